From an optimization exercise on the open Yosys and OpenROAD flow, aimed at small area and a short achievable clock period; shortcuts taken in it are not production practice.
Where RTL was checked, it was by simulation tests only, not by an equivalence proof against the original.
Order is by start time. A run may have started before the one above it ended, and the first run may already hold edits.
The series may have gaps, and a smaller design here may also do less where the tests do not look.
For runs 2 to 6, 9 and 10, only the layout was checked, not whether the RTL still works.

[flow/constraint.sdc]
create_clock -name core_clock -period 24.0 [get_ports {clk}]
set_input_delay 4.8000 -clock core_clock [delete_from_list [all_inputs] [get_ports {clk}]]
set_output_delay 4.8000 -clock core_clock [all_outputs]
set_load 0.01 [all_outputs]
[flow/run.sh]
#!/bin/bash
# synth_recipe.tcl (not shown) runs the flow's synth.tcl, then flattens the netlist and writes it again
# the make line also repeats each setting of config.mk as NAME=value (left out here)
make -C /OpenROAD-flow-scripts/flow DESIGN_CONFIG=/design/flow/config.mk WORK_HOME=/design/flow/orfs CLKGATE_MAP_FILE= SYNTH_SCRIPT=/design/flow/synth_recipe.tcl finish
[flow/design.v]
module cast_unit (
    input  wire        clk,
    input  wire        rst,
    input  wire        in_valid,
    input  wire [5:0]  in_src_fmt,
    input  wire [5:0]  in_dst_fmt,
    input  wire [1:0]  in_round,
    input  wire        in_ovf,
    input  wire [31:0] in_code,
    input  wire [63:0] in_seed,
    input  wire [15:0] in_tag,
    input  wire [47:0] in_idx,
    output reg         out_valid,
    output reg  [31:0] out_code,
    output reg         out_sat,
    output reg         out_nan,
    output reg         out_err
);
    reg        r_valid;
    reg [5:0]  r_src, r_dst;
    reg [1:0]  r_round;
    reg        r_ovf;
    reg [31:0] r_code;
    reg [63:0] r_seed;
    reg [15:0] r_tag;
    reg [47:0] r_idx;
    always @(posedge clk) begin
        if (rst)
            r_valid <= 1'b0;
        else
            r_valid <= in_valid;
        r_src   <= in_src_fmt;
        r_dst   <= in_dst_fmt;
        r_round <= in_round;
        r_ovf   <= in_ovf;
        r_code  <= in_code;
        r_seed  <= in_seed;
        r_tag   <= in_tag;
        r_idx   <= in_idx;
    end
    wire [31:0] x0 = r_idx[31:0] ^ r_seed[31:0];
    wire [31:0] y0 = {r_tag, r_idx[47:32]} ^ r_seed[63:32];
    wire [31:0] xa1 = x0 + y0 + 32'h9E37_79B9;
    wire [31:0] y1  = {y0[19:0], y0[31:20]} ^ xa1;
    wire [31:0] x1  = {xa1[11:0], xa1[31:12]} ^ y1;
    wire [31:0] xa2 = x1 + y1 + 32'h3C6E_F372;
    wire [31:0] y2  = {y1[19:0], y1[31:20]} ^ xa2;
    wire [31:0] x2  = {xa2[11:0], xa2[31:12]} ^ y2;
    wire [31:0] xa3 = x2 + y2 + 32'hDAA6_6D2B;
    wire [31:0] y3  = {y2[19:0], y2[31:20]} ^ xa3;
    wire [31:0] x3  = {xa3[11:0], xa3[31:12]} ^ y3;
    wire [31:0] xa4 = x3 + y3 + 32'h78DD_E6E4;
    wire [31:0] y4  = {y3[19:0], y3[31:20]} ^ xa4;
    wire [31:0] x4  = {xa4[11:0], xa4[31:12]} ^ y4;
    wire [31:0] dsum = x4 + y4;
    wire [15:0] draw = dsum[31:16];
    localparam CL_ZERO = 2'd0, CL_FIN = 2'd1, CL_INF = 2'd2, CL_NAN = 2'd3;
    reg        s_ok;         
    reg        s_float;
    reg        s_sign;
    reg [7:0]  s_exp;        
    reg [22:0] s_man;        
    reg [4:0]  s_mb;         
    reg [7:0]  s_top;        
    reg [7:0]  s_bias;
    reg        s_hasinf;
    reg        s_e4m3;
    reg [31:0] s_imag;       
    always @* begin
        s_ok = 1'b1; s_float = 1'b0; s_sign = 1'b0;
        s_exp = 8'd0; s_man = 23'd0; s_mb = 5'd0; s_top = 8'd0;
        s_bias = 8'd0; s_hasinf = 1'b0; s_e4m3 = 1'b0; s_imag = 32'd0;
        case (r_src)
            6'h01: begin  
                s_float = 1'b1; s_sign = r_code[31]; s_exp = r_code[30:23];
                s_man = r_code[22:0]; s_mb = 5'd23; s_top = 8'd255;
                s_bias = 8'd127; s_hasinf = 1'b1;
            end
            6'h02: begin  
                s_float = 1'b1; s_sign = r_code[15]; s_exp = r_code[14:7];
                s_man = {16'd0, r_code[6:0]}; s_mb = 5'd7; s_top = 8'd255;
                s_bias = 8'd127; s_hasinf = 1'b1;
            end
            6'h03: begin  
                s_float = 1'b1; s_sign = r_code[15]; s_exp = {3'd0, r_code[14:10]};
                s_man = {13'd0, r_code[9:0]}; s_mb = 5'd10; s_top = 8'd31;
                s_bias = 8'd15; s_hasinf = 1'b1;
            end
            6'h04: begin  
                s_float = 1'b1; s_sign = r_code[7]; s_exp = {4'd0, r_code[6:3]};
                s_man = {20'd0, r_code[2:0]}; s_mb = 5'd3; s_top = 8'd15;
                s_bias = 8'd7; s_e4m3 = 1'b1;
            end
            6'h05: begin  
                s_float = 1'b1; s_sign = r_code[7]; s_exp = {3'd0, r_code[6:2]};
                s_man = {21'd0, r_code[1:0]}; s_mb = 5'd2; s_top = 8'd31;
                s_bias = 8'd15; s_hasinf = 1'b1;
            end
            6'h06: begin  
                s_float = 1'b1; s_sign = r_code[5]; s_exp = {5'd0, r_code[4:2]};
                s_man = {21'd0, r_code[1:0]}; s_mb = 5'd2; s_top = 8'd7;
                s_bias = 8'd3;
            end
            6'h07: begin  
                s_float = 1'b1; s_sign = r_code[5]; s_exp = {6'd0, r_code[4:3]};
                s_man = {20'd0, r_code[2:0]}; s_mb = 5'd3; s_top = 8'd3;
                s_bias = 8'd1;
            end
            6'h08: begin  
                s_float = 1'b1; s_sign = r_code[3]; s_exp = {6'd0, r_code[2:1]};
                s_man = {22'd0, r_code[0]}; s_mb = 5'd1; s_top = 8'd3;
                s_bias = 8'd1;
            end
            6'h10: begin  
                s_sign = r_code[31];
                s_imag = r_code[31] ? (~r_code + 32'd1) : r_code;
            end
            6'h11: begin  
                s_sign = r_code[15];
                s_imag = r_code[15] ? (~{{16{1'b1}}, r_code[15:0]} + 32'd1)
                                    : {16'd0, r_code[15:0]};
            end
            6'h12: begin  
                s_sign = r_code[7];
                s_imag = r_code[7] ? (~{{24{1'b1}}, r_code[7:0]} + 32'd1)
                                   : {24'd0, r_code[7:0]};
            end
            6'h13: begin  
                s_imag = {24'd0, r_code[7:0]};
            end
            6'h14: begin  
                s_sign = r_code[3];
                s_imag = r_code[3] ? (~{{28{1'b1}}, r_code[3:0]} + 32'd1)
                                   : {28'd0, r_code[3:0]};
            end
            6'h15: begin  
                s_imag = {28'd0, r_code[3:0]};
            end
            6'h16: begin  
                s_sign = r_code[2];
                s_imag = r_code[2] ? (~{{29{1'b1}}, r_code[2:0]} + 32'd1)
                                   : {29'd0, r_code[2:0]};
            end
            6'h17: begin  
                s_sign = r_code[1];
                s_imag = r_code[1] ? (~{{30{1'b1}}, r_code[1:0]} + 32'd1)
                                   : {30'd0, r_code[1:0]};
            end
            6'h18: begin  
                s_sign = (r_code[1:0] == 2'd0);
                s_imag = (r_code[1:0] == 2'd0 || r_code[1:0] == 2'd2) ? 32'd1 : 32'd0;
            end
            6'h19: begin  
                s_imag = {31'd0, r_code[0]};
            end
            default: s_ok = 1'b0;
        endcase
    end
    reg [1:0]        v_cls;
    reg [31:0]       v_m;
    reg signed [9:0] v_e;
    always @* begin
        v_m = 32'd0;
        v_e = 10'sd0;
        if (s_float) begin
            if (s_exp == s_top && s_hasinf)
                v_cls = (s_man == 23'd0) ? CL_INF : CL_NAN;
            else if (s_e4m3 && s_exp == s_top && s_man[2:0] == 3'b111)
                v_cls = CL_NAN;
            else begin
                if (s_exp == 8'd0) begin
                    v_m = {9'd0, s_man};
                    v_e = $signed(10'd1) - $signed({2'b0, s_bias}) - $signed({5'b0, s_mb});
                end else begin
                    v_m = {9'd0, s_man} | (32'd1 << s_mb);
                    v_e = $signed({2'b0, s_exp}) - $signed({2'b0, s_bias}) - $signed({5'b0, s_mb});
                end
                v_cls = (v_m == 32'd0) ? CL_ZERO : CL_FIN;
            end
        end else begin
            v_m   = s_imag;
            v_cls = (s_imag == 32'd0) ? CL_ZERO : CL_FIN;
        end
    end
    reg [5:0] lz;
    integer i;
    always @* begin
        lz = 6'd32;
        for (i = 0; i < 32; i = i + 1)
            if (v_m[i])
                lz = 6'd31 - i[5:0];
    end
    wire [31:0]       mn = v_m << lz;
    wire signed [9:0] lg = v_e + $signed(10'd31) - $signed({4'd0, lz});
    reg        d_ok, d_float, d_int, d_uint, d_tern, d_mask;
    reg [5:0]  d_w;          
    reg [4:0]  d_mb;
    reg [7:0]  d_bias;
    reg        d_hasinf, d_e4m3;
    reg [7:0]  d_expall;     
    reg [30:0] d_maxcode;    
    reg [31:0] d_nancode;    
    reg [32:0] d_maxpos;     
    reg [32:0] d_maxneg;     
    always @* begin
        d_ok = 1'b1; d_float = 1'b0; d_int = 1'b0; d_uint = 1'b0;
        d_tern = 1'b0; d_mask = 1'b0; d_w = 6'd0; d_mb = 5'd0; d_bias = 8'd0;
        d_hasinf = 1'b0; d_e4m3 = 1'b0; d_expall = 8'd0; d_maxcode = 31'd0;
        d_nancode = 32'd0; d_maxpos = 33'd0; d_maxneg = 33'd0;
        case (r_dst)
            6'h01: begin d_float = 1'b1; d_w = 6'd32; d_mb = 5'd23; d_bias = 8'd127;
                d_hasinf = 1'b1; d_expall = 8'd255; d_maxcode = 31'h7F7F_FFFF;
                d_nancode = 32'h7FC0_0000; end
            6'h02: begin d_float = 1'b1; d_w = 6'd16; d_mb = 5'd7; d_bias = 8'd127;
                d_hasinf = 1'b1; d_expall = 8'd255; d_maxcode = 31'h7F7F;
                d_nancode = 32'h7FC0; end
            6'h03: begin d_float = 1'b1; d_w = 6'd16; d_mb = 5'd10; d_bias = 8'd15;
                d_hasinf = 1'b1; d_expall = 8'd31; d_maxcode = 31'h7BFF;
                d_nancode = 32'h7E00; end
            6'h04: begin d_float = 1'b1; d_w = 6'd8; d_mb = 5'd3; d_bias = 8'd7;
                d_e4m3 = 1'b1; d_expall = 8'd15; d_maxcode = 31'h7E;
                d_nancode = 32'h7F; end
            6'h05: begin d_float = 1'b1; d_w = 6'd8; d_mb = 5'd2; d_bias = 8'd15;
                d_hasinf = 1'b1; d_expall = 8'd31; d_maxcode = 31'h7B;
                d_nancode = 32'h7E; end
            6'h06: begin d_float = 1'b1; d_w = 6'd6; d_mb = 5'd2; d_bias = 8'd3;
                d_expall = 8'd7; d_maxcode = 31'h1F; end
            6'h07: begin d_float = 1'b1; d_w = 6'd6; d_mb = 5'd3; d_bias = 8'd1;
                d_expall = 8'd3; d_maxcode = 31'h1F; end
            6'h08: begin d_float = 1'b1; d_w = 6'd4; d_mb = 5'd1; d_bias = 8'd1;
                d_expall = 8'd3; d_maxcode = 31'h7; end
            6'h10: begin d_int = 1'b1; d_w = 6'd32;
                d_maxpos = 33'h0_7FFF_FFFF; d_maxneg = 33'h0_8000_0000; end
            6'h11: begin d_int = 1'b1; d_w = 6'd16;
                d_maxpos = 33'h7FFF; d_maxneg = 33'h8000; end
            6'h12: begin d_int = 1'b1; d_w = 6'd8;
                d_maxpos = 33'h7F; d_maxneg = 33'h80; end
            6'h13: begin d_uint = 1'b1; d_w = 6'd8;
                d_maxpos = 33'hFF; d_maxneg = 33'h0; end
            6'h14: begin d_int = 1'b1; d_w = 6'd4;
                d_maxpos = 33'h7; d_maxneg = 33'h8; end
            6'h15: begin d_uint = 1'b1; d_w = 6'd4;
                d_maxpos = 33'hF; d_maxneg = 33'h0; end
            6'h16: begin d_int = 1'b1; d_w = 6'd3;
                d_maxpos = 33'h3; d_maxneg = 33'h4; end
            6'h17: begin d_int = 1'b1; d_w = 6'd2;
                d_maxpos = 33'h1; d_maxneg = 33'h2; end
            6'h18: begin d_tern = 1'b1; d_w = 6'd2;
                d_maxpos = 33'h1; d_maxneg = 33'h1; d_nancode = 32'd1; end
            6'h19: begin d_mask = 1'b1; d_w = 6'd1; end
            default: d_ok = 1'b0;
        endcase
    end
    wire signed [9:0] emin  = $signed(10'd1) - $signed({2'b0, d_bias});
    wire signed [9:0] e_q   = (lg > emin) ? lg : emin;        
    wire signed [9:0] k     = d_float ? (lg - e_q + $signed({5'b0, d_mb})) : lg;
    wire              big   = (k > $signed(10'd32));
    wire signed [9:0] kc    = (k > $signed(10'd32))  ? $signed(10'd32)  :
                              (k < -$signed(10'd17)) ? -$signed(10'd17) : k;
    wire [5:0]        sh    = 6'd32 - kc[5:0];              
    wire [48:0] wide   = {mn, 17'd0};
    wire [48:0] u      = wide >> sh;
    wire [48:0] lost   = wide & ~({49{1'b1}} << sh);
    wire        sticky = |lost;
    wire [32:0] steps  = u[48:16];
    wire [15:0] f16    = u[15:0];
    wire [16:0] sr_sum = {1'b0, f16} + {1'b0, draw};
    reg         up;
    always @* begin
        case (r_round)
            2'd0:    up = f16[15] & ((|f16[14:0]) | sticky | steps[0]);
            2'd2:    up = sr_sum[16];
            default: up = 1'b0;
        endcase
    end
    wire [33:0] r = {1'b0, steps} + {33'd0, up};
    wire signed [9:0] bexp    = e_q + $signed({2'b0, d_bias}) - $signed(10'd1);
    wire [33:0]       fl_mag  = ({24'd0, bexp} << d_mb) + r;
    wire              fl_over = (fl_mag > {3'd0, d_maxcode});
    wire              in_over = big | (s_sign ? (r > {1'b0, d_maxneg}) : (r > {1'b0, d_maxpos}));
    wire [31:0]       in_val  = s_sign ? (32'd0 - r[31:0]) : r[31:0];
    wire [31:0]       wmask   = (d_w == 6'd32) ? 32'hFFFF_FFFF : ((32'd1 << d_w) - 32'd1);
    wire [31:0] sign_bit = {31'd0, s_sign} << (d_w - 6'd1);
    reg  [31:0] ovf_code;
    always @* begin
        if (d_float) begin
            if (r_ovf && r_round != 2'd1 && d_hasinf)
                ovf_code = sign_bit | ({24'd0, d_expall} << d_mb);
            else if (r_ovf && r_round != 2'd1 && d_e4m3)
                ovf_code = s_sign ? 32'hFF : 32'h7F;
            else
                ovf_code = sign_bit | {1'b0, d_maxcode};
        end else if (d_tern) begin
            ovf_code = s_sign ? 32'd0 : 32'd2;
        end else begin
            ovf_code = (s_sign ? (32'd0 - d_maxneg[31:0]) : d_maxpos[31:0]) & wmask;
        end
    end
    reg [31:0] res_code;
    reg        res_sat, res_nan, res_err;
    always @* begin
        res_code = 32'd0;
        res_sat  = 1'b0;
        res_nan  = 1'b0;
        res_err  = 1'b0;
        if (!s_ok || !d_ok || r_round == 2'd3) begin
            res_err = 1'b1;
        end else if (d_mask) begin
            res_code = (v_cls == CL_ZERO) ? 32'd0 : 32'd1;
            res_nan  = (v_cls == CL_NAN);
        end else if (v_cls == CL_NAN) begin
            res_code = d_nancode;
            res_nan  = 1'b1;
        end else if (v_cls == CL_INF) begin
            res_code = ovf_code;
            res_sat  = 1'b1;
        end else if (v_cls == CL_ZERO) begin
            res_code = d_float ? sign_bit : (d_tern ? 32'd1 : 32'd0);
        end else if (d_float) begin
            if (fl_over) begin
                res_code = ovf_code;
                res_sat  = 1'b1;
            end else
                res_code = sign_bit | fl_mag[31:0];
        end else begin
            if (in_over) begin
                res_code = ovf_code;
                res_sat  = 1'b1;
            end else if (d_tern)
                res_code = in_val + 32'd1;
            else
                res_code = in_val & wmask;
        end
    end
    always @(posedge clk) begin
        if (rst)
            out_valid <= 1'b0;
        else
            out_valid <= r_valid;
        out_code <= res_code;
        out_sat  <= res_sat;
        out_nan  <= res_nan;
        out_err  <= res_err;
    end
endmodule
[flow/config.mk]
export PLATFORM = sky130hd
export DESIGN_NAME = cast_unit
export DESIGN_NICKNAME = cast_unit
export VERILOG_FILES = /design/flow/design.v
export SDC_FILE = /design/flow/constraint.sdc
export NUM_CORES = 4
export LEC_CHECK = 0
export CAP_MARGIN = 20
export CORE_MARGIN = 2
export CORE_UTILIZATION = 40
export SLEW_MARGIN = 20
==> metrics.md, run 1 <==
| Metric | Value |
|---|---|
| Vias | `46,600` |
| Hold Crit Class | `reg -> reg` |
| Final hold vios | `0` |
| Crit path required time | `~25 ns` |
| GRT met3 Usage | `0.0666` |
| Crit path max fanout | `21` |
| Synthesized net count | `roughly 6,200` |
| Final setup vio count | `0` |
| Vias per inst | `6.36` |
| Drc violations | `0` |
| # H-tree levels | `1` |
| Crit path buf inv count | `17` |
| Fmax | `between 40 and 50 MHz` |
| Slew margin rel. | `0.273` |
| Average wire per standard cell | `about 27 um` |
| CORE AREA | `101,000 um^2` |
| CTS max path bufs | `3` |
| Die H | `323 um` |
| Global-route wire length before repair | `282,000 um` |
| Period utilization | `0.942` |
| Finished Cell Area | `about 48,000 um^2` |
| Fillers | `10,300` |
| Mapped Area | `40,800 um^2` |
| GRT Residual Overflow | `0` |
| Async SR Flop Fraction | `0` |
| Seq/Total Area, Yosys | `0.122` |
| CTS root buffer | `clkbuf_16` |
| Chip width | `323 um` |
| # port buffers | `213` |
| Clk slew on worst S/H paths | `approximately 0.060 ns` |
| Share of layout cells above drive strength 1 | `0.125` |
| CP max stage cell | `a211oi_1` |
| Register Area | `between 4000 and 5000 um^2` |
| Initial antenna violation count | `4` |
| Number of synthesized register bits | `248` |
| Hold_ws | `0.445 ns` |
| I/O pin cnt | `214` |
| Synth Instances | `5,607` |
| Worst skew pair latency | `0.65 ns` |
| Startpoint types | `flip-flop` |
| Pins Over Slew Limit | `0` |
| Worst Tran Pin Value | `~1.1 ns` |
| Largest delay share family, worst path | `compound AO/OA/AOI/OAI gates` |
| Setup ws final | `roughly 1.4 ns` |
| Share of the core filled with cells | `0.472` |
| Top FF cell, synth | `dfxtp_1` |
| Final min period | `22.61 ns` |
| Routed WL | `195,000 um` |
| YS warnings | `1` |
| CTS tree | `built` |
| DP Area | `roughly 46,000 um^2` |
| Standard-cell rows | `117` |
| Die area | `105,000 um^2` |
| Largest area contributor in the netlist | `ha_1` |
| Aggregate global-route resource usage | `0.356` |
| DRT Pass-1 Iters | `7` |
| Netlist cell types | `149` |
| Area Growth Syn to Fin | `17.4%` |
| Endpoint type of the worst setup path | `flip-flop` |
| Top-area cell type share of the netlist area | `0.125` |
| Clock skew | `0.0432 ns` |
| Pre-CTS setup slack | `-0.386 ns` |
| Post-CTS Hold Fix Bufs | `0` |
| Setup Crit Path Kind | `reg -> reg` |
| Critical Path Max Stage Delay | `0.90 ns` |
| Status | `no timing/DRC/antenna violations` |
| Area contributors post-synth | `ha_1, dfxtp_1, xnor2_1` |
| Detail Route Antenna Nets | `0` |
| Initial Util | `0.402` |
| Post-synth EDFFs | `0` |
| Final HPWL DP | `159,000 um` |
| Routability cong. | `1.01` |
| Nets | `6,531` |
| Num CTS Buffers | `29` |
| Met1 usage | `0.498` |
| Avg Inst Size Synth | `roughly 7.3 um^2` |
| Largest net degree at the start of global routing | `54` |
| Max Cap Violations | `0` |
| 1st-iter DRT viols | `5,949` |
| Gr busiest metal | `met2` |
| Clock sinks | `~250` |
| Vias in the first global route | `42,200` |
| Met2 Resource Use GR | `0.545` |
| Area of the multi-input gates | `about 34,000 um^2` |
| CP Data Arrival Time | `23.17 ns` |
==> area by class of cell <==
cell class,count,area share
multi-input cells,4797,0.716
flip-flops and latches,248,0.104
repair buffers,556,0.0992
well taps,1368,0.0357
inverters,301,0.0238
clock buffers,38,0.0167
clock inverters,14,0.00481
diodes,1,0.0000523
==> cell families after synthesis <==
logic type / after synthesis / synth area share
multiplexers: 175 / 0.0464
AO/OA/AOI/OAI: 1731 / 0.290
flip-flops: 248 / 0.122
AND/OR/NAND/NOR: 1958 / 0.239
XOR/XNOR: 510 / 0.114
buffers and inverters: 562 / 0.0565
adder cells (fa/ha/maj): 423 / 0.132
==> metal layers <==
layer	routed length [um]	vias to the layer above
met5	11	-
met2	83100	2563
li1	-	21300
met3	18800	428
met4	8080	2
met1	85100	22300
==> worst reg2reg max path, delay by kind of cell, from the launching register on <==
kind / cells / cell delay [ns]
AO/OA/AOI/OAI: 46 / 10.09
adder cells (fa/ha/maj): 14 / 4.62
AND/OR/NAND/NOR: 22 / 3.54
buffers and inverters: 17 / 3.01
XOR/XNOR: 2 / 0.51
flip-flops: 1 / 0.44
multiplexers: 1 / 0.35
==> what timing repair did <==
action	4_1_cts	5_1_grt
hold endpoints to repair	0	0
setup buffers	1	20
pin swaps	3	71
gates resized for setup	20	156
setup endpoints to repair	33	33
==> cells in the mapped netlist (52+ instances only) <==
cell	count
a21oi_1	414
nand2_1	466
xnor2_1	314
clkbuf_1	163
a21o_1	100
dfxtp_1	248
nor2b_1	70
nand3_1	143
nor4_1	61
and2_1	61
a31oi_1	90
o22ai_1	59
nor3_1	186
nand4_1	61
a211oi_1	83
inv_1	290
and3_1	52
nand2b_1	57
xor2_1	180
or3_1	63
ha_1	406
o21ai_0	335
nor2_1	545
mux2i_1	131
==> stage by stage <==
stage          std cells  setup TNS, ns
6_report            7323              0
5_1_grt             7322          -3.71
4_1_cts             7302              0
3_5_place_dp        7249          -7.02
3_3_place_gp        7249              0
2_1_floorplan       5607              0
==> final timing paths <==
| check | slack, ns | from | to | depth (start not counted) |
|---|---|---|---|---|
| min reg2reg | 0.44 | r_valid | out_valid | 1 |
| max reg2reg | 1.39 | r_src[1] | out_code[27] | 102 |
| min | 0.44 | r_valid | out_valid | 1 |
| max | 1.39 | r_src[1] | out_code[27] | 102 |
==> cell usage in the layout, fill, tap and decap left out, drive strengths merged, types with 61 or more instances in the layout <==
master | netlist | routed
buf | 98 | 343
and2 | 64 | 64
dfxtp | 248 | 248
nand2 | 469 | 469
nor3 | 197 | 197
mux2i | 135 | 135
clkdlybuf4s50 | 0 | 213
ha | 406 | 406
or3 | 64 | 64
a21o | 100 | 100
a31oi | 92 | 92
a21oi | 418 | 418
nand4 | 62 | 62
nor4 | 70 | 70
xnor2 | 317 | 317
nor2 | 555 | 555
nor2b | 70 | 70
inv | 297 | 297
o21ai | 359 | 359
xor2 | 181 | 181
nand3 | 146 | 146
a211oi | 89 | 89
o22ai | 61 | 61
Power of run 1 is not shown: default switching activity piles up to over one toggle a cycle in this logic, so the estimate is an artifact.
==> inputs of run 2 (changes only) <==
==> flow/design.v (replaced) <==
module cast_unit_add32 (
    input  wire [31:0] a,
    input  wire [31:0] b,
    output wire [31:0] s,
    output wire [31:0] c       
);
    wire [191:0] g, p;
    assign g[31:0] = a & b;
    assign p[31:0] = a ^ b;
    genvar l, i;
    generate
        for (l = 0; l < 5; l = l + 1) begin : lv
            for (i = 0; i < 32; i = i + 1) begin : bt
                if ((i >> l) & 1) begin : n
                    localparam integer J = ((i >> l) << l) - 1;
                    assign g[(l+1)*32+i] = g[l*32+i] | (p[l*32+i] & g[l*32+J]);
                    assign p[(l+1)*32+i] = p[l*32+i] & p[l*32+J];
                end else begin : w
                    assign g[(l+1)*32+i] = g[l*32+i];
                    assign p[(l+1)*32+i] = p[l*32+i];
                end
            end
        end
    endgenerate
    assign c = g[191:160];
    assign s = p[31:0] ^ {c[30:0], 1'b0};
endmodule
module cast_unit_round #(parameter [31:0] K = 32'd0) (
    input  wire [31:0] x,
    input  wire [31:0] y,
    output wire [31:0] xo,
    output wire [31:0] yo
);
    wire [31:0] cs = x ^ y ^ K;
    wire [31:0] cc = (x & y) | (x & K) | (y & K);
    wire [31:0] xa;
    wire [31:0] unused_c;
    cast_unit_add32 add (.a(cs), .b({cc[30:0], 1'b0}), .s(xa), .c(unused_c));
    assign yo = {y[19:0], y[31:20]} ^ xa;
    assign xo = {xa[11:0], xa[31:12]} ^ yo;
endmodule
module cast_unit (
    input  wire        clk,
    input  wire        rst,
    input  wire        in_valid,
    input  wire [5:0]  in_src_fmt,
    input  wire [5:0]  in_dst_fmt,
    input  wire [1:0]  in_round,
    input  wire        in_ovf,
    input  wire [31:0] in_code,
    input  wire [63:0] in_seed,
    input  wire [15:0] in_tag,
    input  wire [47:0] in_idx,
    output reg         out_valid,
    output reg  [31:0] out_code,
    output reg         out_sat,
    output reg         out_nan,
    output reg         out_err
);
    reg        a_valid;
    reg [5:0]  a_src, a_dst;
    reg [1:0]  a_rnd;
    reg        a_ovf;
    reg [31:0] a_code;
    reg [31:0] a_x, a_y;
    always @(posedge clk) begin
        if (rst)
            a_valid <= 1'b0;
        else
            a_valid <= in_valid;
        a_src  <= in_src_fmt;
        a_dst  <= in_dst_fmt;
        a_rnd  <= in_round;
        a_ovf  <= in_ovf;
        a_code <= in_code;
        a_x    <= in_idx[31:0] ^ in_seed[31:0];
        a_y    <= {in_tag, in_idx[47:32]} ^ in_seed[63:32];
    end
    wire [31:0] x1, y1, x2, y2;
    cast_unit_round #(.K(32'h9E37_79B9)) rd1 (.x(a_x), .y(a_y), .xo(x1), .yo(y1));
    cast_unit_round #(.K(32'h3C6E_F372)) rd2 (.x(x1), .y(y1), .xo(x2), .yo(y2));
    wire sF32 = (a_src == 6'h01), sB16 = (a_src == 6'h02), sF16 = (a_src == 6'h03);
    wire sE43 = (a_src == 6'h04), sE52 = (a_src == 6'h05), sE32 = (a_src == 6'h06);
    wire sE23 = (a_src == 6'h07), sE21 = (a_src == 6'h08);
    wire sI32 = (a_src == 6'h10), sI16 = (a_src == 6'h11), sI8  = (a_src == 6'h12);
    wire sU8  = (a_src == 6'h13), sI4  = (a_src == 6'h14), sU4  = (a_src == 6'h15);
    wire sI3  = (a_src == 6'h16), sI2  = (a_src == 6'h17), sTN  = (a_src == 6'h18);
    wire sMK  = (a_src == 6'h19);
    wire s_fl = sF32 | sB16 | sF16 | sE43 | sE52 | sE32 | sE23 | sE21;
    wire s_in = sI32 | sI16 | sI8 | sU8 | sI4 | sU4 | sI3 | sI2 | sTN | sMK;
    wire [31:0] c = a_code;
    wire        f_sg = (sF32 & c[31]) | ((sB16 | sF16) & c[15]) | ((sE43 | sE52) & c[7]) |
                       ((sE32 | sE23) & c[5]) | (sE21 & c[3]);
    wire [7:0]  f_ef = ({8{sF32}} & c[30:23]) | ({8{sB16}} & c[14:7]) |
                       ({8{sF16}} & {3'd0, c[14:10]}) | ({8{sE43}} & {4'd0, c[6:3]}) |
                       ({8{sE52}} & {3'd0, c[6:2]}) | ({8{sE32}} & {5'd0, c[4:2]}) |
                       ({8{sE23}} & {6'd0, c[4:3]}) | ({8{sE21}} & {6'd0, c[2:1]});
    wire [22:0] f_mf = ({23{sF32}} & c[22:0]) | ({23{sB16}} & {c[6:0], 16'd0}) |
                       ({23{sF16}} & {c[9:0], 13'd0}) | ({23{sE43 | sE23}} & {c[2:0], 20'd0}) |
                       ({23{sE52 | sE32}} & {c[1:0], 21'd0}) | ({23{sE21}} & {c[0], 22'd0});
    wire        f_efmax = (sF32 & (&c[30:23])) | (sB16 & (&c[14:7])) | (sF16 & (&c[14:10])) |
                          (sE43 & (&c[6:3])) | (sE52 & (&c[6:2]));
    wire        f_hasinf = sF32 | sB16 | sF16 | sE52;
    wire        f_efz  = (f_ef == 8'd0);
    wire        f_mz   = (f_mf == 23'd0);
    wire        fl_inf = f_hasinf & f_efmax & f_mz;
    wire        fl_nan = (f_hasinf & f_efmax & ~f_mz) | (sE43 & f_efmax & (&c[2:0]));
    wire [7:0]  f_bias = ({8{sF32 | sB16}} & 8'd127) | ({8{sF16 | sE52}} & 8'd15) |
                         ({8{sE43}} & 8'd7) | ({8{sE32}} & 8'd3) | ({8{sE23 | sE21}} & 8'd1);
    wire [9:0]  f_e    = {2'b0, f_ef[7:1], f_ef[0] | f_efz} - {2'b0, f_bias};
    wire        tern_n = (c[1:0] == 2'd0), tern_p = (c[1:0] == 2'd2);
    wire        i_neg  = (sI32 & c[31]) | (sI16 & c[15]) | (sI8 & c[7]) | (sI4 & c[3]) |
                         (sI3 & c[2]) | (sI2 & c[1]) | (sTN & tern_n);
    wire [31:0] i_sx   = ({32{sI32}} & c) | ({32{sI16}} & {{16{c[15]}}, c[15:0]}) |
                         ({32{sI8}} & {{24{c[7]}}, c[7:0]}) | ({32{sU8}} & {24'd0, c[7:0]}) |
                         ({32{sI4}} & {{28{c[3]}}, c[3:0]}) | ({32{sU4}} & {28'd0, c[3:0]}) |
                         ({32{sI3}} & {{29{c[2]}}, c[2:0]}) | ({32{sI2}} & {{30{c[1]}}, c[1:0]}) |
                         ({32{sTN}} & {{31{tern_n}}, tern_n | tern_p}) | ({32{sMK}} & {31'd0, c[0]});
    wire [31:0] i_mag  = (i_sx ^ {32{i_neg}}) + {31'd0, i_neg};
    wire [31:0] f_in  = s_fl ? {~f_efz, f_mf, 8'd0} : i_mag;
    wire [9:0]  e31   = s_fl ? f_e : 10'd31;
    wire        sgn   = s_fl ? f_sg : i_neg;
    wire        v_zero = ~(|f_in);
    wire [4:0] lz, tz;
    cast_unit_lzc lzc (.v(f_in), .n(lz));
    cast_unit_lzc tzc (.v({f_in[0], f_in[1], f_in[2], f_in[3], f_in[4], f_in[5], f_in[6], f_in[7],
                           f_in[8], f_in[9], f_in[10], f_in[11], f_in[12], f_in[13], f_in[14], f_in[15],
                           f_in[16], f_in[17], f_in[18], f_in[19], f_in[20], f_in[21], f_in[22], f_in[23],
                           f_in[24], f_in[25], f_in[26], f_in[27], f_in[28], f_in[29], f_in[30], f_in[31]}),
                       .n(tz));
    wire signed [9:0] lg = $signed(e31) - $signed({5'd0, lz});    
    wire dF32 = (a_dst == 6'h01), dB16 = (a_dst == 6'h02), dF16 = (a_dst == 6'h03);
    wire dE43 = (a_dst == 6'h04), dE52 = (a_dst == 6'h05), dE32 = (a_dst == 6'h06);
    wire dE23 = (a_dst == 6'h07), dE21 = (a_dst == 6'h08);
    wire d_fl = dF32 | dB16 | dF16 | dE43 | dE52 | dE32 | dE23 | dE21;
    wire d_in = (a_dst[5:3] == 3'b010) | (a_dst == 6'h18) | (a_dst == 6'h19);
    wire [4:0] d_mb   = ({5{dF32}} & 5'd23) | ({5{dB16}} & 5'd7) | ({5{dF16}} & 5'd10) |
                        ({5{dE43 | dE23}} & 5'd3) | ({5{dE52 | dE32}} & 5'd2) | ({5{dE21}} & 5'd1);
    wire [7:0] d_bias = ({8{dF32 | dB16}} & 8'd127) | ({8{dF16 | dE52}} & 8'd15) |
                        ({8{dE43}} & 8'd7) | ({8{dE32}} & 8'd3) | ({8{dE23 | dE21}} & 8'd1);
    wire signed [9:0] emin = $signed(10'd1) - $signed({2'b0, d_bias});
    wire              sub  = d_fl & (lg < emin);
    wire signed [9:0] d_i  = $signed(10'd15) - $signed(e31);
    wire signed [9:0] d_fs = $signed(10'd15) - $signed({5'd0, d_mb}) + emin - $signed(e31);
    wire signed [9:0] d_fn = $signed(10'd15) - $signed({5'd0, d_mb}) - $signed({5'd0, lz});
    wire signed [9:0] d    = ~d_fl ? d_i : (sub ? d_fs : d_fn);
    wire signed [9:0] t0   = d + $signed(10'd39);
    wire [6:0]        t    = t0[9] ? 7'd0 : (|t0[8:7]) ? 7'd127 : t0[6:0];
    wire [70:0]       ext  = {f_in, 39'd0};
    wire [70:0]       ush  = ext >> t;
    wire [47:0]       u    = ush[47:0];
    wire              lost = ($signed({5'd0, tz}) < d);
    wire              big  = ~d_fl & (lg > $signed(10'd31));
    wire signed [9:0] ebx  = lg + $signed({2'b0, d_bias});        
    wire              a_err = ~(s_fl | s_in) | ~(d_fl | d_in) | (a_rnd == 2'd3);
    reg        b_valid;
    reg [31:0] b_x, b_y;
    reg [31:0] b_stp;
    reg [15:0] b_f16;
    reg        b_lost, b_rne, b_sr, b_rtz;
    reg        b_sgn, b_err, b_nan, b_inf, b_zero, b_big, b_sub, b_ovf;
    reg [5:0]  b_dst;
    reg [7:0]  b_ebx;
    always @(posedge clk) begin
        if (rst)
            b_valid <= 1'b0;
        else
            b_valid <= a_valid;
        b_x    <= x2;
        b_y    <= y2;
        b_stp  <= u[47:16];
        b_f16  <= u[15:0];
        b_lost <= lost;
        b_rne  <= (a_rnd == 2'd0);
        b_sr   <= (a_rnd == 2'd2);
        b_rtz  <= (a_rnd == 2'd1);
        b_sgn  <= sgn;
        b_err  <= a_err;
        b_nan  <= s_fl & fl_nan;
        b_inf  <= s_fl & fl_inf;
        b_zero <= v_zero;
        b_big  <= big;
        b_sub  <= sub;
        b_ovf  <= a_ovf;
        b_dst  <= a_dst;
        b_ebx  <= ebx[7:0];
    end
    wire [31:0] x3, y3, x4, y4;
    cast_unit_round #(.K(32'hDAA6_6D2B)) rd3 (.x(b_x), .y(b_y), .xo(x3), .yo(y3));
    cast_unit_round #(.K(32'h78DD_E6E4)) rd4 (.x(x3), .y(y3), .xo(x4), .yo(y4));
    wire [31:0] dsum, dcar;
    cast_unit_add32 fin (.a(x4), .b(y4), .s(dsum), .c(dcar));
    wire [31:0] ssum, scar;
    cast_unit_add32 srs (.a({b_f16, 16'd0}), .b({dsum[31:16], 16'd0}), .s(ssum), .c(scar));
    wire        sr_up  = scar[31];
    wire        rne_up = b_f16[15] & ((|b_f16[14:0]) | b_lost | b_stp[0]);
    wire        up     = (b_rne & rne_up) | (b_sr & sr_up);
    wire eF32 = (b_dst == 6'h01), eB16 = (b_dst == 6'h02), eF16 = (b_dst == 6'h03);
    wire eE43 = (b_dst == 6'h04), eE52 = (b_dst == 6'h05), eE32 = (b_dst == 6'h06);
    wire eE23 = (b_dst == 6'h07), eE21 = (b_dst == 6'h08);
    wire eI32 = (b_dst == 6'h10), eI16 = (b_dst == 6'h11), eI8  = (b_dst == 6'h12);
    wire eU8  = (b_dst == 6'h13), eI4  = (b_dst == 6'h14), eU4  = (b_dst == 6'h15);
    wire eI3  = (b_dst == 6'h16), eI2  = (b_dst == 6'h17), eTN  = (b_dst == 6'h18);
    wire eMK  = (b_dst == 6'h19);
    wire e_fl = eF32 | eB16 | eF16 | eE43 | eE52 | eE32 | eE23 | eE21;
    wire e_int = eI32 | eI16 | eI8 | eU8 | eI4 | eU4 | eI3 | eI2;
    wire [7:0]  ex  = b_sub ? 8'd0 : b_ebx;
    wire [31:0] m   = b_stp;
    wire [31:0] fmag0 = ({32{eF32}} & {1'b0, ex, m[22:0]}) | ({32{eB16}} & {16'd0, 1'b0, ex, m[6:0]}) |
                        ({32{eF16}} & {13'd0, 1'b0, ex, m[9:0]}) | ({32{eE43 | eE23}} & {20'd0, 1'b0, ex, m[2:0]}) |
                        ({32{eE52 | eE32}} & {21'd0, 1'b0, ex, m[1:0]}) | ({32{eE21}} & {22'd0, 1'b0, ex, m[0]});
    wire [31:0] mag0 = e_fl ? fmag0 : m;
    wire [31:0] lim = ({32{eF32}} & 32'h7F7F_FFFF) | ({32{eB16}} & 32'h7F7F) | ({32{eF16}} & 32'h7BFF) |
                      ({32{eE43}} & 32'h7E) | ({32{eE52}} & 32'h7B) | ({32{eE32 | eE23}} & 32'h1F) |
                      ({32{eE21}} & 32'h7) |
                      ({32{eI32}} & {b_sgn, {31{~b_sgn}}}) | ({32{eI16}} & {16'd0, b_sgn, {15{~b_sgn}}}) |
                      ({32{eI8}} & {24'd0, b_sgn, {7{~b_sgn}}}) | ({32{eU8}} & {24'd0, {8{~b_sgn}}}) |
                      ({32{eI4}} & {28'd0, b_sgn, {3{~b_sgn}}}) | ({32{eU4}} & {28'd0, {4{~b_sgn}}}) |
                      ({32{eI3}} & {29'd0, b_sgn, {2{~b_sgn}}}) | ({32{eI2}} & {30'd0, b_sgn, ~b_sgn}) |
                      ({32{eTN}} & 32'd1);
    wire        gt   = b_big | (mag0 > lim);
    wire        eq   = ~b_big & (mag0 == lim);
    wire        over = gt | (eq & up);
    wire        neg  = b_sgn & ~e_fl;
    wire [31:0] res  = (mag0 ^ {32{neg}}) + {31'd0, up ^ neg};
    wire [31:0] sbit = {b_sgn & eF32, 15'd0, b_sgn & (eB16 | eF16), 7'd0, b_sgn & (eE43 | eE52), 1'b0,
                        b_sgn & (eE32 | eE23), 1'b0, b_sgn & eE21, 3'd0};
    wire [31:0] wmask = ({32{eI32}} & 32'hFFFF_FFFF) | ({32{eI16}} & 32'hFFFF) | ({32{eI8 | eU8}} & 32'hFF) |
                        ({32{eI4 | eU4}} & 32'hF) | ({32{eI3}} & 32'h7) | ({32{eI2}} & 32'h3);
    wire        inf_ok = b_ovf & ~b_rtz;
    reg [31:0]  ovf_code;
    always @* begin
        ovf_code = sbit | lim;
        if (inf_ok & eF32) ovf_code = sbit | 32'h7F80_0000;
        if (inf_ok & eB16) ovf_code = sbit | 32'h7F80;
        if (inf_ok & eF16) ovf_code = sbit | 32'h7C00;
        if (inf_ok & eE52) ovf_code = sbit | 32'h7C;
        if (inf_ok & eE43) ovf_code = sbit | 32'h7F;
        if (e_int) ovf_code = lim;
        if (eTN) ovf_code = b_sgn ? 32'd0 : 32'd2;
    end
    reg [31:0] res_code;
    reg        res_sat;
    always @* begin
        res_code = 32'd0;
        res_sat  = 1'b0;
        if (b_err) begin
            res_code = 32'd0;
        end else if (eMK) begin
            res_code = {31'd0, ~b_zero};
        end else if (b_nan) begin
            res_code = ({32{eF32}} & 32'h7FC0_0000) | ({32{eB16}} & 32'h7FC0) | ({32{eF16}} & 32'h7E00) |
                       ({32{eE43}} & 32'h7F) | ({32{eE52}} & 32'h7E) | ({32{eTN}} & 32'd1);
        end else if (b_inf) begin
            res_code = ovf_code;
            res_sat  = 1'b1;
        end else if (b_zero) begin
            res_code = e_fl ? sbit : {31'd0, eTN};
        end else if (over) begin
            res_code = ovf_code;
            res_sat  = 1'b1;
        end else if (e_fl) begin
            res_code = sbit | res;
        end else if (eTN) begin
            res_code = (mag0[0] | up) ? (b_sgn ? 32'd0 : 32'd2) : 32'd1;
        end else begin
            res_code = res & wmask;
        end
    end
    always @(posedge clk) begin
        if (rst)
            out_valid <= 1'b0;
        else
            out_valid <= b_valid;
        out_code <= res_code;
        out_sat  <= res_sat;
        out_nan  <= b_nan & ~b_err;
        out_err  <= b_err;
    end
endmodule
module cast_unit_lzc (
    input  wire [31:0] v,
    output wire [4:0]  n
);
    wire [15:0] a1;           
    wire [15:0] n1;           
    genvar i;
    generate
        for (i = 0; i < 16; i = i + 1) begin : l1
            assign a1[i] = v[2*i+1] | v[2*i];
            assign n1[i] = ~v[2*i+1];
        end
    endgenerate
    wire [7:0] a2; wire [15:0] n2;
    generate
        for (i = 0; i < 8; i = i + 1) begin : l2
            assign a2[i] = a1[2*i+1] | a1[2*i];
            assign n2[2*i+1:2*i] = a1[2*i+1] ? {1'b0, n1[2*i+1]} : {1'b1, n1[2*i]};
        end
    endgenerate
    wire [3:0] a3; wire [11:0] n3;
    generate
        for (i = 0; i < 4; i = i + 1) begin : l3
            assign a3[i] = a2[2*i+1] | a2[2*i];
            assign n3[3*i+2:3*i] = a2[2*i+1] ? {1'b0, n2[4*i+3:4*i+2]} : {1'b1, n2[4*i+1:4*i]};
        end
    endgenerate
    wire [1:0] a4; wire [7:0] n4;
    generate
        for (i = 0; i < 2; i = i + 1) begin : l4
            assign a4[i] = a3[2*i+1] | a3[2*i];
            assign n4[4*i+3:4*i] = a3[2*i+1] ? {1'b0, n3[6*i+5:6*i+3]} : {1'b1, n3[6*i+2:6*i]};
        end
    endgenerate
    assign n = a4[1] ? {1'b0, n4[7:4]} : {1'b1, n4[3:0]};
endmodule
==> run 2 against run 1 <==
  * Via count shrank 42%
  * Synthesized cell count decreased by 35%
  * Sequential cell count rose by 39
  * Still clean on timing, DRC and antenna
  * Largest cell class unchanged
  * Final cell count fell by 35%
  * Routed wire length is 53% lower
  * Hold slack lost 0.12 ns
  * Non-clock buffer count shrank 317
==> metrics.md, run 2 <==
| Metric | Value |
|---|---|
| CP max stage cell | `o41ai_1 (was a211oi_1)` |
| Num CTS Buffers | `36 (was 29)` |
| CP Data Arrival Time | `14.39 ns (was 23.17 ns)` |
| Post_cts resized | `0 (was 20)` |
| Finished Cell Area | `32,900 um^2 (was 47,900 um^2)` |
| # H-tree levels | `2 (was 1)` |
| Share of layout cells above drive strength 1 | `0.0475 (was 0.125)` |
| RSZ-0062 raised after global routing | `no` |
| Area Growth Syn to Fin | `14.2% (was 17.4%)` |
| Synth cell count leaders | `inv_1, nand2_1, ha_1 (was nor2_1, nand2_1, a21oi_1)` |
| Area contributors post-synth | `dfxtp_1, ha_1, xnor2_1 (was ha_1, dfxtp_1, xnor2_1)` |
| Commonest non-fill, non-tap cell in the layout | `inv_1 (was nor2_1)` |
| Metal3 WL | `6610 um (was 18,800 um)` |
| Fmax | `71.7 MHz (was 44.2 MHz)` |
| CTS root buffer | `clkbuf_16 (unchanged)` |
| Final setup vio count | `0 (unchanged)` |
| Pins Over Slew Limit | `0 (unchanged)` |
| Top-area cell type share of the netlist area | `0.200 (was 0.125)` |
| Drc violations | `0 (unchanged)` |
| Commonest non-fill, non-tap cells in the layout | `inv_1, nand2_1, ha_1, dfxtp_1, nor2_1 (was nor2_1, nand2_1, ha_1, a21oi_1, buf_4)` |
| Routability cong. | `0.961 (was 1.01)` |
| Crit path buf inv count | `3 (was 17)` |
| Largest area contributor in the netlist | `dfxtp_1 (was ha_1)` |
| CORE AREA | `71,400 um^2 (was 101,000 um^2)` |
| Post-CTS Setup Inserts | `0 (was 1)` |
| Average wire per standard cell | `19.4 um (was 26.6 um)` |
| Mapped Area | `28,800 um^2 (was 40,800 um^2)` |
| Crit path max fanout | `7 (was 21)` |
| Routed met1 length | `42,300 um (was 85,100 um)` |
| Worst Tran Pin Value | `1.19 ns (was 1.08 ns)` |
| Async SR Flop Fraction | `0 (unchanged)` |
| Hold Crit Class | `reg -> reg (unchanged)` |
| Number of synthesized register bits | `287 (was 248)` |
| Clock sinks | `287 (was 248)` |
| YS warnings | `1 (unchanged)` |
| Vias | `27,200 (was 46,600)` |
| Vias per inst | `5.68 (was 6.36)` |
| CTS max path bufs | `3 (unchanged)` |
| Synth Instances | `3,669 (was 5,607)` |
| Final min period | `13.94 ns (was 22.61 ns)` |
| Cell mode on critical path | `a21o_1` |
| Period utilization | `0.581 (was 0.942)` |
| Post-CTS Hold Fix Bufs | `0 (unchanged)` |
| Initial antenna violation count | `4 (unchanged)` |
| Clk slew on worst S/H paths | `0.06 ns (about the same)` |
| Crit path required time | `24.45 ns (was 24.57 ns)` |
| Die H | `272 um (was 323 um)` |
| Most numerous cell in the Yosys netlist | `inv_1 (was nor2_1)` |
| Die area | `74,100 um^2 (was 105,000 um^2)` |
| DRT Pass-1 Iters | `7 (unchanged)` |
| Setup Crit Path Kind | `reg -> reg (unchanged)` |
| Routed WL | `92,700 um (was 195,000 um)` |
| Clock skew | `0.0152 ns (was 0.0432 ns)` |
| Detail Route Antenna Nets | `0 (unchanged)` |
| Global-route wire length before repair | `144,000 um (was 282,000 um)` |
| Chip width | `272 um (was 323 um)` |
| Standard-cell rows | `98 (was 117)` |
| Final hold vios | `0 (unchanged)` |
| Post-synth EDFFs | `0 (unchanged)` |
| DR WL met2 | `40,900 um (was 83,100 um)` |
| Post-route setup TNS | `0 ns (unchanged)` |
| DP Area | `31,700 um^2 (was 46,000 um^2)` |
| Critical Path Max Stage Delay | `0.61 ns (was 0.90 ns)` |
| GRT Residual Overflow | `0 (unchanged)` |
| # port buffers | `213 (unchanged)` |
| Endpoint type of the worst setup path | `flip-flop (unchanged)` |
| Aggregate global-route resource usage | `0.242 (was 0.356)` |
| Seq/Total Area, Yosys | `0.200 (was 0.122)` |
| Largest delay share family, worst path | `compound AO/OA/AOI/OAI gates (unchanged)` |
| Avg Inst Size Synth | `7.85 um^2 (was 7.27 um^2)` |
| Fillers | `7,189 (was 10,300)` |
| Netlist cell types | `122 (was 149)` |
| Largest net degree at the start of global routing | `42 (was 54)` |
| Slew margin rel. | `0.200 (was 0.273)` |
| Vias in the first global route | `25,500 (was 42,200)` |
| Final HPWL DP | `75,800 um (was 159,000 um)` |
| Worst skew pair latency | `0.56 ns (was 0.65 ns)` |
| Synthesized net count | `4,169 (was 6,205)` |
| I/O pin cnt | `214 (unchanged)` |
| Max Cap Violations | `0 (unchanged)` |
| Top Metal Used | `met5 (unchanged)` |
| Top FF cell, synth | `dfxtp_1 (unchanged)` |
| Nets | `4,309 (was 6,531)` |
| Status | `no timing/DRC/antenna violations (unchanged)` |
| 1st-iter DRT viols | `2,270 (was 5,949)` |
| Initial Util | `0.403 (was 0.402)` |
| CTS tree | `built (unchanged)` |
| Startpoint types | `flip-flop (unchanged)` |
[run 2: cell count changes after synthesis, moves of 71 or more]
cell / before / now
nor2_1: 545 / 275
a21oi_1: 414 / 228
nand2_1: 466 / 301
o21ai_0: 335 / 193
ha_1: 406 / 300
nor3_1: 186 / 88
xnor2_1: 314 / 239
clkbuf_1: 163 / 91
nand3_1: 143 / 72
[run 2: logic make-up (layout without fill, tap and decap cells)]
family | Yosys count | count (layout) | share of synthesized area
adder cells (fa/ha/maj) | 327 | 327 | 0.148
AO/OA/AOI/OAI | 938 | 938 | 0.218
XOR/XNOR | 469 | 469 | 0.147
buffers and inverters | 442 | 603 | 0.0604
multiplexers | 93 | 93 | 0.0347
other | 0 | 1 | 0
AND/OR/NAND/NOR | 1113 | 1113 | 0.193
flip-flops | 287 | 287 | 0.200
[run 2: cell type report]
cell class,instances,area [um^2],share of cell area
clock buffer,47,982,0.0299
clock inverter,12,150,0.00457
sequential,287,5750,0.175
tap,950,1190,0.0362
inverter,305,1140,0.0348
antenna,1,2.50,0.0000761
timing repair buffer,239,2320,0.0707
multi-input combinational,2940,21300,0.649
[run 2: metal layers]
layer  up-vias  track usage
li1      13300            -
met1     12600        0.337
met2      1089        0.384
met3       171       0.0366
met4         4       0.0749
met5         -            0
[run 2: path summary, 6_finish.rpt]
| check | start | end | slack [ns] | cells past startpoint |
|---|---|---|---|---|
| worst max register to register | b_y[2] | out_code[31] | 10.06 | 64 |
| worst min register to register | a_ovf | b_ovf | 0.33 | 0 |
| worst max-delay path | b_y[2] | out_code[31] | 10.06 | 64 |
| worst min-delay path | a_ovf | b_ovf | 0.33 | 0 |
[run 2: metrics by stage]
stage,setup slack (ns),hold slack [ns],util,cells
final,10.06,0.329,0.461,4781
after global routing,8.84,0.353,0.461,4780
after CTS,9.85,0.336,0.460,4778
after detailed placement,9.85,0.323,0.444,4719
after global placement,10.25,0.312,0.444,4719
after floorplan,11.42,0.310,-,3669
Power of run 2 is left out for the same reason.
==> inputs of run 3 (changes only) <==
--- a/flow/design.v
+++ b/flow/design.v
@@ -1,12 +1,12 @@
 module cast_unit_add32 (
     input  wire [31:0] a,
-    input  wire [31:0] b,
-    output wire [31:0] s,
-    output wire [31:0] c       
+    input  wire [30:0] b,
+    output wire [31:0] s
 );
+    wire [31:0]  bb = {b, 1'b0};
     wire [191:0] g, p;
-    assign g[31:0] = a & b;
-    assign p[31:0] = a ^ b;
+    assign g[31:0] = a & bb;
+    assign p[31:0] = a ^ bb;
     genvar l, i;
     generate
         for (l = 0; l < 5; l = l + 1) begin : lv
@@ -22,22 +22,55 @@
             end
         end
     endgenerate
-    assign c = g[191:160];
-    assign s = p[31:0] ^ {c[30:0], 1'b0};
+    assign s = p[31:0] ^ {g[190:160], 1'b0};
 endmodule
-module cast_unit_round #(parameter [31:0] K = 32'd0) (
-    input  wire [31:0] x,
+module cast_unit_cout32 (
+    input  wire [31:0] a,
+    input  wire [31:0] b,
+    output wire        co
+);
+    wire [63:0] g, p;
+    assign g[31:0] = a & b;
+    assign p[31:0] = a ^ b;
+    genvar i;
+    generate
+        for (i = 0; i < 16; i = i + 1) begin : l1
+            assign g[32+i] = g[2*i+1] | (p[2*i+1] & g[2*i]);
+            assign p[32+i] = p[2*i+1] & p[2*i];
+        end
+        for (i = 0; i < 8; i = i + 1) begin : l2
+            assign g[48+i] = g[32+2*i+1] | (p[32+2*i+1] & g[32+2*i]);
+            assign p[48+i] = p[32+2*i+1] & p[32+2*i];
+        end
+        for (i = 0; i < 4; i = i + 1) begin : l3
+            assign g[56+i] = g[48+2*i+1] | (p[48+2*i+1] & g[48+2*i]);
+            assign p[56+i] = p[48+2*i+1] & p[48+2*i];
+        end
+        for (i = 0; i < 2; i = i + 1) begin : l4
+            assign g[60+i] = g[56+2*i+1] | (p[56+2*i+1] & g[56+2*i]);
+            assign p[60+i] = p[56+2*i+1] & p[56+2*i];
+        end
+    endgenerate
+    assign g[63:62] = 2'b00;
+    assign p[63:62] = 2'b00;
+    assign co = g[61] | (p[61] & g[60]);
+endmodule
+module cast_unit_round #(parameter [31:0] KN = 32'd0) (
+    input  wire [31:0] cs,
+    input  wire [30:0] cc,
     input  wire [31:0] y,
-    output wire [31:0] xo,
-    output wire [31:0] yo
+    output wire [31:0] ao,
+    output wire [31:0] yo,
+    output wire [31:0] cso,
+    output wire [30:0] cco
 );
-    wire [31:0] cs = x ^ y ^ K;
-    wire [31:0] cc = (x & y) | (x & K) | (y & K);
     wire [31:0] xa;
-    wire [31:0] unused_c;
-    cast_unit_add32 add (.a(cs), .b({cc[30:0], 1'b0}), .s(xa), .c(unused_c));
-    assign yo = {y[19:0], y[31:20]} ^ xa;
-    assign xo = {xa[11:0], xa[31:12]} ^ yo;
+    cast_unit_add32 add (.a(cs), .b(cc), .s(xa));
+    assign yo  = {y[19:0], y[31:20]} ^ xa;
+    assign ao  = {xa[11:0], xa[31:12]};
+    assign cso = ao ^ KN;
+    wire [31:0] ccw = (KN & (ao | yo)) | (~KN & ~ao & yo);
+    assign cco = ccw[30:0];
 endmodule
 module cast_unit (
     input  wire        clk,
@@ -57,6 +90,8 @@
     output reg         out_nan,
     output reg         out_err
 );
+    localparam [31:0] K1 = 32'h9E37_79B9, K2 = 32'h3C6E_F372,
+                      K3 = 32'hDAA6_6D2B, K4 = 32'h78DD_E6E4;
     reg        a_valid;
     reg [5:0]  a_src, a_dst;
     reg [1:0]  a_rnd;
@@ -76,9 +111,12 @@
         a_x    <= in_idx[31:0] ^ in_seed[31:0];
         a_y    <= {in_tag, in_idx[47:32]} ^ in_seed[63:32];
     end
-    wire [31:0] x1, y1, x2, y2;
-    cast_unit_round #(.K(32'h9E37_79B9)) rd1 (.x(a_x), .y(a_y), .xo(x1), .yo(y1));
-    cast_unit_round #(.K(32'h3C6E_F372)) rd2 (.x(x1), .y(y1), .xo(x2), .yo(y2));
+    wire [31:0] cs1  = a_x ^ a_y ^ K1;
+    wire [31:0] cc1w = (a_x & a_y) | (a_x & K1) | (a_y & K1);
+    wire [31:0] a1, y1, cs2, a2, y2, cs3_u;
+    wire [30:0] cc2, cc3_u;
+    cast_unit_round #(.KN(K2)) rd1 (.cs(cs1), .cc(cc1w[30:0]), .y(a_y), .ao(a1), .yo(y1), .cso(cs2), .cco(cc2));
+    cast_unit_round #(.KN(K3)) rd2 (.cs(cs2), .cc(cc2), .y(y1), .ao(a2), .yo(y2), .cso(cs3_u), .cco(cc3_u));
     wire sF32 = (a_src == 6'h01), sB16 = (a_src == 6'h02), sF16 = (a_src == 6'h03);
     wire sE43 = (a_src == 6'h04), sE52 = (a_src == 6'h05), sE32 = (a_src == 6'h06);
     wire sE23 = (a_src == 6'h07), sE21 = (a_src == 6'h08);
@@ -116,10 +154,12 @@
                          ({32{sI4}} & {{28{c[3]}}, c[3:0]}) | ({32{sU4}} & {28'd0, c[3:0]}) |
                          ({32{sI3}} & {{29{c[2]}}, c[2:0]}) | ({32{sI2}} & {{30{c[1]}}, c[1:0]}) |
                          ({32{sTN}} & {{31{tern_n}}, tern_n | tern_p}) | ({32{sMK}} & {31'd0, c[0]});
-    wire [31:0] i_mag  = (i_sx ^ {32{i_neg}}) + {31'd0, i_neg};
-    wire [31:0] f_in  = s_fl ? {~f_efz, f_mf, 8'd0} : i_mag;
-    wire [9:0]  e31   = s_fl ? f_e : 10'd31;
-    wire        sgn   = s_fl ? f_sg : i_neg;
+    wire [31:0] por;
+    cast_unit_por por_i (.v(i_sx), .o(por));
+    wire [31:0] i_mag  = i_sx ^ ({32{i_neg}} & por);
+    wire [31:0] f_in   = s_fl ? {~f_efz, f_mf, 8'd0} : i_mag;
+    wire [9:0]  e31    = s_fl ? f_e : 10'd31;
+    wire        sgn    = s_fl ? f_sg : i_neg;
     wire        v_zero = ~(|f_in);
     wire [4:0] lz, tz;
     cast_unit_lzc lzc (.v(f_in), .n(lz));
@@ -128,33 +168,30 @@
                            f_in[16], f_in[17], f_in[18], f_in[19], f_in[20], f_in[21], f_in[22], f_in[23],
                            f_in[24], f_in[25], f_in[26], f_in[27], f_in[28], f_in[29], f_in[30], f_in[31]}),
                        .n(tz));
-    wire signed [9:0] lg = $signed(e31) - $signed({5'd0, lz});    
     wire dF32 = (a_dst == 6'h01), dB16 = (a_dst == 6'h02), dF16 = (a_dst == 6'h03);
     wire dE43 = (a_dst == 6'h04), dE52 = (a_dst == 6'h05), dE32 = (a_dst == 6'h06);
     wire dE23 = (a_dst == 6'h07), dE21 = (a_dst == 6'h08);
     wire d_fl = dF32 | dB16 | dF16 | dE43 | dE52 | dE32 | dE23 | dE21;
     wire d_in = (a_dst[5:3] == 3'b010) | (a_dst == 6'h18) | (a_dst == 6'h19);
-    wire [4:0] d_mb   = ({5{dF32}} & 5'd23) | ({5{dB16}} & 5'd7) | ({5{dF16}} & 5'd10) |
-                        ({5{dE43 | dE23}} & 5'd3) | ({5{dE52 | dE32}} & 5'd2) | ({5{dE21}} & 5'd1);
-    wire [7:0] d_bias = ({8{dF32 | dB16}} & 8'd127) | ({8{dF16 | dE52}} & 8'd15) |
-                        ({8{dE43}} & 8'd7) | ({8{dE32}} & 8'd3) | ({8{dE23 | dE21}} & 8'd1);
-    wire signed [9:0] emin = $signed(10'd1) - $signed({2'b0, d_bias});
-    wire              sub  = d_fl & (lg < emin);
-    wire signed [9:0] d_i  = $signed(10'd15) - $signed(e31);
-    wire signed [9:0] d_fs = $signed(10'd15) - $signed({5'd0, d_mb}) + emin - $signed(e31);
-    wire signed [9:0] d_fn = $signed(10'd15) - $signed({5'd0, d_mb}) - $signed({5'd0, lz});
-    wire signed [9:0] d    = ~d_fl ? d_i : (sub ? d_fs : d_fn);
-    wire signed [9:0] t0   = d + $signed(10'd39);
-    wire [6:0]        t    = t0[9] ? 7'd0 : (|t0[8:7]) ? 7'd127 : t0[6:0];
-    wire [70:0]       ext  = {f_in, 39'd0};
-    wire [70:0]       ush  = ext >> t;
-    wire [47:0]       u    = ush[47:0];
-    wire              lost = ($signed({5'd0, tz}) < d);
+    wire [5:0] d_cm   = ({6{dF32}} & 6'd31) | ({6{dB16}} & 6'd47) | ({6{dF16}} & 6'd44) |
+                        ({6{dE43 | dE23}} & 6'd51) | ({6{dE52 | dE32}} & 6'd52) | ({6{dE21}} & 6'd53);
+    wire [6:0] d_bm   = ({7{dF32 | dB16}} & 7'd126) | ({7{dF16 | dE52}} & 7'd14) |
+                        ({7{dE43}} & 7'd6) | ({7{dE32}} & 7'd2);
+    wire signed [9:0] eb   = $signed(e31) + $signed({3'd0, d_bm});
+    wire              sub  = d_fl & ($signed({5'd0, lz}) > eb);
+    wire signed [9:0] t_i  = $signed(10'd54) - $signed(e31);
+    wire signed [9:0] t_f  = $signed({4'd0, d_cm}) - (sub ? eb : $signed({5'd0, lz}));
+    wire signed [9:0] t0   = d_fl ? t_f : t_i;
+    wire [6:0]        t    = t0[9] ? 7'd0 : (t0 > 10'sd70) ? 7'd127 : t0[6:0];
+    wire [47:0]       u;
+    cast_unit_shr shr (.v(f_in), .t(t), .u(u));
+    wire              lost = ($signed({5'd0, tz}) + $signed(10'd39) < t0);
+    wire signed [9:0] lg   = $signed(e31) - $signed({5'd0, lz});
     wire              big  = ~d_fl & (lg > $signed(10'd31));
-    wire signed [9:0] ebx  = lg + $signed({2'b0, d_bias});        
+    wire signed [9:0] ebx  = eb - $signed({5'd0, lz}) + $signed(10'd1);    
     wire              a_err = ~(s_fl | s_in) | ~(d_fl | d_in) | (a_rnd == 2'd3);
     reg        b_valid;
-    reg [31:0] b_x, b_y;
+    reg [31:0] b_a, b_y;
     reg [31:0] b_stp;
     reg [15:0] b_f16;
     reg        b_lost, b_rne, b_sr, b_rtz;
@@ -166,7 +203,7 @@
             b_valid <= 1'b0;
         else
             b_valid <= a_valid;
-        b_x    <= x2;
+        b_a    <= a2;
         b_y    <= y2;
         b_stp  <= u[47:16];
         b_f16  <= u[15:0];
@@ -185,14 +222,21 @@
         b_dst  <= a_dst;
         b_ebx  <= ebx[7:0];
     end
-    wire [31:0] x3, y3, x4, y4;
-    cast_unit_round #(.K(32'hDAA6_6D2B)) rd3 (.x(b_x), .y(b_y), .xo(x3), .yo(y3));
-    cast_unit_round #(.K(32'h78DD_E6E4)) rd4 (.x(x3), .y(y3), .xo(x4), .yo(y4));
-    wire [31:0] dsum, dcar;
-    cast_unit_add32 fin (.a(x4), .b(y4), .s(dsum), .c(dcar));
-    wire [31:0] ssum, scar;
-    cast_unit_add32 srs (.a({b_f16, 16'd0}), .b({dsum[31:16], 16'd0}), .s(ssum), .c(scar));
-    wire        sr_up  = scar[31];
+    wire [31:0] cs3  = b_a ^ K3;
+    wire [31:0] cc3w = (K3 & (b_a | b_y)) | (~K3 & ~b_a & b_y);
+    wire [31:0] a3, y3, cs4, a4, y4, cs5_u;
+    wire [30:0] cc4, cc5_u;
+    cast_unit_round #(.KN(K4)) rd3 (.cs(cs3), .cc(cc3w[30:0]), .y(b_y), .ao(a3), .yo(y3), .cso(cs4), .cco(cc4));
+    cast_unit_round #(.KN(32'd0)) rd4 (.cs(cs4), .cc(cc4), .y(y3), .ao(a4), .yo(y4), .cso(cs5_u), .cco(cc5_u));
+    wire [31:0] ev  = ~a4 & y4;
+    wire [31:0] e2  = {ev[30:0], 1'b0};
+    wire [31:0] ff  = {b_f16, 16'd0};
+    wire [31:0] ts  = a4 ^ e2 ^ ff;
+    wire [31:0] tc  = (a4 & e2) | (a4 & ff) | (e2 & ff);
+    wire        c_s, c_t;
+    cast_unit_cout32 co_s (.a(a4), .b(e2), .co(c_s));
+    cast_unit_cout32 co_t (.a(ts), .b({tc[30:0], 1'b0}), .co(c_t));
+    wire        sr_up  = c_s ? (tc[31] & c_t) : (tc[31] ^ c_t);
     wire        rne_up = b_f16[15] & ((|b_f16[14:0]) | b_lost | b_stp[0]);
     wire        up     = (b_rne & rne_up) | (b_sr & sr_up);
     wire eF32 = (b_dst == 6'h01), eB16 = (b_dst == 6'h02), eF16 = (b_dst == 6'h03);
@@ -222,7 +266,16 @@
     wire        eq   = ~b_big & (mag0 == lim);
     wire        over = gt | (eq & up);
     wire        neg  = b_sgn & ~e_fl;
-    wire [31:0] res  = (mag0 ^ {32{neg}}) + {31'd0, up ^ neg};
+    wire [31:0] ma   = mag0 ^ {32{neg}};
+    wire [31:0] pand;                            
+    assign pand[0] = 1'b1;
+    genvar gi;
+    generate
+        for (gi = 1; gi < 32; gi = gi + 1) begin : pa
+            assign pand[gi] = pand[gi-1] & ma[gi-1];
+        end
+    endgenerate
+    wire [31:0] res  = ma ^ ({32{up ^ neg}} & pand);
     wire [31:0] sbit = {b_sgn & eF32, 15'd0, b_sgn & (eB16 | eF16), 7'd0, b_sgn & (eE43 | eE52), 1'b0,
                         b_sgn & (eE32 | eE23), 1'b0, b_sgn & eE21, 3'd0};
     wire [31:0] wmask = ({32{eI32}} & 32'hFFFF_FFFF) | ({32{eI16}} & 32'hFFFF) | ({32{eI8 | eU8}} & 32'hFF) |
@@ -278,12 +331,86 @@
         out_err  <= b_err;
     end
 endmodule
+module cast_unit_por (
+    input  wire [31:0] v,
+    output wire [31:0] o
+);
+    wire [191:0] q;
+    assign q[31:0] = v;
+    genvar l, i;
+    generate
+        for (l = 0; l < 5; l = l + 1) begin : lv
+            for (i = 0; i < 32; i = i + 1) begin : bt
+                if ((i >> l) & 1) begin : n
+                    localparam integer J = ((i >> l) << l) - 1;
+                    assign q[(l+1)*32+i] = q[l*32+i] | q[l*32+J];
+                end else begin : w
+                    assign q[(l+1)*32+i] = q[l*32+i];
+                end
+            end
+        end
+    endgenerate
+    assign o = {q[190:160], 1'b0};
+endmodule
+module cast_unit_shr (
+    input  wire [31:0] v,
+    input  wire [6:0]  t,
+    output wire [47:0] u
+);
+    wire [31:0]  w0 = v;
+    wire [32:0]  w1;
+    wire [34:0]  w2;
+    wire [38:0]  w3;
+    wire [46:0]  w4;
+    wire [62:0]  w5;
+    wire [94:0]  w6;
+    wire [158:0] w7;
+    genvar k;
+    generate
+        for (k = 0; k < 33; k = k + 1) begin : s0
+            wire hi = (k     <= 31) ? w0[(k     <= 31) ? k     : 0] : 1'b0;    
+            wire lo = (k - 1 >= 0)  ? w0[(k - 1 >= 0)  ? k - 1 : 0] : 1'b0;    
+            assign w1[k] = t[0] ? hi : lo;
+        end
+        for (k = 0; k < 35; k = k + 1) begin : s1
+            wire hi = (k     <= 32) ? w1[(k     <= 32) ? k     : 0] : 1'b0;
+            wire lo = (k - 2 >= 0)  ? w1[(k - 2 >= 0)  ? k - 2 : 0] : 1'b0;
+            assign w2[k] = t[1] ? hi : lo;
+        end
+        for (k = 0; k < 39; k = k + 1) begin : s2
+            wire hi = (k     <= 34) ? w2[(k     <= 34) ? k     : 0] : 1'b0;
+            wire lo = (k - 4 >= 0)  ? w2[(k - 4 >= 0)  ? k - 4 : 0] : 1'b0;
+            assign w3[k] = t[2] ? hi : lo;
+        end
+        for (k = 0; k < 47; k = k + 1) begin : s3
+            wire hi = (k     <= 38) ? w3[(k     <= 38) ? k     : 0] : 1'b0;
+            wire lo = (k - 8 >= 0)  ? w3[(k - 8 >= 0)  ? k - 8 : 0] : 1'b0;
+            assign w4[k] = t[3] ? hi : lo;
+        end
+        for (k = 0; k < 63; k = k + 1) begin : s4
+            wire hi = (k     <= 46) ? w4[(k     <= 46) ? k     : 0] : 1'b0;
+            wire lo = (k - 16 >= 0) ? w4[(k - 16 >= 0) ? k - 16 : 0] : 1'b0;
+            assign w5[k] = t[4] ? hi : lo;
+        end
+        for (k = 0; k < 95; k = k + 1) begin : s5
+            wire hi = (k     <= 62) ? w5[(k     <= 62) ? k     : 0] : 1'b0;
+            wire lo = (k - 32 >= 0) ? w5[(k - 32 >= 0) ? k - 32 : 0] : 1'b0;
+            assign w6[k] = t[5] ? hi : lo;
+        end
+        for (k = 0; k < 159; k = k + 1) begin : s6
+            wire hi = (k     <= 94) ? w6[(k     <= 94) ? k     : 0] : 1'b0;
+            wire lo = (k - 64 >= 0) ? w6[(k - 64 >= 0) ? k - 64 : 0] : 1'b0;
+            assign w7[k] = t[6] ? hi : lo;
+        end
+    endgenerate
+    assign u = w7[135:88];
+endmodule
 module cast_unit_lzc (
     input  wire [31:0] v,
     output wire [4:0]  n
 );
-    wire [15:0] a1;           
-    wire [15:0] n1;           
+    wire [15:0] a1;
+    wire [15:0] n1;
     genvar i;
     generate
         for (i = 0; i < 16; i = i + 1) begin : l1
==> flow/flow/run.sh (new file) <==
#!/bin/bash
set -euo pipefail
bash standard.sh SETUP_SLACK_MARGIN=14 finish > make.log 2>&1
==> flow/standard.sh (new file) <==
#!/bin/bash
# synth_recipe.tcl (not shown) runs the flow's synth.tcl, then flattens the netlist and writes it again
# the make line also repeats each setting of config.mk as NAME=value (left out here)
make -C /OpenROAD-flow-scripts/flow DESIGN_CONFIG=/design/flow/config.mk WORK_HOME=/design/flow/orfs CLKGATE_MAP_FILE= SYNTH_SCRIPT=/design/flow/synth_recipe.tcl "${@:-finish}"
removed: flow/run.sh
==> run 3 against run 2 <==
  * Critical path depth decreased by 17
  * Core utilization rose by 4.0 points
  * Hold slack got worse by 0.0023 ns
  * Maximum frequency grew 44%
  * Still clean on timing, DRC and antenna
  * Synthesized area decreased by 2.6%
  * Final cell count up 1.1%
  * Register-to-register slack better by 4.2 ns
  * Die area is 2.5% lower
  * Setup slack gained 4.2 ns
  * Highest routed layer is now met4
  * Synthesized cell count decreased by 2.5%
  * Global-route usage up 1.6 points
==> metrics.md, run 3 <==
| Metric | Value |
|---|---|
| CP Data Arrival Time | `10.10 ns (was 14.39 ns)` |
| Average wire per standard cell | `20.1 um (was 19.4 um)` |
| RSZ-0062 raised after global routing | `yes (was no)` |
| Fillers | `6,878 (was 7,189)` |
| Chip width | `269 um (was 272 um)` |
| Top FF cell, synth | `dfxtp_1 (unchanged)` |
| Hold Crit Class | `reg -> reg (unchanged)` |
| Final setup vio count | `0 (unchanged)` |
| Synth cell count leaders | `nand2_1, inv_1, ha_1 (was inv_1, nand2_1, ha_1)` |
| Share of layout cells above drive strength 1 | `0.148 (was 0.0475)` |
| Final min period | `9.71 ns (was 13.94 ns)` |
| Number of synthesized register bits | `287 (unchanged)` |
| Critical Path Max Stage Delay | `0.65 ns (was 0.61 ns)` |
| Crit path max fanout | `11 (was 7)` |
| CTS root buffer | `clkbuf_16 (unchanged)` |
| Commonest non-fill, non-tap cell in the layout | `nand2_1 (was inv_1)` |
| CTS tree | `built (unchanged)` |
| Final HPWL DP | `76,200 um (was 75,800 um)` |
| Max Cap Violations | `0 (unchanged)` |
| Vias per inst | `5.74 (was 5.68)` |
| Startpoint types | `flip-flop (unchanged)` |
| Netlist cell types | `102 (was 122)` |
| Worst skew pair latency | `0.58 ns (was 0.56 ns)` |
| Area Growth Syn to Fin | `24.6% (was 14.2%)` |
| YS warnings | `1 (unchanged)` |
| Most numerous cell in the Yosys netlist | `nand2_1 (was inv_1)` |
| Post-CTS Hold Fix Bufs | `0 (unchanged)` |
| Synth Instances | `3,576 (was 3,669)` |
| CTS max path bufs | `3 (unchanged)` |
| Num CTS Buffers | `35 (was 36)` |
| Clock skew | `0.0467 ns (was 0.0152 ns)` |
| Worst Tran Pin Value | `1.23 ns (was 1.19 ns)` |
| Post-route setup TNS | `0 ns (unchanged)` |
| CP max stage cell | `or4_4 (was o41ai_1)` |
| Post-synth EDFFs | `0 (unchanged)` |
| I/O pin cnt | `214 (unchanged)` |
| Vias in the first global route | `25,900 (was 25,500)` |
| Setup ws final | `14.29 ns (was 10.06 ns)` |
| Vias | `27,700 (was 27,200)` |
| CP startpoint | `a_src[3] (was b_y[2])` |
| Drc violations | `0 (unchanged)` |
| Die area | `72,300 um^2 (was 74,100 um^2)` |
| Async SR Flop Fraction | `0 (unchanged)` |
| Die H | `269 um (was 272 um)` |
| Routability cong. | `0.971 (was 0.961)` |
| Setup Crit Path Kind | `reg -> reg (unchanged)` |
| # port buffers | `213 (unchanged)` |
| R2R depth | `47 (was 64)` |
| Global-route wire length before repair | `148,000 um (was 144,000 um)` |
| DRT Pass-1 Iters | `6 (was 7)` |
| Commonest non-fill, non-tap cells in the layout | `nand2_1, inv_1, ha_1, dfxtp_1, nor2_1 (was inv_1, nand2_1, ha_1, dfxtp_1, nor2_1)` |
| Mapped Area | `28,100 um^2 (was 28,800 um^2)` |
| End point of the critical path | `b_stp[14] (was out_code[31])` |
| Standard-cell rows | `97 (was 98)` |
| Area contributors post-synth | `dfxtp_1, ha_1, xnor2_1 (unchanged)` |
| Avg Inst Size Synth | `7.85 um^2 (about the same)` |
| Slew margin rel. | `0.155 (was 0.200)` |
| Initial Util | `0.402 (was 0.403)` |
| Initial antenna violation count | `0 (was 4)` |
| Ant diodes | `0 (was 1)` |
| Seq/Total Area, Yosys | `0.205 (was 0.200)` |
| Largest net degree at the start of global routing | `51 (was 42)` |
| Top-area cell type share of the netlist area | `0.205 (was 0.200)` |
| DP Area | `31,100 um^2 (was 31,700 um^2)` |
| Fmax | `103 MHz (was 71.7 MHz)` |
| Top Metal Used | `met4 (was met5)` |
| Synthesized net count | `4,091 (was 4,169)` |
| Clk slew on worst S/H paths | `0.07 ns (was 0.06 ns)` |
| Detail Route Antenna Nets | `0 (unchanged)` |
| Metal3 WL | `7120 um (was 6610 um)` |
| Final hold vios | `0 (unchanged)` |
| Crit path required time | `24.39 ns (was 24.45 ns)` |
| Endpoint type of the worst setup path | `flip-flop (unchanged)` |
| Pins Over Slew Limit | `0 (unchanged)` |
| Finished Cell Area | `35,000 um^2 (was 32,900 um^2)` |
| Routed WL | `97,200 um (was 92,700 um)` |
| RR Endpoint | `b_stp[14] (was out_code[31])` |
| Aggregate global-route resource usage | `0.258 (was 0.242)` |
| Period utilization | `0.405 (was 0.581)` |
| Status | `no timing/DRC/antenna violations (unchanged)` |
| DR WL met2 | `43,500 um (was 40,900 um)` |
| Nets | `4,383 (was 4,309)` |
| Reg2Reg Setup Slack | `14.29 ns (was 10.06 ns)` |
| Worst r2r src | `a_src[3] (was b_y[2])` |
| Hold_ws | `0.327 ns (was 0.329 ns)` |
| # H-tree levels | `2 (unchanged)` |
| Routed met1 length | `42,600 um (was 42,300 um)` |
| Clock sinks | `287 (unchanged)` |
| CORE AREA | `69,800 um^2 (was 71,400 um^2)` |
| GRT Residual Overflow | `0 (unchanged)` |
| Pre-CTS setup slack | `11.62 ns (was 9.85 ns)` |
| 1st-iter DRT viols | `2,325 (was 2,270)` |
| Largest area contributor in the netlist | `dfxtp_1 (unchanged)` |
run 3: critical path, delay by kind of cell, from the launching register on:
| kind | cells | cell delay, ns |
|---|---|---|
| AND/OR/NAND/NOR | 13 | 2.51 |
| AO/OA/AOI/OAI | 20 | 3.85 |
| buffers and inverters | 7 | 0.81 |
| flip-flops | 1 | 0.40 |
| adder cells (fa/ha/maj) | 5 | 1.42 |
| multiplexers | 2 | 0.49 |
run 3: repair_timing:
item / CTS / global route
cloned: 5 / 6
pin swaps: 34 / 77
resized for setup: 152 / 162
setup endpoints to repair: 82 / 81
hold endpoints to repair: 0 / 0
setup buffers: 48 / 79
run 3: cell families after synthesis:
logic type | Yosys count | synth area share
buf+inv | 429 | 0.0603
mux | 95 | 0.0356
flops | 287 | 0.205
compound gates | 954 | 0.229
fa+ha+maj | 337 | 0.162
simple gates | 1118 | 0.196
xor+xnor | 356 | 0.112
run 3: area by class of cell:
cell class,count,area (um^2),area share
Sequential cell,287,5770,0.165
Multi-Input combinational cell,2866,22100,0.631
Tap cell,940,1180,0.0336
Inverter,303,1150,0.0328
Clock inverter,15,235,0.00673
Timing Repair Buffer,375,3560,0.102
Clock buffer,47,1000,0.0286
run 3: routing by layer:
metal	vias up	global-route usage
li1	13300	-
met1	12900	0.348
met2	1243	0.418
met3	257	0.0403
met4	0	0.0914
met5	-	0
run 3: worst min-delay path by stage:
stage	startpoint	endpoint	slack, ns	cells after the start
6_report	a_ovf	b_ovf	0.33	0
5_1_grt	a_ovf	b_ovf	0.34	0
4_1_cts	a_ovf	b_ovf	0.33	0
3_5_place_dp	a_ovf	b_ovf	0.32	0
3_3_place_gp	a_ovf	b_ovf	0.32	0
2_1_floorplan	a_ovf	b_ovf	0.31	0
run 3: per-stage QoR:
step | utilization | std cells
2_1_floorplan | - | 3576
3_3_place_gp | 0.446 | 4633
3_5_place_dp | 0.446 | 4633
4_1_cts | 0.481 | 4748
5_1_grt | 0.501 | 4833
6_report | 0.501 | 4833
Power of run 3 is left out for the same reason.
==> inputs of run 4 (changes only) <==
==> flow/flow/run.sh (replaced) <==
#!/bin/bash
set -euo pipefail
bash standard.sh SETUP_SLACK_MARGIN=17 finish > make.log 2>&1
==> run 4 against run 3 <==
  * Register-to-register slack improved by 0.17 ns
  * Routed wire length is 12% higher
  * Core utilization grew 6.4 points
  * Via count is 6.9% higher
  * First-iteration DRC count grew 41%
  * Synthesized cell count did not move
  * Maximum frequency rose by 1.8%
==> metrics.md, run 4 <==
| Metric | Value |
|---|---|
| Worst skew pair latency | `0.59 ns (was 0.58 ns)` |
| RSZ-0062 raised after global routing | `yes (unchanged)` |
| Clock skew | `0.0262 ns (was 0.0467 ns)` |
| Seq/Total Area, Yosys | `0.205 (unchanged)` |
| Simple-gate area share of the yosys netlist | `0.196 (unchanged)` |
| Vias per inst | `5.87 (was 5.74)` |
| Commonest non-fill, non-tap cells in the layout | `nand2_1, inv_1, dfxtp_1, ha_1, buf_4 (was nand2_1, inv_1, ha_1, dfxtp_1, nor2_1)` |
| Avg Inst Size Synth | `7.85 um^2 (unchanged)` |
| Critical Path Max Stage Delay | `0.63 ns (was 0.65 ns)` |
| Vias in the first global route | `27,600 (was 25,900)` |
| Most numerous cell in the Yosys netlist | `nand2_1 (unchanged)` |
| Hold Crit Class | `reg -> reg (unchanged)` |
| Fmax | `105 MHz (was 103 MHz)` |
| I/O pin cnt | `214 (unchanged)` |
| Compound-gate portion of the synthesized area | `0.229 (unchanged)` |
| Aggregate global-route resource usage | `0.276 (was 0.258)` |
| CORE AREA | `69,800 um^2 (unchanged)` |
| Number of synthesized register bits | `287 (unchanged)` |
| Layout Cells excl Fill | `5,049 (was 4,833)` |
| Setup Crit Path Kind | `reg -> reg (unchanged)` |
| DRT Pass-1 Iters | `11 (was 6)` |
| Clk slew on worst S/H paths | `0.07 ns (about the same)` |
| Mux contribution to synthesized area | `0.0356 (unchanged)` |
| Startpoint types | `flip-flop (unchanged)` |
| Routed WL | `109,000 um (was 97,200 um)` |
| Chip width | `269 um (unchanged)` |
| Crit path required time | `24.52 ns (was 24.39 ns)` |
| YS warnings | `1 (unchanged)` |
| Crit path max fanout | `7 (was 11)` |
| Synthesized net count | `4,091 (unchanged)` |
| Drc violations | `0 (unchanged)` |
| Die H | `269 um (unchanged)` |
| Hold path cells | `0 (unchanged)` |
| # port buffers | `213 (unchanged)` |
| 1st-iter DRT viols | `3,286 (was 2,325)` |
| Mapped Area | `28,100 um^2 (unchanged)` |
| CP max stage cell | `or4_4 (unchanged)` |
| CTS tree | `built (unchanged)` |
| Final min period | `9.54 ns (was 9.71 ns)` |
| Cells after DPL | `4,626 (was 4,633)` |
| Final hold vios | `0 (unchanged)` |
| Top-area cell type share of the netlist area | `0.205 (unchanged)` |
| Xor/xnor share of the synthesized area | `0.112 (unchanged)` |
| Num CTS Buffers | `36 (was 35)` |
| Largest family of logic cells by synthesized area | `compound AO/OA/AOI/OAI gates (unchanged)` |
| Area contributors post-synth | `dfxtp_1, ha_1, xnor2_1 (unchanged)` |
| CP Data Arrival Time | `10.06 ns (was 10.10 ns)` |
| Initial Util | `0.402 (unchanged)` |
| Hold_ws | `0.325 ns (was 0.327 ns)` |
| Cell mode on critical path | `buf_4` |
| Pins Over Slew Limit | `0 (unchanged)` |
| Die area | `72,300 um^2 (unchanged)` |
| Slew margin rel. | `0.321 (was 0.155)` |
| Async SR Flop Fraction | `0 (unchanged)` |
| Average wire per standard cell | `21.5 um (was 20.1 um)` |
| R2R depth | `50 (was 47)` |
| Final setup vio count | `0 (unchanged)` |
| Detail Route Antenna Nets | `0 (unchanged)` |
| Post-synthesis adder-cell area fraction | `0.162 (unchanged)` |
| Top FF cell, synth | `dfxtp_1 (unchanged)` |
| Clock sinks | `287 (unchanged)` |
| CTS max path bufs | `3 (unchanged)` |
| Synth Instances | `3,576 (unchanged)` |
| Netlist cell types | `102 (unchanged)` |
| Post-synth EDFFs | `0 (unchanged)` |
| Worst Tran Pin Value | `1.01 ns (was 1.23 ns)` |
| GRT Residual Overflow | `0 (unchanged)` |
| CTS root buffer | `clkbuf_16 (unchanged)` |
| Period utilization | `0.397 (was 0.405)` |
| Largest area contributor in the netlist | `dfxtp_1 (unchanged)` |
| Final HPWL DP | `76,300 um (was 76,200 um)` |
| Post-route setup TNS | `0 ns (unchanged)` |
| Max Cap Violations | `0 (unchanged)` |
| Status | `no timing/DRC/antenna violations (unchanged)` |
| Nets | `4,598 (was 4,383)` |
| Commonest non-fill, non-tap cell in the layout | `nand2_1 (unchanged)` |
| Initial antenna violation count | `0 (unchanged)` |
| Area Growth Syn to Fin | `40.6% (was 24.6%)` |
| Standard-cell rows | `97 (unchanged)` |
| # H-tree levels | `2 (unchanged)` |
| Routability cong. | `0.966 (was 0.971)` |
| Synth cell count leaders | `nand2_1, inv_1, ha_1 (unchanged)` |
| Vias | `29,700 (was 27,700)` |
| Share of layout cells above drive strength 1 | `0.253 (was 0.148)` |
| Largest net degree at the start of global routing | `40 (was 51)` |
| Global-route wire length before repair | `157,000 um (was 148,000 um)` |
| Endpoint type of the worst setup path | `flip-flop (unchanged)` |
[run 4: cell count changes in the layout (fill, tap and decap cells not counted), moves of 18 or more]
cell / change
o21ai_0: -45
a21oi_1: -29
buf_12: +18
a21oi_2: +20
buf_6: +91
nor2_1: -21
nand2_1: -25
buf_4: +92
o21ai_1: +26
[run 4: worst paths after layout]
| path | startpoint | end | slack [ns] |
|---|---|---|---|
| worst max-delay path | a_src[4] | b_f16[13] | 14.46 |
| worst min-delay path | a_ovf | b_ovf | 0.32 |
| worst max register to register | a_src[4] | b_f16[13] | 14.46 |
| worst min register to register | a_ovf | b_ovf | 0.32 |
[run 4: final cells by class]
class	count	area (um^2)
well taps	940	1180
clock inverters	17	303
clock buffers	46	968
inverters	303	1150
fillers	6143	30300
multi-input cells	2868	24200
repair buffers	587	5860
flip-flops and latches	287	5790
diodes	1	2.50
[run 4: per-stage QoR]
step                      worst slack, ns  utilization  cell area, um^2
after floorplan                     14.72            -            28800
after global placement              11.94        0.453            31600
after detailed placement            11.95        0.453            31600
after CTS                           14.65        0.532            37100
after global routing                14.05        0.565            39400
final                               14.46        0.565            39400
[run 4: routing by layer]
metal | part of all wire | vias up | track usage | routed length, um
li1 | - | 13800 | - | -
met1 | 0.41 | 13700 | 0.362 | 44400
met2 | 0.44 | 1692 | 0.443 | 48200
met3 | 0.089 | 511 | 0.0448 | 9650
met4 | 0.058 | 0 | 0.129 | 6310
met5 | 0 | - | 0 | 0
[run 4: critical path, delay by kind of cell (launching register included)]
family	cells	cell delay, ns
compound gates	20	3.88
fa+ha+maj	4	0.94
buf+inv	15	1.66
flops	1	0.37
mux	2	0.57
simple gates	9	2.01
[run 4: repair_timing]
item,CTS,global route
hold buffers,0,0
pin swaps,201,174
cloned,15,4
gates resized for setup,430,297
endpoints found under the setup margin,99,93
setup buffers,235,105
[run 4: kinds of logic after synthesis]
logic type	Yosys count
simple gates	1118
compound gates	954
buf+inv	429
xor+xnor	356
fa+ha+maj	337
flops	287
mux	95
Power of run 4 is left out for the same reason.
==> inputs of run 5 (changes only) <==
--- a/flow/design.v
+++ b/flow/design.v
@@ -92,41 +92,17 @@
 );
     localparam [31:0] K1 = 32'h9E37_79B9, K2 = 32'h3C6E_F372,
                       K3 = 32'hDAA6_6D2B, K4 = 32'h78DD_E6E4;
-    reg        a_valid;
-    reg [5:0]  a_src, a_dst;
-    reg [1:0]  a_rnd;
-    reg        a_ovf;
-    reg [31:0] a_code;
-    reg [31:0] a_x, a_y;
-    always @(posedge clk) begin
-        if (rst)
-            a_valid <= 1'b0;
-        else
-            a_valid <= in_valid;
-        a_src  <= in_src_fmt;
-        a_dst  <= in_dst_fmt;
-        a_rnd  <= in_round;
-        a_ovf  <= in_ovf;
-        a_code <= in_code;
-        a_x    <= in_idx[31:0] ^ in_seed[31:0];
-        a_y    <= {in_tag, in_idx[47:32]} ^ in_seed[63:32];
-    end
-    wire [31:0] cs1  = a_x ^ a_y ^ K1;
-    wire [31:0] cc1w = (a_x & a_y) | (a_x & K1) | (a_y & K1);
-    wire [31:0] a1, y1, cs2, a2, y2, cs3_u;
-    wire [30:0] cc2, cc3_u;
-    cast_unit_round #(.KN(K2)) rd1 (.cs(cs1), .cc(cc1w[30:0]), .y(a_y), .ao(a1), .yo(y1), .cso(cs2), .cco(cc2));
-    cast_unit_round #(.KN(K3)) rd2 (.cs(cs2), .cc(cc2), .y(y1), .ao(a2), .yo(y2), .cso(cs3_u), .cco(cc3_u));
-    wire sF32 = (a_src == 6'h01), sB16 = (a_src == 6'h02), sF16 = (a_src == 6'h03);
-    wire sE43 = (a_src == 6'h04), sE52 = (a_src == 6'h05), sE32 = (a_src == 6'h06);
-    wire sE23 = (a_src == 6'h07), sE21 = (a_src == 6'h08);
-    wire sI32 = (a_src == 6'h10), sI16 = (a_src == 6'h11), sI8  = (a_src == 6'h12);
-    wire sU8  = (a_src == 6'h13), sI4  = (a_src == 6'h14), sU4  = (a_src == 6'h15);
-    wire sI3  = (a_src == 6'h16), sI2  = (a_src == 6'h17), sTN  = (a_src == 6'h18);
-    wire sMK  = (a_src == 6'h19);
+    wire [5:0]  sf = in_src_fmt;
+    wire [31:0] c  = in_code;
+    wire sF32 = (sf == 6'h01), sB16 = (sf == 6'h02), sF16 = (sf == 6'h03);
+    wire sE43 = (sf == 6'h04), sE52 = (sf == 6'h05), sE32 = (sf == 6'h06);
+    wire sE23 = (sf == 6'h07), sE21 = (sf == 6'h08);
+    wire sI32 = (sf == 6'h10), sI16 = (sf == 6'h11), sI8  = (sf == 6'h12);
+    wire sU8  = (sf == 6'h13), sI4  = (sf == 6'h14), sU4  = (sf == 6'h15);
+    wire sI3  = (sf == 6'h16), sI2  = (sf == 6'h17), sTN  = (sf == 6'h18);
+    wire sMK  = (sf == 6'h19);
     wire s_fl = sF32 | sB16 | sF16 | sE43 | sE52 | sE32 | sE23 | sE21;
     wire s_in = sI32 | sI16 | sI8 | sU8 | sI4 | sU4 | sI3 | sI2 | sTN | sMK;
-    wire [31:0] c = a_code;
     wire        f_sg = (sF32 & c[31]) | ((sB16 | sF16) & c[15]) | ((sE43 | sE52) & c[7]) |
                        ((sE32 | sE23) & c[5]) | (sE21 & c[3]);
     wire [7:0]  f_ef = ({8{sF32}} & c[30:23]) | ({8{sB16}} & c[14:7]) |
@@ -145,7 +121,7 @@
     wire        fl_nan = (f_hasinf & f_efmax & ~f_mz) | (sE43 & f_efmax & (&c[2:0]));
     wire [7:0]  f_bias = ({8{sF32 | sB16}} & 8'd127) | ({8{sF16 | sE52}} & 8'd15) |
                          ({8{sE43}} & 8'd7) | ({8{sE32}} & 8'd3) | ({8{sE23 | sE21}} & 8'd1);
-    wire [9:0]  f_e    = {2'b0, f_ef[7:1], f_ef[0] | f_efz} - {2'b0, f_bias};
+    wire [7:0]  f_e    = {f_ef[7:1], f_ef[0] | f_efz} - f_bias;
     wire        tern_n = (c[1:0] == 2'd0), tern_p = (c[1:0] == 2'd2);
     wire        i_neg  = (sI32 & c[31]) | (sI16 & c[15]) | (sI8 & c[7]) | (sI4 & c[3]) |
                          (sI3 & c[2]) | (sI2 & c[1]) | (sTN & tern_n);
@@ -157,10 +133,40 @@
     wire [31:0] por;
     cast_unit_por por_i (.v(i_sx), .o(por));
     wire [31:0] i_mag  = i_sx ^ ({32{i_neg}} & por);
-    wire [31:0] f_in   = s_fl ? {~f_efz, f_mf, 8'd0} : i_mag;
-    wire [9:0]  e31    = s_fl ? f_e : 10'd31;
-    wire        sgn    = s_fl ? f_sg : i_neg;
-    wire        v_zero = ~(|f_in);
+    reg        a_valid;
+    reg [31:0] a_fin;        
+    reg [7:0]  a_e31;
+    reg        a_sgn, a_nan, a_inf, a_sok;
+    reg [5:0]  a_dst;
+    reg [1:0]  a_rnd;
+    reg        a_ovf;
+    reg [31:0] a_x, a_y;
+    always @(posedge clk) begin
+        if (rst)
+            a_valid <= 1'b0;
+        else
+            a_valid <= in_valid;
+        a_fin  <= s_fl ? {~f_efz, f_mf, 8'd0} : i_mag;
+        a_e31  <= s_fl ? f_e : 8'd31;
+        a_sgn  <= s_fl ? f_sg : i_neg;
+        a_nan  <= s_fl & fl_nan;
+        a_inf  <= s_fl & fl_inf;
+        a_sok  <= s_fl | s_in;
+        a_dst  <= in_dst_fmt;
+        a_rnd  <= in_round;
+        a_ovf  <= in_ovf;
+        a_x    <= in_idx[31:0] ^ in_seed[31:0];
+        a_y    <= {in_tag, in_idx[47:32]} ^ in_seed[63:32];
+    end
+    wire [31:0] cs1  = a_x ^ a_y ^ K1;
+    wire [31:0] cc1w = (a_x & a_y) | (a_x & K1) | (a_y & K1);
+    wire [31:0] a1, y1, cs2, a2, y2, cs3_u;
+    wire [30:0] cc2, cc3_u;
+    cast_unit_round #(.KN(K2)) rd1 (.cs(cs1), .cc(cc1w[30:0]), .y(a_y), .ao(a1), .yo(y1), .cso(cs2), .cco(cc2));
+    cast_unit_round #(.KN(K3)) rd2 (.cs(cs2), .cc(cc2), .y(y1), .ao(a2), .yo(y2), .cso(cs3_u), .cco(cc3_u));
+    wire [31:0]       f_in   = a_fin;
+    wire signed [9:0] e31    = {{2{a_e31[7]}}, a_e31};
+    wire              v_zero = ~(|f_in);
     wire [4:0] lz, tz;
     cast_unit_lzc lzc (.v(f_in), .n(lz));
     cast_unit_lzc tzc (.v({f_in[0], f_in[1], f_in[2], f_in[3], f_in[4], f_in[5], f_in[6], f_in[7],
@@ -177,19 +183,19 @@
                         ({6{dE43 | dE23}} & 6'd51) | ({6{dE52 | dE32}} & 6'd52) | ({6{dE21}} & 6'd53);
     wire [6:0] d_bm   = ({7{dF32 | dB16}} & 7'd126) | ({7{dF16 | dE52}} & 7'd14) |
                         ({7{dE43}} & 7'd6) | ({7{dE32}} & 7'd2);
-    wire signed [9:0] eb   = $signed(e31) + $signed({3'd0, d_bm});
+    wire signed [9:0] eb   = e31 + $signed({3'd0, d_bm});
     wire              sub  = d_fl & ($signed({5'd0, lz}) > eb);
-    wire signed [9:0] t_i  = $signed(10'd54) - $signed(e31);
+    wire signed [9:0] t_i  = $signed(10'd54) - e31;
     wire signed [9:0] t_f  = $signed({4'd0, d_cm}) - (sub ? eb : $signed({5'd0, lz}));
     wire signed [9:0] t0   = d_fl ? t_f : t_i;
     wire [6:0]        t    = t0[9] ? 7'd0 : (t0 > 10'sd70) ? 7'd127 : t0[6:0];
     wire [47:0]       u;
     cast_unit_shr shr (.v(f_in), .t(t), .u(u));
     wire              lost = ($signed({5'd0, tz}) + $signed(10'd39) < t0);
-    wire signed [9:0] lg   = $signed(e31) - $signed({5'd0, lz});
+    wire signed [9:0] lg   = e31 - $signed({5'd0, lz});
     wire              big  = ~d_fl & (lg > $signed(10'd31));
     wire signed [9:0] ebx  = eb - $signed({5'd0, lz}) + $signed(10'd1);    
-    wire              a_err = ~(s_fl | s_in) | ~(d_fl | d_in) | (a_rnd == 2'd3);
+    wire              a_err = ~a_sok | ~(d_fl | d_in) | (a_rnd == 2'd3);
     reg        b_valid;
     reg [31:0] b_a, b_y;
     reg [31:0] b_stp;
@@ -211,10 +217,10 @@
         b_rne  <= (a_rnd == 2'd0);
         b_sr   <= (a_rnd == 2'd2);
         b_rtz  <= (a_rnd == 2'd1);
-        b_sgn  <= sgn;
+        b_sgn  <= a_sgn;
         b_err  <= a_err;
-        b_nan  <= s_fl & fl_nan;
-        b_inf  <= s_fl & fl_inf;
+        b_nan  <= a_nan;
+        b_inf  <= a_inf;
         b_zero <= v_zero;
         b_big  <= big;
         b_sub  <= sub;
@@ -247,7 +253,6 @@
     wire eI3  = (b_dst == 6'h16), eI2  = (b_dst == 6'h17), eTN  = (b_dst == 6'h18);
     wire eMK  = (b_dst == 6'h19);
     wire e_fl = eF32 | eB16 | eF16 | eE43 | eE52 | eE32 | eE23 | eE21;
-    wire e_int = eI32 | eI16 | eI8 | eU8 | eI4 | eU4 | eI3 | eI2;
     wire [7:0]  ex  = b_sub ? 8'd0 : b_ebx;
     wire [31:0] m   = b_stp;
     wire [31:0] fmag0 = ({32{eF32}} & {1'b0, ex, m[22:0]}) | ({32{eB16}} & {16'd0, 1'b0, ex, m[6:0]}) |
@@ -264,7 +269,6 @@
                       ({32{eTN}} & 32'd1);
     wire        gt   = b_big | (mag0 > lim);
     wire        eq   = ~b_big & (mag0 == lim);
-    wire        over = gt | (eq & up);
     wire        neg  = b_sgn & ~e_fl;
     wire [31:0] ma   = mag0 ^ {32{neg}};
     wire [31:0] pand;                            
@@ -275,7 +279,6 @@
             assign pand[gi] = pand[gi-1] & ma[gi-1];
         end
     endgenerate
-    wire [31:0] res  = ma ^ ({32{up ^ neg}} & pand);
     wire [31:0] sbit = {b_sgn & eF32, 15'd0, b_sgn & (eB16 | eF16), 7'd0, b_sgn & (eE43 | eE52), 1'b0,
                         b_sgn & (eE32 | eE23), 1'b0, b_sgn & eE21, 3'd0};
     wire [31:0] wmask = ({32{eI32}} & 32'hFFFF_FFFF) | ({32{eI16}} & 32'hFFFF) | ({32{eI8 | eU8}} & 32'hFF) |
@@ -289,48 +292,64 @@
         if (inf_ok & eF16) ovf_code = sbit | 32'h7C00;
         if (inf_ok & eE52) ovf_code = sbit | 32'h7C;
         if (inf_ok & eE43) ovf_code = sbit | 32'h7F;
-        if (e_int) ovf_code = lim;
+        if (~e_fl) ovf_code = lim;
         if (eTN) ovf_code = b_sgn ? 32'd0 : 32'd2;
     end
-    reg [31:0] res_code;
-    reg        res_sat;
-    always @* begin
-        res_code = 32'd0;
-        res_sat  = 1'b0;
-        if (b_err) begin
-            res_code = 32'd0;
-        end else if (eMK) begin
-            res_code = {31'd0, ~b_zero};
-        end else if (b_nan) begin
-            res_code = ({32{eF32}} & 32'h7FC0_0000) | ({32{eB16}} & 32'h7FC0) | ({32{eF16}} & 32'h7E00) |
-                       ({32{eE43}} & 32'h7F) | ({32{eE52}} & 32'h7E) | ({32{eTN}} & 32'd1);
-        end else if (b_inf) begin
-            res_code = ovf_code;
-            res_sat  = 1'b1;
-        end else if (b_zero) begin
-            res_code = e_fl ? sbit : {31'd0, eTN};
-        end else if (over) begin
-            res_code = ovf_code;
-            res_sat  = 1'b1;
-        end else if (e_fl) begin
-            res_code = sbit | res;
-        end else if (eTN) begin
-            res_code = (mag0[0] | up) ? (b_sgn ? 32'd0 : 32'd2) : 32'd1;
-        end else begin
-            res_code = res & wmask;
-        end
-    end
+    wire [31:0] rc0, rc1;
+    wire        rs0, rs1;
+    cast_unit_pick p0 (.err(b_err), .mask(eMK), .nan(b_nan), .inf(b_inf), .zero(b_zero), .fl(e_fl), .tern(eTN),
+                       .sgn(b_sgn), .over(gt), .res(ma ^ ({32{neg}} & pand)), .r1(mag0[0]),
+                       .sbit(sbit), .wmask(wmask), .ovf_code(ovf_code), .code(rc0), .sat(rs0));
+    cast_unit_pick p1 (.err(b_err), .mask(eMK), .nan(b_nan), .inf(b_inf), .zero(b_zero), .fl(e_fl), .tern(eTN),
+                       .sgn(b_sgn), .over(gt | eq), .res(ma ^ ({32{~neg}} & pand)), .r1(1'b1),
+                       .sbit(sbit), .wmask(wmask), .ovf_code(ovf_code), .code(rc1), .sat(rs1));
+    wire [31:0] nan_code = ({32{eF32}} & 32'h7FC0_0000) | ({32{eB16}} & 32'h7FC0) | ({32{eF16}} & 32'h7E00) |
+                           ({32{eE43}} & 32'h7F) | ({32{eE52}} & 32'h7E) | ({32{eTN}} & 32'd1);
     always @(posedge clk) begin
         if (rst)
             out_valid <= 1'b0;
         else
             out_valid <= b_valid;
-        out_code <= res_code;
-        out_sat  <= res_sat;
+        out_code <= (~b_err & ~eMK & b_nan) ? nan_code : (up ? rc1 : rc0);
+        out_sat  <= up ? rs1 : rs0;
         out_nan  <= b_nan & ~b_err;
         out_err  <= b_err;
     end
 endmodule
+module cast_unit_pick (
+    input  wire        err, mask, nan, inf, zero, fl, tern, sgn, over,
+    input  wire [31:0] res,
+    input  wire        r1,
+    input  wire [31:0] sbit, wmask, ovf_code,
+    output reg  [31:0] code,
+    output reg         sat
+);
+    always @* begin
+        code = 32'd0;
+        sat  = 1'b0;
+        if (err) begin
+            code = 32'd0;
+        end else if (mask) begin
+            code = {31'd0, ~zero};
+        end else if (nan) begin
+            code = 32'd0;
+        end else if (inf) begin
+            code = ovf_code;
+            sat  = 1'b1;
+        end else if (zero) begin
+            code = fl ? sbit : {31'd0, tern};
+        end else if (over) begin
+            code = ovf_code;
+            sat  = 1'b1;
+        end else if (fl) begin
+            code = sbit | res;
+        end else if (tern) begin
+            code = r1 ? (sgn ? 32'd0 : 32'd2) : 32'd1;
+        end else begin
+            code = res & wmask;
+        end
+    end
+endmodule
 module cast_unit_por (
     input  wire [31:0] v,
     output wire [31:0] o
==> flow/flow/run.sh (replaced) <==
#!/bin/bash
# The standard layout (standard.sh), with these make settings:
#   ADDER_MAP_FILE=  (no full/half-adder cell extraction before abc)
#   ABC_AREA=1
# Constraints and clock period are the standard flow's. make's output goes to make.log;
# each ORFS step keeps its own log under orfs/logs.
set -euo pipefail
bash standard.sh ADDER_MAP_FILE= ABC_AREA=1 finish > make.log 2>&1
==> run 5 against run 4 <==
  * Clock-buffer cell count is 1 higher
  * Critical path depth decreased by 25
  * Routed wire length decreased by 3.5%
  * Still clean
==> metrics.md, run 5 <==
| Metric | Value |
|---|---|
| Initial Util | `0.403 (was 0.402)` |
| Setup Crit Path Kind | `in -> reg (was reg -> reg)` |
| Crit path max fanout | `9 (was 7)` |
| Mapped Area | `29,800 um^2 (was 28,100 um^2)` |
| CORE AREA | `74,100 um^2 (was 69,800 um^2)` |
| Share of layout cells above drive strength 1 | `0.0439 (was 0.253)` |
| Commonest non-fill, non-tap cell in the layout | `nand2_1 (unchanged)` |
| Slew margin rel. | `0.306 (was 0.321)` |
| Final min period | `9.09 ns (was 9.54 ns)` |
| Largest delay share family, worst path | `simple AND/OR/NAND/NOR gates (was compound AO/OA/AOI/OAI gates)` |
| CP max stage cell | `clkdlybuf4s50_1 (was or4_4)` |
| Global-route wire length before repair | `166,000 um (was 157,000 um)` |
| Crit path required time | `24.40 ns (was 24.52 ns)` |
| Fmax | `110 MHz (was 105 MHz)` |
| Routability cong. | `0.995 (was 0.966)` |
| Fillers | `8,194 (was 6,143)` |
| Post-CTS Setup Inserts | `0 (was 235)` |
| Worst skew pair latency | `0.57 ns (was 0.59 ns)` |
| Avg Inst Size Synth | `5.51 um^2 (was 7.85 um^2)` |
| CTS tree | `built (unchanged)` |
| Final hold vios | `0 (unchanged)` |
| Area contributors post-synth | `nand2_1, dfxtp_1, nand3_1 (was dfxtp_1, ha_1, xnor2_1)` |
| RSZ-0062 raised after global routing | `no (was yes)` |
| Seq/Total Area, Yosys | `0.197 (was 0.205)` |
| CTS max path bufs | `3 (unchanged)` |
| Synth Instances | `5,416 (was 3,576)` |
| Aggregate global-route resource usage | `0.265 (was 0.276)` |
| Nets | `5,759 (was 4,598)` |
| CP Data Arrival Time | `9.48 ns (was 10.06 ns)` |
| Crit path buf inv count | `5 (was 15)` |
| Chip width | `277 um (was 269 um)` |
| # H-tree levels | `2 (unchanged)` |
| Clock skew | `0.0465 ns (was 0.0262 ns)` |
| Drc violations | `0 (unchanged)` |
| Post-CTS Hold Fix Bufs | `0 (unchanged)` |
| Die area | `76,800 um^2 (was 72,300 um^2)` |
| Status | `no timing/DRC/antenna violations (unchanged)` |
| Hold_ws | `0.327 ns (was 0.325 ns)` |
| Number of synthesized register bits | `293 (was 287)` |
| Routed WL | `105,000 um (was 109,000 um)` |
| I/O pin cnt | `214 (unchanged)` |
| Netlist cell types | `77 (was 102)` |
| Post-route setup TNS | `0 ns (unchanged)` |
| Commonest non-fill, non-tap cells in the layout | `nand2_1, nand3_1, inv_1, nor2_1, dfxtp_1 (was nand2_1, inv_1, dfxtp_1, ha_1, buf_4)` |
| Max Cap Violations | `0 (unchanged)` |
| Area Growth Syn to Fin | `14.3% (was 40.6%)` |
| Initial antenna violation count | `1 (was 0)` |
| Die H | `277 um (was 269 um)` |
| Pins Over Slew Limit | `0 (unchanged)` |
| Register Area | `5870 um^2 (was 5790 um^2)` |
| Area of the multi-input gates | `20,600 um^2 (was 24,200 um^2)` |
| Synth cell count leaders | `nand2_1, nand3_1, inv_1 (was nand2_1, inv_1, ha_1)` |
| Period utilization | `0.379 (was 0.397)` |
| Vias in the first global route | `31,500 (was 27,600)` |
| Vias | `34,800 (was 29,700)` |
| Clk slew on worst S/H paths | `0.06 ns (was 0.07 ns)` |
| Num CTS Buffers | `35 (was 36)` |
| CTS root buffer | `clkbuf_16 (unchanged)` |
| Reg2Reg Setup Slack | `17.38 ns (was 14.46 ns)` |
| Cells after DPL | `6,513 (was 4,626)` |
| Synthesized net count | `5,594 (was 4,091)` |
| Share of the core filled with cells | `0.460 (was 0.565)` |
| Startpoint types | `primary input (was flip-flop)` |
| Largest area contributor in the netlist | `nand2_1 (was dfxtp_1)` |
| Top-area cell type share of the netlist area | `0.210 (was 0.205)` |
| Ant diodes | `0 (was 1)` |
| YS warnings | `2 (was 1)` |
| Vias per inst | `5.30 (was 5.87)` |
| Critical Path Max Stage Delay | `0.64 ns (was 0.63 ns)` |
| Final setup vio count | `0 (unchanged)` |
| Final HPWL DP | `87,600 um (was 76,300 um)` |
| GRT Residual Overflow | `0 (unchanged)` |
| Clock sinks | `293 (was 287)` |
| Async SR Flop Fraction | `0 (unchanged)` |
| Largest net degree at the start of global routing | `48 (was 40)` |
| Worst Tran Pin Value | `1.03 ns (was 1.01 ns)` |
| Hold Crit Class | `reg -> reg (unchanged)` |
| DRT Pass-1 Iters | `6 (was 11)` |
| Detail Route Antenna Nets | `0 (unchanged)` |
| Top FF cell, synth | `dfxtp_1 (unchanged)` |
| Standard-cell rows | `100 (was 97)` |
| # port buffers | `213 (unchanged)` |
| Post-synth EDFFs | `0 (unchanged)` |
| Endpoint type of the worst setup path | `flip-flop (unchanged)` |
| Most numerous cell in the Yosys netlist | `nand2_1 (unchanged)` |
| Layout Cells excl Fill | `6,575 (was 5,049)` |
| Post_cts resized | `0 (was 430)` |
| Average wire per standard cell | `15.9 um (was 21.5 um)` |
| 1st-iter DRT viols | `3,237 (was 3,286)` |
==> run 5: changes by cell type after synthesis, sizes merged, moves of 45 or more <==
| cell | delta |
|---|---|
| nor2b | -72 |
| inv | +454 |
| nand3 | +773 |
| nand2 | +1398 |
| a21o | -89 |
| fa | -45 |
| nand2b | -47 |
| nor2 | +281 |
| xnor2 | -127 |
| mux2i | -65 |
| ha | -292 |
| nand4 | +80 |
==> run 5: worst register-to-register path: cells and delay by family (launching register included) <==
| family | cells | cell delay [ns] |
|---|---|---|
| AOI/OAI and AO/OA | 10 | 1.51 |
| and+or+nand+nor | 16 | 3.07 |
| buffers and inverters | 7 | 1.49 |
| DFF | 1 | 0.43 |
==> run 5: worst paths after layout <==
check | startpoint | endpoint | cells after the start
worst min register to register | a_ovf | b_ovf | 0
worst min-delay path | a_ovf | b_ovf | 0
worst max-delay path | in_code[0] | a_fin[30] | 25
worst max register to register | b_dst[0] | out_code[22] | 33
==> run 5: logic make-up (layout without fill, tap and decap cells) <==
kind of cell / after synthesis / after routing / synth area share
AND/OR/NAND/NOR: 3381 / 3381 / 0.493
buffers and inverters: 864 / 1054 / 0.112
AO/OA/AOI/OAI: 642 / 642 / 0.126
flip-flops: 293 / 293 / 0.197
XOR/XNOR: 234 / 234 / 0.0720
adder cells (fa/ha/maj): 2 / 2 / 0.000671
==> run 5: final cells by class <==
cell class	instances	area share
inverter	766	0.0844
clock inverter	15	0.00675
timing repair buffer	226	0.0654
clock buffer	47	0.0300
tap	969	0.0356
sequential	293	0.172
multi-input combinational	4259	0.606
==> run 5: layer usage <==
metal	part of all wire	wire (um)	vias up	track usage
met4	0.033	3430	0	0.0863
met2	0.43	45500	1127	0.427
met3	0.060	6250	188	0.0267
li1	-	-	18000	-
met5	0	0	-	0
met1	0.47	49600	15600	0.369
==> run 5: stage by stage <==
step,setup WS [ns],area [um^2]
finish,14.91,34100
global route,14.37,34100
CTS,14.95,34100
detailed placement,14.42,32800
global placement,14.49,32800
floorplan,15.72,29800
Power of run 5 is left out for the same reason.
==> inputs of run 6 (changes only) <==
==> flow/flow/run.sh (replaced) <==
#!/bin/bash
# The standard layout (standard.sh), with these make settings:
#   ADDER_MAP_FILE=  (no full/half-adder cell extraction before abc)
#   ABC_AREA=1 SETUP_SLACK_MARGIN=17
# Constraints and clock period are the standard flow's. make's output goes to make.log;
# each ORFS step keeps its own log under orfs/logs.
set -euo pipefail
bash standard.sh ADDER_MAP_FILE= ABC_AREA=1 SETUP_SLACK_MARGIN=17 finish > make.log 2>&1
==> run 6 against run 5 <==
  * First-iteration DRC count decreased by 5.6%
  * Global-route usage rose by 0.57 points
  * Sequential cell count is the same
  * Routed wire length grew 2.3%
  * Maximum frequency increased by 20%
  * Clock-buffer cell count fell by 8
  * Synthesized area unchanged
  * Register-to-register slack improved by 0.25 ns
  * Die area stayed put
==> metrics.md, run 6 <==
| Metric | Value |
|---|---|
| Status | `no timing/DRC/antenna violations (unchanged)` |
| Register Area | `5870 um^2 (unchanged)` |
| Clock sinks | `293 (unchanged)` |
| Netlist cell types | `77 (unchanged)` |
| Aggregate global-route resource usage | `0.270 (was 0.265)` |
| # port buffers | `213 (unchanged)` |
| Final min period | `7.59 ns (was 9.09 ns)` |
| Pins Over Slew Limit | `0 (unchanged)` |
| Seq/Total Area, Yosys | `0.197 (unchanged)` |
| Max Cap Violations | `0 (unchanged)` |
| Avg Inst Size Synth | `5.51 um^2 (unchanged)` |
| Post-synth EDFFs | `0 (unchanged)` |
| Chip width | `277 um (unchanged)` |
| Die area | `76,800 um^2 (unchanged)` |
| Share of layout cells above drive strength 1 | `0.0730 (was 0.0439)` |
| Post-CTS Hold Fix Bufs | `0 (unchanged)` |
| R2R depth | `39 (was 33)` |
| Pre-CTS setup slack | `14.99 ns (was 14.42 ns)` |
| Mapped Area | `29,800 um^2 (unchanged)` |
| Average wire per standard cell | `16.1 um (was 15.9 um)` |
| Crit path max fanout | `4 (was 9)` |
| Top FF cell, synth | `dfxtp_1 (unchanged)` |
| Most numerous cell in the Yosys netlist | `nand2_1 (unchanged)` |
| Period utilization | `0.316 (was 0.379)` |
| Largest net degree at the start of global routing | `48 (unchanged)` |
| Synth cell count leaders | `nand2_1, nand3_1, inv_1 (unchanged)` |
| Cell mode on critical path | `nor2_4` |
| Fillers | `8,032 (was 8,194)` |
| CP max stage cell | `nor4_4 (was clkdlybuf4s50_1)` |
| Detail Route Antenna Nets | `0 (unchanged)` |
| Hold path startpoint | `a_ovf (unchanged)` |
| Fmax | `132 MHz (was 110 MHz)` |
| Async SR Flop Fraction | `0 (unchanged)` |
| Endpoint type of the worst setup path | `flip-flop (unchanged)` |
| Setup ws final | `16.41 ns (was 14.91 ns)` |
| Crit path required time | `24.43 ns (was 24.40 ns)` |
| Clk slew on worst S/H paths | `0.06 ns (about the same)` |
| Ant diodes | `0 (unchanged)` |
| Routed WL | `107,000 um (was 105,000 um)` |
| Final HPWL DP | `88,400 um (was 87,600 um)` |
| Synth Instances | `5,416 (unchanged)` |
| Area Growth Syn to Fin | `17.3% (was 14.3%)` |
| Num CTS Buffers | `35 (unchanged)` |
| Commonest non-fill, non-tap cells in the layout | `nand2_1, nand3_1, inv_1, nor2_1, dfxtp_1 (unchanged)` |
| Routability cong. | `0.967 (was 0.995)` |
| Reg2Reg Setup Slack | `17.63 ns (was 17.38 ns)` |
| Vias in the first global route | `31,900 (was 31,500)` |
| Number of synthesized register bits | `293 (unchanged)` |
| CTS max path bufs | `3 (unchanged)` |
| CTS root buffer | `clkbuf_16 (unchanged)` |
| Synthesized net count | `5,594 (unchanged)` |
| Standard-cell rows | `100 (unchanged)` |
| Vias per inst | `5.30 (about the same)` |
| Die H | `277 um (unchanged)` |
| Setup Crit Path Kind | `in -> reg (unchanged)` |
| Critical Path Max Stage Delay | `0.31 ns (was 0.64 ns)` |
| RR Endpoint | `out_code[31] (was out_code[22])` |
| Vias | `35,200 (was 34,800)` |
| Initial antenna violation count | `0 (was 1)` |
| Drc violations | `0 (unchanged)` |
| Final hold vios | `0 (unchanged)` |
| Commonest non-fill, non-tap cell in the layout | `nand2_1 (unchanged)` |
| Worst r2r src | `b_a[0] (was b_dst[0])` |
| Global-route wire length before repair | `169,000 um (was 166,000 um)` |
| Hold path cells | `0 (unchanged)` |
| Clock skew | `0.0447 ns (was 0.0465 ns)` |
| CTS tree | `built (unchanged)` |
| Nets | `5,824 (was 5,759)` |
| Post-route setup TNS | `0 ns (unchanged)` |
| Final setup vio count | `0 (unchanged)` |
| Hold worst-path end | `b_ovf (unchanged)` |
| YS warnings | `2 (unchanged)` |
| DRT Pass-1 Iters | `6 (unchanged)` |
| Slew margin rel. | `0.248 (was 0.306)` |
| RSZ-0062 raised after global routing | `yes (was no)` |
| Top-area cell type share of the netlist area | `0.210 (unchanged)` |
| CP Data Arrival Time | `8.02 ns (was 9.48 ns)` |
| Startpoint types | `primary input (unchanged)` |
| Largest area contributor in the netlist | `nand2_1 (unchanged)` |
| Worst Tran Pin Value | `1.12 ns (was 1.03 ns)` |
| # H-tree levels | `2 (unchanged)` |
| CORE AREA | `74,100 um^2 (unchanged)` |
| Worst skew pair latency | `0.58 ns (was 0.57 ns)` |
| Initial Util | `0.403 (unchanged)` |
| Hold Crit Class | `reg -> reg (unchanged)` |
| GRT Residual Overflow | `0 (unchanged)` |
| Area of the multi-input gates | `21,100 um^2 (was 20,600 um^2)` |
| 1st-iter DRT viols | `3,055 (was 3,237)` |
| I/O pin cnt | `214 (unchanged)` |
| Area contributors post-synth | `nand2_1, dfxtp_1, nand3_1 (unchanged)` |
[run 6: area by class of cell]
cell class | count | area share
clock buffer | 39 | 0.0264
clock inverter | 24 | 0.00830
inverter | 766 | 0.0830
multi-input combinational | 4259 | 0.602
sequential | 293 | 0.168
tap | 969 | 0.0347
timing repair buffer | 291 | 0.0782
[run 6: how the worst max path moves through the flow]
stage,start,to,slack [ns],depth (start not counted)
3_3_place_gp,in_src_fmt[0],a_e31[6],15.01,18
5_1_grt,in_src_fmt[4],a_fin[30],16.23,29
4_1_cts,in_src_fmt[4],a_fin[30],16.59,29
6_report,in_src_fmt[4],a_fin[30],16.41,29
2_1_floorplan,in_src_fmt[2],a_fin[30],16.16,27
3_5_place_dp,in_src_fmt[0],a_e31[6],14.99,18
[run 6: metal layers]
layer,up-vias,part of all wire,wire length [um],GRT usage
met5,-,0,0,0
met4,0,0.041,4390,0.105
met3,225,0.066,7030,0.0334
met2,1267,0.43,46000,0.429
met1,15600,0.46,49800,0.372
li1,18100,-,-,-
[run 6: worst max-delay path: cells and delay by family]
family	cells	cell delay [ns]
AOI/OAI and AO/OA	3	0.41
buffers and inverters	5	0.37
and+or+nand+nor	21	2.46
[run 6: repair_timing]
| item | CTS | global route |
|---|---|---|
| pin swaps | 25 | 21 |
| gates cloned | 1 | 0 |
| gates resized for setup | 114 | 30 |
| endpoints found under the setup margin | 37 | 81 |
| setup buffers | 48 | 17 |
[run 6: logic make-up (layout without fill, tap and decap cells)]
family	Yosys count	after routing	synth area share
buf+inv	864	1120	0.112
flops	293	293	0.197
simple gates	3381	3381	0.493
fa+ha+maj	2	2	0.000671
xor+xnor	234	234	0.0720
compound gates	642	642	0.126
[run 6: metrics by stage]
step           utilization  hold WS (ns)  area (um^2)  std cells
3_3_place_gp         0.444         0.311        32900       6512
3_5_place_dp         0.444         0.315        32900       6512
2_1_floorplan            -         0.310        29900       5416
4_1_cts              0.469         0.328        34700       6624
5_1_grt              0.472         0.345        35000       6641
6_report             0.472         0.325        35000       6641
Power of run 6 is left out for the same reason.
==> inputs of run 7 (changes only) <==
--- a/flow/design.v
+++ b/flow/design.v
@@ -92,8 +92,33 @@
 );
     localparam [31:0] K1 = 32'h9E37_79B9, K2 = 32'h3C6E_F372,
                       K3 = 32'hDAA6_6D2B, K4 = 32'h78DD_E6E4;
-    wire [5:0]  sf = in_src_fmt;
-    wire [31:0] c  = in_code;
+    reg        a_valid;
+    reg [5:0]  a_src, a_dst;
+    reg [1:0]  a_rnd;
+    reg        a_ovf;
+    reg [31:0] a_code;
+    reg [31:0] a_x, a_y;
+    always @(posedge clk) begin
+        if (rst)
+            a_valid <= 1'b0;
+        else
+            a_valid <= in_valid;
+        a_src  <= in_src_fmt;
+        a_dst  <= in_dst_fmt;
+        a_rnd  <= in_round;
+        a_ovf  <= in_ovf;
+        a_code <= in_code;
+        a_x    <= in_idx[31:0] ^ in_seed[31:0];
+        a_y    <= {in_tag, in_idx[47:32]} ^ in_seed[63:32];
+    end
+    wire [31:0] cs1  = a_x ^ a_y ^ K1;
+    wire [31:0] cc1w = (a_x & a_y) | (a_x & K1) | (a_y & K1);
+    wire [31:0] a1, y1, cs2, a2, y2, cs3_u;
+    wire [30:0] cc2, cc3_u;
+    cast_unit_round #(.KN(K2)) rd1 (.cs(cs1), .cc(cc1w[30:0]), .y(a_y), .ao(a1), .yo(y1), .cso(cs2), .cco(cc2));
+    cast_unit_round #(.KN(K3)) rd2 (.cs(cs2), .cc(cc2), .y(y1), .ao(a2), .yo(y2), .cso(cs3_u), .cco(cc3_u));
+    wire [5:0]  sf = a_src;
+    wire [31:0] c  = a_code;
     wire sF32 = (sf == 6'h01), sB16 = (sf == 6'h02), sF16 = (sf == 6'h03);
     wire sE43 = (sf == 6'h04), sE52 = (sf == 6'h05), sE32 = (sf == 6'h06);
     wire sE23 = (sf == 6'h07), sE21 = (sf == 6'h08);
@@ -119,54 +144,34 @@
     wire        f_mz   = (f_mf == 23'd0);
     wire        fl_inf = f_hasinf & f_efmax & f_mz;
     wire        fl_nan = (f_hasinf & f_efmax & ~f_mz) | (sE43 & f_efmax & (&c[2:0]));
-    wire [7:0]  f_bias = ({8{sF32 | sB16}} & 8'd127) | ({8{sF16 | sE52}} & 8'd15) |
-                         ({8{sE43}} & 8'd7) | ({8{sE32}} & 8'd3) | ({8{sE23 | sE21}} & 8'd1);
-    wire [7:0]  f_e    = {f_ef[7:1], f_ef[0] | f_efz} - f_bias;
+    wire [7:0]  e_f32 = {c[30:24], c[23] | ~(|c[30:23])} - 8'd127;
+    wire [7:0]  e_b16 = {c[14:8],  c[7]  | ~(|c[14:7])}  - 8'd127;
+    wire [7:0]  e_f16 = {3'd0, c[14:11], c[10] | ~(|c[14:10])} - 8'd15;
+    wire [7:0]  e_e43 = {4'd0, c[6:4], c[3] | ~(|c[6:3])} - 8'd7;
+    wire [7:0]  e_e52 = {3'd0, c[6:3], c[2] | ~(|c[6:2])} - 8'd15;
+    wire [7:0]  e_e32 = {5'd0, c[4:3], c[2] | ~(|c[4:2])} - 8'd3;
+    wire [7:0]  e_e23 = {6'd0, c[4], c[3] | ~(|c[4:3])} - 8'd1;
+    wire [7:0]  e_e21 = {6'd0, c[2], c[1] | ~(|c[2:1])} - 8'd1;
+    wire [7:0]  f_e   = ({8{sF32}} & e_f32) | ({8{sB16}} & e_b16) | ({8{sF16}} & e_f16) |
+                        ({8{sE43}} & e_e43) | ({8{sE52}} & e_e52) | ({8{sE32}} & e_e32) |
+                        ({8{sE23}} & e_e23) | ({8{sE21}} & e_e21);
     wire        tern_n = (c[1:0] == 2'd0), tern_p = (c[1:0] == 2'd2);
     wire        i_neg  = (sI32 & c[31]) | (sI16 & c[15]) | (sI8 & c[7]) | (sI4 & c[3]) |
                          (sI3 & c[2]) | (sI2 & c[1]) | (sTN & tern_n);
-    wire [31:0] i_sx   = ({32{sI32}} & c) | ({32{sI16}} & {{16{c[15]}}, c[15:0]}) |
-                         ({32{sI8}} & {{24{c[7]}}, c[7:0]}) | ({32{sU8}} & {24'd0, c[7:0]}) |
-                         ({32{sI4}} & {{28{c[3]}}, c[3:0]}) | ({32{sU4}} & {28'd0, c[3:0]}) |
-                         ({32{sI3}} & {{29{c[2]}}, c[2:0]}) | ({32{sI2}} & {{30{c[1]}}, c[1:0]}) |
-                         ({32{sTN}} & {{31{tern_n}}, tern_n | tern_p}) | ({32{sMK}} & {31'd0, c[0]});
     wire [31:0] por;
-    cast_unit_por por_i (.v(i_sx), .o(por));
-    wire [31:0] i_mag  = i_sx ^ ({32{i_neg}} & por);
-    reg        a_valid;
-    reg [31:0] a_fin;        
-    reg [7:0]  a_e31;
-    reg        a_sgn, a_nan, a_inf, a_sok;
-    reg [5:0]  a_dst;
-    reg [1:0]  a_rnd;
-    reg        a_ovf;
-    reg [31:0] a_x, a_y;
-    always @(posedge clk) begin
-        if (rst)
-            a_valid <= 1'b0;
-        else
-            a_valid <= in_valid;
-        a_fin  <= s_fl ? {~f_efz, f_mf, 8'd0} : i_mag;
-        a_e31  <= s_fl ? f_e : 8'd31;
-        a_sgn  <= s_fl ? f_sg : i_neg;
-        a_nan  <= s_fl & fl_nan;
-        a_inf  <= s_fl & fl_inf;
-        a_sok  <= s_fl | s_in;
-        a_dst  <= in_dst_fmt;
-        a_rnd  <= in_round;
-        a_ovf  <= in_ovf;
-        a_x    <= in_idx[31:0] ^ in_seed[31:0];
-        a_y    <= {in_tag, in_idx[47:32]} ^ in_seed[63:32];
-    end
-    wire [31:0] cs1  = a_x ^ a_y ^ K1;
-    wire [31:0] cc1w = (a_x & a_y) | (a_x & K1) | (a_y & K1);
-    wire [31:0] a1, y1, cs2, a2, y2, cs3_u;
-    wire [30:0] cc2, cc3_u;
-    cast_unit_round #(.KN(K2)) rd1 (.cs(cs1), .cc(cc1w[30:0]), .y(a_y), .ao(a1), .yo(y1), .cso(cs2), .cco(cc2));
-    cast_unit_round #(.KN(K3)) rd2 (.cs(cs2), .cc(cc2), .y(y1), .ao(a2), .yo(y2), .cso(cs3_u), .cco(cc3_u));
-    wire [31:0]       f_in   = a_fin;
-    wire signed [9:0] e31    = {{2{a_e31[7]}}, a_e31};
-    wire              v_zero = ~(|f_in);
+    cast_unit_por por_i (.v(c), .o(por));
+    wire [31:0] m_i32 = c ^ ({32{c[31]}} & por);
+    wire [15:0] m_i16 = c[15:0] ^ ({16{c[15]}} & por[15:0]);
+    wire [7:0]  m_i8  = c[7:0] ^ ({8{c[7]}} & por[7:0]);
+    wire [3:0]  m_i4  = c[3:0] ^ ({4{c[3]}} & por[3:0]);
+    wire [2:0]  m_i3  = c[2:0] ^ ({3{c[2]}} & por[2:0]);
+    wire [1:0]  m_i2  = c[1:0] ^ ({2{c[1]}} & por[1:0]);
+    wire [31:0] i_mag = ({32{sI32}} & m_i32) | ({32{sI16}} & {16'd0, m_i16}) |
+                        ({32{sI8}} & {24'd0, m_i8}) | ({32{sU8}} & {24'd0, c[7:0]}) |
+                        ({32{sI4}} & {28'd0, m_i4}) | ({32{sU4}} & {28'd0, c[3:0]}) |
+                        ({32{sI3}} & {29'd0, m_i3}) | ({32{sI2}} & {30'd0, m_i2}) |
+                        ({32{sTN}} & {31'd0, tern_n | tern_p}) | ({32{sMK}} & {31'd0, c[0]});
+    wire [31:0] f_in = s_fl ? {~f_efz, f_mf, 8'd0} : i_mag;
     wire [4:0] lz, tz;
     cast_unit_lzc lzc (.v(f_in), .n(lz));
     cast_unit_lzc tzc (.v({f_in[0], f_in[1], f_in[2], f_in[3], f_in[4], f_in[5], f_in[6], f_in[7],
@@ -174,87 +179,112 @@
                            f_in[16], f_in[17], f_in[18], f_in[19], f_in[20], f_in[21], f_in[22], f_in[23],
                            f_in[24], f_in[25], f_in[26], f_in[27], f_in[28], f_in[29], f_in[30], f_in[31]}),
                        .n(tz));
-    wire dF32 = (a_dst == 6'h01), dB16 = (a_dst == 6'h02), dF16 = (a_dst == 6'h03);
-    wire dE43 = (a_dst == 6'h04), dE52 = (a_dst == 6'h05), dE32 = (a_dst == 6'h06);
-    wire dE23 = (a_dst == 6'h07), dE21 = (a_dst == 6'h08);
+    wire d_ok = (a_dst[5:3] == 3'b010) | (a_dst == 6'h18) | (a_dst == 6'h19) |
+                ((a_dst[5:4] == 2'b00) & (a_dst[3:0] != 4'd0) & (a_dst[3:0] <= 4'd8));
+    reg        p_valid;
+    reg [31:0] p_fin;        
+    reg [7:0]  p_e31;
+    reg [4:0]  p_lz, p_tz;
+    reg        p_sgn, p_nan, p_inf, p_zero, p_err;
+    reg [5:0]  p_dst;
+    reg [1:0]  p_rnd;
+    reg        p_ovf;
+    reg [31:0] p_a, p_y;
+    always @(posedge clk) begin
+        if (rst)
+            p_valid <= 1'b0;
+        else
+            p_valid <= a_valid;
+        p_fin  <= f_in;
+        p_e31  <= s_fl ? f_e : 8'd31;
+        p_lz   <= lz;
+        p_tz   <= tz;
+        p_sgn  <= s_fl ? f_sg : i_neg;
+        p_nan  <= s_fl & fl_nan;
+        p_inf  <= s_fl & fl_inf;
+        p_zero <= ~(|f_in);
+        p_err  <= ~(s_fl | s_in) | ~d_ok | (a_rnd == 2'd3);
+        p_dst  <= a_dst;
+        p_rnd  <= a_rnd;
+        p_ovf  <= a_ovf;
+        p_a    <= a2;
+        p_y    <= y2;
+    end
+    wire [31:0] cs3  = p_a ^ K3;
+    wire [31:0] cc3w = (K3 & (p_a | p_y)) | (~K3 & ~p_a & p_y);
+    wire [31:0] a3, y3, cs4, a4, y4, cs5_u;
+    wire [30:0] cc4, cc5_u;
+    cast_unit_round #(.KN(K4)) rd3 (.cs(cs3), .cc(cc3w[30:0]), .y(p_y), .ao(a3), .yo(y3), .cso(cs4), .cco(cc4));
+    cast_unit_round #(.KN(32'd0)) rd4 (.cs(cs4), .cc(cc4), .y(y3), .ao(a4), .yo(y4), .cso(cs5_u), .cco(cc5_u));
+    wire [31:0] ev = ~a4 & y4;
+    wire [31:0] dsum;
+    cast_unit_add32 fin (.a(a4), .b(ev[30:0]), .s(dsum));
+    wire [31:0]       f_v = p_fin;
+    wire signed [9:0] e31 = {{2{p_e31[7]}}, p_e31};
+    wire dF32 = (p_dst == 6'h01), dB16 = (p_dst == 6'h02), dF16 = (p_dst == 6'h03);
+    wire dE43 = (p_dst == 6'h04), dE52 = (p_dst == 6'h05), dE32 = (p_dst == 6'h06);
+    wire dE23 = (p_dst == 6'h07), dE21 = (p_dst == 6'h08);
     wire d_fl = dF32 | dB16 | dF16 | dE43 | dE52 | dE32 | dE23 | dE21;
-    wire d_in = (a_dst[5:3] == 3'b010) | (a_dst == 6'h18) | (a_dst == 6'h19);
     wire [5:0] d_cm   = ({6{dF32}} & 6'd31) | ({6{dB16}} & 6'd47) | ({6{dF16}} & 6'd44) |
                         ({6{dE43 | dE23}} & 6'd51) | ({6{dE52 | dE32}} & 6'd52) | ({6{dE21}} & 6'd53);
     wire [6:0] d_bm   = ({7{dF32 | dB16}} & 7'd126) | ({7{dF16 | dE52}} & 7'd14) |
                         ({7{dE43}} & 7'd6) | ({7{dE32}} & 7'd2);
     wire signed [9:0] eb   = e31 + $signed({3'd0, d_bm});
-    wire              sub  = d_fl & ($signed({5'd0, lz}) > eb);
+    wire              sub  = d_fl & ($signed({5'd0, p_lz}) > eb);
     wire signed [9:0] t_i  = $signed(10'd54) - e31;
-    wire signed [9:0] t_f  = $signed({4'd0, d_cm}) - (sub ? eb : $signed({5'd0, lz}));
+    wire signed [9:0] t_f  = $signed({4'd0, d_cm}) - (sub ? eb : $signed({5'd0, p_lz}));
     wire signed [9:0] t0   = d_fl ? t_f : t_i;
     wire [6:0]        t    = t0[9] ? 7'd0 : (t0 > 10'sd70) ? 7'd127 : t0[6:0];
     wire [47:0]       u;
-    cast_unit_shr shr (.v(f_in), .t(t), .u(u));
-    wire              lost = ($signed({5'd0, tz}) + $signed(10'd39) < t0);
-    wire signed [9:0] lg   = e31 - $signed({5'd0, lz});
+    cast_unit_shr shr (.v(f_v), .t(t), .u(u));
+    wire              lost = ($signed({5'd0, p_tz}) + $signed(10'd39) < t0);
+    wire signed [9:0] lg   = e31 - $signed({5'd0, p_lz});
     wire              big  = ~d_fl & (lg > $signed(10'd31));
-    wire signed [9:0] ebx  = eb - $signed({5'd0, lz}) + $signed(10'd1);    
-    wire              a_err = ~a_sok | ~(d_fl | d_in) | (a_rnd == 2'd3);
-    reg        b_valid;
-    reg [31:0] b_a, b_y;
-    reg [31:0] b_stp;
-    reg [15:0] b_f16;
-    reg        b_lost, b_rne, b_sr, b_rtz;
-    reg        b_sgn, b_err, b_nan, b_inf, b_zero, b_big, b_sub, b_ovf;
-    reg [5:0]  b_dst;
-    reg [7:0]  b_ebx;
+    wire signed [9:0] ebx  = eb - $signed({5'd0, p_lz}) + $signed(10'd1);    
+    reg        q_valid;
+    reg [31:0] q_stp;
+    reg [15:0] q_f16, q_draw;
+    reg        q_lost, q_rne, q_sr, q_rtz;
+    reg        q_sgn, q_err, q_nan, q_inf, q_zero, q_big, q_sub, q_ovf;
+    reg [5:0]  q_dst;
+    reg [7:0]  q_ebx;
     always @(posedge clk) begin
         if (rst)
-            b_valid <= 1'b0;
+            q_valid <= 1'b0;
         else
-            b_valid <= a_valid;
-        b_a    <= a2;
-        b_y    <= y2;
-        b_stp  <= u[47:16];
-        b_f16  <= u[15:0];
-        b_lost <= lost;
-        b_rne  <= (a_rnd == 2'd0);
-        b_sr   <= (a_rnd == 2'd2);
-        b_rtz  <= (a_rnd == 2'd1);
-        b_sgn  <= a_sgn;
-        b_err  <= a_err;
-        b_nan  <= a_nan;
-        b_inf  <= a_inf;
-        b_zero <= v_zero;
-        b_big  <= big;
-        b_sub  <= sub;
-        b_ovf  <= a_ovf;
-        b_dst  <= a_dst;
-        b_ebx  <= ebx[7:0];
+            q_valid <= p_valid;
+        q_stp  <= u[47:16];
+        q_f16  <= u[15:0];
+        q_draw <= dsum[31:16];
+        q_lost <= lost;
+        q_rne  <= (p_rnd == 2'd0);
+        q_sr   <= (p_rnd == 2'd2);
+        q_rtz  <= (p_rnd == 2'd1);
+        q_sgn  <= p_sgn;
+        q_err  <= p_err;
+        q_nan  <= p_nan;
+        q_inf  <= p_inf;
+        q_zero <= p_zero;
+        q_big  <= big;
+        q_sub  <= sub;
+        q_ovf  <= p_ovf;
+        q_dst  <= p_dst;
+        q_ebx  <= ebx[7:0];
     end
-    wire [31:0] cs3  = b_a ^ K3;
-    wire [31:0] cc3w = (K3 & (b_a | b_y)) | (~K3 & ~b_a & b_y);
-    wire [31:0] a3, y3, cs4, a4, y4, cs5_u;
-    wire [30:0] cc4, cc5_u;
-    cast_unit_round #(.KN(K4)) rd3 (.cs(cs3), .cc(cc3w[30:0]), .y(b_y), .ao(a3), .yo(y3), .cso(cs4), .cco(cc4));
-    cast_unit_round #(.KN(32'd0)) rd4 (.cs(cs4), .cc(cc4), .y(y3), .ao(a4), .yo(y4), .cso(cs5_u), .cco(cc5_u));
-    wire [31:0] ev  = ~a4 & y4;
-    wire [31:0] e2  = {ev[30:0], 1'b0};
-    wire [31:0] ff  = {b_f16, 16'd0};
-    wire [31:0] ts  = a4 ^ e2 ^ ff;
-    wire [31:0] tc  = (a4 & e2) | (a4 & ff) | (e2 & ff);
-    wire        c_s, c_t;
-    cast_unit_cout32 co_s (.a(a4), .b(e2), .co(c_s));
-    cast_unit_cout32 co_t (.a(ts), .b({tc[30:0], 1'b0}), .co(c_t));
-    wire        sr_up  = c_s ? (tc[31] & c_t) : (tc[31] ^ c_t);
-    wire        rne_up = b_f16[15] & ((|b_f16[14:0]) | b_lost | b_stp[0]);
-    wire        up     = (b_rne & rne_up) | (b_sr & sr_up);
-    wire eF32 = (b_dst == 6'h01), eB16 = (b_dst == 6'h02), eF16 = (b_dst == 6'h03);
-    wire eE43 = (b_dst == 6'h04), eE52 = (b_dst == 6'h05), eE32 = (b_dst == 6'h06);
-    wire eE23 = (b_dst == 6'h07), eE21 = (b_dst == 6'h08);
-    wire eI32 = (b_dst == 6'h10), eI16 = (b_dst == 6'h11), eI8  = (b_dst == 6'h12);
-    wire eU8  = (b_dst == 6'h13), eI4  = (b_dst == 6'h14), eU4  = (b_dst == 6'h15);
-    wire eI3  = (b_dst == 6'h16), eI2  = (b_dst == 6'h17), eTN  = (b_dst == 6'h18);
-    wire eMK  = (b_dst == 6'h19);
+    wire        sr_up;
+    cast_unit_cout32 co_t (.a({q_f16, 16'd0}), .b({q_draw, 16'd0}), .co(sr_up));
+    wire        rne_up = q_f16[15] & ((|q_f16[14:0]) | q_lost | q_stp[0]);
+    wire        up     = (q_rne & rne_up) | (q_sr & sr_up);
+    wire eF32 = (q_dst == 6'h01), eB16 = (q_dst == 6'h02), eF16 = (q_dst == 6'h03);
+    wire eE43 = (q_dst == 6'h04), eE52 = (q_dst == 6'h05), eE32 = (q_dst == 6'h06);
+    wire eE23 = (q_dst == 6'h07), eE21 = (q_dst == 6'h08);
+    wire eI32 = (q_dst == 6'h10), eI16 = (q_dst == 6'h11), eI8  = (q_dst == 6'h12);
+    wire eU8  = (q_dst == 6'h13), eI4  = (q_dst == 6'h14), eU4  = (q_dst == 6'h15);
+    wire eI3  = (q_dst == 6'h16), eI2  = (q_dst == 6'h17), eTN  = (q_dst == 6'h18);
+    wire eMK  = (q_dst == 6'h19);
     wire e_fl = eF32 | eB16 | eF16 | eE43 | eE52 | eE32 | eE23 | eE21;
-    wire [7:0]  ex  = b_sub ? 8'd0 : b_ebx;
-    wire [31:0] m   = b_stp;
+    wire [7:0]  ex  = q_sub ? 8'd0 : q_ebx;
+    wire [31:0] m   = q_stp;
     wire [31:0] fmag0 = ({32{eF32}} & {1'b0, ex, m[22:0]}) | ({32{eB16}} & {16'd0, 1'b0, ex, m[6:0]}) |
                         ({32{eF16}} & {13'd0, 1'b0, ex, m[9:0]}) | ({32{eE43 | eE23}} & {20'd0, 1'b0, ex, m[2:0]}) |
                         ({32{eE52 | eE32}} & {21'd0, 1'b0, ex, m[1:0]}) | ({32{eE21}} & {22'd0, 1'b0, ex, m[0]});
@@ -262,14 +292,14 @@
     wire [31:0] lim = ({32{eF32}} & 32'h7F7F_FFFF) | ({32{eB16}} & 32'h7F7F) | ({32{eF16}} & 32'h7BFF) |
                       ({32{eE43}} & 32'h7E) | ({32{eE52}} & 32'h7B) | ({32{eE32 | eE23}} & 32'h1F) |
                       ({32{eE21}} & 32'h7) |
-                      ({32{eI32}} & {b_sgn, {31{~b_sgn}}}) | ({32{eI16}} & {16'd0, b_sgn, {15{~b_sgn}}}) |
-                      ({32{eI8}} & {24'd0, b_sgn, {7{~b_sgn}}}) | ({32{eU8}} & {24'd0, {8{~b_sgn}}}) |
-                      ({32{eI4}} & {28'd0, b_sgn, {3{~b_sgn}}}) | ({32{eU4}} & {28'd0, {4{~b_sgn}}}) |
-                      ({32{eI3}} & {29'd0, b_sgn, {2{~b_sgn}}}) | ({32{eI2}} & {30'd0, b_sgn, ~b_sgn}) |
+                      ({32{eI32}} & {q_sgn, {31{~q_sgn}}}) | ({32{eI16}} & {16'd0, q_sgn, {15{~q_sgn}}}) |
+                      ({32{eI8}} & {24'd0, q_sgn, {7{~q_sgn}}}) | ({32{eU8}} & {24'd0, {8{~q_sgn}}}) |
+                      ({32{eI4}} & {28'd0, q_sgn, {3{~q_sgn}}}) | ({32{eU4}} & {28'd0, {4{~q_sgn}}}) |
+                      ({32{eI3}} & {29'd0, q_sgn, {2{~q_sgn}}}) | ({32{eI2}} & {30'd0, q_sgn, ~q_sgn}) |
                       ({32{eTN}} & 32'd1);
-    wire        gt   = b_big | (mag0 > lim);
-    wire        eq   = ~b_big & (mag0 == lim);
-    wire        neg  = b_sgn & ~e_fl;
+    wire        gt   = q_big | (mag0 > lim);
+    wire        eq   = ~q_big & (mag0 == lim);
+    wire        neg  = q_sgn & ~e_fl;
     wire [31:0] ma   = mag0 ^ {32{neg}};
     wire [31:0] pand;                            
     assign pand[0] = 1'b1;
@@ -279,11 +309,11 @@
             assign pand[gi] = pand[gi-1] & ma[gi-1];
         end
     endgenerate
-    wire [31:0] sbit = {b_sgn & eF32, 15'd0, b_sgn & (eB16 | eF16), 7'd0, b_sgn & (eE43 | eE52), 1'b0,
-                        b_sgn & (eE32 | eE23), 1'b0, b_sgn & eE21, 3'd0};
+    wire [31:0] sbit = {q_sgn & eF32, 15'd0, q_sgn & (eB16 | eF16), 7'd0, q_sgn & (eE43 | eE52), 1'b0,
+                        q_sgn & (eE32 | eE23), 1'b0, q_sgn & eE21, 3'd0};
     wire [31:0] wmask = ({32{eI32}} & 32'hFFFF_FFFF) | ({32{eI16}} & 32'hFFFF) | ({32{eI8 | eU8}} & 32'hFF) |
                         ({32{eI4 | eU4}} & 32'hF) | ({32{eI3}} & 32'h7) | ({32{eI2}} & 32'h3);
-    wire        inf_ok = b_ovf & ~b_rtz;
+    wire        inf_ok = q_ovf & ~q_rtz;
     reg [31:0]  ovf_code;
     always @* begin
         ovf_code = sbit | lim;
@@ -293,15 +323,15 @@
         if (inf_ok & eE52) ovf_code = sbit | 32'h7C;
         if (inf_ok & eE43) ovf_code = sbit | 32'h7F;
         if (~e_fl) ovf_code = lim;
-        if (eTN) ovf_code = b_sgn ? 32'd0 : 32'd2;
+        if (eTN) ovf_code = q_sgn ? 32'd0 : 32'd2;
     end
     wire [31:0] rc0, rc1;
     wire        rs0, rs1;
-    cast_unit_pick p0 (.err(b_err), .mask(eMK), .nan(b_nan), .inf(b_inf), .zero(b_zero), .fl(e_fl), .tern(eTN),
-                       .sgn(b_sgn), .over(gt), .res(ma ^ ({32{neg}} & pand)), .r1(mag0[0]),
+    cast_unit_pick p0 (.err(q_err), .mask(eMK), .nan(q_nan), .inf(q_inf), .zero(q_zero), .fl(e_fl), .tern(eTN),
+                       .sgn(q_sgn), .over(gt), .res(ma ^ ({32{neg}} & pand)), .r1(mag0[0]),
                        .sbit(sbit), .wmask(wmask), .ovf_code(ovf_code), .code(rc0), .sat(rs0));
-    cast_unit_pick p1 (.err(b_err), .mask(eMK), .nan(b_nan), .inf(b_inf), .zero(b_zero), .fl(e_fl), .tern(eTN),
-                       .sgn(b_sgn), .over(gt | eq), .res(ma ^ ({32{~neg}} & pand)), .r1(1'b1),
+    cast_unit_pick p1 (.err(q_err), .mask(eMK), .nan(q_nan), .inf(q_inf), .zero(q_zero), .fl(e_fl), .tern(eTN),
+                       .sgn(q_sgn), .over(gt | eq), .res(ma ^ ({32{~neg}} & pand)), .r1(1'b1),
                        .sbit(sbit), .wmask(wmask), .ovf_code(ovf_code), .code(rc1), .sat(rs1));
     wire [31:0] nan_code = ({32{eF32}} & 32'h7FC0_0000) | ({32{eB16}} & 32'h7FC0) | ({32{eF16}} & 32'h7E00) |
                            ({32{eE43}} & 32'h7F) | ({32{eE52}} & 32'h7E) | ({32{eTN}} & 32'd1);
@@ -309,11 +339,11 @@
         if (rst)
             out_valid <= 1'b0;
         else
-            out_valid <= b_valid;
-        out_code <= (~b_err & ~eMK & b_nan) ? nan_code : (up ? rc1 : rc0);
+            out_valid <= q_valid;
+        out_code <= (~q_err & ~eMK & q_nan) ? nan_code : (up ? rc1 : rc0);
         out_sat  <= up ? rs1 : rs0;
-        out_nan  <= b_nan & ~b_err;
-        out_err  <= b_err;
+        out_nan  <= q_nan & ~q_err;
+        out_err  <= q_err;
     end
 endmodule
 module cast_unit_pick (
==> flow/flow/run.sh (replaced) <==
#!/bin/bash
# Own flow: the standard layout (standard.sh) with a different logic
# mapping step in synthesis; floorplan, placement, CTS and routing are the
# standard flow's, at the design's clock period and constraints.
#  - synthesis is ORFS synth.tcl run through synth_recipe.tcl as usual, except
#    that abc maps with flow/abc.script (area mapping under a delay target)
#    instead of abc_speed.script, and full/half-adder cells are not extracted
#    (ADDER_MAP_FILE empty). Registers are inferred before abc, so they are the
#    standard synthesis's.
#  - ABC_CLOCK_PERIOD_IN_PS is the delay target handed to abc's sizing.
#  - SETUP_SLACK_MARGIN=17.5
# make's output goes to make.log here; each ORFS step logs under orfs/logs.
set -euo pipefail
W=$PWD
sed 's|  log_cmd abc {\*}$abc_args|  set abc_args [lreplace $abc_args 1 1 '"$W"'/flow/abc.script]\n  log_cmd abc {*}$abc_args|' "$FLOW_HOME/scripts/synth.tcl" > "$W/flow_synth.tcl"
grep -q "flow/abc.script" "$W/flow_synth.tcl"
sed "s|\$::env(SCRIPTS_DIR)/synth.tcl|$W/flow_synth.tcl|" "$W/synth_recipe.tcl" > "$W/flow_synth_recipe.tcl"
grep -q flow_synth.tcl "$W/flow_synth_recipe.tcl"
sed "s|SYNTH_SCRIPT=[^ ]*|SYNTH_SCRIPT=$W/flow_synth_recipe.tcl|" "$W/standard.sh" > "$W/flow_standard.sh"
grep -q flow_synth_recipe.tcl "$W/flow_standard.sh"
bash "$W/flow_standard.sh" ADDER_MAP_FILE= ABC_CLOCK_PERIOD_IN_PS=5000 SETUP_SLACK_MARGIN=17.5 finish > "$W/make.log" 2>&1
==> flow/flow/abc.script (new file) <==
strash
dch -f
map -D 5000
topo
stime -c
buffer -c
upsize -c
dnsize -c
==> run 7 against run 6 <==
  * First-iteration DRC count down 19%
  * Synthesized area down 8.3%
  * Core utilization up 3.6 points
==> metrics.md, run 7 <==
| Metric | Value |
|---|---|
| Commonest non-fill, non-tap cells in the layout | `nor2_1, nand2_1, inv_1, dfxtp_1, xor2_1 (was nand2_1, nand3_1, inv_1, nor2_1, dfxtp_1)` |
| CTS tree | `built (unchanged)` |
| Nets | `4,820 (was 5,824)` |
| Post-route setup TNS | `0 ns (unchanged)` |
| CTS max path bufs | `3 (unchanged)` |
| Async SR Flop Fraction | `0 (unchanged)` |
| Area Growth Syn to Fin | `25.2% (was 17.3%)` |
| Register Area | `7420 um^2 (was 5870 um^2)` |
| Fillers | `6,777 (was 8,032)` |
| Area contributors post-synth | `dfxtp_1, nor2_1, nand2_1 (was nand2_1, dfxtp_1, nand3_1)` |
| Num CTS Buffers | `42 (was 35)` |
| YS warnings | `2 (unchanged)` |
| Standard-cell rows | `95 (was 100)` |
| Seq/Total Area, Yosys | `0.269 (was 0.197)` |
| Detail Route Antenna Nets | `0 (unchanged)` |
| 1st-iter DRT viols | `2,460 (was 3,055)` |
| Synthesized net count | `4,501 (was 5,594)` |
| Avg Inst Size Synth | `6.33 um^2 (was 5.51 um^2)` |
| Hold Crit Class | `reg -> reg (unchanged)` |
| Largest area contributor in the netlist | `dfxtp_1 (was nand2_1)` |
| Final min period | `6.44 ns (was 7.59 ns)` |
| Share of layout cells above drive strength 1 | `0.141 (was 0.0730)` |
| Status | `no timing/DRC/antenna violations (unchanged)` |
| Crit path required time | `24.46 ns (was 24.43 ns)` |
| Initial Util | `0.406 (was 0.403)` |
| Routability cong. | `1.01 (was 0.967)` |
| Vias | `29,300 (was 35,200)` |
| Top-area cell type share of the netlist area | `0.269 (was 0.210)` |
| Number of synthesized register bits | `368 (was 293)` |
| Commonest non-fill, non-tap cell in the layout | `nor2_1 (was nand2_1)` |
| Most numerous cell in the Yosys netlist | `nor2_1 (was nand2_1)` |
| Fmax | `155 MHz (was 132 MHz)` |
| Cell mode on critical path | `nor2_4 (unchanged)` |
| CP max stage cell | `dfxtp_4 (was nor4_4)` |
| Final hold vios | `0 (unchanged)` |
| Vias in the first global route | `26,200 (was 31,900)` |
| Clk slew on worst S/H paths | `0.06 ns (about the same)` |
| Critical Path Max Stage Delay | `0.37 ns (was 0.31 ns)` |
| Synth Instances | `4,323 (was 5,416)` |
| Die H | `266 um (was 277 um)` |
| Global-route wire length before repair | `143,000 um (was 169,000 um)` |
| CP Data Arrival Time | `6.90 ns (was 8.02 ns)` |
| Clock sinks | `368 (was 293)` |
| CORE AREA | `67,400 um^2 (was 74,100 um^2)` |
| # H-tree levels | `2 (unchanged)` |
| Pins Over Slew Limit | `0 (unchanged)` |
| CTS root buffer | `clkbuf_16 (unchanged)` |
| Setup Crit Path Kind | `reg -> reg (was in -> reg)` |
| Vias per inst | `5.28 (was 5.30)` |
| Period utilization | `0.268 (was 0.316)` |
| Ant diodes | `0 (unchanged)` |
| Startpoint types | `flip-flop (was primary input)` |
| I/O pin cnt | `214 (unchanged)` |
| Area of the multi-input gates | `18,500 um^2 (was 21,100 um^2)` |
| Final setup vio count | `0 (unchanged)` |
| Post-CTS Hold Fix Bufs | `0 (unchanged)` |
| Drc violations | `0 (unchanged)` |
| RSZ-0062 raised after global routing | `yes (unchanged)` |
| # port buffers | `213 (unchanged)` |
| Post-synth EDFFs | `0 (unchanged)` |
| Initial antenna violation count | `0 (unchanged)` |
| Clock skew | `0.0258 ns (was 0.0447 ns)` |
| Die area | `70,500 um^2 (was 76,800 um^2)` |
| Routed WL | `94,800 um (was 107,000 um)` |
| Endpoint type of the worst setup path | `flip-flop (unchanged)` |
| Worst skew pair latency | `0.60 ns (was 0.58 ns)` |
| Aggregate global-route resource usage | `0.253 (was 0.270)` |
| Top FF cell, synth | `dfxtp_1 (unchanged)` |
| Chip width | `266 um (was 277 um)` |
| Synth cell count leaders | `nor2_1, nand2_1, inv_1 (was nand2_1, nand3_1, inv_1)` |
| Netlist cell types | `99 (was 77)` |
| GRT Residual Overflow | `0 (unchanged)` |
| Worst Tran Pin Value | `0.823 ns (was 1.12 ns)` |
| Crit path max fanout | `5 (was 4)` |
| Max Cap Violations | `0 (unchanged)` |
| DRT Pass-1 Iters | `6 (unchanged)` |
| Largest net degree at the start of global routing | `49 (was 48)` |
| Average wire per standard cell | `17.1 um (was 16.1 um)` |
| Slew margin rel. | `0.449 (was 0.248)` |
| Final HPWL DP | `74,900 um (was 88,400 um)` |
| Mapped Area | `27,400 um^2 (was 29,800 um^2)` |
-- run 7: cell types whose count changed after synthesis, sizes merged, moves of 33 or more --
cell	previous run	this run
nand2	1717	732
nand3	848	106
nor2	549	868
xor2	170	270
inv	756	664
o21ai	222	313
nand4	112	27
dfxtp	293	368
a31oi	21	65
nor3	69	113
o22ai	20	53
-- run 7: per-stage QoR --
step | setup WS, ns | instances | instance area, um^2 | util | hold slack (ns)
2_1_floorplan | 18.59 | 4323 | 27400 | - | 0.310
3_3_place_gp | 16.91 | 5350 | 30200 | 0.448 | 0.311
3_5_place_dp | 16.77 | 5350 | 30200 | 0.448 | 0.312
4_1_cts | 17.51 | 5442 | 31900 | 0.473 | 0.327
5_1_grt | 17.24 | 5546 | 34300 | 0.508 | 0.332
6_report | 17.56 | 5546 | 34300 | 0.508 | 0.325
-- run 7: layout make-up --
type / count / share of cell area
Timing Repair inverter: 5 / 0.00102
Inverter: 671 / 0.0748
Multi-Input combinational cell: 3220 / 0.541
Tap cell: 873 / 0.0319
Clock buffer: 55 / 0.0348
Timing Repair Buffer: 334 / 0.0937
Sequential cell: 368 / 0.217
Clock inverter: 20 / 0.00588
-- run 7: worst max-delay path: cells and delay by family, from the launching register on --
family | cells | cell delay, ns
AO/OA/AOI/OAI | 10 | 1.85
buffers and inverters | 8 | 0.76
AND/OR/NAND/NOR | 23 | 2.89
XOR/XNOR | 2 | 0.42
flip-flops | 1 | 0.37
-- run 7: worst paths after layout --
| path | startpoint | endpoint | slack [ns] | depth (start not counted) |
|---|---|---|---|---|
| hold / removal | a_ovf | p_ovf | 0.32 | 0 |
| hold reg to reg | a_ovf | p_ovf | 0.32 | 0 |
| setup reg to reg | p_y[11] | q_draw[14] | 17.56 | 43 |
| setup / recovery | p_y[11] | q_draw[14] | 17.56 | 43 |
-- run 7: what timing repair did --
action / 4_1_cts / 5_1_grt
gates cloned: 4 / 9
setup buffers: 13 / 95
pin swaps: 6 / 115
resized for setup: 29 / 406
setup endpoints to repair: 63 / 98
-- run 7: cell families after synthesis --
group / share of synthesized area
flops: 0.269
simple gates: 0.296
buf+inv: 0.109
compound gates: 0.204
fa+ha+maj: 0.00197
mux: 0.00874
xor+xnor: 0.111
-- run 7: layer usage --
layer  track usage  part of all wire  vias to the layer above
li1              -                 -                    14700
met5             0                 0                        -
met1         0.351              0.45                    13300
met4        0.0875             0.036                        0
met3        0.0295             0.065                      201
met2         0.406              0.45                     1138
Power of run 7 is left out for the same reason.
==> inputs of run 8 (changes only) <==
--- a/flow/flow/run.sh
+++ b/flow/flow/run.sh
@@ -8,7 +8,8 @@
 #    (ADDER_MAP_FILE empty). Registers are inferred before abc, so they are the
 #    standard synthesis's.
 #  - ABC_CLOCK_PERIOD_IN_PS is the delay target handed to abc's sizing.
-#  - SETUP_SLACK_MARGIN=17.5
+#  - SETUP_SLACK_MARGIN=18.1: timing repair aims for that much setup slack
+#  - port buffers are sky130_fd_sc_hd__buf_2 (one per input and output port)
 # make's output goes to make.log here; each ORFS step logs under orfs/logs.
 set -euo pipefail
 W=$PWD
@@ -18,4 +19,4 @@
 grep -q flow_synth.tcl "$W/flow_synth_recipe.tcl"
 sed "s|SYNTH_SCRIPT=[^ ]*|SYNTH_SCRIPT=$W/flow_synth_recipe.tcl|" "$W/standard.sh" > "$W/flow_standard.sh"
 grep -q flow_synth_recipe.tcl "$W/flow_standard.sh"
-bash "$W/flow_standard.sh" ADDER_MAP_FILE= ABC_CLOCK_PERIOD_IN_PS=5000 SETUP_SLACK_MARGIN=17.5 finish > "$W/make.log" 2>&1
+bash "$W/flow_standard.sh" ADDER_MAP_FILE= ABC_CLOCK_PERIOD_IN_PS=5000 SETUP_SLACK_MARGIN=18.1 "BUFFER_PORTS_ARGS=-buffer_cell sky130_fd_sc_hd__buf_2" finish > "$W/make.log" 2>&1
==> run 8 against run 7 <==
  * Synthesized area unchanged
  * Critical path depth decreased by 1
  * Critical endpoint is now q_draw[13]
  * Hold slack got worse by 0.0098 ns
  * Critical path type unchanged
  * Maximum frequency increased by 3.4%
  * Highest routed layer is now met5
  * Routed wire length decreased by 0.42%
  * Global-route usage about the same
  * Synthesized cell count unchanged
  * Still clean
  * Core utilization increased by 0.25 points
  * Largest cell class unchanged
  * Sequential share of layout area decreased by 0.093 points
  * Design area increased by 0.50%
==> metrics.md, run 8 <==
| Metric | Value |
|---|---|
| Hold path cells | `0 (unchanged)` |
| Average wire per standard cell | `16.8 um (was 17.1 um)` |
| CTS tree | `built (unchanged)` |
| RSZ-0062 raised after global routing | `yes (unchanged)` |
| Status | `no timing/DRC/antenna violations (unchanged)` |
| CORE AREA | `67,400 um^2 (unchanged)` |
| GRT Residual Overflow | `0 (unchanged)` |
| Slew margin rel. | `0.339 (was 0.449)` |
| Share of layout cells above drive strength 1 | `0.215 (was 0.141)` |
| Routability cong. | `0.993 (was 1.01)` |
| Synth Instances | `4,323 (unchanged)` |
| Finished Cell Area | `34,400 um^2 (was 34,300 um^2)` |
| Num CTS Buffers | `43 (was 42)` |
| Hold path startpoint | `p_ovf (was a_ovf)` |
| Routed WL | `94,400 um (was 94,800 um)` |
| Final HPWL DP | `73,200 um (was 74,900 um)` |
| Synth cell count leaders | `nor2_1, nand2_1, inv_1 (unchanged)` |
| Post-synth EDFFs | `0 (unchanged)` |
| Clock sinks | `368 (unchanged)` |
| Mapped Area | `27,400 um^2 (unchanged)` |
| Avg Inst Size Synth | `6.33 um^2 (unchanged)` |
| Drc violations | `0 (unchanged)` |
| Detail Route Antenna Nets | `0 (unchanged)` |
| # port buffers | `213 (unchanged)` |
| Cell mode on critical path | `nor2_4 (unchanged)` |
| Vias | `29,600 (was 29,300)` |
| Final min period | `6.23 ns (was 6.44 ns)` |
| R2R depth | `42 (was 43)` |
| Largest net degree at the start of global routing | `50 (was 49)` |
| Clock skew | `0.0262 ns (was 0.0258 ns)` |
| Top FF cell, synth | `dfxtp_1 (unchanged)` |
| Final hold vios | `0 (unchanged)` |
| Hold Crit Class | `reg -> reg (unchanged)` |
| Async SR Flop Fraction | `0 (unchanged)` |
| Setup Crit Path Kind | `reg -> reg (unchanged)` |
| Clk slew on worst S/H paths | `0.06 ns (about the same)` |
| CP max stage cell | `dfxtp_4 (unchanged)` |
| Critical Path Max Stage Delay | `0.37 ns (about the same)` |
| Initial Util | `0.406 (unchanged)` |
| CTS max path bufs | `3 (unchanged)` |
| Global-route wire length before repair | `144,000 um (was 143,000 um)` |
| Commonest non-fill, non-tap cell in the layout | `nor2_1 (unchanged)` |
| Most numerous cell in the Yosys netlist | `nor2_1 (unchanged)` |
| Worst Tran Pin Value | `0.979 ns (was 0.823 ns)` |
| Crit path required time | `24.50 ns (was 24.46 ns)` |
| DP Area | `29,100 um^2 (was 30,200 um^2)` |
| I/O pin cnt | `214 (unchanged)` |
| Period utilization | `0.260 (was 0.268)` |
| Commonest non-fill, non-tap cells in the layout | `nor2_1, nand2_1, inv_1, dfxtp_1, xor2_1 (unchanged)` |
| Cells after DPL | `5,349 (was 5,350)` |
| Fillers | `6,699 (was 6,777)` |
| Fmax | `160 MHz (was 155 MHz)` |
| Post-route setup TNS | `0 ns (unchanged)` |
| 1st-iter DRT viols | `2,401 (was 2,460)` |
| Die area | `70,500 um^2 (unchanged)` |
| Area contributors post-synth | `dfxtp_1, nor2_1, nand2_1 (unchanged)` |
| Seq/Total Area, Yosys | `0.269 (unchanged)` |
| Die H | `266 um (unchanged)` |
| Initial antenna violation count | `3 (was 0)` |
| Endpoint type of the worst setup path | `flip-flop (unchanged)` |
| Area of the multi-input gates | `19,000 um^2 (was 18,500 um^2)` |
| CTS root buffer | `clkbuf_16 (unchanged)` |
| Nets | `4,896 (was 4,820)` |
| Max Cap Violations | `0 (unchanged)` |
| Startpoint types | `flip-flop (unchanged)` |
| YS warnings | `2 (unchanged)` |
| Crit path max fanout | `6 (was 5)` |
| # H-tree levels | `2 (unchanged)` |
| Netlist cell types | `99 (unchanged)` |
| Chip width | `266 um (unchanged)` |
| Top-area cell type share of the netlist area | `0.269 (unchanged)` |
| DRT Pass-1 Iters | `5 (was 6)` |
| Standard-cell rows | `95 (unchanged)` |
| Final setup vio count | `0 (unchanged)` |
| Vias in the first global route | `26,700 (was 26,200)` |
| CP Data Arrival Time | `6.73 ns (was 6.90 ns)` |
| Layout Cells excl Fill | `5,625 (was 5,546)` |
| Vias per inst | `5.27 (was 5.28)` |
| Number of synthesized register bits | `368 (unchanged)` |
| Aggregate global-route resource usage | `0.254 (was 0.253)` |
| Hold_ws | `0.315 ns (was 0.325 ns)` |
| Synthesized net count | `4,501 (unchanged)` |
| Register Area | `7430 um^2 (was 7420 um^2)` |
| Area Growth Syn to Fin | `25.9% (was 25.2%)` |
| Worst skew pair latency | `0.59 ns (was 0.60 ns)` |
| Pins Over Slew Limit | `0 (unchanged)` |
| CP startpoint | `p_y[11] (unchanged)` |
| Worst r2r src | `p_y[11] (unchanged)` |
| Reg2Reg Setup Slack | `17.77 ns (was 17.56 ns)` |
| Largest area contributor in the netlist | `dfxtp_1 (unchanged)` |
## run 8: changes by cell type in the layout (fill, tap and decap cells not counted), moves of 8 or more
cell and change:
buf_2 +213, clkdlybuf4s50_1 -213, buf_4 +69, nor2_1 -20, nor2_4 +17, a21oi_1 -13
a21oi_2 +12, xor2_1 -10, o21ai_0 -9, xor2_2 +9, mux2i_4 +8, nand2_1 -8
## run 8: final timing paths
path | to
setup / recovery | q_draw[13]
hold / removal | q_ovf
setup reg to reg | q_draw[13]
hold reg to reg | q_ovf
## run 8: critical path, delay by kind of cell (launching register included)
family                 cells  cell delay (ns)
AO/OA/AOI/OAI              8             1.45
XOR/XNOR                   3             0.68
buffers and inverters      5             0.38
flip-flops                 1             0.37
AND/OR/NAND/NOR           26             3.24
## run 8: cells by family (layout without fill, tap and decap cells)
logic type,count (synthesis),after routing,synth area share
buffers and inverters,743,1167,0.109
adder cells (fa/ha/maj),5,5,0.00197
AO/OA/AOI/OAI,894,898,0.204
AND/OR/NAND/NOR,1948,1948,0.296
other,0,1,0
XOR/XNOR,342,342,0.111
flip-flops,368,368,0.269
multiplexers,23,23,0.00874
## run 8: per-stage QoR
| stage | setup WS (ns) | utilization |
|---|---|---|
| floorplan | 18.59 | - |
| global placement | 16.76 | 0.432 |
| detailed placement | 16.62 | 0.432 |
| CTS | 17.78 | 0.483 |
| global route | 17.38 | 0.511 |
| finish | 17.77 | 0.511 |
## run 8: final cells by class
type | count | share of cell area
Timing Repair Buffer | 413 | 0.0815
Antenna cell | 1 | 0.0000727
Timing Repair inverter | 5 | 0.000981
Multi-Input combinational cell | 3216 | 0.552
Tap cell | 873 | 0.0317
Sequential cell | 368 | 0.216
Inverter | 671 | 0.0749
Clock inverter | 23 | 0.00890
Clock buffer | 55 | 0.0337
## run 8: routing by layer
metal	routed length, um	GRT usage	up-vias
met1	41800	0.342	13500
met3	6640	0.0392	174
li1	-	-	14900
met5	27	0	-
met2	43000	0.415	1119
met4	2950	0.0831	4
## run 8: repair_timing
| item | in CTS | in global routing |
|---|---|---|
| hold buffers | 0 | 0 |
| hold endpoints to repair | 0 | 0 |
| gates cloned | 10 | 0 |
| pin swaps | 86 | 123 |
| resized for setup | 256 | 304 |
| setup buffers | 104 | 83 |
| setup endpoints to repair | 129 | 128 |
Power of run 8 is left out for the same reason.
==> inputs of run 9 (changes only) <==
--- a/flow/design.v
+++ b/flow/design.v
@@ -217,8 +217,9 @@
     cast_unit_round #(.KN(K4)) rd3 (.cs(cs3), .cc(cc3w[30:0]), .y(p_y), .ao(a3), .yo(y3), .cso(cs4), .cco(cc4));
     cast_unit_round #(.KN(32'd0)) rd4 (.cs(cs4), .cc(cc4), .y(y3), .ao(a4), .yo(y4), .cso(cs5_u), .cco(cc5_u));
     wire [31:0] ev = ~a4 & y4;
-    wire [31:0] dsum;
-    cast_unit_add32 fin (.a(a4), .b(ev[30:0]), .s(dsum));
+    wire [31:0] e2 = {ev[30:0], 1'b0};
+    wire        c16;
+    cast_unit_cout32 co_l (.a({a4[15:0], 16'd0}), .b({e2[15:0], 16'd0}), .co(c16));
     wire [31:0]       f_v = p_fin;
     wire signed [9:0] e31 = {{2{p_e31[7]}}, p_e31};
     wire dF32 = (p_dst == 6'h01), dB16 = (p_dst == 6'h02), dF16 = (p_dst == 6'h03);
@@ -243,7 +244,8 @@
     wire signed [9:0] ebx  = eb - $signed({5'd0, p_lz}) + $signed(10'd1);    
     reg        q_valid;
     reg [31:0] q_stp;
-    reg [15:0] q_f16, q_draw;
+    reg [15:0] q_f16, q_ah, q_eh;
+    reg        q_c16;
     reg        q_lost, q_rne, q_sr, q_rtz;
     reg        q_sgn, q_err, q_nan, q_inf, q_zero, q_big, q_sub, q_ovf;
     reg [5:0]  q_dst;
@@ -255,7 +257,9 @@
             q_valid <= p_valid;
         q_stp  <= u[47:16];
         q_f16  <= u[15:0];
-        q_draw <= dsum[31:16];
+        q_ah   <= a4[31:16];
+        q_eh   <= e2[31:16];
+        q_c16  <= c16;
         q_lost <= lost;
         q_rne  <= (p_rnd == 2'd0);
         q_sr   <= (p_rnd == 2'd2);
@@ -271,8 +275,12 @@
         q_dst  <= p_dst;
         q_ebx  <= ebx[7:0];
     end
-    wire        sr_up;
-    cast_unit_cout32 co_t (.a({q_f16, 16'd0}), .b({q_draw, 16'd0}), .co(sr_up));
+    wire [15:0] ts = q_ah ^ q_eh ^ q_f16;
+    wire [15:0] tc = (q_ah & q_eh) | (q_ah & q_f16) | (q_eh & q_f16);
+    wire        c_s, c_t;
+    cast_unit_cout32 co_s (.a({q_ah, 1'b1, 15'd0}), .b({q_eh, q_c16, 15'd0}), .co(c_s));
+    cast_unit_cout32 co_t (.a({ts, 1'b1, 15'd0}), .b({tc[14:0], 1'b0, q_c16, 15'd0}), .co(c_t));
+    wire        sr_up = c_s ? (tc[15] & c_t) : (tc[15] ^ c_t);
     wire        rne_up = q_f16[15] & ((|q_f16[14:0]) | q_lost | q_stp[0]);
     wire        up     = (q_rne & rne_up) | (q_sr & sr_up);
     wire eF32 = (q_dst == 6'h01), eB16 = (q_dst == 6'h02), eF16 = (q_dst == 6'h03);
--- a/flow/flow/run.sh
+++ b/flow/flow/run.sh
@@ -8,7 +8,7 @@
 #    (ADDER_MAP_FILE empty). Registers are inferred before abc, so they are the
 #    standard synthesis's.
 #  - ABC_CLOCK_PERIOD_IN_PS is the delay target handed to abc's sizing.
-#  - SETUP_SLACK_MARGIN=18.1: timing repair aims for that much setup slack
+#  - SETUP_SLACK_MARGIN=18.2: timing repair aims for that much setup slack
 #  - port buffers are sky130_fd_sc_hd__buf_2 (one per input and output port)
 # make's output goes to make.log here; each ORFS step logs under orfs/logs.
 set -euo pipefail
@@ -19,4 +19,4 @@
 grep -q flow_synth.tcl "$W/flow_synth_recipe.tcl"
 sed "s|SYNTH_SCRIPT=[^ ]*|SYNTH_SCRIPT=$W/flow_synth_recipe.tcl|" "$W/standard.sh" > "$W/flow_standard.sh"
 grep -q flow_synth_recipe.tcl "$W/flow_standard.sh"
-bash "$W/flow_standard.sh" ADDER_MAP_FILE= ABC_CLOCK_PERIOD_IN_PS=5000 SETUP_SLACK_MARGIN=18.1 "BUFFER_PORTS_ARGS=-buffer_cell sky130_fd_sc_hd__buf_2" finish > "$W/make.log" 2>&1
+bash "$W/flow_standard.sh" ADDER_MAP_FILE= ABC_CLOCK_PERIOD_IN_PS=4000 SETUP_SLACK_MARGIN=18.2 "BUFFER_PORTS_ARGS=-buffer_cell sky130_fd_sc_hd__buf_2" finish > "$W/make.log" 2>&1
==> flow/flow/abc.script (replaced) <==
strash
dch -f
map -D 4000
topo
stime -c
buffer -c
upsize -c
dnsize -c
--- a/flow/config.mk
+++ b/flow/config.mk
@@ -7,5 +7,5 @@
 export LEC_CHECK = 0
 export CAP_MARGIN = 20
 export CORE_MARGIN = 2
-export CORE_UTILIZATION = 40
+export CORE_UTILIZATION = 55
 export SLEW_MARGIN = 20
==> run 9 against run 8 <==
  * Synthesized cell count increased by 3.6%
  * Synthesized area increased by 3.2%
  * Clock-buffer cell count increased by 3
  * Critical path type unchanged
==> metrics.md, run 9 <==
| Metric | Value |
|---|---|
| Status | `no timing/DRC/antenna violations (unchanged)` |
| Drc violations | `0 (unchanged)` |
| Largest net degree at the start of global routing | `43 (was 50)` |
| Post-synth EDFFs | `0 (unchanged)` |
| Average wire per standard cell | `17.3 um (was 16.8 um)` |
| Nets | `4,939 (was 4,896)` |
| Synth cell count leaders | `nor2_1, inv_1, nand2_1 (was nor2_1, nand2_1, inv_1)` |
| Routed met1 length | `41,700 um (was 41,800 um)` |
| Startpoint types | `flip-flop (unchanged)` |
| Period utilization | `0.254 (was 0.260)` |
| Commonest non-fill, non-tap cell in the layout | `nor2_1 (unchanged)` |
| CTS tree | `built (unchanged)` |
| Standard-cell rows | `83 (was 95)` |
| Clock sinks | `385 (was 368)` |
| Hold Crit Class | `reg -> reg (unchanged)` |
| Critical Path Max Stage Delay | `0.37 ns (about the same)` |
| Cells after DPL | `5,311 (was 5,349)` |
| Cell mode on critical path | `nand3_2 (was nor2_4)` |
| DRT Pass-1 Iters | `7 (was 5)` |
| Ant diodes | `0 (was 1)` |
| Aggregate global-route resource usage | `0.340 (was 0.254)` |
| CORE AREA | `51,000 um^2 (was 67,400 um^2)` |
| Final min period | `6.09 ns (was 6.23 ns)` |
| CTS max path bufs | `3 (unchanged)` |
| Seq/Total Area, Yosys | `0.273 (was 0.269)` |
| Most numerous cell in the Yosys netlist | `nor2_1 (unchanged)` |
| Routability cong. | `1.00 (was 0.993)` |
| Top FF cell, synth | `dfxtp_1 (unchanged)` |
| Chip width | `231 um (was 266 um)` |
| Crit path max fanout | `6 (unchanged)` |
| Worst skew pair latency | `0.60 ns (was 0.59 ns)` |
| I/O pin cnt | `214 (unchanged)` |
| # H-tree levels | `2 (unchanged)` |
| Layout Cells excl Fill | `5,475 (was 5,625)` |
| Commonest non-fill, non-tap cells in the layout | `nor2_1, inv_1, nand2_1, dfxtp_1, nand3_1 (was nor2_1, nand2_1, inv_1, dfxtp_1, xor2_1)` |
| Max Cap Violations | `0 (unchanged)` |
| Final setup vio count | `0 (unchanged)` |
| Vias | `30,900 (was 29,600)` |
| Top-area cell type share of the netlist area | `0.273 (was 0.269)` |
| Fmax | `164 MHz (was 160 MHz)` |
| Routed WL | `94,900 um (was 94,400 um)` |
| Clock skew | `0.0230 ns (was 0.0262 ns)` |
| 1st-iter DRT viols | `3,358 (was 2,401)` |
| GRT Residual Overflow | `0 (unchanged)` |
| Async SR Flop Fraction | `0 (unchanged)` |
| Initial Util | `0.554 (was 0.406)` |
| Final HPWL DP | `73,100 um (was 73,200 um)` |
| Initial antenna violation count | `1 (was 3)` |
| CTS root buffer | `clkbuf_16 (unchanged)` |
| YS warnings | `2 (unchanged)` |
| Vias in the first global route | `27,500 (was 26,700)` |
| Mapped Area | `28,200 um^2 (was 27,400 um^2)` |
| Largest area contributor in the netlist | `dfxtp_1 (unchanged)` |
| Detail Route Antenna Nets | `0 (unchanged)` |
| Netlist cell types | `77 (was 99)` |
| DR WL met2 | `41,100 um (was 43,000 um)` |
| Die area | `53,200 um^2 (was 70,500 um^2)` |
| Fillers | `4,810 (was 6,699)` |
| Global-route wire length before repair | `146,000 um (was 144,000 um)` |
| Worst Tran Pin Value | `0.851 ns (was 0.979 ns)` |
| Setup Crit Path Kind | `reg -> reg (unchanged)` |
| Die H | `231 um (was 266 um)` |
| Metal3 WL | `8300 um (was 6640 um)` |
| Clk slew on worst S/H paths | `0.07 ns (was 0.06 ns)` |
| Area Growth Syn to Fin | `19.7% (was 25.9%)` |
| CP max stage cell | `o41ai_4 (was dfxtp_4)` |
| Number of synthesized register bits | `385 (was 368)` |
| Endpoint type of the worst setup path | `flip-flop (unchanged)` |
| Crit path required time | `24.49 ns (was 24.50 ns)` |
| Post-route setup TNS | `0 ns (unchanged)` |
| Area contributors post-synth | `dfxtp_1, nor2_1, inv_1 (was dfxtp_1, nor2_1, nand2_1)` |
| Synth Instances | `4,480 (was 4,323)` |
| Pins Over Slew Limit | `0 (unchanged)` |
| RSZ-0062 raised after global routing | `yes (unchanged)` |
| Share of layout cells above drive strength 1 | `0.149 (was 0.215)` |
| Avg Inst Size Synth | `6.30 um^2 (was 6.33 um^2)` |
| CP Data Arrival Time | `6.58 ns (was 6.73 ns)` |
| Vias per inst | `5.64 (was 5.27)` |
| # port buffers | `213 (unchanged)` |
| Slew margin rel. | `0.427 (was 0.339)` |
| Top Metal Used | `met5 (unchanged)` |
| Final hold vios | `0 (unchanged)` |
| Synthesized net count | `4,658 (was 4,501)` |
| Num CTS Buffers | `43 (unchanged)` |
run 9: layer usage:
metal / GRT usage / vias up
li1: - / 15300
met1: 0.477 / 13800
met2: 0.532 / 1512
met3: 0.0450 / 264
met4: 0.129 / 2
met5: 0 / -
run 9: kinds of logic after synthesis:
family                   share of synthesized area
AO/OA/AOI/OAI                                0.200
XOR/XNOR                                     0.105
adder cells (fa/ha/maj)                    0.00177
buffers and inverters                        0.108
flip-flops                                   0.273
multiplexers                              0.000354
AND/OR/NAND/NOR                              0.312
run 9: stage by stage:
step                hold slack, ns  setup WS, ns  utilization  instance area, um^2
global route                 0.341         17.69        0.663                33800
detailed placement           0.319         17.21        0.586                29900
finish                       0.329         17.91        0.663                33800
floorplan                    0.310         18.87            -                28200
global placement             0.313         17.31        0.586                29900
CTS                          0.333         18.15        0.634                32300
run 9: worst max-delay path: cells and delay by family (launching register included):
kind / cells / cell delay, ns
AO/OA/AOI/OAI: 10 / 1.85
XOR/XNOR: 1 / 0.24
buffers and inverters: 6 / 0.90
flip-flops: 1 / 0.33
AND/OR/NAND/NOR: 21 / 2.62
run 9: layout make-up:
| cell class | count | area, um^2 | area share |
|---|---|---|---|
| clock buffer | 58 | 1230 | 0.0364 |
| clock inverter | 21 | 272 | 0.00803 |
| inverter | 709 | 2720 | 0.0804 |
| multi-input combinational | 3309 | 18900 | 0.558 |
| sequential | 385 | 7730 | 0.229 |
| tap | 680 | 851 | 0.0252 |
| timing repair buffer | 313 | 2140 | 0.0633 |
run 9: worst paths after layout:
kind / start / endpoint / slack, ns / cells after the start
worst min-delay path: a_ovf / p_ovf / 0.33 / 0
worst min register to register: a_ovf / p_ovf / 0.33 / 0
worst max register to register: p_dst[5] / q_stp[14] / 17.91 / 38
worst max-delay path: p_dst[5] / q_stp[14] / 17.91 / 38
run 9: what timing repair did:
action	in CTS	in global routing
pin swaps	65	95
cloned	10	0
endpoints found under the setup margin	128	175
hold buffers	0	0
setup buffers	34	40
resized for setup	105	280
Power of run 9 is not shown: the default activity estimate is doubtful for this run.
==> inputs of run 10 (changes only) <==
--- a/flow/config.mk
+++ b/flow/config.mk
@@ -7,5 +7,5 @@
 export LEC_CHECK = 0
 export CAP_MARGIN = 20
 export CORE_MARGIN = 2
-export CORE_UTILIZATION = 55
+export CORE_UTILIZATION = 40
 export SLEW_MARGIN = 20
==> run 10 against run 9 <==
  * Still clean on timing, DRC and antenna
  * Maximum frequency rose by 1.6%
  * Core utilization fell by 16 points
  * Routed wire length rose by 4.3%
  * Die area rose by 37%
  * Sequential cell count did not move
  * Hold slack got worse by 0.0027 ns
  * Critical path depth rose by 1
  * Register-to-register slack improved by 0.09 ns
  * First-iteration DRC count fell by 19%
  * Non-clock buffer count rose by 26
  * Clock skew rose by 0.012 ns
  * Synthesized cell count did not move
  * Critical endpoint is now q_f16[1]
  * Largest cell class unchanged
  * Highest routed layer is now met4
==> metrics.md, run 10 <==
| Metric | Value |
|---|---|
| CP Data Arrival Time | `6.46 ns (was 6.58 ns)` |
| Aggregate global-route resource usage | `0.254 (was 0.340)` |
| Nets | `4,966 (was 4,939)` |
| Hold Crit Class | `reg -> reg (unchanged)` |
| Cell mode on critical path | `nor2_4 (was nand3_2)` |
| Initial Util | `0.404 (was 0.554)` |
| Fmax | `167 MHz (was 164 MHz)` |
| Synth Instances | `4,480 (unchanged)` |
| Pre-CTS setup slack | `17.40 ns (was 17.21 ns)` |
| Pins Over Slew Limit | `0 (unchanged)` |
| Hold path cells | `0 (unchanged)` |
| Largest area contributor in the netlist | `dfxtp_1 (unchanged)` |
| Crit path max fanout | `12 (was 6)` |
| Chip width | `270 um (was 231 um)` |
| Worst Tran Pin Value | `1.12 ns (was 0.851 ns)` |
| Avg Inst Size Synth | `6.30 um^2 (unchanged)` |
| Met2 Resource Use GR | `0.417 (was 0.532)` |
| R2R depth | `39 (was 38)` |
| Setup ws final | `18.00 ns (was 17.91 ns)` |
| Endpoint type of the worst setup path | `flip-flop (unchanged)` |
| CP max stage cell | `o41ai_4 (unchanged)` |
| Gr busiest metal | `met2 (unchanged)` |
| Crit path required time | `24.46 ns (was 24.49 ns)` |
| Clock skew | `0.0350 ns (was 0.0230 ns)` |
| Post-synth EDFFs | `0 (unchanged)` |
| CORE AREA | `69,900 um^2 (was 51,000 um^2)` |
| Clk slew on worst S/H paths | `0.07 ns (about the same)` |
| Die area | `72,700 um^2 (was 53,200 um^2)` |
| Hold path startpoint | `p_zero (was a_ovf)` |
| Post-CTS Hold Fix Bufs | `0 (unchanged)` |
| DRT Pass-1 Iters | `6 (was 7)` |
| CTS root buffer | `clkbuf_16 (unchanged)` |
| Num CTS Buffers | `44 (was 43)` |
| 1st-iter DRT viols | `2,721 (was 3,358)` |
| Worst r2r src | `p_dst[4] (was p_dst[5])` |
| Slew margin rel. | `0.250 (was 0.427)` |
| Hold worst-path end | `q_zero (was p_ovf)` |
| Drc violations | `0 (unchanged)` |
| # H-tree levels | `2 (unchanged)` |
| Met1 usage | `0.340 (was 0.477)` |
| Share of layout cells above drive strength 1 | `0.176 (was 0.149)` |
| Max Cap Violations | `0 (unchanged)` |
| Initial antenna violation count | `1 (unchanged)` |
| Critical Path Max Stage Delay | `0.39 ns (was 0.37 ns)` |
| Vias | `30,600 (was 30,900)` |
| Die H | `270 um (was 231 um)` |
| Final hold vios | `0 (unchanged)` |
| Vias in the first global route | `27,900 (was 27,500)` |
| Final min period | `6.00 ns (was 6.09 ns)` |
| Netlist cell types | `77 (unchanged)` |
| Area contributors post-synth | `dfxtp_1, nor2_1, inv_1 (unchanged)` |
| Top-area cell type share of the netlist area | `0.273 (unchanged)` |
| Routed WL | `99,000 um (was 94,900 um)` |
| Standard-cell rows | `97 (was 83)` |
| Vias per inst | `5.32 (was 5.64)` |
| RR Endpoint | `q_f16[1] (was q_stp[14])` |
| Commonest non-fill, non-tap cell in the layout | `nor2_1 (unchanged)` |
| Seq/Total Area, Yosys | `0.273 (unchanged)` |
| Worst skew pair latency | `0.60 ns (about the same)` |
| CTS max path bufs | `3 (unchanged)` |
| Clock sinks | `385 (unchanged)` |
| Final HPWL DP | `76,700 um (was 73,100 um)` |
| Mapped Area | `28,200 um^2 (unchanged)` |
| Startpoint types | `flip-flop (unchanged)` |
| Period utilization | `0.250 (was 0.254)` |
| Final setup vio count | `0 (unchanged)` |
| GRT Residual Overflow | `0 (unchanged)` |
| CTS tree | `built (unchanged)` |
| Synth cell count leaders | `nor2_1, inv_1, nand2_1 (unchanged)` |
| Area of the multi-input gates | `19,400 um^2 (was 18,900 um^2)` |
| Number of synthesized register bits | `385 (unchanged)` |
| GRT met3 Usage | `0.0313 (was 0.0450)` |
| I/O pin cnt | `214 (unchanged)` |
| Detail Route Antenna Nets | `0 (unchanged)` |
| Routability cong. | `0.992 (was 1.00)` |
| Register Area | `7730 um^2 (about the same)` |
| Average wire per standard cell | `17.2 um (was 17.3 um)` |
| Global-route wire length before repair | `149,000 um (was 146,000 um)` |
| Synthesized net count | `4,658 (unchanged)` |
| YS warnings | `2 (unchanged)` |
| Post-route setup TNS | `0 ns (unchanged)` |
| Reg2Reg Setup Slack | `18.00 ns (was 17.91 ns)` |
| Largest net degree at the start of global routing | `49 (was 43)` |
| Commonest non-fill, non-tap cells in the layout | `nor2_1, inv_1, nand2_1, dfxtp_1, xor2_1 (was nor2_1, inv_1, nand2_1, dfxtp_1, nand3_1)` |
| Status | `no timing/DRC/antenna violations (unchanged)` |
| RSZ-0062 raised after global routing | `yes (unchanged)` |
| # port buffers | `213 (unchanged)` |
| Area Growth Syn to Fin | `24.2% (was 19.7%)` |
| Top FF cell, synth | `dfxtp_1 (unchanged)` |
| Fillers | `7,183 (was 4,810)` |
| Most numerous cell in the Yosys netlist | `nor2_1 (unchanged)` |
| Async SR Flop Fraction | `0 (unchanged)` |
| Setup Crit Path Kind | `reg -> reg (unchanged)` |
==> run 10: worst max-delay path: cells and delay by family, from the launching register on <==
family,cells,cell delay (ns)
buffers and inverters,7,0.99
AOI/OAI and AO/OA,11,1.71
and+or+nand+nor,21,2.83
DFF,1,0.33
==> run 10: kinds of logic (layout without fill, tap and decap cells) <==
group                      Yosys count  after routing  synth area share
adders and majority gates            5              5           0.00177
AOI/OAI and AO/OA                  894            894             0.200
xor gates and xnor gates           324            324             0.105
other                                0              1                 0
buffers and inverters              788           1130             0.108
muxes                                1              1          0.000354
and+or+nand+nor                   2083           2084             0.312
DFF                                385            385             0.273
==> run 10: cell type report <==
class / count / area share
Clock inverter: 28 / 0.0118
Clock buffer: 53 / 0.0344
Antenna cell: 1 / 0.0000713
Timing Repair Buffer: 339 / 0.0693
Tap cell: 940 / 0.0335
Inverter: 709 / 0.0784
Multi-Input combinational cell: 3308 / 0.552
Timing Repair inverter: 1 / 0.000143
Sequential cell: 385 / 0.220
==> run 10: per-stage QoR <==
| step | hold slack (ns) | cells | utilization | area [um^2] |
|---|---|---|---|---|
| 6_report | 0.326 | 5764 | 0.502 | 35100 |
| 5_1_grt | 0.341 | 5763 | 0.502 | 35100 |
| 3_5_place_dp | 0.313 | 5574 | 0.433 | 30200 |
| 2_1_floorplan | 0.310 | 4480 | - | 28200 |
| 3_3_place_gp | 0.312 | 5574 | 0.433 | 30200 |
| 4_1_cts | 0.327 | 5698 | 0.469 | 32800 |
==> run 10: worst max path at each step <==
stage	startpoint	end	slack [ns]
after detailed placement	p_dst[5]	q_stp[7]	17.40
after global routing	p_dst[4]	q_f16[1]	17.64
after floorplan	p_dst[5]	q_stp[2]	18.87
after CTS	out_code[1]	out_code[1]	18.14
final	p_dst[4]	q_f16[1]	18.00
after global placement	p_dst[5]	q_stp[23]	17.53
==> run 10: what timing repair did <==
| item | in CTS | in global routing |
|---|---|---|
| pin swaps | 30 | 176 |
| cloned | 6 | 11 |
| setup buffers | 37 | 54 |
| resized for setup | 125 | 397 |
| endpoints found under the setup margin | 172 | 179 |
==> run 10: layer usage <==
metal | vias to the layer above | share of wire | wire (um)
met5 | - | 0 | 0
met3 | 278 | 0.069 | 6850
met1 | 13800 | 0.44 | 43600
met4 | 0 | 0.043 | 4210
met2 | 1261 | 0.45 | 44400
li1 | 15300 | - | -
Power of run 10 is not shown: the default activity estimate is doubtful for this run.
==> inputs of run 11 (changes only) <==
--- a/flow/design.v
+++ b/flow/design.v
@@ -171,20 +171,35 @@
                         ({32{sI4}} & {28'd0, m_i4}) | ({32{sU4}} & {28'd0, c[3:0]}) |
                         ({32{sI3}} & {29'd0, m_i3}) | ({32{sI2}} & {30'd0, m_i2}) |
                         ({32{sTN}} & {31'd0, tern_n | tern_p}) | ({32{sMK}} & {31'd0, c[0]});
+    wire [7:0]  e31s = s_fl ? f_e : 8'd31;
     wire [31:0] f_in = s_fl ? {~f_efz, f_mf, 8'd0} : i_mag;
-    wire [4:0] lz, tz;
+    wire [4:0] lz;
     cast_unit_lzc lzc (.v(f_in), .n(lz));
-    cast_unit_lzc tzc (.v({f_in[0], f_in[1], f_in[2], f_in[3], f_in[4], f_in[5], f_in[6], f_in[7],
-                           f_in[8], f_in[9], f_in[10], f_in[11], f_in[12], f_in[13], f_in[14], f_in[15],
-                           f_in[16], f_in[17], f_in[18], f_in[19], f_in[20], f_in[21], f_in[22], f_in[23],
-                           f_in[24], f_in[25], f_in[26], f_in[27], f_in[28], f_in[29], f_in[30], f_in[31]}),
-                       .n(tz));
+    wire signed [9:0] e31 = {{2{e31s[7]}}, e31s};
+    wire dF32 = (a_dst == 6'h01), dB16 = (a_dst == 6'h02), dF16 = (a_dst == 6'h03);
+    wire dE43 = (a_dst == 6'h04), dE52 = (a_dst == 6'h05), dE32 = (a_dst == 6'h06);
+    wire dE23 = (a_dst == 6'h07), dE21 = (a_dst == 6'h08);
+    wire d_fl = dF32 | dB16 | dF16 | dE43 | dE52 | dE32 | dE23 | dE21;
+    wire [5:0] d_cm   = ({6{dF32}} & 6'd31) | ({6{dB16}} & 6'd47) | ({6{dF16}} & 6'd44) |
+                        ({6{dE43 | dE23}} & 6'd51) | ({6{dE52 | dE32}} & 6'd52) | ({6{dE21}} & 6'd53);
+    wire [6:0] d_bm   = ({7{dF32 | dB16}} & 7'd126) | ({7{dF16 | dE52}} & 7'd14) |
+                        ({7{dE43}} & 7'd6) | ({7{dE32}} & 7'd2);
+    wire signed [9:0] eb   = e31 + $signed({3'd0, d_bm});
+    wire              sub  = d_fl & ($signed({5'd0, lz}) > eb);
+    wire signed [9:0] t_i  = $signed(10'd54) - e31;
+    wire signed [9:0] t_f  = $signed({4'd0, d_cm}) - (sub ? eb : $signed({5'd0, lz}));
+    wire signed [9:0] t0   = d_fl ? t_f : t_i;
+    wire [6:0]        t    = t0[9] ? 7'd0 : (t0 > 10'sd70) ? 7'd127 : t0[6:0];
+    wire signed [9:0] lg   = e31 - $signed({5'd0, lz});
+    wire              big  = ~d_fl & (lg > $signed(10'd31));
+    wire signed [9:0] ebx  = eb - $signed({5'd0, lz}) + $signed(10'd1);    
     wire d_ok = (a_dst[5:3] == 3'b010) | (a_dst == 6'h18) | (a_dst == 6'h19) |
                 ((a_dst[5:4] == 2'b00) & (a_dst[3:0] != 4'd0) & (a_dst[3:0] <= 4'd8));
     reg        p_valid;
-    reg [31:0] p_fin;        
-    reg [7:0]  p_e31;
-    reg [4:0]  p_lz, p_tz;
+    reg [31:0] p_fin;
+    reg [6:0]  p_t;          
+    reg        p_sub, p_big;
+    reg [7:0]  p_ebx;
     reg        p_sgn, p_nan, p_inf, p_zero, p_err;
     reg [5:0]  p_dst;
     reg [1:0]  p_rnd;
@@ -196,9 +211,10 @@
         else
             p_valid <= a_valid;
         p_fin  <= f_in;
-        p_e31  <= s_fl ? f_e : 8'd31;
-        p_lz   <= lz;
-        p_tz   <= tz;
+        p_t    <= t;
+        p_sub  <= sub;
+        p_big  <= big;
+        p_ebx  <= ebx[7:0];
         p_sgn  <= s_fl ? f_sg : i_neg;
         p_nan  <= s_fl & fl_nan;
         p_inf  <= s_fl & fl_inf;
@@ -221,27 +237,15 @@
     wire        c16;
     cast_unit_cout32 co_l (.a({a4[15:0], 16'd0}), .b({e2[15:0], 16'd0}), .co(c16));
     wire [31:0]       f_v = p_fin;
-    wire signed [9:0] e31 = {{2{p_e31[7]}}, p_e31};
-    wire dF32 = (p_dst == 6'h01), dB16 = (p_dst == 6'h02), dF16 = (p_dst == 6'h03);
-    wire dE43 = (p_dst == 6'h04), dE52 = (p_dst == 6'h05), dE32 = (p_dst == 6'h06);
-    wire dE23 = (p_dst == 6'h07), dE21 = (p_dst == 6'h08);
-    wire d_fl = dF32 | dB16 | dF16 | dE43 | dE52 | dE32 | dE23 | dE21;
-    wire [5:0] d_cm   = ({6{dF32}} & 6'd31) | ({6{dB16}} & 6'd47) | ({6{dF16}} & 6'd44) |
-                        ({6{dE43 | dE23}} & 6'd51) | ({6{dE52 | dE32}} & 6'd52) | ({6{dE21}} & 6'd53);
-    wire [6:0] d_bm   = ({7{dF32 | dB16}} & 7'd126) | ({7{dF16 | dE52}} & 7'd14) |
-                        ({7{dE43}} & 7'd6) | ({7{dE32}} & 7'd2);
-    wire signed [9:0] eb   = e31 + $signed({3'd0, d_bm});
-    wire              sub  = d_fl & ($signed({5'd0, p_lz}) > eb);
-    wire signed [9:0] t_i  = $signed(10'd54) - e31;
-    wire signed [9:0] t_f  = $signed({4'd0, d_cm}) - (sub ? eb : $signed({5'd0, p_lz}));
-    wire signed [9:0] t0   = d_fl ? t_f : t_i;
-    wire [6:0]        t    = t0[9] ? 7'd0 : (t0 > 10'sd70) ? 7'd127 : t0[6:0];
+    wire [4:0] p_tz;
+    cast_unit_lzc tzc (.v({f_v[0], f_v[1], f_v[2], f_v[3], f_v[4], f_v[5], f_v[6], f_v[7],
+                           f_v[8], f_v[9], f_v[10], f_v[11], f_v[12], f_v[13], f_v[14], f_v[15],
+                           f_v[16], f_v[17], f_v[18], f_v[19], f_v[20], f_v[21], f_v[22], f_v[23],
+                           f_v[24], f_v[25], f_v[26], f_v[27], f_v[28], f_v[29], f_v[30], f_v[31]}),
+                       .n(p_tz));
     wire [47:0]       u;
-    cast_unit_shr shr (.v(f_v), .t(t), .u(u));
-    wire              lost = ($signed({5'd0, p_tz}) + $signed(10'd39) < t0);
-    wire signed [9:0] lg   = e31 - $signed({5'd0, p_lz});
-    wire              big  = ~d_fl & (lg > $signed(10'd31));
-    wire signed [9:0] ebx  = eb - $signed({5'd0, p_lz}) + $signed(10'd1);    
+    cast_unit_shr shr (.v(f_v), .t(p_t), .u(u));
+    wire              lost = ({2'b0, p_tz} + 7'd39 < p_t);
     reg        q_valid;
     reg [31:0] q_stp;
     reg [15:0] q_f16, q_ah, q_eh;
@@ -269,11 +273,11 @@
         q_nan  <= p_nan;
         q_inf  <= p_inf;
         q_zero <= p_zero;
-        q_big  <= big;
-        q_sub  <= sub;
+        q_big  <= p_big;
+        q_sub  <= p_sub;
         q_ovf  <= p_ovf;
         q_dst  <= p_dst;
-        q_ebx  <= ebx[7:0];
+        q_ebx  <= p_ebx;
     end
     wire [15:0] ts = q_ah ^ q_eh ^ q_f16;
     wire [15:0] tc = (q_ah & q_eh) | (q_ah & q_f16) | (q_eh & q_f16);
@@ -333,14 +337,11 @@
         if (~e_fl) ovf_code = lim;
         if (eTN) ovf_code = q_sgn ? 32'd0 : 32'd2;
     end
-    wire [31:0] rc0, rc1;
-    wire        rs0, rs1;
-    cast_unit_pick p0 (.err(q_err), .mask(eMK), .nan(q_nan), .inf(q_inf), .zero(q_zero), .fl(e_fl), .tern(eTN),
-                       .sgn(q_sgn), .over(gt), .res(ma ^ ({32{neg}} & pand)), .r1(mag0[0]),
-                       .sbit(sbit), .wmask(wmask), .ovf_code(ovf_code), .code(rc0), .sat(rs0));
-    cast_unit_pick p1 (.err(q_err), .mask(eMK), .nan(q_nan), .inf(q_inf), .zero(q_zero), .fl(e_fl), .tern(eTN),
-                       .sgn(q_sgn), .over(gt | eq), .res(ma ^ ({32{~neg}} & pand)), .r1(1'b1),
-                       .sbit(sbit), .wmask(wmask), .ovf_code(ovf_code), .code(rc1), .sat(rs1));
+    wire [31:0] rc;
+    wire        rs;
+    cast_unit_pick pk (.err(q_err), .mask(eMK), .nan(q_nan), .inf(q_inf), .zero(q_zero), .fl(e_fl), .tern(eTN),
+                       .sgn(q_sgn), .over(gt | (eq & up)), .res(ma ^ ({32{up ^ neg}} & pand)), .r1(mag0[0] | up),
+                       .sbit(sbit), .wmask(wmask), .ovf_code(ovf_code), .code(rc), .sat(rs));
     wire [31:0] nan_code = ({32{eF32}} & 32'h7FC0_0000) | ({32{eB16}} & 32'h7FC0) | ({32{eF16}} & 32'h7E00) |
                            ({32{eE43}} & 32'h7F) | ({32{eE52}} & 32'h7E) | ({32{eTN}} & 32'd1);
     always @(posedge clk) begin
@@ -348,8 +349,8 @@
             out_valid <= 1'b0;
         else
             out_valid <= q_valid;
-        out_code <= (~q_err & ~eMK & q_nan) ? nan_code : (up ? rc1 : rc0);
-        out_sat  <= up ? rs1 : rs0;
+        out_code <= (~q_err & ~eMK & q_nan) ? nan_code : rc;
+        out_sat  <= rs;
         out_nan  <= q_nan & ~q_err;
         out_err  <= q_err;
     end
--- a/flow/flow/run.sh
+++ b/flow/flow/run.sh
@@ -8,7 +8,7 @@
 #    (ADDER_MAP_FILE empty). Registers are inferred before abc, so they are the
 #    standard synthesis's.
 #  - ABC_CLOCK_PERIOD_IN_PS is the delay target handed to abc's sizing.
-#  - SETUP_SLACK_MARGIN=18.2: timing repair aims for that much setup slack
+#  - SETUP_SLACK_MARGIN=18.3: timing repair aims for that much setup slack
 #  - port buffers are sky130_fd_sc_hd__buf_2 (one per input and output port)
 # make's output goes to make.log here; each ORFS step logs under orfs/logs.
 set -euo pipefail
@@ -19,4 +19,4 @@
 grep -q flow_synth.tcl "$W/flow_synth_recipe.tcl"
 sed "s|SYNTH_SCRIPT=[^ ]*|SYNTH_SCRIPT=$W/flow_synth_recipe.tcl|" "$W/standard.sh" > "$W/flow_standard.sh"
 grep -q flow_synth_recipe.tcl "$W/flow_standard.sh"
-bash "$W/flow_standard.sh" ADDER_MAP_FILE= ABC_CLOCK_PERIOD_IN_PS=4000 SETUP_SLACK_MARGIN=18.2 "BUFFER_PORTS_ARGS=-buffer_cell sky130_fd_sc_hd__buf_2" finish > "$W/make.log" 2>&1
+bash "$W/flow_standard.sh" ADDER_MAP_FILE= ABC_CLOCK_PERIOD_IN_PS=4000 SETUP_SLACK_MARGIN=18.3 "BUFFER_PORTS_ARGS=-buffer_cell sky130_fd_sc_hd__buf_2" finish > "$W/make.log" 2>&1
--- a/flow/config.mk
+++ b/flow/config.mk
@@ -7,5 +7,5 @@
 export LEC_CHECK = 0
 export CAP_MARGIN = 20
 export CORE_MARGIN = 2
-export CORE_UTILIZATION = 40
+export CORE_UTILIZATION = 55
 export SLEW_MARGIN = 20
==> run 11 against run 10 <==
  * Still clean on timing, DRC and antenna
  * Clock skew is 0.016 ns lower
  * Register-to-register slack better by 0.26 ns
  * Synthesized cell count is 4.2% lower
  * Clock-buffer cell count shrank 8
  * Synthesized area is 4.0% lower
  * Critical endpoint is now out_code[3]
  * Highest routed layer is now met5
==> metrics.md, run 11 <==
| Metric | Value |
|---|---|
| Mapped Area | `27,100 um^2 (was 28,200 um^2)` |
| Crit path max fanout | `1 (was 12)` |
| Crit. path cell count | `1 (was 39)` |
| Critical Path Max Stage Delay | `0.32 ns (was 0.39 ns)` |
| Initial antenna violation count | `1 (unchanged)` |
| Netlist cell types | `82 (was 77)` |
| Chip width | `226 um (was 270 um)` |
| Ant diodes | `0 (was 1)` |
| Pins Over Slew Limit | `0 (unchanged)` |
| Fmax | `173 MHz (was 167 MHz)` |
| Clk slew on worst S/H paths | `0.06 ns (was 0.07 ns)` |
| Num CTS Buffers | `41 (was 44)` |
| Vias | `28,600 (was 30,600)` |
| Async SR Flop Fraction | `0 (unchanged)` |
| RSZ-0062 raised after global routing | `yes (unchanged)` |
| Synth Instances | `4,290 (was 4,480)` |
| Reg2Reg Setup Slack | `18.26 ns (was 18.00 ns)` |
| Area contributors post-synth | `dfxtp_1, nor2_1, nand2_1 (was dfxtp_1, nor2_1, inv_1)` |
| RR Endpoint | `p_t[3] (was q_f16[1])` |
| Routability cong. | `1.02 (was 0.992)` |
| Slew margin rel. | `0.361 (was 0.250)` |
| Synth cell count leaders | `nor2_1, nand2_1, inv_1 (was nor2_1, inv_1, nand2_1)` |
| End point of the critical path | `out_code[3] (was q_f16[1])` |
| Final hold vios | `0 (unchanged)` |
| Worst skew pair latency | `0.58 ns (was 0.60 ns)` |
| Endpoint type of the worst setup path | `primary output (was flip-flop)` |
| Vias in the first global route | `24,900 (was 27,900)` |
| Top-area cell type share of the netlist area | `0.284 (was 0.273)` |
| Final min period | `5.79 ns (was 6.00 ns)` |
| # port buffers | `213 (unchanged)` |
| Post-synth EDFFs | `0 (unchanged)` |
| Clock skew | `0.0194 ns (was 0.0350 ns)` |
| Average wire per standard cell | `16.2 um (was 17.2 um)` |
| Die area | `51,100 um^2 (was 72,700 um^2)` |
| CTS root buffer | `clkbuf_16 (unchanged)` |
| YS warnings | `2 (unchanged)` |
| Detail Route Antenna Nets | `0 (unchanged)` |
| 1st-iter DRT viols | `2,771 (was 2,721)` |
| DP Area | `28,800 um^2 (was 30,200 um^2)` |
| Max Cap Violations | `0 (unchanged)` |
| Worst-path cell chain | `buf_6` |
| Crit path buf inv count | `1 (was 7)` |
| Final HPWL DP | `67,100 um (was 76,700 um)` |
| DRT Pass-1 Iters | `6 (unchanged)` |
| Worst Tran Pin Value | `0.957 ns (was 1.12 ns)` |
| Die H | `226 um (was 270 um)` |
| Largest net degree at the start of global routing | `65 (was 49)` |
| Top FF cell, synth | `dfxtp_1 (unchanged)` |
| CTS max path bufs | `3 (unchanged)` |
| Drc violations | `0 (unchanged)` |
| Fillers | `4,504 (was 7,183)` |
| Number of synthesized register bits | `384 (was 385)` |
| Largest area contributor in the netlist | `dfxtp_1 (unchanged)` |
| Commonest non-fill, non-tap cells in the layout | `nor2_1, nand2_1, inv_1, dfxtp_1, o21ai_0 (was nor2_1, inv_1, nand2_1, dfxtp_1, xor2_1)` |
| Hold_ws | `0.311 ns (was 0.326 ns)` |
| Clock sinks | `384 (was 385)` |
| Synthesized net count | `4,468 (was 4,658)` |
| CP max stage cell | `dfxtp_2 (was o41ai_4)` |
| CORE AREA | `48,700 um^2 (was 69,900 um^2)` |
| R2R depth | `37 (was 39)` |
| Final setup vio count | `0 (unchanged)` |
| Share of layout cells above drive strength 1 | `0.165 (was 0.176)` |
| Vias per inst | `5.44 (was 5.32)` |
| Avg Inst Size Synth | `6.32 um^2 (was 6.30 um^2)` |
| Initial Util | `0.556 (was 0.404)` |
| Global-route wire length before repair | `129,000 um (was 149,000 um)` |
| # H-tree levels | `2 (unchanged)` |
| Routed WL | `85,200 um (was 99,000 um)` |
| Setup Crit Path Kind | `reg -> out (was reg -> reg)` |
| Nets | `4,752 (was 4,966)` |
| CP Data Arrival Time | `0.99 ns (was 6.46 ns)` |
| CP startpoint | `out_code[3] (was p_dst[4])` |
| CTS tree | `built (unchanged)` |
| Area Growth Syn to Fin | `19.4% (was 24.2%)` |
| Standard-cell rows | `81 (was 97)` |
| Worst r2r src | `a_code[0] (was p_dst[4])` |
| Aggregate global-route resource usage | `0.317 (was 0.254)` |
| Status | `no timing/DRC/antenna violations (unchanged)` |
| Startpoint types | `flip-flop (unchanged)` |
| Seq/Total Area, Yosys | `0.284 (was 0.273)` |
| GRT Residual Overflow | `0 (unchanged)` |
| Period utilization | `0.241 (was 0.250)` |
| Hold Crit Class | `reg -> reg (unchanged)` |
| I/O pin cnt | `214 (unchanged)` |
| Most numerous cell in the Yosys netlist | `nor2_1 (unchanged)` |
| Largest delay share family, worst path | `flip-flops (was simple AND/OR/NAND/NOR gates)` |
| Finished Cell Area | `32,300 um^2 (was 35,100 um^2)` |
| Post-route setup TNS | `0 ns (unchanged)` |
| Commonest non-fill, non-tap cell in the layout | `nor2_1 (unchanged)` |
| Share of the core filled with cells | `0.664 (was 0.502)` |
| Crit path required time | `19.20 ns (was 24.46 ns)` |
-- run 11: metal layers --
metal  vias up  share of wire  GRT usage
met3       204          0.081     0.0496
met5         -        0.00014          0
met2      1223           0.44      0.505
li1      14500              -          -
met1     12700           0.45      0.441
met4         2          0.031     0.0959
-- run 11: kinds of logic (layout without fill, tap and decap cells) --
group,Yosys count,count (layout),share of synthesized area
and+or+nand+nor,1938,1939,0.302
AOI/OAI and AO/OA,894,895,0.197
buffers and inverters,735,1045,0.103
DFF,384,384,0.284
xor gates and xnor gates,336,336,0.114
adders and majority gates,2,2,0.000739
muxes,1,1,0.000369
-- run 11: timing repair --
action | 4_1_cts | 5_1_grt
gates resized for setup | 55 | 342
pin swaps | 2 | 111
setup endpoints to repair | 102 | 135
hold endpoints to repair | 0 | 0
setup buffers | 4 | 87
hold buffers | 0 | 0
cloned | 1 | 2
-- run 11: area by class of cell --
cell class | count | area [um^2] | area share
well taps | 664 | 831 | 0.0257
repair buffers | 318 | 1920 | 0.0592
flip-flops and latches | 384 | 7750 | 0.240
clock inverters | 26 | 355 | 0.0110
inverters | 655 | 2510 | 0.0775
multi-input cells | 3173 | 17900 | 0.554
repair inverters | 1 | 5.00 | 0.000155
clock buffers | 45 | 1060 | 0.0328
-- run 11: worst min path at each step --
| stage | startpoint | endpoint | slack (ns) | cells past startpoint |
|---|---|---|---|---|
| after floorplan | a_ovf | p_ovf | 0.31 | 0 |
| after global placement | p_nan | q_nan | 0.31 | 0 |
| after detailed placement | p_dst[1] | q_dst[1] | 0.31 | 0 |
| after CTS | p_sgn | q_sgn | 0.32 | 0 |
| after global routing | p_sgn | q_sgn | 0.33 | 0 |
| final | p_sgn | q_sgn | 0.31 | 0 |
-- run 11: stage by stage --
stage | std cells | setup WS, ns
3_3_place_gp | 5101 | 17.23
4_1_cts | 5177 | 18.17
2_1_floorplan | 4290 | 18.87
3_5_place_dp | 5101 | 17.31
5_1_grt | 5266 | 17.94
6_report | 5266 | 18.21
Power of run 11 is left out: the tool's default activity adds up to more than one toggle a clock period on the data nets, which glitch-free logic cannot reach.
==> inputs of run 12 (changes only) <==
--- a/flow/flow/run.sh
+++ b/flow/flow/run.sh
@@ -19,4 +19,4 @@
 grep -q flow_synth.tcl "$W/flow_synth_recipe.tcl"
 sed "s|SYNTH_SCRIPT=[^ ]*|SYNTH_SCRIPT=$W/flow_synth_recipe.tcl|" "$W/standard.sh" > "$W/flow_standard.sh"
 grep -q flow_synth_recipe.tcl "$W/flow_standard.sh"
-bash "$W/flow_standard.sh" ADDER_MAP_FILE= ABC_CLOCK_PERIOD_IN_PS=4000 SETUP_SLACK_MARGIN=18.3 "BUFFER_PORTS_ARGS=-buffer_cell sky130_fd_sc_hd__buf_2" finish > "$W/make.log" 2>&1
+bash "$W/flow_standard.sh" ADDER_MAP_FILE= ABC_CLOCK_PERIOD_IN_PS=3500 SETUP_SLACK_MARGIN=18.3 "BUFFER_PORTS_ARGS=-buffer_cell sky130_fd_sc_hd__buf_2" finish > "$W/make.log" 2>&1
==> flow/flow/abc.script (replaced) <==
strash
dch -f
map -D 3500
topo
stime -c
buffer -c
upsize -c
dnsize -c
==> run 12 against run 11 <==
  * Still clean on timing, DRC and antenna
  * Via count grew 6.7%
  * Sequential share of layout area shrank 0.18 points
  * Synthesized cell count grew 6.5%
  * Critical path depth is the same
  * Clock skew grew 0.0027 ns
  * Non-clock buffer count shrank 48
  * Critical path type unchanged
  * Highest routed layer unchanged
==> metrics.md, run 12 <==
| Metric | Value |
|---|---|
| Worst-path cell chain | `buf_2 (was buf_6)` |
| Crit path max fanout | `1 (unchanged)` |
| Mapped Area | `28,400 um^2 (was 27,100 um^2)` |
| Final HPWL DP | `72,800 um (was 67,100 um)` |
| Worst Tran Pin Value | `1.03 ns (was 0.957 ns)` |
| Synth cell count leaders | `nand2_1, nor2_1, inv_1 (was nor2_1, nand2_1, inv_1)` |
| I/O pin cnt | `214 (unchanged)` |
| Drc violations | `0 (unchanged)` |
| Initial Util | `0.555 (was 0.556)` |
| Commonest non-fill, non-tap cell in the layout | `nand2_1 (was nor2_1)` |
| Metal3 WL | `6560 um (was 6880 um)` |
| Vias per inst | `5.55 (was 5.44)` |
| # H-tree levels | `2 (unchanged)` |
| GRT Residual Overflow | `0 (unchanged)` |
| Pins Over Slew Limit | `0 (unchanged)` |
| DRT Pass-1 Iters | `7 (was 6)` |
| Routed met1 length | `41,400 um (was 37,900 um)` |
| Max Cap Violations | `0 (unchanged)` |
| Average wire per standard cell | `16.4 um (was 16.2 um)` |
| Vias in the first global route | `26,800 (was 24,900)` |
| Aggregate global-route resource usage | `0.322 (was 0.317)` |
| CORE AREA | `51,200 um^2 (was 48,700 um^2)` |
| Synthesized net count | `4,745 (was 4,468)` |
| Register Area | `7720 um^2 (was 7750 um^2)` |
| YS warnings | `2 (unchanged)` |
| Area Growth Syn to Fin | `14.2% (was 19.4%)` |
| DR WL met2 | `39,600 um (was 37,700 um)` |
| Top-area cell type share of the netlist area | `0.271 (was 0.284)` |
| RSZ-0062 raised after global routing | `yes (unchanged)` |
| CTS max path bufs | `3 (unchanged)` |
| Routability cong. | `1.03 (was 1.02)` |
| Critical Path Max Stage Delay | `0.30 ns (was 0.32 ns)` |
| Routed WL | `90,100 um (was 85,200 um)` |
| Async SR Flop Fraction | `0 (unchanged)` |
| Final setup vio count | `0 (unchanged)` |
| Top Metal Used | `met5 (unchanged)` |
| Final min period | `5.79 ns (about the same)` |
| CP Data Arrival Time | `0.99 ns (about the same)` |
| Commonest non-fill, non-tap cells in the layout | `nand2_1, nor2_1, inv_1, dfxtp_1, o21ai_0 (was nor2_1, nand2_1, inv_1, dfxtp_1, o21ai_0)` |
| Final hold vios | `0 (unchanged)` |
| Area contributors post-synth | `dfxtp_1, nand2_1, nor2_1 (was dfxtp_1, nor2_1, nand2_1)` |
| Share of layout cells above drive strength 1 | `0.119 (was 0.165)` |
| Crit path required time | `19.20 ns (about the same)` |
| Worst skew pair latency | `0.57 ns (was 0.58 ns)` |
| Startpoint types | `flip-flop (unchanged)` |
| Clk slew on worst S/H paths | `0.07 ns (was 0.06 ns)` |
| Slew margin rel. | `0.311 (was 0.361)` |
| CP max stage cell | `dfxtp_1 (was dfxtp_2)` |
| Netlist cell types | `88 (was 82)` |
| Post-synth EDFFs | `0 (unchanged)` |
| Chip width | `231 um (was 226 um)` |
| Area of the multi-input gates | `18,400 um^2 (was 17,900 um^2)` |
| Crit path buf inv count | `1 (unchanged)` |
| Fillers | `4,953 (was 4,504)` |
| Worst r2r src | `a_code[13] (was a_code[0])` |
| Nets | `4,978 (was 4,752)` |
| Top FF cell, synth | `dfxtp_1 (unchanged)` |
| Synth Instances | `4,567 (was 4,290)` |
| Die area | `53,500 um^2 (was 51,100 um^2)` |
| Num CTS Buffers | `42 (was 41)` |
| Most numerous cell in the Yosys netlist | `nand2_1 (was nor2_1)` |
| CTS root buffer | `clkbuf_16 (unchanged)` |
| CTS tree | `built (unchanged)` |
| Vias | `30,600 (was 28,600)` |
| Die H | `231 um (was 226 um)` |
| Standard-cell rows | `83 (was 81)` |
| # port buffers | `213 (unchanged)` |
| Endpoint type of the worst setup path | `primary output (unchanged)` |
| Hold Crit Class | `reg -> reg (unchanged)` |
| Ant diodes | `0 (unchanged)` |
| 1st-iter DRT viols | `3,254 (was 2,771)` |
| Status | `no timing/DRC/antenna violations (unchanged)` |
| Largest delay share family, worst path | `flip-flops (unchanged)` |
| Hold path startpoint | `p_dst[4] (was p_sgn)` |
| Number of synthesized register bits | `384 (unchanged)` |
| Largest net degree at the start of global routing | `65 (unchanged)` |
| Period utilization | `0.241 (about the same)` |
| Clock skew | `0.0221 ns (was 0.0194 ns)` |
| Setup Crit Path Kind | `reg -> out (unchanged)` |
| Global-route wire length before repair | `139,000 um (was 129,000 um)` |
| Largest area contributor in the netlist | `dfxtp_1 (unchanged)` |
| Avg Inst Size Synth | `6.22 um^2 (was 6.32 um^2)` |
| CP startpoint | `out_code[6] (was out_code[3])` |
| Fmax | `173 MHz (about the same)` |
| Post-route setup TNS | `0 ns (unchanged)` |
| Clock sinks | `384 (unchanged)` |
| Initial antenna violation count | `1 (unchanged)` |
| Share of the core filled with cells | `0.634 (was 0.664)` |
| Seq/Total Area, Yosys | `0.271 (was 0.284)` |
| Detail Route Antenna Nets | `0 (unchanged)` |
==> run 12: cell count changes after synthesis, sizes merged, moves of 34 or more <==
cell   change
nand2    +145
nand3     +81
nand4     +46
nor2      -44
o21ai     +38
inv       +34
==> run 12: layout make-up <==
class	count	share of cell area
Clock buffer	55	0.0371
Sequential cell	384	0.238
Timing Repair inverter	2	0.000308
Clock inverter	15	0.00463
Tap cell	680	0.0262
Multi-Input combinational cell	3414	0.566
Timing Repair Buffer	270	0.0477
Inverter	686	0.0807
==> run 12: metal layers <==
layer,up-vias,track usage
met5,-,0
met3,182,0.0376
met2,1279,0.512
met4,2,0.0929
met1,13600,0.457
li1,15500,-
==> run 12: kinds of logic (layout without fill, tap and decap cells) <==
kind of cell	Yosys count	count (layout)	share of synthesized area
AO/OA/AOI/OAI	965	966	0.205
buffers and inverters	770	1028	0.102
multiplexers	1	1	0.000352
adder cells (fa/ha/maj)	3	3	0.00106
flip-flops	384	384	0.271
AND/OR/NAND/NOR	2161	2161	0.327
XOR/XNOR	283	283	0.0931
==> run 12: stage by stage <==
step	hold slack [ns]	setup slack, ns	instances	cell area, um^2
floorplan	0.310	18.87	4567	28400
global placement	0.310	18.19	5390	30100
detailed placement	0.312	18.19	5390	30100
global route	0.329	18.16	5506	32500
finish	0.325	18.21	5506	32500
CTS	0.326	18.18	5460	31500
==> run 12: worst paths after layout <==
kind	end	slack, ns	cells after the start
hold reg to reg	q_dst[4]	0.33	0
hold / removal	q_dst[4]	0.33	0
setup / recovery	out_code[6]	18.21	1
setup reg to reg	p_t[1]	18.62	29
==> run 12: worst reg2reg max path, delay by kind of cell (launching register included) <==
kind,cells,cell delay (ns)
DFF,1,0.38
buffers and inverters,1,0.12
and+or+nand+nor,18,2.58
AOI/OAI and AO/OA,10,2.16
==> run 12: what timing repair did <==
item / in CTS / in global routing
cloned: 0 / 3
gates resized for setup: 6 / 160
hold buffers: 0 / 0
setup buffers: 0 / 43
pin swaps: 0 / 22
setup endpoints to repair: 58 / 127
hold endpoints to repair: 0 / 0
Power of run 12 is not shown: the default activity estimate is doubtful for this run.
==> inputs of run 13 (changes only) <==
--- a/flow/config.mk
+++ b/flow/config.mk
@@ -7,5 +7,7 @@
 export LEC_CHECK = 0
 export CAP_MARGIN = 20
 export CORE_MARGIN = 2
-export CORE_UTILIZATION = 55
+export CORE_UTILIZATION = 65
+export CTS_CLUSTER_DIAMETER = 150
+export CTS_CLUSTER_SIZE = 20
 export SLEW_MARGIN = 20
==> run 13 against run 12 <==
  * Sequential cell count stayed put
  * Global-route usage up 5.5 points
  * Synthesized cell count unchanged
  * Setup slack lost 0.091 ns
  * Die area fell by 15%
  * Register-to-register slack about the same
  * Synthesized area unchanged
  * Largest cell class unchanged
==> metrics.md, run 13 <==
| Metric | Value |
|---|---|
| Final min period | `5.88 ns (was 5.79 ns)` |
| Number of synthesized register bits | `384 (unchanged)` |
| Pre-CTS setup slack | `18.30 ns (was 18.19 ns)` |
| DP Area | `30,000 um^2 (was 30,100 um^2)` |
| Metal3 WL | `8800 um (was 6560 um)` |
| Initial Util | `0.660 (was 0.555)` |
| Crit path max fanout | `1 (unchanged)` |
| End point of the critical path | `out_code[12] (was out_code[6])` |
| RR Endpoint | `q_c16 (was p_t[1])` |
| Async SR Flop Fraction | `0 (unchanged)` |
| Synthesized net count | `4,745 (unchanged)` |
| Netlist cell types | `88 (unchanged)` |
| Routed met1 length | `36,900 um (was 41,400 um)` |
| Finished Cell Area | `31,600 um^2 (was 32,500 um^2)` |
| Critical Path Max Stage Delay | `0.38 ns (was 0.30 ns)` |
| Die area | `45,400 um^2 (was 53,500 um^2)` |
| Top FF cell, synth | `dfxtp_1 (unchanged)` |
| Vias | `31,200 (was 30,600)` |
| Routed WL | `89,300 um (was 90,100 um)` |
| DRT Pass-1 Iters | `7 (unchanged)` |
| CTS tree | `built (unchanged)` |
| GRT Residual Overflow | `0 (unchanged)` |
| Clk slew on worst S/H paths | `0.09 ns (was 0.07 ns)` |
| Pins Over Slew Limit | `0 (unchanged)` |
| Worst skew pair latency | `0.58 ns (was 0.57 ns)` |
| Setup Crit Path Kind | `reg -> out (unchanged)` |
| Detail Route Antenna Nets | `0 (unchanged)` |
| Drc violations | `0 (unchanged)` |
| Final hold vios | `0 (unchanged)` |
| Largest delay share family, worst path | `flip-flops (unchanged)` |
| Clock skew | `0.0407 ns (was 0.0221 ns)` |
| I/O pin cnt | `214 (unchanged)` |
| Post-CTS Hold Fix Bufs | `0 (unchanged)` |
| Clock sinks | `384 (unchanged)` |
| Initial antenna violation count | `1 (unchanged)` |
| CP Data Arrival Time | `1.08 ns (was 0.99 ns)` |
| # port buffers | `213 (unchanged)` |
| DR WL met2 | `39,800 um (was 39,600 um)` |
| Aggregate global-route resource usage | `0.377 (was 0.322)` |
| Layout Cells excl Fill | `5,351 (was 5,506)` |
| Period utilization | `0.245 (was 0.241)` |
| # H-tree levels | `1 (was 2)` |
| Average wire per standard cell | `16.7 um (was 16.4 um)` |
| Synth cell count leaders | `nand2_1, nor2_1, inv_1 (unchanged)` |
| Largest area contributor in the netlist | `dfxtp_1 (unchanged)` |
| Area Growth Syn to Fin | `11.1% (was 14.2%)` |
| Avg Inst Size Synth | `6.22 um^2 (unchanged)` |
| Vias per inst | `5.83 (was 5.55)` |
| CORE AREA | `43,100 um^2 (was 51,200 um^2)` |
| Ant diodes | `0 (unchanged)` |
| Post-route setup TNS | `0 ns (unchanged)` |
| Hold Crit Class | `reg -> reg (unchanged)` |
| Startpoint types | `flip-flop (unchanged)` |
| Final HPWL DP | `71,100 um (was 72,800 um)` |
| Most numerous cell in the Yosys netlist | `nand2_1 (unchanged)` |
| Largest net degree at the start of global routing | `65 (unchanged)` |
| Seq/Total Area, Yosys | `0.271 (unchanged)` |
| Top Metal Used | `met5 (unchanged)` |
| Area contributors post-synth | `dfxtp_1, nand2_1, nor2_1 (unchanged)` |
| Die H | `213 um (was 231 um)` |
| Nets | `4,944 (was 4,978)` |
| Global-route wire length before repair | `138,000 um (was 139,000 um)` |
| Share of layout cells above drive strength 1 | `0.112 (was 0.119)` |
| Chip width | `213 um (was 231 um)` |
| CP max stage cell | `dfxtp_1 (unchanged)` |
| Endpoint type of the worst setup path | `primary output (unchanged)` |
| Post-synth EDFFs | `0 (unchanged)` |
| YS warnings | `2 (unchanged)` |
| RSZ-0062 raised after global routing | `yes (unchanged)` |
| Slew margin rel. | `0.300 (was 0.311)` |
| Status | `no timing/DRC/antenna violations (unchanged)` |
| Top-area cell type share of the netlist area | `0.271 (unchanged)` |
| Fmax | `170 MHz (was 173 MHz)` |
| CTS root buffer | `clkbuf_16 (unchanged)` |
| Final setup vio count | `0 (unchanged)` |
| Synth Instances | `4,567 (unchanged)` |
| R2R depth | `31 (was 29)` |
| Commonest non-fill, non-tap cells in the layout | `nand2_1, nor2_1, inv_1, dfxtp_1, o21ai_0 (unchanged)` |
| Num CTS Buffers | `23 (was 42)` |
| Cells after DPL | `5,292 (was 5,390)` |
| Mapped Area | `28,400 um^2 (unchanged)` |
| Crit. path cell count | `1 (unchanged)` |
| Routability cong. | `1.03 (about the same)` |
| CTS max path bufs | `3 (unchanged)` |
| Reg2Reg Setup Slack | `18.63 ns (was 18.62 ns)` |
| Crit path required time | `19.20 ns (about the same)` |
| Setup ws final | `18.12 ns (was 18.21 ns)` |
| Worst-path cell chain | `buf_2 (unchanged)` |
| Commonest non-fill, non-tap cell in the layout | `nand2_1 (unchanged)` |
| CP startpoint | `out_code[12] (was out_code[6])` |
| Fillers | `3,740 (was 4,953)` |
| Worst Tran Pin Value | `1.04 ns (was 1.03 ns)` |
| Standard-cell rows | `76 (was 83)` |
| Max Cap Violations | `0 (unchanged)` |
| Hold path startpoint | `p_dst[3] (was p_dst[4])` |
| 1st-iter DRT viols | `3,750 (was 3,254)` |
| Crit path buf inv count | `1 (unchanged)` |
| Vias in the first global route | `27,100 (was 26,800)` |
| Worst r2r src | `p_a[0] (was a_code[13])` |
==> run 13: cell counts after synthesis <==
No cell type changed its count.
==> run 13: routing by layer <==
layer / vias to the layer above / GRT usage
li1: 15300 / -
met1: 13800 / 0.510
met2: 1690 / 0.617
met3: 322 / 0.0497
met4: 2 / 0.132
met5: - / 0
==> run 13: kinds of logic after synthesis <==
| kind of cell | count (synthesis) | share of synthesized area |
|---|---|---|
| buffers and inverters | 770 | 0.102 |
| and+or+nand+nor | 2161 | 0.327 |
| muxes | 1 | 0.000352 |
| AOI/OAI and AO/OA | 965 | 0.205 |
| adders and majority gates | 3 | 0.00106 |
| xor gates and xnor gates | 283 | 0.0931 |
| DFF | 384 | 0.271 |
==> run 13: worst min path at each step <==
| stage | cells past startpoint | endpoint | slack, ns |
|---|---|---|---|
| 2_1_floorplan | 0 | p_ovf | 0.31 |
| 3_3_place_gp | 0 | q_dst[2] | 0.31 |
| 3_5_place_dp | 0 | q_dst[3] | 0.31 |
| 4_1_cts | 0 | q_dst[3] | 0.32 |
| 5_1_grt | 0 | q_dst[3] | 0.32 |
| 6_report | 0 | q_dst[3] | 0.32 |
==> run 13: area by class of cell <==
class	count	area, um^2	share of cell area
clock inverters	2	25.0	0.000793
repair inverters	1	5.00	0.000159
flip-flops and latches	384	7740	0.245
multi-input cells	3413	18300	0.581
inverters	686	2610	0.0825
well taps	585	732	0.0232
clock buffers	23	576	0.0182
repair buffers	257	1540	0.0488
==> run 13: stage by stage <==
stage	hold WS [ns]	util
after global routing	0.323	0.733
after detailed placement	0.312	0.696
after floorplan	0.310	-
final	0.316	0.733
after global placement	0.309	0.696
after CTS	0.318	0.711
==> run 13: what timing repair did <==
item,CTS,global route
endpoints found under the setup margin,43,126
setup buffers,0,33
pin swaps,0,19
gates resized for setup,13,177
cloned,0,1
Power of run 13 is not shown: the default activity estimate is doubtful for this run.
==> inputs of run 14 (changes only) <==
--- a/flow/flow/run.sh
+++ b/flow/flow/run.sh
@@ -19,4 +19,4 @@
 grep -q flow_synth.tcl "$W/flow_synth_recipe.tcl"
 sed "s|SYNTH_SCRIPT=[^ ]*|SYNTH_SCRIPT=$W/flow_synth_recipe.tcl|" "$W/standard.sh" > "$W/flow_standard.sh"
 grep -q flow_synth_recipe.tcl "$W/flow_standard.sh"
-bash "$W/flow_standard.sh" ADDER_MAP_FILE= ABC_CLOCK_PERIOD_IN_PS=3500 SETUP_SLACK_MARGIN=18.3 "BUFFER_PORTS_ARGS=-buffer_cell sky130_fd_sc_hd__buf_2" finish > "$W/make.log" 2>&1
+bash "$W/flow_standard.sh" ADDER_MAP_FILE= ABC_CLOCK_PERIOD_IN_PS=4000 SETUP_SLACK_MARGIN=18.3 "BUFFER_PORTS_ARGS=-buffer_cell sky130_fd_sc_hd__buf_2" finish > "$W/make.log" 2>&1
==> flow/flow/abc.script (replaced) <==
strash
dch -f
map -D 4000
topo
stime -c
buffer -c
upsize -c
dnsize -c
==> run 14 against run 13 <==
  * Clock skew is 0.0043 ns lower
  * Design area down 0.71%
  * Routed wire length down 5.5%
  * Maximum frequency up 0.42%
  * Critical path type is now reg -> reg
  * Via count fell by 6.2%
  * Non-clock buffer count rose by 62
  * Critical endpoint is now p_t[4]
  * Global-route usage down 2.0 points
==> metrics.md, run 14 <==
| Metric | Value |
|---|---|
| Area Growth Syn to Fin | `15.6% (was 11.1%)` |
| Average wire per standard cell | `16.6 um (was 16.7 um)` |
| Chip width | `208 um (was 213 um)` |
| I/O pin cnt | `214 (unchanged)` |
| Post-synth EDFFs | `0 (unchanged)` |
| CTS tree | `built (unchanged)` |
| Netlist cell types | `82 (was 88)` |
| Detail Route Antenna Nets | `0 (unchanged)` |
| Seq/Total Area, Yosys | `0.284 (was 0.271)` |
| Clock sinks | `384 (unchanged)` |
| Ant diodes | `0 (unchanged)` |
| Num CTS Buffers | `23 (unchanged)` |
| Startpoint types | `flip-flop (unchanged)` |
| Drc violations | `0 (unchanged)` |
| Max Cap Violations | `0 (unchanged)` |
| Top-area cell type share of the netlist area | `0.284 (was 0.271)` |
| Number of synthesized register bits | `384 (unchanged)` |
| CP Data Arrival Time | `6.34 ns (was 1.08 ns)` |
| Area contributors post-synth | `dfxtp_1, nor2_1, nand2_1 (was dfxtp_1, nand2_1, nor2_1)` |
| Initial Util | `0.661 (was 0.660)` |
| CTS max path bufs | `3 (unchanged)` |
| # H-tree levels | `1 (unchanged)` |
| Crit path max fanout | `7 (was 1)` |
| Vias | `29,200 (was 31,200)` |
| CTS root buffer | `clkbuf_16 (unchanged)` |
| Clock skew | `0.0364 ns (was 0.0407 ns)` |
| CP max stage cell | `dfxtp_4 (was dfxtp_1)` |
| Routability cong. | `1.06 (was 1.03)` |
| Synth Instances | `4,290 (was 4,567)` |
| Vias in the first global route | `25,100 (was 27,100)` |
| Pins Over Slew Limit | `0 (unchanged)` |
| Final min period | `5.86 ns (was 5.88 ns)` |
| Critical Path Max Stage Delay | `0.37 ns (was 0.38 ns)` |
| Most numerous cell in the Yosys netlist | `nor2_1 (was nand2_1)` |
| Status | `no timing/DRC/antenna violations (unchanged)` |
| Commonest non-fill, non-tap cell in the layout | `nor2_1 (was nand2_1)` |
| YS warnings | `2 (unchanged)` |
| Fmax | `171 MHz (was 170 MHz)` |
| Synthesized net count | `4,468 (was 4,745)` |
| Share of layout cells above drive strength 1 | `0.154 (was 0.112)` |
| CORE AREA | `41,000 um^2 (was 43,100 um^2)` |
| Commonest non-fill, non-tap cells in the layout | `nor2_1, nand2_1, inv_1, dfxtp_1, o21ai_0 (was nand2_1, nor2_1, inv_1, dfxtp_1, o21ai_0)` |
| Worst skew pair latency | `0.58 ns (about the same)` |
| GRT Residual Overflow | `0 (unchanged)` |
| Slew margin rel. | `0.331 (was 0.300)` |
| Nets | `4,734 (was 4,944)` |
| Avg Inst Size Synth | `6.32 um^2 (was 6.22 um^2)` |
| Top FF cell, synth | `dfxtp_1 (unchanged)` |
| Synth cell count leaders | `nor2_1, nand2_1, inv_1 (was nand2_1, nor2_1, inv_1)` |
| Final hold vios | `0 (unchanged)` |
| # port buffers | `213 (unchanged)` |
| DRT Pass-1 Iters | `6 (was 7)` |
| Clk slew on worst S/H paths | `0.08 ns (was 0.09 ns)` |
| Mapped Area | `27,100 um^2 (was 28,400 um^2)` |
| 1st-iter DRT viols | `3,323 (was 3,750)` |
| Worst Tran Pin Value | `0.995 ns (was 1.04 ns)` |
| Largest delay share family, worst path | `compound AO/OA/AOI/OAI gates (was flip-flops)` |
| RSZ-0062 raised after global routing | `yes (unchanged)` |
| Cell mode on critical path | `nand2_2` |
| Crit path buf inv count | `5 (was 1)` |
| Global-route wire length before repair | `127,000 um (was 138,000 um)` |
| Async SR Flop Fraction | `0 (unchanged)` |
| Post-route setup TNS | `0 ns (unchanged)` |
| Aggregate global-route resource usage | `0.357 (was 0.377)` |
| Routed WL | `84,400 um (was 89,300 um)` |
| Initial antenna violation count | `1 (unchanged)` |
| Largest area contributor in the netlist | `dfxtp_1 (unchanged)` |
| Hold Crit Class | `reg -> reg (unchanged)` |
| Die area | `43,300 um^2 (was 45,400 um^2)` |
| Die H | `208 um (was 213 um)` |
| Setup Crit Path Kind | `reg -> reg (was reg -> out)` |
| Crit path required time | `24.49 ns (was 19.20 ns)` |
| Final HPWL DP | `64,700 um (was 71,100 um)` |
| Standard-cell rows | `74 (was 76)` |
| Endpoint type of the worst setup path | `flip-flop (was primary output)` |
| Period utilization | `0.244 (was 0.245)` |
| Largest net degree at the start of global routing | `65 (unchanged)` |
| Vias per inst | `5.75 (was 5.83)` |
| Final setup vio count | `0 (unchanged)` |
==> run 14: logic make-up (layout without fill, tap and decap cells) <==
family	after synthesis	count (layout)	synth area share
mux	1	1	0.000369
xor+xnor	336	336	0.114
fa+ha+maj	2	2	0.000739
buf+inv	735	1000	0.103
flops	384	384	0.284
compound gates	894	895	0.197
simple gates	1938	1938	0.302
==> run 14: cell type report <==
class | instances | area [um^2]
inverters | 655 | 2500
repair inverters | 1 | 7.51
multi-input cells | 3172 | 17900
flip-flops and latches | 384 | 7750
fillers | 3321 | 9680
well taps | 532 | 666
repair buffers | 319 | 1960
clock buffers | 23 | 576
clock inverters | 2 | 25.0
==> run 14: worst paths after layout <==
| path | startpoint | to | slack, ns | depth (start not counted) |
|---|---|---|---|---|
| setup / recovery | a_code[11] | p_t[4] | 18.14 | 35 |
| hold / removal | p_dst[1] | q_dst[1] | 0.33 | 0 |
| setup reg to reg | a_code[11] | p_t[4] | 18.14 | 35 |
| hold reg to reg | p_dst[1] | q_dst[1] | 0.33 | 0 |
==> run 14: repair_timing <==
action | in CTS | in global routing
resized for setup | 54 | 317
setup endpoints to repair | 98 | 139
gates cloned | 0 | 2
setup buffers | 3 | 92
hold buffers | 0 | 0
pin swaps | 2 | 90
==> run 14: worst reg2reg max path, delay by kind of cell, from the launching register on <==
kind            cells  cell delay (ns)
simple gates       18             2.32
compound gates     12             2.50
flops               1             0.37
buf+inv             5             0.59
==> run 14: routing by layer <==
layer / global-route usage / routed length (um) / share of wire
met1: 0.486 / 34700 / 0.41
met3: 0.0491 / 8360 / 0.099
met4: 0.110 / 3440 / 0.041
met5: 0 / 13 / 0.00015
met2: 0.587 / 37900 / 0.45
==> run 14: stage by stage <==
stage | hold WS [ns] | setup WS, ns | utilization | instance area [um^2] | instances
6_report | 0.329 | 18.14 | 0.764 | 31300 | 5088
2_1_floorplan | 0.310 | 18.87 | - | 27100 | 4290
5_1_grt | 0.336 | 17.79 | 0.764 | 31300 | 5088
3_3_place_gp | 0.310 | 17.46 | 0.697 | 28600 | 4966
3_5_place_dp | 0.312 | 17.50 | 0.697 | 28600 | 4966
4_1_cts | 0.325 | 18.18 | 0.717 | 29400 | 4994
Power of run 14 is not shown: the default activity estimate is doubtful for this run.
==> inputs of run 15 (changes only) <==
--- a/flow/flow/run.sh
+++ b/flow/flow/run.sh
@@ -19,4 +19,4 @@
 grep -q flow_synth.tcl "$W/flow_synth_recipe.tcl"
 sed "s|SYNTH_SCRIPT=[^ ]*|SYNTH_SCRIPT=$W/flow_synth_recipe.tcl|" "$W/standard.sh" > "$W/flow_standard.sh"
 grep -q flow_synth_recipe.tcl "$W/flow_standard.sh"
-bash "$W/flow_standard.sh" ADDER_MAP_FILE= ABC_CLOCK_PERIOD_IN_PS=4000 SETUP_SLACK_MARGIN=18.3 "BUFFER_PORTS_ARGS=-buffer_cell sky130_fd_sc_hd__buf_2" finish > "$W/make.log" 2>&1
+bash "$W/flow_standard.sh" ADDER_MAP_FILE= ABC_CLOCK_PERIOD_IN_PS=3500 SETUP_SLACK_MARGIN=18.3 "BUFFER_PORTS_ARGS=-buffer_cell sky130_fd_sc_hd__buf_2" finish > "$W/make.log" 2>&1
==> flow/flow/abc.script (replaced) <==
strash
dch -f
map -D 3500
topo
stime -c
buffer -c
upsize -c
dnsize -c
--- a/flow/config.mk
+++ b/flow/config.mk
@@ -7,7 +7,7 @@
 export LEC_CHECK = 0
 export CAP_MARGIN = 20
 export CORE_MARGIN = 2
-export CORE_UTILIZATION = 65
+export CORE_UTILIZATION = 55
 export CTS_CLUSTER_DIAMETER = 150
-export CTS_CLUSTER_SIZE = 20
+export CTS_CLUSTER_SIZE = 30
 export SLEW_MARGIN = 20
==> run 15 against run 14 <==
  * Clock skew shrank 0.0089 ns
  * Final cell count up 7.1%
  * Synthesized cell count is 6.5% higher
  * Still clean
  * Critical path depth is 34 lower
  * Die area increased by 23%
  * Global-route usage fell by 4.0 points
==> metrics.md, run 15 <==
| Metric | Value |
|---|---|
| Final min period | `5.80 ns (was 5.86 ns)` |
| Detail Route Antenna Nets | `0 (unchanged)` |
| I/O pin cnt | `214 (unchanged)` |
| Metal3 WL | `6940 um (was 8360 um)` |
| Initial antenna violation count | `0 (was 1)` |
| Aggregate global-route resource usage | `0.317 (was 0.357)` |
| Layout Cells excl Fill | `5,450 (was 5,088)` |
| Vias | `30,300 (was 29,200)` |
| Crit path buf inv count | `1 (was 5)` |
| Clock skew | `0.0276 ns (was 0.0364 ns)` |
| Die area | `53,500 um^2 (was 43,300 um^2)` |
| Hold worst-path end | `q_dst[5] (was q_dst[1])` |
| Period utilization | `0.242 (was 0.244)` |
| Drc violations | `0 (unchanged)` |
| Worst-path cell chain | `buf_2` |
| Synth cell count leaders | `nand2_1, nor2_1, inv_1 (was nor2_1, nand2_1, inv_1)` |
| Worst Tran Pin Value | `1.00 ns (was 0.995 ns)` |
| DP Area | `30,100 um^2 (was 28,600 um^2)` |
| Routed WL | `88,900 um (was 84,400 um)` |
| Hold path cells | `0 (unchanged)` |
| Hold path startpoint | `p_dst[5] (was p_dst[1])` |
| Cells after DPL | `5,390 (was 4,966)` |
| Nets | `4,947 (was 4,734)` |
| Share of layout cells above drive strength 1 | `0.109 (was 0.154)` |
| Largest area contributor in the netlist | `dfxtp_1 (unchanged)` |
| Clock sinks | `384 (unchanged)` |
| Worst skew pair latency | `0.56 ns (was 0.58 ns)` |
| Status | `no timing/DRC/antenna violations (unchanged)` |
| Avg Inst Size Synth | `6.22 um^2 (was 6.32 um^2)` |
| Critical Path Max Stage Delay | `0.31 ns (was 0.37 ns)` |
| DR WL met2 | `38,700 um (was 37,900 um)` |
| RSZ-0062 raised after global routing | `yes (unchanged)` |
| Final HPWL DP | `72,800 um (was 64,700 um)` |
| Share of the core filled with cells | `0.615 (was 0.764)` |
| Vias per inst | `5.57 (was 5.75)` |
| Most numerous cell in the Yosys netlist | `nand2_1 (was nor2_1)` |
| Initial Util | `0.555 (was 0.661)` |
| Number of synthesized register bits | `384 (unchanged)` |
| CORE AREA | `51,200 um^2 (was 41,000 um^2)` |
| Mapped Area | `28,400 um^2 (was 27,100 um^2)` |
| Reg2Reg Setup Slack | `18.68 ns (was 18.14 ns)` |
| # H-tree levels | `1 (unchanged)` |
| Top-area cell type share of the netlist area | `0.271 (was 0.284)` |
| Top FF cell, synth | `dfxtp_1 (unchanged)` |
| GRT Residual Overflow | `0 (unchanged)` |
| Chip width | `231 um (was 208 um)` |
| CTS root buffer | `clkbuf_16 (unchanged)` |
| Startpoint types | `flip-flop (unchanged)` |
| Fillers | `5,077 (was 3,321)` |
| Setup Crit Path Kind | `reg -> out (was reg -> reg)` |
| Synth Instances | `4,567 (was 4,290)` |
| Async SR Flop Fraction | `0 (unchanged)` |
| Die H | `231 um (was 208 um)` |
| Synthesized net count | `4,745 (was 4,468)` |
| Fmax | `172 MHz (was 171 MHz)` |
| Endpoint type of the worst setup path | `primary output (was flip-flop)` |
| Crit path required time | `19.20 ns (was 24.49 ns)` |
| CTS tree | `built (unchanged)` |
| YS warnings | `2 (unchanged)` |
| Pins Over Slew Limit | `0 (unchanged)` |
| RR Endpoint | `p_t[4] (unchanged)` |
| R2R depth | `30 (was 35)` |
| # port buffers | `213 (unchanged)` |
| Finished Cell Area | `31,500 um^2 (was 31,300 um^2)` |
| Area contributors post-synth | `dfxtp_1, nand2_1, nor2_1 (was dfxtp_1, nor2_1, nand2_1)` |
| Post-synth EDFFs | `0 (unchanged)` |
| Top Metal Used | `met4 (was met5)` |
| Ant diodes | `0 (unchanged)` |
| Seq/Total Area, Yosys | `0.271 (was 0.284)` |
| CTS max path bufs | `3 (unchanged)` |
| Commonest non-fill, non-tap cell in the layout | `nand2_1 (was nor2_1)` |
| Max Cap Violations | `0 (unchanged)` |
| Slew margin rel. | `0.327 (was 0.331)` |
| Post-route setup TNS | `0 ns (unchanged)` |
| Worst r2r src | `a_code[5] (was a_code[11])` |
| Largest delay share family, worst path | `flip-flops (was compound AO/OA/AOI/OAI gates)` |
| Area Growth Syn to Fin | `10.8% (was 15.6%)` |
| Crit path max fanout | `1 (was 7)` |
| Num CTS Buffers | `16 (was 23)` |
| Routed met1 length | `40,700 um (was 34,700 um)` |
| CP Data Arrival Time | `1.00 ns (was 6.34 ns)` |
| Final hold vios | `0 (unchanged)` |
| Standard-cell rows | `83 (was 74)` |
| Average wire per standard cell | `16.3 um (was 16.6 um)` |
| Clk slew on worst S/H paths | `0.12 ns (was 0.08 ns)` |
| Routability cong. | `1.03 (was 1.06)` |
| 1st-iter DRT viols | `3,124 (was 3,323)` |
| CP max stage cell | `dfxtp_1 (was dfxtp_4)` |
| Post-CTS Hold Fix Bufs | `0 (unchanged)` |
| Final setup vio count | `0 (unchanged)` |
| Global-route wire length before repair | `137,000 um (was 127,000 um)` |
| Vias in the first global route | `26,300 (was 25,100)` |
| Commonest non-fill, non-tap cells in the layout | `nand2_1, nor2_1, inv_1, dfxtp_1, o21ai_0 (was nor2_1, nand2_1, inv_1, dfxtp_1, o21ai_0)` |
| DRT Pass-1 Iters | `6 (unchanged)` |
| Hold Crit Class | `reg -> reg (unchanged)` |
| Netlist cell types | `88 (was 82)` |
| Largest net degree at the start of global routing | `65 (unchanged)` |
[run 15: changes by cell type in the layout (fill, tap and decap cells not counted), moves of 39 or more]
cell / before / now
nand3_1: 153 / 228
buf_4: 101 / 51
inv_1: 616 / 655
nand4_1: 33 / 78
o21ai_0: 280 / 326
nand2_1: 677 / 844
[run 15: metrics by stage]
step / hold WS (ns) / setup slack [ns]
6_report: 0.325 / 18.20
5_1_grt: 0.339 / 18.16
4_1_cts: 0.321 / 18.17
3_5_place_dp: 0.312 / 18.19
3_3_place_gp: 0.310 / 18.19
2_1_floorplan: 0.310 / 18.87
[run 15: repair_timing]
item,in CTS,in global routing
endpoints found under the setup margin,60,128
cloned,0,3
pin swaps,0,12
setup buffers,0,38
resized for setup,4,153
[run 15: cell type report]
| class | instances | area, um^2 | area share |
|---|---|---|---|
| Multi-Input combinational cell | 3414 | 18300 | 0.582 |
| Sequential cell | 384 | 7720 | 0.245 |
| Inverter | 686 | 2620 | 0.0831 |
| Timing Repair Buffer | 265 | 1490 | 0.0472 |
| Tap cell | 680 | 851 | 0.0270 |
| Clock buffer | 18 | 439 | 0.0139 |
| Clock inverter | 1 | 30.0 | 0.000954 |
| Timing Repair inverter | 2 | 10.0 | 0.000318 |
[run 15: how the worst max path moves through the flow]
stage                         endpoint         start  slack, ns  cells past startpoint
after global placement     out_code[7]      q_dst[0]      18.19                     33
after global routing         out_valid     out_valid      18.16                      1
after floorplan            out_code[0]   out_code[0]      18.87                      0
after CTS                 out_code[12]  out_code[12]      18.17                      1
after detailed placement  out_code[20]      q_dst[0]      18.19                     32
final                        out_valid     out_valid      18.20                      1
[run 15: cell families after synthesis]
group,after synthesis,synth area share
xor gates and xnor gates,283,0.0931
muxes,1,0.000352
and+or+nand+nor,2161,0.327
buffers and inverters,770,0.102
DFF,384,0.271
AOI/OAI and AO/OA,965,0.205
adders and majority gates,3,0.00106
[run 15: layer usage]
metal / vias up / global-route usage
met5: - / 0
met1: 13500 / 0.455
met2: 1300 / 0.500
met3: 160 / 0.0359
met4: 0 / 0.0897
li1: 15400 / -
Power of run 15 is not shown: the default activity estimate is doubtful for this run.
==> inputs of run 16 (changes only) <==
--- a/flow/config.mk
+++ b/flow/config.mk
@@ -9,5 +9,5 @@
 export CORE_MARGIN = 2
 export CORE_UTILIZATION = 55
 export CTS_CLUSTER_DIAMETER = 150
-export CTS_CLUSTER_SIZE = 30
+export CTS_CLUSTER_SIZE = 25
 export SLEW_MARGIN = 20
==> run 16 against run 15 <==
  * Still clean on timing, DRC and antenna
  * Critical path depth is the same
  * Core utilization up 0.12 points
  * Design area up 0.20%
  * Synthesized area did not move
  * Sequential cell count stayed put
  * Critical endpoint unchanged
  * Largest cell class unchanged
==> metrics.md, run 16 <==
| Metric | Value |
|---|---|
| Vias in the first global route | `26,300 (about the same)` |
| Fillers | `5,075 (was 5,077)` |
| Vias | `30,200 (was 30,300)` |
| Largest net degree at the start of global routing | `65 (unchanged)` |
| I/O pin cnt | `214 (unchanged)` |
| Post-synth EDFFs | `0 (unchanged)` |
| Status | `no timing/DRC/antenna violations (unchanged)` |
| Largest delay share family, worst path | `flip-flops (unchanged)` |
| Startpoint types | `flip-flop (unchanged)` |
| Routability cong. | `1.03 (unchanged)` |
| Critical Path Max Stage Delay | `0.31 ns (about the same)` |
| Synth cell count leaders | `nand2_1, nor2_1, inv_1 (unchanged)` |
| Clock sinks | `384 (unchanged)` |
| Final HPWL DP | `72,800 um (unchanged)` |
| Avg Inst Size Synth | `6.22 um^2 (unchanged)` |
| Post-CTS Hold Fix Bufs | `0 (unchanged)` |
| # port buffers | `213 (unchanged)` |
| Worst skew pair latency | `0.57 ns (was 0.56 ns)` |
| Routed WL | `89,200 um (was 88,900 um)` |
| CP max stage cell | `dfxtp_1 (unchanged)` |
| Fmax | `172 MHz (about the same)` |
| Worst-path cell chain | `buf_2 (unchanged)` |
| Worst Tran Pin Value | `1.04 ns (was 1.00 ns)` |
| DRT Pass-1 Iters | `6 (unchanged)` |
| Crit path max fanout | `1 (unchanged)` |
| Initial Util | `0.555 (unchanged)` |
| Slew margin rel. | `0.299 (was 0.327)` |
| Pins Over Slew Limit | `0 (unchanged)` |
| Final hold vios | `0 (unchanged)` |
| Initial antenna violation count | `0 (unchanged)` |
| Crit path required time | `19.20 ns (about the same)` |
| Die H | `231 um (unchanged)` |
| Area Growth Syn to Fin | `11.1% (was 10.8%)` |
| Max Cap Violations | `0 (unchanged)` |
| GRT Residual Overflow | `0 (unchanged)` |
| Top FF cell, synth | `dfxtp_1 (unchanged)` |
| Top-area cell type share of the netlist area | `0.271 (unchanged)` |
| Synthesized net count | `4,745 (unchanged)` |
| Hold Crit Class | `reg -> reg (unchanged)` |
| Mapped Area | `28,400 um^2 (unchanged)` |
| Nets | `4,951 (was 4,947)` |
| Clock skew | `0.0271 ns (was 0.0276 ns)` |
| CORE AREA | `51,200 um^2 (unchanged)` |
| Ant diodes | `0 (unchanged)` |
| Standard-cell rows | `83 (unchanged)` |
| Seq/Total Area, Yosys | `0.271 (unchanged)` |
| Netlist cell types | `88 (unchanged)` |
| Chip width | `231 um (unchanged)` |
| CP Data Arrival Time | `1.00 ns (about the same)` |
| Register Area | `7710 um^2 (was 7720 um^2)` |
| CTS tree | `built (unchanged)` |
| Post-route setup TNS | `0 ns (unchanged)` |
| Async SR Flop Fraction | `0 (unchanged)` |
| Vias per inst | `5.54 (was 5.57)` |
| Crit path buf inv count | `1 (unchanged)` |
| Largest area contributor in the netlist | `dfxtp_1 (unchanged)` |
| CTS max path bufs | `3 (unchanged)` |
| Commonest non-fill, non-tap cell in the layout | `nand2_1 (unchanged)` |
| Die area | `53,500 um^2 (unchanged)` |
| Setup Crit Path Kind | `reg -> out (unchanged)` |
| Period utilization | `0.242 (about the same)` |
| Average wire per standard cell | `16.3 um (about the same)` |
| Final setup vio count | `0 (unchanged)` |
| Global-route wire length before repair | `137,000 um (about the same)` |
| YS warnings | `2 (unchanged)` |
| Clk slew on worst S/H paths | `0.11 ns (was 0.12 ns)` |
| 1st-iter DRT viols | `3,018 (was 3,124)` |
| Final min period | `5.80 ns (about the same)` |
| Synth Instances | `4,567 (unchanged)` |
| Share of layout cells above drive strength 1 | `0.111 (was 0.109)` |
| Endpoint type of the worst setup path | `primary output (unchanged)` |
| Drc violations | `0 (unchanged)` |
| Detail Route Antenna Nets | `0 (unchanged)` |
| Area of the multi-input gates | `18,400 um^2 (was 18,300 um^2)` |
| Most numerous cell in the Yosys netlist | `nand2_1 (unchanged)` |
| Number of synthesized register bits | `384 (unchanged)` |
| Commonest non-fill, non-tap cells in the layout | `nand2_1, nor2_1, inv_1, dfxtp_1, o21ai_0 (unchanged)` |
| RSZ-0062 raised after global routing | `yes (unchanged)` |
| Aggregate global-route resource usage | `0.317 (about the same)` |
| # H-tree levels | `1 (unchanged)` |
| CTS root buffer | `clkbuf_16 (unchanged)` |
| Num CTS Buffers | `19 (was 16)` |
| Area contributors post-synth | `dfxtp_1, nand2_1, nor2_1 (unchanged)` |
==> run 16: changes by cell type in the layout (fill, tap and decap cells not counted), sizes merged <==
cell / delta
buf: +1
bufinv: -1
clkbuf: +1
clkinvlp: +1
inv: +1
==> run 16: final timing paths <==
kind              startpoint         to  slack (ns)  cells after the start
setup / recovery   out_valid  out_valid       18.20                      1
hold / removal      p_ebx[0]   q_ebx[0]        0.33                      0
setup reg to reg   a_code[5]     p_t[4]       18.62                     29
hold reg to reg     p_ebx[0]   q_ebx[0]        0.33                      0
==> run 16: kinds of logic after synthesis <==
logic type,count (synthesis),synth area share
AO/OA/AOI/OAI,965,0.205
multiplexers,1,0.000352
adder cells (fa/ha/maj),3,0.00106
flip-flops,384,0.271
XOR/XNOR,283,0.0931
AND/OR/NAND/NOR,2161,0.327
buffers and inverters,770,0.102
==> run 16: layout make-up <==
| cell class | count | share of cell area |
|---|---|---|
| well taps | 680 | 0.0270 |
| repair buffers | 266 | 0.0477 |
| clock buffers | 19 | 0.0151 |
| multi-input cells | 3414 | 0.582 |
| inverters | 686 | 0.0831 |
| repair inverters | 2 | 0.000317 |
| clock inverters | 2 | 0.000634 |
| flip-flops and latches | 384 | 0.244 |
==> run 16: metal layers <==
layer | wire length, um | track usage | up-vias
met5 | 0 | 0 | -
met4 | 2660 | 0.0907 | 0
met3 | 6800 | 0.0383 | 166
met2 | 38700 | 0.499 | 1217
met1 | 41000 | 0.455 | 13500
li1 | - | - | 15400
==> run 16: per-stage QoR <==
stage | utilization | cell area [um^2] | hold WS [ns] | std cells | setup WS, ns
2_1_floorplan | - | 28400 | 0.310 | 4567 | 18.87
3_3_place_gp | 0.588 | 30100 | 0.310 | 5390 | 18.19
3_5_place_dp | 0.588 | 30100 | 0.312 | 5390 | 18.19
4_1_cts | 0.598 | 30600 | 0.331 | 5411 | 18.17
5_1_grt | 0.616 | 31600 | 0.337 | 5453 | 18.16
6_report | 0.616 | 31600 | 0.330 | 5453 | 18.20
==> run 16: repair_timing <==
action,4_1_cts,5_1_grt
gates cloned,0,3
gates resized for setup,5,158
pin swaps,0,15
endpoints found under the setup margin,61,128
setup buffers,0,39
Power of run 16 is not shown: the default activity estimate is doubtful for this run.
==> inputs of run 17 (changes only) <==
--- a/flow/design.v
+++ b/flow/design.v
@@ -246,26 +246,50 @@
     wire [47:0]       u;
     cast_unit_shr shr (.v(f_v), .t(p_t), .u(u));
     wire              lost = ({2'b0, p_tz} + 7'd39 < p_t);
+    wire gF32 = (p_dst == 6'h01), gB16 = (p_dst == 6'h02), gF16 = (p_dst == 6'h03);
+    wire gE43 = (p_dst == 6'h04), gE52 = (p_dst == 6'h05), gE32 = (p_dst == 6'h06);
+    wire gE23 = (p_dst == 6'h07), gE21 = (p_dst == 6'h08);
+    wire gI32 = (p_dst == 6'h10), gI16 = (p_dst == 6'h11), gI8  = (p_dst == 6'h12);
+    wire gU8  = (p_dst == 6'h13), gI4  = (p_dst == 6'h14), gU4  = (p_dst == 6'h15);
+    wire gI3  = (p_dst == 6'h16), gI2  = (p_dst == 6'h17), gTN  = (p_dst == 6'h18);
+    wire g_fl = gF32 | gB16 | gF16 | gE43 | gE52 | gE32 | gE23 | gE21;
+    wire [7:0]  g_ex  = p_sub ? 8'd0 : p_ebx;
+    wire [31:0] g_m   = u[47:16];
+    wire [31:0] g_fmag = ({32{gF32}} & {1'b0, g_ex, g_m[22:0]}) | ({32{gB16}} & {16'd0, 1'b0, g_ex, g_m[6:0]}) |
+                        ({32{gF16}} & {13'd0, 1'b0, g_ex, g_m[9:0]}) | ({32{gE43 | gE23}} & {20'd0, 1'b0, g_ex, g_m[2:0]}) |
+                        ({32{gE52 | gE32}} & {21'd0, 1'b0, g_ex, g_m[1:0]}) | ({32{gE21}} & {22'd0, 1'b0, g_ex, g_m[0]});
+    wire [31:0] g_mag = g_fl ? g_fmag : g_m;
+    wire [31:0] g_lim = ({32{gF32}} & 32'h7F7F_FFFF) | ({32{gB16}} & 32'h7F7F) | ({32{gF16}} & 32'h7BFF) |
+                      ({32{gE43}} & 32'h7E) | ({32{gE52}} & 32'h7B) | ({32{gE32 | gE23}} & 32'h1F) |
+                      ({32{gE21}} & 32'h7) |
+                      ({32{gI32}} & {p_sgn, {31{~p_sgn}}}) | ({32{gI16}} & {16'd0, p_sgn, {15{~p_sgn}}}) |
+                      ({32{gI8}} & {24'd0, p_sgn, {7{~p_sgn}}}) | ({32{gU8}} & {24'd0, {8{~p_sgn}}}) |
+                      ({32{gI4}} & {28'd0, p_sgn, {3{~p_sgn}}}) | ({32{gU4}} & {28'd0, {4{~p_sgn}}}) |
+                      ({32{gI3}} & {29'd0, p_sgn, {2{~p_sgn}}}) | ({32{gI2}} & {30'd0, p_sgn, ~p_sgn}) |
+                      ({32{gTN}} & 32'd1);
+    wire        g_gt   = p_big | (g_mag > g_lim);
+    wire        g_eq   = ~p_big & (g_mag == g_lim);
+    wire        rne_up = (p_rnd == 2'd0) & u[15] & ((|u[14:0]) | lost | u[16]);
     reg        q_valid;
-    reg [31:0] q_stp;
+    reg [31:0] q_mag;
     reg [15:0] q_f16, q_ah, q_eh;
     reg        q_c16;
-    reg        q_lost, q_rne, q_sr, q_rtz;
-    reg        q_sgn, q_err, q_nan, q_inf, q_zero, q_big, q_sub, q_ovf;
+    reg        q_gt, q_eq, q_rneup, q_sr, q_rtz;
+    reg        q_sgn, q_err, q_nan, q_inf, q_zero, q_ovf;
     reg [5:0]  q_dst;
-    reg [7:0]  q_ebx;
     always @(posedge clk) begin
         if (rst)
             q_valid <= 1'b0;
         else
             q_valid <= p_valid;
-        q_stp  <= u[47:16];
+        q_mag  <= g_mag;
         q_f16  <= u[15:0];
         q_ah   <= a4[31:16];
         q_eh   <= e2[31:16];
         q_c16  <= c16;
-        q_lost <= lost;
-        q_rne  <= (p_rnd == 2'd0);
+        q_gt   <= g_gt;
+        q_eq   <= g_eq;
+        q_rneup <= rne_up;
         q_sr   <= (p_rnd == 2'd2);
         q_rtz  <= (p_rnd == 2'd1);
         q_sgn  <= p_sgn;
@@ -273,11 +297,8 @@
         q_nan  <= p_nan;
         q_inf  <= p_inf;
         q_zero <= p_zero;
-        q_big  <= p_big;
-        q_sub  <= p_sub;
         q_ovf  <= p_ovf;
         q_dst  <= p_dst;
-        q_ebx  <= p_ebx;
     end
     wire [15:0] ts = q_ah ^ q_eh ^ q_f16;
     wire [15:0] tc = (q_ah & q_eh) | (q_ah & q_f16) | (q_eh & q_f16);
@@ -285,8 +306,7 @@
     cast_unit_cout32 co_s (.a({q_ah, 1'b1, 15'd0}), .b({q_eh, q_c16, 15'd0}), .co(c_s));
     cast_unit_cout32 co_t (.a({ts, 1'b1, 15'd0}), .b({tc[14:0], 1'b0, q_c16, 15'd0}), .co(c_t));
     wire        sr_up = c_s ? (tc[15] & c_t) : (tc[15] ^ c_t);
-    wire        rne_up = q_f16[15] & ((|q_f16[14:0]) | q_lost | q_stp[0]);
-    wire        up     = (q_rne & rne_up) | (q_sr & sr_up);
+    wire        up     = q_rneup | (q_sr & sr_up);
     wire eF32 = (q_dst == 6'h01), eB16 = (q_dst == 6'h02), eF16 = (q_dst == 6'h03);
     wire eE43 = (q_dst == 6'h04), eE52 = (q_dst == 6'h05), eE32 = (q_dst == 6'h06);
     wire eE23 = (q_dst == 6'h07), eE21 = (q_dst == 6'h08);
@@ -295,24 +315,8 @@
     wire eI3  = (q_dst == 6'h16), eI2  = (q_dst == 6'h17), eTN  = (q_dst == 6'h18);
     wire eMK  = (q_dst == 6'h19);
     wire e_fl = eF32 | eB16 | eF16 | eE43 | eE52 | eE32 | eE23 | eE21;
-    wire [7:0]  ex  = q_sub ? 8'd0 : q_ebx;
-    wire [31:0] m   = q_stp;
-    wire [31:0] fmag0 = ({32{eF32}} & {1'b0, ex, m[22:0]}) | ({32{eB16}} & {16'd0, 1'b0, ex, m[6:0]}) |
-                        ({32{eF16}} & {13'd0, 1'b0, ex, m[9:0]}) | ({32{eE43 | eE23}} & {20'd0, 1'b0, ex, m[2:0]}) |
-                        ({32{eE52 | eE32}} & {21'd0, 1'b0, ex, m[1:0]}) | ({32{eE21}} & {22'd0, 1'b0, ex, m[0]});
-    wire [31:0] mag0 = e_fl ? fmag0 : m;
-    wire [31:0] lim = ({32{eF32}} & 32'h7F7F_FFFF) | ({32{eB16}} & 32'h7F7F) | ({32{eF16}} & 32'h7BFF) |
-                      ({32{eE43}} & 32'h7E) | ({32{eE52}} & 32'h7B) | ({32{eE32 | eE23}} & 32'h1F) |
-                      ({32{eE21}} & 32'h7) |
-                      ({32{eI32}} & {q_sgn, {31{~q_sgn}}}) | ({32{eI16}} & {16'd0, q_sgn, {15{~q_sgn}}}) |
-                      ({32{eI8}} & {24'd0, q_sgn, {7{~q_sgn}}}) | ({32{eU8}} & {24'd0, {8{~q_sgn}}}) |
-                      ({32{eI4}} & {28'd0, q_sgn, {3{~q_sgn}}}) | ({32{eU4}} & {28'd0, {4{~q_sgn}}}) |
-                      ({32{eI3}} & {29'd0, q_sgn, {2{~q_sgn}}}) | ({32{eI2}} & {30'd0, q_sgn, ~q_sgn}) |
-                      ({32{eTN}} & 32'd1);
-    wire        gt   = q_big | (mag0 > lim);
-    wire        eq   = ~q_big & (mag0 == lim);
     wire        neg  = q_sgn & ~e_fl;
-    wire [31:0] ma   = mag0 ^ {32{neg}};
+    wire [31:0] ma   = q_mag ^ {32{neg}};
     wire [31:0] pand;                            
     assign pand[0] = 1'b1;
     genvar gi;
@@ -326,6 +330,14 @@
     wire [31:0] wmask = ({32{eI32}} & 32'hFFFF_FFFF) | ({32{eI16}} & 32'hFFFF) | ({32{eI8 | eU8}} & 32'hFF) |
                         ({32{eI4 | eU4}} & 32'hF) | ({32{eI3}} & 32'h7) | ({32{eI2}} & 32'h3);
     wire        inf_ok = q_ovf & ~q_rtz;
+    wire [31:0] lim = ({32{eF32}} & 32'h7F7F_FFFF) | ({32{eB16}} & 32'h7F7F) | ({32{eF16}} & 32'h7BFF) |
+                      ({32{eE43}} & 32'h7E) | ({32{eE52}} & 32'h7B) | ({32{eE32 | eE23}} & 32'h1F) |
+                      ({32{eE21}} & 32'h7) |
+                      ({32{eI32}} & {q_sgn, {31{~q_sgn}}}) | ({32{eI16}} & {16'd0, q_sgn, {15{~q_sgn}}}) |
+                      ({32{eI8}} & {24'd0, q_sgn, {7{~q_sgn}}}) | ({32{eU8}} & {24'd0, {8{~q_sgn}}}) |
+                      ({32{eI4}} & {28'd0, q_sgn, {3{~q_sgn}}}) | ({32{eU4}} & {28'd0, {4{~q_sgn}}}) |
+                      ({32{eI3}} & {29'd0, q_sgn, {2{~q_sgn}}}) | ({32{eI2}} & {30'd0, q_sgn, ~q_sgn}) |
+                      ({32{eTN}} & 32'd1);
     reg [31:0]  ovf_code;
     always @* begin
         ovf_code = sbit | lim;
@@ -340,7 +352,7 @@
     wire [31:0] rc;
     wire        rs;
     cast_unit_pick pk (.err(q_err), .mask(eMK), .nan(q_nan), .inf(q_inf), .zero(q_zero), .fl(e_fl), .tern(eTN),
-                       .sgn(q_sgn), .over(gt | (eq & up)), .res(ma ^ ({32{up ^ neg}} & pand)), .r1(mag0[0] | up),
+                       .sgn(q_sgn), .over(q_gt | (q_eq & up)), .res(ma ^ ({32{up ^ neg}} & pand)), .r1(q_mag[0] | up),
                        .sbit(sbit), .wmask(wmask), .ovf_code(ovf_code), .code(rc), .sat(rs));
     wire [31:0] nan_code = ({32{eF32}} & 32'h7FC0_0000) | ({32{eB16}} & 32'h7FC0) | ({32{eF16}} & 32'h7E00) |
                            ({32{eE43}} & 32'h7F) | ({32{eE52}} & 32'h7E) | ({32{eTN}} & 32'd1);
--- a/flow/config.mk
+++ b/flow/config.mk
@@ -9,5 +9,5 @@
 export CORE_MARGIN = 2
 export CORE_UTILIZATION = 55
 export CTS_CLUSTER_DIAMETER = 150
-export CTS_CLUSTER_SIZE = 25
+export CTS_CLUSTER_SIZE = 30
 export SLEW_MARGIN = 20
==> run 17 against run 16 <==
  * Synthesized area shrank 1.8%
  * Largest cell class unchanged
  * Synthesized cell count shrank 1.2%
  * Hold slack improved by 0.0092 ns
  * Critical path depth unchanged
  * Via count shrank 2.4%
  * First-iteration DRC count is 2.7% lower
  * Maximum frequency up 0.28%
  * Setup slack improved by 0.016 ns
  * Design area decreased by 2.3%
  * Routed wire length decreased by 3.4%
  * Clock skew grew 0.0013 ns
==> metrics.md, run 17 <==
| Metric | Value |
|---|---|
| Status | `no timing/DRC/antenna violations (unchanged)` |
| # H-tree levels | `1 (unchanged)` |
| Vias per inst | `5.48 (was 5.54)` |
| Routed WL | `86,200 um (was 89,200 um)` |
| Synth cell count leaders | `nand2_1, nor2_1, inv_1 (unchanged)` |
| Fillers | `4,963 (was 5,075)` |
| Setup Crit Path Kind | `reg -> out (unchanged)` |
| Top FF cell, synth | `dfxtp_1 (unchanged)` |
| CORE AREA | `50,200 um^2 (was 51,200 um^2)` |
| Commonest non-fill, non-tap cell in the layout | `nand2_1 (unchanged)` |
| Ant diodes | `0 (unchanged)` |
| Worst Tran Pin Value | `1.03 ns (was 1.04 ns)` |
| Average wire per standard cell | `16.0 um (was 16.3 um)` |
| Num CTS Buffers | `16 (was 19)` |
| Crit path required time | `19.20 ns (about the same)` |
| Seq/Total Area, Yosys | `0.269 (was 0.271)` |
| Clock skew | `0.0284 ns (was 0.0271 ns)` |
| Initial antenna violation count | `1 (was 0)` |
| Area Growth Syn to Fin | `10.4% (was 11.1%)` |
| Number of synthesized register bits | `375 (was 384)` |
| Final min period | `5.79 ns (was 5.80 ns)` |
| Standard-cell rows | `82 (was 83)` |
| Max Cap Violations | `0 (unchanged)` |
| Vias | `29,500 (was 30,200)` |
| Startpoint types | `flip-flop (unchanged)` |
| Chip width | `229 um (was 231 um)` |
| Period utilization | `0.241 (was 0.242)` |
| Simple-gate area share of the yosys netlist | `0.325 (was 0.327)` |
| Post-CTS Hold Fix Bufs | `0 (unchanged)` |
| Vias in the first global route | `26,200 (was 26,300)` |
| Final hold vios | `0 (unchanged)` |
| Pins Over Slew Limit | `0 (unchanged)` |
| Slew margin rel. | `0.312 (was 0.299)` |
| Initial Util | `0.556 (was 0.555)` |
| Largest area contributor in the netlist | `dfxtp_1 (unchanged)` |
| # port buffers | `213 (unchanged)` |
| Post-synthesis adder-cell area fraction | `0.00108 (was 0.00106)` |
| Async SR Flop Fraction | `0 (unchanged)` |
| CTS tree | `built (unchanged)` |
| Netlist cell types | `87 (was 88)` |
| CP Data Arrival Time | `0.99 ns (was 1.00 ns)` |
| Largest net degree at the start of global routing | `64 (was 65)` |
| Compound-gate portion of the synthesized area | `0.193 (was 0.205)` |
| Nets | `4,888 (was 4,951)` |
| Avg Inst Size Synth | `6.19 um^2 (was 6.22 um^2)` |
| Mux contribution to synthesized area | `0.000717 (was 0.000352)` |
| YS warnings | `2 (unchanged)` |
| CTS max path bufs | `3 (unchanged)` |
| Crit path max fanout | `1 (unchanged)` |
| Critical Path Max Stage Delay | `0.32 ns (was 0.31 ns)` |
| Die H | `229 um (was 231 um)` |
| Mapped Area | `27,900 um^2 (was 28,400 um^2)` |
| Final HPWL DP | `70,900 um (was 72,800 um)` |
| CTS root buffer | `clkbuf_16 (unchanged)` |
| Post-route setup TNS | `0 ns (unchanged)` |
| DRT Pass-1 Iters | `7 (was 6)` |
| Detail Route Antenna Nets | `0 (unchanged)` |
| Worst-path cell chain | `buf_2 (unchanged)` |
| Routability cong. | `1.09 (was 1.03)` |
| Drc violations | `0 (unchanged)` |
| Largest delay share family, worst path | `flip-flops (unchanged)` |
| Xor/xnor share of the synthesized area | `0.105 (was 0.0931)` |
| Die area | `52,600 um^2 (was 53,500 um^2)` |
| Final setup vio count | `0 (unchanged)` |
| 1st-iter DRT viols | `2,937 (was 3,018)` |
| Synthesized net count | `4,689 (was 4,745)` |
| I/O pin cnt | `214 (unchanged)` |
| Synth Instances | `4,511 (was 4,567)` |
| Largest family of logic cells by synthesized area | `simple AND/OR/NAND/NOR gates (unchanged)` |
| Area contributors post-synth | `dfxtp_1, nand2_1, nor2_1 (unchanged)` |
| Endpoint type of the worst setup path | `primary output (unchanged)` |
| Top-area cell type share of the netlist area | `0.269 (was 0.271)` |
| Share of the core filled with cells | `0.614 (was 0.616)` |
| GRT Residual Overflow | `0 (unchanged)` |
| Commonest non-fill, non-tap cells in the layout | `nand2_1, nor2_1, inv_1, dfxtp_1, o21ai_0 (unchanged)` |
| Fmax | `173 MHz (was 172 MHz)` |
| Most numerous cell in the Yosys netlist | `nand2_1 (unchanged)` |
| Hold_ws | `0.339 ns (was 0.330 ns)` |
| CP max stage cell | `dfxtp_1 (unchanged)` |
| Global-route wire length before repair | `134,000 um (was 137,000 um)` |
| RSZ-0062 raised after global routing | `yes (unchanged)` |
| Post-synth EDFFs | `0 (unchanged)` |
| Hold Crit Class | `reg -> reg (unchanged)` |
| Share of layout cells above drive strength 1 | `0.104 (was 0.111)` |
| Worst skew pair latency | `0.55 ns (was 0.57 ns)` |
| Clk slew on worst S/H paths | `0.11 ns (about the same)` |
| Crit path buf inv count | `1 (unchanged)` |
| Clock sinks | `375 (was 384)` |
| Aggregate global-route resource usage | `0.313 (was 0.317)` |
run 17: layer usage:
metal / GRT usage / wire (um)
met4: 0.104 / 3030
met1: 0.432 / 38200
met5: 0 / 13
met3: 0.0407 / 7220
met2: 0.504 / 37700
run 17: area by class of cell:
type | instances | area (um^2) | area share
Inverter | 706 | 2670 | 0.0868
Clock inverter | 1 | 16.3 | 0.000528
Tap cell | 672 | 841 | 0.0273
Multi-Input combinational cell | 3359 | 17900 | 0.582
Sequential cell | 375 | 7540 | 0.245
Clock buffer | 18 | 439 | 0.0142
Timing Repair Buffer | 250 | 1350 | 0.0439
Timing Repair inverter | 2 | 10.0 | 0.000325
run 17: worst paths after layout:
path                  start        end  slack (ns)  cells past startpoint
setup / recovery  out_valid  out_valid       18.21                      1
hold / removal        p_err      q_err        0.34                      0
setup reg to reg   a_src[0]     p_t[2]       18.55                     31
hold reg to reg       p_err      q_err        0.34                      0
run 17: kinds of logic (layout without fill, tap and decap cells):
group,count (synthesis),after routing
XOR/XNOR,318,318
buffers and inverters,780,977
AND/OR/NAND/NOR,2143,2143
AO/OA/AOI/OAI,890,893
adder cells (fa/ha/maj),3,3
multiplexers,2,2
flip-flops,375,375
run 17: metrics by stage:
step                instances  cell area, um^2  worst slack (ns)
floorplan                4511            27900             18.87
global placement         5332            29600             18.02
detailed placement       5332            29600             17.94
CTS                      5352            30100             18.19
global route             5383            30800             18.16
finish                   5383            30800             18.21
run 17: what timing repair did:
item                       in CTS  in global routing
setup endpoints to repair      44                 90
setup buffers                   0                 27
gates cloned                    1                  4
resized for setup               3                123
pin swaps                       1                 23
Power of run 17 is not shown: the default activity estimate is doubtful for this run.
==> inputs of run 18 (changes only) <==
--- a/flow/config.mk
+++ b/flow/config.mk
@@ -9,5 +9,5 @@
 export CORE_MARGIN = 2
 export CORE_UTILIZATION = 55
 export CTS_CLUSTER_DIAMETER = 150
-export CTS_CLUSTER_SIZE = 30
+export CTS_CLUSTER_SIZE = 25
 export SLEW_MARGIN = 20
==> run 18 against run 17 <==
  * Still clean
  * Critical path type unchanged
  * Critical path depth did not move
  * Die area did not move
  * Maximum frequency fell by 0.17%
  * Sequential share of layout area barely moved
==> metrics.md, run 18 <==
| Metric | Value |
|---|---|
| Standard-cell rows | `82 (unchanged)` |
| Critical Path Max Stage Delay | `0.31 ns (was 0.32 ns)` |
| Register Area | `7550 um^2 (was 7540 um^2)` |
| Worst-path cell chain | `buf_2 (unchanged)` |
| Largest area contributor in the netlist | `dfxtp_1 (unchanged)` |
| Final setup vio count | `0 (unchanged)` |
| Commonest non-fill, non-tap cells in the layout | `nand2_1, nor2_1, inv_1, dfxtp_1, o21ai_0 (unchanged)` |
| Number of synthesized register bits | `375 (unchanged)` |
| Chip width | `229 um (unchanged)` |
| Commonest non-fill, non-tap cell in the layout | `nand2_1 (unchanged)` |
| DRT Pass-1 Iters | `7 (unchanged)` |
| Post-CTS Hold Fix Bufs | `0 (unchanged)` |
| GRT Residual Overflow | `0 (unchanged)` |
| CP Data Arrival Time | `1.00 ns (was 0.99 ns)` |
| Nets | `4,894 (was 4,888)` |
| Die area | `52,600 um^2 (unchanged)` |
| Ant diodes | `0 (unchanged)` |
| Vias | `29,500 (about the same)` |
| Fmax | `173 MHz (about the same)` |
| Drc violations | `0 (unchanged)` |
| Clock sinks | `375 (unchanged)` |
| CP max stage cell | `dfxtp_1 (unchanged)` |
| Largest delay share family, worst path | `flip-flops (unchanged)` |
| Share of the core filled with cells | `0.616 (was 0.614)` |
| Clock skew | `0.0368 ns (was 0.0284 ns)` |
| Hold_ws | `0.333 ns (was 0.339 ns)` |
| Post-route setup TNS | `0 ns (unchanged)` |
| Mapped Area | `27,900 um^2 (unchanged)` |
| CTS tree | `built (unchanged)` |
| Netlist cell types | `87 (unchanged)` |
| Post-synth EDFFs | `0 (unchanged)` |
| Mux contribution to synthesized area | `0.000717 (unchanged)` |
| CTS max path bufs | `3 (unchanged)` |
| Routability cong. | `1.09 (unchanged)` |
| Num CTS Buffers | `18 (was 16)` |
| Final HPWL DP | `70,900 um (unchanged)` |
| Xor/xnor share of the synthesized area | `0.105 (unchanged)` |
| Most numerous cell in the Yosys netlist | `nand2_1 (unchanged)` |
| Async SR Flop Fraction | `0 (unchanged)` |
| Avg Inst Size Synth | `6.19 um^2 (unchanged)` |
| Average wire per standard cell | `16.0 um (about the same)` |
| Vias in the first global route | `26,200 (about the same)` |
| Routed WL | `86,400 um (was 86,200 um)` |
| Compound-gate portion of the synthesized area | `0.193 (unchanged)` |
| Detail Route Antenna Nets | `0 (unchanged)` |
| Fillers | `4,957 (was 4,963)` |
| Largest net degree at the start of global routing | `64 (unchanged)` |
| Area of the multi-input gates | `18,000 um^2 (was 17,900 um^2)` |
| Setup Crit Path Kind | `reg -> out (unchanged)` |
| CORE AREA | `50,200 um^2 (unchanged)` |
| Pins Over Slew Limit | `0 (unchanged)` |
| Crit path buf inv count | `1 (unchanged)` |
| Post-synthesis adder-cell area fraction | `0.00108 (unchanged)` |
| CTS root buffer | `clkbuf_16 (unchanged)` |
| Simple-gate area share of the yosys netlist | `0.325 (unchanged)` |
| Slew margin rel. | `0.315 (was 0.312)` |
| I/O pin cnt | `214 (unchanged)` |
| Final hold vios | `0 (unchanged)` |
| Global-route wire length before repair | `135,000 um (was 134,000 um)` |
| YS warnings | `2 (unchanged)` |
| Top FF cell, synth | `dfxtp_1 (unchanged)` |
| Hold Crit Class | `reg -> reg (unchanged)` |
| Startpoint types | `flip-flop (unchanged)` |
| # H-tree levels | `1 (unchanged)` |
| Area Growth Syn to Fin | `10.6% (was 10.4%)` |
| Synthesized net count | `4,689 (unchanged)` |
| Crit path required time | `19.20 ns (about the same)` |
| Largest family of logic cells by synthesized area | `simple AND/OR/NAND/NOR gates (unchanged)` |
| Endpoint type of the worst setup path | `primary output (unchanged)` |
| Synth cell count leaders | `nand2_1, nor2_1, inv_1 (unchanged)` |
| Aggregate global-route resource usage | `0.313 (about the same)` |
| RSZ-0062 raised after global routing | `yes (unchanged)` |
| Top-area cell type share of the netlist area | `0.269 (unchanged)` |
| Worst skew pair latency | `0.56 ns (was 0.55 ns)` |
| Status | `no timing/DRC/antenna violations (unchanged)` |
| Die H | `229 um (unchanged)` |
| Initial antenna violation count | `0 (was 1)` |
| # port buffers | `213 (unchanged)` |
| Final min period | `5.80 ns (was 5.79 ns)` |
| Max Cap Violations | `0 (unchanged)` |
| 1st-iter DRT viols | `3,063 (was 2,937)` |
| Share of layout cells above drive strength 1 | `0.106 (was 0.104)` |
| Area contributors post-synth | `dfxtp_1, nand2_1, nor2_1 (unchanged)` |
| Crit path max fanout | `1 (unchanged)` |
| Synth Instances | `4,511 (unchanged)` |
| Seq/Total Area, Yosys | `0.269 (unchanged)` |
| Vias per inst | `5.47 (was 5.48)` |
| Period utilization | `0.242 (was 0.241)` |
| Worst Tran Pin Value | `1.03 ns (about the same)` |
| Clk slew on worst S/H paths | `0.11 ns (about the same)` |
| Initial Util | `0.556 (unchanged)` |
[run 18: stage by stage]
step / area [um^2] / setup WS (ns) / instances
final: 30900 / 18.20 / 5387
after global routing: 30900 / 18.17 / 5387
after CTS: 30100 / 18.18 / 5352
after detailed placement: 29600 / 17.94 / 5332
after global placement: 29600 / 18.02 / 5332
after floorplan: 27900 / 18.87 / 4511
[run 18: logic make-up after synthesis]
kind of cell / Yosys count
AOI/OAI and AO/OA: 890
xor gates and xnor gates: 318
DFF: 375
buffers and inverters: 780
adders and majority gates: 3
muxes: 2
and+or+nand+nor: 2143
[run 18: final cells by class]
cell class | count | area share
clock buffers | 19 | 0.0154
repair buffers | 254 | 0.0448
flip-flops and latches | 375 | 0.244
well taps | 672 | 0.0272
repair inverters | 2 | 0.000324
inverters | 706 | 0.0866
multi-input cells | 3359 | 0.581
[run 18: final timing paths]
path         startpoint  depth (start not counted)        end  slack [ns]
max reg2reg    a_src[0]                         31     p_t[2]       18.55
min reg2reg       p_err                          0      q_err        0.33
max           out_valid                          1  out_valid       18.20
min               p_err                          0      q_err        0.33
[run 18: timing repair]
item                       CTS  global route
gates resized for setup      4           126
setup endpoints to repair   45            92
pin swaps                    1            27
setup buffers                0            31
cloned                       1             4
[run 18: routing by layer]
layer  up-vias  global-route usage  part of all wire
li1      15000                   -                 -
met1     13000               0.435              0.45
met2      1280               0.505              0.43
met3       217              0.0374             0.080
met4         0               0.102             0.037
met5         -                   0                 0
Power of run 18 is not shown: the default activity estimate is doubtful for this run.
==> inputs of run 19 (changes only) <==
--- a/flow/flow/run.sh
+++ b/flow/flow/run.sh
@@ -8,7 +8,7 @@
 #    (ADDER_MAP_FILE empty). Registers are inferred before abc, so they are the
 #    standard synthesis's.
 #  - ABC_CLOCK_PERIOD_IN_PS is the delay target handed to abc's sizing.
-#  - SETUP_SLACK_MARGIN=18.3: timing repair aims for that much setup slack
+#  - SETUP_SLACK_MARGIN=18.2: timing repair aims for that much setup slack
 #  - port buffers are sky130_fd_sc_hd__buf_2 (one per input and output port)
 # make's output goes to make.log here; each ORFS step logs under orfs/logs.
 set -euo pipefail
@@ -19,4 +19,4 @@
 grep -q flow_synth.tcl "$W/flow_synth_recipe.tcl"
 sed "s|SYNTH_SCRIPT=[^ ]*|SYNTH_SCRIPT=$W/flow_synth_recipe.tcl|" "$W/standard.sh" > "$W/flow_standard.sh"
 grep -q flow_synth_recipe.tcl "$W/flow_standard.sh"
-bash "$W/flow_standard.sh" ADDER_MAP_FILE= ABC_CLOCK_PERIOD_IN_PS=3500 SETUP_SLACK_MARGIN=18.3 "BUFFER_PORTS_ARGS=-buffer_cell sky130_fd_sc_hd__buf_2" finish > "$W/make.log" 2>&1
+bash "$W/flow_standard.sh" ADDER_MAP_FILE= ABC_CLOCK_PERIOD_IN_PS=4200 SETUP_SLACK_MARGIN=18.2 "BUFFER_PORTS_ARGS=-buffer_cell sky130_fd_sc_hd__buf_2" finish > "$W/make.log" 2>&1
==> flow/flow/abc.script (replaced) <==
strash
dch -f
map -D 4200
topo
stime -c
buffer -c
upsize -c
dnsize -c
==> run 19 against run 18 <==
  * Still clean on timing, DRC and antenna
  * Routed wire length down 1.2%
  * Synthesized cell count down 4.5%
  * Final cell count shrank 4.4%
  * Sequential share of layout area grew 0.57 points
  * Via count shrank 5.5%
  * Setup slack improved by 0.015 ns
  * Largest cell class unchanged
  * Highest routed layer unchanged
==> metrics.md, run 19 <==
| Metric | Value |
|---|---|
| CP max stage cell | `dfxtp_1 (unchanged)` |
| RSZ-0062 raised after global routing | `yes (unchanged)` |
| Largest area contributor in the netlist | `dfxtp_1 (unchanged)` |
| Area Growth Syn to Fin | `12.7% (was 10.6%)` |
| Share of layout cells above drive strength 1 | `0.124 (was 0.106)` |
| Area of the multi-input gates | `17,200 um^2 (was 18,000 um^2)` |
| Largest net degree at the start of global routing | `64 (unchanged)` |
| Drc violations | `0 (unchanged)` |
| Finished Cell Area | `30,200 um^2 (was 30,900 um^2)` |
| Netlist cell types | `81 (was 87)` |
| DP Area | `28,500 um^2 (was 29,600 um^2)` |
| Synth cell count leaders | `nor2_1, nand2_1, inv_1 (was nand2_1, nor2_1, inv_1)` |
| Period utilization | `0.241 (was 0.242)` |
| Top-area cell type share of the netlist area | `0.280 (was 0.269)` |
| Crit path max fanout | `1 (unchanged)` |
| Max Cap Violations | `0 (unchanged)` |
| Pins Over Slew Limit | `0 (unchanged)` |
| Synthesized net count | `4,487 (was 4,689)` |
| Clock sinks | `375 (unchanged)` |
| CTS tree | `built (unchanged)` |
| Avg Inst Size Synth | `6.23 um^2 (was 6.19 um^2)` |
| Endpoint type of the worst setup path | `primary output (unchanged)` |
| Mapped Area | `26,800 um^2 (was 27,900 um^2)` |
| Most numerous cell in the Yosys netlist | `nor2_1 (was nand2_1)` |
| CORE AREA | `47,900 um^2 (was 50,200 um^2)` |
| Register Area | `7560 um^2 (was 7550 um^2)` |
| Status | `no timing/DRC/antenna violations (unchanged)` |
| Crit path required time | `19.20 ns (about the same)` |
| # H-tree levels | `1 (unchanged)` |
| Area contributors post-synth | `dfxtp_1, nor2_1, nand2_1 (was dfxtp_1, nand2_1, nor2_1)` |
| Vias | `27,800 (was 29,500)` |
| Async SR Flop Fraction | `0 (unchanged)` |
| Number of synthesized register bits | `375 (unchanged)` |
| GRT Residual Overflow | `0 (unchanged)` |
| Startpoint types | `flip-flop (unchanged)` |
| Initial antenna violation count | `1 (was 0)` |
| Initial Util | `0.560 (was 0.556)` |
| Largest delay share family, worst path | `flip-flops (unchanged)` |
| Chip width | `225 um (was 229 um)` |
| Vias in the first global route | `24,900 (was 26,200)` |
| Die H | `225 um (was 229 um)` |
| Final HPWL DP | `70,100 um (was 70,900 um)` |
| Commonest non-fill, non-tap cell in the layout | `nor2_1 (was nand2_1)` |
| Aggregate global-route resource usage | `0.325 (was 0.313)` |
| Clk slew on worst S/H paths | `0.10 ns (was 0.11 ns)` |
| Post-CTS Hold Fix Bufs | `0 (unchanged)` |
| Crit path buf inv count | `1 (unchanged)` |
| Final hold vios | `0 (unchanged)` |
| Average wire per standard cell | `16.6 um (was 16.0 um)` |
| I/O pin cnt | `214 (unchanged)` |
| DRT Pass-1 Iters | `6 (was 7)` |
| Post-synth EDFFs | `0 (unchanged)` |
| Worst Tran Pin Value | `1.17 ns (was 1.03 ns)` |
| Fillers | `4,761 (was 4,957)` |
| Final setup vio count | `0 (unchanged)` |
| Routed WL | `85,300 um (was 86,400 um)` |
| Synth Instances | `4,309 (was 4,511)` |
| Layout Cells excl Fill | `5,149 (was 5,387)` |
| 1st-iter DRT viols | `2,658 (was 3,063)` |
| Top FF cell, synth | `dfxtp_1 (unchanged)` |
| Global-route wire length before repair | `131,000 um (was 135,000 um)` |
| Clock skew | `0.0384 ns (was 0.0368 ns)` |
| Standard-cell rows | `80 (was 82)` |
| Seq/Total Area, Yosys | `0.280 (was 0.269)` |
| Worst-path cell chain | `buf_2 (unchanged)` |
| Die area | `50,600 um^2 (was 52,600 um^2)` |
| Share of the core filled with cells | `0.631 (was 0.616)` |
| Hold Crit Class | `reg -> reg (unchanged)` |
| Post-route setup TNS | `0 ns (unchanged)` |
| CTS root buffer | `clkbuf_16 (unchanged)` |
| Setup Crit Path Kind | `reg -> out (unchanged)` |
| Commonest non-fill, non-tap cells in the layout | `nor2_1, nand2_1, inv_1, dfxtp_1, o21ai_0 (was nand2_1, nor2_1, inv_1, dfxtp_1, o21ai_0)` |
| Fmax | `173 MHz (about the same)` |
| Detail Route Antenna Nets | `0 (unchanged)` |
| YS warnings | `2 (unchanged)` |
| Nets | `4,712 (was 4,894)` |
| Worst skew pair latency | `0.57 ns (was 0.56 ns)` |
| # port buffers | `213 (unchanged)` |
| Critical Path Max Stage Delay | `0.31 ns (about the same)` |
| Cells after DPL | `5,081 (was 5,332)` |
| CTS max path bufs | `3 (unchanged)` |
| Num CTS Buffers | `18 (unchanged)` |
| CP Data Arrival Time | `0.98 ns (was 1.00 ns)` |
| Routability cong. | `1.01 (was 1.09)` |
| Slew margin rel. | `0.214 (was 0.315)` |
| Vias per inst | `5.41 (was 5.47)` |
| Final min period | `5.78 ns (was 5.80 ns)` |
-- run 19: changes by cell type after synthesis, sizes merged, moves of 14 or more --
cell    previous run  this run
a21oi            257       243
nand2            865       751
nand3            173       128
nand3b            15         1
o21ai            327       307
or2               34        52
xnor2             83       106
xor2             225       248
-- run 19: final timing paths --
check	slack [ns]	cells past startpoint	end	from
setup / recovery	18.22	1	out_code[30]	out_code[30]
hold / removal	0.34	0	p_ovf	a_ovf
setup reg to reg	18.39	37	p_t[3]	a_code[0]
hold reg to reg	0.34	0	p_ovf	a_ovf
-- run 19: what timing repair did --
item                       CTS  global route
setup endpoints to repair   40           103
pin swaps                    2            32
gates resized for setup     28           206
cloned                       2             0
setup buffers                3            43
-- run 19: layout make-up --
| type | count | area share |
|---|---|---|
| Antenna cell | 1 | 0.0000828 |
| Clock buffer | 19 | 0.0157 |
| Inverter | 691 | 0.0865 |
| Multi-Input combinational cell | 3174 | 0.568 |
| Sequential cell | 375 | 0.250 |
| Tap cell | 615 | 0.0254 |
| Timing Repair Buffer | 273 | 0.0539 |
| Timing Repair inverter | 1 | 0.000166 |
-- run 19: cells by family after synthesis --
| kind of cell | synth area share |
|---|---|
| AND/OR/NAND/NOR | 0.309 |
| multiplexers | 0.000746 |
| adder cells (fa/ha/maj) | 0.00112 |
| XOR/XNOR | 0.116 |
| buffers and inverters | 0.108 |
| AO/OA/AOI/OAI | 0.186 |
| flip-flops | 0.280 |
-- run 19: routing by layer --
layer | part of all wire | vias to the layer above | track usage
met5 | 0 | - | 0
met4 | 0.046 | 0 | 0.129
met3 | 0.073 | 200 | 0.0389
met2 | 0.45 | 1113 | 0.540
met1 | 0.43 | 12300 | 0.431
li1 | - | 14300 | -
-- run 19: stage by stage --
stage	hold slack [ns]	setup WS, ns
after floorplan	0.310	18.87
after global placement	0.310	17.51
after detailed placement	0.315	17.32
after CTS	0.345	18.20
after global routing	0.347	18.03
final	0.341	18.22
Power of run 19 is not shown: the default activity estimate is doubtful for this run.
==> inputs of run 20 (changes only) <==
--- a/flow/flow/run.sh
+++ b/flow/flow/run.sh
@@ -19,4 +19,4 @@
 grep -q flow_synth.tcl "$W/flow_synth_recipe.tcl"
 sed "s|SYNTH_SCRIPT=[^ ]*|SYNTH_SCRIPT=$W/flow_synth_recipe.tcl|" "$W/standard.sh" > "$W/flow_standard.sh"
 grep -q flow_synth_recipe.tcl "$W/flow_standard.sh"
-bash "$W/flow_standard.sh" ADDER_MAP_FILE= ABC_CLOCK_PERIOD_IN_PS=4200 SETUP_SLACK_MARGIN=18.2 "BUFFER_PORTS_ARGS=-buffer_cell sky130_fd_sc_hd__buf_2" finish > "$W/make.log" 2>&1
+bash "$W/flow_standard.sh" ADDER_MAP_FILE= ABC_CLOCK_PERIOD_IN_PS=3800 SETUP_SLACK_MARGIN=18.2 "BUFFER_PORTS_ARGS=-buffer_cell sky130_fd_sc_hd__buf_2" finish > "$W/make.log" 2>&1
==> flow/flow/abc.script (replaced) <==
strash
dch -f
map -D 3800
topo
stime -c
buffer -c
upsize -c
dnsize -c
==> run 20 against run 19 <==
  * Critical path depth did not move
  * Design area down 0.52%
  * Core utilization decreased by 2.6 points
  * Clock skew decreased by 0.014 ns
  * Non-clock buffer count is 37 lower
  * Hold slack got worse by 0.0078 ns
  * Synthesized cell count up 1.5%
  * Via count grew 1.6%
  * Setup slack improved by 0.0045 ns
==> metrics.md, run 20 <==
| Metric | Value |
|---|---|
| Global-route wire length before repair | `131,000 um (about the same)` |
| Clock sinks | `375 (unchanged)` |
| Seq/Total Area, Yosys | `0.272 (was 0.280)` |
| Synthesized net count | `4,553 (was 4,487)` |
| Share of layout cells above drive strength 1 | `0.0980 (was 0.124)` |
| Area contributors post-synth | `dfxtp_1, nor2_1, nand2_1 (unchanged)` |
| Initial antenna violation count | `2 (was 1)` |
| Routability cong. | `1.03 (was 1.01)` |
| I/O pin cnt | `214 (unchanged)` |
| Number of synthesized register bits | `375 (unchanged)` |
| DRT Pass-1 Iters | `8 (was 6)` |
| Drc violations | `0 (unchanged)` |
| RSZ-0062 raised after global routing | `yes (unchanged)` |
| Post-CTS Hold Fix Bufs | `0 (unchanged)` |
| RR Endpoint | `p_t[3] (unchanged)` |
| Status | `no timing/DRC/antenna violations (unchanged)` |
| Num CTS Buffers | `19 (was 18)` |
| Initial Util | `0.554 (was 0.560)` |
| # H-tree levels | `1 (unchanged)` |
| Worst-path cell chain | `buf_2 (unchanged)` |
| Vias | `28,300 (was 27,800)` |
| Crit path required time | `19.20 ns (about the same)` |
| Crit path max fanout | `1 (unchanged)` |
| Final hold vios | `0 (unchanged)` |
| Worst skew pair latency | `0.55 ns (was 0.57 ns)` |
| Clk slew on worst S/H paths | `0.09 ns (was 0.10 ns)` |
| Nets | `4,740 (was 4,712)` |
| Slew margin rel. | `0.336 (was 0.214)` |
| Area Growth Syn to Fin | `9.14% (was 12.7%)` |
| Most numerous cell in the Yosys netlist | `nor2_1 (unchanged)` |
| Hold_ws | `0.333 ns (was 0.341 ns)` |
| Aggregate global-route resource usage | `0.307 (was 0.325)` |
| Reg2Reg Setup Slack | `18.65 ns (was 18.39 ns)` |
| Post-route setup TNS | `0 ns (unchanged)` |
| Top FF cell, synth | `dfxtp_1 (unchanged)` |
| Fmax | `173 MHz (about the same)` |
| YS warnings | `2 (unchanged)` |
| CTS root buffer | `clkbuf_16 (unchanged)` |
| Async SR Flop Fraction | `0 (unchanged)` |
| Hold worst-path end | `q_nan (was p_ovf)` |
| Die area | `51,900 um^2 (was 50,600 um^2)` |
| Avg Inst Size Synth | `6.30 um^2 (was 6.23 um^2)` |
| Vias in the first global route | `25,500 (was 24,900)` |
| # port buffers | `213 (unchanged)` |
| Synth Instances | `4,375 (was 4,309)` |
| Crit path buf inv count | `1 (unchanged)` |
| Endpoint type of the worst setup path | `primary output (unchanged)` |
| Chip width | `228 um (was 225 um)` |
| Hold Crit Class | `reg -> reg (unchanged)` |
| Worst r2r src | `a_code[2] (was a_code[0])` |
| CTS max path bufs | `3 (unchanged)` |
| Commonest non-fill, non-tap cell in the layout | `nor2_1 (unchanged)` |
| CORE AREA | `49,800 um^2 (was 47,900 um^2)` |
| Top-area cell type share of the netlist area | `0.272 (was 0.280)` |
| Detail Route Antenna Nets | `0 (unchanged)` |
| Vias per inst | `5.40 (was 5.41)` |
| Hold path startpoint | `p_nan (was a_ovf)` |
| Largest area contributor in the netlist | `dfxtp_1 (unchanged)` |
| Synth cell count leaders | `nor2_1, nand2_1, inv_1 (unchanged)` |
| Final HPWL DP | `68,200 um (was 70,100 um)` |
| Netlist cell types | `90 (was 81)` |
| Startpoint types | `flip-flop (unchanged)` |
| Critical Path Max Stage Delay | `0.31 ns (about the same)` |
| Pins Over Slew Limit | `0 (unchanged)` |
| CP max stage cell | `dfxtp_1 (unchanged)` |
| Average wire per standard cell | `15.7 um (was 16.6 um)` |
| Clock skew | `0.0245 ns (was 0.0384 ns)` |
| CTS tree | `built (unchanged)` |
| Final setup vio count | `0 (unchanged)` |
| Routed WL | `82,300 um (was 85,300 um)` |
| Period utilization | `0.241 (about the same)` |
| Largest delay share family, worst path | `flip-flops (unchanged)` |
| Mapped Area | `27,600 um^2 (was 26,800 um^2)` |
| CP Data Arrival Time | `0.98 ns (about the same)` |
| Commonest non-fill, non-tap cells in the layout | `nor2_1, nand2_1, inv_1, dfxtp_1, o21ai_0 (unchanged)` |
| Hold path cells | `0 (unchanged)` |
| GRT Residual Overflow | `0 (unchanged)` |
| Worst Tran Pin Value | `0.988 ns (was 1.17 ns)` |
| Setup Crit Path Kind | `reg -> out (unchanged)` |
| R2R depth | `28 (was 37)` |
| 1st-iter DRT viols | `2,778 (was 2,658)` |
| Largest net degree at the start of global routing | `64 (unchanged)` |
| Max Cap Violations | `0 (unchanged)` |
| Standard-cell rows | `82 (was 80)` |
| Post-synth EDFFs | `0 (unchanged)` |
| Final min period | `5.78 ns (about the same)` |
| Ant diodes | `0 (was 1)` |
| Die H | `228 um (was 225 um)` |
-- run 20: changes by cell type in the layout (fill, tap and decap cells not counted), moves of 11 or more --
| cell | change |
|---|---|
| xnor2_1 | -32 |
| nand3_1 | +35 |
| nor2_2 | -13 |
| a21oi_1 | +11 |
| dfxtp_1 | +20 |
| buf_4 | -34 |
| xor2_1 | +17 |
| buf_6 | -12 |
| nand2_1 | +51 |
| o21ai_1 | +16 |
| nand4_1 | +11 |
| dfxtp_2 | -15 |
-- run 20: layer usage --
| layer | wire, um | up-vias | GRT usage | part of all wire |
|---|---|---|---|---|
| li1 | - | 14500 | - | - |
| met1 | 38000 | 12500 | 0.437 | 0.46 |
| met2 | 35700 | 1148 | 0.496 | 0.43 |
| met3 | 5980 | 167 | 0.0263 | 0.073 |
| met4 | 2650 | 2 | 0.0907 | 0.032 |
| met5 | 13 | - | 0 | 0.00016 |
-- run 20: kinds of logic (layout without fill, tap and decap cells) --
logic type / Yosys count / after routing / share of synthesized area
muxes: 2 / 2 / 0.000726
buffers and inverters: 755 / 942 / 0.104
adders and majority gates: 3 / 3 / 0.00109
xor gates and xnor gates: 342 / 342 / 0.116
DFF: 375 / 375 / 0.272
and+or+nand+nor: 2038 / 2039 / 0.316
AOI/OAI and AO/OA: 860 / 860 / 0.190
-- run 20: through the flow --
stage | instance area (um^2) | util | cells | setup slack (ns)
finish | 30100 | 0.604 | 5235 | 18.22
global route | 30100 | 0.604 | 5235 | 18.09
CTS | 29800 | 0.598 | 5222 | 18.19
detailed placement | 29300 | 0.588 | 5200 | 18.21
global placement | 29300 | 0.588 | 5200 | 18.25
floorplan | 27600 | - | 4375 | 18.87
-- run 20: area by class of cell --
type | count | area (um^2)
sequential | 375 | 7520
timing repair inverter | 1 | 5.00
tap | 672 | 841
multi-input combinational | 3246 | 17400
clock inverter | 3 | 30.0
clock buffer | 19 | 475
timing repair buffer | 236 | 1270
inverter | 683 | 2580
fill | 5022 | 19700
-- run 20: worst reg2reg max path: cells and delay by family (launching register included) --
family / cells / cell delay (ns)
compound gates: 8 / 1.61
buf+inv: 4 / 0.66
flops: 1 / 0.52
simple gates: 16 / 2.39
-- run 20: worst max-delay path by stage --
stage / start / endpoint / cells past startpoint
2_1_floorplan: out_code[0] / out_code[0] / 0
3_3_place_gp: a_src[1] / p_t[2] / 33
3_5_place_dp: a_src[1] / p_t[5] / 33
4_1_cts: out_valid / out_valid / 1
5_1_grt: a_y[2] / p_y[22] / 32
6_report: out_valid / out_valid / 1
-- run 20: what timing repair did --
| action | in CTS | in global routing |
|---|---|---|
| gates resized for setup | 1 | 64 |
| hold endpoints to repair | 0 | 0 |
| setup endpoints to repair | 8 | 60 |
| setup buffers | 0 | 11 |
| gates cloned | 0 | 2 |
| pin swaps | 0 | 5 |
Power of run 20 is not shown: the default activity estimate is doubtful for this run.
==> inputs of run 21 (changes only) <==
--- a/flow/flow/run.sh
+++ b/flow/flow/run.sh
@@ -8,7 +8,7 @@
 #    (ADDER_MAP_FILE empty). Registers are inferred before abc, so they are the
 #    standard synthesis's.
 #  - ABC_CLOCK_PERIOD_IN_PS is the delay target handed to abc's sizing.
-#  - SETUP_SLACK_MARGIN=18.2: timing repair aims for that much setup slack
+#  - SETUP_SLACK_MARGIN=17.8: timing repair aims for that much setup slack
 #  - port buffers are sky130_fd_sc_hd__buf_2 (one per input and output port)
 # make's output goes to make.log here; each ORFS step logs under orfs/logs.
 set -euo pipefail
@@ -19,4 +19,4 @@
 grep -q flow_synth.tcl "$W/flow_synth_recipe.tcl"
 sed "s|SYNTH_SCRIPT=[^ ]*|SYNTH_SCRIPT=$W/flow_synth_recipe.tcl|" "$W/standard.sh" > "$W/flow_standard.sh"
 grep -q flow_synth_recipe.tcl "$W/flow_standard.sh"
-bash "$W/flow_standard.sh" ADDER_MAP_FILE= ABC_CLOCK_PERIOD_IN_PS=3800 SETUP_SLACK_MARGIN=18.2 "BUFFER_PORTS_ARGS=-buffer_cell sky130_fd_sc_hd__buf_2" finish > "$W/make.log" 2>&1
+bash "$W/flow_standard.sh" ADDER_MAP_FILE= ABC_CLOCK_PERIOD_IN_PS=3800 SETUP_SLACK_MARGIN=17.8 "BUFFER_PORTS_ARGS=-buffer_cell sky130_fd_sc_hd__buf_2" finish > "$W/make.log" 2>&1
==> run 21 against run 20 <==
  * Still clean on timing, DRC and antenna
  * Design area shrank 0.94%
  * Setup slack lost 0.0013 ns
  * Synthesized cell count is the same
  * Global-route usage is the same
==> metrics.md, run 21 <==
| Metric | Value |
|---|---|
| CP max stage cell | `dfxtp_1 (unchanged)` |
| Num CTS Buffers | `19 (unchanged)` |
| Post-CTS Hold Fix Bufs | `0 (unchanged)` |
| Die area | `51,900 um^2 (unchanged)` |
| Routability cong. | `1.03 (unchanged)` |
| Area contributors post-synth | `dfxtp_1, nor2_1, nand2_1 (unchanged)` |
| GRT Residual Overflow | `0 (unchanged)` |
| Reg2Reg Setup Slack | `18.36 ns (was 18.65 ns)` |
| Vias per inst | `5.40 (about the same)` |
| Worst Tran Pin Value | `0.984 ns (was 0.988 ns)` |
| Global-route wire length before repair | `131,000 um (about the same)` |
| Clk slew on worst S/H paths | `0.09 ns (about the same)` |
| Critical Path Max Stage Delay | `0.31 ns (about the same)` |
| Clock sinks | `375 (unchanged)` |
| Area Growth Syn to Fin | `8.12% (was 9.14%)` |
| Drc violations | `0 (unchanged)` |
| Detail Route Antenna Nets | `0 (unchanged)` |
| Crit path max fanout | `1 (unchanged)` |
| Worst skew pair latency | `0.55 ns (about the same)` |
| Commonest non-fill, non-tap cell in the layout | `nor2_1 (unchanged)` |
| Synth Instances | `4,375 (unchanged)` |
| Commonest non-fill, non-tap cells in the layout | `nor2_1, nand2_1, inv_1, dfxtp_1, o21ai_0 (unchanged)` |
| Number of synthesized register bits | `375 (unchanged)` |
| Chip width | `228 um (unchanged)` |
| Initial Util | `0.554 (unchanged)` |
| Synthesized net count | `4,553 (unchanged)` |
| Fmax | `173 MHz (about the same)` |
| CTS max path bufs | `3 (unchanged)` |
| RSZ-0062 raised after global routing | `no (was yes)` |
| YS warnings | `2 (unchanged)` |
| Async SR Flop Fraction | `0 (unchanged)` |
| Final min period | `5.78 ns (about the same)` |
| Largest area contributor in the netlist | `dfxtp_1 (unchanged)` |
| Initial antenna violation count | `2 (unchanged)` |
| # port buffers | `213 (unchanged)` |
| Post-synth EDFFs | `0 (unchanged)` |
| Share of layout cells above drive strength 1 | `0.0876 (was 0.0980)` |
| Final hold vios | `0 (unchanged)` |
| Seq/Total Area, Yosys | `0.272 (unchanged)` |
| Ant diodes | `0 (unchanged)` |
| Max Cap Violations | `0 (unchanged)` |
| Largest delay share family, worst path | `flip-flops (unchanged)` |
| CTS root buffer | `clkbuf_16 (unchanged)` |
| 1st-iter DRT viols | `2,709 (was 2,778)` |
| Largest net degree at the start of global routing | `64 (unchanged)` |
| Synth cell count leaders | `nor2_1, nand2_1, inv_1 (unchanged)` |
| Slew margin rel. | `0.339 (was 0.336)` |
| Period utilization | `0.241 (about the same)` |
| CORE AREA | `49,800 um^2 (unchanged)` |
| Final setup vio count | `0 (unchanged)` |
| CP Data Arrival Time | `0.98 ns (about the same)` |
| Post-route setup TNS | `0 ns (unchanged)` |
| Final HPWL DP | `68,200 um (unchanged)` |
| Fillers | `5,050 (was 5,022)` |
| Standard-cell rows | `82 (unchanged)` |
| Setup Crit Path Kind | `reg -> out (unchanged)` |
| # H-tree levels | `1 (unchanged)` |
| Top-area cell type share of the netlist area | `0.272 (unchanged)` |
| I/O pin cnt | `214 (unchanged)` |
| Vias in the first global route | `25,500 (about the same)` |
| CTS tree | `built (unchanged)` |
| Crit path buf inv count | `1 (unchanged)` |
| Average wire per standard cell | `15.7 um (about the same)` |
| Pins Over Slew Limit | `0 (unchanged)` |
| Most numerous cell in the Yosys netlist | `nor2_1 (unchanged)` |
| Clock skew | `0.0226 ns (was 0.0245 ns)` |
| Hold Crit Class | `reg -> reg (unchanged)` |
| Endpoint type of the worst setup path | `primary output (unchanged)` |
| Avg Inst Size Synth | `6.30 um^2 (unchanged)` |
| Mapped Area | `27,600 um^2 (unchanged)` |
| Routed WL | `82,200 um (was 82,300 um)` |
| Vias | `28,200 (was 28,300)` |
| Netlist cell types | `90 (unchanged)` |
| Worst-path cell chain | `buf_2 (unchanged)` |
| Status | `no timing/DRC/antenna violations (unchanged)` |
| Aggregate global-route resource usage | `0.307 (unchanged)` |
| DRT Pass-1 Iters | `6 (was 8)` |
| Nets | `4,730 (was 4,740)` |
| Die H | `228 um (unchanged)` |
| Top FF cell, synth | `dfxtp_1 (unchanged)` |
| Crit path required time | `19.20 ns (about the same)` |
| Startpoint types | `flip-flop (unchanged)` |
[run 21: stage by stage]
| stage | instances | cell area [um^2] | util | worst slack [ns] | hold slack [ns] |
|---|---|---|---|---|---|
| final | 5225 | 29800 | 0.599 | 18.22 | 0.334 |
| after CTS | 5222 | 29800 | 0.598 | 18.16 | 0.328 |
| after detailed placement | 5200 | 29300 | 0.588 | 18.21 | 0.314 |
| after global routing | 5225 | 29800 | 0.599 | 17.84 | 0.333 |
| after floorplan | 4375 | 27600 | - | 18.87 | 0.310 |
| after global placement | 5200 | 29300 | 0.588 | 18.25 | 0.312 |
[run 21: worst paths after layout]
| kind | depth (start not counted) | to | from |
|---|---|---|---|
| worst max-delay path | 1 | out_valid | out_valid |
| worst min-delay path | 0 | q_nan | p_nan |
| worst max register to register | 35 | p_t[3] | a_code[6] |
| worst min register to register | 0 | q_nan | p_nan |
[run 21: cells by family after synthesis]
family          after synthesis  synth area share
flops                       375             0.272
buf+inv                     755             0.104
mux                           2          0.000726
xor+xnor                    342             0.116
compound gates              860             0.190
simple gates               2038             0.316
fa+ha+maj                     3           0.00109
[run 21: area by class of cell]
class	count	area [um^2]	share of cell area
multi-input combinational	3245	17200	0.577
sequential	375	7510	0.252
inverter	683	2570	0.0862
timing repair buffer	227	1170	0.0393
tap	672	841	0.0282
clock buffer	19	475	0.0160
clock inverter	3	30.0	0.00101
timing repair inverter	1	5.00	0.000168
[run 21: per-layer routing]
metal | global-route usage | wire [um] | up-vias | share of wire
li1 | - | - | 14500 | -
met3 | 0.0265 | 5550 | 176 | 0.068
met4 | 0.0935 | 2700 | 2 | 0.033
met1 | 0.436 | 38400 | 12500 | 0.47
met5 | 0 | 13 | - | 0.00016
met2 | 0.495 | 35500 | 1094 | 0.43
[run 21: timing repair]
action / 4_1_cts / 5_1_grt
setup endpoints to repair: 0 / 7
resized for setup: 0 / 8
setup buffers: 0 / 2
Power of run 21 is not shown: the default activity estimate is doubtful for this run.
==> inputs of run 22 (changes only) <==
--- a/flow/flow/run.sh
+++ b/flow/flow/run.sh
@@ -8,7 +8,7 @@
 #    (ADDER_MAP_FILE empty). Registers are inferred before abc, so they are the
 #    standard synthesis's.
 #  - ABC_CLOCK_PERIOD_IN_PS is the delay target handed to abc's sizing.
-#  - SETUP_SLACK_MARGIN=17.8: timing repair aims for that much setup slack
+#  - SETUP_SLACK_MARGIN=18.0: timing repair aims for that much setup slack
 #  - port buffers are sky130_fd_sc_hd__buf_2 (one per input and output port)
 # make's output goes to make.log here; each ORFS step logs under orfs/logs.
 set -euo pipefail
@@ -19,4 +19,4 @@
 grep -q flow_synth.tcl "$W/flow_synth_recipe.tcl"
 sed "s|SYNTH_SCRIPT=[^ ]*|SYNTH_SCRIPT=$W/flow_synth_recipe.tcl|" "$W/standard.sh" > "$W/flow_standard.sh"
 grep -q flow_synth_recipe.tcl "$W/flow_standard.sh"
-bash "$W/flow_standard.sh" ADDER_MAP_FILE= ABC_CLOCK_PERIOD_IN_PS=3800 SETUP_SLACK_MARGIN=17.8 "BUFFER_PORTS_ARGS=-buffer_cell sky130_fd_sc_hd__buf_2" finish > "$W/make.log" 2>&1
+bash "$W/flow_standard.sh" ADDER_MAP_FILE= ABC_CLOCK_PERIOD_IN_PS=3800 SETUP_SLACK_MARGIN=18.0 "BUFFER_PORTS_ARGS=-buffer_cell sky130_fd_sc_hd__buf_2" finish > "$W/make.log" 2>&1
==> run 22 against run 21 <==
  * Clock-buffer cell count is the same
  * Critical path depth is the same
  * Synthesized cell count is the same
  * Setup slack gained 0.0027 ns
==> metrics.md, run 22 <==
| Metric | Value |
|---|---|
| Avg Inst Size Synth | `6.30 um^2 (unchanged)` |
| Post-CTS Hold Fix Bufs | `0 (unchanged)` |
| Routability cong. | `1.03 (unchanged)` |
| Period utilization | `0.241 (about the same)` |
| Seq/Total Area, Yosys | `0.272 (unchanged)` |
| Most numerous cell in the Yosys netlist | `nor2_1 (unchanged)` |
| Synth Instances | `4,375 (unchanged)` |
| RSZ-0062 raised after global routing | `no (unchanged)` |
| Aggregate global-route resource usage | `0.307 (unchanged)` |
| Commonest non-fill, non-tap cells in the layout | `nor2_1, nand2_1, inv_1, dfxtp_1, o21ai_0 (unchanged)` |
| Worst Tran Pin Value | `0.966 ns (was 0.984 ns)` |
| Detail Route Antenna Nets | `0 (unchanged)` |
| Post-route setup TNS | `0 ns (unchanged)` |
| CP max stage cell | `dfxtp_1 (unchanged)` |
| Largest delay share family, worst path | `flip-flops (unchanged)` |
| Worst skew pair latency | `0.55 ns (about the same)` |
| Max Cap Violations | `0 (unchanged)` |
| CORE AREA | `49,800 um^2 (unchanged)` |
| # port buffers | `213 (unchanged)` |
| Commonest non-fill, non-tap cell in the layout | `nor2_1 (unchanged)` |
| Clock skew | `0.0214 ns (was 0.0226 ns)` |
| CTS max path bufs | `3 (unchanged)` |
| Global-route wire length before repair | `131,000 um (unchanged)` |
| Largest area contributor in the netlist | `dfxtp_1 (unchanged)` |
| Clk slew on worst S/H paths | `0.09 ns (about the same)` |
| CP Data Arrival Time | `0.98 ns (about the same)` |
| DRT Pass-1 Iters | `6 (unchanged)` |
| Nets | `4,732 (was 4,730)` |
| Status | `no timing/DRC/antenna violations (unchanged)` |
| I/O pin cnt | `214 (unchanged)` |
| Hold Crit Class | `reg -> reg (unchanged)` |
| Final min period | `5.78 ns (about the same)` |
| CTS tree | `built (unchanged)` |
| Average wire per standard cell | `15.7 um (about the same)` |
| Area contributors post-synth | `dfxtp_1, nor2_1, nand2_1 (unchanged)` |
| Mapped Area | `27,600 um^2 (unchanged)` |
| Num CTS Buffers | `19 (unchanged)` |
| Die H | `228 um (unchanged)` |
| Synthesized net count | `4,553 (unchanged)` |
| Register Area | `7510 um^2 (unchanged)` |
| Vias per inst | `5.39 (was 5.40)` |
| Clock sinks | `375 (unchanged)` |
| Die area | `51,900 um^2 (unchanged)` |
| Ant diodes | `0 (unchanged)` |
| Top-area cell type share of the netlist area | `0.272 (unchanged)` |
| Compound-gate portion of the synthesized area | `0.190 (unchanged)` |
| Final setup vio count | `0 (unchanged)` |
| Post-synthesis adder-cell area fraction | `0.00109 (unchanged)` |
| Startpoint types | `flip-flop (unchanged)` |
| Slew margin rel. | `0.351 (was 0.339)` |
| Xor/xnor share of the synthesized area | `0.116 (unchanged)` |
| Standard-cell rows | `82 (unchanged)` |
| Endpoint type of the worst setup path | `primary output (unchanged)` |
| Crit path required time | `19.20 ns (about the same)` |
| Worst-path cell chain | `buf_2 (unchanged)` |
| Final hold vios | `0 (unchanged)` |
| Fmax | `173 MHz (about the same)` |
| Initial antenna violation count | `2 (unchanged)` |
| Chip width | `228 um (unchanged)` |
| YS warnings | `2 (unchanged)` |
| Largest net degree at the start of global routing | `64 (unchanged)` |
| Area of the multi-input gates | `17,300 um^2 (was 17,200 um^2)` |
| # H-tree levels | `1 (unchanged)` |
| Drc violations | `0 (unchanged)` |
| CTS root buffer | `clkbuf_16 (unchanged)` |
| Pre-CTS setup slack | `18.21 ns (unchanged)` |
| 1st-iter DRT viols | `2,701 (was 2,709)` |
| Setup Crit Path Kind | `reg -> out (unchanged)` |
| Synth cell count leaders | `nor2_1, nand2_1, inv_1 (unchanged)` |
| Pins Over Slew Limit | `0 (unchanged)` |
| Largest family of logic cells by synthesized area | `simple AND/OR/NAND/NOR gates (unchanged)` |
| Fillers | `5,041 (was 5,050)` |
| Critical Path Max Stage Delay | `0.31 ns (about the same)` |
| Number of synthesized register bits | `375 (unchanged)` |
| Share of layout cells above drive strength 1 | `0.0907 (was 0.0876)` |
| Crit path buf inv count | `1 (unchanged)` |
| Vias in the first global route | `25,500 (unchanged)` |
| Netlist cell types | `90 (unchanged)` |
| Simple-gate area share of the yosys netlist | `0.316 (unchanged)` |
| Top FF cell, synth | `dfxtp_1 (unchanged)` |
| Setup ws final | `18.22 ns (about the same)` |
| Mux contribution to synthesized area | `0.000726 (unchanged)` |
| Post-synth EDFFs | `0 (unchanged)` |
| GRT Residual Overflow | `0 (unchanged)` |
| Final HPWL DP | `68,200 um (unchanged)` |
| Area Growth Syn to Fin | `8.41% (was 8.12%)` |
| Routed WL | `82,100 um (was 82,200 um)` |
| Share of the core filled with cells | `0.600 (was 0.599)` |
| Async SR Flop Fraction | `0 (unchanged)` |
| Vias | `28,200 (about the same)` |
| Initial Util | `0.554 (unchanged)` |
| Crit path max fanout | `1 (unchanged)` |
==> run 22: cell counts after synthesis <==
Identical to the previous run, type by type.
==> run 22: worst paths after layout <==
kind	startpoint	end	slack (ns)	cells after the start
worst min-delay path	p_nan	q_nan	0.33	0
worst max register to register	a_code[5]	p_t[3]	18.49	35
worst min register to register	p_nan	q_nan	0.33	0
worst max-delay path	out_valid	out_valid	18.22	1
==> run 22: cells by family (layout without fill, tap and decap cells) <==
group | Yosys count | count (layout)
compound gates | 860 | 860
xor+xnor | 342 | 342
fa+ha+maj | 3 | 3
buf+inv | 755 | 935
flops | 375 | 375
mux | 2 | 2
simple gates | 2038 | 2038
==> run 22: area by class of cell <==
type                            instances  area share
Sequential cell                       375       0.251
Clock buffer                           19      0.0159
Tap cell                              672      0.0281
Timing Repair inverter                  1    0.000168
Multi-Input combinational cell       3245       0.578
Clock inverter                          3     0.00101
Inverter                              683      0.0860
Timing Repair Buffer                  229      0.0397
==> run 22: stage by stage <==
step           cells  hold WS, ns  cell area, um^2
2_1_floorplan   4375        0.310            27600
3_3_place_gp    5200        0.312            29300
3_5_place_dp    5200        0.314            29300
4_1_cts         5222        0.328            29800
5_1_grt         5227        0.333            29900
6_report        5227        0.334            29900
==> run 22: what timing repair did <==
item / CTS / global route
setup endpoints to repair: 0 / 8
setup buffers: 0 / 4
resized for setup: 0 / 25
==> run 22: worst register-to-register path, delay by kind of cell, from the launching register on <==
family | cells | cell delay [ns]
compound gates | 8 | 1.16
flops | 1 | 0.46
buf+inv | 3 | 0.43
simple gates | 24 | 3.36
==> run 22: metal layers <==
metal	global-route usage	up-vias	part of all wire
met5	0	-	0.00016
met4	0.0935	2	0.034
met3	0.0265	187	0.073
met2	0.495	1140	0.43
met1	0.436	12300	0.46
li1	-	14500	-
Power of run 22 is not shown: the default activity estimate is doubtful for this run.

==> static timing again, ports no longer ideal <==
In the flow no input, the clock included, has a driving cell. The finished layouts below were timed again as built, in two steps. Step 1 assumes that a clkbuf_16 drives the clock port and a buf_2 every other input. Step 2 adds t to the input delays and takes it off the output delays; t is the mean of the earliest and latest rising clock arrival at the registers after step 1. Input paths then give back, and output paths get back, about the clock's delay inside the block. Slacks: no drivers / after step 1 / after step 2; pairs: no drivers / after step 1.
| run | shift t [ns] | setup WS [ns] | hold slack, ns | worst data-port slew with drivers (ns) |
|---|---|---|---|---|
| run 1 | 0.699 | 1.394 / 1.394 / 1.394 | 0.445 / 0.445 / 0.445 | 0.08 |
| run 2 | 0.613 | 10.060 / 10.060 / 10.060 | 0.329 / 0.329 / 0.329 | 0.05 |
| run 3 | 0.619 | 14.288 / 14.288 / 14.288 | 0.327 / 0.327 / 0.327 | 0.04 |
| run 4 | 0.638 | 14.461 / 14.461 / 14.461 | 0.325 / 0.325 / 0.325 | 0.05 |
| run 5 | 0.614 | 14.912 / 14.951 / 14.337 | 0.327 / 0.327 / 0.327 | 0.05 |
| run 6 | 0.619 | 16.407 / 16.433 / 15.814 | 0.325 / 0.325 / 0.325 | 0.05 |
| run 7 | 0.645 | 17.559 / 17.559 / 17.559 | 0.325 / 0.325 / 0.325 | 0.05 |
| run 8 | 0.637 | 17.769 / 17.769 / 17.769 | 0.315 / 0.315 / 0.315 | 0.05 |
| run 9 | 0.653 | 17.908 / 17.908 / 17.908 | 0.329 / 0.329 / 0.329 | 0.05 |
| run 10 | 0.649 | 18.002 / 18.002 / 18.002 | 0.326 / 0.326 / 0.326 | 0.05 |
| run 11 | 0.630 | 18.206 / 18.143 / 18.257 | 0.311 / 0.311 / 0.311 | 0.06 |
| run 12 | 0.619 | 18.208 / 18.147 / 18.625 | 0.325 / 0.325 / 0.325 | 0.05 |
| run 13 | 0.620 | 18.117 / 18.056 / 18.629 | 0.316 / 0.316 / 0.316 | 0.06 |
| run 14 | 0.621 | 18.142 / 18.142 / 18.142 | 0.329 / 0.329 / 0.329 | 0.07 |
| run 15 | 0.609 | 18.200 / 18.136 / 18.675 | 0.325 / 0.325 / 0.325 | 0.04 |
| run 16 | 0.611 | 18.196 / 18.136 / 18.617 | 0.330 / 0.330 / 0.330 | 0.04 |
| run 17 | 0.597 | 18.213 / 18.152 / 18.548 | 0.339 / 0.339 / 0.339 | 0.06 |
| run 18 | 0.601 | 18.203 / 18.144 / 18.554 | 0.333 / 0.333 / 0.333 | 0.06 |
| run 19 | 0.607 | 18.218 / 18.161 / 18.388 | 0.341 / 0.341 / 0.341 | 0.06 |
| run 20 | 0.603 | 18.222 / 18.160 / 18.651 | 0.333 / 0.333 / 0.333 | 0.06 |
| run 21 | 0.603 | 18.221 / 18.160 / 18.365 | 0.334 / 0.334 / 0.334 | 0.06 |
| run 22 | 0.601 | 18.224 / 18.163 / 18.490 | 0.334 / 0.334 / 0.334 | 0.06 |
After both steps every run listed still meets setup and hold. The setup slack of run 6, which loses most, moves by +0.026 ns with the drivers and by -0.593 ns with both steps.
